This design comes from an exercise in tuning for small area and a short achievable clock period on the open sky130 flow, not from production work. RTL that was checked went through simulation tests only; none was proved equivalent to the original. Runs are listed by start time; runs that overlapped did not see each other's results, and the first one shown may already differ from the original design. The series may have gaps, and a smaller design here may also do less where the tests do not look. For runs 1 and 12, only the layout was checked, not whether the RTL still works. Power and IR drop assume default switching activity.

==> flow/design.v <==
module fp32_lane (
    input  wire        clk,
    input  wire        rst,
    input  wire        in_valid,
    input  wire [3:0]  in_op,
    input  wire [31:0] in_a,
    input  wire [31:0] in_b,
    input  wire [31:0] in_c,
    output reg         out_valid,
    output reg  [31:0] out_result,
    output reg  [2:0]  out_flags      
);
    localparam [3:0] OP_COPY  = 4'd0,
                     OP_ADD   = 4'd1,
                     OP_SUB   = 4'd2,
                     OP_MUL   = 4'd3,
                     OP_FMA   = 4'd4,
                     OP_FMS   = 4'd5,
                     OP_NEG   = 4'd6,
                     OP_ABS   = 4'd7,
                     OP_MIN   = 4'd8,
                     OP_MAX   = 4'd9,
                     OP_CMPEQ = 4'd10,
                     OP_CMPLT = 4'd11,
                     OP_CMPLE = 4'd12;
    localparam [31:0] QNAN = 32'h7FC0_0000;
    localparam [31:0] ONE  = 32'h3F80_0000;
    reg        s1_valid;
    reg [3:0]  s1_op;
    reg [31:0] s1_a, s1_b, s1_c;
    always @(posedge clk) begin
        if (rst) s1_valid <= 1'b0;
        else     s1_valid <= in_valid;
        s1_op <= in_op;
        s1_a  <= in_a;
        s1_b  <= in_b;
        s1_c  <= in_c;
    end
    wire a_zero = (s1_a[30:23] == 8'd0);
    wire b_zero = (s1_b[30:23] == 8'd0);
    wire a_nan  = (s1_a[30:23] == 8'hFF) && (s1_a[22:0] != 23'd0);
    wire b_nan  = (s1_b[30:23] == 8'hFF) && (s1_b[22:0] != 23'd0);
    wire [31:0] a_fl = a_zero ? {s1_a[31], 31'd0} : s1_a;
    wire [31:0] b_fl = b_zero ? {s1_b[31], 31'd0} : s1_b;
    reg [31:0] x, y, z;
    always @(*) begin
        x = s1_a;
        y = s1_b;
        z = s1_c;
        case (s1_op)
            OP_ADD: begin y = ONE; z = s1_b; end
            OP_SUB: begin y = ONE; z = {~s1_b[31], s1_b[30:0]}; end
            OP_MUL: begin z = {s1_a[31] ^ s1_b[31], 31'd0}; end
            OP_FMS: begin x = {~s1_a[31], s1_a[30:0]}; end
            default: ;
        endcase
    end
    wire       xs = x[31], ys = y[31], zs = z[31];
    wire [7:0] xe = x[30:23], ye = y[30:23], ze = z[30:23];
    wire       x_zero = (xe == 8'd0);
    wire       y_zero = (ye == 8'd0);
    wire       z_zero = (ze == 8'd0);
    wire       x_inf  = (xe == 8'hFF) && (x[22:0] == 23'd0);
    wire       y_inf  = (ye == 8'hFF) && (y[22:0] == 23'd0);
    wire       z_inf  = (ze == 8'hFF) && (z[22:0] == 23'd0);
    wire       x_nan  = (xe == 8'hFF) && (x[22:0] != 23'd0);
    wire       y_nan  = (ye == 8'hFF) && (y[22:0] != 23'd0);
    wire       z_nan  = (ze == 8'hFF) && (z[22:0] != 23'd0);
    wire [23:0] xm = x_zero ? 24'd0 : {1'b1, x[22:0]};
    wire [23:0] ym = y_zero ? 24'd0 : {1'b1, y[22:0]};
    wire [23:0] zm = z_zero ? 24'd0 : {1'b1, z[22:0]};
    wire        ps = xs ^ ys;
    wire        p_zero = x_zero | y_zero;
    wire [47:0] pm = xm * ym;
    wire signed [10:0] pe = $signed({3'b000, xe}) + $signed({3'b000, ye}) - 11'sd253;
    wire [47:0] cm = {zm, 24'd0};
    wire signed [10:0] ce = $signed({3'b000, ze}) - 11'sd127;
    wire signed [10:0] ediff = pe - ce;
    wire        p_big = z_zero | (!p_zero && !ediff[10]);
    wire [47:0] lm = p_big ? pm : cm;
    wire [47:0] sm = p_big ? cm : pm;
    wire        ls = p_big ? ps : zs;
    wire        ss = p_big ? zs : ps;
    wire signed [10:0] le = p_big ? pe : ce;
    wire [10:0] dabs = p_big ? ediff : -ediff;
    wire [101:0] s_wide = {sm, 3'b000, 51'd0} >> dabs[5:0];
    wire         far    = (dabs > 11'd51);
    wire [50:0]  s_hi   = far ? 51'd0 : s_wide[101:51];
    wire         s_lost = far ? (sm != 48'd0) : (s_wide[50:0] != 51'd0);
    wire [50:0]  s_al   = {s_hi[50:1], s_hi[0] | s_lost};
    wire [50:0]  l_al   = {lm, 3'b000};
    wire        eff_sub = ls ^ ss;
    wire [51:0] sum_add = {1'b0, l_al} + {1'b0, s_al};
    wire [52:0] sum_sub = {2'b00, l_al} - {2'b00, s_al};
    wire        sub_neg = sum_sub[52];
    wire [51:0] mag     = eff_sub ? (sub_neg ? (~sum_sub[51:0] + 52'd1) : sum_sub[51:0])
                                  : sum_add;
    wire        rsign   = (eff_sub && sub_neg) ? ss : ls;
    reg [5:0] lz;
    integer i;
    always @(*) begin
        lz = 6'd52;
        for (i = 0; i < 52; i = i + 1)
            if (mag[i]) lz = 6'd51 - i[5:0];
    end
    wire [51:0] norm = mag << lz;
    wire signed [10:0] ne = le + 11'sd1 - $signed({5'd0, lz});
    wire [23:0] keep  = norm[51:28];
    wire        rbit  = norm[27];
    wire        stk   = (norm[26:0] != 27'd0);
    wire        inc   = rbit & (stk | keep[0]);
    wire [24:0] rm    = {1'b0, keep} + {24'd0, inc};
    wire [22:0] rfrac = rm[24] ? rm[23:1] : rm[22:0];
    wire signed [10:0] re = rm[24] ? ne + 11'sd1 : ne;
    wire r_ovf = (re > 11'sd127);
    wire r_unf = (re < -11'sd126);
    wire [7:0] rexp = re[7:0] + 8'd127;
    reg  [31:0] fma_res;
    reg  [2:0]  fma_flg;
    always @(*) begin
        fma_flg = 3'b000;
        if ((x_zero && y_inf) || (x_inf && y_zero)) begin
            fma_res = QNAN;
            fma_flg = 3'b100;
        end else if (x_nan || y_nan || z_nan) begin
            fma_res = QNAN;
        end else if (x_inf || y_inf) begin
            if (z_inf && (zs != ps)) begin
                fma_res = QNAN;
                fma_flg = 3'b100;
            end else begin
                fma_res = {ps, 8'hFF, 23'd0};
            end
        end else if (z_inf) begin
            fma_res = {zs, 8'hFF, 23'd0};
        end else if (p_zero && z_zero) begin
            fma_res = {ps & zs, 31'd0};
        end else if (mag == 52'd0) begin
            fma_res = 32'd0;
        end else if (r_ovf) begin
            fma_res = {rsign, 8'hFF, 23'd0};
            fma_flg = 3'b001;
        end else if (r_unf) begin
            fma_res = {rsign, 31'd0};
            fma_flg = 3'b010;
        end else begin
            fma_res = {rsign, rexp, rfrac};
        end
    end
    wire both_zero = a_zero && b_zero;
    wire mag_lt    = (a_fl[30:0] < b_fl[30:0]);
    wire mag_eq    = (a_fl[30:0] == b_fl[30:0]);
    wire f_eq      = both_zero || (a_fl == b_fl);
    wire f_lt      = !both_zero &&
                     ((a_fl[31] && !b_fl[31]) ||
                      (!a_fl[31] && !b_fl[31] && mag_lt) ||
                      (a_fl[31] && b_fl[31] && !mag_lt && !mag_eq));
    wire any_nan   = a_nan || b_nan;
    reg [31:0] min_res, max_res;
    always @(*) begin
        if (a_nan && b_nan) begin
            min_res = QNAN;
            max_res = QNAN;
        end else if (a_nan) begin
            min_res = b_fl;
            max_res = b_fl;
        end else if (b_nan) begin
            min_res = a_fl;
            max_res = a_fl;
        end else if (f_eq) begin
            min_res = a_fl[31] ? a_fl : b_fl;
            max_res = a_fl[31] ? b_fl : a_fl;
        end else begin
            min_res = f_lt ? a_fl : b_fl;
            max_res = f_lt ? b_fl : a_fl;
        end
    end
    reg [31:0] res;
    reg [2:0]  flg;
    always @(*) begin
        res = 32'd0;
        flg = 3'b000;
        case (s1_op)
            OP_COPY:  res = s1_a;
            OP_ADD, OP_SUB, OP_MUL, OP_FMA, OP_FMS: begin
                res = fma_res;
                flg = fma_flg;
            end
            OP_NEG:   res = a_nan ? QNAN : {~a_fl[31], a_fl[30:0]};
            OP_ABS:   res = a_nan ? QNAN : {1'b0, a_fl[30:0]};
            OP_MIN:   res = min_res;
            OP_MAX:   res = max_res;
            OP_CMPEQ: res = (!any_nan && f_eq) ? 32'hFFFF_FFFF : 32'd0;
            OP_CMPLT: res = (!any_nan && f_lt) ? 32'hFFFF_FFFF : 32'd0;
            OP_CMPLE: res = (!any_nan && (f_lt || f_eq)) ? 32'hFFFF_FFFF : 32'd0;
            default:  ;
        endcase
    end
    always @(posedge clk) begin
        if (rst) out_valid <= 1'b0;
        else     out_valid <= s1_valid;
        out_result <= res;
        out_flags  <= flg;
    end
endmodule
==> flow/run.sh <==
#!/bin/bash
# synth_recipe.tcl (not shown) runs the flow's synth.tcl, then flattens the netlist and writes it again
# the make line also repeats each setting of config.mk as NAME=value (left out here)
make -C /OpenROAD-flow-scripts/flow DESIGN_CONFIG=/design/flow/config.mk WORK_HOME=/design/flow/orfs CLKGATE_MAP_FILE= SYNTH_SCRIPT=/design/flow/synth_recipe.tcl finish
==> flow/config.mk <==
export PLATFORM = sky130hd
export DESIGN_NAME = fp32_lane
export DESIGN_NICKNAME = fp32_lane
export VERILOG_FILES = /design/flow/design.v
export SDC_FILE = /design/flow/constraint.sdc
export NUM_CORES = 4
export LEC_CHECK = 0
export CAP_MARGIN = 20
export CORE_MARGIN = 2
export CORE_UTILIZATION = 40
export SLEW_MARGIN = 20
==> flow/constraint.sdc <==
create_clock -name core_clock -period 24.0 [get_ports {clk}]
set_input_delay 4.8000 -clock core_clock [delete_from_list [all_inputs] [get_ports {clk}]]
set_output_delay 4.8000 -clock core_clock [all_outputs]
set_load 0.01 [all_outputs]
==> results of run 1 <==
-- Yosys cell counts, types with 137 or more instances --
master / instances
sky130_fd_sc_hd__nand3_1: 162
sky130_fd_sc_hd__ha_1: 355
sky130_fd_sc_hd__a21oi_1: 411
sky130_fd_sc_hd__fa_1: 487
sky130_fd_sc_hd__inv_1: 615
sky130_fd_sc_hd__nor3_1: 177
sky130_fd_sc_hd__dfxtp_1: 137
sky130_fd_sc_hd__nand2_1: 702
sky130_fd_sc_hd__nor2_1: 500
sky130_fd_sc_hd__o21ai_0: 285
sky130_fd_sc_hd__xnor2_1: 148
sky130_fd_sc_hd__clkbuf_1: 326
sky130_fd_sc_hd__and2_1: 411
-- final cells by class --
cell class              instances  share of cell area [%]
multi-input cells            5522                   78.06
flip-flops and latches        137                   4.929
repair buffers                535                   7.990
clock inverters                13                  0.2831
well taps                    1650                   3.707
clock buffers                  19                  0.7954
diodes                          4                 0.01797
inverters                     625                   4.213
-- flip-flops by register name (all words and copies together) (netlist names) --
| name | count |
|---|---|
| s1_a | 32 |
| s1_c | 32 |
| out_valid | 1 |
| out_flags | 3 |
| s1_op | 4 |
| s1_valid | 1 |
| out_result | 32 |
| s1_b | 32 |
-- per-stage QoR --
stage	instances	cell area, µm²	util (%)	hold WS, ps
after CTS	8501	55640	44.42	434.7
after detailed placement	8469	55040	43.95	426.4
final	8505	55690	44.46	433.1
after floorplan	6746	50280	-	413.8
after global placement	8469	55030	43.94	418.0
after global routing	8501	55680	44.46	463.8
-- worst register-to-register path, delay by kind of cell (launching register included) --
family	cells	cell delay [ps]
mux	5	1290
fa+ha+maj	10	4730
simple gates	21	4200
flops	1	550
buf+inv	9	2020
compound gates	33	10050
-- kinds of logic (layout without fill, tap and decap cells) --
family	count (synthesis)	in the layout	share of synthesized area, %
buf+inv	1087	1192	8.585
flops	137	137	5.454
other cells	0	4	0
simple gates	2476	2476	24.71
mux	137	137	3.115
fa+ha+maj	842	842	28.22
xor+xnor	212	212	3.887
compound gates	1855	1855	26.02
-- path summary, 6_finish.rpt --
kind | startpoint | end | slack (ps) | cells past startpoint
min | s1_valid | out_valid | 430 | 1
max | s1_b[29] | out_result[16] | 1070 | 78
max reg2reg | s1_b[29] | out_result[16] | 1070 | 78
min reg2reg | s1_valid | out_valid | 430 | 1
-- metal layers --
layer	vias to the layer above	global-route usage, %	routed length [µm]
li1	24160	-	-
met4	14	19.33	14710
met3	637	8.701	24890
met2	2998	57.50	105600
met5	-	0	117
met1	27160	48.23	97770
-- placed cells by master (no fill, tap or decap), types with 29 or more instances in the layout --
| cell type | synthesis | routed |
|---|---|---|
| sky130_fd_sc_hd__ha_1 | 355 | 354 |
| sky130_fd_sc_hd__and2_1 | 411 | 411 |
| sky130_fd_sc_hd__or3_1 | 38 | 38 |
| sky130_fd_sc_hd__a32oi_1 | 64 | 64 |
| sky130_fd_sc_hd__nand3_1 | 162 | 162 |
| sky130_fd_sc_hd__mux2i_1 | 87 | 87 |
| sky130_fd_sc_hd__nor2_1 | 500 | 492 |
| sky130_fd_sc_hd__xnor2_1 | 148 | 143 |
| sky130_fd_sc_hd__o21a_1 | 45 | 44 |
| sky130_fd_sc_hd__o22ai_1 | 38 | 38 |
| sky130_fd_sc_hd__inv_1 | 615 | 614 |
| sky130_fd_sc_hd__o221ai_1 | 32 | 32 |
| sky130_fd_sc_hd__or2_2 | 46 | 46 |
| sky130_fd_sc_hd__a22o_1 | 29 | 29 |
| sky130_fd_sc_hd__o21ai_0 | 285 | 283 |
| sky130_fd_sc_hd__fa_1 | 487 | 487 |
| sky130_fd_sc_hd__a21oi_1 | 411 | 410 |
| sky130_fd_sc_hd__xor2_1 | 54 | 51 |
| sky130_fd_sc_hd__clkdlybuf4s50_1 | 0 | 138 |
| sky130_fd_sc_hd__nand2_1 | 702 | 701 |
| sky130_fd_sc_hd__nand2b_1 | 66 | 66 |
| sky130_fd_sc_hd__and3_1 | 53 | 53 |
| sky130_fd_sc_hd__nor2b_1 | 36 | 36 |
| sky130_fd_sc_hd__a31oi_1 | 61 | 61 |
| sky130_fd_sc_hd__nor3_1 | 177 | 175 |
| sky130_fd_sc_hd__a21o_1 | 73 | 73 |
| sky130_fd_sc_hd__o21ai_1 | 39 | 39 |
| sky130_fd_sc_hd__buf_4 | 20 | 390 |
| sky130_fd_sc_hd__o31ai_1 | 39 | 39 |
| sky130_fd_sc_hd__nor4_1 | 69 | 67 |
| sky130_fd_sc_hd__dfxtp_1 | 137 | 135 |
| sky130_fd_sc_hd__mux2_2 | 34 | 34 |
| sky130_fd_sc_hd__o2111ai_1 | 39 | 39 |
| sky130_fd_sc_hd__o21bai_1 | 41 | 41 |
| sky130_fd_sc_hd__a22oi_1 | 73 | 73 |
| sky130_fd_sc_hd__nand4_1 | 89 | 89 |
| sky130_fd_sc_hd__o211ai_1 | 97 | 97 |
| sky130_fd_sc_hd__a211oi_1 | 81 | 81 |
==> summary.txt, run 1 <==
Status
The flow ran to the end and the layout has no timing, DRC or antenna violations.

Logic synthesis
The fraction of registers with async set/reset is 0%. The cell count after synthesis is 6,746. After synthesis, the mean cell area works out to 7.454 µm².

The area share of the largest cell type after synthesis is approximately a fifth. The total of flip-flops plus latches after synthesis is 137. The number of enable-type register cells in the synthesized netlist is 0.

The number of unique standard cell types used by synthesis is between 100 and 150. The commonest register cell after synthesis is sky130_fd_sc_hd__dfxtp_1. Sequential cells were found to cover 5.455% of the synthesized design area. By area the synthesized netlist is led by sky130_fd_sc_hd__fa_1 (19%), sky130_fd_sc_hd__ha_1 (8.8%), sky130_fd_sc_hd__dfxtp_1 (5.5%), sky130_fd_sc_hd__nand2_1 (5.2%), sky130_fd_sc_hd__and2_1 (5.1%). For this run, the number of Yosys warnings is 1.

Of all cell types, the one taking the most synthesized area is sky130_fd_sc_hd__fa_1. Summing every instance area after synthesis gives between 50,000 and 60,000 µm².

Timing
The maximum clock rate is ~44 MHz. Setup violations remaining at the end of the flow were counted as 0. The clock arrives with about 35 ps of skew.

The final count of hold timing violations came to 0. After routing, the total negative slack on setup checks comes to 0 ps. Dividing the final minimum period by the clock period gives 95.55%.

Across all setup checks in the final design, the least slack found is around 1100 ps. At the pin with the least slew margin, the transition time is 1178 ps. The headroom to the max-slew limit is between 20% and 30%. The smallest clock period supported by the final layout is computed as roughly 23,000 ps.

The number of max-slew violations in the final report was 0. Setup repair after global routing left no endpoint under its margin.

Finish
The synthesis-to-finish area growth is 10.75%. The area of the multi-input gates is between 40,000 and 50,000 µm². Counting the fill cells in the layout gives ~13,000. The post-layout net count is between 7,000 and 8,000. The layout cell share with drive strength beyond 1 is under 10%. The sequential cell area in the final layout is 2745 µm².

Setup path
The biggest cell delay along the critical path is 880 ps. The worst setup path is captured at a flip-flop. Broken down by cell family, the worst path's largest delay share belongs to compound AO/OA/AOI/OAI gates. The number of buffer and inverter instances along the worst setup path is 9. For the worst setup path, the data required time is 24,440 ps. The startpoint class of the critical path is a flip-flop. Along the worst path, the maximum fanout reaches 57. The largest individual stage delay along the critical path comes from the cell sky130_fd_sc_hd__a31oi_1.

The kind of critical path is reg2reg. Data on the critical path arrives at its endpoint at ~23,000 ps.

Clock network
Post-CTS repair changed the size of 0 cells. The maximum level of the CTS H-tree is 4. TritonCTS built the clock tree. The clock-pin slew on the worst setup and hold paths is 80 ps. The hold-fix buffer count after cts is 0. The source-to-sink clock delay at the later pin of the worst-skew pair is about 550 ps. The clock net in this run drives a total of around 140 sinks. In this run the clock root is driven by a sky130_fd_sc_hd__clkbuf_16. The total clock buffers created by CTS is 17. The clock tree buffer depth is 2.

In this run the post-CTS setup repair buffer count came out at 0.

Route
For this block, the via count after detailed routing is ~55,000. The starting DRC count in detailed routing is between 6,000 and 7,000. The first-pass iteration count of the detailed router is 6.

The post-route antenna net violation count is 0. After detailed routing, the number of vias per cell comes to approximately 6.5. The final layout contains routed wiring with a total length of 243.1 mm. After detailed routing, the average wire length per cell comes to 28.58 µm.

For this run, design rule violations remaining after detail routing come to 0.

Global route
The number of antenna violations at the first check in global routing is 16. Global routing used a little under two fifths of the available tracks across all layers. The first-pass GRT wire length is about 360 mm. The via count of the first global-routing pass is 53,170. The maximum number of pins on one net before global-route repair is between 50 and 60. The remaining global-route overflow is 0.

Floorplanning
The height of the chip is 358.6 µm. The number of standard-cell rows in the floorplan is 130. The floorplan step defined a die boundary enclosing between 100,000 and 150,000 µm². The I/O pin count is ~140.

The horizontal die dimension is ~360 µm. For this configuration, the core starts out at a cell density of around two fifths. The region available for standard cell placement spans 125,200 µm².

Place
Timing analysis after detailed placement gives a worst setup slack of between 1500 and 2000 ps. In this run the tool buffered the top-level ports with 138 buffer cells. After legalization and detailed placement, the total HPWL measured a little under 200 mm. The global placer's final weighted congestion is about 1.1.

Run
The number of violations of the max-capacitance limit is 0.

Hold path
The kind of path behind the tightest hold check is reg2reg.
Power of run 1 is left out: the tool's default activity adds up to more than one toggle a clock period on the data nets, which glitch-free logic cannot reach.
==> run 2: changes to the inputs <==
==> flow/design.v (replaced) <==
module fp32_lane (
    input  wire        clk,
    input  wire        rst,
    input  wire        in_valid,
    input  wire [3:0]  in_op,
    input  wire [31:0] in_a,
    input  wire [31:0] in_b,
    input  wire [31:0] in_c,
    output reg         out_valid,
    output reg  [31:0] out_result,
    output reg  [2:0]  out_flags      
);
    localparam [3:0] OP_COPY  = 4'd0,
                     OP_ADD   = 4'd1,
                     OP_SUB   = 4'd2,
                     OP_MUL   = 4'd3,
                     OP_FMA   = 4'd4,
                     OP_FMS   = 4'd5,
                     OP_NEG   = 4'd6,
                     OP_ABS   = 4'd7,
                     OP_MIN   = 4'd8,
                     OP_MAX   = 4'd9,
                     OP_CMPEQ = 4'd10,
                     OP_CMPLT = 4'd11,
                     OP_CMPLE = 4'd12;
    localparam [31:0] QNAN = 32'h7FC0_0000;
    localparam [31:0] ONE  = 32'h3F80_0000;
    wire i_add = (in_op == OP_ADD);
    wire i_sub = (in_op == OP_SUB);
    wire i_mul = (in_op == OP_MUL);
    wire i_fms = (in_op == OP_FMS);
    wire [31:0] x_in = {in_a[31] ^ i_fms, in_a[30:0]};
    wire [31:0] y_in = (i_add | i_sub) ? ONE : in_b;
    wire [31:0] z_in = i_add ? in_b :
                       i_sub ? {~in_b[31], in_b[30:0]} :
                       i_mul ? {in_a[31] ^ in_b[31], 31'd0} : in_c;
    reg        r0_v;
    reg [3:0]  r0_op;
    reg [31:0] r0_x, r0_y, r0_z;
    always @(posedge clk) begin
        if (rst) r0_v <= 1'b0;
        else     r0_v <= in_valid;
        r0_op <= in_op;
        r0_x  <= x_in;
        r0_y  <= y_in;
        r0_z  <= z_in;
    end
    wire [31:0] x = r0_x, y = r0_y, z = r0_z;
    wire        xs = x[31], ys = y[31], zs = z[31];
    wire [7:0]  xe = x[30:23], ye = y[30:23], ze = z[30:23];
    wire        x_zero = (xe == 8'd0);
    wire        y_zero = (ye == 8'd0);
    wire        z_zero = (ze == 8'd0);
    wire        x_fz   = (x[22:0] == 23'd0);
    wire        y_fz   = (y[22:0] == 23'd0);
    wire        z_fz   = (z[22:0] == 23'd0);
    wire        x_max  = (xe == 8'hFF);
    wire        y_max  = (ye == 8'hFF);
    wire        z_max  = (ze == 8'hFF);
    wire        x_inf  = x_max & x_fz;
    wire        y_inf  = y_max & y_fz;
    wire        z_inf  = z_max & z_fz;
    wire        x_nan  = x_max & ~x_fz;
    wire        y_nan  = y_max & ~y_fz;
    wire        z_nan  = z_max & ~z_fz;
    wire [23:0] zm = {~z_zero, z[22:0] & {23{~z_zero}}};
    wire        ps     = xs ^ ys;
    wire        p_zero = x_zero | y_zero;
    wire [47:0] cs_s, cs_c;
    fp32_lane_mulcs u_mul (.af(x[22:0]), .bf(y[22:0]), .s(cs_s), .c(cs_c));
    wire signed [9:0] pe    = $signed({2'b00, xe}) + $signed({2'b00, ye}) - 10'sd253;
    wire signed [9:0] ce    = $signed({2'b00, ze}) - 10'sd127;
    wire signed [9:0] ediff = $signed({2'b00, xe}) + $signed({2'b00, ye}) - $signed({2'b00, ze}) - 10'sd126;
    wire        p_big = z_zero | (~p_zero & ~ediff[9]);
    wire [9:0]  dabs  = p_big ? ediff : -ediff;
    wire [5:0]  sh    = (dabs[9:6] != 4'd0) ? 6'd63 : dabs[5:0];
    wire [9:0]  le    = p_big ? pe : ce;
    wire is_ar = (r0_op == OP_ADD) | (r0_op == OP_SUB) | (r0_op == OP_MUL) |
                 (r0_op == OP_FMA) | (r0_op == OP_FMS);
    reg        sp;
    reg [31:0] sp_res;
    reg        sp_inv;
    always @(*) begin
        sp     = 1'b1;
        sp_inv = 1'b0;
        sp_res = QNAN;
        if ((x_zero & y_inf) | (x_inf & y_zero)) begin
            sp_inv = 1'b1;
        end else if (x_nan | y_nan | z_nan) begin
            sp_res = QNAN;
        end else if (x_inf | y_inf) begin
            if (z_inf & (zs != ps)) sp_inv = 1'b1;
            else                    sp_res = {ps, 8'hFF, 23'd0};
        end else if (z_inf) begin
            sp_res = {zs, 8'hFF, 23'd0};
        end else if (p_zero & z_zero) begin
            sp_res = {ps & zs, 31'd0};
        end else begin
            sp = 1'b0;
        end
    end
    wire        a_zero = x_zero, b_zero = y_zero;
    wire        a_nan  = x_nan,  b_nan  = y_nan;
    wire [31:0] a_fl = a_zero ? {x[31], 31'd0} : x;
    wire [31:0] b_fl = b_zero ? {y[31], 31'd0} : y;
    wire both_zero = a_zero & b_zero;
    wire mag_lt    = (a_fl[30:0] < b_fl[30:0]);
    wire mag_eq    = (a_fl[30:0] == b_fl[30:0]);
    wire f_eq      = both_zero | (mag_eq & (a_fl[31] == b_fl[31]));
    wire f_lt      = ~both_zero &
                     ((a_fl[31] & ~b_fl[31]) |
                      (~a_fl[31] & ~b_fl[31] & mag_lt) |
                      (a_fl[31] & b_fl[31] & ~mag_lt & ~mag_eq));
    wire any_nan   = a_nan | b_nan;
    reg [31:0] min_res, max_res;
    always @(*) begin
        if (a_nan & b_nan) begin
            min_res = QNAN;
            max_res = QNAN;
        end else if (a_nan) begin
            min_res = b_fl;
            max_res = b_fl;
        end else if (b_nan) begin
            min_res = a_fl;
            max_res = a_fl;
        end else if (f_eq) begin
            min_res = a_fl[31] ? a_fl : b_fl;
            max_res = a_fl[31] ? b_fl : a_fl;
        end else begin
            min_res = f_lt ? a_fl : b_fl;
            max_res = f_lt ? b_fl : a_fl;
        end
    end
    reg [31:0] ov_res;
    always @(*) begin
        ov_res = 32'd0;
        case (r0_op)
            OP_COPY:  ov_res = x;
            OP_NEG:   ov_res = a_nan ? QNAN : {~a_fl[31], a_fl[30:0]};
            OP_ABS:   ov_res = a_nan ? QNAN : {1'b0, a_fl[30:0]};
            OP_MIN:   ov_res = min_res;
            OP_MAX:   ov_res = max_res;
            OP_CMPEQ: ov_res = {32{~any_nan & f_eq}};
            OP_CMPLT: ov_res = {32{~any_nan & f_lt}};
            OP_CMPLE: ov_res = {32{~any_nan & (f_lt | f_eq)}};
            default:  ov_res = is_ar ? sp_res : 32'd0;
        endcase
    end
    reg        r1_v, r1_ov, r1_inv;
    reg [31:0] r1_res;
    reg [47:0] r1_s, r1_c;
    reg [23:0] r1_zm;
    reg        r1_pbig, r1_pz, r1_sub, r1_ps, r1_zs;
    reg [5:0]  r1_sh;
    reg [9:0]  r1_le;
    always @(posedge clk) begin
        if (rst) r1_v <= 1'b0;
        else     r1_v <= r0_v;
        r1_ov   <= ~is_ar | sp;
        r1_inv  <= is_ar & sp_inv;
        r1_res  <= ov_res;
        r1_s    <= cs_s;
        r1_c    <= cs_c;
        r1_zm   <= zm;
        r1_pbig <= p_big;
        r1_pz   <= p_zero;
        r1_sub  <= ps ^ zs;
        r1_ps   <= ps;
        r1_zs   <= zs;
        r1_sh   <= sh;
        r1_le   <= le;
    end
    wire [47:0] pm;
    fp32_lane_add #(.N(48), .L(6)) u_padd (.a(r1_s), .b(r1_c), .cin(1'b0), .eac(1'b0), .s(pm), .co());
    wire [47:0] pmz = pm & {48{~r1_pz}};
    wire [47:0] cm2 = {r1_zm, 24'd0};
    wire [47:0] lm  = r1_pbig ? pmz : cm2;
    wire [47:0] sm  = r1_pbig ? cm2 : pmz;
    wire [50:0] s_fr = {sm, 3'b000};
    wire [50:0] s_sh = s_fr >> r1_sh;
    reg  [50:0] lmask;
    integer k;
    always @(*) for (k = 0; k < 51; k = k + 1) lmask[k] = (r1_sh > k);
    wire        s_lost = |(s_fr & lmask);
    reg        r2_v, r2_ov, r2_inv;
    reg [31:0] r2_res;
    reg [47:0] r2_l;
    reg [50:0] r2_s;
    reg [9:0]  r2_le;
    reg        r2_sub, r2_ls, r2_ss;
    always @(posedge clk) begin
        if (rst) r2_v <= 1'b0;
        else     r2_v <= r1_v;
        r2_ov  <= r1_ov;
        r2_inv <= r1_inv;
        r2_res <= r1_res;
        r2_l   <= lm;
        r2_s   <= {s_sh[50:1], s_sh[0] | s_lost};
        r2_le  <= r1_le;
        r2_sub <= r1_sub;
        r2_ls  <= r1_pbig ? r1_ps : r1_zs;
        r2_ss  <= r1_pbig ? r1_zs : r1_ps;
    end
    wire [50:0] l_al = {r2_l, 3'b000};
    wire [50:0] dsum;
    wire        dco;
    fp32_lane_add #(.N(51), .L(6)) u_sadd (.a(l_al), .b(r2_s ^ {51{r2_sub}}), .cin(1'b0),
                                    .eac(r2_sub), .s(dsum), .co(dco));
    wire        neg = r2_sub & ~dco;
    wire [51:0] mag = {~r2_sub & dco, dsum ^ {51{neg}}};
    wire [5:0]  lz;
    wire        mzero;
    fp32_lane_lzc52 u_lzc (.d(mag), .lz(lz), .zero(mzero));
    reg        r3_v, r3_ov, r3_inv;
    reg [31:0] r3_res;
    reg [51:0] r3_mag;
    reg [5:0]  r3_lz;
    reg        r3_zero, r3_sign;
    reg [9:0]  r3_le;
    always @(posedge clk) begin
        if (rst) r3_v <= 1'b0;
        else     r3_v <= r2_v;
        r3_ov   <= r2_ov;
        r3_inv  <= r2_inv;
        r3_res  <= r2_res;
        r3_mag  <= mag;
        r3_lz   <= lz;
        r3_zero <= mzero;
        r3_sign <= neg ? r2_ss : r2_ls;
        r3_le   <= r2_le;
    end
    wire [51:0] norm = r3_mag << r3_lz;
    wire [23:0] keep = norm[51:28];
    wire        rb   = norm[27];
    reg  [51:0] smask;
    integer q;
    always @(*) for (q = 0; q < 52; q = q + 1) smask[q] = ({4'd0, r3_lz} + q < 27);
    wire        st   = |(r3_mag & smask);
    wire [9:0]  ne   = r3_le + 10'd1 - {4'd0, r3_lz};
    wire        inc = rb & (st | keep[0]);
    wire [24:0] rm  = {1'b0, keep} + {24'd0, inc};
    wire [9:0]  re  = ne + {9'd0, rm[24]};
    wire        r_ovf = ~re[9] & (re[8:0] > 9'd127);
    wire        r_unf = re[9] ? (re < 10'h382) : 1'b0;    
    wire [7:0]  rexp  = re[7:0] + 8'd127;
    reg [31:0] fres;
    reg [2:0]  fflg;
    always @(*) begin
        fflg = 3'b000;
        if (r3_ov) begin
            fres = r3_res;
            fflg = {r3_inv, 2'b00};
        end else if (r3_zero) begin
            fres = 32'd0;
        end else if (r_ovf) begin
            fres = {r3_sign, 8'hFF, 23'd0};
            fflg = 3'b001;
        end else if (r_unf) begin
            fres = {r3_sign, 31'd0};
            fflg = 3'b010;
        end else begin
            fres = {r3_sign, rexp, rm[22:0]};
        end
    end
    always @(posedge clk) begin
        if (rst) out_valid <= 1'b0;
        else     out_valid <= r3_v;
        out_result <= fres;
        out_flags  <= fflg;
    end
endmodule
module fp32_lane_add #(parameter integer N = 48, parameter integer L = 6) (
    input  wire [N-1:0] a,
    input  wire [N-1:0] b,
    input  wire         cin,
    input  wire         eac,
    output wire [N-1:0] s,
    output wire         co
);
    wire [N-1:0] g [0:L];
    wire [N-1:0] p [0:L];
    assign g[0] = a & b;
    assign p[0] = a ^ b;
    genvar lv, i;
    generate
        for (lv = 0; lv < L; lv = lv + 1) begin : g_lv
            for (i = 0; i < N; i = i + 1) begin : g_i
                if ((i >> lv) & 1) begin : g_op
                    localparam integer J = ((i >> lv) << lv) - 1;
                    assign g[lv+1][i] = g[lv][i] | (p[lv][i] & g[lv][J]);
                    assign p[lv+1][i] = p[lv][i] & p[lv][J];
                end else begin : g_pass
                    assign g[lv+1][i] = g[lv][i];
                    assign p[lv+1][i] = p[lv][i];
                end
            end
        end
    endgenerate
    wire c0 = cin | (eac & g[L][N-1]);
    wire [N:0] c;
    assign c[0] = c0;
    generate
        for (i = 0; i < N; i = i + 1) begin : g_c
            assign c[i+1] = g[L][i] | (p[L][i] & c0);
        end
    endgenerate
    assign s  = p[0] ^ c[N-1:0];
    assign co = c[N];
endmodule
module fp32_lane_lzc52 (
    input  wire [51:0] d,
    output wire [5:0]  lz,
    output wire        zero
);
    wire [63:0] w = {d, 12'd0};
    wire [31:0] v1;
    wire [31:0] c1;
    genvar i;
    generate
        for (i = 0; i < 32; i = i + 1) begin : g1
            assign v1[i] = w[2*i+1] | w[2*i];
            assign c1[i] = ~w[2*i+1];
        end
    endgenerate
    wire [15:0] v2; wire [31:0] c2;
    generate
        for (i = 0; i < 16; i = i + 1) begin : g2
            assign v2[i] = v1[2*i+1] | v1[2*i];
            assign c2[2*i+1:2*i] = v1[2*i+1] ? {1'b0, c1[2*i+1]} : {1'b1, c1[2*i]};
        end
    endgenerate
    wire [7:0] v3; wire [23:0] c3;
    generate
        for (i = 0; i < 8; i = i + 1) begin : g3
            assign v3[i] = v2[2*i+1] | v2[2*i];
            assign c3[3*i+2:3*i] = v2[2*i+1] ? {1'b0, c2[4*i+3:4*i+2]} : {1'b1, c2[4*i+1:4*i]};
        end
    endgenerate
    wire [3:0] v4; wire [15:0] c4;
    generate
        for (i = 0; i < 4; i = i + 1) begin : g4
            assign v4[i] = v3[2*i+1] | v3[2*i];
            assign c4[4*i+3:4*i] = v3[2*i+1] ? {1'b0, c3[6*i+5:6*i+3]} : {1'b1, c3[6*i+2:6*i]};
        end
    endgenerate
    wire [1:0] v5; wire [9:0] c5;
    generate
        for (i = 0; i < 2; i = i + 1) begin : g5
            assign v5[i] = v4[2*i+1] | v4[2*i];
            assign c5[5*i+4:5*i] = v4[2*i+1] ? {1'b0, c4[8*i+7:8*i+4]} : {1'b1, c4[8*i+3:8*i]};
        end
    endgenerate
    assign zero = ~(v5[1] | v5[0]);
    assign lz   = v5[1] ? {1'b0, c5[9:5]} : {1'b1, c5[4:0]};
endmodule
module fp32_lane_mulcs (
    input  wire [22:0] af,
    input  wire [22:0] bf,
    output wire [47:0] s,
    output wire [47:0] c
);
    wire [23:0] a = {1'b1, af};
    wire [26:0] bb = {2'b00, 1'b1, bf, 1'b0};
    wire [25:0] aa = {1'b0, a, 1'b0};
    wire [12:0] ng;
    wire [24:0] pp0;
    wire [24:0] pp1;
    wire [24:0] pp2;
    wire [24:0] pp3;
    wire [24:0] pp4;
    wire [24:0] pp5;
    wire [24:0] pp6;
    wire [24:0] pp7;
    wire [24:0] pp8;
    wire [24:0] pp9;
    wire [24:0] pp10;
    wire [24:0] pp11;
    wire [24:0] pp12;
    genvar i, j;
    generate
        for (i = 0; i < 13; i = i + 1'b1) begin : g_row
            wire b2 = bb[2*i+2], b1 = bb[2*i+1], b0 = bb[2*i];
            wire one = b1 ^ b0;
            wire two = (b2 & ~b1 & ~b0) | (~b2 & b1 & b0);
            assign ng[i] = b2;
        end
    endgenerate
    generate for (j = 0; j < 25; j = j + 1'b1) begin : g_pp0
        assign pp0[j] = ((g_row[0].one & aa[j+1]) | (g_row[0].two & aa[j])) ^ ng[0];
    end endgenerate
    generate for (j = 0; j < 25; j = j + 1'b1) begin : g_pp1
        assign pp1[j] = ((g_row[1].one & aa[j+1]) | (g_row[1].two & aa[j])) ^ ng[1];
    end endgenerate
    generate for (j = 0; j < 25; j = j + 1'b1) begin : g_pp2
        assign pp2[j] = ((g_row[2].one & aa[j+1]) | (g_row[2].two & aa[j])) ^ ng[2];
    end endgenerate
    generate for (j = 0; j < 25; j = j + 1'b1) begin : g_pp3
        assign pp3[j] = ((g_row[3].one & aa[j+1]) | (g_row[3].two & aa[j])) ^ ng[3];
    end endgenerate
    generate for (j = 0; j < 25; j = j + 1'b1) begin : g_pp4
        assign pp4[j] = ((g_row[4].one & aa[j+1]) | (g_row[4].two & aa[j])) ^ ng[4];
    end endgenerate
    generate for (j = 0; j < 25; j = j + 1'b1) begin : g_pp5
        assign pp5[j] = ((g_row[5].one & aa[j+1]) | (g_row[5].two & aa[j])) ^ ng[5];
    end endgenerate
    generate for (j = 0; j < 25; j = j + 1'b1) begin : g_pp6
        assign pp6[j] = ((g_row[6].one & aa[j+1]) | (g_row[6].two & aa[j])) ^ ng[6];
    end endgenerate
    generate for (j = 0; j < 25; j = j + 1'b1) begin : g_pp7
        assign pp7[j] = ((g_row[7].one & aa[j+1]) | (g_row[7].two & aa[j])) ^ ng[7];
    end endgenerate
    generate for (j = 0; j < 25; j = j + 1'b1) begin : g_pp8
        assign pp8[j] = ((g_row[8].one & aa[j+1]) | (g_row[8].two & aa[j])) ^ ng[8];
    end endgenerate
    generate for (j = 0; j < 25; j = j + 1'b1) begin : g_pp9
        assign pp9[j] = ((g_row[9].one & aa[j+1]) | (g_row[9].two & aa[j])) ^ ng[9];
    end endgenerate
    generate for (j = 0; j < 25; j = j + 1'b1) begin : g_pp10
        assign pp10[j] = ((g_row[10].one & aa[j+1]) | (g_row[10].two & aa[j])) ^ ng[10];
    end endgenerate
    generate for (j = 0; j < 25; j = j + 1'b1) begin : g_pp11
        assign pp11[j] = ((g_row[11].one & aa[j+1]) | (g_row[11].two & aa[j])) ^ ng[11];
    end endgenerate
    generate for (j = 0; j < 25; j = j + 1'b1) begin : g_pp12
        assign pp12[j] = ((g_row[12].one & aa[j+1]) | (g_row[12].two & aa[j])) ^ ng[12];
    end endgenerate
    wire t1, t2;
    assign t1 = 1'b1 ^ ~ng[0];
    assign t2 = 1'b1 & ~ng[0];
    wire t3, t4;
    assign t3 = 1'b1 ^ pp1[24];
    assign t4 = 1'b1 & pp1[24];
    wire t5, t6;
    assign t5 = pp0[16] ^ pp1[14];
    assign t6 = pp0[16] & pp1[14];
    wire t7, t8;
    assign t7 = pp0[17] ^ pp1[15];
    assign t8 = pp0[17] & pp1[15];
    wire t9, t10;
    assign t9 = pp0[18] ^ pp1[16] ^ pp2[14];
    assign t10 = (pp0[18] & pp1[16]) | (pp0[18] & pp2[14]) | (pp1[16] & pp2[14]);
    wire t11, t12;
    assign t11 = pp3[12] ^ pp4[10];
    assign t12 = pp3[12] & pp4[10];
    wire t13, t14;
    assign t13 = pp0[19] ^ pp1[17] ^ pp2[15];
    assign t14 = (pp0[19] & pp1[17]) | (pp0[19] & pp2[15]) | (pp1[17] & pp2[15]);
    wire t15, t16;
    assign t15 = pp3[13] ^ pp4[11];
    assign t16 = pp3[13] & pp4[11];
    wire t17, t18;
    assign t17 = pp0[20] ^ pp1[18] ^ pp2[16];
    assign t18 = (pp0[20] & pp1[18]) | (pp0[20] & pp2[16]) | (pp1[18] & pp2[16]);
    wire t19, t20;
    assign t19 = pp3[14] ^ pp4[12] ^ pp5[10];
    assign t20 = (pp3[14] & pp4[12]) | (pp3[14] & pp5[10]) | (pp4[12] & pp5[10]);
    wire t21, t22;
    assign t21 = pp6[8] ^ pp7[6];
    assign t22 = pp6[8] & pp7[6];
    wire t23, t24;
    assign t23 = pp0[21] ^ pp1[19] ^ pp2[17];
    assign t24 = (pp0[21] & pp1[19]) | (pp0[21] & pp2[17]) | (pp1[19] & pp2[17]);
    wire t25, t26;
    assign t25 = pp3[15] ^ pp4[13] ^ pp5[11];
    assign t26 = (pp3[15] & pp4[13]) | (pp3[15] & pp5[11]) | (pp4[13] & pp5[11]);
    wire t27, t28;
    assign t27 = pp6[9] ^ pp7[7];
    assign t28 = pp6[9] & pp7[7];
    wire t29, t30;
    assign t29 = pp0[22] ^ pp1[20] ^ pp2[18];
    assign t30 = (pp0[22] & pp1[20]) | (pp0[22] & pp2[18]) | (pp1[20] & pp2[18]);
    wire t31, t32;
    assign t31 = pp3[16] ^ pp4[14] ^ pp5[12];
    assign t32 = (pp3[16] & pp4[14]) | (pp3[16] & pp5[12]) | (pp4[14] & pp5[12]);
    wire t33, t34;
    assign t33 = pp6[10] ^ pp7[8] ^ pp8[6];
    assign t34 = (pp6[10] & pp7[8]) | (pp6[10] & pp8[6]) | (pp7[8] & pp8[6]);
    wire t35, t36;
    assign t35 = pp9[4] ^ pp10[2];
    assign t36 = pp9[4] & pp10[2];
    wire t37, t38;
    assign t37 = pp0[23] ^ pp1[21] ^ pp2[19];
    assign t38 = (pp0[23] & pp1[21]) | (pp0[23] & pp2[19]) | (pp1[21] & pp2[19]);
    wire t39, t40;
    assign t39 = pp3[17] ^ pp4[15] ^ pp5[13];
    assign t40 = (pp3[17] & pp4[15]) | (pp3[17] & pp5[13]) | (pp4[15] & pp5[13]);
    wire t41, t42;
    assign t41 = pp6[11] ^ pp7[9] ^ pp8[7];
    assign t42 = (pp6[11] & pp7[9]) | (pp6[11] & pp8[7]) | (pp7[9] & pp8[7]);
    wire t43, t44;
    assign t43 = pp9[5] ^ pp10[3];
    assign t44 = pp9[5] & pp10[3];
    wire t45, t46;
    assign t45 = pp0[24] ^ pp1[22] ^ pp2[20];
    assign t46 = (pp0[24] & pp1[22]) | (pp0[24] & pp2[20]) | (pp1[22] & pp2[20]);
    wire t47, t48;
    assign t47 = pp3[18] ^ pp4[16] ^ pp5[14];
    assign t48 = (pp3[18] & pp4[16]) | (pp3[18] & pp5[14]) | (pp4[16] & pp5[14]);
    wire t49, t50;
    assign t49 = pp6[12] ^ pp7[10] ^ pp8[8];
    assign t50 = (pp6[12] & pp7[10]) | (pp6[12] & pp8[8]) | (pp7[10] & pp8[8]);
    wire t51, t52;
    assign t51 = pp9[6] ^ pp10[4] ^ pp11[2];
    assign t52 = (pp9[6] & pp10[4]) | (pp9[6] & pp11[2]) | (pp10[4] & pp11[2]);
    wire t53, t54;
    assign t53 = pp1[23] ^ pp2[21] ^ pp3[19];
    assign t54 = (pp1[23] & pp2[21]) | (pp1[23] & pp3[19]) | (pp2[21] & pp3[19]);
    wire t55, t56;
    assign t55 = pp4[17] ^ pp5[15] ^ pp6[13];
    assign t56 = (pp4[17] & pp5[15]) | (pp4[17] & pp6[13]) | (pp5[15] & pp6[13]);
    wire t57, t58;
    assign t57 = pp7[11] ^ pp8[9] ^ pp9[7];
    assign t58 = (pp7[11] & pp8[9]) | (pp7[11] & pp9[7]) | (pp8[9] & pp9[7]);
    wire t59, t60;
    assign t59 = pp10[5] ^ pp11[3] ^ pp12[1];
    assign t60 = (pp10[5] & pp11[3]) | (pp10[5] & pp12[1]) | (pp11[3] & pp12[1]);
    wire t61, t62;
    assign t61 = pp2[22] ^ pp3[20] ^ pp4[18];
    assign t62 = (pp2[22] & pp3[20]) | (pp2[22] & pp4[18]) | (pp3[20] & pp4[18]);
    wire t63, t64;
    assign t63 = pp5[16] ^ pp6[14] ^ pp7[12];
    assign t64 = (pp5[16] & pp6[14]) | (pp5[16] & pp7[12]) | (pp6[14] & pp7[12]);
    wire t65, t66;
    assign t65 = pp8[10] ^ pp9[8] ^ pp10[6];
    assign t66 = (pp8[10] & pp9[8]) | (pp8[10] & pp10[6]) | (pp9[8] & pp10[6]);
    wire t67, t68;
    assign t67 = pp11[4] ^ pp12[2] ^ t3;
    assign t68 = (pp11[4] & pp12[2]) | (pp11[4] & t3) | (pp12[2] & t3);
    wire t69, t70;
    assign t69 = ~ng[1] ^ pp2[23] ^ pp3[21];
    assign t70 = (~ng[1] & pp2[23]) | (~ng[1] & pp3[21]) | (pp2[23] & pp3[21]);
    wire t71, t72;
    assign t71 = pp4[19] ^ pp5[17] ^ pp6[15];
    assign t72 = (pp4[19] & pp5[17]) | (pp4[19] & pp6[15]) | (pp5[17] & pp6[15]);
    wire t73, t74;
    assign t73 = pp7[13] ^ pp8[11] ^ pp9[9];
    assign t74 = (pp7[13] & pp8[11]) | (pp7[13] & pp9[9]) | (pp8[11] & pp9[9]);
    wire t75, t76;
    assign t75 = pp10[7] ^ pp11[5] ^ pp12[3];
    assign t76 = (pp10[7] & pp11[5]) | (pp10[7] & pp12[3]) | (pp11[5] & pp12[3]);
    wire t77, t78;
    assign t77 = 1'b1 ^ pp2[24] ^ pp3[22];
    assign t78 = (1'b1 & pp2[24]) | (1'b1 & pp3[22]) | (pp2[24] & pp3[22]);
    wire t79, t80;
    assign t79 = pp4[20] ^ pp5[18] ^ pp6[16];
    assign t80 = (pp4[20] & pp5[18]) | (pp4[20] & pp6[16]) | (pp5[18] & pp6[16]);
    wire t81, t82;
    assign t81 = pp7[14] ^ pp8[12] ^ pp9[10];
    assign t82 = (pp7[14] & pp8[12]) | (pp7[14] & pp9[10]) | (pp8[12] & pp9[10]);
    wire t83, t84;
    assign t83 = pp10[8] ^ pp11[6];
    assign t84 = pp10[8] & pp11[6];
    wire t85, t86;
    assign t85 = ~ng[2] ^ pp3[23] ^ pp4[21];
    assign t86 = (~ng[2] & pp3[23]) | (~ng[2] & pp4[21]) | (pp3[23] & pp4[21]);
    wire t87, t88;
    assign t87 = pp5[19] ^ pp6[17] ^ pp7[15];
    assign t88 = (pp5[19] & pp6[17]) | (pp5[19] & pp7[15]) | (pp6[17] & pp7[15]);
    wire t89, t90;
    assign t89 = pp8[13] ^ pp9[11] ^ pp10[9];
    assign t90 = (pp8[13] & pp9[11]) | (pp8[13] & pp10[9]) | (pp9[11] & pp10[9]);
    wire t91, t92;
    assign t91 = 1'b1 ^ pp3[24] ^ pp4[22];
    assign t92 = (1'b1 & pp3[24]) | (1'b1 & pp4[22]) | (pp3[24] & pp4[22]);
    wire t93, t94;
    assign t93 = pp5[20] ^ pp6[18] ^ pp7[16];
    assign t94 = (pp5[20] & pp6[18]) | (pp5[20] & pp7[16]) | (pp6[18] & pp7[16]);
    wire t95, t96;
    assign t95 = pp8[14] ^ pp9[12];
    assign t96 = pp8[14] & pp9[12];
    wire t97, t98;
    assign t97 = ~ng[3] ^ pp4[23] ^ pp5[21];
    assign t98 = (~ng[3] & pp4[23]) | (~ng[3] & pp5[21]) | (pp4[23] & pp5[21]);
    wire t99, t100;
    assign t99 = pp6[19] ^ pp7[17] ^ pp8[15];
    assign t100 = (pp6[19] & pp7[17]) | (pp6[19] & pp8[15]) | (pp7[17] & pp8[15]);
    wire t101, t102;
    assign t101 = 1'b1 ^ pp4[24] ^ pp5[22];
    assign t102 = (1'b1 & pp4[24]) | (1'b1 & pp5[22]) | (pp4[24] & pp5[22]);
    wire t103, t104;
    assign t103 = pp6[20] ^ pp7[18];
    assign t104 = pp6[20] & pp7[18];
    wire t105, t106;
    assign t105 = ~ng[4] ^ pp5[23] ^ pp6[21];
    assign t106 = (~ng[4] & pp5[23]) | (~ng[4] & pp6[21]) | (pp5[23] & pp6[21]);
    wire t107, t108;
    assign t107 = 1'b1 ^ pp5[24];
    assign t108 = 1'b1 & pp5[24];
    wire t109, t110;
    assign t109 = pp0[10] ^ pp1[8];
    assign t110 = pp0[10] & pp1[8];
    wire t111, t112;
    assign t111 = pp0[11] ^ pp1[9];
    assign t112 = pp0[11] & pp1[9];
    wire t113, t114;
    assign t113 = pp0[12] ^ pp1[10] ^ pp2[8];
    assign t114 = (pp0[12] & pp1[10]) | (pp0[12] & pp2[8]) | (pp1[10] & pp2[8]);
    wire t115, t116;
    assign t115 = pp3[6] ^ pp4[4];
    assign t116 = pp3[6] & pp4[4];
    wire t117, t118;
    assign t117 = pp0[13] ^ pp1[11] ^ pp2[9];
    assign t118 = (pp0[13] & pp1[11]) | (pp0[13] & pp2[9]) | (pp1[11] & pp2[9]);
    wire t119, t120;
    assign t119 = pp3[7] ^ pp4[5];
    assign t120 = pp3[7] & pp4[5];
    wire t121, t122;
    assign t121 = pp0[14] ^ pp1[12] ^ pp2[10];
    assign t122 = (pp0[14] & pp1[12]) | (pp0[14] & pp2[10]) | (pp1[12] & pp2[10]);
    wire t123, t124;
    assign t123 = pp3[8] ^ pp4[6] ^ pp5[4];
    assign t124 = (pp3[8] & pp4[6]) | (pp3[8] & pp5[4]) | (pp4[6] & pp5[4]);
    wire t125, t126;
    assign t125 = pp6[2] ^ pp7[0];
    assign t126 = pp6[2] & pp7[0];
    wire t127, t128;
    assign t127 = pp0[15] ^ pp1[13] ^ pp2[11];
    assign t128 = (pp0[15] & pp1[13]) | (pp0[15] & pp2[11]) | (pp1[13] & pp2[11]);
    wire t129, t130;
    assign t129 = pp3[9] ^ pp4[7] ^ pp5[5];
    assign t130 = (pp3[9] & pp4[7]) | (pp3[9] & pp5[5]) | (pp4[7] & pp5[5]);
    wire t131, t132;
    assign t131 = pp6[3] ^ pp7[1];
    assign t132 = pp6[3] & pp7[1];
    wire t133, t134;
    assign t133 = pp2[12] ^ pp3[10] ^ pp4[8];
    assign t134 = (pp2[12] & pp3[10]) | (pp2[12] & pp4[8]) | (pp3[10] & pp4[8]);
    wire t135, t136;
    assign t135 = pp5[6] ^ pp6[4] ^ pp7[2];
    assign t136 = (pp5[6] & pp6[4]) | (pp5[6] & pp7[2]) | (pp6[4] & pp7[2]);
    wire t137, t138;
    assign t137 = pp8[0] ^ ng[8] ^ t5;
    assign t138 = (pp8[0] & ng[8]) | (pp8[0] & t5) | (ng[8] & t5);
    wire t139, t140;
    assign t139 = pp2[13] ^ pp3[11] ^ pp4[9];
    assign t140 = (pp2[13] & pp3[11]) | (pp2[13] & pp4[9]) | (pp3[11] & pp4[9]);
    wire t141, t142;
    assign t141 = pp5[7] ^ pp6[5] ^ pp7[3];
    assign t142 = (pp5[7] & pp6[5]) | (pp5[7] & pp7[3]) | (pp6[5] & pp7[3]);
    wire t143, t144;
    assign t143 = pp8[1] ^ t7 ^ t6;
    assign t144 = (pp8[1] & t7) | (pp8[1] & t6) | (t7 & t6);
    wire t145, t146;
    assign t145 = pp5[8] ^ pp6[6] ^ pp7[4];
    assign t146 = (pp5[8] & pp6[6]) | (pp5[8] & pp7[4]) | (pp6[6] & pp7[4]);
    wire t147, t148;
    assign t147 = pp8[2] ^ pp9[0] ^ ng[9];
    assign t148 = (pp8[2] & pp9[0]) | (pp8[2] & ng[9]) | (pp9[0] & ng[9]);
    wire t149, t150;
    assign t149 = t9 ^ t11 ^ t8;
    assign t150 = (t9 & t11) | (t9 & t8) | (t11 & t8);
    wire t151, t152;
    assign t151 = pp5[9] ^ pp6[7] ^ pp7[5];
    assign t152 = (pp5[9] & pp6[7]) | (pp5[9] & pp7[5]) | (pp6[7] & pp7[5]);
    wire t153, t154;
    assign t153 = pp8[3] ^ pp9[1] ^ t13;
    assign t154 = (pp8[3] & pp9[1]) | (pp8[3] & t13) | (pp9[1] & t13);
    wire t155, t156;
    assign t155 = t15 ^ t10 ^ t12;
    assign t156 = (t15 & t10) | (t15 & t12) | (t10 & t12);
    wire t157, t158;
    assign t157 = pp8[4] ^ pp9[2] ^ pp10[0];
    assign t158 = (pp8[4] & pp9[2]) | (pp8[4] & pp10[0]) | (pp9[2] & pp10[0]);
    wire t159, t160;
    assign t159 = ng[10] ^ t17 ^ t19;
    assign t160 = (ng[10] & t17) | (ng[10] & t19) | (t17 & t19);
    wire t161, t162;
    assign t161 = t21 ^ t14 ^ t16;
    assign t162 = (t21 & t14) | (t21 & t16) | (t14 & t16);
    wire t163, t164;
    assign t163 = pp8[5] ^ pp9[3] ^ pp10[1];
    assign t164 = (pp8[5] & pp9[3]) | (pp8[5] & pp10[1]) | (pp9[3] & pp10[1]);
    wire t165, t166;
    assign t165 = t23 ^ t25 ^ t27;
    assign t166 = (t23 & t25) | (t23 & t27) | (t25 & t27);
    wire t167, t168;
    assign t167 = t18 ^ t20 ^ t22;
    assign t168 = (t18 & t20) | (t18 & t22) | (t20 & t22);
    wire t169, t170;
    assign t169 = pp11[0] ^ ng[11] ^ t29;
    assign t170 = (pp11[0] & ng[11]) | (pp11[0] & t29) | (ng[11] & t29);
    wire t171, t172;
    assign t171 = t31 ^ t33 ^ t35;
    assign t172 = (t31 & t33) | (t31 & t35) | (t33 & t35);
    wire t173, t174;
    assign t173 = t24 ^ t26 ^ t28;
    assign t174 = (t24 & t26) | (t24 & t28) | (t26 & t28);
    wire t175, t176;
    assign t175 = pp11[1] ^ t37 ^ t39;
    assign t176 = (pp11[1] & t37) | (pp11[1] & t39) | (t37 & t39);
    wire t177, t178;
    assign t177 = t41 ^ t43 ^ t30;
    assign t178 = (t41 & t43) | (t41 & t30) | (t43 & t30);
    wire t179, t180;
    assign t179 = t32 ^ t34 ^ t36;
    assign t180 = (t32 & t34) | (t32 & t36) | (t34 & t36);
    wire t181, t182;
    assign t181 = pp12[0] ^ t45 ^ t47;
    assign t182 = (pp12[0] & t45) | (pp12[0] & t47) | (t45 & t47);
    wire t183, t184;
    assign t183 = t49 ^ t51 ^ t38;
    assign t184 = (t49 & t51) | (t49 & t38) | (t51 & t38);
    wire t185, t186;
    assign t185 = t40 ^ t42 ^ t44;
    assign t186 = (t40 & t42) | (t40 & t44) | (t42 & t44);
    wire t187, t188;
    assign t187 = t1 ^ t53 ^ t55;
    assign t188 = (t1 & t53) | (t1 & t55) | (t53 & t55);
    wire t189, t190;
    assign t189 = t57 ^ t59 ^ t46;
    assign t190 = (t57 & t59) | (t57 & t46) | (t59 & t46);
    wire t191, t192;
    assign t191 = t48 ^ t50 ^ t52;
    assign t192 = (t48 & t50) | (t48 & t52) | (t50 & t52);
    wire t193, t194;
    assign t193 = t2 ^ t61 ^ t63;
    assign t194 = (t2 & t61) | (t2 & t63) | (t61 & t63);
    wire t195, t196;
    assign t195 = t65 ^ t67 ^ t54;
    assign t196 = (t65 & t67) | (t65 & t54) | (t67 & t54);
    wire t197, t198;
    assign t197 = t56 ^ t58 ^ t60;
    assign t198 = (t56 & t58) | (t56 & t60) | (t58 & t60);
    wire t199, t200;
    assign t199 = t4 ^ t69 ^ t71;
    assign t200 = (t4 & t69) | (t4 & t71) | (t69 & t71);
    wire t201, t202;
    assign t201 = t73 ^ t75 ^ t62;
    assign t202 = (t73 & t75) | (t73 & t62) | (t75 & t62);
    wire t203, t204;
    assign t203 = t64 ^ t66 ^ t68;
    assign t204 = (t64 & t66) | (t64 & t68) | (t66 & t68);
    wire t205, t206;
    assign t205 = pp12[4] ^ t77 ^ t79;
    assign t206 = (pp12[4] & t77) | (pp12[4] & t79) | (t77 & t79);
    wire t207, t208;
    assign t207 = t81 ^ t83 ^ t70;
    assign t208 = (t81 & t83) | (t81 & t70) | (t83 & t70);
    wire t209, t210;
    assign t209 = t72 ^ t74 ^ t76;
    assign t210 = (t72 & t74) | (t72 & t76) | (t74 & t76);
    wire t211, t212;
    assign t211 = pp11[7] ^ pp12[5] ^ t85;
    assign t212 = (pp11[7] & pp12[5]) | (pp11[7] & t85) | (pp12[5] & t85);
    wire t213, t214;
    assign t213 = t87 ^ t89 ^ t78;
    assign t214 = (t87 & t89) | (t87 & t78) | (t89 & t78);
    wire t215, t216;
    assign t215 = t80 ^ t82 ^ t84;
    assign t216 = (t80 & t82) | (t80 & t84) | (t82 & t84);
    wire t217, t218;
    assign t217 = pp10[10] ^ pp11[8] ^ pp12[6];
    assign t218 = (pp10[10] & pp11[8]) | (pp10[10] & pp12[6]) | (pp11[8] & pp12[6]);
    wire t219, t220;
    assign t219 = t91 ^ t93 ^ t95;
    assign t220 = (t91 & t93) | (t91 & t95) | (t93 & t95);
    wire t221, t222;
    assign t221 = t86 ^ t88 ^ t90;
    assign t222 = (t86 & t88) | (t86 & t90) | (t88 & t90);
    wire t223, t224;
    assign t223 = pp9[13] ^ pp10[11] ^ pp11[9];
    assign t224 = (pp9[13] & pp10[11]) | (pp9[13] & pp11[9]) | (pp10[11] & pp11[9]);
    wire t225, t226;
    assign t225 = pp12[7] ^ t97 ^ t99;
    assign t226 = (pp12[7] & t97) | (pp12[7] & t99) | (t97 & t99);
    wire t227, t228;
    assign t227 = t92 ^ t94 ^ t96;
    assign t228 = (t92 & t94) | (t92 & t96) | (t94 & t96);
    wire t229, t230;
    assign t229 = pp8[16] ^ pp9[14] ^ pp10[12];
    assign t230 = (pp8[16] & pp9[14]) | (pp8[16] & pp10[12]) | (pp9[14] & pp10[12]);
    wire t231, t232;
    assign t231 = pp11[10] ^ pp12[8] ^ t101;
    assign t232 = (pp11[10] & pp12[8]) | (pp11[10] & t101) | (pp12[8] & t101);
    wire t233, t234;
    assign t233 = t103 ^ t98 ^ t100;
    assign t234 = (t103 & t98) | (t103 & t100) | (t98 & t100);
    wire t235, t236;
    assign t235 = pp7[19] ^ pp8[17] ^ pp9[15];
    assign t236 = (pp7[19] & pp8[17]) | (pp7[19] & pp9[15]) | (pp8[17] & pp9[15]);
    wire t237, t238;
    assign t237 = pp10[13] ^ pp11[11] ^ pp12[9];
    assign t238 = (pp10[13] & pp11[11]) | (pp10[13] & pp12[9]) | (pp11[11] & pp12[9]);
    wire t239, t240;
    assign t239 = t105 ^ t102 ^ t104;
    assign t240 = (t105 & t102) | (t105 & t104) | (t102 & t104);
    wire t241, t242;
    assign t241 = pp6[22] ^ pp7[20] ^ pp8[18];
    assign t242 = (pp6[22] & pp7[20]) | (pp6[22] & pp8[18]) | (pp7[20] & pp8[18]);
    wire t243, t244;
    assign t243 = pp9[16] ^ pp10[14] ^ pp11[12];
    assign t244 = (pp9[16] & pp10[14]) | (pp9[16] & pp11[12]) | (pp10[14] & pp11[12]);
    wire t245, t246;
    assign t245 = pp12[10] ^ t107 ^ t106;
    assign t246 = (pp12[10] & t107) | (pp12[10] & t106) | (t107 & t106);
    wire t247, t248;
    assign t247 = ~ng[5] ^ pp6[23] ^ pp7[21];
    assign t248 = (~ng[5] & pp6[23]) | (~ng[5] & pp7[21]) | (pp6[23] & pp7[21]);
    wire t249, t250;
    assign t249 = pp8[19] ^ pp9[17] ^ pp10[15];
    assign t250 = (pp8[19] & pp9[17]) | (pp8[19] & pp10[15]) | (pp9[17] & pp10[15]);
    wire t251, t252;
    assign t251 = pp11[13] ^ pp12[11] ^ t108;
    assign t252 = (pp11[13] & pp12[11]) | (pp11[13] & t108) | (pp12[11] & t108);
    wire t253, t254;
    assign t253 = 1'b1 ^ pp6[24] ^ pp7[22];
    assign t254 = (1'b1 & pp6[24]) | (1'b1 & pp7[22]) | (pp6[24] & pp7[22]);
    wire t255, t256;
    assign t255 = pp8[20] ^ pp9[18] ^ pp10[16];
    assign t256 = (pp8[20] & pp9[18]) | (pp8[20] & pp10[16]) | (pp9[18] & pp10[16]);
    wire t257, t258;
    assign t257 = pp11[14] ^ pp12[12];
    assign t258 = pp11[14] & pp12[12];
    wire t259, t260;
    assign t259 = ~ng[6] ^ pp7[23] ^ pp8[21];
    assign t260 = (~ng[6] & pp7[23]) | (~ng[6] & pp8[21]) | (pp7[23] & pp8[21]);
    wire t261, t262;
    assign t261 = pp9[19] ^ pp10[17] ^ pp11[15];
    assign t262 = (pp9[19] & pp10[17]) | (pp9[19] & pp11[15]) | (pp10[17] & pp11[15]);
    wire t263, t264;
    assign t263 = 1'b1 ^ pp7[24] ^ pp8[22];
    assign t264 = (1'b1 & pp7[24]) | (1'b1 & pp8[22]) | (pp7[24] & pp8[22]);
    wire t265, t266;
    assign t265 = pp9[20] ^ pp10[18];
    assign t266 = pp9[20] & pp10[18];
    wire t267, t268;
    assign t267 = ~ng[7] ^ pp8[23] ^ pp9[21];
    assign t268 = (~ng[7] & pp8[23]) | (~ng[7] & pp9[21]) | (pp8[23] & pp9[21]);
    wire t269, t270;
    assign t269 = 1'b1 ^ pp8[24];
    assign t270 = 1'b1 & pp8[24];
    wire t271, t272;
    assign t271 = pp0[6] ^ pp1[4];
    assign t272 = pp0[6] & pp1[4];
    wire t273, t274;
    assign t273 = pp0[7] ^ pp1[5];
    assign t274 = pp0[7] & pp1[5];
    wire t275, t276;
    assign t275 = pp0[8] ^ pp1[6] ^ pp2[4];
    assign t276 = (pp0[8] & pp1[6]) | (pp0[8] & pp2[4]) | (pp1[6] & pp2[4]);
    wire t277, t278;
    assign t277 = pp3[2] ^ pp4[0];
    assign t278 = pp3[2] & pp4[0];
    wire t279, t280;
    assign t279 = pp0[9] ^ pp1[7] ^ pp2[5];
    assign t280 = (pp0[9] & pp1[7]) | (pp0[9] & pp2[5]) | (pp1[7] & pp2[5]);
    wire t281, t282;
    assign t281 = pp3[3] ^ pp4[1];
    assign t282 = pp3[3] & pp4[1];
    wire t283, t284;
    assign t283 = pp2[6] ^ pp3[4] ^ pp4[2];
    assign t284 = (pp2[6] & pp3[4]) | (pp2[6] & pp4[2]) | (pp3[4] & pp4[2]);
    wire t285, t286;
    assign t285 = pp5[0] ^ ng[5] ^ t109;
    assign t286 = (pp5[0] & ng[5]) | (pp5[0] & t109) | (ng[5] & t109);
    wire t287, t288;
    assign t287 = pp2[7] ^ pp3[5] ^ pp4[3];
    assign t288 = (pp2[7] & pp3[5]) | (pp2[7] & pp4[3]) | (pp3[5] & pp4[3]);
    wire t289, t290;
    assign t289 = pp5[1] ^ t111 ^ t110;
    assign t290 = (pp5[1] & t111) | (pp5[1] & t110) | (t111 & t110);
    wire t291, t292;
    assign t291 = pp5[2] ^ pp6[0] ^ ng[6];
    assign t292 = (pp5[2] & pp6[0]) | (pp5[2] & ng[6]) | (pp6[0] & ng[6]);
    wire t293, t294;
    assign t293 = t113 ^ t115 ^ t112;
    assign t294 = (t113 & t115) | (t113 & t112) | (t115 & t112);
    wire t295, t296;
    assign t295 = pp5[3] ^ pp6[1] ^ t117;
    assign t296 = (pp5[3] & pp6[1]) | (pp5[3] & t117) | (pp6[1] & t117);
    wire t297, t298;
    assign t297 = t119 ^ t114 ^ t116;
    assign t298 = (t119 & t114) | (t119 & t116) | (t114 & t116);
    wire t299, t300;
    assign t299 = ng[7] ^ t121 ^ t123;
    assign t300 = (ng[7] & t121) | (ng[7] & t123) | (t121 & t123);
    wire t301, t302;
    assign t301 = t125 ^ t118 ^ t120;
    assign t302 = (t125 & t118) | (t125 & t120) | (t118 & t120);
    wire t303, t304;
    assign t303 = t127 ^ t129 ^ t131;
    assign t304 = (t127 & t129) | (t127 & t131) | (t129 & t131);
    wire t305, t306;
    assign t305 = t122 ^ t124 ^ t126;
    assign t306 = (t122 & t124) | (t122 & t126) | (t124 & t126);
    wire t307, t308;
    assign t307 = t133 ^ t135 ^ t137;
    assign t308 = (t133 & t135) | (t133 & t137) | (t135 & t137);
    wire t309, t310;
    assign t309 = t128 ^ t130 ^ t132;
    assign t310 = (t128 & t130) | (t128 & t132) | (t130 & t132);
    wire t311, t312;
    assign t311 = t139 ^ t141 ^ t143;
    assign t312 = (t139 & t141) | (t139 & t143) | (t141 & t143);
    wire t313, t314;
    assign t313 = t134 ^ t136 ^ t138;
    assign t314 = (t134 & t136) | (t134 & t138) | (t136 & t138);
    wire t315, t316;
    assign t315 = t145 ^ t147 ^ t149;
    assign t316 = (t145 & t147) | (t145 & t149) | (t147 & t149);
    wire t317, t318;
    assign t317 = t140 ^ t142 ^ t144;
    assign t318 = (t140 & t142) | (t140 & t144) | (t142 & t144);
    wire t319, t320;
    assign t319 = t151 ^ t153 ^ t155;
    assign t320 = (t151 & t153) | (t151 & t155) | (t153 & t155);
    wire t321, t322;
    assign t321 = t146 ^ t148 ^ t150;
    assign t322 = (t146 & t148) | (t146 & t150) | (t148 & t150);
    wire t323, t324;
    assign t323 = t157 ^ t159 ^ t161;
    assign t324 = (t157 & t159) | (t157 & t161) | (t159 & t161);
    wire t325, t326;
    assign t325 = t152 ^ t154 ^ t156;
    assign t326 = (t152 & t154) | (t152 & t156) | (t154 & t156);
    wire t327, t328;
    assign t327 = t163 ^ t165 ^ t167;
    assign t328 = (t163 & t165) | (t163 & t167) | (t165 & t167);
    wire t329, t330;
    assign t329 = t158 ^ t160 ^ t162;
    assign t330 = (t158 & t160) | (t158 & t162) | (t160 & t162);
    wire t331, t332;
    assign t331 = t169 ^ t171 ^ t173;
    assign t332 = (t169 & t171) | (t169 & t173) | (t171 & t173);
    wire t333, t334;
    assign t333 = t164 ^ t166 ^ t168;
    assign t334 = (t164 & t166) | (t164 & t168) | (t166 & t168);
    wire t335, t336;
    assign t335 = t175 ^ t177 ^ t179;
    assign t336 = (t175 & t177) | (t175 & t179) | (t177 & t179);
    wire t337, t338;
    assign t337 = t170 ^ t172 ^ t174;
    assign t338 = (t170 & t172) | (t170 & t174) | (t172 & t174);
    wire t339, t340;
    assign t339 = t181 ^ t183 ^ t185;
    assign t340 = (t181 & t183) | (t181 & t185) | (t183 & t185);
    wire t341, t342;
    assign t341 = t176 ^ t178 ^ t180;
    assign t342 = (t176 & t178) | (t176 & t180) | (t178 & t180);
    wire t343, t344;
    assign t343 = t187 ^ t189 ^ t191;
    assign t344 = (t187 & t189) | (t187 & t191) | (t189 & t191);
    wire t345, t346;
    assign t345 = t182 ^ t184 ^ t186;
    assign t346 = (t182 & t184) | (t182 & t186) | (t184 & t186);
    wire t347, t348;
    assign t347 = t193 ^ t195 ^ t197;
    assign t348 = (t193 & t195) | (t193 & t197) | (t195 & t197);
    wire t349, t350;
    assign t349 = t188 ^ t190 ^ t192;
    assign t350 = (t188 & t190) | (t188 & t192) | (t190 & t192);
    wire t351, t352;
    assign t351 = t199 ^ t201 ^ t203;
    assign t352 = (t199 & t201) | (t199 & t203) | (t201 & t203);
    wire t353, t354;
    assign t353 = t194 ^ t196 ^ t198;
    assign t354 = (t194 & t196) | (t194 & t198) | (t196 & t198);
    wire t355, t356;
    assign t355 = t205 ^ t207 ^ t209;
    assign t356 = (t205 & t207) | (t205 & t209) | (t207 & t209);
    wire t357, t358;
    assign t357 = t200 ^ t202 ^ t204;
    assign t358 = (t200 & t202) | (t200 & t204) | (t202 & t204);
    wire t359, t360;
    assign t359 = t211 ^ t213 ^ t215;
    assign t360 = (t211 & t213) | (t211 & t215) | (t213 & t215);
    wire t361, t362;
    assign t361 = t206 ^ t208 ^ t210;
    assign t362 = (t206 & t208) | (t206 & t210) | (t208 & t210);
    wire t363, t364;
    assign t363 = t217 ^ t219 ^ t221;
    assign t364 = (t217 & t219) | (t217 & t221) | (t219 & t221);
    wire t365, t366;
    assign t365 = t212 ^ t214 ^ t216;
    assign t366 = (t212 & t214) | (t212 & t216) | (t214 & t216);
    wire t367, t368;
    assign t367 = t223 ^ t225 ^ t227;
    assign t368 = (t223 & t225) | (t223 & t227) | (t225 & t227);
    wire t369, t370;
    assign t369 = t218 ^ t220 ^ t222;
    assign t370 = (t218 & t220) | (t218 & t222) | (t220 & t222);
    wire t371, t372;
    assign t371 = t229 ^ t231 ^ t233;
    assign t372 = (t229 & t231) | (t229 & t233) | (t231 & t233);
    wire t373, t374;
    assign t373 = t224 ^ t226 ^ t228;
    assign t374 = (t224 & t226) | (t224 & t228) | (t226 & t228);
    wire t375, t376;
    assign t375 = t235 ^ t237 ^ t239;
    assign t376 = (t235 & t237) | (t235 & t239) | (t237 & t239);
    wire t377, t378;
    assign t377 = t230 ^ t232 ^ t234;
    assign t378 = (t230 & t232) | (t230 & t234) | (t232 & t234);
    wire t379, t380;
    assign t379 = t241 ^ t243 ^ t245;
    assign t380 = (t241 & t243) | (t241 & t245) | (t243 & t245);
    wire t381, t382;
    assign t381 = t236 ^ t238 ^ t240;
    assign t382 = (t236 & t238) | (t236 & t240) | (t238 & t240);
    wire t383, t384;
    assign t383 = t247 ^ t249 ^ t251;
    assign t384 = (t247 & t249) | (t247 & t251) | (t249 & t251);
    wire t385, t386;
    assign t385 = t242 ^ t244 ^ t246;
    assign t386 = (t242 & t244) | (t242 & t246) | (t244 & t246);
    wire t387, t388;
    assign t387 = t253 ^ t255 ^ t257;
    assign t388 = (t253 & t255) | (t253 & t257) | (t255 & t257);
    wire t389, t390;
    assign t389 = t248 ^ t250 ^ t252;
    assign t390 = (t248 & t250) | (t248 & t252) | (t250 & t252);
    wire t391, t392;
    assign t391 = pp12[13] ^ t259 ^ t261;
    assign t392 = (pp12[13] & t259) | (pp12[13] & t261) | (t259 & t261);
    wire t393, t394;
    assign t393 = t254 ^ t256 ^ t258;
    assign t394 = (t254 & t256) | (t254 & t258) | (t256 & t258);
    wire t395, t396;
    assign t395 = pp11[16] ^ pp12[14] ^ t263;
    assign t396 = (pp11[16] & pp12[14]) | (pp11[16] & t263) | (pp12[14] & t263);
    wire t397, t398;
    assign t397 = t265 ^ t260 ^ t262;
    assign t398 = (t265 & t260) | (t265 & t262) | (t260 & t262);
    wire t399, t400;
    assign t399 = pp10[19] ^ pp11[17] ^ pp12[15];
    assign t400 = (pp10[19] & pp11[17]) | (pp10[19] & pp12[15]) | (pp11[17] & pp12[15]);
    wire t401, t402;
    assign t401 = t267 ^ t264 ^ t266;
    assign t402 = (t267 & t264) | (t267 & t266) | (t264 & t266);
    wire t403, t404;
    assign t403 = pp9[22] ^ pp10[20] ^ pp11[18];
    assign t404 = (pp9[22] & pp10[20]) | (pp9[22] & pp11[18]) | (pp10[20] & pp11[18]);
    wire t405, t406;
    assign t405 = pp12[16] ^ t269 ^ t268;
    assign t406 = (pp12[16] & t269) | (pp12[16] & t268) | (t269 & t268);
    wire t407, t408;
    assign t407 = ~ng[8] ^ pp9[23] ^ pp10[21];
    assign t408 = (~ng[8] & pp9[23]) | (~ng[8] & pp10[21]) | (pp9[23] & pp10[21]);
    wire t409, t410;
    assign t409 = pp11[19] ^ pp12[17] ^ t270;
    assign t410 = (pp11[19] & pp12[17]) | (pp11[19] & t270) | (pp12[17] & t270);
    wire t411, t412;
    assign t411 = 1'b1 ^ pp9[24] ^ pp10[22];
    assign t412 = (1'b1 & pp9[24]) | (1'b1 & pp10[22]) | (pp9[24] & pp10[22]);
    wire t413, t414;
    assign t413 = pp11[20] ^ pp12[18];
    assign t414 = pp11[20] & pp12[18];
    wire t415, t416;
    assign t415 = ~ng[9] ^ pp10[23] ^ pp11[21];
    assign t416 = (~ng[9] & pp10[23]) | (~ng[9] & pp11[21]) | (pp10[23] & pp11[21]);
    wire t417, t418;
    assign t417 = 1'b1 ^ pp10[24];
    assign t418 = 1'b1 & pp10[24];
    wire t419, t420;
    assign t419 = pp0[4] ^ pp1[2];
    assign t420 = pp0[4] & pp1[2];
    wire t421, t422;
    assign t421 = pp0[5] ^ pp1[3];
    assign t422 = pp0[5] & pp1[3];
    wire t423, t424;
    assign t423 = pp2[2] ^ pp3[0] ^ ng[3];
    assign t424 = (pp2[2] & pp3[0]) | (pp2[2] & ng[3]) | (pp3[0] & ng[3]);
    wire t425, t426;
    assign t425 = pp2[3] ^ pp3[1] ^ t273;
    assign t426 = (pp2[3] & pp3[1]) | (pp2[3] & t273) | (pp3[1] & t273);
    wire t427, t428;
    assign t427 = ng[4] ^ t275 ^ t277;
    assign t428 = (ng[4] & t275) | (ng[4] & t277) | (t275 & t277);
    wire t429, t430;
    assign t429 = t279 ^ t281 ^ t276;
    assign t430 = (t279 & t281) | (t279 & t276) | (t281 & t276);
    wire t431, t432;
    assign t431 = t283 ^ t285 ^ t280;
    assign t432 = (t283 & t285) | (t283 & t280) | (t285 & t280);
    wire t433, t434;
    assign t433 = t287 ^ t289 ^ t284;
    assign t434 = (t287 & t289) | (t287 & t284) | (t289 & t284);
    wire t435, t436;
    assign t435 = t291 ^ t293 ^ t288;
    assign t436 = (t291 & t293) | (t291 & t288) | (t293 & t288);
    wire t437, t438;
    assign t437 = t295 ^ t297 ^ t292;
    assign t438 = (t295 & t297) | (t295 & t292) | (t297 & t292);
    wire t439, t440;
    assign t439 = t299 ^ t301 ^ t296;
    assign t440 = (t299 & t301) | (t299 & t296) | (t301 & t296);
    wire t441, t442;
    assign t441 = t303 ^ t305 ^ t300;
    assign t442 = (t303 & t305) | (t303 & t300) | (t305 & t300);
    wire t443, t444;
    assign t443 = t307 ^ t309 ^ t304;
    assign t444 = (t307 & t309) | (t307 & t304) | (t309 & t304);
    wire t445, t446;
    assign t445 = t311 ^ t313 ^ t308;
    assign t446 = (t311 & t313) | (t311 & t308) | (t313 & t308);
    wire t447, t448;
    assign t447 = t315 ^ t317 ^ t312;
    assign t448 = (t315 & t317) | (t315 & t312) | (t317 & t312);
    wire t449, t450;
    assign t449 = t319 ^ t321 ^ t316;
    assign t450 = (t319 & t321) | (t319 & t316) | (t321 & t316);
    wire t451, t452;
    assign t451 = t323 ^ t325 ^ t320;
    assign t452 = (t323 & t325) | (t323 & t320) | (t325 & t320);
    wire t453, t454;
    assign t453 = t327 ^ t329 ^ t324;
    assign t454 = (t327 & t329) | (t327 & t324) | (t329 & t324);
    wire t455, t456;
    assign t455 = t331 ^ t333 ^ t328;
    assign t456 = (t331 & t333) | (t331 & t328) | (t333 & t328);
    wire t457, t458;
    assign t457 = t335 ^ t337 ^ t332;
    assign t458 = (t335 & t337) | (t335 & t332) | (t337 & t332);
    wire t459, t460;
    assign t459 = t339 ^ t341 ^ t336;
    assign t460 = (t339 & t341) | (t339 & t336) | (t341 & t336);
    wire t461, t462;
    assign t461 = t343 ^ t345 ^ t340;
    assign t462 = (t343 & t345) | (t343 & t340) | (t345 & t340);
    wire t463, t464;
    assign t463 = t347 ^ t349 ^ t344;
    assign t464 = (t347 & t349) | (t347 & t344) | (t349 & t344);
    wire t465, t466;
    assign t465 = t351 ^ t353 ^ t348;
    assign t466 = (t351 & t353) | (t351 & t348) | (t353 & t348);
    wire t467, t468;
    assign t467 = t355 ^ t357 ^ t352;
    assign t468 = (t355 & t357) | (t355 & t352) | (t357 & t352);
    wire t469, t470;
    assign t469 = t359 ^ t361 ^ t356;
    assign t470 = (t359 & t361) | (t359 & t356) | (t361 & t356);
    wire t471, t472;
    assign t471 = t363 ^ t365 ^ t360;
    assign t472 = (t363 & t365) | (t363 & t360) | (t365 & t360);
    wire t473, t474;
    assign t473 = t367 ^ t369 ^ t364;
    assign t474 = (t367 & t369) | (t367 & t364) | (t369 & t364);
    wire t475, t476;
    assign t475 = t371 ^ t373 ^ t368;
    assign t476 = (t371 & t373) | (t371 & t368) | (t373 & t368);
    wire t477, t478;
    assign t477 = t375 ^ t377 ^ t372;
    assign t478 = (t375 & t377) | (t375 & t372) | (t377 & t372);
    wire t479, t480;
    assign t479 = t379 ^ t381 ^ t376;
    assign t480 = (t379 & t381) | (t379 & t376) | (t381 & t376);
    wire t481, t482;
    assign t481 = t383 ^ t385 ^ t380;
    assign t482 = (t383 & t385) | (t383 & t380) | (t385 & t380);
    wire t483, t484;
    assign t483 = t387 ^ t389 ^ t384;
    assign t484 = (t387 & t389) | (t387 & t384) | (t389 & t384);
    wire t485, t486;
    assign t485 = t391 ^ t393 ^ t388;
    assign t486 = (t391 & t393) | (t391 & t388) | (t393 & t388);
    wire t487, t488;
    assign t487 = t395 ^ t397 ^ t392;
    assign t488 = (t395 & t397) | (t395 & t392) | (t397 & t392);
    wire t489, t490;
    assign t489 = t399 ^ t401 ^ t396;
    assign t490 = (t399 & t401) | (t399 & t396) | (t401 & t396);
    wire t491, t492;
    assign t491 = t403 ^ t405 ^ t400;
    assign t492 = (t403 & t405) | (t403 & t400) | (t405 & t400);
    wire t493, t494;
    assign t493 = t407 ^ t409 ^ t404;
    assign t494 = (t407 & t409) | (t407 & t404) | (t409 & t404);
    wire t495, t496;
    assign t495 = t411 ^ t413 ^ t408;
    assign t496 = (t411 & t413) | (t411 & t408) | (t413 & t408);
    wire t497, t498;
    assign t497 = pp12[19] ^ t415 ^ t412;
    assign t498 = (pp12[19] & t415) | (pp12[19] & t412) | (t415 & t412);
    wire t499, t500;
    assign t499 = pp11[22] ^ pp12[20] ^ t417;
    assign t500 = (pp11[22] & pp12[20]) | (pp11[22] & t417) | (pp12[20] & t417);
    wire t501, t502;
    assign t501 = ~ng[10] ^ pp11[23] ^ pp12[21];
    assign t502 = (~ng[10] & pp11[23]) | (~ng[10] & pp12[21]) | (pp11[23] & pp12[21]);
    wire t503, t504;
    assign t503 = 1'b1 ^ pp11[24];
    assign t504 = 1'b1 & pp11[24];
    wire t505, t506;
    assign t505 = pp0[2] ^ pp1[0];
    assign t506 = pp0[2] & pp1[0];
    wire t507, t508;
    assign t507 = pp0[3] ^ pp1[1];
    assign t508 = pp0[3] & pp1[1];
    wire t509, t510;
    assign t509 = pp2[0] ^ ng[2] ^ t419;
    assign t510 = (pp2[0] & ng[2]) | (pp2[0] & t419) | (ng[2] & t419);
    wire t511, t512;
    assign t511 = pp2[1] ^ t421 ^ t420;
    assign t512 = (pp2[1] & t421) | (pp2[1] & t420) | (t421 & t420);
    wire t513, t514;
    assign t513 = t271 ^ t423 ^ t422;
    assign t514 = (t271 & t423) | (t271 & t422) | (t423 & t422);
    wire t515, t516;
    assign t515 = t272 ^ t425 ^ t424;
    assign t516 = (t272 & t425) | (t272 & t424) | (t425 & t424);
    wire t517, t518;
    assign t517 = t274 ^ t427 ^ t426;
    assign t518 = (t274 & t427) | (t274 & t426) | (t427 & t426);
    wire t519, t520;
    assign t519 = t278 ^ t429 ^ t428;
    assign t520 = (t278 & t429) | (t278 & t428) | (t429 & t428);
    wire t521, t522;
    assign t521 = t282 ^ t431 ^ t430;
    assign t522 = (t282 & t431) | (t282 & t430) | (t431 & t430);
    wire t523, t524;
    assign t523 = t286 ^ t433 ^ t432;
    assign t524 = (t286 & t433) | (t286 & t432) | (t433 & t432);
    wire t525, t526;
    assign t525 = t290 ^ t435 ^ t434;
    assign t526 = (t290 & t435) | (t290 & t434) | (t435 & t434);
    wire t527, t528;
    assign t527 = t294 ^ t437 ^ t436;
    assign t528 = (t294 & t437) | (t294 & t436) | (t437 & t436);
    wire t529, t530;
    assign t529 = t298 ^ t439 ^ t438;
    assign t530 = (t298 & t439) | (t298 & t438) | (t439 & t438);
    wire t531, t532;
    assign t531 = t302 ^ t441 ^ t440;
    assign t532 = (t302 & t441) | (t302 & t440) | (t441 & t440);
    wire t533, t534;
    assign t533 = t306 ^ t443 ^ t442;
    assign t534 = (t306 & t443) | (t306 & t442) | (t443 & t442);
    wire t535, t536;
    assign t535 = t310 ^ t445 ^ t444;
    assign t536 = (t310 & t445) | (t310 & t444) | (t445 & t444);
    wire t537, t538;
    assign t537 = t314 ^ t447 ^ t446;
    assign t538 = (t314 & t447) | (t314 & t446) | (t447 & t446);
    wire t539, t540;
    assign t539 = t318 ^ t449 ^ t448;
    assign t540 = (t318 & t449) | (t318 & t448) | (t449 & t448);
    wire t541, t542;
    assign t541 = t322 ^ t451 ^ t450;
    assign t542 = (t322 & t451) | (t322 & t450) | (t451 & t450);
    wire t543, t544;
    assign t543 = t326 ^ t453 ^ t452;
    assign t544 = (t326 & t453) | (t326 & t452) | (t453 & t452);
    wire t545, t546;
    assign t545 = t330 ^ t455 ^ t454;
    assign t546 = (t330 & t455) | (t330 & t454) | (t455 & t454);
    wire t547, t548;
    assign t547 = t334 ^ t457 ^ t456;
    assign t548 = (t334 & t457) | (t334 & t456) | (t457 & t456);
    wire t549, t550;
    assign t549 = t338 ^ t459 ^ t458;
    assign t550 = (t338 & t459) | (t338 & t458) | (t459 & t458);
    wire t551, t552;
    assign t551 = t342 ^ t461 ^ t460;
    assign t552 = (t342 & t461) | (t342 & t460) | (t461 & t460);
    wire t553, t554;
    assign t553 = t346 ^ t463 ^ t462;
    assign t554 = (t346 & t463) | (t346 & t462) | (t463 & t462);
    wire t555, t556;
    assign t555 = t350 ^ t465 ^ t464;
    assign t556 = (t350 & t465) | (t350 & t464) | (t465 & t464);
    wire t557, t558;
    assign t557 = t354 ^ t467 ^ t466;
    assign t558 = (t354 & t467) | (t354 & t466) | (t467 & t466);
    wire t559, t560;
    assign t559 = t358 ^ t469 ^ t468;
    assign t560 = (t358 & t469) | (t358 & t468) | (t469 & t468);
    wire t561, t562;
    assign t561 = t362 ^ t471 ^ t470;
    assign t562 = (t362 & t471) | (t362 & t470) | (t471 & t470);
    wire t563, t564;
    assign t563 = t366 ^ t473 ^ t472;
    assign t564 = (t366 & t473) | (t366 & t472) | (t473 & t472);
    wire t565, t566;
    assign t565 = t370 ^ t475 ^ t474;
    assign t566 = (t370 & t475) | (t370 & t474) | (t475 & t474);
    wire t567, t568;
    assign t567 = t374 ^ t477 ^ t476;
    assign t568 = (t374 & t477) | (t374 & t476) | (t477 & t476);
    wire t569, t570;
    assign t569 = t378 ^ t479 ^ t478;
    assign t570 = (t378 & t479) | (t378 & t478) | (t479 & t478);
    wire t571, t572;
    assign t571 = t382 ^ t481 ^ t480;
    assign t572 = (t382 & t481) | (t382 & t480) | (t481 & t480);
    wire t573, t574;
    assign t573 = t386 ^ t483 ^ t482;
    assign t574 = (t386 & t483) | (t386 & t482) | (t483 & t482);
    wire t575, t576;
    assign t575 = t390 ^ t485 ^ t484;
    assign t576 = (t390 & t485) | (t390 & t484) | (t485 & t484);
    wire t577, t578;
    assign t577 = t394 ^ t487 ^ t486;
    assign t578 = (t394 & t487) | (t394 & t486) | (t487 & t486);
    wire t579, t580;
    assign t579 = t398 ^ t489 ^ t488;
    assign t580 = (t398 & t489) | (t398 & t488) | (t489 & t488);
    wire t581, t582;
    assign t581 = t402 ^ t491 ^ t490;
    assign t582 = (t402 & t491) | (t402 & t490) | (t491 & t490);
    wire t583, t584;
    assign t583 = t406 ^ t493 ^ t492;
    assign t584 = (t406 & t493) | (t406 & t492) | (t493 & t492);
    wire t585, t586;
    assign t585 = t410 ^ t495 ^ t494;
    assign t586 = (t410 & t495) | (t410 & t494) | (t495 & t494);
    wire t587, t588;
    assign t587 = t414 ^ t497 ^ t496;
    assign t588 = (t414 & t497) | (t414 & t496) | (t497 & t496);
    wire t589, t590;
    assign t589 = t416 ^ t499 ^ t498;
    assign t590 = (t416 & t499) | (t416 & t498) | (t499 & t498);
    wire t591, t592;
    assign t591 = t418 ^ t501 ^ t500;
    assign t592 = (t418 & t501) | (t418 & t500) | (t501 & t500);
    wire t593, t594;
    assign t593 = pp12[22] ^ t503 ^ t502;
    assign t594 = (pp12[22] & t503) | (pp12[22] & t502) | (t503 & t502);
    wire t595, t596;
    assign t595 = ~ng[11] ^ pp12[23] ^ t504;
    assign t596 = (~ng[11] & pp12[23]) | (~ng[11] & t504) | (pp12[23] & t504);
    assign s = {t595, t593, t591, t589, t587, t585, t583, t581, t579, t577, t575, t573, t571, t569, t567, t565, t563, t561, t559, t557, t555, t553, t551, t549, t547, t545, t543, t541, t539, t537, t535, t533, t531, t529, t527, t525, t523, t521, t519, t517, t515, t513, t511, t509, t507, ng[1], pp0[1], pp0[0]};
    assign c = {t594, t592, t590, t588, t586, t584, t582, t580, t578, t576, t574, t572, t570, t568, t566, t564, t562, t560, t558, t556, t554, t552, t550, t548, t546, t544, t542, t540, t538, t536, t534, t532, t530, t528, t526, t524, t522, t520, t518, t516, t514, t512, t510, t508, t506, t505, 1'b0, ng[0]};
endmodule
==> summary.txt, run 2 <==
Finish
The library cells used most frequently in the layout, excluding fill and tap cells, are sky130_fd_sc_hd__nand2_1 (645), sky130_fd_sc_hd__nor2_1 (557), sky130_fd_sc_hd__dfxtp_1 (537). In the final layout, the registers with the most flip-flops are r3_mag: 52 flops, r2_s: 51 flops. The layout cell share with drive strength beyond 1 is 7.272% (-2.6 points).

Leaving out fill and tap cells, the most frequent cell in the layout is sky130_fd_sc_hd__nand2_1. The number of flip-flops in the largest register is 52. The post-layout net count is 6,630 (-15%).

The synthesis-to-finish area growth is 9.140%. The register with the most flip-flops in the final layout is r3_mag.

Global route
The global-route usage over all layers came to 29.93% (-7.3 points). The first-pass GRT wire length is 291.7 mm (-18%). The via count of the first global-routing pass came to 44,220 (-17%). The maximum number of pins on one net before global-route repair was 64 (+8.5%). The number of antenna violations at the first check in global routing is 9 (-7).

The remaining global-route overflow is 0 (unchanged).

Logic synthesis
The number of enable-type register cells in the synthesized netlist is 0 (unchanged). The area share of the largest cell type after synthesis is 22.66% (+3.3 points). The xor and xnor fraction of the mapped netlist area is 5.800% (+1.9 points). The area share of and/or/nand/nor cells after synthesis is 17.35% (-7.4 points).

The total of flip-flops plus latches after synthesis is 564 (+310%). The fraction of registers with async set/reset is 0% (unchanged). The most repeated cell in the gate-level netlist after synthesis is sky130_fd_sc_hd__nand2_1. The dominant combinational cell family by area after synthesis is compound AO/OA/AOI/OAI gates. Ranked by total cell area, the synthesized netlist is headed by sky130_fd_sc_hd__dfxtp_1 (23%), sky130_fd_sc_hd__fa_1 (10%), sky130_fd_sc_hd__ha_1 (5.7%), sky130_fd_sc_hd__nand2_1 (4.9%), sky130_fd_sc_hd__o21ai_0 (4.5%). The post-synthesis area per instance is 7.954 µm² (+6.7%). The proportion of synthesized area in mux cells came to 5.928% (+2.8 points). The complex-gate fraction of the synthesized area is 24.72% (-1.3 points). The adder-cell area share of the yosys netlist is 16.28% (-12 points). The commonest register cell after synthesis is sky130_fd_sc_hd__dfxtp_1.

The most area-hungry cell type in the Yosys netlist is sky130_fd_sc_hd__dfxtp_1. The number of warnings issued by yosys is 3 (+2). The post-synthesis sequential area ratio is 22.66% (+17 points).

Sorting the synthesized cells by how often they occur yields sky130_fd_sc_hd__nand2_1 (646), sky130_fd_sc_hd__nor2_1 (568), sky130_fd_sc_hd__dfxtp_1 (564), sky130_fd_sc_hd__o21ai_0 (452), sky130_fd_sc_hd__clkbuf_1 (438). The number of unique standard cell types used by synthesis is 110 (-20%). The area of the mapped netlist is 49,830 µm² (-0.90%).

The cell count after synthesis was 6,265 (-7.1%).

Floorplanning
The core area is 123,600 µm² (-1.3%). The die footprint is 127,400 µm² (-0.89%). The initial core utilization is 40.31% (+0.16 points).

The number of standard-cell rows in the floorplan came to 129 (-0.77%). The horizontal die dimension is 357.0 µm (-0.44%). The height of the chip is 357.0 µm (-0.44%). The I/O pin count came to 139 (unchanged).

Hold path
The kind of path behind the tightest hold check is reg2reg. The hold path startpoint is r1_le[4].

Timing
Setup repair after global routing left no endpoint under its margin. The final cycle utilization of the critical path is 32.92% (-63 points). The final count of hold timing violations is 0 (unchanged).

The headroom to the max-slew limit came to 18.99% (-1.7 points). The number of endpoints failing setup at the final stage is 0 (unchanged). The number of max-slew violations in the final report was 0 (unchanged). The post-route setup TNS is 0 ps (unchanged).

The clock skew after layout came to 47.58 ps (+13.06 ps). The maximum clock rate is 126.6 MHz (+190%). The time the worst path needs with I/O delays and setup is 7900 ps (-15,030 ps).

The slew at the pin closest to its max-slew limit is 1215 ps (+37.56 ps).

Setup path
The number of buffer and inverter instances along the worst setup path is 2 (-7). The data arrival time of the critical path was 8430 ps (-14,940 ps). The biggest cell delay along the critical path is 650 ps (-230 ps). The startpoint class of the critical path is a flip-flop.

The category of cells accounting for the largest share of critical-path delay is simple AND/OR/NAND/NOR gates. The critical path in this run is classified as reg2reg. The worst setup path is captured at a flip-flop. The largest individual stage delay along the critical path comes from the cell sky130_fd_sc_hd__buf_4.

The maximum net fanout on the critical path is 39 (-32%). The required time of the worst setup path came to 24,530 ps (+90 ps). The startpoint of the worst-slack reg-to-reg timing path is r3_lz[0]. The critical path starts at r3_lz[0].

Clock network
The clock-pin slew on the worst setup and hold paths is 60 ps (-20 ps). The post-CTS setup buffer count came to 0 (unchanged). The TritonCTS clock tree is built. The clock tree buffer depth is 3 (+1).

The total clock buffers created by CTS was 66 (+49). Clock tree synthesis selected as its root buffer the cell sky130_fd_sc_hd__clkbuf_16. The source-to-sink clock delay at the later pin of the worst-skew pair is 660 ps (+110 ps). The post-cts sizing count came to 0 (unchanged). The hold-fix buffer count after cts was 0 (unchanged). The count of clock tree sinks is 564 (+310%).

The maximum level of the CTS H-tree is 3 (-1).

Route
The total vias in the final route came to 47,770 (-13%). The post-route antenna net violation count is 0 (unchanged). The routed via count divided by cell count is 6.178 (-4.4%).

The first-pass iteration count of the detailed router came to 7 (+1). The total DRC errors in the routed layout is 0 (unchanged). The routed length per placed instance is 25.49 µm (-11%). The overall routed net length was 197.1 mm (-19%). The starting DRC count in detailed routing is 5,786 (-16%).

Place
The count of port buffers added during placement is 138 (unchanged). The global placer's final weighted congestion is 0.9716 (-8.8%). The half-perimeter wire length after detailed placement is 145.4 mm (-27%).

Run
The number of violations of the max-capacitance limit came to 0 (unchanged).

Status
The run finished with no timing, DRC or antenna violations.
-- run 2: routing by layer --
metal  global-route usage, %  wire, µm  vias to the layer above
met2                   46.33     86180                     2661
met5                       0        37                        -
met3                   5.796     18460                      556
met1                   39.77     80900                    22820
li1                        -         -                    21730
met4                   15.05     11530                        6
-- run 2: worst register-to-register path: cells and delay by family (launching register included) --
family / cells / cell delay, ps
adder cells (fa/ha/maj): 3 / 740
XOR/XNOR: 1 / 190
multiplexers: 2 / 880
flip-flops: 1 / 600
AO/OA/AOI/OAI: 7 / 1880
AND/OR/NAND/NOR: 12 / 2790
buffers and inverters: 2 / 720
-- run 2: through the flow --
step | cell area, µm² | utilization [%] | setup slack (ps) | std cells | hold WS [ps]
after global placement | 52070 | 42.11 | 16260 | 7608 | 311.2
after detailed placement | 52070 | 42.11 | 16270 | 7608 | 312.1
after floorplan | 49830 | - | 18090 | 6265 | 309.6
after global routing | 54380 | 43.98 | 15380 | 7729 | 316.0
after CTS | 54370 | 43.98 | 16200 | 7728 | 312.9
final | 54390 | 43.99 | 16100 | 7732 | 313.7
-- run 2: final cells by class --
type / count / area (µm²)
inverters: 377 / 1415
clock inverters: 36 / 447.9
repair buffers: 262 / 2312
diodes: 3 / 7.507
multi-input cells: 4769 / 34970
clock buffers: 84 / 1853
flip-flops and latches: 564 / 11330
fillers: 12450 / 69250
well taps: 1637 / 2048
-- run 2: path summary, 6_finish.rpt --
check / endpoint / slack [ps] / depth (start not counted)
worst max-delay path: out_result[15] / 16100 / 27
worst min-delay path: r2_le[4] / 310 / 0
worst max register to register: out_result[15] / 16100 / 27
worst min register to register: r2_le[4] / 310 / 0
-- run 2: cell families after synthesis --
family          count (synthesis)
simple gates                 1870
xor+xnor                      330
mux                           213
flops                         564
fa+ha+maj                     495
buf+inv                       932
compound gates               1861
Power of run 2 is not shown: the default activity estimate is doubtful for this run.
==> run 3: changes to the inputs <==
--- a/flow/design.v
+++ b/flow/design.v
@@ -63,7 +63,6 @@
     wire        x_nan  = x_max & ~x_fz;
     wire        y_nan  = y_max & ~y_fz;
     wire        z_nan  = z_max & ~z_fz;
-    wire [23:0] zm = {~z_zero, z[22:0] & {23{~z_zero}}};
     wire        ps     = xs ^ ys;
     wire        p_zero = x_zero | y_zero;
     wire [47:0] cs_s, cs_c;
@@ -146,6 +145,9 @@
             default:  ov_res = is_ar ? sp_res : 32'd0;
         endcase
     end
+    wire        ov = ~is_ar | sp;
+    wire        zoff = z_zero | ov;
+    wire [23:0] zm = {~zoff, z[22:0] & {23{~zoff}}};
     reg        r1_v, r1_ov, r1_inv;
     reg [31:0] r1_res;
     reg [47:0] r1_s, r1_c;
@@ -156,15 +158,15 @@
     always @(posedge clk) begin
         if (rst) r1_v <= 1'b0;
         else     r1_v <= r0_v;
-        r1_ov   <= ~is_ar | sp;
+        r1_ov   <= ov;
         r1_inv  <= is_ar & sp_inv;
         r1_res  <= ov_res;
         r1_s    <= cs_s;
         r1_c    <= cs_c;
         r1_zm   <= zm;
-        r1_pbig <= p_big;
+        r1_pbig <= p_big | ov;
         r1_pz   <= p_zero;
-        r1_sub  <= ps ^ zs;
+        r1_sub  <= (ps ^ zs) & ~ov;
         r1_ps   <= ps;
         r1_zs   <= zs;
         r1_sh   <= sh;
@@ -174,7 +176,7 @@
     fp32_lane_add #(.N(48), .L(6)) u_padd (.a(r1_s), .b(r1_c), .cin(1'b0), .eac(1'b0), .s(pm), .co());
     wire [47:0] pmz = pm & {48{~r1_pz}};
     wire [47:0] cm2 = {r1_zm, 24'd0};
-    wire [47:0] lm  = r1_pbig ? pmz : cm2;
+    wire [47:0] lm  = r1_ov ? {16'd0, r1_res} : r1_pbig ? pmz : cm2;
     wire [47:0] sm  = r1_pbig ? cm2 : pmz;
     wire [50:0] s_fr = {sm, 3'b000};
     wire [50:0] s_sh = s_fr >> r1_sh;
@@ -183,7 +185,6 @@
     always @(*) for (k = 0; k < 51; k = k + 1) lmask[k] = (r1_sh > k);
     wire        s_lost = |(s_fr & lmask);
     reg        r2_v, r2_ov, r2_inv;
-    reg [31:0] r2_res;
     reg [47:0] r2_l;
     reg [50:0] r2_s;
     reg [9:0]  r2_le;
@@ -193,9 +194,8 @@
         else     r2_v <= r1_v;
         r2_ov  <= r1_ov;
         r2_inv <= r1_inv;
-        r2_res <= r1_res;
         r2_l   <= lm;
-        r2_s   <= {s_sh[50:1], s_sh[0] | s_lost};
+        r2_s   <= {s_sh[50:1], s_sh[0] | s_lost} ^ {51{r1_sub}};
         r2_le  <= r1_le;
         r2_sub <= r1_sub;
         r2_ls  <= r1_pbig ? r1_ps : r1_zs;
@@ -204,7 +204,7 @@
     wire [50:0] l_al = {r2_l, 3'b000};
     wire [50:0] dsum;
     wire        dco;
-    fp32_lane_add #(.N(51), .L(6)) u_sadd (.a(l_al), .b(r2_s ^ {51{r2_sub}}), .cin(1'b0),
+    fp32_lane_add #(.N(51), .L(6)) u_sadd (.a(l_al), .b(r2_s), .cin(1'b0),
                                     .eac(r2_sub), .s(dsum), .co(dco));
     wire        neg = r2_sub & ~dco;
     wire [51:0] mag = {~r2_sub & dco, dsum ^ {51{neg}}};
@@ -212,7 +212,6 @@
     wire        mzero;
     fp32_lane_lzc52 u_lzc (.d(mag), .lz(lz), .zero(mzero));
     reg        r3_v, r3_ov, r3_inv;
-    reg [31:0] r3_res;
     reg [51:0] r3_mag;
     reg [5:0]  r3_lz;
     reg        r3_zero, r3_sign;
@@ -222,16 +221,20 @@
         else     r3_v <= r2_v;
         r3_ov   <= r2_ov;
         r3_inv  <= r2_inv;
-        r3_res  <= r2_res;
         r3_mag  <= mag;
         r3_lz   <= lz;
         r3_zero <= mzero;
         r3_sign <= neg ? r2_ss : r2_ls;
         r3_le   <= r2_le;
     end
-    wire [51:0] norm = r3_mag << r3_lz;
-    wire [23:0] keep = norm[51:28];
-    wire        rb   = norm[27];
+    wire [51:0]  n5 = r3_lz[5] ? {r3_mag[19:0], 32'd0} : r3_mag;
+    wire [51:12] n4 = r3_lz[4] ? {n5[35:0], 4'd0} : n5[51:12];
+    wire [51:20] n3 = r3_lz[3] ? n4[43:12] : n4[51:20];
+    wire [51:24] n2 = r3_lz[2] ? n3[47:20] : n3[51:24];
+    wire [51:26] n1 = r3_lz[1] ? n2[49:24] : n2[51:26];
+    wire [51:27] n0 = r3_lz[0] ? n1[50:26] : n1[51:27];
+    wire [23:0]  keep = n0[51:28];
+    wire         rb   = n0[27];
     reg  [51:0] smask;
     integer q;
     always @(*) for (q = 0; q < 52; q = q + 1) smask[q] = ({4'd0, r3_lz} + q < 27);
@@ -239,16 +242,22 @@
     wire [9:0]  ne   = r3_le + 10'd1 - {4'd0, r3_lz};
     wire        inc = rb & (st | keep[0]);
     wire [24:0] rm  = {1'b0, keep} + {24'd0, inc};
-    wire [9:0]  re  = ne + {9'd0, rm[24]};
-    wire        r_ovf = ~re[9] & (re[8:0] > 9'd127);
-    wire        r_unf = re[9] ? (re < 10'h382) : 1'b0;    
-    wire [7:0]  rexp  = re[7:0] + 8'd127;
+    wire        rc  = rm[24];
+    wire        ovf0 = ~ne[9] & (ne[8:0] > 9'd127);      
+    wire        ovf1 = ~ne[9] & (ne[8:0] > 9'd126);      
+    wire        unf0 = ne[9] & (ne < 10'h382);           
+    wire        unf1 = ne[9] & (ne < 10'h381);           
+    wire        r_ovf = rc ? ovf1 : ovf0;
+    wire        r_unf = rc ? unf1 : unf0;
+    wire [7:0]  eb0  = ne[7:0] + 8'd127;
+    wire [7:0]  eb1  = ne[7:0] + 8'd128;
+    wire [7:0]  rexp = rc ? eb1 : eb0;
     reg [31:0] fres;
     reg [2:0]  fflg;
     always @(*) begin
         fflg = 3'b000;
         if (r3_ov) begin
-            fres = r3_res;
+            fres = r3_mag[34:3];
             fflg = {r3_inv, 2'b00};
         end else if (r3_zero) begin
             fres = 32'd0;
==> summary.txt, run 3 <==
Status
The run finished with no timing, DRC or antenna violations.

Clock network
The clock tree buffer depth is 3 (unchanged). The hold-fix buffer count after cts is 0 (unchanged). The total clock buffers created by CTS was 61 (-7.6%). The post-CTS setup buffer count came to 0 (unchanged).

The post-cts sizing count was 0 (unchanged). The source-to-sink clock delay at the later pin of the worst-skew pair is 730 ps (+70 ps). The count of clock tree sinks is 500 (-11%).

The maximum level of the CTS H-tree is 2 (-1). The clock-pin slew on the worst setup and hold paths was 60 ps (about the same). The root cell of the clock tree is sky130_fd_sc_hd__clkbuf_16.

TritonCTS built the clock tree.

Floorplanning
The initial core utilization came to 40.27% (about the same). The height of the chip is 373.1 µm (+4.5%). The I/O pin count came to 139 (unchanged).

The number of standard-cell rows in the floorplan was 135 (+4.7%). The core area came to 135,300 µm² (+9.4%). The die footprint is 139,200 µm² (+9.2%). The horizontal die dimension is 373.1 µm (+4.5%).

Timing
Setup repair after global routing left no endpoint under its margin. The clock skew after layout is 46.56 ps (-1.015 ps). The headroom to the max-slew limit came to 17.48% (-1.5 points). The maximum clock rate is 157.1 MHz (+24%).

The number of max-slew violations in the final report is 0 (unchanged). The final count of hold timing violations is 0 (unchanged). The slew at the pin closest to its max-slew limit was 1225 ps (+9.664 ps). The time the worst path needs with I/O delays and setup is 6367 ps (-1533 ps). The post-route setup TNS is 0 ps (unchanged).

The number of endpoints failing setup at the final stage is 0 (unchanged). The final-layout worst hold slack came to 323.6 ps (+9.852 ps). The final cycle utilization of the critical path is 26.53% (-6.4 points).

Finish
The final core utilization is 43.54% (-0.45 points). The number of flip-flops in the largest register was 52 (unchanged). The final instance area is 58,910 µm² (+8.3%). The number of standard cells in the final layout excluding fillers is 8,986 (+16%).

The layout cell share with drive strength beyond 1 came to 6.267% (-1.0 points). The library cell used most frequently in the layout, excluding fill and tap cells, is sky130_fd_sc_hd__nand2_1. In the layout the commonest cells are sky130_fd_sc_hd__nand2_1 (901), sky130_fd_sc_hd__nor2_1 (745), sky130_fd_sc_hd__o21ai_0 (641). The register with the most flip-flops in the final layout is r3_mag. Compared with the post-synthesis result, the final layout area differs by 8.125%. The fill cell instance count of the final layout is 13,760 (+11%).

The largest registers in the layout are r3_mag: 52 flops, r2_s: 51 flops. The post-layout net count is 7,734 (+17%).

Setup path
STA classifies the critical path endpoint as a primary output. In this design, the largest share of critical-path delay is due to buffers and inverters. The data arrival time of the critical path is 1570 ps (-6860 ps). The startpoint class of the critical path is a flip-flop. The worst register-to-register path ends at out_result[21]. The depth of the most critical reg-to-reg path is 15 (-44%). The launch point of the critical path is out_result[17].

The number of cells on the critical path is 1 (-96%). The setup slack of the worst register-to-register path came to 17,670 ps (+1570 ps). The signal on the critical path passes through clkdlybuf4s50_1. The setup path with the least slack is of type reg2out. The biggest cell delay along the critical path is 540 ps (-110 ps).

The worst register-to-register path begins at r3_lz[4]. The maximum net fanout on the critical path is 1 (-97%). The required time of the worst setup path is 19,200 ps (-5330 ps).

The cell type of the slowest stage on the worst timing path is sky130_fd_sc_hd__clkdlybuf4s50_1. The number of buffer and inverter instances along the worst setup path is 1 (-1).

Global route
The remaining global-route overflow is 0 (unchanged). The first-pass GRT wire length was 335.6 mm (+15%). The maximum number of pins on one net before global-route repair is 90 (+41%). The global-route usage over all layers was 31.36% (+1.4 points). The number of antenna violations at the first check in global routing is 6 (-3).

The via count of the first global-routing pass is 50,820 (+15%).

Route
The overall routed net length is 227.6 mm (+15%). The total DRC errors in the routed layout came to 0 (unchanged). The first-pass iteration count of the detailed router was 10 (+3). The starting DRC count in detailed routing is 6,411 (+11%). The routed via count divided by cell count was 6.277 (+1.6%).

The routed length per placed instance is 25.33 µm (-0.65%). The total vias in the final route is 56,400 (+18%). The post-route antenna net violation count is 0 (unchanged).

Power and ir drop
The part of the power in the clock network is 12.8%. In this run the power density over the cells is around 140 nW/µm². The leakage dissipation is approximately 23 nW. The internal portion of the total power is around 3.8 mW. The net switching share of the total power is 53.27%.

The highest ir drop seen on vdd is 0.00007717 V. The portion of total power attributed to combinational logic is around 70%. Of the total power, registers draw about 17%. The switching component of the power is 4.320 mW.

Logic synthesis
The number of warnings issued by yosys is 3 (unchanged). The number of enable-type register cells in the synthesized netlist is 0 (unchanged). The fraction of registers with async set/reset is 0% (unchanged). The total of flip-flops plus latches after synthesis was 500 (-11%). The area of the mapped netlist is 54,480 µm² (+9.3%).

sky130_fd_sc_hd__nand2_1 is the most common cell in the netlist. The number of unique standard cell types used by synthesis is 92 (-16%). The cell count after synthesis is 7,505 (+20%). The most area-hungry cell type in the Yosys netlist is sky130_fd_sc_hd__dfxtp_1. The post-synthesis sequential area ratio was 18.37% (-4.3 points). Sorting the synthesized cells by area gives the leading types as sky130_fd_sc_hd__dfxtp_1 (18%), sky130_fd_sc_hd__fa_1 (9.4%), sky130_fd_sc_hd__nand2_1 (6.2%), sky130_fd_sc_hd__o21ai_0 (5.9%), sky130_fd_sc_hd__a21oi_1 (5.6%).

By count the netlist is led by sky130_fd_sc_hd__nand2_1 (902), sky130_fd_sc_hd__nor2_1 (746), sky130_fd_sc_hd__o21ai_0 (642), sky130_fd_sc_hd__a21oi_1 (611), sky130_fd_sc_hd__dfxtp_1 (500). The post-synthesis area per instance is 7.260 µm² (-8.7%). For this run, the leading register cell type out of synthesis is sky130_fd_sc_hd__dfxtp_1.

The area share of the largest cell type after synthesis is 18.37% (-4.3 points).

Place
The global placer's final weighted congestion is 1.034 (+6.4%). The count of port buffers added during placement is 138 (unchanged). The area after detailed placement is 56,640 µm² (+8.8%). The half-perimeter wire length after detailed placement is 169.6 mm (+17%). The instance count after placement with tap cells included came to 8,863 (+16%).

Hold path
The worst hold path belongs to the class reg2reg. The startpoint identified for the worst hold timing path is r2_le[1]. The worst-case hold path end point is r3_le[1]. The number of cells on the worst hold path was 0 (unchanged).

Run
The number of violations of the max-capacitance limit is 0 (unchanged).
-- run 3: kinds of logic (layout without fill, tap and decap cells) --
family | count (synthesis) | count (layout) | synth area share (%)
AO/OA/AOI/OAI | 2378 | 2378 | 27.53
XOR/XNOR | 304 | 304 | 4.887
adder cells (fa/ha/maj) | 565 | 565 | 16.15
buffers and inverters | 1098 | 789 | 7.670
flip-flops | 500 | 500 | 18.37
multiplexers | 215 | 215 | 5.190
other | 0 | 9 | 0
AND/OR/NAND/NOR | 2445 | 2445 | 20.20
-- run 3: power groups by stage --
stage / combinational (mW) / sequential, mW / clock [mW]
after CTS: 5.51 / 1.40 / 1.06
after global routing: 6.11 / 1.42 / 1.10
after detailed placement: 5.49 / 1.42 / 0
after global placement: 5.45 / 1.42 / 0
final: 5.66 / 1.41 / 1.04
after floorplan: 3.66 / 1.24 / 0
-- run 3: worst max path at each step --
stage | slack [ps] | to
6_report | 17630 | out_result[17]
5_1_grt | 17370 | out_result[21]
4_1_cts | 17580 | out_flags[2]
3_5_place_dp | 17040 | r0_z[10]
3_3_place_gp | 17050 | r0_z[12]
2_1_floorplan | 18260 | r0_z[10]
-- run 3: area by class of cell --
cell class | instances | area, µm² | area share (%)
antenna | 9 | 22.52 | 0.03823
clock buffer | 81 | 1747 | 2.965
clock inverter | 33 | 501.7 | 0.8517
inverter | 399 | 1498 | 2.542
multi-input combinational | 5907 | 40370 | 68.52
sequential | 500 | 10130 | 17.19
tap | 1781 | 2228 | 3.783
timing repair buffer | 276 | 2417 | 4.103
-- run 3: routing by layer --
metal	track usage, %	routed length [µm]
met4	18.18	15430
met3	4.304	18110
met5	0	55
met2	49.21	100000
met1	41.14	93930
-- run 3: stage by stage --
step,setup slack (ps),power [mW]
6_report,17630,8.111
5_1_grt,17370,8.618
4_1_cts,17580,7.973
3_5_place_dp,17040,6.905
3_3_place_gp,17050,6.869
2_1_floorplan,18260,4.896
==> run 4: too many edits to list; what changed since run 3 <==
flow/design.v: 1332 -> 1880 lines; modules unchanged: 2
  fp32_lane: edited, 280 -> 262 lines
  fp32_lane_mulcs: edited, 968 -> 1534 lines, shown in part
==> module fp32_lane, changes in run 4 <==
@@ -76,28 +76,13 @@
     wire [9:0]  le    = p_big ? pe : ce;
     wire is_ar = (r0_op == OP_ADD) | (r0_op == OP_SUB) | (r0_op == OP_MUL) |
                  (r0_op == OP_FMA) | (r0_op == OP_FMS);
-    reg        sp;
-    reg [31:0] sp_res;
-    reg        sp_inv;
-    always @(*) begin
-        sp     = 1'b1;
-        sp_inv = 1'b0;
-        sp_res = QNAN;
-        if ((x_zero & y_inf) | (x_inf & y_zero)) begin
-            sp_inv = 1'b1;
-        end else if (x_nan | y_nan | z_nan) begin
-            sp_res = QNAN;
-        end else if (x_inf | y_inf) begin
-            if (z_inf & (zs != ps)) sp_inv = 1'b1;
-            else                    sp_res = {ps, 8'hFF, 23'd0};
-        end else if (z_inf) begin
-            sp_res = {zs, 8'hFF, 23'd0};
-        end else if (p_zero & z_zero) begin
-            sp_res = {ps & zs, 31'd0};
-        end else begin
-            sp = 1'b0;
-        end
-    end
+    wire sp_inv  = (x_zero & y_inf) | (x_inf & y_zero) |
+                   (~(x_nan | y_nan | z_nan) & (x_inf | y_inf) & z_inf & (zs != ps));
+    wire sp_nan  = sp_inv | x_nan | y_nan | z_nan;
+    wire sp_inf  = ~sp_nan & (x_inf | y_inf | z_inf);
+    wire sp_zero = ~sp_nan & ~(x_inf | y_inf | z_inf) & p_zero & z_zero;
+    wire sp      = sp_nan | sp_inf | sp_zero;
+    wire sp_sgn  = sp_inf ? ((x_inf | y_inf) ? ps : zs) : (ps & zs);
     wire        a_zero = x_zero, b_zero = y_zero;
     wire        a_nan  = x_nan,  b_nan  = y_nan;
     wire [31:0] a_fl = a_zero ? {x[31], 31'd0} : x;
@@ -111,39 +96,36 @@
                       (~a_fl[31] & ~b_fl[31] & mag_lt) |
                       (a_fl[31] & b_fl[31] & ~mag_lt & ~mag_eq));
     wire any_nan   = a_nan | b_nan;
-    reg [31:0] min_res, max_res;
-    always @(*) begin
-        if (a_nan & b_nan) begin
-            min_res = QNAN;
-            max_res = QNAN;
-        end else if (a_nan) begin
-            min_res = b_fl;
-            max_res = b_fl;
-        end else if (b_nan) begin
-            min_res = a_fl;
-            max_res = a_fl;
-        end else if (f_eq) begin
-            min_res = a_fl[31] ? a_fl : b_fl;
-            max_res = a_fl[31] ? b_fl : a_fl;
-        end else begin
-            min_res = f_lt ? a_fl : b_fl;
-            max_res = f_lt ? b_fl : a_fl;
-        end
-    end
+    wire op_copy = (r0_op == OP_COPY);
+    wire op_neg  = (r0_op == OP_NEG);
+    wire op_abs  = (r0_op == OP_ABS);
+    wire op_min  = (r0_op == OP_MIN);
+    wire op_mm   = (r0_op == OP_MIN) | (r0_op == OP_MAX);
+    wire op_eq   = (r0_op == OP_CMPEQ);
+    wire op_lt   = (r0_op == OP_CMPLT);
+    wire op_le   = (r0_op == OP_CMPLE);
+    wire op_cmp  = op_eq | op_lt | op_le;
+    wire a_first = f_eq ? a_fl[31] : f_lt;
+    wire pick_b  = op_mm & (a_nan | (~b_nan & (a_first ^ op_min)));
+    wire [31:0] src  = pick_b ? y : x;
+    wire        srcz = pick_b ? b_zero : a_zero;
+    wire [30:0] smag = src[30:0] & {31{~(srcz & ~op_copy)}};
+    wire        ssgn = (src[31] ^ op_neg) & ~op_abs;
+    wire cmp_t = ~any_nan & ((op_eq & f_eq) | (op_lt & f_lt) | (op_le & (f_lt | f_eq)));
+    wire f_qnan = (is_ar & sp & ~sp_inf & ~sp_zero) |
+                  ((op_neg | op_abs) & a_nan) | (op_mm & a_nan & b_nan);
+    wire f_ones = op_cmp & cmp_t;
+    wire f_inf  = is_ar & sp_inf;
+    wire f_zero = (is_ar & sp_zero) | (op_cmp & ~cmp_t) |
+                  ~(is_ar | op_copy | op_neg | op_abs | op_mm | op_cmp);
+    wire f_sgn  = is_ar ? sp_sgn : 1'b0;
     reg [31:0] ov_res;
     always @(*) begin
-        ov_res = 32'd0;
-        case (r0_op)
-            OP_COPY:  ov_res = x;
-            OP_NEG:   ov_res = a_nan ? QNAN : {~a_fl[31], a_fl[30:0]};
-            OP_ABS:   ov_res = a_nan ? QNAN : {1'b0, a_fl[30:0]};
-            OP_MIN:   ov_res = min_res;
-            OP_MAX:   ov_res = max_res;
-            OP_CMPEQ: ov_res = {32{~any_nan & f_eq}};
-            OP_CMPLT: ov_res = {32{~any_nan & f_lt}};
-            OP_CMPLE: ov_res = {32{~any_nan & (f_lt | f_eq)}};
-            default:  ov_res = is_ar ? sp_res : 32'd0;
-        endcase
+        if (f_qnan)      ov_res = QNAN;
+        else if (f_ones) ov_res = 32'hFFFF_FFFF;
+        else if (f_inf)  ov_res = {f_sgn, 8'hFF, 23'd0};
+        else if (f_zero) ov_res = {f_sgn, 31'd0};
+        else             ov_res = {ssgn, smag};
     end
     wire        ov = ~is_ar | sp;
     wire        zoff = z_zero | ov;
==> module fp32_lane_mulcs as of run 4, first 45 of 1534 lines <==
module fp32_lane_mulcs (
    input  wire [22:0] af,
    input  wire [22:0] bf,
    output wire [47:0] s,
    output wire [47:0] c
);
    wire [23:0] a = {1'b1, af};
    wire [23:0] b = {1'b1, bf};
    wire [23:0] ap [0:23];
    genvar i;
    generate for (i = 0; i < 24; i = i + 1) begin : g_ap
        assign ap[i] = a & {24{b[i]}};
    end endgenerate
    wire t1, t2;
    assign t1 = ap[0][19] ^ ap[1][18];
    assign t2 = ap[0][19] & ap[1][18];
    wire t3, t4;
    assign t3 = ap[0][20] ^ ap[1][19] ^ ap[2][18];
    assign t4 = (ap[0][20] & ap[1][19]) | (ap[0][20] & ap[2][18]) | (ap[1][19] & ap[2][18]);
    wire t5, t6;
    assign t5 = ap[3][17] ^ ap[4][16];
    assign t6 = ap[3][17] & ap[4][16];
    wire t7, t8;
    assign t7 = ap[0][21] ^ ap[1][20] ^ ap[2][19];
    assign t8 = (ap[0][21] & ap[1][20]) | (ap[0][21] & ap[2][19]) | (ap[1][20] & ap[2][19]);
    wire t9, t10;
    assign t9 = ap[3][18] ^ ap[4][17] ^ ap[5][16];
    assign t10 = (ap[3][18] & ap[4][17]) | (ap[3][18] & ap[5][16]) | (ap[4][17] & ap[5][16]);
    wire t11, t12;
    assign t11 = ap[6][15] ^ ap[7][14];
    assign t12 = ap[6][15] & ap[7][14];
    wire t13, t14;
    assign t13 = ap[0][22] ^ ap[1][21] ^ ap[2][20];
    assign t14 = (ap[0][22] & ap[1][21]) | (ap[0][22] & ap[2][20]) | (ap[1][21] & ap[2][20]);
    wire t15, t16;
    assign t15 = ap[3][19] ^ ap[4][18] ^ ap[5][17];
    assign t16 = (ap[3][19] & ap[4][18]) | (ap[3][19] & ap[5][17]) | (ap[4][18] & ap[5][17]);
    wire t17, t18;
    assign t17 = ap[6][16] ^ ap[7][15] ^ ap[8][14];
    assign t18 = (ap[6][16] & ap[7][15]) | (ap[6][16] & ap[8][14]) | (ap[7][15] & ap[8][14]);
    wire t19, t20;
    assign t19 = ap[9][13] ^ ap[10][12];
    assign t20 = ap[9][13] & ap[10][12];
    wire t21, t22;
    assign t21 = ap[0][23] ^ ap[1][22] ^ ap[2][21];
==> summary.txt, run 4 <==
Timing
The number of max-slew violations in the final report is 0 (unchanged). The slew at the pin closest to its max-slew limit is 1126 ps (-99.13 ps). The headroom to the max-slew limit came to 24.95% (+7.5 points). The time the worst path needs with I/O delays and setup came to 6357 ps (-10.60 ps).

The maximum clock rate is 157.3 MHz (+0.17%). Setup repair after global routing left no endpoint under its margin. The post-route setup TNS came to 0 ps (unchanged). The number of endpoints failing setup at the final stage is 0 (unchanged). The final count of hold timing violations came to 0 (unchanged). The final cycle utilization of the critical path is 26.49% (-0.044 points). The clock skew after layout was 64.49 ps (+17.93 ps).

Clock network
The count of clock tree sinks is 497 (-0.60%). The root cell of the clock tree is sky130_fd_sc_hd__clkbuf_16. The post-CTS setup buffer count is 0 (unchanged).

The maximum level of the CTS H-tree is 2 (unchanged). The clock tree buffer depth is 3 (unchanged). TritonCTS built the clock tree.

The post-cts sizing count came to 0 (unchanged). The clock-pin slew on the worst setup and hold paths is 60 ps (about the same). The hold-fix buffer count after cts is 0 (unchanged). The total clock buffers created by CTS came to 56 (-8.2%). The source-to-sink clock delay at the later pin of the worst-skew pair was 680 ps (-50 ps).

Logic synthesis
The fraction of registers with async set/reset was 0% (unchanged). The number of warnings issued by yosys is 4 (+1). The synthesized design spends more area on one cell type than any other, namely sky130_fd_sc_hd__dfxtp_1. The post-synthesis sequential area ratio is 20.73% (+2.4 points). The post-synthesis area per instance is 8.592 µm² (+18%). The number of enable-type register cells in the synthesized netlist came to 0 (unchanged). In the synthesized netlist the dominant register cell turns out to be sky130_fd_sc_hd__dfxtp_1. After synthesis, the most frequently instantiated cells are sky130_fd_sc_hd__inv_1 (552), sky130_fd_sc_hd__and2_1 (505), sky130_fd_sc_hd__dfxtp_1 (497), sky130_fd_sc_hd__fa_1 (491), sky130_fd_sc_hd__nand2_1 (475). The cell count after synthesis is 5,587 (-26%). The number of unique standard cell types used by synthesis is 102 (+11%).

The area of the mapped netlist is 48,010 µm² (-12%). Among all cell types in the netlist, the one instantiated most often is sky130_fd_sc_hd__inv_1. By area the synthesized netlist is led by sky130_fd_sc_hd__dfxtp_1 (21%), sky130_fd_sc_hd__fa_1 (20%), sky130_fd_sc_hd__and2_1 (6.6%), sky130_fd_sc_hd__ha_1 (5.6%), sky130_fd_sc_hd__xnor2_1 (4.5%).

The area share of the largest cell type after synthesis is 20.73% (+2.4 points). The total of flip-flops plus latches after synthesis is 497 (-0.60%).

Power and ir drop
The highest ir drop seen on vdd was 0.00006736 V (-13%). The leakage dissipation came to 21.82 nW (-5.3%). The power per standard cell area is 133.8 nW/µm² (-2.8%).

Finish
The area of the multi-input gates is 34,620 µm² (-14%). The layout cell share with drive strength beyond 1 came to 6.155% (-0.11 points). The sequential cell area in the final layout is 9973 µm² (-1.5%).

Relative to the synthesized area, the layout overhead comes to 9.904%. The fill cell instance count of the final layout was 11,900 (-14%). The post-layout net count is 6,342 (-18%). The register with the most flip-flops in the final layout is r3_mag. The final instance area is 52,760 µm² (-10%). The largest registers in the layout are r3_mag: 52 flops, r2_s: 51 flops, r2_l: 48 flops.

The most common library cell in the layout ignoring fill and taps is sky130_fd_sc_hd__inv_1. The top cell types in the final layout, fill and taps aside, are sky130_fd_sc_hd__inv_1 (551), sky130_fd_sc_hd__and2_1 (505), sky130_fd_sc_hd__fa_1 (491). The number of flip-flops in the largest register is 52 (unchanged).

Floorplanning
The initial core utilization is 40.17% (-0.096 points). The die footprint is 122,800 µm² (-12%). The core area is 119,500 µm² (-12%). The I/O pin count came to 139 (unchanged). The horizontal die dimension is 350.4 µm (-6.1%). The number of standard-cell rows in the floorplan is 127 (-5.9%).

The height of the chip is 350.4 µm (-6.1%).

Setup path
The data arrival time of the critical path was 1560 ps (about the same). The startpoint class of the critical path is a flip-flop. By startpoint and endpoint, the worst setup path is classified as reg2out.

The cell type of the slowest stage on the worst timing path is sky130_fd_sc_hd__clkdlybuf4s50_1. The biggest cell delay along the critical path came to 540 ps (about the same). The category of cells accounting for the largest share of critical-path delay is buffers and inverters. The maximum net fanout on the critical path is 1 (unchanged).

The depth of the most critical reg-to-reg path is 19 (+4). The signal on the critical path passes through clkdlybuf4s50_1. The number of cells on the critical path was 1 (unchanged). STA classifies the critical path endpoint as a primary output. The required time of the worst setup path is 19,200 ps (about the same).

The number of buffer and inverter instances along the worst setup path is 1 (unchanged).

Hold path
The number of cells on the worst hold path is 0 (unchanged). In this run the worst hold path is classified as reg2reg.

Route
The routed length per placed instance is 23.96 µm (-5.4%). The first-pass iteration count of the detailed router is 6 (-4). The post-route antenna net violation count is 0 (unchanged). The routed via count divided by cell count was 5.738 (-8.6%). The total DRC errors in the routed layout came to 0 (unchanged).

The overall routed net length is 172.3 mm (-24%). The total vias in the final route came to 41,240 (-27%). The starting DRC count in detailed routing is 4,189 (-35%).

Run
The number of violations of the max-capacitance limit came to 0 (unchanged).

Global route
The remaining global-route overflow is 0 (unchanged). The via count of the first global-routing pass is 40,920 (-19%). The global-route usage over all layers is 27.96% (-3.4 points).

The maximum number of pins on one net before global-route repair is 72 (-20%). The number of antenna violations at the first check in global routing is 7 (+1). The first-pass GRT wire length is 260.1 mm (-22%).

Place
The global placer's final weighted congestion is 1.001 (-3.2%). The count of port buffers added during placement is 138 (unchanged). The area after detailed placement came to 50,810 µm² (-10%). The half-perimeter wire length after detailed placement is 127.2 mm (-25%).

Status
The run finished with no timing, DRC or antenna violations.
==> run 4: kinds of logic (layout without fill, tap and decap cells) <==
logic type	after synthesis	in the layout	share of synthesized area (%)
simple gates	1850	1850	19.76
compound gates	1137	1137	15.77
buf+inv	904	890	7.222
fa+ha+maj	707	707	26.09
flops	497	497	20.73
xor+xnor	291	291	5.309
mux	201	201	5.119
other cells	0	3	0
==> run 4: worst paths after layout <==
kind | end | slack (ps) | startpoint
setup / recovery | out_result[26] | 17640 | out_result[26]
hold / removal | r3_le[6] | 320 | r2_le[6]
setup reg to reg | r1_res[12] | 17910 | r0_x[24]
hold reg to reg | r3_le[6] | 320 | r2_le[6]
==> run 4: cell type report <==
| class | count | area share, % |
|---|---|---|
| Antenna cell | 3 | 0.01423 |
| Clock buffer | 70 | 2.948 |
| Inverter | 559 | 3.977 |
| Timing Repair Buffer | 234 | 3.979 |
| Clock inverter | 27 | 0.7304 |
| Tap cell | 1612 | 3.823 |
| Multi-Input combinational cell | 4186 | 65.63 |
| Sequential cell | 497 | 18.90 |
==> run 4: stage by stage <==
stage | hold slack (ps) | util [%] | setup WS, ps | cells | power (mW)
CTS | 319.8 | 44.14 | 17590 | 7184 | 7.008
global placement | 310.2 | 42.52 | 17500 | 7087 | 6.022
global route | 325.1 | 44.15 | 17450 | 7186 | 7.637
floorplan | 309.6 | - | 18260 | 5587 | 4.594
finish | 319.3 | 44.15 | 17640 | 7188 | 7.062
detailed placement | 312.1 | 42.52 | 17450 | 7087 | 6.076
==> run 4: routing by layer <==
| metal | up-vias | part of all wire (%) | global-route usage (%) |
|---|---|---|---|
| met5 | - | 0 | 0 |
| met4 | 0 | 5.5 | 13.73 |
| met3 | 421 | 7.4 | 4.082 |
| met2 | 1841 | 46 | 45.66 |
| met1 | 20240 | 41 | 36.20 |
| li1 | 18740 | - | - |
==> run 4: power breakdown <==
| group | internal [mW] | switching [mW] |
|---|---|---|
| combinational | 1.88 | 2.92 |
| clock | 0.520 | 0.386 |
| sequential | 1.12 | 0.237 |
| total | 3.52 | 3.54 |
==> run 5: changes to the inputs <==
==> flow/design.v (replaced) <==
module fp32_lane (
    input  wire        clk,
    input  wire        rst,
    input  wire        in_valid,
    input  wire [3:0]  in_op,
    input  wire [31:0] in_a,
    input  wire [31:0] in_b,
    input  wire [31:0] in_c,
    output reg         out_valid,
    output reg  [31:0] out_result,
    output reg  [2:0]  out_flags      
);
    localparam [3:0] OP_COPY  = 4'd0,
                     OP_ADD   = 4'd1,
                     OP_SUB   = 4'd2,
                     OP_MUL   = 4'd3,
                     OP_FMA   = 4'd4,
                     OP_FMS   = 4'd5,
                     OP_NEG   = 4'd6,
                     OP_ABS   = 4'd7,
                     OP_MIN   = 4'd8,
                     OP_MAX   = 4'd9,
                     OP_CMPEQ = 4'd10,
                     OP_CMPLT = 4'd11,
                     OP_CMPLE = 4'd12;
    localparam [31:0] QNAN = 32'h7FC0_0000;
    localparam [31:0] ONE  = 32'h3F80_0000;
    wire i_add = (in_op == OP_ADD);
    wire i_sub = (in_op == OP_SUB);
    wire i_mul = (in_op == OP_MUL);
    wire i_fms = (in_op == OP_FMS);
    wire [31:0] x_in = {in_a[31] ^ i_fms, in_a[30:0]};
    wire [31:0] y_in = (i_add | i_sub) ? ONE : in_b;
    wire [31:0] z_in = i_add ? in_b :
                       i_sub ? {~in_b[31], in_b[30:0]} :
                       i_mul ? {in_a[31] ^ in_b[31], 31'd0} : in_c;
    reg        r0_v;
    reg [3:0]  r0_op;
    reg [31:0] r0_x, r0_y, r0_z;
    always @(posedge clk) begin
        if (rst) r0_v <= 1'b0;
        else     r0_v <= in_valid;
        r0_op <= in_op;
        r0_x  <= x_in;
        r0_y  <= y_in;
        r0_z  <= z_in;
    end
    wire [31:0] x = r0_x, y = r0_y, z = r0_z;
    wire        xs = x[31], ys = y[31], zs = z[31];
    wire [7:0]  xe = x[30:23], ye = y[30:23], ze = z[30:23];
    wire        x_zero = (xe == 8'd0);
    wire        y_zero = (ye == 8'd0);
    wire        z_zero = (ze == 8'd0);
    wire        x_fz   = (x[22:0] == 23'd0);
    wire        y_fz   = (y[22:0] == 23'd0);
    wire        z_fz   = (z[22:0] == 23'd0);
    wire        x_max  = (xe == 8'hFF);
    wire        y_max  = (ye == 8'hFF);
    wire        z_max  = (ze == 8'hFF);
    wire        x_inf  = x_max & x_fz;
    wire        y_inf  = y_max & y_fz;
    wire        z_inf  = z_max & z_fz;
    wire        x_nan  = x_max & ~x_fz;
    wire        y_nan  = y_max & ~y_fz;
    wire        z_nan  = z_max & ~z_fz;
    wire        ps     = xs ^ ys;
    wire        p_zero = x_zero | y_zero;
    wire [47:0] cs_s, cs_c;      
    fp32_lane_mulcs u_mul (.af(x[22:0]), .bf(y[22:0]), .sn(cs_s), .cn(cs_c));
    wire signed [9:0] pe    = $signed({2'b00, xe}) + $signed({2'b00, ye}) - 10'sd253;
    wire signed [9:0] ce    = $signed({2'b00, ze}) - 10'sd127;
    wire signed [9:0] ediff = $signed({2'b00, xe}) + $signed({2'b00, ye}) - $signed({2'b00, ze}) - 10'sd126;
    wire        p_big = z_zero | (~p_zero & ~ediff[9]);
    wire [9:0]  dabs  = p_big ? ediff : -ediff;
    wire [5:0]  sh    = (dabs[9:6] != 4'd0) ? 6'd63 : dabs[5:0];
    wire [9:0]  le    = p_big ? pe : ce;
    wire is_ar = (r0_op == OP_ADD) | (r0_op == OP_SUB) | (r0_op == OP_MUL) |
                 (r0_op == OP_FMA) | (r0_op == OP_FMS);
    wire sp_inv  = (x_zero & y_inf) | (x_inf & y_zero) |
                   (~(x_nan | y_nan | z_nan) & (x_inf | y_inf) & z_inf & (zs != ps));
    wire sp_nan  = sp_inv | x_nan | y_nan | z_nan;
    wire sp_inf  = ~sp_nan & (x_inf | y_inf | z_inf);
    wire sp_zero = ~sp_nan & ~(x_inf | y_inf | z_inf) & p_zero & z_zero;
    wire sp      = sp_nan | sp_inf | sp_zero;
    wire sp_sgn  = sp_inf ? ((x_inf | y_inf) ? ps : zs) : (ps & zs);
    wire        a_zero = x_zero, b_zero = y_zero;
    wire        a_nan  = x_nan,  b_nan  = y_nan;
    wire [31:0] a_fl = a_zero ? {x[31], 31'd0} : x;
    wire [31:0] b_fl = b_zero ? {y[31], 31'd0} : y;
    wire both_zero = a_zero & b_zero;
    wire mag_lt    = (a_fl[30:0] < b_fl[30:0]);
    wire mag_eq    = (a_fl[30:0] == b_fl[30:0]);
    wire f_eq      = both_zero | (mag_eq & (a_fl[31] == b_fl[31]));
    wire f_lt      = ~both_zero &
                     ((a_fl[31] & ~b_fl[31]) |
                      (~a_fl[31] & ~b_fl[31] & mag_lt) |
                      (a_fl[31] & b_fl[31] & ~mag_lt & ~mag_eq));
    wire any_nan   = a_nan | b_nan;
    wire op_copy = (r0_op == OP_COPY);
    wire op_neg  = (r0_op == OP_NEG);
    wire op_abs  = (r0_op == OP_ABS);
    wire op_min  = (r0_op == OP_MIN);
    wire op_mm   = (r0_op == OP_MIN) | (r0_op == OP_MAX);
    wire op_eq   = (r0_op == OP_CMPEQ);
    wire op_lt   = (r0_op == OP_CMPLT);
    wire op_le   = (r0_op == OP_CMPLE);
    wire op_cmp  = op_eq | op_lt | op_le;
    wire a_first = f_eq ? a_fl[31] : f_lt;
    wire pick_b  = op_mm & (a_nan | (~b_nan & (a_first ^ op_min)));
    wire [31:0] src  = pick_b ? y : x;
    wire        srcz = pick_b ? b_zero : a_zero;
    wire [30:0] smag = src[30:0] & {31{~(srcz & ~op_copy)}};
    wire        ssgn = (src[31] ^ op_neg) & ~op_abs;
    wire cmp_t = ~any_nan & ((op_eq & f_eq) | (op_lt & f_lt) | (op_le & (f_lt | f_eq)));
    wire f_qnan = (is_ar & sp & ~sp_inf & ~sp_zero) |
                  ((op_neg | op_abs) & a_nan) | (op_mm & a_nan & b_nan);
    wire f_ones = op_cmp & cmp_t;
    wire f_inf  = is_ar & sp_inf;
    wire f_zero = (is_ar & sp_zero) | (op_cmp & ~cmp_t) |
                  ~(is_ar | op_copy | op_neg | op_abs | op_mm | op_cmp);
    wire f_sgn  = is_ar ? sp_sgn : 1'b0;
    reg [31:0] ov_res;
    always @(*) begin
        if (f_qnan)      ov_res = QNAN;
        else if (f_ones) ov_res = 32'hFFFF_FFFF;
        else if (f_inf)  ov_res = {f_sgn, 8'hFF, 23'd0};
        else if (f_zero) ov_res = {f_sgn, 31'd0};
        else             ov_res = {ssgn, smag};
    end
    wire        ov = ~is_ar | sp;
    wire [23:0] zm = ov ? ov_res[23:0] : {~z_zero, z[22:0] & {23{~z_zero}}};
    reg        r1_v, r1_ov, r1_inv;
    reg [47:0] r1_s, r1_c;
    reg [23:0] r1_zm;
    reg        r1_pbig, r1_pz, r1_sub, r1_ps, r1_zs;
    reg [5:0]  r1_sh;
    reg [9:0]  r1_le;
    always @(posedge clk) begin
        if (rst) r1_v <= 1'b0;
        else     r1_v <= r0_v;
        r1_ov   <= ov;
        r1_inv  <= is_ar & sp_inv;
        r1_s    <= cs_s;
        r1_c    <= cs_c;
        r1_zm   <= zm;
        r1_pbig <= p_big & ~ov;
        r1_pz   <= p_zero | ov;
        r1_sub  <= (ps ^ zs) & ~ov;
        r1_ps   <= ps;
        r1_zs   <= zs;
        r1_sh   <= sh;
        r1_le   <= ov ? {2'b00, ov_res[31:24]} : le;
    end
    wire [47:0] pm;
    wire [47:0] pmn;
    fp32_lane_add #(.N(48), .L(6)) u_padd (.a(r1_s), .b(r1_c), .cin(1'b1), .eac(1'b0), .s(pmn), .co());
    wire [47:0] pmz = ~pmn & {48{~r1_pz}};
    wire [47:0] cm2 = {r1_zm, 24'd0};
    wire [47:0] lm  = r1_pbig ? pmz : {r1_zm, 16'd0, r1_le[7:0] & {8{r1_ov}}};
    wire [47:0] sm  = r1_pbig ? cm2 : pmz;
    wire [50:0] s_fr = {sm, 3'b000};
    wire [50:0] s_sh = s_fr >> r1_sh;
    reg  [50:0] lmask;
    integer k;
    always @(*) for (k = 0; k < 51; k = k + 1) lmask[k] = (r1_sh > k);
    wire        s_lost = |(s_fr & lmask);
    reg        r2_v, r2_ov, r2_inv;
    reg [47:0] r2_l;
    reg [50:0] r2_s;
    reg [9:0]  r2_le;
    reg        r2_sub, r2_ls, r2_ss;
    always @(posedge clk) begin
        if (rst) r2_v <= 1'b0;
        else     r2_v <= r1_v;
        r2_ov  <= r1_ov;
        r2_inv <= r1_inv;
        r2_l   <= lm;
        r2_s   <= {s_sh[50:1], s_sh[0] | s_lost} ^ {51{r1_sub}};
        r2_le  <= r1_le;
        r2_sub <= r1_sub;
        r2_ls  <= r1_pbig ? r1_ps : r1_zs;
        r2_ss  <= r1_pbig ? r1_zs : r1_ps;
    end
    wire [50:0] l_al = {r2_l, 3'b000};
    wire [50:0] dsum;
    wire        dco;
    fp32_lane_add #(.N(51), .L(6)) u_sadd (.a(l_al), .b(r2_s), .cin(1'b0),
                                    .eac(r2_sub), .s(dsum), .co(dco));
    wire        neg = r2_sub & ~dco;
    wire [51:0] mag = {~r2_sub & dco, dsum ^ {51{neg}}};
    wire [5:0]  lz;
    wire        mzero;
    fp32_lane_lzc52 u_lzc (.d(mag), .lz(lz), .zero(mzero));
    reg        r3_v, r3_ov, r3_inv;
    reg [51:0] r3_mag;
    reg [5:0]  r3_lz;
    reg        r3_zero, r3_sign;
    reg [9:0]  r3_le;
    always @(posedge clk) begin
        if (rst) r3_v <= 1'b0;
        else     r3_v <= r2_v;
        r3_ov   <= r2_ov;
        r3_inv  <= r2_inv;
        r3_mag  <= mag;
        r3_lz   <= lz;
        r3_zero <= mzero;
        r3_sign <= neg ? r2_ss : r2_ls;
        r3_le   <= r2_le;
    end
    wire [51:0]  n5 = r3_lz[5] ? {r3_mag[19:0], 32'd0} : r3_mag;
    wire [51:12] n4 = r3_lz[4] ? {n5[35:0], 4'd0} : n5[51:12];
    wire [51:20] n3 = r3_lz[3] ? n4[43:12] : n4[51:20];
    wire [51:24] n2 = r3_lz[2] ? n3[47:20] : n3[51:24];
    wire [51:26] n1 = r3_lz[1] ? n2[49:24] : n2[51:26];
    wire [51:27] n0 = r3_lz[0] ? n1[50:26] : n1[51:27];
    wire [23:0]  keep = n0[51:28];
    wire         rb   = n0[27];
    reg  [51:0] smask;
    integer q;
    always @(*) for (q = 0; q < 52; q = q + 1) smask[q] = ({4'd0, r3_lz} + q < 27);
    wire        st   = |(r3_mag & smask);
    wire [9:0]  ne   = r3_le + 10'd1 - {4'd0, r3_lz};
    wire        inc = rb & (st | keep[0]);
    wire [24:0] rm  = {1'b0, keep} + {24'd0, inc};
    wire        rc  = rm[24];
    wire        ovf0 = ~ne[9] & (ne[8:0] > 9'd127);      
    wire        ovf1 = ~ne[9] & (ne[8:0] > 9'd126);      
    wire        unf0 = ne[9] & (ne < 10'h382);           
    wire        unf1 = ne[9] & (ne < 10'h381);           
    wire        r_ovf = rc ? ovf1 : ovf0;
    wire        r_unf = rc ? unf1 : unf0;
    wire [7:0]  eb0  = ne[7:0] + 8'd127;
    wire [7:0]  eb1  = ne[7:0] + 8'd128;
    wire [7:0]  rexp = rc ? eb1 : eb0;
    reg [31:0] fres;
    reg [2:0]  fflg;
    always @(*) begin
        fflg = 3'b000;
        if (r3_ov) begin
            fres = {r3_mag[10:3], r3_mag[50:27]};
            fflg = {r3_inv, 2'b00};
        end else if (r3_zero) begin
            fres = 32'd0;
        end else if (r_ovf) begin
            fres = {r3_sign, 8'hFF, 23'd0};
            fflg = 3'b001;
        end else if (r_unf) begin
            fres = {r3_sign, 31'd0};
            fflg = 3'b010;
        end else begin
            fres = {r3_sign, rexp, rm[22:0]};
        end
    end
    always @(posedge clk) begin
        if (rst) out_valid <= 1'b0;
        else     out_valid <= r3_v;
        out_result <= fres;
        out_flags  <= fflg;
    end
endmodule
module fp32_lane_add #(parameter integer N = 48, parameter integer L = 6) (
    input  wire [N-1:0] a,
    input  wire [N-1:0] b,
    input  wire         cin,
    input  wire         eac,
    output wire [N-1:0] s,
    output wire         co
);
    wire [N-1:0] g [0:L];
    wire [N-1:0] p [0:L];
    assign g[0] = a & b;
    assign p[0] = a ^ b;
    genvar lv, i;
    generate
        for (lv = 0; lv < L; lv = lv + 1) begin : g_lv
            for (i = 0; i < N; i = i + 1) begin : g_i
                if ((i >> lv) & 1) begin : g_op
                    localparam integer J = ((i >> lv) << lv) - 1;
                    assign g[lv+1][i] = g[lv][i] | (p[lv][i] & g[lv][J]);
                    assign p[lv+1][i] = p[lv][i] & p[lv][J];
                end else begin : g_pass
                    assign g[lv+1][i] = g[lv][i];
                    assign p[lv+1][i] = p[lv][i];
                end
            end
        end
    endgenerate
    wire c0 = cin | (eac & g[L][N-1]);
    wire [N:0] c;
    assign c[0] = c0;
    generate
        for (i = 0; i < N; i = i + 1) begin : g_c
            assign c[i+1] = g[L][i] | (p[L][i] & c0);
        end
    endgenerate
    assign s  = p[0] ^ c[N-1:0];
    assign co = c[N];
endmodule
module fp32_lane_lzc52 (
    input  wire [51:0] d,
    output wire [5:0]  lz,
    output wire        zero
);
    wire [63:0] w = {d, 12'd0};
    wire [31:0] v1;
    wire [31:0] c1;
    genvar i;
    generate
        for (i = 0; i < 32; i = i + 1) begin : g1
            assign v1[i] = w[2*i+1] | w[2*i];
            assign c1[i] = ~w[2*i+1];
        end
    endgenerate
    wire [15:0] v2; wire [31:0] c2;
    generate
        for (i = 0; i < 16; i = i + 1) begin : g2
            assign v2[i] = v1[2*i+1] | v1[2*i];
            assign c2[2*i+1:2*i] = v1[2*i+1] ? {1'b0, c1[2*i+1]} : {1'b1, c1[2*i]};
        end
    endgenerate
    wire [7:0] v3; wire [23:0] c3;
    generate
        for (i = 0; i < 8; i = i + 1) begin : g3
            assign v3[i] = v2[2*i+1] | v2[2*i];
            assign c3[3*i+2:3*i] = v2[2*i+1] ? {1'b0, c2[4*i+3:4*i+2]} : {1'b1, c2[4*i+1:4*i]};
        end
    endgenerate
    wire [3:0] v4; wire [15:0] c4;
    generate
        for (i = 0; i < 4; i = i + 1) begin : g4
            assign v4[i] = v3[2*i+1] | v3[2*i];
            assign c4[4*i+3:4*i] = v3[2*i+1] ? {1'b0, c3[6*i+5:6*i+3]} : {1'b1, c3[6*i+2:6*i]};
        end
    endgenerate
    wire [1:0] v5; wire [9:0] c5;
    generate
        for (i = 0; i < 2; i = i + 1) begin : g5
            assign v5[i] = v4[2*i+1] | v4[2*i];
            assign c5[5*i+4:5*i] = v4[2*i+1] ? {1'b0, c4[8*i+7:8*i+4]} : {1'b1, c4[8*i+3:8*i]};
        end
    endgenerate
    assign zero = ~(v5[1] | v5[0]);
    assign lz   = v5[1] ? {1'b0, c5[9:5]} : {1'b1, c5[4:0]};
endmodule
module fp32_lane_mulcs (
    input  wire [22:0] af,
    input  wire [22:0] bf,
    output wire [47:0] sn,
    output wire [47:0] cn
);
    wire [23:0] a = {1'b1, af};
    wire [23:0] b = {1'b1, bf};
    wire [23:0] apn [0:23];
    genvar i;
    generate for (i = 0; i < 24; i = i + 1) begin : g_ap
        assign apn[i] = ~(a & {24{b[i]}});
    end endgenerate
    wire t1, t2;
    fp32_lane_han u_t1 (.a(apn[0][19]), .b(apn[1][18]), .s(t1), .co(t2));
    wire t3, t4;
    fp32_lane_fa u_t3 (.a(apn[0][20]), .b(apn[1][19]), .c(apn[2][18]), .s(t3), .co(t4));
    wire t5, t6;
    fp32_lane_han u_t5 (.a(apn[3][17]), .b(apn[4][16]), .s(t5), .co(t6));
    wire t7, t8;
    fp32_lane_fa u_t7 (.a(apn[0][21]), .b(apn[1][20]), .c(apn[2][19]), .s(t7), .co(t8));
    wire t9, t10;
    fp32_lane_fa u_t9 (.a(apn[3][18]), .b(apn[4][17]), .c(apn[5][16]), .s(t9), .co(t10));
    wire t11, t12;
    fp32_lane_han u_t11 (.a(apn[6][15]), .b(apn[7][14]), .s(t11), .co(t12));
    wire t13, t14;
    fp32_lane_fa u_t13 (.a(apn[0][22]), .b(apn[1][21]), .c(apn[2][20]), .s(t13), .co(t14));
    wire t15, t16;
    fp32_lane_fa u_t15 (.a(apn[3][19]), .b(apn[4][18]), .c(apn[5][17]), .s(t15), .co(t16));
    wire t17, t18;
    fp32_lane_fa u_t17 (.a(apn[6][16]), .b(apn[7][15]), .c(apn[8][14]), .s(t17), .co(t18));
    wire t19, t20;
    fp32_lane_han u_t19 (.a(apn[9][13]), .b(apn[10][12]), .s(t19), .co(t20));
    wire t21, t22;
    fp32_lane_fa u_t21 (.a(apn[0][23]), .b(apn[1][22]), .c(apn[2][21]), .s(t21), .co(t22));
    wire t23, t24;
    fp32_lane_fa u_t23 (.a(apn[3][20]), .b(apn[4][19]), .c(apn[5][18]), .s(t23), .co(t24));
    wire t25, t26;
    fp32_lane_fa u_t25 (.a(apn[6][17]), .b(apn[7][16]), .c(apn[8][15]), .s(t25), .co(t26));
    wire t27, t28;
    fp32_lane_fa u_t27 (.a(apn[9][14]), .b(apn[10][13]), .c(apn[11][12]), .s(t27), .co(t28));
    wire t29, t30;
    fp32_lane_han u_t29 (.a(apn[12][11]), .b(apn[13][10]), .s(t29), .co(t30));
    wire t31, t32;
    fp32_lane_fa u_t31 (.a(apn[1][23]), .b(apn[2][22]), .c(apn[3][21]), .s(t31), .co(t32));
    wire t33, t34;
    fp32_lane_fa u_t33 (.a(apn[4][20]), .b(apn[5][19]), .c(apn[6][18]), .s(t33), .co(t34));
    wire t35, t36;
    fp32_lane_fa u_t35 (.a(apn[7][17]), .b(apn[8][16]), .c(apn[9][15]), .s(t35), .co(t36));
    wire t37, t38;
    fp32_lane_fa u_t37 (.a(apn[10][14]), .b(apn[11][13]), .c(apn[12][12]), .s(t37), .co(t38));
    wire t39, t40;
    fp32_lane_han u_t39 (.a(apn[13][11]), .b(apn[14][10]), .s(t39), .co(t40));
    wire t41, t42;
    fp32_lane_fa u_t41 (.a(apn[2][23]), .b(apn[3][22]), .c(apn[4][21]), .s(t41), .co(t42));
    wire t43, t44;
    fp32_lane_fa u_t43 (.a(apn[5][20]), .b(apn[6][19]), .c(apn[7][18]), .s(t43), .co(t44));
    wire t45, t46;
    fp32_lane_fa u_t45 (.a(apn[8][17]), .b(apn[9][16]), .c(apn[10][15]), .s(t45), .co(t46));
    wire t47, t48;
    fp32_lane_fa u_t47 (.a(apn[11][14]), .b(apn[12][13]), .c(apn[13][12]), .s(t47), .co(t48));
    wire t49, t50;
    fp32_lane_fa u_t49 (.a(apn[3][23]), .b(apn[4][22]), .c(apn[5][21]), .s(t49), .co(t50));
    wire t51, t52;
    fp32_lane_fa u_t51 (.a(apn[6][20]), .b(apn[7][19]), .c(apn[8][18]), .s(t51), .co(t52));
    wire t53, t54;
    fp32_lane_fa u_t53 (.a(apn[9][17]), .b(apn[10][16]), .c(apn[11][15]), .s(t53), .co(t54));
    wire t55, t56;
    fp32_lane_fa u_t55 (.a(apn[4][23]), .b(apn[5][22]), .c(apn[6][21]), .s(t55), .co(t56));
    wire t57, t58;
    fp32_lane_fa u_t57 (.a(apn[7][20]), .b(apn[8][19]), .c(apn[9][18]), .s(t57), .co(t58));
    wire t59, t60;
    fp32_lane_fa u_t59 (.a(apn[5][23]), .b(apn[6][22]), .c(apn[7][21]), .s(t59), .co(t60));
    wire t61, t62;
    fp32_lane_han u_t61 (.a(apn[0][13]), .b(apn[1][12]), .s(t61), .co(t62));
    wire t63, t64;
    fp32_lane_fa u_t63 (.a(apn[0][14]), .b(apn[1][13]), .c(apn[2][12]), .s(t63), .co(t64));
    wire t65, t66;
    fp32_lane_han u_t65 (.a(apn[3][11]), .b(apn[4][10]), .s(t65), .co(t66));
    wire t67, t68;
    fp32_lane_fa u_t67 (.a(apn[0][15]), .b(apn[1][14]), .c(apn[2][13]), .s(t67), .co(t68));
    wire t69, t70;
    fp32_lane_fa u_t69 (.a(apn[3][12]), .b(apn[4][11]), .c(apn[5][10]), .s(t69), .co(t70));
    wire t71, t72;
    fp32_lane_han u_t71 (.a(apn[6][9]), .b(apn[7][8]), .s(t71), .co(t72));
    wire t73, t74;
    fp32_lane_fa u_t73 (.a(apn[0][16]), .b(apn[1][15]), .c(apn[2][14]), .s(t73), .co(t74));
    wire t75, t76;
    fp32_lane_fa u_t75 (.a(apn[3][13]), .b(apn[4][12]), .c(apn[5][11]), .s(t75), .co(t76));
    wire t77, t78;
    fp32_lane_fa u_t77 (.a(apn[6][10]), .b(apn[7][9]), .c(apn[8][8]), .s(t77), .co(t78));
    wire t79, t80;
    fp32_lane_han u_t79 (.a(apn[9][7]), .b(apn[10][6]), .s(t79), .co(t80));
    wire t81, t82;
    fp32_lane_fa u_t81 (.a(apn[0][17]), .b(apn[1][16]), .c(apn[2][15]), .s(t81), .co(t82));
    wire t83, t84;
    fp32_lane_fa u_t83 (.a(apn[3][14]), .b(apn[4][13]), .c(apn[5][12]), .s(t83), .co(t84));
    wire t85, t86;
    fp32_lane_fa u_t85 (.a(apn[6][11]), .b(apn[7][10]), .c(apn[8][9]), .s(t85), .co(t86));
    wire t87, t88;
    fp32_lane_fa u_t87 (.a(apn[9][8]), .b(apn[10][7]), .c(apn[11][6]), .s(t87), .co(t88));
    wire t89, t90;
    fp32_lane_han u_t89 (.a(apn[12][5]), .b(apn[13][4]), .s(t89), .co(t90));
    wire t91, t92;
    fp32_lane_fa u_t91 (.a(apn[0][18]), .b(apn[1][17]), .c(apn[2][16]), .s(t91), .co(t92));
    wire t93, t94;
    fp32_lane_fa u_t93 (.a(apn[3][15]), .b(apn[4][14]), .c(apn[5][13]), .s(t93), .co(t94));
    wire t95, t96;
    fp32_lane_fa u_t95 (.a(apn[6][12]), .b(apn[7][11]), .c(apn[8][10]), .s(t95), .co(t96));
    wire t97, t98;
    fp32_lane_fa u_t97 (.a(apn[9][9]), .b(apn[10][8]), .c(apn[11][7]), .s(t97), .co(t98));
    wire t99, t100;
    fp32_lane_fa u_t99 (.a(apn[12][6]), .b(apn[13][5]), .c(apn[14][4]), .s(t99), .co(t100));
    wire t101, t102;
    fp32_lane_han u_t101 (.a(apn[15][3]), .b(apn[16][2]), .s(t101), .co(t102));
    wire t103, t104;
    fp32_lane_fa u_t103 (.a(apn[2][17]), .b(apn[3][16]), .c(apn[4][15]), .s(t103), .co(t104));
    wire t105, t106;
    fp32_lane_fa u_t105 (.a(apn[5][14]), .b(apn[6][13]), .c(apn[7][12]), .s(t105), .co(t106));
    wire t107, t108;
    fp32_lane_fa u_t107 (.a(apn[8][11]), .b(apn[9][10]), .c(apn[10][9]), .s(t107), .co(t108));
    wire t109, t110;
    fp32_lane_fa u_t109 (.a(apn[11][8]), .b(apn[12][7]), .c(apn[13][6]), .s(t109), .co(t110));
    wire t111, t112;
    fp32_lane_fa u_t111 (.a(apn[14][5]), .b(apn[15][4]), .c(apn[16][3]), .s(t111), .co(t112));
    wire t113, t114;
    fp32_lane_fa u_t113 (.a(apn[17][2]), .b(apn[18][1]), .c(apn[19][0]), .s(t113), .co(t114));
    wire t115, t116;
    fp32_lane_fa u_t115 (.a(apn[5][15]), .b(apn[6][14]), .c(apn[7][13]), .s(t115), .co(t116));
    wire t117, t118;
    fp32_lane_fa u_t117 (.a(apn[8][12]), .b(apn[9][11]), .c(apn[10][10]), .s(t117), .co(t118));
    wire t119, t120;
    fp32_lane_fa u_t119 (.a(apn[11][9]), .b(apn[12][8]), .c(apn[13][7]), .s(t119), .co(t120));
    wire t121, t122;
    fp32_lane_fa u_t121 (.a(apn[14][6]), .b(apn[15][5]), .c(apn[16][4]), .s(t121), .co(t122));
    wire t123, t124;
    fp32_lane_fa u_t123 (.a(apn[17][3]), .b(apn[18][2]), .c(apn[19][1]), .s(t123), .co(t124));
    wire t125, t126;
    fp32_lane_fa u_t125 (.a(apn[20][0]), .b(t3), .c(t5), .s(t125), .co(t126));
    wire t127, t128;
    fp32_lane_fa u_t127 (.a(apn[8][13]), .b(apn[9][12]), .c(apn[10][11]), .s(t127), .co(t128));
    wire t129, t130;
    fp32_lane_fa u_t129 (.a(apn[11][10]), .b(apn[12][9]), .c(apn[13][8]), .s(t129), .co(t130));
    wire t131, t132;
    fp32_lane_fa u_t131 (.a(apn[14][7]), .b(apn[15][6]), .c(apn[16][5]), .s(t131), .co(t132));
    wire t133, t134;
    fp32_lane_fa u_t133 (.a(apn[17][4]), .b(apn[18][3]), .c(apn[19][2]), .s(t133), .co(t134));
    wire t135, t136;
    fp32_lane_fa u_t135 (.a(apn[20][1]), .b(apn[21][0]), .c(t7), .s(t135), .co(t136));
    wire t137, t138;
    fp32_lane_fa u_t137 (.a(t9), .b(t11), .c(t4), .s(t137), .co(t138));
    wire t139, t140;
    fp32_lane_fa u_t139 (.a(apn[11][11]), .b(apn[12][10]), .c(apn[13][9]), .s(t139), .co(t140));
    wire t141, t142;
    fp32_lane_fa u_t141 (.a(apn[14][8]), .b(apn[15][7]), .c(apn[16][6]), .s(t141), .co(t142));
    wire t143, t144;
    fp32_lane_fa u_t143 (.a(apn[17][5]), .b(apn[18][4]), .c(apn[19][3]), .s(t143), .co(t144));
    wire t145, t146;
    fp32_lane_fa u_t145 (.a(apn[20][2]), .b(apn[21][1]), .c(apn[22][0]), .s(t145), .co(t146));
    wire t147, t148;
    fp32_lane_fa u_t147 (.a(t13), .b(t15), .c(t17), .s(t147), .co(t148));
    wire t149, t150;
    fp32_lane_fa u_t149 (.a(t19), .b(t8), .c(t10), .s(t149), .co(t150));
    wire t151, t152;
    fp32_lane_fa u_t151 (.a(apn[14][9]), .b(apn[15][8]), .c(apn[16][7]), .s(t151), .co(t152));
    wire t153, t154;
    fp32_lane_fa u_t153 (.a(apn[17][6]), .b(apn[18][5]), .c(apn[19][4]), .s(t153), .co(t154));
    wire t155, t156;
    fp32_lane_fa u_t155 (.a(apn[20][3]), .b(apn[21][2]), .c(apn[22][1]), .s(t155), .co(t156));
    wire t157, t158;
    fp32_lane_fa u_t157 (.a(apn[23][0]), .b(t21), .c(t23), .s(t157), .co(t158));
    wire t159, t160;
    fp32_lane_fa u_t159 (.a(t25), .b(t27), .c(t29), .s(t159), .co(t160));
    wire t161, t162;
    fp32_lane_fa u_t161 (.a(t14), .b(t16), .c(t18), .s(t161), .co(t162));
    wire t163, t164;
    fp32_lane_fa u_t163 (.a(apn[15][9]), .b(apn[16][8]), .c(apn[17][7]), .s(t163), .co(t164));
    wire t165, t166;
    fp32_lane_fa u_t165 (.a(apn[18][6]), .b(apn[19][5]), .c(apn[20][4]), .s(t165), .co(t166));
    wire t167, t168;
    fp32_lane_fa u_t167 (.a(apn[21][3]), .b(apn[22][2]), .c(apn[23][1]), .s(t167), .co(t168));
    wire t169, t170;
    fp32_lane_fa u_t169 (.a(t31), .b(t33), .c(t35), .s(t169), .co(t170));
    wire t171, t172;
    fp32_lane_fa u_t171 (.a(t37), .b(t39), .c(t22), .s(t171), .co(t172));
    wire t173, t174;
    fp32_lane_fa u_t173 (.a(t24), .b(t26), .c(t28), .s(t173), .co(t174));
    wire t175, t176;
    fp32_lane_fa u_t175 (.a(apn[14][11]), .b(apn[15][10]), .c(apn[16][9]), .s(t175), .co(t176));
    wire t177, t178;
    fp32_lane_fa u_t177 (.a(apn[17][8]), .b(apn[18][7]), .c(apn[19][6]), .s(t177), .co(t178));
    wire t179, t180;
    fp32_lane_fa u_t179 (.a(apn[20][5]), .b(apn[21][4]), .c(apn[22][3]), .s(t179), .co(t180));
    wire t181, t182;
    fp32_lane_fa u_t181 (.a(apn[23][2]), .b(t41), .c(t43), .s(t181), .co(t182));
    wire t183, t184;
    fp32_lane_fa u_t183 (.a(t45), .b(t47), .c(t32), .s(t183), .co(t184));
    wire t185, t186;
    fp32_lane_fa u_t185 (.a(t34), .b(t36), .c(t38), .s(t185), .co(t186));
    wire t187, t188;
    fp32_lane_fa u_t187 (.a(apn[12][14]), .b(apn[13][13]), .c(apn[14][12]), .s(t187), .co(t188));
    wire t189, t190;
    fp32_lane_fa u_t189 (.a(apn[15][11]), .b(apn[16][10]), .c(apn[17][9]), .s(t189), .co(t190));
    wire t191, t192;
    fp32_lane_fa u_t191 (.a(apn[18][8]), .b(apn[19][7]), .c(apn[20][6]), .s(t191), .co(t192));
    wire t193, t194;
    fp32_lane_fa u_t193 (.a(apn[21][5]), .b(apn[22][4]), .c(apn[23][3]), .s(t193), .co(t194));
    wire t195, t196;
    fp32_lane_fa u_t195 (.a(t49), .b(t51), .c(t53), .s(t195), .co(t196));
    wire t197, t198;
    fp32_lane_fa u_t197 (.a(t42), .b(t44), .c(t46), .s(t197), .co(t198));
    wire t199, t200;
    fp32_lane_fa u_t199 (.a(apn[10][17]), .b(apn[11][16]), .c(apn[12][15]), .s(t199), .co(t200));
    wire t201, t202;
    fp32_lane_fa u_t201 (.a(apn[13][14]), .b(apn[14][13]), .c(apn[15][12]), .s(t201), .co(t202));
    wire t203, t204;
    fp32_lane_fa u_t203 (.a(apn[16][11]), .b(apn[17][10]), .c(apn[18][9]), .s(t203), .co(t204));
    wire t205, t206;
    fp32_lane_fa u_t205 (.a(apn[19][8]), .b(apn[20][7]), .c(apn[21][6]), .s(t205), .co(t206));
    wire t207, t208;
    fp32_lane_fa u_t207 (.a(apn[22][5]), .b(apn[23][4]), .c(t55), .s(t207), .co(t208));
    wire t209, t210;
    fp32_lane_fa u_t209 (.a(t57), .b(t50), .c(t52), .s(t209), .co(t210));
    wire t211, t212;
    fp32_lane_fa u_t211 (.a(apn[8][20]), .b(apn[9][19]), .c(apn[10][18]), .s(t211), .co(t212));
    wire t213, t214;
    fp32_lane_fa u_t213 (.a(apn[11][17]), .b(apn[12][16]), .c(apn[13][15]), .s(t213), .co(t214));
    wire t215, t216;
    fp32_lane_fa u_t215 (.a(apn[14][14]), .b(apn[15][13]), .c(apn[16][12]), .s(t215), .co(t216));
    wire t217, t218;
    fp32_lane_fa u_t217 (.a(apn[17][11]), .b(apn[18][10]), .c(apn[19][9]), .s(t217), .co(t218));
    wire t219, t220;
    fp32_lane_fa u_t219 (.a(apn[20][8]), .b(apn[21][7]), .c(apn[22][6]), .s(t219), .co(t220));
    wire t221, t222;
    fp32_lane_fa u_t221 (.a(apn[23][5]), .b(t59), .c(t56), .s(t221), .co(t222));
    wire t223, t224;
    fp32_lane_fa u_t223 (.a(apn[6][23]), .b(apn[7][22]), .c(apn[8][21]), .s(t223), .co(t224));
    wire t225, t226;
    fp32_lane_fa u_t225 (.a(apn[9][20]), .b(apn[10][19]), .c(apn[11][18]), .s(t225), .co(t226));
    wire t227, t228;
    fp32_lane_fa u_t227 (.a(apn[12][17]), .b(apn[13][16]), .c(apn[14][15]), .s(t227), .co(t228));
    wire t229, t230;
    fp32_lane_fa u_t229 (.a(apn[15][14]), .b(apn[16][13]), .c(apn[17][12]), .s(t229), .co(t230));
    wire t231, t232;
    fp32_lane_fa u_t231 (.a(apn[18][11]), .b(apn[19][10]), .c(apn[20][9]), .s(t231), .co(t232));
    wire t233, t234;
    fp32_lane_fa u_t233 (.a(apn[21][8]), .b(apn[22][7]), .c(apn[23][6]), .s(t233), .co(t234));
    wire t235, t236;
    fp32_lane_fa u_t235 (.a(apn[7][23]), .b(apn[8][22]), .c(apn[9][21]), .s(t235), .co(t236));
    wire t237, t238;
    fp32_lane_fa u_t237 (.a(apn[10][20]), .b(apn[11][19]), .c(apn[12][18]), .s(t237), .co(t238));
    wire t239, t240;
    fp32_lane_fa u_t239 (.a(apn[13][17]), .b(apn[14][16]), .c(apn[15][15]), .s(t239), .co(t240));
    wire t241, t242;
    fp32_lane_fa u_t241 (.a(apn[16][14]), .b(apn[17][13]), .c(apn[18][12]), .s(t241), .co(t242));
    wire t243, t244;
    fp32_lane_fa u_t243 (.a(apn[19][11]), .b(apn[20][10]), .c(apn[21][9]), .s(t243), .co(t244));
    wire t245, t246;
    fp32_lane_fa u_t245 (.a(apn[8][23]), .b(apn[9][22]), .c(apn[10][21]), .s(t245), .co(t246));
    wire t247, t248;
    fp32_lane_fa u_t247 (.a(apn[11][20]), .b(apn[12][19]), .c(apn[13][18]), .s(t247), .co(t248));
    wire t249, t250;
    fp32_lane_fa u_t249 (.a(apn[14][17]), .b(apn[15][16]), .c(apn[16][15]), .s(t249), .co(t250));
    wire t251, t252;
    fp32_lane_fa u_t251 (.a(apn[17][14]), .b(apn[18][13]), .c(apn[19][12]), .s(t251), .co(t252));
    wire t253, t254;
    fp32_lane_fa u_t253 (.a(apn[9][23]), .b(apn[10][22]), .c(apn[11][21]), .s(t253), .co(t254));
    wire t255, t256;
    fp32_lane_fa u_t255 (.a(apn[12][20]), .b(apn[13][19]), .c(apn[14][18]), .s(t255), .co(t256));
    wire t257, t258;
    fp32_lane_fa u_t257 (.a(apn[15][17]), .b(apn[16][16]), .c(apn[17][15]), .s(t257), .co(t258));
    wire t259, t260;
    fp32_lane_fa u_t259 (.a(apn[10][23]), .b(apn[11][22]), .c(apn[12][21]), .s(t259), .co(t260));
    wire t261, t262;
    fp32_lane_fa u_t261 (.a(apn[13][20]), .b(apn[14][19]), .c(apn[15][18]), .s(t261), .co(t262));
    wire t263, t264;
    fp32_lane_fa u_t263 (.a(apn[11][23]), .b(apn[12][22]), .c(apn[13][21]), .s(t263), .co(t264));
    wire t265, t266;
    fp32_lane_han u_t265 (.a(apn[0][9]), .b(apn[1][8]), .s(t265), .co(t266));
    wire t267, t268;
    fp32_lane_fa u_t267 (.a(apn[0][10]), .b(apn[1][9]), .c(apn[2][8]), .s(t267), .co(t268));
    wire t269, t270;
    fp32_lane_han u_t269 (.a(apn[3][7]), .b(apn[4][6]), .s(t269), .co(t270));
    wire t271, t272;
    fp32_lane_fa u_t271 (.a(apn[0][11]), .b(apn[1][10]), .c(apn[2][9]), .s(t271), .co(t272));
    wire t273, t274;
    fp32_lane_fa u_t273 (.a(apn[3][8]), .b(apn[4][7]), .c(apn[5][6]), .s(t273), .co(t274));
    wire t275, t276;
    fp32_lane_han u_t275 (.a(apn[6][5]), .b(apn[7][4]), .s(t275), .co(t276));
    wire t277, t278;
    fp32_lane_fa u_t277 (.a(apn[0][12]), .b(apn[1][11]), .c(apn[2][10]), .s(t277), .co(t278));
    wire t279, t280;
    fp32_lane_fa u_t279 (.a(apn[3][9]), .b(apn[4][8]), .c(apn[5][7]), .s(t279), .co(t280));
    wire t281, t282;
    fp32_lane_fa u_t281 (.a(apn[6][6]), .b(apn[7][5]), .c(apn[8][4]), .s(t281), .co(t282));
    wire t283, t284;
    fp32_lane_han u_t283 (.a(apn[9][3]), .b(apn[10][2]), .s(t283), .co(t284));
    wire t285, t286;
    fp32_lane_fa u_t285 (.a(apn[2][11]), .b(apn[3][10]), .c(apn[4][9]), .s(t285), .co(t286));
    wire t287, t288;
    fp32_lane_fa u_t287 (.a(apn[5][8]), .b(apn[6][7]), .c(apn[7][6]), .s(t287), .co(t288));
    wire t289, t290;
    fp32_lane_fa u_t289 (.a(apn[8][5]), .b(apn[9][4]), .c(apn[10][3]), .s(t289), .co(t290));
    wire t291, t292;
    fp32_lane_fa u_t291 (.a(apn[11][2]), .b(apn[12][1]), .c(apn[13][0]), .s(t291), .co(t292));
    wire t293, t294;
    fp32_lane_fa u_t293 (.a(apn[5][9]), .b(apn[6][8]), .c(apn[7][7]), .s(t293), .co(t294));
    wire t295, t296;
    fp32_lane_fa u_t295 (.a(apn[8][6]), .b(apn[9][5]), .c(apn[10][4]), .s(t295), .co(t296));
    wire t297, t298;
    fp32_lane_fa u_t297 (.a(apn[11][3]), .b(apn[12][2]), .c(apn[13][1]), .s(t297), .co(t298));
    wire t299, t300;
    fp32_lane_fa u_t299 (.a(apn[14][0]), .b(t63), .c(t65), .s(t299), .co(t300));
    wire t301, t302;
    fp32_lane_fa u_t301 (.a(apn[8][7]), .b(apn[9][6]), .c(apn[10][5]), .s(t301), .co(t302));
    wire t303, t304;
    fp32_lane_fa u_t303 (.a(apn[11][4]), .b(apn[12][3]), .c(apn[13][2]), .s(t303), .co(t304));
    wire t305, t306;
    fp32_lane_fa u_t305 (.a(apn[14][1]), .b(apn[15][0]), .c(t67), .s(t305), .co(t306));
    wire t307, t308;
    fp32_lane_fa u_t307 (.a(t69), .b(t71), .c(t64), .s(t307), .co(t308));
    wire t309, t310;
    fp32_lane_fa u_t309 (.a(apn[11][5]), .b(apn[12][4]), .c(apn[13][3]), .s(t309), .co(t310));
    wire t311, t312;
    fp32_lane_fa u_t311 (.a(apn[14][2]), .b(apn[15][1]), .c(apn[16][0]), .s(t311), .co(t312));
    wire t313, t314;
    fp32_lane_fa u_t313 (.a(t73), .b(t75), .c(t77), .s(t313), .co(t314));
    wire t315, t316;
    fp32_lane_fa u_t315 (.a(t79), .b(t68), .c(t70), .s(t315), .co(t316));
    wire t317, t318;
    fp32_lane_fa u_t317 (.a(apn[14][3]), .b(apn[15][2]), .c(apn[16][1]), .s(t317), .co(t318));
    wire t319, t320;
    fp32_lane_fa u_t319 (.a(apn[17][0]), .b(t81), .c(t83), .s(t319), .co(t320));
    wire t321, t322;
    fp32_lane_fa u_t321 (.a(t85), .b(t87), .c(t89), .s(t321), .co(t322));
    wire t323, t324;
    fp32_lane_fa u_t323 (.a(t74), .b(t76), .c(t78), .s(t323), .co(t324));
    wire t325, t326;
    fp32_lane_fa u_t325 (.a(apn[17][1]), .b(apn[18][0]), .c(t91), .s(t325), .co(t326));
    wire t327, t328;
    fp32_lane_fa u_t327 (.a(t93), .b(t95), .c(t97), .s(t327), .co(t328));
    wire t329, t330;
    fp32_lane_fa u_t329 (.a(t99), .b(t101), .c(t82), .s(t329), .co(t330));
    wire t331, t332;
    fp32_lane_fa u_t331 (.a(t84), .b(t86), .c(t88), .s(t331), .co(t332));
    wire t333, t334;
    fp32_lane_fa u_t333 (.a(t1), .b(t103), .c(t105), .s(t333), .co(t334));
    wire t335, t336;
    fp32_lane_fa u_t335 (.a(t107), .b(t109), .c(t111), .s(t335), .co(t336));
    wire t337, t338;
    fp32_lane_fa u_t337 (.a(t113), .b(t92), .c(t94), .s(t337), .co(t338));
    wire t339, t340;
    fp32_lane_fa u_t339 (.a(t96), .b(t98), .c(t100), .s(t339), .co(t340));
    wire t341, t342;
    fp32_lane_fa u_t341 (.a(t2), .b(t115), .c(t117), .s(t341), .co(t342));
    wire t343, t344;
    fp32_lane_fa u_t343 (.a(t119), .b(t121), .c(t123), .s(t343), .co(t344));
    wire t345, t346;
    fp32_lane_fa u_t345 (.a(t125), .b(t104), .c(t106), .s(t345), .co(t346));
    wire t347, t348;
    fp32_lane_fa u_t347 (.a(t108), .b(t110), .c(t112), .s(t347), .co(t348));
    wire t349, t350;
    fp32_lane_fa u_t349 (.a(t6), .b(t127), .c(t129), .s(t349), .co(t350));
    wire t351, t352;
    fp32_lane_fa u_t351 (.a(t131), .b(t133), .c(t135), .s(t351), .co(t352));
    wire t353, t354;
    fp32_lane_fa u_t353 (.a(t137), .b(t116), .c(t118), .s(t353), .co(t354));
    wire t355, t356;
    fp32_lane_fa u_t355 (.a(t120), .b(t122), .c(t124), .s(t355), .co(t356));
    wire t357, t358;
    fp32_lane_fa u_t357 (.a(t12), .b(t139), .c(t141), .s(t357), .co(t358));
    wire t359, t360;
    fp32_lane_fa u_t359 (.a(t143), .b(t145), .c(t147), .s(t359), .co(t360));
    wire t361, t362;
    fp32_lane_fa u_t361 (.a(t149), .b(t128), .c(t130), .s(t361), .co(t362));
    wire t363, t364;
    fp32_lane_fa u_t363 (.a(t132), .b(t134), .c(t136), .s(t363), .co(t364));
    wire t365, t366;
    fp32_lane_fa u_t365 (.a(t20), .b(t151), .c(t153), .s(t365), .co(t366));
    wire t367, t368;
    fp32_lane_fa u_t367 (.a(t155), .b(t157), .c(t159), .s(t367), .co(t368));
    wire t369, t370;
    fp32_lane_fa u_t369 (.a(t161), .b(t140), .c(t142), .s(t369), .co(t370));
    wire t371, t372;
    fp32_lane_fa u_t371 (.a(t144), .b(t146), .c(t148), .s(t371), .co(t372));
    wire t373, t374;
    fp32_lane_fa u_t373 (.a(t30), .b(t163), .c(t165), .s(t373), .co(t374));
    wire t375, t376;
    fp32_lane_fa u_t375 (.a(t167), .b(t169), .c(t171), .s(t375), .co(t376));
    wire t377, t378;
    fp32_lane_fa u_t377 (.a(t173), .b(t152), .c(t154), .s(t377), .co(t378));
    wire t379, t380;
    fp32_lane_fa u_t379 (.a(t156), .b(t158), .c(t160), .s(t379), .co(t380));
    wire t381, t382;
    fp32_lane_fa u_t381 (.a(t40), .b(t175), .c(t177), .s(t381), .co(t382));
    wire t383, t384;
    fp32_lane_fa u_t383 (.a(t179), .b(t181), .c(t183), .s(t383), .co(t384));
    wire t385, t386;
    fp32_lane_fa u_t385 (.a(t185), .b(t164), .c(t166), .s(t385), .co(t386));
    wire t387, t388;
    fp32_lane_fa u_t387 (.a(t168), .b(t170), .c(t172), .s(t387), .co(t388));
    wire t389, t390;
    fp32_lane_fa u_t389 (.a(t48), .b(t187), .c(t189), .s(t389), .co(t390));
    wire t391, t392;
    fp32_lane_fa u_t391 (.a(t191), .b(t193), .c(t195), .s(t391), .co(t392));
    wire t393, t394;
    fp32_lane_fa u_t393 (.a(t197), .b(t176), .c(t178), .s(t393), .co(t394));
    wire t395, t396;
    fp32_lane_fa u_t395 (.a(t180), .b(t182), .c(t184), .s(t395), .co(t396));
    wire t397, t398;
    fp32_lane_fa u_t397 (.a(t54), .b(t199), .c(t201), .s(t397), .co(t398));
    wire t399, t400;
    fp32_lane_fa u_t399 (.a(t203), .b(t205), .c(t207), .s(t399), .co(t400));
    wire t401, t402;
    fp32_lane_fa u_t401 (.a(t209), .b(t188), .c(t190), .s(t401), .co(t402));
    wire t403, t404;
    fp32_lane_fa u_t403 (.a(t192), .b(t194), .c(t196), .s(t403), .co(t404));
    wire t405, t406;
    fp32_lane_fa u_t405 (.a(t58), .b(t211), .c(t213), .s(t405), .co(t406));
    wire t407, t408;
    fp32_lane_fa u_t407 (.a(t215), .b(t217), .c(t219), .s(t407), .co(t408));
    wire t409, t410;
    fp32_lane_fa u_t409 (.a(t221), .b(t200), .c(t202), .s(t409), .co(t410));
    wire t411, t412;
    fp32_lane_fa u_t411 (.a(t204), .b(t206), .c(t208), .s(t411), .co(t412));
    wire t413, t414;
    fp32_lane_fa u_t413 (.a(t60), .b(t223), .c(t225), .s(t413), .co(t414));
    wire t415, t416;
    fp32_lane_fa u_t415 (.a(t227), .b(t229), .c(t231), .s(t415), .co(t416));
    wire t417, t418;
    fp32_lane_fa u_t417 (.a(t233), .b(t212), .c(t214), .s(t417), .co(t418));
    wire t419, t420;
    fp32_lane_fa u_t419 (.a(t216), .b(t218), .c(t220), .s(t419), .co(t420));
    wire t421, t422;
    fp32_lane_fa u_t421 (.a(apn[22][8]), .b(apn[23][7]), .c(t235), .s(t421), .co(t422));
    wire t423, t424;
    fp32_lane_fa u_t423 (.a(t237), .b(t239), .c(t241), .s(t423), .co(t424));
    wire t425, t426;
    fp32_lane_fa u_t425 (.a(t243), .b(t224), .c(t226), .s(t425), .co(t426));
    wire t427, t428;
    fp32_lane_fa u_t427 (.a(t228), .b(t230), .c(t232), .s(t427), .co(t428));
    wire t429, t430;
    fp32_lane_fa u_t429 (.a(apn[20][11]), .b(apn[21][10]), .c(apn[22][9]), .s(t429), .co(t430));
    wire t431, t432;
    fp32_lane_fa u_t431 (.a(apn[23][8]), .b(t245), .c(t247), .s(t431), .co(t432));
    wire t433, t434;
    fp32_lane_fa u_t433 (.a(t249), .b(t251), .c(t236), .s(t433), .co(t434));
    wire t435, t436;
    fp32_lane_fa u_t435 (.a(t238), .b(t240), .c(t242), .s(t435), .co(t436));
    wire t437, t438;
    fp32_lane_fa u_t437 (.a(apn[18][14]), .b(apn[19][13]), .c(apn[20][12]), .s(t437), .co(t438));
    wire t439, t440;
    fp32_lane_fa u_t439 (.a(apn[21][11]), .b(apn[22][10]), .c(apn[23][9]), .s(t439), .co(t440));
    wire t441, t442;
    fp32_lane_fa u_t441 (.a(t253), .b(t255), .c(t257), .s(t441), .co(t442));
    wire t443, t444;
    fp32_lane_fa u_t443 (.a(t246), .b(t248), .c(t250), .s(t443), .co(t444));
    wire t445, t446;
    fp32_lane_fa u_t445 (.a(apn[16][17]), .b(apn[17][16]), .c(apn[18][15]), .s(t445), .co(t446));
    wire t447, t448;
    fp32_lane_fa u_t447 (.a(apn[19][14]), .b(apn[20][13]), .c(apn[21][12]), .s(t447), .co(t448));
    wire t449, t450;
    fp32_lane_fa u_t449 (.a(apn[22][11]), .b(apn[23][10]), .c(t259), .s(t449), .co(t450));
    wire t451, t452;
    fp32_lane_fa u_t451 (.a(t261), .b(t254), .c(t256), .s(t451), .co(t452));
    wire t453, t454;
    fp32_lane_fa u_t453 (.a(apn[14][20]), .b(apn[15][19]), .c(apn[16][18]), .s(t453), .co(t454));
    wire t455, t456;
    fp32_lane_fa u_t455 (.a(apn[17][17]), .b(apn[18][16]), .c(apn[19][15]), .s(t455), .co(t456));
    wire t457, t458;
    fp32_lane_fa u_t457 (.a(apn[20][14]), .b(apn[21][13]), .c(apn[22][12]), .s(t457), .co(t458));
    wire t459, t460;
    fp32_lane_fa u_t459 (.a(apn[23][11]), .b(t263), .c(t260), .s(t459), .co(t460));
    wire t461, t462;
    fp32_lane_fa u_t461 (.a(apn[12][23]), .b(apn[13][22]), .c(apn[14][21]), .s(t461), .co(t462));
    wire t463, t464;
    fp32_lane_fa u_t463 (.a(apn[15][20]), .b(apn[16][19]), .c(apn[17][18]), .s(t463), .co(t464));
    wire t465, t466;
    fp32_lane_fa u_t465 (.a(apn[18][17]), .b(apn[19][16]), .c(apn[20][15]), .s(t465), .co(t466));
    wire t467, t468;
    fp32_lane_fa u_t467 (.a(apn[21][14]), .b(apn[22][13]), .c(apn[23][12]), .s(t467), .co(t468));
    wire t469, t470;
    fp32_lane_fa u_t469 (.a(apn[13][23]), .b(apn[14][22]), .c(apn[15][21]), .s(t469), .co(t470));
    wire t471, t472;
    fp32_lane_fa u_t471 (.a(apn[16][20]), .b(apn[17][19]), .c(apn[18][18]), .s(t471), .co(t472));
    wire t473, t474;
    fp32_lane_fa u_t473 (.a(apn[19][17]), .b(apn[20][16]), .c(apn[21][15]), .s(t473), .co(t474));
    wire t475, t476;
    fp32_lane_fa u_t475 (.a(apn[14][23]), .b(apn[15][22]), .c(apn[16][21]), .s(t475), .co(t476));
    wire t477, t478;
    fp32_lane_fa u_t477 (.a(apn[17][20]), .b(apn[18][19]), .c(apn[19][18]), .s(t477), .co(t478));
    wire t479, t480;
    fp32_lane_fa u_t479 (.a(apn[15][23]), .b(apn[16][22]), .c(apn[17][21]), .s(t479), .co(t480));
    wire t481, t482;
    fp32_lane_han u_t481 (.a(apn[0][6]), .b(apn[1][5]), .s(t481), .co(t482));
    wire t483, t484;
    fp32_lane_fa u_t483 (.a(apn[0][7]), .b(apn[1][6]), .c(apn[2][5]), .s(t483), .co(t484));
    wire t485, t486;
    fp32_lane_han u_t485 (.a(apn[3][4]), .b(apn[4][3]), .s(t485), .co(t486));
    wire t487, t488;
    fp32_lane_fa u_t487 (.a(apn[0][8]), .b(apn[1][7]), .c(apn[2][6]), .s(t487), .co(t488));
    wire t489, t490;
    fp32_lane_fa u_t489 (.a(apn[3][5]), .b(apn[4][4]), .c(apn[5][3]), .s(t489), .co(t490));
    wire t491, t492;
    fp32_lane_han u_t491 (.a(apn[6][2]), .b(apn[7][1]), .s(t491), .co(t492));
    wire t493, t494;
    fp32_lane_fa u_t493 (.a(apn[2][7]), .b(apn[3][6]), .c(apn[4][5]), .s(t493), .co(t494));
    wire t495, t496;
    fp32_lane_fa u_t495 (.a(apn[5][4]), .b(apn[6][3]), .c(apn[7][2]), .s(t495), .co(t496));
    wire t497, t498;
    fp32_lane_fa u_t497 (.a(apn[8][1]), .b(apn[9][0]), .c(t265), .s(t497), .co(t498));
    wire t499, t500;
    fp32_lane_fa u_t499 (.a(apn[5][5]), .b(apn[6][4]), .c(apn[7][3]), .s(t499), .co(t500));
    wire t501, t502;
    fp32_lane_fa u_t501 (.a(apn[8][2]), .b(apn[9][1]), .c(apn[10][0]), .s(t501), .co(t502));
    wire t503, t504;
    fp32_lane_fa u_t503 (.a(t267), .b(t269), .c(t266), .s(t503), .co(t504));
    wire t505, t506;
    fp32_lane_fa u_t505 (.a(apn[8][3]), .b(apn[9][2]), .c(apn[10][1]), .s(t505), .co(t506));
    wire t507, t508;
    fp32_lane_fa u_t507 (.a(apn[11][0]), .b(t271), .c(t273), .s(t507), .co(t508));
    wire t509, t510;
    fp32_lane_fa u_t509 (.a(t275), .b(t268), .c(t270), .s(t509), .co(t510));
    wire t511, t512;
    fp32_lane_fa u_t511 (.a(apn[11][1]), .b(apn[12][0]), .c(t277), .s(t511), .co(t512));
    wire t513, t514;
    fp32_lane_fa u_t513 (.a(t279), .b(t281), .c(t283), .s(t513), .co(t514));
    wire t515, t516;
    fp32_lane_fa u_t515 (.a(t272), .b(t274), .c(t276), .s(t515), .co(t516));
    wire t517, t518;
    fp32_lane_fa u_t517 (.a(t61), .b(t285), .c(t287), .s(t517), .co(t518));
    wire t519, t520;
    fp32_lane_fa u_t519 (.a(t289), .b(t291), .c(t278), .s(t519), .co(t520));
    wire t521, t522;
    fp32_lane_fa u_t521 (.a(t280), .b(t282), .c(t284), .s(t521), .co(t522));
    wire t523, t524;
    fp32_lane_fa u_t523 (.a(t62), .b(t293), .c(t295), .s(t523), .co(t524));
    wire t525, t526;
    fp32_lane_fa u_t525 (.a(t297), .b(t299), .c(t286), .s(t525), .co(t526));
    wire t527, t528;
    fp32_lane_fa u_t527 (.a(t288), .b(t290), .c(t292), .s(t527), .co(t528));
    wire t529, t530;
    fp32_lane_fa u_t529 (.a(t66), .b(t301), .c(t303), .s(t529), .co(t530));
    wire t531, t532;
    fp32_lane_fa u_t531 (.a(t305), .b(t307), .c(t294), .s(t531), .co(t532));
    wire t533, t534;
    fp32_lane_fa u_t533 (.a(t296), .b(t298), .c(t300), .s(t533), .co(t534));
    wire t535, t536;
    fp32_lane_fa u_t535 (.a(t72), .b(t309), .c(t311), .s(t535), .co(t536));
    wire t537, t538;
    fp32_lane_fa u_t537 (.a(t313), .b(t315), .c(t302), .s(t537), .co(t538));
    wire t539, t540;
    fp32_lane_fa u_t539 (.a(t304), .b(t306), .c(t308), .s(t539), .co(t540));
    wire t541, t542;
    fp32_lane_fa u_t541 (.a(t80), .b(t317), .c(t319), .s(t541), .co(t542));
    wire t543, t544;
    fp32_lane_fa u_t543 (.a(t321), .b(t323), .c(t310), .s(t543), .co(t544));
    wire t545, t546;
    fp32_lane_fa u_t545 (.a(t312), .b(t314), .c(t316), .s(t545), .co(t546));
    wire t547, t548;
    fp32_lane_fa u_t547 (.a(t90), .b(t325), .c(t327), .s(t547), .co(t548));
    wire t549, t550;
    fp32_lane_fa u_t549 (.a(t329), .b(t331), .c(t318), .s(t549), .co(t550));
    wire t551, t552;
    fp32_lane_fa u_t551 (.a(t320), .b(t322), .c(t324), .s(t551), .co(t552));
    wire t553, t554;
    fp32_lane_fa u_t553 (.a(t102), .b(t333), .c(t335), .s(t553), .co(t554));
    wire t555, t556;
    fp32_lane_fa u_t555 (.a(t337), .b(t339), .c(t326), .s(t555), .co(t556));
    wire t557, t558;
    fp32_lane_fa u_t557 (.a(t328), .b(t330), .c(t332), .s(t557), .co(t558));
    wire t559, t560;
    fp32_lane_fa u_t559 (.a(t114), .b(t341), .c(t343), .s(t559), .co(t560));
    wire t561, t562;
    fp32_lane_fa u_t561 (.a(t345), .b(t347), .c(t334), .s(t561), .co(t562));
    wire t563, t564;
    fp32_lane_fa u_t563 (.a(t336), .b(t338), .c(t340), .s(t563), .co(t564));
    wire t565, t566;
    fp32_lane_fa u_t565 (.a(t126), .b(t349), .c(t351), .s(t565), .co(t566));
    wire t567, t568;
    fp32_lane_fa u_t567 (.a(t353), .b(t355), .c(t342), .s(t567), .co(t568));
    wire t569, t570;
    fp32_lane_fa u_t569 (.a(t344), .b(t346), .c(t348), .s(t569), .co(t570));
    wire t571, t572;
    fp32_lane_fa u_t571 (.a(t138), .b(t357), .c(t359), .s(t571), .co(t572));
    wire t573, t574;
    fp32_lane_fa u_t573 (.a(t361), .b(t363), .c(t350), .s(t573), .co(t574));
    wire t575, t576;
    fp32_lane_fa u_t575 (.a(t352), .b(t354), .c(t356), .s(t575), .co(t576));
    wire t577, t578;
    fp32_lane_fa u_t577 (.a(t150), .b(t365), .c(t367), .s(t577), .co(t578));
    wire t579, t580;
    fp32_lane_fa u_t579 (.a(t369), .b(t371), .c(t358), .s(t579), .co(t580));
    wire t581, t582;
    fp32_lane_fa u_t581 (.a(t360), .b(t362), .c(t364), .s(t581), .co(t582));
    wire t583, t584;
    fp32_lane_fa u_t583 (.a(t162), .b(t373), .c(t375), .s(t583), .co(t584));
    wire t585, t586;
    fp32_lane_fa u_t585 (.a(t377), .b(t379), .c(t366), .s(t585), .co(t586));
    wire t587, t588;
    fp32_lane_fa u_t587 (.a(t368), .b(t370), .c(t372), .s(t587), .co(t588));
    wire t589, t590;
    fp32_lane_fa u_t589 (.a(t174), .b(t381), .c(t383), .s(t589), .co(t590));
    wire t591, t592;
    fp32_lane_fa u_t591 (.a(t385), .b(t387), .c(t374), .s(t591), .co(t592));
    wire t593, t594;
    fp32_lane_fa u_t593 (.a(t376), .b(t378), .c(t380), .s(t593), .co(t594));
    wire t595, t596;
    fp32_lane_fa u_t595 (.a(t186), .b(t389), .c(t391), .s(t595), .co(t596));
    wire t597, t598;
    fp32_lane_fa u_t597 (.a(t393), .b(t395), .c(t382), .s(t597), .co(t598));
    wire t599, t600;
    fp32_lane_fa u_t599 (.a(t384), .b(t386), .c(t388), .s(t599), .co(t600));
    wire t601, t602;
    fp32_lane_fa u_t601 (.a(t198), .b(t397), .c(t399), .s(t601), .co(t602));
    wire t603, t604;
    fp32_lane_fa u_t603 (.a(t401), .b(t403), .c(t390), .s(t603), .co(t604));
    wire t605, t606;
    fp32_lane_fa u_t605 (.a(t392), .b(t394), .c(t396), .s(t605), .co(t606));
    wire t607, t608;
    fp32_lane_fa u_t607 (.a(t210), .b(t405), .c(t407), .s(t607), .co(t608));
    wire t609, t610;
    fp32_lane_fa u_t609 (.a(t409), .b(t411), .c(t398), .s(t609), .co(t610));
    wire t611, t612;
    fp32_lane_fa u_t611 (.a(t400), .b(t402), .c(t404), .s(t611), .co(t612));
    wire t613, t614;
    fp32_lane_fa u_t613 (.a(t222), .b(t413), .c(t415), .s(t613), .co(t614));
    wire t615, t616;
    fp32_lane_fa u_t615 (.a(t417), .b(t419), .c(t406), .s(t615), .co(t616));
    wire t617, t618;
    fp32_lane_fa u_t617 (.a(t408), .b(t410), .c(t412), .s(t617), .co(t618));
    wire t619, t620;
    fp32_lane_fa u_t619 (.a(t234), .b(t421), .c(t423), .s(t619), .co(t620));
    wire t621, t622;
    fp32_lane_fa u_t621 (.a(t425), .b(t427), .c(t414), .s(t621), .co(t622));
    wire t623, t624;
    fp32_lane_fa u_t623 (.a(t416), .b(t418), .c(t420), .s(t623), .co(t624));
    wire t625, t626;
    fp32_lane_fa u_t625 (.a(t244), .b(t429), .c(t431), .s(t625), .co(t626));
    wire t627, t628;
    fp32_lane_fa u_t627 (.a(t433), .b(t435), .c(t422), .s(t627), .co(t628));
    wire t629, t630;
    fp32_lane_fa u_t629 (.a(t424), .b(t426), .c(t428), .s(t629), .co(t630));
    wire t631, t632;
    fp32_lane_fa u_t631 (.a(t252), .b(t437), .c(t439), .s(t631), .co(t632));
    wire t633, t634;
    fp32_lane_fa u_t633 (.a(t441), .b(t443), .c(t430), .s(t633), .co(t634));
    wire t635, t636;
    fp32_lane_fa u_t635 (.a(t432), .b(t434), .c(t436), .s(t635), .co(t636));
    wire t637, t638;
    fp32_lane_fa u_t637 (.a(t258), .b(t445), .c(t447), .s(t637), .co(t638));
    wire t639, t640;
    fp32_lane_fa u_t639 (.a(t449), .b(t451), .c(t438), .s(t639), .co(t640));
    wire t641, t642;
    fp32_lane_fa u_t641 (.a(t440), .b(t442), .c(t444), .s(t641), .co(t642));
    wire t643, t644;
    fp32_lane_fa u_t643 (.a(t262), .b(t453), .c(t455), .s(t643), .co(t644));
    wire t645, t646;
    fp32_lane_fa u_t645 (.a(t457), .b(t459), .c(t446), .s(t645), .co(t646));
    wire t647, t648;
    fp32_lane_fa u_t647 (.a(t448), .b(t450), .c(t452), .s(t647), .co(t648));
    wire t649, t650;
    fp32_lane_fa u_t649 (.a(t264), .b(t461), .c(t463), .s(t649), .co(t650));
    wire t651, t652;
    fp32_lane_fa u_t651 (.a(t465), .b(t467), .c(t454), .s(t651), .co(t652));
    wire t653, t654;
    fp32_lane_fa u_t653 (.a(t456), .b(t458), .c(t460), .s(t653), .co(t654));
    wire t655, t656;
    fp32_lane_fa u_t655 (.a(apn[22][14]), .b(apn[23][13]), .c(t469), .s(t655), .co(t656));
    wire t657, t658;
    fp32_lane_fa u_t657 (.a(t471), .b(t473), .c(t462), .s(t657), .co(t658));
    wire t659, t660;
    fp32_lane_fa u_t659 (.a(t464), .b(t466), .c(t468), .s(t659), .co(t660));
    wire t661, t662;
    fp32_lane_fa u_t661 (.a(apn[20][17]), .b(apn[21][16]), .c(apn[22][15]), .s(t661), .co(t662));
    wire t663, t664;
    fp32_lane_fa u_t663 (.a(apn[23][14]), .b(t475), .c(t477), .s(t663), .co(t664));
    wire t665, t666;
    fp32_lane_fa u_t665 (.a(t470), .b(t472), .c(t474), .s(t665), .co(t666));
    wire t667, t668;
    fp32_lane_fa u_t667 (.a(apn[18][20]), .b(apn[19][19]), .c(apn[20][18]), .s(t667), .co(t668));
    wire t669, t670;
    fp32_lane_fa u_t669 (.a(apn[21][17]), .b(apn[22][16]), .c(apn[23][15]), .s(t669), .co(t670));
    wire t671, t672;
    fp32_lane_fa u_t671 (.a(t479), .b(t476), .c(t478), .s(t671), .co(t672));
    wire t673, t674;
    fp32_lane_fa u_t673 (.a(apn[16][23]), .b(apn[17][22]), .c(apn[18][21]), .s(t673), .co(t674));
    wire t675, t676;
    fp32_lane_fa u_t675 (.a(apn[19][20]), .b(apn[20][19]), .c(apn[21][18]), .s(t675), .co(t676));
    wire t677, t678;
    fp32_lane_fa u_t677 (.a(apn[22][17]), .b(apn[23][16]), .c(t480), .s(t677), .co(t678));
    wire t679, t680;
    fp32_lane_fa u_t679 (.a(apn[17][23]), .b(apn[18][22]), .c(apn[19][21]), .s(t679), .co(t680));
    wire t681, t682;
    fp32_lane_fa u_t681 (.a(apn[20][20]), .b(apn[21][19]), .c(apn[22][18]), .s(t681), .co(t682));
    wire t683, t684;
    fp32_lane_fa u_t683 (.a(apn[18][23]), .b(apn[19][22]), .c(apn[20][21]), .s(t683), .co(t684));
    wire t685, t686;
    fp32_lane_han u_t685 (.a(apn[0][4]), .b(apn[1][3]), .s(t685), .co(t686));
    wire t687, t688;
    fp32_lane_fa u_t687 (.a(apn[0][5]), .b(apn[1][4]), .c(apn[2][3]), .s(t687), .co(t688));
    wire t689, t690;
    fp32_lane_han u_t689 (.a(apn[3][2]), .b(apn[4][1]), .s(t689), .co(t690));
    wire t691, t692;
    fp32_lane_fa u_t691 (.a(apn[2][4]), .b(apn[3][3]), .c(apn[4][2]), .s(t691), .co(t692));
    wire t693, t694;
    fp32_lane_fa u_t693 (.a(apn[5][1]), .b(apn[6][0]), .c(t481), .s(t693), .co(t694));
    wire t695, t696;
    fp32_lane_fa u_t695 (.a(apn[5][2]), .b(apn[6][1]), .c(apn[7][0]), .s(t695), .co(t696));
    wire t697, t698;
    fp32_lane_fa u_t697 (.a(t483), .b(t485), .c(t482), .s(t697), .co(t698));
    wire t699, t700;
    fp32_lane_fa u_t699 (.a(apn[8][0]), .b(t487), .c(t489), .s(t699), .co(t700));
    wire t701, t702;
    fp32_lane_fa u_t701 (.a(t491), .b(t484), .c(t486), .s(t701), .co(t702));
    wire t703, t704;
    fp32_lane_fa u_t703 (.a(t493), .b(t495), .c(t497), .s(t703), .co(t704));
    wire t705, t706;
    fp32_lane_fa u_t705 (.a(t488), .b(t490), .c(t492), .s(t705), .co(t706));
    wire t707, t708;
    fp32_lane_fa u_t707 (.a(t499), .b(t501), .c(t503), .s(t707), .co(t708));
    wire t709, t710;
    fp32_lane_fa u_t709 (.a(t494), .b(t496), .c(t498), .s(t709), .co(t710));
    wire t711, t712;
    fp32_lane_fa u_t711 (.a(t505), .b(t507), .c(t509), .s(t711), .co(t712));
    wire t713, t714;
    fp32_lane_fa u_t713 (.a(t500), .b(t502), .c(t504), .s(t713), .co(t714));
    wire t715, t716;
    fp32_lane_fa u_t715 (.a(t511), .b(t513), .c(t515), .s(t715), .co(t716));
    wire t717, t718;
    fp32_lane_fa u_t717 (.a(t506), .b(t508), .c(t510), .s(t717), .co(t718));
    wire t719, t720;
    fp32_lane_fa u_t719 (.a(t517), .b(t519), .c(t521), .s(t719), .co(t720));
    wire t721, t722;
    fp32_lane_fa u_t721 (.a(t512), .b(t514), .c(t516), .s(t721), .co(t722));
    wire t723, t724;
    fp32_lane_fa u_t723 (.a(t523), .b(t525), .c(t527), .s(t723), .co(t724));
    wire t725, t726;
    fp32_lane_fa u_t725 (.a(t518), .b(t520), .c(t522), .s(t725), .co(t726));
    wire t727, t728;
    fp32_lane_fa u_t727 (.a(t529), .b(t531), .c(t533), .s(t727), .co(t728));
    wire t729, t730;
    fp32_lane_fa u_t729 (.a(t524), .b(t526), .c(t528), .s(t729), .co(t730));
    wire t731, t732;
    fp32_lane_fa u_t731 (.a(t535), .b(t537), .c(t539), .s(t731), .co(t732));
    wire t733, t734;
    fp32_lane_fa u_t733 (.a(t530), .b(t532), .c(t534), .s(t733), .co(t734));
    wire t735, t736;
    fp32_lane_fa u_t735 (.a(t541), .b(t543), .c(t545), .s(t735), .co(t736));
    wire t737, t738;
    fp32_lane_fa u_t737 (.a(t536), .b(t538), .c(t540), .s(t737), .co(t738));
    wire t739, t740;
    fp32_lane_fa u_t739 (.a(t547), .b(t549), .c(t551), .s(t739), .co(t740));
    wire t741, t742;
    fp32_lane_fa u_t741 (.a(t542), .b(t544), .c(t546), .s(t741), .co(t742));
    wire t743, t744;
    fp32_lane_fa u_t743 (.a(t553), .b(t555), .c(t557), .s(t743), .co(t744));
    wire t745, t746;
    fp32_lane_fa u_t745 (.a(t548), .b(t550), .c(t552), .s(t745), .co(t746));
    wire t747, t748;
    fp32_lane_fa u_t747 (.a(t559), .b(t561), .c(t563), .s(t747), .co(t748));
    wire t749, t750;
    fp32_lane_fa u_t749 (.a(t554), .b(t556), .c(t558), .s(t749), .co(t750));
    wire t751, t752;
    fp32_lane_fa u_t751 (.a(t565), .b(t567), .c(t569), .s(t751), .co(t752));
    wire t753, t754;
    fp32_lane_fa u_t753 (.a(t560), .b(t562), .c(t564), .s(t753), .co(t754));
    wire t755, t756;
    fp32_lane_fa u_t755 (.a(t571), .b(t573), .c(t575), .s(t755), .co(t756));
    wire t757, t758;
    fp32_lane_fa u_t757 (.a(t566), .b(t568), .c(t570), .s(t757), .co(t758));
    wire t759, t760;
    fp32_lane_fa u_t759 (.a(t577), .b(t579), .c(t581), .s(t759), .co(t760));
    wire t761, t762;
    fp32_lane_fa u_t761 (.a(t572), .b(t574), .c(t576), .s(t761), .co(t762));
    wire t763, t764;
    fp32_lane_fa u_t763 (.a(t583), .b(t585), .c(t587), .s(t763), .co(t764));
    wire t765, t766;
    fp32_lane_fa u_t765 (.a(t578), .b(t580), .c(t582), .s(t765), .co(t766));
    wire t767, t768;
    fp32_lane_fa u_t767 (.a(t589), .b(t591), .c(t593), .s(t767), .co(t768));
    wire t769, t770;
    fp32_lane_fa u_t769 (.a(t584), .b(t586), .c(t588), .s(t769), .co(t770));
    wire t771, t772;
    fp32_lane_fa u_t771 (.a(t595), .b(t597), .c(t599), .s(t771), .co(t772));
    wire t773, t774;
    fp32_lane_fa u_t773 (.a(t590), .b(t592), .c(t594), .s(t773), .co(t774));
    wire t775, t776;
    fp32_lane_fa u_t775 (.a(t601), .b(t603), .c(t605), .s(t775), .co(t776));
    wire t777, t778;
    fp32_lane_fa u_t777 (.a(t596), .b(t598), .c(t600), .s(t777), .co(t778));
    wire t779, t780;
    fp32_lane_fa u_t779 (.a(t607), .b(t609), .c(t611), .s(t779), .co(t780));
    wire t781, t782;
    fp32_lane_fa u_t781 (.a(t602), .b(t604), .c(t606), .s(t781), .co(t782));
    wire t783, t784;
    fp32_lane_fa u_t783 (.a(t613), .b(t615), .c(t617), .s(t783), .co(t784));
    wire t785, t786;
    fp32_lane_fa u_t785 (.a(t608), .b(t610), .c(t612), .s(t785), .co(t786));
    wire t787, t788;
    fp32_lane_fa u_t787 (.a(t619), .b(t621), .c(t623), .s(t787), .co(t788));
    wire t789, t790;
    fp32_lane_fa u_t789 (.a(t614), .b(t616), .c(t618), .s(t789), .co(t790));
    wire t791, t792;
    fp32_lane_fa u_t791 (.a(t625), .b(t627), .c(t629), .s(t791), .co(t792));
    wire t793, t794;
    fp32_lane_fa u_t793 (.a(t620), .b(t622), .c(t624), .s(t793), .co(t794));
    wire t795, t796;
    fp32_lane_fa u_t795 (.a(t631), .b(t633), .c(t635), .s(t795), .co(t796));
    wire t797, t798;
    fp32_lane_fa u_t797 (.a(t626), .b(t628), .c(t630), .s(t797), .co(t798));
    wire t799, t800;
    fp32_lane_fa u_t799 (.a(t637), .b(t639), .c(t641), .s(t799), .co(t800));
    wire t801, t802;
    fp32_lane_fa u_t801 (.a(t632), .b(t634), .c(t636), .s(t801), .co(t802));
    wire t803, t804;
    fp32_lane_fa u_t803 (.a(t643), .b(t645), .c(t647), .s(t803), .co(t804));
    wire t805, t806;
    fp32_lane_fa u_t805 (.a(t638), .b(t640), .c(t642), .s(t805), .co(t806));
    wire t807, t808;
    fp32_lane_fa u_t807 (.a(t649), .b(t651), .c(t653), .s(t807), .co(t808));
    wire t809, t810;
    fp32_lane_fa u_t809 (.a(t644), .b(t646), .c(t648), .s(t809), .co(t810));
    wire t811, t812;
    fp32_lane_fa u_t811 (.a(t655), .b(t657), .c(t659), .s(t811), .co(t812));
    wire t813, t814;
    fp32_lane_fa u_t813 (.a(t650), .b(t652), .c(t654), .s(t813), .co(t814));
    wire t815, t816;
    fp32_lane_fa u_t815 (.a(t661), .b(t663), .c(t665), .s(t815), .co(t816));
    wire t817, t818;
    fp32_lane_fa u_t817 (.a(t656), .b(t658), .c(t660), .s(t817), .co(t818));
    wire t819, t820;
    fp32_lane_fa u_t819 (.a(t667), .b(t669), .c(t671), .s(t819), .co(t820));
    wire t821, t822;
    fp32_lane_fa u_t821 (.a(t662), .b(t664), .c(t666), .s(t821), .co(t822));
    wire t823, t824;
    fp32_lane_fa u_t823 (.a(t673), .b(t675), .c(t677), .s(t823), .co(t824));
    wire t825, t826;
    fp32_lane_fa u_t825 (.a(t668), .b(t670), .c(t672), .s(t825), .co(t826));
    wire t827, t828;
    fp32_lane_fa u_t827 (.a(apn[23][17]), .b(t679), .c(t681), .s(t827), .co(t828));
    wire t829, t830;
    fp32_lane_fa u_t829 (.a(t674), .b(t676), .c(t678), .s(t829), .co(t830));
    wire t831, t832;
    fp32_lane_fa u_t831 (.a(apn[21][20]), .b(apn[22][19]), .c(apn[23][18]), .s(t831), .co(t832));
    wire t833, t834;
    fp32_lane_fa u_t833 (.a(t683), .b(t680), .c(t682), .s(t833), .co(t834));
    wire t835, t836;
    fp32_lane_fa u_t835 (.a(apn[19][23]), .b(apn[20][22]), .c(apn[21][21]), .s(t835), .co(t836));
    wire t837, t838;
    fp32_lane_fa u_t837 (.a(apn[22][20]), .b(apn[23][19]), .c(t684), .s(t837), .co(t838));
    wire t839, t840;
    fp32_lane_fa u_t839 (.a(apn[20][23]), .b(apn[21][22]), .c(apn[22][21]), .s(t839), .co(t840));
    wire t841, t842;
    fp32_lane_han u_t841 (.a(apn[0][3]), .b(apn[1][2]), .s(t841), .co(t842));
    wire t843, t844;
    fp32_lane_fa u_t843 (.a(apn[2][2]), .b(apn[3][1]), .c(apn[4][0]), .s(t843), .co(t844));
    wire t845, t846;
    fp32_lane_fa u_t845 (.a(apn[5][0]), .b(t687), .c(t689), .s(t845), .co(t846));
    wire t847, t848;
    fp32_lane_fa u_t847 (.a(t691), .b(t693), .c(t688), .s(t847), .co(t848));
    wire t849, t850;
    fp32_lane_fa u_t849 (.a(t695), .b(t697), .c(t692), .s(t849), .co(t850));
    wire t851, t852;
    fp32_lane_fa u_t851 (.a(t699), .b(t701), .c(t696), .s(t851), .co(t852));
    wire t853, t854;
    fp32_lane_fa u_t853 (.a(t703), .b(t705), .c(t700), .s(t853), .co(t854));
    wire t855, t856;
    fp32_lane_fa u_t855 (.a(t707), .b(t709), .c(t704), .s(t855), .co(t856));
    wire t857, t858;
    fp32_lane_fa u_t857 (.a(t711), .b(t713), .c(t708), .s(t857), .co(t858));
    wire t859, t860;
    fp32_lane_fa u_t859 (.a(t715), .b(t717), .c(t712), .s(t859), .co(t860));
    wire t861, t862;
    fp32_lane_fa u_t861 (.a(t719), .b(t721), .c(t716), .s(t861), .co(t862));
    wire t863, t864;
    fp32_lane_fa u_t863 (.a(t723), .b(t725), .c(t720), .s(t863), .co(t864));
    wire t865, t866;
    fp32_lane_fa u_t865 (.a(t727), .b(t729), .c(t724), .s(t865), .co(t866));
    wire t867, t868;
    fp32_lane_fa u_t867 (.a(t731), .b(t733), .c(t728), .s(t867), .co(t868));
    wire t869, t870;
    fp32_lane_fa u_t869 (.a(t735), .b(t737), .c(t732), .s(t869), .co(t870));
    wire t871, t872;
    fp32_lane_fa u_t871 (.a(t739), .b(t741), .c(t736), .s(t871), .co(t872));
    wire t873, t874;
    fp32_lane_fa u_t873 (.a(t743), .b(t745), .c(t740), .s(t873), .co(t874));
    wire t875, t876;
    fp32_lane_fa u_t875 (.a(t747), .b(t749), .c(t744), .s(t875), .co(t876));
    wire t877, t878;
    fp32_lane_fa u_t877 (.a(t751), .b(t753), .c(t748), .s(t877), .co(t878));
    wire t879, t880;
    fp32_lane_fa u_t879 (.a(t755), .b(t757), .c(t752), .s(t879), .co(t880));
    wire t881, t882;
    fp32_lane_fa u_t881 (.a(t759), .b(t761), .c(t756), .s(t881), .co(t882));
    wire t883, t884;
    fp32_lane_fa u_t883 (.a(t763), .b(t765), .c(t760), .s(t883), .co(t884));
    wire t885, t886;
    fp32_lane_fa u_t885 (.a(t767), .b(t769), .c(t764), .s(t885), .co(t886));
    wire t887, t888;
    fp32_lane_fa u_t887 (.a(t771), .b(t773), .c(t768), .s(t887), .co(t888));
    wire t889, t890;
    fp32_lane_fa u_t889 (.a(t775), .b(t777), .c(t772), .s(t889), .co(t890));
    wire t891, t892;
    fp32_lane_fa u_t891 (.a(t779), .b(t781), .c(t776), .s(t891), .co(t892));
    wire t893, t894;
    fp32_lane_fa u_t893 (.a(t783), .b(t785), .c(t780), .s(t893), .co(t894));
    wire t895, t896;
    fp32_lane_fa u_t895 (.a(t787), .b(t789), .c(t784), .s(t895), .co(t896));
    wire t897, t898;
    fp32_lane_fa u_t897 (.a(t791), .b(t793), .c(t788), .s(t897), .co(t898));
    wire t899, t900;
    fp32_lane_fa u_t899 (.a(t795), .b(t797), .c(t792), .s(t899), .co(t900));
    wire t901, t902;
    fp32_lane_fa u_t901 (.a(t799), .b(t801), .c(t796), .s(t901), .co(t902));
    wire t903, t904;
    fp32_lane_fa u_t903 (.a(t803), .b(t805), .c(t800), .s(t903), .co(t904));
    wire t905, t906;
    fp32_lane_fa u_t905 (.a(t807), .b(t809), .c(t804), .s(t905), .co(t906));
    wire t907, t908;
    fp32_lane_fa u_t907 (.a(t811), .b(t813), .c(t808), .s(t907), .co(t908));
    wire t909, t910;
    fp32_lane_fa u_t909 (.a(t815), .b(t817), .c(t812), .s(t909), .co(t910));
    wire t911, t912;
    fp32_lane_fa u_t911 (.a(t819), .b(t821), .c(t816), .s(t911), .co(t912));
    wire t913, t914;
    fp32_lane_fa u_t913 (.a(t823), .b(t825), .c(t820), .s(t913), .co(t914));
    wire t915, t916;
    fp32_lane_fa u_t915 (.a(t827), .b(t829), .c(t824), .s(t915), .co(t916));
    wire t917, t918;
    fp32_lane_fa u_t917 (.a(t831), .b(t833), .c(t828), .s(t917), .co(t918));
    wire t919, t920;
    fp32_lane_fa u_t919 (.a(t835), .b(t837), .c(t832), .s(t919), .co(t920));
    wire t921, t922;
    fp32_lane_fa u_t921 (.a(apn[23][20]), .b(t839), .c(t836), .s(t921), .co(t922));
    wire t923, t924;
    fp32_lane_fa u_t923 (.a(apn[21][23]), .b(apn[22][22]), .c(apn[23][21]), .s(t923), .co(t924));
    wire t925, t926;
    fp32_lane_han u_t925 (.a(apn[0][2]), .b(apn[1][1]), .s(t925), .co(t926));
    wire t927, t928;
    fp32_lane_fa u_t927 (.a(apn[2][1]), .b(apn[3][0]), .c(t841), .s(t927), .co(t928));
    wire t929, t930;
    fp32_lane_fa u_t929 (.a(t685), .b(t843), .c(t842), .s(t929), .co(t930));
    wire t931, t932;
    fp32_lane_fa u_t931 (.a(t686), .b(t845), .c(t844), .s(t931), .co(t932));
    wire t933, t934;
    fp32_lane_fa u_t933 (.a(t690), .b(t847), .c(t846), .s(t933), .co(t934));
    wire t935, t936;
    fp32_lane_fa u_t935 (.a(t694), .b(t849), .c(t848), .s(t935), .co(t936));
    wire t937, t938;
    fp32_lane_fa u_t937 (.a(t698), .b(t851), .c(t850), .s(t937), .co(t938));
    wire t939, t940;
    fp32_lane_fa u_t939 (.a(t702), .b(t853), .c(t852), .s(t939), .co(t940));
    wire t941, t942;
    fp32_lane_fa u_t941 (.a(t706), .b(t855), .c(t854), .s(t941), .co(t942));
    wire t943, t944;
    fp32_lane_fa u_t943 (.a(t710), .b(t857), .c(t856), .s(t943), .co(t944));
    wire t945, t946;
    fp32_lane_fa u_t945 (.a(t714), .b(t859), .c(t858), .s(t945), .co(t946));
    wire t947, t948;
    fp32_lane_fa u_t947 (.a(t718), .b(t861), .c(t860), .s(t947), .co(t948));
    wire t949, t950;
    fp32_lane_fa u_t949 (.a(t722), .b(t863), .c(t862), .s(t949), .co(t950));
    wire t951, t952;
    fp32_lane_fa u_t951 (.a(t726), .b(t865), .c(t864), .s(t951), .co(t952));
    wire t953, t954;
    fp32_lane_fa u_t953 (.a(t730), .b(t867), .c(t866), .s(t953), .co(t954));
    wire t955, t956;
    fp32_lane_fa u_t955 (.a(t734), .b(t869), .c(t868), .s(t955), .co(t956));
    wire t957, t958;
    fp32_lane_fa u_t957 (.a(t738), .b(t871), .c(t870), .s(t957), .co(t958));
    wire t959, t960;
    fp32_lane_fa u_t959 (.a(t742), .b(t873), .c(t872), .s(t959), .co(t960));
    wire t961, t962;
    fp32_lane_fa u_t961 (.a(t746), .b(t875), .c(t874), .s(t961), .co(t962));
    wire t963, t964;
    fp32_lane_fa u_t963 (.a(t750), .b(t877), .c(t876), .s(t963), .co(t964));
    wire t965, t966;
    fp32_lane_fa u_t965 (.a(t754), .b(t879), .c(t878), .s(t965), .co(t966));
    wire t967, t968;
    fp32_lane_fa u_t967 (.a(t758), .b(t881), .c(t880), .s(t967), .co(t968));
    wire t969, t970;
    fp32_lane_fa u_t969 (.a(t762), .b(t883), .c(t882), .s(t969), .co(t970));
    wire t971, t972;
    fp32_lane_fa u_t971 (.a(t766), .b(t885), .c(t884), .s(t971), .co(t972));
    wire t973, t974;
    fp32_lane_fa u_t973 (.a(t770), .b(t887), .c(t886), .s(t973), .co(t974));
    wire t975, t976;
    fp32_lane_fa u_t975 (.a(t774), .b(t889), .c(t888), .s(t975), .co(t976));
    wire t977, t978;
    fp32_lane_fa u_t977 (.a(t778), .b(t891), .c(t890), .s(t977), .co(t978));
    wire t979, t980;
    fp32_lane_fa u_t979 (.a(t782), .b(t893), .c(t892), .s(t979), .co(t980));
    wire t981, t982;
    fp32_lane_fa u_t981 (.a(t786), .b(t895), .c(t894), .s(t981), .co(t982));
    wire t983, t984;
    fp32_lane_fa u_t983 (.a(t790), .b(t897), .c(t896), .s(t983), .co(t984));
    wire t985, t986;
    fp32_lane_fa u_t985 (.a(t794), .b(t899), .c(t898), .s(t985), .co(t986));
    wire t987, t988;
    fp32_lane_fa u_t987 (.a(t798), .b(t901), .c(t900), .s(t987), .co(t988));
    wire t989, t990;
    fp32_lane_fa u_t989 (.a(t802), .b(t903), .c(t902), .s(t989), .co(t990));
    wire t991, t992;
    fp32_lane_fa u_t991 (.a(t806), .b(t905), .c(t904), .s(t991), .co(t992));
    wire t993, t994;
    fp32_lane_fa u_t993 (.a(t810), .b(t907), .c(t906), .s(t993), .co(t994));
    wire t995, t996;
    fp32_lane_fa u_t995 (.a(t814), .b(t909), .c(t908), .s(t995), .co(t996));
    wire t997, t998;
    fp32_lane_fa u_t997 (.a(t818), .b(t911), .c(t910), .s(t997), .co(t998));
    wire t999, t1000;
    fp32_lane_fa u_t999 (.a(t822), .b(t913), .c(t912), .s(t999), .co(t1000));
    wire t1001, t1002;
    fp32_lane_fa u_t1001 (.a(t826), .b(t915), .c(t914), .s(t1001), .co(t1002));
    wire t1003, t1004;
    fp32_lane_fa u_t1003 (.a(t830), .b(t917), .c(t916), .s(t1003), .co(t1004));
    wire t1005, t1006;
    fp32_lane_fa u_t1005 (.a(t834), .b(t919), .c(t918), .s(t1005), .co(t1006));
    wire t1007, t1008;
    fp32_lane_fa u_t1007 (.a(t838), .b(t921), .c(t920), .s(t1007), .co(t1008));
    wire t1009, t1010;
    fp32_lane_fa u_t1009 (.a(t840), .b(t923), .c(t922), .s(t1009), .co(t1010));
    wire t1011, t1012;
    fp32_lane_fa u_t1011 (.a(apn[22][23]), .b(apn[23][22]), .c(t924), .s(t1011), .co(t1012));
    assign sn = {1'b1, apn[23][23], t1011, t1009, t1007, t1005, t1003, t1001, t999, t997, t995, t993, t991, t989, t987, t985, t983, t981, t979, t977, t975, t973, t971, t969, t967, t965, t963, t961, t959, t957, t955, t953, t951, t949, t947, t945, t943, t941, t939, t937, t935, t933, t931, t929, t927, apn[2][0], apn[0][1], apn[0][0]};
    assign cn = {1'b1, t1012, t1010, t1008, t1006, t1004, t1002, t1000, t998, t996, t994, t992, t990, t988, t986, t984, t982, t980, t978, t976, t974, t972, t970, t968, t966, t964, t962, t960, t958, t956, t954, t952, t950, t948, t946, t944, t942, t940, t938, t936, t934, t932, t930, t928, t926, t925, apn[1][0], 1'b1};
endmodule
module fp32_lane_fa (input wire a, input wire b, input wire c, output wire s, output wire co);
    assign s  = a ^ b ^ c;
    assign co = (a & b) | (a & c) | (b & c);
endmodule
module fp32_lane_han (input wire a, input wire b, output wire s, output wire co);
    fp32_lane_xnor2 u_s (.a(a), .b(b), .y(s));
    fp32_lane_or2   u_c (.a(a), .b(b), .y(co));
endmodule
module fp32_lane_xnor2 (input wire a, input wire b, output wire y);
    assign y = ~(a ^ b);
endmodule
module fp32_lane_or2 (input wire a, input wire b, output wire y);
    assign y = a | b;
endmodule
--- a/flow/config.mk
+++ b/flow/config.mk
@@ -9,3 +9,4 @@
 export CORE_MARGIN = 2
 export CORE_UTILIZATION = 40
 export SLEW_MARGIN = 20
+export SYNTH_HIERARCHICAL = 1
==> summary.txt, run 5 <==
Finish
Compared with the post-synthesis result, the final layout area differs by 7.360%. The largest register by flop count is r3_mag. The post-layout net count is 5,530 (-13%). The largest registers in the layout are r3_mag: 52 flops, r2_s: 51 flops. The top cell types in the final layout, fill and taps aside, are sky130_fd_sc_hd__nand2_1 (810), sky130_fd_sc_hd__fa_1 (488), sky130_fd_sc_hd__dfxtp_1 (452).

The number of diodes added for antenna fixing came to 0 (-3). The number of flip-flops in the largest register was 52 (unchanged). The most common library cell in the layout ignoring fill and taps is sky130_fd_sc_hd__nand2_1. The final core utilization came to 43.32% (-0.83 points). The layout cell share with drive strength beyond 1 is 7.789% (+1.6 points).

Clock network
The total clock buffers created by CTS came to 56 (unchanged). The clock-pin slew on the worst setup and hold paths is 60 ps (about the same). The post-cts sizing count came to 0 (unchanged).

The root cell of the clock tree is sky130_fd_sc_hd__clkbuf_16. TritonCTS built the clock tree. The post-CTS setup buffer count is 0 (unchanged). The hold-fix buffer count after cts is 0 (unchanged). The count of clock tree sinks came to 469 (-5.6%). The source-to-sink clock delay at the later pin of the worst-skew pair is 670 ps (about the same). The clock tree buffer depth is 3 (unchanged). The maximum level of the CTS H-tree came to 2 (unchanged).

Floorplanning
The initial core utilization is 40.35% (+0.18 points). The core area is 110,700 µm² (-7.4%). The horizontal die dimension was 338.1 µm (-3.5%).

The I/O pin count came to 139 (unchanged). The number of standard-cell rows in the floorplan is 122 (-3.9%). The die footprint came to 114,300 µm² (-6.9%). The height of the chip is 338.1 µm (-3.5%).

Route
The first-pass iteration count of the detailed router came to 8 (+2). The met3 wire length is 12.11 mm (-4.4%). The uppermost signal routing layer after detailed routing is met4. The post-route antenna net violation count is 0 (unchanged). The met2 layer wire length in the routed design is 65.91 mm (-17%).

The total vias in the final route came to 36,220 (-12%). The routed via count divided by cell count is 5.771 (+0.57%). The total DRC errors in the routed layout is 0 (unchanged). The overall routed net length is 143.7 mm (-17%). The detailed-route wire length on metal 1 is 58.58 mm (-17%). The routed length per placed instance is 22.90 µm (-4.4%).

The starting DRC count in detailed routing came to 3,310 (-21%).

Setup path
The category of cells accounting for the largest share of critical-path delay is buffers and inverters. The maximum net fanout on the critical path is 1 (unchanged). The required time of the worst setup path came to 19,200 ps (about the same). The kind of capture point of the worst setup path is a primary output. The cell type of the slowest stage on the worst timing path is sky130_fd_sc_hd__clkdlybuf4s50_1.

Walking the worst path, the cells encountered are clkdlybuf4s50_1. The critical path is of the reg2out type. The number of buffer and inverter instances along the worst setup path is 1 (unchanged). The biggest cell delay along the critical path came to 530 ps (about the same).

The data arrival time of the critical path came to 1510 ps (-50 ps). The startpoint class of the critical path is a flip-flop.

Logic synthesis
The post-synthesis area per instance came to 9.227 µm² (+7.4%). The cell count after synthesis is 4,840 (-13%). The area of the mapped netlist came to 44,660 µm² (-7.0%). The number of warnings issued by yosys is 10 (+6).

Timing
The post-route setup TNS is 0 ps (unchanged). The slew at the pin closest to its max-slew limit is 1111 ps (-14.46 ps). The number of max-slew violations in the final report is 0 (unchanged). Setup repair after global routing left no endpoint under its margin. The number of endpoints failing setup at the final stage is 0 (unchanged).

The time the worst path needs with I/O delays and setup came to 6309 ps (-47.30 ps). The clock skew after layout was 32.47 ps (-32.03 ps). The final cycle utilization of the critical path is 26.29% (-0.20 points). The maximum clock rate was 158.5 MHz (+0.75%). The headroom to the max-slew limit is 25.38% (+0.43 points). The final count of hold timing violations is 0 (unchanged).

Hold path
The kind of path behind the tightest hold check is reg2reg.

Global route
The via count of the first global-routing pass is 36,570 (-11%). The maximum number of pins on one net before global-route repair is 75 (+4.2%). The number of antenna violations at the first check in global routing is 0 (-7). The global-route usage over all layers is 24.58% (-3.4 points). The first-pass GRT wire length is 219.9 mm (-15%). The remaining global-route overflow is 0 (unchanged).

Place
The half-perimeter wire length after detailed placement is 103.1 mm (-19%). The global placer's final weighted congestion is 0.9644 (-3.6%). The count of port buffers added during placement is 138 (unchanged).

Power and ir drop
The share of total power in sequential cells is 20.2% (+1.0 points). The highest ir drop seen on vdd is 0.00007401 V (+9.9%). The total internal power is 3.251 mW (-7.6%).

The portion of total power attributed to combinational logic came to 65.1% (-2.9 points). The power per standard cell area was 130.1 nW/µm² (-2.8%). The part of the power in the clock network is 14.7% (+1.9 points). The net switching share of the total power is 47.90% (-2.3 points). The leakage dissipation was 18.22 nW (-16%). The switching component of the power is 2.989 mW (-16%).

Run
The number of violations of the max-capacitance limit came to 0 (unchanged).

Status
The flow ran to the end and the layout has no timing, DRC or antenna violations.
## run 5: worst paths after layout
path / start / end / slack [ps] / depth (start not counted)
worst max-delay path: out_result[21] / out_result[21] / 17690 / 1
worst min-delay path: r2_le[4] / r3_le[4] / 330 / 0
worst max register to register: r0_x[27] / r1_zm[13] / 17710 / 16
worst min register to register: r2_le[4] / r3_le[4] / 330 / 0
## run 5: power groups by stage
stage / combinational (mW) / sequential, mW / clock [mW]
6_report: 4.06 / 1.26 / 0.916
5_1_grt: 4.48 / 1.27 / 0.969
4_1_cts: 4.01 / 1.25 / 0.938
3_5_place_dp: 3.99 / 1.27 / 0
3_3_place_gp: 3.94 / 1.27 / 0
2_1_floorplan: 3.50 / 1.15 / 0
## run 5: cell type report
| cell class | count | area (µm²) |
|---|---|---|
| Clock inverter | 30 | 396.6 |
| Sequential cell | 469 | 9415 |
| Multi-Input combinational cell | 3828 | 32090 |
| Tap cell | 1488 | 1862 |
| Fill cell | 10810 | 62730 |
| Inverter | 176 | 660.6 |
| Clock buffer | 74 | 1580 |
| Timing Repair Buffer | 212 | 1937 |
## run 5: stage by stage
step                instances  setup WS [ps]  cell area, µm²  hold WS [ps]  total power, mW
floorplan                4853          18260           44710         309.6            4.649
global placement         6172          17570           45960         310.5            5.202
detailed placement       6172          17570           45960         312.1            5.255
CTS                      6276          17630           47940         324.3            6.194
global route             6277          17360           47940         329.8            6.714
finish                   6277          17690           47940         325.9            6.240
## run 5: per-layer routing
layer	vias to the layer above	global-route usage (%)
met5	-	0
met4	0	11.52
met2	1681	40.14
li1	16350	-
met3	386	5.632
met1	17810	30.75
==> run 6: changes to the inputs <==
==> flow/flow/run.sh (new file) <==
#!/bin/bash
# Layout flow: the standard layout (standard.sh), with every input and
# output port buffered by a plain buf_2 instead of the default port buffer.
set -euo pipefail
echo 'export BUFFER_PORTS_ARGS = -inputs -outputs -buffer_cell sky130_fd_sc_hd__buf_2' >> config.mk
bash standard.sh finish > standard.log 2>&1
==> flow/standard.sh (new file) <==
#!/bin/bash
# synth_recipe.tcl (not shown) runs the flow's synth.tcl, then flattens the netlist and writes it again
# the make line also repeats each setting of config.mk as NAME=value (left out here)
make -C /OpenROAD-flow-scripts/flow DESIGN_CONFIG=/design/flow/config.mk WORK_HOME=/design/flow/orfs CLKGATE_MAP_FILE= SYNTH_SCRIPT=/design/flow/synth_recipe.tcl "${@:-finish}"
--- a/flow/config.mk
+++ b/flow/config.mk
@@ -10,3 +10,4 @@
 export CORE_UTILIZATION = 40
 export SLEW_MARGIN = 20
 export SYNTH_HIERARCHICAL = 1
+export BUFFER_PORTS_ARGS = -inputs -outputs -buffer_cell sky130_fd_sc_hd__buf_2
removed: flow/run.sh
==> summary.txt, run 6 <==
Floorplanning
The horizontal die dimension is 338.1 µm (unchanged). The number of standard-cell rows in the floorplan is 122 (unchanged). The die footprint is 114,300 µm² (unchanged).

The I/O pin count is 139 (unchanged). The core area came to 110,700 µm² (unchanged). The initial core utilization is 40.35% (unchanged).

The height of the chip is 338.1 µm (unchanged).

Timing
The number of endpoints failing setup at the final stage is 0 (unchanged). The maximum clock rate is 159.0 MHz (+0.30%). The final-layout worst hold slack came to 323.5 ps (-2.383 ps).

The slew at the pin closest to its max-slew limit is 1060 ps (-51.65 ps). The final count of hold timing violations is 0 (unchanged). The clock skew after layout came to 27.92 ps (-4.545 ps). The time the worst path needs with I/O delays and setup was 6290 ps (-19.10 ps).

The post-route setup TNS is 0 ps (unchanged). The number of max-slew violations in the final report is 0 (unchanged). The final cycle utilization of the critical path came to 26.21% (-0.080 points).

Setup repair after global routing left no endpoint under its margin. The headroom to the max-slew limit came to 29.14% (+3.8 points).

Power and ir drop
The highest ir drop seen on vdd came to 0.00007419 V (+0.25%). The power per standard cell area is 131.7 nW/µm² (+1.2%). The leakage dissipation was 18.25 nW (+0.18%). The total chip power was 6.230 mW (-0.15%).

Setup path
The endpoint identified for the worst register-to-register timing path is r1_zm[18]. The required time of the worst setup path is 24,550 ps (+5350 ps). The startpoint identified for the worst register-to-register timing path is r0_x[27]. The setup slack of the worst register-to-register path came to 17,710 ps (about the same).

The data arrival time of the critical path is 6850 ps (+5340 ps). The maximum net fanout on the critical path is 40 (+39). STA classifies the critical path endpoint as a flip-flop.

The setup path with the least slack is of type reg2reg. The launch point of the critical path is r0_x[27]. The depth of the most critical reg-to-reg path is 15 (-1).

The worst setup path is launched from a flip-flop.

Finish
The largest registers in the layout are r3_mag: 52 flops, r2_s: 51 flops. The number of standard cells in the final layout excluding fillers came to 6,275 (-0.032%). The final instance area is 47,290 µm² (-1.4%). The most common library cell in the layout ignoring fill and taps is sky130_fd_sc_hd__nand2_1. The number of flip-flops in the largest register is 52 (unchanged). The area growth from synthesis to layout is 5.898%.

The fill cell instance count of the final layout was 10,850 (+0.35%). The post-layout net count is 5,527 (-0.054%). The layout cell share with drive strength beyond 1 was 10.68% (+2.9 points). Counting flops per register, the top entry is r3_mag.

The top cell types in the final layout, fill and taps aside, are sky130_fd_sc_hd__nand2_1 (810), sky130_fd_sc_hd__fa_1 (488), sky130_fd_sc_hd__dfxtp_1 (455).

Route
The starting DRC count in detailed routing is 3,133 (-5.3%). The first-pass iteration count of the detailed router is 6 (-2). The total DRC errors in the routed layout is 0 (unchanged). The overall routed net length is 145.3 mm (+1.1%). The routed via count divided by cell count is 5.838 (+1.2%). The total vias in the final route is 36,640 (+1.1%). The routed length per placed instance came to 23.15 µm (+1.1%). The post-route antenna net violation count is 0 (unchanged).

Clock network
The clock-pin slew on the worst setup and hold paths is 70 ps (about the same). The count of clock tree sinks is 469 (unchanged). The clock tree buffer depth was 3 (unchanged). The source-to-sink clock delay at the later pin of the worst-skew pair is 660 ps (about the same). The tree is rooted in a sky130_fd_sc_hd__clkbuf_16.

The total clock buffers created by CTS is 55 (-1.8%). The maximum level of the CTS H-tree came to 2 (unchanged). The hold-fix buffer count after cts came to 0 (unchanged). The TritonCTS clock tree is built. The post-cts sizing count was 0 (unchanged). The post-CTS setup buffer count is 0 (unchanged).

Logic synthesis
The cell count after synthesis is 4,840 (unchanged). The number of warnings issued by yosys is 10 (unchanged). The area of the mapped netlist came to 44,660 µm² (unchanged). The post-synthesis area per instance is 9.227 µm² (unchanged).

Place
The instance count after placement with tap cells included is 6,171 (-0.016%). The global placer's final weighted congestion came to 0.9660 (+0.17%). The area after detailed placement is 45,260 µm² (-1.5%). The half-perimeter wire length after detailed placement is 103.5 mm (+0.33%).

The count of port buffers added during placement is 138 (unchanged).

Status
The run finished with no timing, DRC or antenna violations.

Global route
The first-pass GRT wire length was 222.5 mm (+1.2%). The number of antenna violations at the first check in global routing is 2 (+2). The remaining global-route overflow is 0 (unchanged).

The via count of the first global-routing pass is 37,370 (+2.2%). The global-route usage over all layers came to 24.90% (+0.32 points). The maximum number of pins on one net before global-route repair is 84 (+12%).

Hold path
The number of cells on the worst hold path was 0 (unchanged). The kind of path behind the tightest hold check is reg2reg. The hold path startpoint is r2_le[1]. The path with the worst hold slack has its endpoint at r3_le[1].

Run
The number of violations of the max-capacitance limit is 0 (unchanged).
run 6: power breakdown:
part           switching (mW)  leakage, nW  internal (mW)
clock network           0.366        0.982          0.569
logic                    2.38         13.3           1.64
registers               0.239         3.93           1.03
total                    2.99         18.3           3.24
run 6: stage by stage:
step | setup slack [ps] | utilization (%)
4_1_cts | 17820 | 42.73
3_5_place_dp | 17820 | 40.89
5_1_grt | 17250 | 42.73
3_3_place_gp | 17850 | 40.89
6_report | 17710 | 42.73
2_1_floorplan | 18260 | -
run 6: per-layer routing:
metal  track usage (%)  part of all wire [%]  vias up
li1                  -                     -    16360
met1             31.34                    41    18080
met2             40.07                    45     1763
met3             4.992                   8.4      433
met4             13.63                   5.9        4
met5                 0                 0.021        -
run 6: critical path, cell delays in order, from the launching register on:
cell and delay (ps):
sky130_fd_sc_hd__dfxtp_1 360, sky130_fd_sc_hd__nor4_1 370, sky130_fd_sc_hd__nand2_1 600, sky130_fd_sc_hd__and2_1 410, sky130_fd_sc_hd__ha_1 300, sky130_fd_sc_hd__nor2b_1 130, sky130_fd_sc_hd__o21ai_0 160, sky130_fd_sc_hd__a21oi_1 90
sky130_fd_sc_hd__o21ai_0 240, sky130_fd_sc_hd__a311oi_1 190, sky130_fd_sc_hd__or4b_2 680, sky130_fd_sc_hd__a211oi_1 190, sky130_fd_sc_hd__a211o_2 820, sky130_fd_sc_hd__mux2i_1 370, sky130_fd_sc_hd__nand3b_1 780, sky130_fd_sc_hd__o221ai_1 480
run 6: worst max path at each step:
stage / cells after the start / slack [ps] / to
after floorplan: 5 / 18260 / r0_z[10]
after global placement: 5 / 17850 / r0_z[14]
after detailed placement: 5 / 17820 / r0_z[21]
after CTS: 15 / 17820 / r1_zm[18]
after global routing: 15 / 17250 / r1_zm[17]
final: 15 / 17710 / r1_zm[18]
run 6: layout make-up:
class / instances / area (µm²) / share of cell area, %
diodes: 1 / 2.502 / 0.005292
clock buffers: 62 / 1454 / 3.074
clock inverters: 41 / 575.6 / 1.217
inverters: 176 / 660.6 / 1.397
multi-input cells: 3828 / 32090 / 67.86
flip-flops and latches: 469 / 9412 / 19.90
well taps: 1488 / 1862 / 3.937
repair buffers: 210 / 1231 / 2.603
==> run 7: changes to the inputs <==
--- a/flow/config.mk
+++ b/flow/config.mk
@@ -8,6 +8,6 @@
 export CAP_MARGIN = 20
 export CORE_MARGIN = 2
 export CORE_UTILIZATION = 40
-export SLEW_MARGIN = 20
+export SLEW_MARGIN = 70
 export SYNTH_HIERARCHICAL = 1
 export BUFFER_PORTS_ARGS = -inputs -outputs -buffer_cell sky130_fd_sc_hd__buf_2
==> summary.txt, run 7 <==
Power and ir drop
The power per standard cell area came to 130.6 nW/µm² (-0.85%). The leakage dissipation came to 18.85 nW (+3.3%). The highest ir drop seen on vdd was 0.00007670 V (+3.4%).

Timing
The headroom to the max-slew limit came to 67.12% (+38 points). Setup repair after global routing left no endpoint under its margin. The final setup slack of the worst path is 18,130 ps (+415.3 ps).

The clock skew after layout came to 42.53 ps (+14.61 ps). The post-route setup TNS is 0 ps (unchanged). The number of endpoints failing setup at the final stage is 0 (unchanged). The slew at the pin closest to its max-slew limit came to 479.4 ps (-580.2 ps). The number of max-slew violations in the final report came to 0 (unchanged). The time the worst path needs with I/O delays and setup is 5875 ps (-415.3 ps). The final count of hold timing violations is 0 (unchanged). The maximum clock rate came to 170.2 MHz (+7.1%). The final cycle utilization of the critical path is 24.48% (-1.7 points).

Global route
The global-route usage over all layers is 24.98% (+0.081 points). The maximum number of pins on one net before global-route repair came to 57 (-32%). The number of antenna violations at the first check in global routing came to 0 (-2). The first-pass GRT wire length is 223.4 mm (+0.41%).

The via count of the first global-routing pass is 37,500 (+0.36%). The remaining global-route overflow is 0 (unchanged).

Finish
In the layout the commonest cells are sky130_fd_sc_hd__nand2_1 (806), sky130_fd_sc_hd__fa_1 (488), sky130_fd_sc_hd__dfxtp_1 (443). The fill cell instance count of the final layout came to 10,730 (-1.1%). Leaving out fill and tap cells, the most frequent cell in the layout is sky130_fd_sc_hd__nand2_1. The final instance area is 48,820 µm² (+3.2%). The layout cell share with drive strength beyond 1 came to 13.87% (+3.2 points). Relative to the synthesized area, the layout overhead comes to 9.319%. The largest registers in the layout are r3_mag: 52 flops, r2_s: 51 flops. The register with the most flip-flops in the final layout is r3_mag. The number of flip-flops in the largest register came to 52 (unchanged).

The number of diodes added for antenna fixing is 0 (-1). The post-layout net count came to 5,565 (+0.69%).

Floorplanning
The initial core utilization is 40.35% (unchanged). The die footprint is 114,300 µm² (unchanged). The horizontal die dimension was 338.1 µm (unchanged). The core area is 110,700 µm² (unchanged). The number of standard-cell rows in the floorplan is 122 (unchanged). The height of the chip is 338.1 µm (unchanged). The I/O pin count is 139 (unchanged).

Clock network
The source-to-sink clock delay at the later pin of the worst-skew pair was 670 ps (about the same). The tree is rooted in a sky130_fd_sc_hd__clkbuf_16. TritonCTS built the clock tree. The clock-pin slew on the worst setup and hold paths is 60 ps (about the same). The total clock buffers created by CTS is 55 (unchanged). The maximum level of the CTS H-tree came to 2 (unchanged).

The clock tree buffer depth is 3 (unchanged). The hold-fix buffer count after cts came to 0 (unchanged). The post-CTS setup buffer count is 0 (unchanged). The count of clock tree sinks was 469 (unchanged). The post-cts sizing count was 0 (unchanged).

Route
The routed via count divided by cell count was 5.813 (-0.43%). The total DRC errors in the routed layout was 0 (unchanged). The starting DRC count in detailed routing came to 3,122 (-0.35%).

The post-route antenna net violation count is 0 (unchanged). The overall routed net length is 145.7 mm (+0.29%). The routed length per placed instance is 23.08 µm (-0.30%). The total vias in the final route is 36,690 (+0.16%). The first-pass iteration count of the detailed router is 6 (unchanged).

Place
The post-place setup slack is 17,790 ps (-23.10 ps). The area after detailed placement is 46,550 µm² (+2.9%). The global placer's final weighted congestion is 0.9660 (unchanged). The half-perimeter wire length after detailed placement is 105.1 mm (+1.5%). The count of port buffers added during placement was 138 (unchanged).

Setup path
STA classifies the critical path startpoint as a flip-flop. The category of cells accounting for the largest share of critical-path delay is flip-flops. The required time of the worst setup path is 19,200 ps (-5350 ps). The biggest cell delay along the critical path is 320 ps (-500 ps). The kind of capture point of the worst setup path is a primary output.

The kind of critical path is reg2out. The data arrival time of the critical path is 1070 ps (-5780 ps). The cell type of the slowest stage on the worst timing path is sky130_fd_sc_hd__dfxtp_1.

The number of buffer and inverter instances along the worst setup path was 1 (+1). The maximum net fanout on the critical path is 1 (-98%). Walking the worst path, the cells encountered are buf_2.

Logic synthesis
The post-synthesis area per instance is 9.227 µm² (unchanged). The cell count after synthesis is 4,840 (unchanged). The number of warnings issued by yosys is 10 (unchanged). The area of the mapped netlist was 44,660 µm² (unchanged).

Hold path
The path class of the tightest hold or removal check is reg2reg.

Status
The flow ran to the end and the layout has no timing, DRC or antenna violations.

Run
The number of violations of the max-capacitance limit is 0 (unchanged).
==> run 7: cell count changes in the layout (fill, tap and decap cells not counted), moves of 12 or more <==
cell                      before  now
sky130_fd_sc_hd__buf_4        72   19
sky130_fd_sc_hd__mux2i_1     176  164
sky130_fd_sc_hd__a21oi_1     251  238
sky130_fd_sc_hd__dfxtp_1     455  443
sky130_fd_sc_hd__buf_6         0   45
sky130_fd_sc_hd__xnor2_1     220  188
sky130_fd_sc_hd__xnor2_2       0   29
sky130_fd_sc_hd__xor2_1      102   90
sky130_fd_sc_hd__a21oi_2       9   21
==> run 7: path summary, 6_finish.rpt <==
path | start | endpoint | slack, ps | cells past startpoint
worst min-delay path | r2_le[3] | r3_le[3] | 330 | 0
worst max register to register | r3_lz[3] | out_result[10] | 18310 | 16
worst max-delay path | out_result[14] | out_result[14] | 18130 | 1
worst min register to register | r2_le[3] | r3_le[3] | 330 | 0
==> run 7: power by group <==
part	leakage [nW]	total [mW]	internal, mW	switching, mW
sequential	3.93	1.27	1.03	0.238
clock	0.925	0.874	0.506	0.368
combinational	14.0	4.23	1.76	2.47
total	18.8	6.38	3.30	3.08
==> run 7: worst reg2reg max path, stage by stage, from the launching register on <==
cell	delay (ps)
sky130_fd_sc_hd__dfxtp_4	540
sky130_fd_sc_hd__clkbuf_8	450
sky130_fd_sc_hd__nor2b_2	500
sky130_fd_sc_hd__a222oi_1	190
sky130_fd_sc_hd__clkdlybuf4s25_1	320
sky130_fd_sc_hd__clkdlybuf4s18_1	250
sky130_fd_sc_hd__clkdlybuf4s50_1	460
sky130_fd_sc_hd__clkdlybuf4s50_1	450
sky130_fd_sc_hd__a22o_1	250
sky130_fd_sc_hd__a221oi_2	300
sky130_fd_sc_hd__nand3_1	200
sky130_fd_sc_hd__nor4_4	360
sky130_fd_sc_hd__nand4_4	290
sky130_fd_sc_hd__mux2i_1	300
sky130_fd_sc_hd__nand2_1	100
sky130_fd_sc_hd__a2bb2o_4	420
sky130_fd_sc_hd__a32o_1	250
==> run 7: layout make-up <==
type	count	area, µm²	share of cell area (%)
inverter	176	668.1	1.369
tap	1488	1862	3.814
clock buffer	66	1500	3.073
multi-input combinational	3828	32930	67.46
timing repair buffer	248	2016	4.129
clock inverter	37	394.1	0.8073
sequential	469	9447	19.35
==> run 7: routing by layer <==
| metal | part of all wire (%) | routed length [µm] | GRT usage, % |
|---|---|---|---|
| met5 | 0 | 0 | 0 |
| met1 | 40 | 58920 | 31.77 |
| met2 | 45 | 65660 | 40.07 |
| met3 | 8.4 | 12290 | 4.751 |
| met4 | 6.1 | 8851 | 13.56 |
==> run 7: metrics by stage <==
| stage | power (mW) | util (%) | cells | hold WS [ps] |
|---|---|---|---|---|
| finish | 6.377 | 44.11 | 6312 | 325.9 |
| floorplan | 4.649 | - | 4853 | 309.6 |
| global route | 6.851 | 44.11 | 6312 | 329.5 |
| global placement | 5.166 | 40.89 | 6171 | 311.3 |
| CTS | 6.252 | 43.77 | 6307 | 326.9 |
| detailed placement | 5.354 | 42.06 | 6204 | 312.1 |
==> run 8: changes to the inputs <==
--- a/flow/design.v
+++ b/flow/design.v
@@ -85,16 +85,17 @@
     wire sp_sgn  = sp_inf ? ((x_inf | y_inf) ? ps : zs) : (ps & zs);
     wire        a_zero = x_zero, b_zero = y_zero;
     wire        a_nan  = x_nan,  b_nan  = y_nan;
-    wire [31:0] a_fl = a_zero ? {x[31], 31'd0} : x;
-    wire [31:0] b_fl = b_zero ? {y[31], 31'd0} : y;
-    wire both_zero = a_zero & b_zero;
-    wire mag_lt    = (a_fl[30:0] < b_fl[30:0]);
-    wire mag_eq    = (a_fl[30:0] == b_fl[30:0]);
-    wire f_eq      = both_zero | (mag_eq & (a_fl[31] == b_fl[31]));
+    wire        both_zero = a_zero & b_zero;
+    wire        raw_lt = (x[30:0] < y[30:0]);
+    wire        raw_eq = (x[30:0] == y[30:0]);
+    wire        mag_lt = a_zero ? ~b_zero : (~b_zero & raw_lt);
+    wire        mag_eq = both_zero | (~a_zero & ~b_zero & raw_eq);
+    wire        sa = x[31], sb = y[31];
+    wire f_eq      = both_zero | (mag_eq & (sa == sb));
     wire f_lt      = ~both_zero &
-                     ((a_fl[31] & ~b_fl[31]) |
-                      (~a_fl[31] & ~b_fl[31] & mag_lt) |
-                      (a_fl[31] & b_fl[31] & ~mag_lt & ~mag_eq));
+                     ((sa & ~sb) |
+                      (~sa & ~sb & mag_lt) |
+                      (sa & sb & ~mag_lt & ~mag_eq));
     wire any_nan   = a_nan | b_nan;
     wire op_copy = (r0_op == OP_COPY);
     wire op_neg  = (r0_op == OP_NEG);
@@ -105,28 +106,22 @@
     wire op_lt   = (r0_op == OP_CMPLT);
     wire op_le   = (r0_op == OP_CMPLE);
     wire op_cmp  = op_eq | op_lt | op_le;
-    wire a_first = f_eq ? a_fl[31] : f_lt;
-    wire pick_b  = op_mm & (a_nan | (~b_nan & (a_first ^ op_min)));
-    wire [31:0] src  = pick_b ? y : x;
-    wire        srcz = pick_b ? b_zero : a_zero;
-    wire [30:0] smag = src[30:0] & {31{~(srcz & ~op_copy)}};
-    wire        ssgn = (src[31] ^ op_neg) & ~op_abs;
-    wire cmp_t = ~any_nan & ((op_eq & f_eq) | (op_lt & f_lt) | (op_le & (f_lt | f_eq)));
-    wire f_qnan = (is_ar & sp & ~sp_inf & ~sp_zero) |
-                  ((op_neg | op_abs) & a_nan) | (op_mm & a_nan & b_nan);
-    wire f_ones = op_cmp & cmp_t;
+    wire cmp_t   = ~any_nan & ((op_eq & f_eq) | (op_lt & f_lt) | (op_le & (f_lt | f_eq)));
+    wire f_qnan = (is_ar & sp_nan) | ((op_neg | op_abs) & a_nan) | (op_mm & a_nan & b_nan);
     wire f_inf  = is_ar & sp_inf;
-    wire f_zero = (is_ar & sp_zero) | (op_cmp & ~cmp_t) |
-                  ~(is_ar | op_copy | op_neg | op_abs | op_mm | op_cmp);
+    wire f_zero = (is_ar & sp_zero) | ~(is_ar | op_copy | op_neg | op_abs | op_mm | op_cmp);
     wire f_sgn  = is_ar ? sp_sgn : 1'b0;
-    reg [31:0] ov_res;
+    reg [31:0] xv;
     always @(*) begin
-        if (f_qnan)      ov_res = QNAN;
-        else if (f_ones) ov_res = 32'hFFFF_FFFF;
-        else if (f_inf)  ov_res = {f_sgn, 8'hFF, 23'd0};
-        else if (f_zero) ov_res = {f_sgn, 31'd0};
-        else             ov_res = {ssgn, smag};
+        if (f_qnan)      xv = QNAN;
+        else if (f_inf)  xv = {f_sgn, 8'hFF, 23'd0};
+        else if (f_zero) xv = {f_sgn, 31'd0};
+        else             xv = {(x[31] ^ op_neg) & ~op_abs, x[30:0] & {31{~(a_zero & ~op_copy)}}};
     end
+    wire [31:0] yv = {y[31], y[30:0] & {31{~b_zero}}};
+    wire a_first = f_eq ? sa : f_lt;
+    wire pick_b  = op_mm & ~(a_nan & b_nan) & (a_nan | (~b_nan & (a_first ^ op_min)));
+    wire [31:0] ov_res = op_cmp ? {32{cmp_t}} : pick_b ? yv : xv;
     wire        ov = ~is_ar | sp;
     wire [23:0] zm = ov ? ov_res[23:0] : {~z_zero, z[22:0] & {23{~z_zero}}};
     reg        r1_v, r1_ov, r1_inv;
--- a/flow/config.mk
+++ b/flow/config.mk
@@ -8,6 +8,6 @@
 export CAP_MARGIN = 20
 export CORE_MARGIN = 2
 export CORE_UTILIZATION = 40
-export SLEW_MARGIN = 70
+export SLEW_MARGIN = 20
 export SYNTH_HIERARCHICAL = 1
 export BUFFER_PORTS_ARGS = -inputs -outputs -buffer_cell sky130_fd_sc_hd__buf_2
==> summary.txt, run 8 <==
Setup path
The depth of the most critical reg-to-reg path was 16 (unchanged). The number of cells on the critical path is 1 (unchanged). The most critical setup path has its startpoint at out_result[1].

The cell type of the slowest stage on the worst timing path is sky130_fd_sc_hd__dfxtp_1. The kind of capture point of the worst setup path is a primary output. The startpoint class of the critical path is a flip-flop. The capture point of the worst path is out_result[1]. The maximum net fanout on the critical path was 1 (unchanged). The kind of critical path is reg2out.

Broken down by cell family, the worst path's largest delay share belongs to flip-flops. The signal on the critical path passes through buf_2. The required time of the worst setup path was 19,200 ps (about the same). The data arrival time of the critical path was 1150 ps (+80 ps). The number of buffer and inverter instances along the worst setup path is 1 (unchanged). The setup slack of the worst register-to-register path came to 18,050 ps (-260 ps).

The biggest cell delay along the critical path is 350 ps (+30 ps). The startpoint identified for the worst register-to-register timing path is r3_lz[3]. The capture instance of the worst register-to-register path is out_result[3].

Clock network
The post-cts sizing count is 0 (unchanged). The total clock buffers created by CTS was 50 (-9.1%). The TritonCTS clock tree is built. The source-to-sink clock delay at the later pin of the worst-skew pair came to 660 ps (about the same). The maximum level of the CTS H-tree is 2 (unchanged).

The clock-pin slew on the worst setup and hold paths is 70 ps (about the same). The clock tree buffer depth came to 3 (unchanged). The count of clock tree sinks is 469 (unchanged). The post-CTS setup buffer count was 0 (unchanged). The root cell of the clock tree is sky130_fd_sc_hd__clkbuf_16. The hold-fix buffer count after cts was 0 (unchanged).

Route
The overall routed net length is 143.0 mm (-1.9%). The routed via count divided by cell count is 5.769 (-0.77%). The total DRC errors in the routed layout is 0 (unchanged). The starting DRC count in detailed routing is 3,473 (+11%). The first-pass iteration count of the detailed router is 6 (unchanged).

The post-route antenna net violation count is 0 (unchanged). The total vias in the final route is 36,190 (-1.4%). The routed length per placed instance is 22.79 µm (-1.3%).

Power and ir drop
The power per standard cell area is 130.9 nW/µm² (+0.23%). The total chip power was 6.168 mW (-3.3%). The leakage dissipation is 18.20 nW (-3.4%). The highest ir drop seen on vdd was 0.00007977 V (+4.0%).

Finish
The largest registers in the layout are r3_mag: 52 flops, r2_s: 51 flops. The post-layout net count came to 5,529 (-0.65%). The synthesis-to-finish area growth is 5.877%.

The fill cell instance count of the final layout came to 10,840 (+1.0%). The most common library cell in the layout ignoring fill and taps is sky130_fd_sc_hd__nand2_1. The library cells used most frequently in the layout, excluding fill and tap cells, are sky130_fd_sc_hd__nand2_1 (816), sky130_fd_sc_hd__fa_1 (488), sky130_fd_sc_hd__dfxtp_1 (448). The number of flip-flops in the largest register is 52 (unchanged).

The layout cell share with drive strength beyond 1 is 10.14% (-3.7 points). The register with the most flip-flops in the final layout is r3_mag. The number of standard cells in the final layout excluding fillers is 6,274 (-0.60%).

Global route
The met2 layer usage reported by global route is 41.14% (+1.1 points). The met1 usage was 32.14% (+0.37 points). The most used routing layer in global routing is met2. The remaining global-route overflow is 0 (unchanged). The maximum number of pins on one net before global-route repair is 81 (+42%). The via count of the first global-routing pass is 36,080 (-3.8%). The number of antenna violations at the first check in global routing was 3 (+3).

The first-pass GRT wire length is 218.8 mm (-2.1%). The global-route usage over all layers is 24.98% (about the same). The met3 track demand over resource is 3.895% (-0.86 points).

Timing
Setup repair after global routing left no endpoint under its margin. The number of endpoints failing setup at the final stage is 0 (unchanged). The post-route setup TNS is 0 ps (unchanged). The time the worst path needs with I/O delays and setup is 5952 ps (+77.20 ps). The final-layout worst hold slack is 324.0 ps (-1.856 ps). The headroom to the max-slew limit is 29.71% (-37 points). The clock skew after layout is 64.72 ps (+22.19 ps). The final cycle utilization of the critical path is 24.80% (+0.32 points).

The final count of hold timing violations is 0 (unchanged). The slew at the pin closest to its max-slew limit was 1045 ps (+565.2 ps). The number of max-slew violations in the final report is 0 (unchanged). The maximum clock rate came to 168.0 MHz (-1.3%).

Hold path
The number of cells on the worst hold path is 0 (unchanged). In this run the worst hold path is classified as reg2reg.

Floorplanning
The number of standard-cell rows in the floorplan is 122 (unchanged). The initial core utilization is 40.26% (-0.089 points). The core area is 110,500 µm² (-0.14%).

The I/O pin count is 139 (unchanged). The die footprint is 113,900 µm² (-0.35%). The height of the chip came to 337.5 µm (-0.18%). The horizontal die dimension came to 337.5 µm (-0.18%).

Status
The flow ran to the end and the layout has no timing, DRC or antenna violations.

Place
The count of port buffers added during placement is 138 (unchanged). The global placer's final weighted congestion is 0.9697 (+0.38%). The half-perimeter wire length after detailed placement is 103.9 mm (-1.1%). The instance count after placement with tap cells included is 6,178 (-0.42%).

Run
The number of violations of the max-capacitance limit is 0 (unchanged).

Logic synthesis
The cell count after synthesis was 4,838 (-0.041%). The number of warnings issued by yosys is 10 (unchanged). The post-synthesis area per instance is 9.197 µm² (-0.32%). The area of the mapped netlist was 44,500 µm² (-0.36%).
## run 8: metrics by stage
stage                     util (%)  setup slack [ps]  cell area, µm²
after CTS                    42.62             18010           47110
after floorplan                  -             18260           44550
after global placement       40.85             17780           45140
after detailed placement     40.87             17830           45170
after global routing         42.62             17680           47110
final                        42.63             18050           47110
## run 8: final cells by class
| class | instances | area, µm² | share of cell area [%] |
|---|---|---|---|
| multi-input cells | 3828 | 31950 | 67.81 |
| clock inverters | 37 | 589.3 | 1.251 |
| repair buffers | 211 | 1259 | 2.672 |
| flip-flops and latches | 469 | 9418 | 19.99 |
| diodes | 2 | 5.005 | 0.01062 |
| inverters | 182 | 683.2 | 1.450 |
| well taps | 1488 | 1862 | 3.952 |
| clock buffers | 57 | 1348 | 2.860 |
## run 8: how the worst min path moves through the flow
| stage | from | slack [ps] | end |
|---|---|---|---|
| 2_1_floorplan | r1_inv | 310 | r2_inv |
| 3_3_place_gp | r2_le[1] | 310 | r3_le[1] |
| 3_5_place_dp | r1_le[9] | 310 | r2_le[9] |
| 4_1_cts | r2_le[7] | 330 | r3_le[7] |
| 5_1_grt | r2_le[6] | 330 | r3_le[6] |
| 6_report | r2_le[9] | 320 | r3_le[9] |
## run 8: where the power goes
group / switching (mW) / internal [mW]
clock network: 0.360 / 0.532
logic: 2.38 / 1.63
registers: 0.240 / 1.03
total: 2.98 / 3.19
## run 8: per-layer routing
layer,part of all wire (%),up-vias
li1,-,16330
met1,41,17800
met2,47,1630
met3,7.4,428
met4,5.0,2
met5,0.014,-
==> run 9: changes to the inputs <==
--- a/flow/design.v
+++ b/flow/design.v
@@ -210,10 +210,9 @@
     wire [51:27] n0 = r3_lz[0] ? n1[50:26] : n1[51:27];
     wire [23:0]  keep = n0[51:28];
     wire         rb   = n0[27];
-    reg  [51:0] smask;
-    integer q;
-    always @(*) for (q = 0; q < 52; q = q + 1) smask[q] = ({4'd0, r3_lz} + q < 27);
-    wire        st   = |(r3_mag & smask);
+    wire        st   = (~r3_lz[4] & (|n5[11:0])) | (~r3_lz[3] & (|n4[19:12])) |
+                       (~r3_lz[2] & (|n3[23:20])) | (~r3_lz[1] & (|n2[25:24])) |
+                       (~r3_lz[0] & n1[26]);
     wire [9:0]  ne   = r3_le + 10'd1 - {4'd0, r3_lz};
     wire        inc = rb & (st | keep[0]);
     wire [24:0] rm  = {1'b0, keep} + {24'd0, inc};
--- a/flow/config.mk
+++ b/flow/config.mk
@@ -7,7 +7,7 @@
 export LEC_CHECK = 0
 export CAP_MARGIN = 20
 export CORE_MARGIN = 2
-export CORE_UTILIZATION = 40
+export CORE_UTILIZATION = 60
 export SLEW_MARGIN = 20
 export SYNTH_HIERARCHICAL = 1
 export BUFFER_PORTS_ARGS = -inputs -outputs -buffer_cell sky130_fd_sc_hd__buf_2
==> summary.txt, run 9 <==
Finish
The number of flip-flops in the largest register is 52 (unchanged). The final instance area came to 44,880 µm² (-4.7%). The layout cell share with drive strength beyond 1 is 10.79% (+0.65 points). The final core utilization is 63.00% (+20 points). The library cells used most frequently in the layout, excluding fill and tap cells, are sky130_fd_sc_hd__nand2_1 (723), sky130_fd_sc_hd__fa_1 (488), sky130_fd_sc_hd__dfxtp_1 (451). The library cell used most frequently in the layout, excluding fill and tap cells, is sky130_fd_sc_hd__nand2_1. The post-layout net count was 5,274 (-4.6%). In the final layout, the registers with the most flip-flops are r3_mag: 52 flops, r2_s: 51 flops. The largest register by flop count is r3_mag. From synthesis to final layout, the design area changed by 4.270%. The number of standard cells in the final layout excluding fillers came to 5,494 (-12%).

Timing
The number of endpoints failing setup at the final stage came to 0 (unchanged). The headroom to the max-slew limit is 23.73% (-6.0 points). The post-route setup TNS was 0 ps (unchanged).

The final count of hold timing violations is 0 (unchanged). The final cycle utilization of the critical path came to 24.54% (-0.26 points). The maximum clock rate is 169.8 MHz (+1.0%). The final setup slack of the worst path was 18,110 ps (+61.70 ps). The time the worst path needs with I/O delays and setup is 5890 ps (-61.70 ps). The number of max-slew violations in the final report came to 0 (unchanged). The final-layout worst hold slack was 318.4 ps (-5.654 ps).

The slew at the pin closest to its max-slew limit is 1141 ps (+96.04 ps). Setup repair after global routing left no endpoint under its margin. The clock skew after layout was 26.38 ps (-38.34 ps).

Route
The total vias in the final route was 34,520 (-4.6%). The overall routed net length came to 134.9 mm (-5.7%). The total DRC errors in the routed layout was 0 (unchanged). The first-pass iteration count of the detailed router is 6 (unchanged). The post-route antenna net violation count was 0 (unchanged).

The routed via count divided by cell count came to 6.284 (+8.9%). The routed length per placed instance is 24.55 µm (+7.7%). The starting DRC count in detailed routing was 3,348 (-3.6%).

Clock network
The source-to-sink clock delay at the later pin of the worst-skew pair was 610 ps (-50 ps). The post-CTS setup buffer count was 0 (unchanged). The count of clock tree sinks is 469 (unchanged). The total clock buffers created by CTS is 52 (+4.0%). The post-cts sizing count was 0 (unchanged).

The hold-fix buffer count after cts is 0 (unchanged). The root cell of the clock tree is sky130_fd_sc_hd__clkbuf_16. The clock-pin slew on the worst setup and hold paths was 60 ps (about the same). The clock tree buffer depth is 3 (unchanged).

TritonCTS built the clock tree. The maximum level of the CTS H-tree was 2 (unchanged).

Place
The instance count after placement with tap cells included is 5,399 (-13%). The post-place setup slack is 17,580 ps (-246.8 ps). The area after detailed placement is 43,030 µm² (-4.7%).

The half-perimeter wire length after detailed placement is 98.23 mm (-5.4%). The count of port buffers added during placement was 138 (unchanged). The global placer's final weighted congestion is 0.9646 (-0.53%).

Global route
The number of antenna violations at the first check in global routing was 3 (unchanged). The maximum number of pins on one net before global-route repair is 80 (-1.2%). The remaining global-route overflow is 0 (unchanged). The via count of the first global-routing pass was 34,600 (-4.1%). The global-route usage over all layers was 36.34% (+11 points). The first-pass GRT wire length is 205.6 mm (-6.0%).

Status
The run finished with no timing, DRC or antenna violations.

Setup path
The required time of the worst setup path was 24,430 ps (+5230 ps). The startpoint class of the critical path is a flip-flop. The maximum net fanout on the critical path came to 26 (+25). The kind of critical path is reg2reg. The data arrival time of the critical path was 6320 ps (+5170 ps). The kind of capture point of the worst setup path is a flip-flop.

Floorplanning
The I/O pin count is 139 (unchanged). The core area was 71,240 µm² (-36%). The number of standard-cell rows in the floorplan is 98 (-20%). The initial core utilization is 60.42% (+20 points).

The horizontal die dimension is 271.8 µm (-19%). The die footprint is 73,900 µm² (-35%). The height of the chip is 271.8 µm (-19%).

Logic synthesis
The post-synthesis area per instance was 9.411 µm² (+2.3%). The area of the mapped netlist was 43,040 µm² (-3.3%). The cell count after synthesis is 4,574 (-5.5%). The number of warnings issued by yosys came to 10 (unchanged).

Run
The number of violations of the max-capacitance limit is 0 (unchanged).

Hold path
In this run the worst hold path is classified as reg2reg.

Power and ir drop
The leakage dissipation is 17.45 nW (-4.2%). The highest ir drop seen on vdd is 0.0002363 V (+200%). The total chip power is 6.162 mW (-0.10%). The power per standard cell area is 137.3 nW/µm² (+4.9%).
-- run 9: layout make-up --
| cell class | instances | area [µm²] |
|---|---|---|
| Clock buffer | 67 | 1448 |
| Timing Repair Buffer | 210 | 1231 |
| Sequential cell | 469 | 9412 |
| Clock inverter | 27 | 402.9 |
| Antenna cell | 1 | 2.502 |
| Fill cell | 6213 | 26360 |
| Tap cell | 950 | 1189 |
| Inverter | 207 | 777.0 |
| Multi-Input combinational cell | 3563 | 30420 |
-- run 9: layer usage --
layer	GRT usage, %	part of all wire, %
met1	46.77	40
met2	59.60	46
met3	6.797	8.7
met4	16.74	5.3
met5	0	0
-- run 9: critical path, stage by stage (launching register included) --
cell and delay, ps:
sky130_fd_sc_hd__dfxtp_2 930, sky130_fd_sc_hd__inv_1 140, sky130_fd_sc_hd__ha_1 320, sky130_fd_sc_hd__nand4_1 100, sky130_fd_sc_hd__nor4_1 360, sky130_fd_sc_hd__nand4_1 310
sky130_fd_sc_hd__o211a_1 310, sky130_fd_sc_hd__a2111oi_0 520, sky130_fd_sc_hd__o21ai_0 370, sky130_fd_sc_hd__nand3_1 490, sky130_fd_sc_hd__nand4_1 1000, sky130_fd_sc_hd__o221ai_1 820
-- run 9: final timing paths --
path | start | end | slack [ps] | depth (start not counted)
min reg2reg | r2_le[1] | r3_le[1] | 320 | 0
min | r2_le[1] | r3_le[1] | 320 | 0
max | r0_y[15] | r1_zm[21] | 18110 | 11
max reg2reg | r0_y[15] | r1_zm[21] | 18110 | 11
-- run 9: report_power, final --
group / leakage [nW] / internal [mW] / switching [mW]
clock network: 0.873 / 0.515 / 0.341
registers: 3.92 / 1.03 / 0.191
logic: 12.6 / 1.65 / 2.44
==> run 10: changes to the inputs <==
==> flow/flow/run.sh (replaced) <==
#!/bin/bash
# Layout flow: the standard layout (standard.sh) with two changes:
#  - every input and output port is buffered by a plain buf_2 instead of the
#    default port buffer;
#  - the timing repair after CTS and global routing aims for a setup slack of
#    18.15 ns at the design's 24 ns clock (paths of at most 5.85 ns); the SDC
#    and the clock period are the design's, unchanged;
#  - after global routing, gates off the critical paths are downsized
#    (RECOVER_POWER).
set -euo pipefail
cat >> config.mk <<'EOC'
export BUFFER_PORTS_ARGS = -inputs -outputs -buffer_cell sky130_fd_sc_hd__buf_2
export SETUP_SLACK_MARGIN = 18.15
export RECOVER_POWER = 100
EOC
bash standard.sh finish > standard.log 2>&1
--- a/flow/config.mk
+++ b/flow/config.mk
@@ -11,3 +11,5 @@
 export SLEW_MARGIN = 20
 export SYNTH_HIERARCHICAL = 1
 export BUFFER_PORTS_ARGS = -inputs -outputs -buffer_cell sky130_fd_sc_hd__buf_2
+export SETUP_SLACK_MARGIN = 18.15
+export RECOVER_POWER = 100
==> summary.txt, run 10 <==
Setup path
The number of buffer and inverter instances along the worst setup path is 1 (unchanged). The category of cells accounting for the largest share of critical-path delay is simple AND/OR/NAND/NOR gates. Tracing the worst setup path back leads to its startpoint at r2_s[45]. The required time of the worst setup path is 24,470 ps (+40 ps).

STA classifies the critical path endpoint as a flip-flop. The biggest cell delay along the critical path is 1330 ps (+330 ps). The setup slack of the worst register-to-register path was 15,580 ps (-2530 ps).

The data arrival time of the critical path is 8890 ps (+2570 ps). The kind of critical path is reg2reg. Traced cell by cell, the critical path runs through ha_1, and4_1, nor2b_1, nand4_1, o32ai_1, o31ai_1, o21ai_0, a21boi_0, o21bai_1, nand2b_1, clkbuf_1, xnor2_1, nor4_1, nand4_2, nor3_1, o31a_1, a32oi_1. The maximum net fanout on the critical path was 27 (+3.8%). The startpoint class of the critical path is a flip-flop. The startpoint of the worst-slack reg-to-reg timing path is r2_s[45]. The slowest stage of the critical path belongs to the cell sky130_fd_sc_hd__clkbuf_1.

Timing
The headroom to the max-slew limit came to -142.6% (-170 points). The final cycle utilization of the critical path is 35.07% (+11 points). The final count of hold timing violations was 0 (unchanged).

The final-layout worst hold slack is 318.1 ps (-0.2480 ps). The number of max-slew violations in the final report is 380 (+380). The clock skew after layout came to 27.06 ps (+0.6788 ps). The number of endpoints failing setup at the final stage is 0 (unchanged). The slew at the pin closest to its max-slew limit is 3639 ps (+2499 ps). The post-route setup TNS is 0 ps (unchanged). The maximum clock rate came to 118.8 MHz (-30%). The time the worst path needs with I/O delays and setup is 8416 ps (+2526 ps). Setup repair after global routing could not meet its margin everywhere.

Finish
The number of standard cells in the final layout excluding fillers is 5,495 (+0.018%). The largest registers in the layout are r3_mag: 52 flops, r2_s: 51 flops. The post-layout net count came to 5,275 (+0.019%). The number of flip-flops in the largest register was 52 (unchanged). The library cell used most frequently in the layout, excluding fill and tap cells, is sky130_fd_sc_hd__nand2_1. From synthesis to final layout, the design area changed by 3.950%. The layout cell share with drive strength beyond 1 was 9.397% (-1.4 points). In the layout the commonest cells are sky130_fd_sc_hd__nand2_1 (725), sky130_fd_sc_hd__fa_1 (488), sky130_fd_sc_hd__dfxtp_1 (454). The largest register by flop count is r3_mag.

Place
The half-perimeter wire length after detailed placement came to 98.23 mm (unchanged). The global placer's final weighted congestion came to 0.9646 (unchanged). The instance count after placement with tap cells included is 5,399 (unchanged). The count of port buffers added during placement was 138 (unchanged).

Global route
The via count of the first global-routing pass is 34,600 (unchanged). The remaining global-route overflow came to 0 (unchanged). The global-route usage over all layers is 36.33% (about the same). The maximum number of pins on one net before global-route repair is 80 (unchanged). The first-pass GRT wire length was 205.6 mm (about the same). The number of antenna violations at the first check in global routing is 3 (unchanged).

Floorplanning
The initial core utilization was 60.42% (unchanged). The number of standard-cell rows in the floorplan was 98 (unchanged). The height of the chip came to 271.8 µm (unchanged). The I/O pin count is 139 (unchanged). The die footprint is 73,900 µm² (unchanged).

The core area came to 71,240 µm² (unchanged). The horizontal die dimension is 271.8 µm (unchanged).

Route
The routed via count divided by cell count is 6.260 (-0.38%). The overall routed net length is 135.2 mm (+0.25%). The post-route antenna net violation count came to 0 (unchanged). The total vias in the final route is 34,400 (-0.36%). The total DRC errors in the routed layout is 0 (unchanged).

The first-pass iteration count of the detailed router is 6 (unchanged). The routed length per placed instance is 24.61 µm (+0.23%). The starting DRC count in detailed routing came to 3,350 (+0.060%).

Clock network
The TritonCTS clock tree is built. The total clock buffers created by CTS is 52 (unchanged). The hold-fix buffer count after cts is 0 (unchanged). The source-to-sink clock delay at the later pin of the worst-skew pair is 610 ps (about the same). The post-CTS setup buffer count is 0 (unchanged). The maximum level of the CTS H-tree is 2 (unchanged). The clock-pin slew on the worst setup and hold paths is 60 ps (about the same). The root cell of the clock tree is sky130_fd_sc_hd__clkbuf_16. The clock tree buffer depth is 3 (unchanged). The count of clock tree sinks is 469 (unchanged).

Power and ir drop
The total internal power came to 3.189 mW (-0.11%). The leakage dissipation is 17.27 nW (-0.99%). The power per standard cell area is 137.7 nW/µm² (+0.27%). The highest ir drop seen on vdd is 0.0002362 V (about the same). The portion of total power attributed to combinational logic is 66.2% (about the same). The net switching share of the total power is 48.23% (about the same). The total chip power is 6.160 mW (about the same). The switching component of the power was 2.971 mW (about the same). The share of total power in sequential cells is 19.9% (about the same). The part of the power in the clock network is 13.9% (about the same).

Run
The number of violations of the max-capacitance limit is 9 (+9).

Logic synthesis
The post-synthesis area per instance came to 9.411 µm² (unchanged). The number of warnings issued by yosys is 10 (unchanged). The cell count after synthesis is 4,574 (unchanged).

The area of the mapped netlist is 43,040 µm² (unchanged).

Hold path
The kind of path behind the tightest hold check is reg2reg. The hold path startpoint is r2_le[1].

Status
The flow ran to the end, but the layout failed its checks. The checks that failed: capacitance limit, slew limit.
==> run 10: cell count changes in the layout (fill, tap and decap cells not counted), sizes merged <==
| cell | change |
|---|---|
| buf | -42 |
| clkbuf | +42 |
| nand4 | +1 |
==> run 10: metal layers <==
metal | vias up | GRT usage (%) | wire [µm]
met5 | - | 0 | 0
met4 | 0 | 16.74 | 7120
met3 | 411 | 6.797 | 11370
met2 | 1734 | 59.60 | 62430
met1 | 16760 | 46.76 | 54290
li1 | 15500 | - | -
==> run 10: worst register-to-register path, stage by stage, from the launching register on <==
cell and delay [ps]:
sky130_fd_sc_hd__dfxtp_1 310, sky130_fd_sc_hd__ha_1 360, sky130_fd_sc_hd__and4_1 250, sky130_fd_sc_hd__nor2b_1 350, sky130_fd_sc_hd__nand4_1 250, sky130_fd_sc_hd__o32ai_1 470, sky130_fd_sc_hd__o31ai_1 270, sky130_fd_sc_hd__o21ai_0 790
sky130_fd_sc_hd__a21boi_0 480, sky130_fd_sc_hd__o21bai_1 260, sky130_fd_sc_hd__nand2b_1 1060, sky130_fd_sc_hd__clkbuf_1 1330, sky130_fd_sc_hd__xnor2_1 390, sky130_fd_sc_hd__nor4_1 680, sky130_fd_sc_hd__nand4_2 260, sky130_fd_sc_hd__nor3_1 500
sky130_fd_sc_hd__o31a_1 240, sky130_fd_sc_hd__a32oi_1 50
==> run 10: through the flow <==
stage	instance area [µm²]	util, %	worst slack [ps]
after floorplan	43120	-	18260
after global placement	43030	60.40	17560
after detailed placement	43030	60.40	17580
after CTS	44890	63.01	18140
after global routing	44740	62.80	14740
final	44740	62.81	15580
==> run 10: area by class of cell <==
cell class,instances,area (µm²)
antenna,1,2.502
sequential,469,9408
timing repair buffer,210,1206
fill,6255,26500
clock inverter,27,402.9
tap,950,1189
inverter,207,777.0
multi-input combinational,3564,30310
clock buffer,67,1448
==> run 10: repair_timing <==
action	in CTS	in global routing
gates cloned	0	1
setup endpoints to repair	10	51
gates resized for setup	3	19
pin swaps	0	1
==> run 10: worst paths after layout <==
path	to	depth (start not counted)
max	r3_lz[0]	17
min	r3_le[1]	0
min reg2reg	r3_le[1]	0
max reg2reg	r3_lz[0]	17
==> run 10: power groups by stage <==
stage               Clock [mW]  Sequential, mW  Combinational [mW]
CTS                      0.873            1.21                4.01
detailed placement           0            1.23                3.99
global placement             0            1.22                3.97
global route             0.904            1.23                4.45
finish                   0.857            1.22                4.08
floorplan                    0            1.14                3.38
==> run 11: changes to the inputs <==
==> flow/flow/run.sh (replaced) <==
#!/bin/bash
# Layout flow: the standard layout (standard.sh) with two changes:
#  - every input and output port is buffered by a plain buf_2 instead of the
#    default port buffer;
#  - the timing repair after CTS and global routing aims for a setup slack of
#    18.15 ns at the design's 24 ns clock (paths of at most 5.85 ns); the SDC
#    and the clock period are the design's, unchanged.
set -euo pipefail
cat >> config.mk <<'EOC'
export BUFFER_PORTS_ARGS = -inputs -outputs -buffer_cell sky130_fd_sc_hd__buf_2
export SETUP_SLACK_MARGIN = 18.15
EOC
bash standard.sh finish > standard.log 2>&1
--- a/flow/config.mk
+++ b/flow/config.mk
@@ -12,4 +12,3 @@
 export SYNTH_HIERARCHICAL = 1
 export BUFFER_PORTS_ARGS = -inputs -outputs -buffer_cell sky130_fd_sc_hd__buf_2
 export SETUP_SLACK_MARGIN = 18.15
-export RECOVER_POWER = 100
==> summary.txt, run 11 <==
Clock network
The post-CTS setup buffer count came to 0 (unchanged). The source-to-sink clock delay at the later pin of the worst-skew pair was 610 ps (about the same). The total clock buffers created by CTS was 52 (unchanged). The tree is rooted in a sky130_fd_sc_hd__clkbuf_16.

TritonCTS built the clock tree. The count of clock tree sinks is 469 (unchanged). The clock-pin slew on the worst setup and hold paths is 60 ps (about the same). The clock tree buffer depth is 3 (unchanged).

The maximum level of the CTS H-tree is 2 (unchanged).

Global route
The global-route usage over all layers is 36.33% (unchanged). The remaining global-route overflow came to 0 (unchanged). The first-pass GRT wire length came to 205.6 mm (unchanged). The via count of the first global-routing pass is 34,600 (unchanged). The number of antenna violations at the first check in global routing was 3 (unchanged). The maximum number of pins on one net before global-route repair is 80 (unchanged).

Floorplanning
The horizontal die dimension is 271.8 µm (unchanged). The height of the chip is 271.8 µm (unchanged). The I/O pin count is 139 (unchanged). The core area is 71,240 µm² (unchanged). The initial core utilization is 60.42% (unchanged).

The die footprint is 73,900 µm² (unchanged). The number of standard-cell rows in the floorplan is 98 (unchanged).

Route
The first-pass iteration count of the detailed router is 6 (unchanged). The overall routed net length was 135.1 mm (about the same). The starting DRC count in detailed routing was 3,209 (-4.2%). The total vias in the final route is 34,560 (+0.47%). The routed length per placed instance is 24.58 µm (about the same). The post-route antenna net violation count is 0 (unchanged). The routed via count divided by cell count is 6.290 (+0.47%).

The total DRC errors in the routed layout was 0 (unchanged).

Setup path
The kind of critical path is reg2out. In this design, the largest share of critical-path delay is due to flip-flops. The biggest cell delay along the critical path is 310 ps (-1020 ps). The worst setup path is captured at a primary output. The required time of the worst setup path is 19,200 ps (-5270 ps). The maximum net fanout on the critical path is 1 (-96%). The setup slack of the worst register-to-register path is 18,380 ps (+2800 ps).

The number of buffer and inverter instances along the worst setup path was 1 (unchanged). STA classifies the critical path startpoint as a flip-flop. The data arrival time of the critical path is 1030 ps (-7860 ps). Walking the worst path, the cells encountered are buf_6. The cell type of the slowest stage on the worst timing path is sky130_fd_sc_hd__dfxtp_2.

Status
The run finished with no timing, DRC or antenna violations.

Finish
The final core utilization is 63.14% (+0.34 points). The post-layout net count is 5,275 (unchanged). The final instance area was 44,980 µm² (+0.53%). In the final layout, the registers with the most flip-flops are r3_mag: 52 flops, r2_s: 51 flops.

The number of flip-flops in the largest register was 52 (unchanged). The synthesis-to-finish area growth is 4.505%. The largest register by flop count is r3_mag.

The most common library cell in the layout ignoring fill and taps is sky130_fd_sc_hd__nand2_1. In the layout the commonest cells are sky130_fd_sc_hd__nand2_1 (723), sky130_fd_sc_hd__fa_1 (488), sky130_fd_sc_hd__dfxtp_1 (443). The layout cell share with drive strength beyond 1 was 11.05% (+1.7 points).

Timing
The slew at the pin closest to its max-slew limit came to 982.4 ps (-2657 ps). The post-route setup TNS is 0 ps (unchanged). Setup repair after global routing could not meet its margin everywhere. The number of max-slew violations in the final report is 0 (-100%). The final cycle utilization of the critical path is 24.28% (-11 points).

The number of endpoints failing setup at the final stage is 0 (unchanged). The clock skew after layout was 23.91 ps (-3.152 ps). The headroom to the max-slew limit came to 34.51% (+180 points). The maximum clock rate is 171.6 MHz (+44%). The time the worst path needs with I/O delays and setup is 5828 ps (-2588 ps). The final count of hold timing violations is 0 (unchanged).

Power and ir drop
The highest ir drop seen on vdd was 0.0002223 V (-5.9%). The total chip power was 6.179 mW (+0.31%). The leakage dissipation is 17.47 nW (+1.2%).

The power per standard cell area is 137.4 nW/µm² (-0.23%).

Hold path
The worst hold path belongs to the class reg2reg.

Place
The area after detailed placement is 43,030 µm² (unchanged). The half-perimeter wire length after detailed placement is 98.23 mm (unchanged). The global placer's final weighted congestion came to 0.9646 (unchanged). The count of port buffers added during placement is 138 (unchanged).

Logic synthesis
The cell count after synthesis is 4,574 (unchanged). The post-synthesis area per instance is 9.411 µm² (unchanged). The area of the mapped netlist is 43,040 µm² (unchanged). The number of warnings issued by yosys is 10 (unchanged).

Run
The number of violations of the max-capacitance limit was 0 (-9).
run 11: area by class of cell:
cell class              count  area, µm²
flip-flops and latches    469       9422
clock buffers              67       1448
fillers                  6207      26260
clock inverters            27      402.9
repair buffers            210       1281
well taps                 950       1189
multi-input cells        3564      30460
diodes                      1      2.502
inverters                 207      777.0
run 11: final timing paths:
path | from | to | depth (start not counted)
hold reg to reg | r2_le[1] | r3_le[1] | 0
hold / removal | r2_le[1] | r3_le[1] | 0
setup reg to reg | r0_y[15] | r1_zm[21] | 13
setup / recovery | out_valid | out_valid | 1
run 11: report_power, final:
part           internal [mW]  switching, mW
Clock                  0.515          0.341
Sequential              1.03          0.193
Combinational           1.66           2.44
run 11: through the flow:
step	cells	hold WS (ps)	setup WS [ps]
after floorplan	4595	309.6	18260
after global placement	5399	309.9	17560
after detailed placement	5399	312.1	17580
after CTS	5493	325.2	18140
after global routing	5494	330.6	18140
final	5495	318.0	18170
run 11: what timing repair did:
action / 4_1_cts / 5_1_grt
cloned: 0 / 1
setup endpoints to repair: 10 / 51
hold buffers: 0 / 0
pin swaps: 0 / 1
resized for setup: 3 / 19
run 11: metal layers:
metal,routed length (µm),part of all wire (%),track usage (%),vias up
met1,53410,40,46.76,16810
met2,62680,46,59.60,1813
li1,-,-,-,15510
met5,0,0,0,-
met3,12010,8.9,6.797,428
met4,6973,5.2,16.74,0
==> run 12: changes to the inputs <==
==> flow/design.v (replaced) <==
module fp32_lane (
    input  wire        clk,
    input  wire        rst,
    input  wire        in_valid,
    input  wire [3:0]  in_op,
    input  wire [31:0] in_a,
    input  wire [31:0] in_b,
    input  wire [31:0] in_c,
    output reg         out_valid,
    output reg  [31:0] out_result,
    output reg  [2:0]  out_flags      
);
    localparam [3:0] OP_COPY  = 4'd0,
                     OP_ADD   = 4'd1,
                     OP_SUB   = 4'd2,
                     OP_MUL   = 4'd3,
                     OP_FMA   = 4'd4,
                     OP_FMS   = 4'd5,
                     OP_NEG   = 4'd6,
                     OP_ABS   = 4'd7,
                     OP_MIN   = 4'd8,
                     OP_MAX   = 4'd9,
                     OP_CMPEQ = 4'd10,
                     OP_CMPLT = 4'd11,
                     OP_CMPLE = 4'd12;
    localparam [31:0] QNAN = 32'h7FC0_0000;
    localparam [31:0] ONE  = 32'h3F80_0000;
    wire i_add = (in_op == OP_ADD);
    wire i_sub = (in_op == OP_SUB);
    wire i_mul = (in_op == OP_MUL);
    wire i_fms = (in_op == OP_FMS);
    wire [31:0] x_in = {in_a[31] ^ i_fms, in_a[30:0]};
    wire [31:0] y_in = (i_add | i_sub) ? ONE : in_b;
    wire [31:0] z_in = i_add ? in_b :
                       i_sub ? {~in_b[31], in_b[30:0]} :
                       i_mul ? {in_a[31] ^ in_b[31], 31'd0} : in_c;
    reg        r0_v;
    reg [3:0]  r0_op;
    reg [31:0] r0_x, r0_y, r0_z;
    always @(posedge clk) begin
        if (rst) r0_v <= 1'b0;
        else     r0_v <= in_valid;
        r0_op <= in_op;
        r0_x  <= x_in;
        r0_y  <= y_in;
        r0_z  <= z_in;
    end
    wire [31:0] x = r0_x, y = r0_y, z = r0_z;
    wire        xs = x[31], ys = y[31], zs = z[31];
    wire [7:0]  xe = x[30:23], ye = y[30:23], ze = z[30:23];
    wire        x_zero = (xe == 8'd0);
    wire        y_zero = (ye == 8'd0);
    wire        z_zero = (ze == 8'd0);
    wire        x_fz   = (x[22:0] == 23'd0);
    wire        y_fz   = (y[22:0] == 23'd0);
    wire        z_fz   = (z[22:0] == 23'd0);
    wire        x_max  = (xe == 8'hFF);
    wire        y_max  = (ye == 8'hFF);
    wire        z_max  = (ze == 8'hFF);
    wire        x_inf  = x_max & x_fz;
    wire        y_inf  = y_max & y_fz;
    wire        z_inf  = z_max & z_fz;
    wire        x_nan  = x_max & ~x_fz;
    wire        y_nan  = y_max & ~y_fz;
    wire        z_nan  = z_max & ~z_fz;
    wire        ps     = xs ^ ys;
    wire        p_zero = x_zero | y_zero;
    wire [47:0] cs_s, cs_c;      
    fp32_lane_mulcs u_mul (.af(x[22:0]), .bf(y[22:0]), .s(cs_s), .c(cs_c));
    wire signed [9:0] pe    = $signed({2'b00, xe}) + $signed({2'b00, ye}) - 10'sd253;
    wire signed [9:0] ce    = $signed({2'b00, ze}) - 10'sd127;
    wire signed [9:0] ediff = $signed({2'b00, xe}) + $signed({2'b00, ye}) - $signed({2'b00, ze}) - 10'sd126;
    wire        p_big = z_zero | (~p_zero & ~ediff[9]);
    wire [9:0]  dabs  = p_big ? ediff : -ediff;
    wire [5:0]  sh    = (dabs[9:6] != 4'd0) ? 6'd63 : dabs[5:0];
    wire [9:0]  le    = p_big ? pe : ce;
    wire is_ar = (r0_op == OP_ADD) | (r0_op == OP_SUB) | (r0_op == OP_MUL) |
                 (r0_op == OP_FMA) | (r0_op == OP_FMS);
    wire sp_inv  = (x_zero & y_inf) | (x_inf & y_zero) |
                   (~(x_nan | y_nan | z_nan) & (x_inf | y_inf) & z_inf & (zs != ps));
    wire sp_nan  = sp_inv | x_nan | y_nan | z_nan;
    wire sp_inf  = ~sp_nan & (x_inf | y_inf | z_inf);
    wire sp_zero = ~sp_nan & ~(x_inf | y_inf | z_inf) & p_zero & z_zero;
    wire sp      = sp_nan | sp_inf | sp_zero;
    wire sp_sgn  = sp_inf ? ((x_inf | y_inf) ? ps : zs) : (ps & zs);
    wire        a_zero = x_zero, b_zero = y_zero;
    wire        a_nan  = x_nan,  b_nan  = y_nan;
    wire        both_zero = a_zero & b_zero;
    wire        raw_lt = (x[30:0] < y[30:0]);
    wire        raw_eq = (x[30:0] == y[30:0]);
    wire        mag_lt = a_zero ? ~b_zero : (~b_zero & raw_lt);
    wire        mag_eq = both_zero | (~a_zero & ~b_zero & raw_eq);
    wire        sa = x[31], sb = y[31];
    wire f_eq      = both_zero | (mag_eq & (sa == sb));
    wire f_lt      = ~both_zero &
                     ((sa & ~sb) |
                      (~sa & ~sb & mag_lt) |
                      (sa & sb & ~mag_lt & ~mag_eq));
    wire any_nan   = a_nan | b_nan;
    wire op_copy = (r0_op == OP_COPY);
    wire op_neg  = (r0_op == OP_NEG);
    wire op_abs  = (r0_op == OP_ABS);
    wire op_min  = (r0_op == OP_MIN);
    wire op_mm   = (r0_op == OP_MIN) | (r0_op == OP_MAX);
    wire op_eq   = (r0_op == OP_CMPEQ);
    wire op_lt   = (r0_op == OP_CMPLT);
    wire op_le   = (r0_op == OP_CMPLE);
    wire op_cmp  = op_eq | op_lt | op_le;
    wire cmp_t   = ~any_nan & ((op_eq & f_eq) | (op_lt & f_lt) | (op_le & (f_lt | f_eq)));
    wire f_qnan = (is_ar & sp_nan) | ((op_neg | op_abs) & a_nan) | (op_mm & a_nan & b_nan);
    wire f_inf  = is_ar & sp_inf;
    wire f_zero = (is_ar & sp_zero) | ~(is_ar | op_copy | op_neg | op_abs | op_mm | op_cmp);
    wire f_sgn  = is_ar ? sp_sgn : 1'b0;
    reg [31:0] xv;
    always @(*) begin
        if (f_qnan)      xv = QNAN;
        else if (f_inf)  xv = {f_sgn, 8'hFF, 23'd0};
        else if (f_zero) xv = {f_sgn, 31'd0};
        else             xv = {(x[31] ^ op_neg) & ~op_abs, x[30:0] & {31{~(a_zero & ~op_copy)}}};
    end
    wire [31:0] yv = {y[31], y[30:0] & {31{~b_zero}}};
    wire a_first = f_eq ? sa : f_lt;
    wire pick_b  = op_mm & ~(a_nan & b_nan) & (a_nan | (~b_nan & (a_first ^ op_min)));
    wire [31:0] ov_res = op_cmp ? {32{cmp_t}} : pick_b ? yv : xv;
    wire        ov = ~is_ar | sp;
    wire [23:0] zm = ov ? ov_res[23:0] : {~z_zero, z[22:0] & {23{~z_zero}}};
    reg        r1_v, r1_ov, r1_inv;
    reg [47:0] r1_s, r1_c;
    reg [23:0] r1_zm;
    reg        r1_pbig, r1_pz, r1_sub, r1_ps, r1_zs;
    reg [5:0]  r1_sh;
    reg [9:0]  r1_le;
    always @(posedge clk) begin
        if (rst) r1_v <= 1'b0;
        else     r1_v <= r0_v;
        r1_ov   <= ov;
        r1_inv  <= is_ar & sp_inv;
        r1_s    <= cs_s;
        r1_c    <= cs_c;
        r1_zm   <= zm;
        r1_pbig <= p_big & ~ov;
        r1_pz   <= p_zero | ov;
        r1_sub  <= (ps ^ zs) & ~ov;
        r1_ps   <= ps;
        r1_zs   <= zs;
        r1_sh   <= sh;
        r1_le   <= ov ? {2'b00, ov_res[31:24]} : le;
    end
    wire [47:0] pm;
    fp32_lane_add #(.N(48), .L(6)) u_padd (.a(r1_s), .b(r1_c), .cin(1'b0), .eac(1'b0), .s(pm), .co());
    wire [47:0] pmz = pm & {48{~r1_pz}};
    wire [47:0] cm2 = {r1_zm, 24'd0};
    wire [47:0] lm  = r1_pbig ? pmz : {r1_zm, 16'd0, r1_le[7:0] & {8{r1_ov}}};
    wire [47:0] sm  = r1_pbig ? cm2 : pmz;
    wire [50:0] s_fr = {sm, 3'b000};
    wire [50:0] s_sh = s_fr >> r1_sh;
    reg  [50:0] lmask;
    integer k;
    always @(*) for (k = 0; k < 51; k = k + 1) lmask[k] = (r1_sh > k);
    wire        s_lost = |(s_fr & lmask);
    reg        r2_v, r2_ov, r2_inv;
    reg [47:0] r2_l;
    reg [50:0] r2_s;
    reg [9:0]  r2_le;
    reg        r2_sub, r2_ls, r2_ss;
    always @(posedge clk) begin
        if (rst) r2_v <= 1'b0;
        else     r2_v <= r1_v;
        r2_ov  <= r1_ov;
        r2_inv <= r1_inv;
        r2_l   <= lm;
        r2_s   <= {s_sh[50:1], s_sh[0] | s_lost} ^ {51{r1_sub}};
        r2_le  <= r1_le;
        r2_sub <= r1_sub;
        r2_ls  <= r1_pbig ? r1_ps : r1_zs;
        r2_ss  <= r1_pbig ? r1_zs : r1_ps;
    end
    wire [50:0] l_al = {r2_l, 3'b000};
    wire [50:0] dsum;
    wire        dco;
    fp32_lane_add #(.N(51), .L(6)) u_sadd (.a(l_al), .b(r2_s), .cin(1'b0),
                                    .eac(r2_sub), .s(dsum), .co(dco));
    wire        neg = r2_sub & ~dco;
    wire [51:0] mag = {~r2_sub & dco, dsum ^ {51{neg}}};
    wire [5:0]  lz;
    wire        mzero;
    fp32_lane_lzc52 u_lzc (.d(mag), .lz(lz), .zero(mzero));
    reg        r3_v, r3_ov, r3_inv;
    reg [51:0] r3_mag;
    reg [5:0]  r3_lz;
    reg        r3_zero, r3_sign;
    reg [9:0]  r3_le;
    always @(posedge clk) begin
        if (rst) r3_v <= 1'b0;
        else     r3_v <= r2_v;
        r3_ov   <= r2_ov;
        r3_inv  <= r2_inv;
        r3_mag  <= mag;
        r3_lz   <= lz;
        r3_zero <= mzero;
        r3_sign <= neg ? r2_ss : r2_ls;
        r3_le   <= r2_le;
    end
    wire [51:0]  n5 = r3_lz[5] ? {r3_mag[19:0], 32'd0} : r3_mag;
    wire [51:12] n4 = r3_lz[4] ? {n5[35:0], 4'd0} : n5[51:12];
    wire [51:20] n3 = r3_lz[3] ? n4[43:12] : n4[51:20];
    wire [51:24] n2 = r3_lz[2] ? n3[47:20] : n3[51:24];
    wire [51:26] n1 = r3_lz[1] ? n2[49:24] : n2[51:26];
    wire [51:27] n0 = r3_lz[0] ? n1[50:26] : n1[51:27];
    wire [23:0]  keep = n0[51:28];
    wire         rb   = n0[27];
    wire        st   = (~r3_lz[4] & (|n5[11:0])) | (~r3_lz[3] & (|n4[19:12])) |
                       (~r3_lz[2] & (|n3[23:20])) | (~r3_lz[1] & (|n2[25:24])) |
                       (~r3_lz[0] & n1[26]);
    wire [9:0]  ne   = r3_le + 10'd1 - {4'd0, r3_lz};
    wire        inc = rb & (st | keep[0]);
    wire [24:0] rm  = {1'b0, keep} + {24'd0, inc};
    wire        rc  = rm[24];
    wire        ovf0 = ~ne[9] & (ne[8:0] > 9'd127);      
    wire        ovf1 = ~ne[9] & (ne[8:0] > 9'd126);      
    wire        unf0 = ne[9] & (ne < 10'h382);           
    wire        unf1 = ne[9] & (ne < 10'h381);           
    wire        r_ovf = rc ? ovf1 : ovf0;
    wire        r_unf = rc ? unf1 : unf0;
    wire [7:0]  eb0  = ne[7:0] + 8'd127;
    wire [7:0]  eb1  = ne[7:0] + 8'd128;
    wire [7:0]  rexp = rc ? eb1 : eb0;
    reg [31:0] fres;
    reg [2:0]  fflg;
    always @(*) begin
        fflg = 3'b000;
        if (r3_ov) begin
            fres = {r3_mag[10:3], r3_mag[50:27]};
            fflg = {r3_inv, 2'b00};
        end else if (r3_zero) begin
            fres = 32'd0;
        end else if (r_ovf) begin
            fres = {r3_sign, 8'hFF, 23'd0};
            fflg = 3'b001;
        end else if (r_unf) begin
            fres = {r3_sign, 31'd0};
            fflg = 3'b010;
        end else begin
            fres = {r3_sign, rexp, rm[22:0]};
        end
    end
    always @(posedge clk) begin
        if (rst) out_valid <= 1'b0;
        else     out_valid <= r3_v;
        out_result <= fres;
        out_flags  <= fflg;
    end
endmodule
module fp32_lane_add #(parameter integer N = 48, parameter integer L = 6) (
    input  wire [N-1:0] a,
    input  wire [N-1:0] b,
    input  wire         cin,
    input  wire         eac,
    output wire [N-1:0] s,
    output wire         co
);
    wire [N-1:0] g [0:L];
    wire [N-1:0] p [0:L];
    assign g[0] = a & b;
    assign p[0] = a ^ b;
    genvar lv, i;
    generate
        for (lv = 0; lv < L; lv = lv + 1) begin : g_lv
            for (i = 0; i < N; i = i + 1) begin : g_i
                if ((i >> lv) & 1) begin : g_op
                    localparam integer J = ((i >> lv) << lv) - 1;
                    assign g[lv+1][i] = g[lv][i] | (p[lv][i] & g[lv][J]);
                    assign p[lv+1][i] = p[lv][i] & p[lv][J];
                end else begin : g_pass
                    assign g[lv+1][i] = g[lv][i];
                    assign p[lv+1][i] = p[lv][i];
                end
            end
        end
    endgenerate
    wire c0 = cin | (eac & g[L][N-1]);
    wire [N:0] c;
    assign c[0] = c0;
    generate
        for (i = 0; i < N; i = i + 1) begin : g_c
            assign c[i+1] = g[L][i] | (p[L][i] & c0);
        end
    endgenerate
    assign s  = p[0] ^ c[N-1:0];
    assign co = c[N];
endmodule
module fp32_lane_lzc52 (
    input  wire [51:0] d,
    output wire [5:0]  lz,
    output wire        zero
);
    wire [63:0] w = {d, 12'd0};
    wire [31:0] v1;
    wire [31:0] c1;
    genvar i;
    generate
        for (i = 0; i < 32; i = i + 1) begin : g1
            assign v1[i] = w[2*i+1] | w[2*i];
            assign c1[i] = ~w[2*i+1];
        end
    endgenerate
    wire [15:0] v2; wire [31:0] c2;
    generate
        for (i = 0; i < 16; i = i + 1) begin : g2
            assign v2[i] = v1[2*i+1] | v1[2*i];
            assign c2[2*i+1:2*i] = v1[2*i+1] ? {1'b0, c1[2*i+1]} : {1'b1, c1[2*i]};
        end
    endgenerate
    wire [7:0] v3; wire [23:0] c3;
    generate
        for (i = 0; i < 8; i = i + 1) begin : g3
            assign v3[i] = v2[2*i+1] | v2[2*i];
            assign c3[3*i+2:3*i] = v2[2*i+1] ? {1'b0, c2[4*i+3:4*i+2]} : {1'b1, c2[4*i+1:4*i]};
        end
    endgenerate
    wire [3:0] v4; wire [15:0] c4;
    generate
        for (i = 0; i < 4; i = i + 1) begin : g4
            assign v4[i] = v3[2*i+1] | v3[2*i];
            assign c4[4*i+3:4*i] = v3[2*i+1] ? {1'b0, c3[6*i+5:6*i+3]} : {1'b1, c3[6*i+2:6*i]};
        end
    endgenerate
    wire [1:0] v5; wire [9:0] c5;
    generate
        for (i = 0; i < 2; i = i + 1) begin : g5
            assign v5[i] = v4[2*i+1] | v4[2*i];
            assign c5[5*i+4:5*i] = v4[2*i+1] ? {1'b0, c4[8*i+7:8*i+4]} : {1'b1, c4[8*i+3:8*i]};
        end
    endgenerate
    assign zero = ~(v5[1] | v5[0]);
    assign lz   = v5[1] ? {1'b0, c5[9:5]} : {1'b1, c5[4:0]};
endmodule
module fp32_lane_mulcs (
    input  wire [22:0] af,
    input  wire [22:0] bf,
    output wire [47:0] s,
    output wire [47:0] c
);
    wire [23:0] a = {1'b1, af};
    wire [26:0] bb = {2'b00, 1'b1, bf, 1'b0};
    wire [25:0] aa = {1'b0, a, 1'b0};
    wire [12:0] ng, one, two;
    wire [24:0] pp0;
    wire [24:0] pp1;
    wire [24:0] pp2;
    wire [24:0] pp3;
    wire [24:0] pp4;
    wire [24:0] pp5;
    wire [24:0] pp6;
    wire [24:0] pp7;
    wire [24:0] pp8;
    wire [24:0] pp9;
    wire [24:0] pp10;
    wire [24:0] pp11;
    wire [24:0] pp12;
    genvar i, j;
    generate
        for (i = 0; i < 13; i = i + 1) begin : g_row
            assign one[i] = bb[2*i+1] ^ bb[2*i];
            assign two[i] = (bb[2*i+2] & ~bb[2*i+1] & ~bb[2*i]) | (~bb[2*i+2] & bb[2*i+1] & bb[2*i]);
            assign ng[i]  = bb[2*i+2];
            wire [24:0] ppr;
            for (j = 0; j < 25; j = j + 1) begin : g_pp
                fp32_lane_bsel u_sel (.one(one[i]), .two(two[i]), .a1(aa[j+1]), .a0(aa[j]), .ng(ng[i]), .p(ppr[j]));
            end
        end
    endgenerate
    assign pp0 = g_row[0].ppr;
    assign pp1 = g_row[1].ppr;
    assign pp2 = g_row[2].ppr;
    assign pp3 = g_row[3].ppr;
    assign pp4 = g_row[4].ppr;
    assign pp5 = g_row[5].ppr;
    assign pp6 = g_row[6].ppr;
    assign pp7 = g_row[7].ppr;
    assign pp8 = g_row[8].ppr;
    assign pp9 = g_row[9].ppr;
    assign pp10 = g_row[10].ppr;
    assign pp11 = g_row[11].ppr;
    assign pp12 = g_row[12].ppr;
    wire t1, t2;
    assign t1 = ~(~ng[0]);
    assign t2 = ~ng[0];
    wire t3, t4;
    assign t3 = ~(pp1[24]);
    assign t4 = pp1[24];
    wire t5, t6;
    fp32_lane_ha u_t5 (.a(pp0[16]), .b(pp1[14]), .s(t5), .co(t6));
    wire t7, t8;
    fp32_lane_ha u_t7 (.a(pp0[17]), .b(pp1[15]), .s(t7), .co(t8));
    wire t9, t10;
    fp32_lane_fa u_t9 (.a(pp0[18]), .b(pp1[16]), .c(pp2[14]), .s(t9), .co(t10));
    wire t11, t12;
    fp32_lane_ha u_t11 (.a(pp3[12]), .b(pp4[10]), .s(t11), .co(t12));
    wire t13, t14;
    fp32_lane_fa u_t13 (.a(pp0[19]), .b(pp1[17]), .c(pp2[15]), .s(t13), .co(t14));
    wire t15, t16;
    fp32_lane_ha u_t15 (.a(pp3[13]), .b(pp4[11]), .s(t15), .co(t16));
    wire t17, t18;
    fp32_lane_fa u_t17 (.a(pp0[20]), .b(pp1[18]), .c(pp2[16]), .s(t17), .co(t18));
    wire t19, t20;
    fp32_lane_fa u_t19 (.a(pp3[14]), .b(pp4[12]), .c(pp5[10]), .s(t19), .co(t20));
    wire t21, t22;
    fp32_lane_ha u_t21 (.a(pp6[8]), .b(pp7[6]), .s(t21), .co(t22));
    wire t23, t24;
    fp32_lane_fa u_t23 (.a(pp0[21]), .b(pp1[19]), .c(pp2[17]), .s(t23), .co(t24));
    wire t25, t26;
    fp32_lane_fa u_t25 (.a(pp3[15]), .b(pp4[13]), .c(pp5[11]), .s(t25), .co(t26));
    wire t27, t28;
    fp32_lane_ha u_t27 (.a(pp6[9]), .b(pp7[7]), .s(t27), .co(t28));
    wire t29, t30;
    fp32_lane_fa u_t29 (.a(pp0[22]), .b(pp1[20]), .c(pp2[18]), .s(t29), .co(t30));
    wire t31, t32;
    fp32_lane_fa u_t31 (.a(pp3[16]), .b(pp4[14]), .c(pp5[12]), .s(t31), .co(t32));
    wire t33, t34;
    fp32_lane_fa u_t33 (.a(pp6[10]), .b(pp7[8]), .c(pp8[6]), .s(t33), .co(t34));
    wire t35, t36;
    fp32_lane_ha u_t35 (.a(pp9[4]), .b(pp10[2]), .s(t35), .co(t36));
    wire t37, t38;
    fp32_lane_fa u_t37 (.a(pp0[23]), .b(pp1[21]), .c(pp2[19]), .s(t37), .co(t38));
    wire t39, t40;
    fp32_lane_fa u_t39 (.a(pp3[17]), .b(pp4[15]), .c(pp5[13]), .s(t39), .co(t40));
    wire t41, t42;
    fp32_lane_fa u_t41 (.a(pp6[11]), .b(pp7[9]), .c(pp8[7]), .s(t41), .co(t42));
    wire t43, t44;
    fp32_lane_ha u_t43 (.a(pp9[5]), .b(pp10[3]), .s(t43), .co(t44));
    wire t45, t46;
    fp32_lane_fa u_t45 (.a(pp0[24]), .b(pp1[22]), .c(pp2[20]), .s(t45), .co(t46));
    wire t47, t48;
    fp32_lane_fa u_t47 (.a(pp3[18]), .b(pp4[16]), .c(pp5[14]), .s(t47), .co(t48));
    wire t49, t50;
    fp32_lane_fa u_t49 (.a(pp6[12]), .b(pp7[10]), .c(pp8[8]), .s(t49), .co(t50));
    wire t51, t52;
    fp32_lane_fa u_t51 (.a(pp9[6]), .b(pp10[4]), .c(pp11[2]), .s(t51), .co(t52));
    wire t53, t54;
    fp32_lane_fa u_t53 (.a(pp1[23]), .b(pp2[21]), .c(pp3[19]), .s(t53), .co(t54));
    wire t55, t56;
    fp32_lane_fa u_t55 (.a(pp4[17]), .b(pp5[15]), .c(pp6[13]), .s(t55), .co(t56));
    wire t57, t58;
    fp32_lane_fa u_t57 (.a(pp7[11]), .b(pp8[9]), .c(pp9[7]), .s(t57), .co(t58));
    wire t59, t60;
    fp32_lane_fa u_t59 (.a(pp10[5]), .b(pp11[3]), .c(pp12[1]), .s(t59), .co(t60));
    wire t61, t62;
    fp32_lane_fa u_t61 (.a(pp2[22]), .b(pp3[20]), .c(pp4[18]), .s(t61), .co(t62));
    wire t63, t64;
    fp32_lane_fa u_t63 (.a(pp5[16]), .b(pp6[14]), .c(pp7[12]), .s(t63), .co(t64));
    wire t65, t66;
    fp32_lane_fa u_t65 (.a(pp8[10]), .b(pp9[8]), .c(pp10[6]), .s(t65), .co(t66));
    wire t67, t68;
    fp32_lane_fa u_t67 (.a(pp11[4]), .b(pp12[2]), .c(t3), .s(t67), .co(t68));
    wire t69, t70;
    fp32_lane_fa u_t69 (.a(~ng[1]), .b(pp2[23]), .c(pp3[21]), .s(t69), .co(t70));
    wire t71, t72;
    fp32_lane_fa u_t71 (.a(pp4[19]), .b(pp5[17]), .c(pp6[15]), .s(t71), .co(t72));
    wire t73, t74;
    fp32_lane_fa u_t73 (.a(pp7[13]), .b(pp8[11]), .c(pp9[9]), .s(t73), .co(t74));
    wire t75, t76;
    fp32_lane_fa u_t75 (.a(pp10[7]), .b(pp11[5]), .c(pp12[3]), .s(t75), .co(t76));
    wire t77, t78;
    fp32_lane_fa1 u_t77 (.a(pp2[24]), .b(pp3[22]), .s(t77), .co(t78));
    wire t79, t80;
    fp32_lane_fa u_t79 (.a(pp4[20]), .b(pp5[18]), .c(pp6[16]), .s(t79), .co(t80));
    wire t81, t82;
    fp32_lane_fa u_t81 (.a(pp7[14]), .b(pp8[12]), .c(pp9[10]), .s(t81), .co(t82));
    wire t83, t84;
    fp32_lane_ha u_t83 (.a(pp10[8]), .b(pp11[6]), .s(t83), .co(t84));
    wire t85, t86;
    fp32_lane_fa u_t85 (.a(~ng[2]), .b(pp3[23]), .c(pp4[21]), .s(t85), .co(t86));
    wire t87, t88;
    fp32_lane_fa u_t87 (.a(pp5[19]), .b(pp6[17]), .c(pp7[15]), .s(t87), .co(t88));
    wire t89, t90;
    fp32_lane_fa u_t89 (.a(pp8[13]), .b(pp9[11]), .c(pp10[9]), .s(t89), .co(t90));
    wire t91, t92;
    fp32_lane_fa1 u_t91 (.a(pp3[24]), .b(pp4[22]), .s(t91), .co(t92));
    wire t93, t94;
    fp32_lane_fa u_t93 (.a(pp5[20]), .b(pp6[18]), .c(pp7[16]), .s(t93), .co(t94));
    wire t95, t96;
    fp32_lane_ha u_t95 (.a(pp8[14]), .b(pp9[12]), .s(t95), .co(t96));
    wire t97, t98;
    fp32_lane_fa u_t97 (.a(~ng[3]), .b(pp4[23]), .c(pp5[21]), .s(t97), .co(t98));
    wire t99, t100;
    fp32_lane_fa u_t99 (.a(pp6[19]), .b(pp7[17]), .c(pp8[15]), .s(t99), .co(t100));
    wire t101, t102;
    fp32_lane_fa1 u_t101 (.a(pp4[24]), .b(pp5[22]), .s(t101), .co(t102));
    wire t103, t104;
    fp32_lane_ha u_t103 (.a(pp6[20]), .b(pp7[18]), .s(t103), .co(t104));
    wire t105, t106;
    fp32_lane_fa u_t105 (.a(~ng[4]), .b(pp5[23]), .c(pp6[21]), .s(t105), .co(t106));
    wire t107, t108;
    assign t107 = ~(pp5[24]);
    assign t108 = pp5[24];
    wire t109, t110;
    fp32_lane_ha u_t109 (.a(pp0[10]), .b(pp1[8]), .s(t109), .co(t110));
    wire t111, t112;
    fp32_lane_ha u_t111 (.a(pp0[11]), .b(pp1[9]), .s(t111), .co(t112));
    wire t113, t114;
    fp32_lane_fa u_t113 (.a(pp0[12]), .b(pp1[10]), .c(pp2[8]), .s(t113), .co(t114));
    wire t115, t116;
    fp32_lane_ha u_t115 (.a(pp3[6]), .b(pp4[4]), .s(t115), .co(t116));
    wire t117, t118;
    fp32_lane_fa u_t117 (.a(pp0[13]), .b(pp1[11]), .c(pp2[9]), .s(t117), .co(t118));
    wire t119, t120;
    fp32_lane_ha u_t119 (.a(pp3[7]), .b(pp4[5]), .s(t119), .co(t120));
    wire t121, t122;
    fp32_lane_fa u_t121 (.a(pp0[14]), .b(pp1[12]), .c(pp2[10]), .s(t121), .co(t122));
    wire t123, t124;
    fp32_lane_fa u_t123 (.a(pp3[8]), .b(pp4[6]), .c(pp5[4]), .s(t123), .co(t124));
    wire t125, t126;
    fp32_lane_ha u_t125 (.a(pp6[2]), .b(pp7[0]), .s(t125), .co(t126));
    wire t127, t128;
    fp32_lane_fa u_t127 (.a(pp0[15]), .b(pp1[13]), .c(pp2[11]), .s(t127), .co(t128));
    wire t129, t130;
    fp32_lane_fa u_t129 (.a(pp3[9]), .b(pp4[7]), .c(pp5[5]), .s(t129), .co(t130));
    wire t131, t132;
    fp32_lane_ha u_t131 (.a(pp6[3]), .b(pp7[1]), .s(t131), .co(t132));
    wire t133, t134;
    fp32_lane_fa u_t133 (.a(pp2[12]), .b(pp3[10]), .c(pp4[8]), .s(t133), .co(t134));
    wire t135, t136;
    fp32_lane_fa u_t135 (.a(pp5[6]), .b(pp6[4]), .c(pp7[2]), .s(t135), .co(t136));
    wire t137, t138;
    fp32_lane_fa u_t137 (.a(pp8[0]), .b(ng[8]), .c(t5), .s(t137), .co(t138));
    wire t139, t140;
    fp32_lane_fa u_t139 (.a(pp2[13]), .b(pp3[11]), .c(pp4[9]), .s(t139), .co(t140));
    wire t141, t142;
    fp32_lane_fa u_t141 (.a(pp5[7]), .b(pp6[5]), .c(pp7[3]), .s(t141), .co(t142));
    wire t143, t144;
    fp32_lane_fa u_t143 (.a(pp8[1]), .b(t7), .c(t6), .s(t143), .co(t144));
    wire t145, t146;
    fp32_lane_fa u_t145 (.a(pp5[8]), .b(pp6[6]), .c(pp7[4]), .s(t145), .co(t146));
    wire t147, t148;
    fp32_lane_fa u_t147 (.a(pp8[2]), .b(pp9[0]), .c(ng[9]), .s(t147), .co(t148));
    wire t149, t150;
    fp32_lane_fa u_t149 (.a(t9), .b(t11), .c(t8), .s(t149), .co(t150));
    wire t151, t152;
    fp32_lane_fa u_t151 (.a(pp5[9]), .b(pp6[7]), .c(pp7[5]), .s(t151), .co(t152));
    wire t153, t154;
    fp32_lane_fa u_t153 (.a(pp8[3]), .b(pp9[1]), .c(t13), .s(t153), .co(t154));
    wire t155, t156;
    fp32_lane_fa u_t155 (.a(t15), .b(t10), .c(t12), .s(t155), .co(t156));
    wire t157, t158;
    fp32_lane_fa u_t157 (.a(pp8[4]), .b(pp9[2]), .c(pp10[0]), .s(t157), .co(t158));
    wire t159, t160;
    fp32_lane_fa u_t159 (.a(ng[10]), .b(t17), .c(t19), .s(t159), .co(t160));
    wire t161, t162;
    fp32_lane_fa u_t161 (.a(t21), .b(t14), .c(t16), .s(t161), .co(t162));
    wire t163, t164;
    fp32_lane_fa u_t163 (.a(pp8[5]), .b(pp9[3]), .c(pp10[1]), .s(t163), .co(t164));
    wire t165, t166;
    fp32_lane_fa u_t165 (.a(t23), .b(t25), .c(t27), .s(t165), .co(t166));
    wire t167, t168;
    fp32_lane_fa u_t167 (.a(t18), .b(t20), .c(t22), .s(t167), .co(t168));
    wire t169, t170;
    fp32_lane_fa u_t169 (.a(pp11[0]), .b(ng[11]), .c(t29), .s(t169), .co(t170));
    wire t171, t172;
    fp32_lane_fa u_t171 (.a(t31), .b(t33), .c(t35), .s(t171), .co(t172));
    wire t173, t174;
    fp32_lane_fa u_t173 (.a(t24), .b(t26), .c(t28), .s(t173), .co(t174));
    wire t175, t176;
    fp32_lane_fa u_t175 (.a(pp11[1]), .b(t37), .c(t39), .s(t175), .co(t176));
    wire t177, t178;
    fp32_lane_fa u_t177 (.a(t41), .b(t43), .c(t30), .s(t177), .co(t178));
    wire t179, t180;
    fp32_lane_fa u_t179 (.a(t32), .b(t34), .c(t36), .s(t179), .co(t180));
    wire t181, t182;
    fp32_lane_fa u_t181 (.a(pp12[0]), .b(t45), .c(t47), .s(t181), .co(t182));
    wire t183, t184;
    fp32_lane_fa u_t183 (.a(t49), .b(t51), .c(t38), .s(t183), .co(t184));
    wire t185, t186;
    fp32_lane_fa u_t185 (.a(t40), .b(t42), .c(t44), .s(t185), .co(t186));
    wire t187, t188;
    fp32_lane_fa u_t187 (.a(t1), .b(t53), .c(t55), .s(t187), .co(t188));
    wire t189, t190;
    fp32_lane_fa u_t189 (.a(t57), .b(t59), .c(t46), .s(t189), .co(t190));
    wire t191, t192;
    fp32_lane_fa u_t191 (.a(t48), .b(t50), .c(t52), .s(t191), .co(t192));
    wire t193, t194;
    fp32_lane_fa u_t193 (.a(t2), .b(t61), .c(t63), .s(t193), .co(t194));
    wire t195, t196;
    fp32_lane_fa u_t195 (.a(t65), .b(t67), .c(t54), .s(t195), .co(t196));
    wire t197, t198;
    fp32_lane_fa u_t197 (.a(t56), .b(t58), .c(t60), .s(t197), .co(t198));
    wire t199, t200;
    fp32_lane_fa u_t199 (.a(t4), .b(t69), .c(t71), .s(t199), .co(t200));
    wire t201, t202;
    fp32_lane_fa u_t201 (.a(t73), .b(t75), .c(t62), .s(t201), .co(t202));
    wire t203, t204;
    fp32_lane_fa u_t203 (.a(t64), .b(t66), .c(t68), .s(t203), .co(t204));
    wire t205, t206;
    fp32_lane_fa u_t205 (.a(pp12[4]), .b(t77), .c(t79), .s(t205), .co(t206));
    wire t207, t208;
    fp32_lane_fa u_t207 (.a(t81), .b(t83), .c(t70), .s(t207), .co(t208));
    wire t209, t210;
    fp32_lane_fa u_t209 (.a(t72), .b(t74), .c(t76), .s(t209), .co(t210));
    wire t211, t212;
    fp32_lane_fa u_t211 (.a(pp11[7]), .b(pp12[5]), .c(t85), .s(t211), .co(t212));
    wire t213, t214;
    fp32_lane_fa u_t213 (.a(t87), .b(t89), .c(t78), .s(t213), .co(t214));
    wire t215, t216;
    fp32_lane_fa u_t215 (.a(t80), .b(t82), .c(t84), .s(t215), .co(t216));
    wire t217, t218;
    fp32_lane_fa u_t217 (.a(pp10[10]), .b(pp11[8]), .c(pp12[6]), .s(t217), .co(t218));
    wire t219, t220;
    fp32_lane_fa u_t219 (.a(t91), .b(t93), .c(t95), .s(t219), .co(t220));
    wire t221, t222;
    fp32_lane_fa u_t221 (.a(t86), .b(t88), .c(t90), .s(t221), .co(t222));
    wire t223, t224;
    fp32_lane_fa u_t223 (.a(pp9[13]), .b(pp10[11]), .c(pp11[9]), .s(t223), .co(t224));
    wire t225, t226;
    fp32_lane_fa u_t225 (.a(pp12[7]), .b(t97), .c(t99), .s(t225), .co(t226));
    wire t227, t228;
    fp32_lane_fa u_t227 (.a(t92), .b(t94), .c(t96), .s(t227), .co(t228));
    wire t229, t230;
    fp32_lane_fa u_t229 (.a(pp8[16]), .b(pp9[14]), .c(pp10[12]), .s(t229), .co(t230));
    wire t231, t232;
    fp32_lane_fa u_t231 (.a(pp11[10]), .b(pp12[8]), .c(t101), .s(t231), .co(t232));
    wire t233, t234;
    fp32_lane_fa u_t233 (.a(t103), .b(t98), .c(t100), .s(t233), .co(t234));
    wire t235, t236;
    fp32_lane_fa u_t235 (.a(pp7[19]), .b(pp8[17]), .c(pp9[15]), .s(t235), .co(t236));
    wire t237, t238;
    fp32_lane_fa u_t237 (.a(pp10[13]), .b(pp11[11]), .c(pp12[9]), .s(t237), .co(t238));
    wire t239, t240;
    fp32_lane_fa u_t239 (.a(t105), .b(t102), .c(t104), .s(t239), .co(t240));
    wire t241, t242;
    fp32_lane_fa u_t241 (.a(pp6[22]), .b(pp7[20]), .c(pp8[18]), .s(t241), .co(t242));
    wire t243, t244;
    fp32_lane_fa u_t243 (.a(pp9[16]), .b(pp10[14]), .c(pp11[12]), .s(t243), .co(t244));
    wire t245, t246;
    fp32_lane_fa u_t245 (.a(pp12[10]), .b(t107), .c(t106), .s(t245), .co(t246));
    wire t247, t248;
    fp32_lane_fa u_t247 (.a(~ng[5]), .b(pp6[23]), .c(pp7[21]), .s(t247), .co(t248));
    wire t249, t250;
    fp32_lane_fa u_t249 (.a(pp8[19]), .b(pp9[17]), .c(pp10[15]), .s(t249), .co(t250));
    wire t251, t252;
    fp32_lane_fa u_t251 (.a(pp11[13]), .b(pp12[11]), .c(t108), .s(t251), .co(t252));
    wire t253, t254;
    fp32_lane_fa1 u_t253 (.a(pp6[24]), .b(pp7[22]), .s(t253), .co(t254));
    wire t255, t256;
    fp32_lane_fa u_t255 (.a(pp8[20]), .b(pp9[18]), .c(pp10[16]), .s(t255), .co(t256));
    wire t257, t258;
    fp32_lane_ha u_t257 (.a(pp11[14]), .b(pp12[12]), .s(t257), .co(t258));
    wire t259, t260;
    fp32_lane_fa u_t259 (.a(~ng[6]), .b(pp7[23]), .c(pp8[21]), .s(t259), .co(t260));
    wire t261, t262;
    fp32_lane_fa u_t261 (.a(pp9[19]), .b(pp10[17]), .c(pp11[15]), .s(t261), .co(t262));
    wire t263, t264;
    fp32_lane_fa1 u_t263 (.a(pp7[24]), .b(pp8[22]), .s(t263), .co(t264));
    wire t265, t266;
    fp32_lane_ha u_t265 (.a(pp9[20]), .b(pp10[18]), .s(t265), .co(t266));
    wire t267, t268;
    fp32_lane_fa u_t267 (.a(~ng[7]), .b(pp8[23]), .c(pp9[21]), .s(t267), .co(t268));
    wire t269, t270;
    assign t269 = ~(pp8[24]);
    assign t270 = pp8[24];
    wire t271, t272;
    fp32_lane_ha u_t271 (.a(pp0[6]), .b(pp1[4]), .s(t271), .co(t272));
    wire t273, t274;
    fp32_lane_ha u_t273 (.a(pp0[7]), .b(pp1[5]), .s(t273), .co(t274));
    wire t275, t276;
    fp32_lane_fa u_t275 (.a(pp0[8]), .b(pp1[6]), .c(pp2[4]), .s(t275), .co(t276));
    wire t277, t278;
    fp32_lane_ha u_t277 (.a(pp3[2]), .b(pp4[0]), .s(t277), .co(t278));
    wire t279, t280;
    fp32_lane_fa u_t279 (.a(pp0[9]), .b(pp1[7]), .c(pp2[5]), .s(t279), .co(t280));
    wire t281, t282;
    fp32_lane_ha u_t281 (.a(pp3[3]), .b(pp4[1]), .s(t281), .co(t282));
    wire t283, t284;
    fp32_lane_fa u_t283 (.a(pp2[6]), .b(pp3[4]), .c(pp4[2]), .s(t283), .co(t284));
    wire t285, t286;
    fp32_lane_fa u_t285 (.a(pp5[0]), .b(ng[5]), .c(t109), .s(t285), .co(t286));
    wire t287, t288;
    fp32_lane_fa u_t287 (.a(pp2[7]), .b(pp3[5]), .c(pp4[3]), .s(t287), .co(t288));
    wire t289, t290;
    fp32_lane_fa u_t289 (.a(pp5[1]), .b(t111), .c(t110), .s(t289), .co(t290));
    wire t291, t292;
    fp32_lane_fa u_t291 (.a(pp5[2]), .b(pp6[0]), .c(ng[6]), .s(t291), .co(t292));
    wire t293, t294;
    fp32_lane_fa u_t293 (.a(t113), .b(t115), .c(t112), .s(t293), .co(t294));
    wire t295, t296;
    fp32_lane_fa u_t295 (.a(pp5[3]), .b(pp6[1]), .c(t117), .s(t295), .co(t296));
    wire t297, t298;
    fp32_lane_fa u_t297 (.a(t119), .b(t114), .c(t116), .s(t297), .co(t298));
    wire t299, t300;
    fp32_lane_fa u_t299 (.a(ng[7]), .b(t121), .c(t123), .s(t299), .co(t300));
    wire t301, t302;
    fp32_lane_fa u_t301 (.a(t125), .b(t118), .c(t120), .s(t301), .co(t302));
    wire t303, t304;
    fp32_lane_fa u_t303 (.a(t127), .b(t129), .c(t131), .s(t303), .co(t304));
    wire t305, t306;
    fp32_lane_fa u_t305 (.a(t122), .b(t124), .c(t126), .s(t305), .co(t306));
    wire t307, t308;
    fp32_lane_fa u_t307 (.a(t133), .b(t135), .c(t137), .s(t307), .co(t308));
    wire t309, t310;
    fp32_lane_fa u_t309 (.a(t128), .b(t130), .c(t132), .s(t309), .co(t310));
    wire t311, t312;
    fp32_lane_fa u_t311 (.a(t139), .b(t141), .c(t143), .s(t311), .co(t312));
    wire t313, t314;
    fp32_lane_fa u_t313 (.a(t134), .b(t136), .c(t138), .s(t313), .co(t314));
    wire t315, t316;
    fp32_lane_fa u_t315 (.a(t145), .b(t147), .c(t149), .s(t315), .co(t316));
    wire t317, t318;
    fp32_lane_fa u_t317 (.a(t140), .b(t142), .c(t144), .s(t317), .co(t318));
    wire t319, t320;
    fp32_lane_fa u_t319 (.a(t151), .b(t153), .c(t155), .s(t319), .co(t320));
    wire t321, t322;
    fp32_lane_fa u_t321 (.a(t146), .b(t148), .c(t150), .s(t321), .co(t322));
    wire t323, t324;
    fp32_lane_fa u_t323 (.a(t157), .b(t159), .c(t161), .s(t323), .co(t324));
    wire t325, t326;
    fp32_lane_fa u_t325 (.a(t152), .b(t154), .c(t156), .s(t325), .co(t326));
    wire t327, t328;
    fp32_lane_fa u_t327 (.a(t163), .b(t165), .c(t167), .s(t327), .co(t328));
    wire t329, t330;
    fp32_lane_fa u_t329 (.a(t158), .b(t160), .c(t162), .s(t329), .co(t330));
    wire t331, t332;
    fp32_lane_fa u_t331 (.a(t169), .b(t171), .c(t173), .s(t331), .co(t332));
    wire t333, t334;
    fp32_lane_fa u_t333 (.a(t164), .b(t166), .c(t168), .s(t333), .co(t334));
    wire t335, t336;
    fp32_lane_fa u_t335 (.a(t175), .b(t177), .c(t179), .s(t335), .co(t336));
    wire t337, t338;
    fp32_lane_fa u_t337 (.a(t170), .b(t172), .c(t174), .s(t337), .co(t338));
    wire t339, t340;
    fp32_lane_fa u_t339 (.a(t181), .b(t183), .c(t185), .s(t339), .co(t340));
    wire t341, t342;
    fp32_lane_fa u_t341 (.a(t176), .b(t178), .c(t180), .s(t341), .co(t342));
    wire t343, t344;
    fp32_lane_fa u_t343 (.a(t187), .b(t189), .c(t191), .s(t343), .co(t344));
    wire t345, t346;
    fp32_lane_fa u_t345 (.a(t182), .b(t184), .c(t186), .s(t345), .co(t346));
    wire t347, t348;
    fp32_lane_fa u_t347 (.a(t193), .b(t195), .c(t197), .s(t347), .co(t348));
    wire t349, t350;
    fp32_lane_fa u_t349 (.a(t188), .b(t190), .c(t192), .s(t349), .co(t350));
    wire t351, t352;
    fp32_lane_fa u_t351 (.a(t199), .b(t201), .c(t203), .s(t351), .co(t352));
    wire t353, t354;
    fp32_lane_fa u_t353 (.a(t194), .b(t196), .c(t198), .s(t353), .co(t354));
    wire t355, t356;
    fp32_lane_fa u_t355 (.a(t205), .b(t207), .c(t209), .s(t355), .co(t356));
    wire t357, t358;
    fp32_lane_fa u_t357 (.a(t200), .b(t202), .c(t204), .s(t357), .co(t358));
    wire t359, t360;
    fp32_lane_fa u_t359 (.a(t211), .b(t213), .c(t215), .s(t359), .co(t360));
    wire t361, t362;
    fp32_lane_fa u_t361 (.a(t206), .b(t208), .c(t210), .s(t361), .co(t362));
    wire t363, t364;
    fp32_lane_fa u_t363 (.a(t217), .b(t219), .c(t221), .s(t363), .co(t364));
    wire t365, t366;
    fp32_lane_fa u_t365 (.a(t212), .b(t214), .c(t216), .s(t365), .co(t366));
    wire t367, t368;
    fp32_lane_fa u_t367 (.a(t223), .b(t225), .c(t227), .s(t367), .co(t368));
    wire t369, t370;
    fp32_lane_fa u_t369 (.a(t218), .b(t220), .c(t222), .s(t369), .co(t370));
    wire t371, t372;
    fp32_lane_fa u_t371 (.a(t229), .b(t231), .c(t233), .s(t371), .co(t372));
    wire t373, t374;
    fp32_lane_fa u_t373 (.a(t224), .b(t226), .c(t228), .s(t373), .co(t374));
    wire t375, t376;
    fp32_lane_fa u_t375 (.a(t235), .b(t237), .c(t239), .s(t375), .co(t376));
    wire t377, t378;
    fp32_lane_fa u_t377 (.a(t230), .b(t232), .c(t234), .s(t377), .co(t378));
    wire t379, t380;
    fp32_lane_fa u_t379 (.a(t241), .b(t243), .c(t245), .s(t379), .co(t380));
    wire t381, t382;
    fp32_lane_fa u_t381 (.a(t236), .b(t238), .c(t240), .s(t381), .co(t382));
    wire t383, t384;
    fp32_lane_fa u_t383 (.a(t247), .b(t249), .c(t251), .s(t383), .co(t384));
    wire t385, t386;
    fp32_lane_fa u_t385 (.a(t242), .b(t244), .c(t246), .s(t385), .co(t386));
    wire t387, t388;
    fp32_lane_fa u_t387 (.a(t253), .b(t255), .c(t257), .s(t387), .co(t388));
    wire t389, t390;
    fp32_lane_fa u_t389 (.a(t248), .b(t250), .c(t252), .s(t389), .co(t390));
    wire t391, t392;
    fp32_lane_fa u_t391 (.a(pp12[13]), .b(t259), .c(t261), .s(t391), .co(t392));
    wire t393, t394;
    fp32_lane_fa u_t393 (.a(t254), .b(t256), .c(t258), .s(t393), .co(t394));
    wire t395, t396;
    fp32_lane_fa u_t395 (.a(pp11[16]), .b(pp12[14]), .c(t263), .s(t395), .co(t396));
    wire t397, t398;
    fp32_lane_fa u_t397 (.a(t265), .b(t260), .c(t262), .s(t397), .co(t398));
    wire t399, t400;
    fp32_lane_fa u_t399 (.a(pp10[19]), .b(pp11[17]), .c(pp12[15]), .s(t399), .co(t400));
    wire t401, t402;
    fp32_lane_fa u_t401 (.a(t267), .b(t264), .c(t266), .s(t401), .co(t402));
    wire t403, t404;
    fp32_lane_fa u_t403 (.a(pp9[22]), .b(pp10[20]), .c(pp11[18]), .s(t403), .co(t404));
    wire t405, t406;
    fp32_lane_fa u_t405 (.a(pp12[16]), .b(t269), .c(t268), .s(t405), .co(t406));
    wire t407, t408;
    fp32_lane_fa u_t407 (.a(~ng[8]), .b(pp9[23]), .c(pp10[21]), .s(t407), .co(t408));
    wire t409, t410;
    fp32_lane_fa u_t409 (.a(pp11[19]), .b(pp12[17]), .c(t270), .s(t409), .co(t410));
    wire t411, t412;
    fp32_lane_fa1 u_t411 (.a(pp9[24]), .b(pp10[22]), .s(t411), .co(t412));
    wire t413, t414;
    fp32_lane_ha u_t413 (.a(pp11[20]), .b(pp12[18]), .s(t413), .co(t414));
    wire t415, t416;
    fp32_lane_fa u_t415 (.a(~ng[9]), .b(pp10[23]), .c(pp11[21]), .s(t415), .co(t416));
    wire t417, t418;
    assign t417 = ~(pp10[24]);
    assign t418 = pp10[24];
    wire t419, t420;
    fp32_lane_ha u_t419 (.a(pp0[4]), .b(pp1[2]), .s(t419), .co(t420));
    wire t421, t422;
    fp32_lane_ha u_t421 (.a(pp0[5]), .b(pp1[3]), .s(t421), .co(t422));
    wire t423, t424;
    fp32_lane_fa u_t423 (.a(pp2[2]), .b(pp3[0]), .c(ng[3]), .s(t423), .co(t424));
    wire t425, t426;
    fp32_lane_fa u_t425 (.a(pp2[3]), .b(pp3[1]), .c(t273), .s(t425), .co(t426));
    wire t427, t428;
    fp32_lane_fa u_t427 (.a(ng[4]), .b(t275), .c(t277), .s(t427), .co(t428));
    wire t429, t430;
    fp32_lane_fa u_t429 (.a(t279), .b(t281), .c(t276), .s(t429), .co(t430));
    wire t431, t432;
    fp32_lane_fa u_t431 (.a(t283), .b(t285), .c(t280), .s(t431), .co(t432));
    wire t433, t434;
    fp32_lane_fa u_t433 (.a(t287), .b(t289), .c(t284), .s(t433), .co(t434));
    wire t435, t436;
    fp32_lane_fa u_t435 (.a(t291), .b(t293), .c(t288), .s(t435), .co(t436));
    wire t437, t438;
    fp32_lane_fa u_t437 (.a(t295), .b(t297), .c(t292), .s(t437), .co(t438));
    wire t439, t440;
    fp32_lane_fa u_t439 (.a(t299), .b(t301), .c(t296), .s(t439), .co(t440));
    wire t441, t442;
    fp32_lane_fa u_t441 (.a(t303), .b(t305), .c(t300), .s(t441), .co(t442));
    wire t443, t444;
    fp32_lane_fa u_t443 (.a(t307), .b(t309), .c(t304), .s(t443), .co(t444));
    wire t445, t446;
    fp32_lane_fa u_t445 (.a(t311), .b(t313), .c(t308), .s(t445), .co(t446));
    wire t447, t448;
    fp32_lane_fa u_t447 (.a(t315), .b(t317), .c(t312), .s(t447), .co(t448));
    wire t449, t450;
    fp32_lane_fa u_t449 (.a(t319), .b(t321), .c(t316), .s(t449), .co(t450));
    wire t451, t452;
    fp32_lane_fa u_t451 (.a(t323), .b(t325), .c(t320), .s(t451), .co(t452));
    wire t453, t454;
    fp32_lane_fa u_t453 (.a(t327), .b(t329), .c(t324), .s(t453), .co(t454));
    wire t455, t456;
    fp32_lane_fa u_t455 (.a(t331), .b(t333), .c(t328), .s(t455), .co(t456));
    wire t457, t458;
    fp32_lane_fa u_t457 (.a(t335), .b(t337), .c(t332), .s(t457), .co(t458));
    wire t459, t460;
    fp32_lane_fa u_t459 (.a(t339), .b(t341), .c(t336), .s(t459), .co(t460));
    wire t461, t462;
    fp32_lane_fa u_t461 (.a(t343), .b(t345), .c(t340), .s(t461), .co(t462));
    wire t463, t464;
    fp32_lane_fa u_t463 (.a(t347), .b(t349), .c(t344), .s(t463), .co(t464));
    wire t465, t466;
    fp32_lane_fa u_t465 (.a(t351), .b(t353), .c(t348), .s(t465), .co(t466));
    wire t467, t468;
    fp32_lane_fa u_t467 (.a(t355), .b(t357), .c(t352), .s(t467), .co(t468));
    wire t469, t470;
    fp32_lane_fa u_t469 (.a(t359), .b(t361), .c(t356), .s(t469), .co(t470));
    wire t471, t472;
    fp32_lane_fa u_t471 (.a(t363), .b(t365), .c(t360), .s(t471), .co(t472));
    wire t473, t474;
    fp32_lane_fa u_t473 (.a(t367), .b(t369), .c(t364), .s(t473), .co(t474));
    wire t475, t476;
    fp32_lane_fa u_t475 (.a(t371), .b(t373), .c(t368), .s(t475), .co(t476));
    wire t477, t478;
    fp32_lane_fa u_t477 (.a(t375), .b(t377), .c(t372), .s(t477), .co(t478));
    wire t479, t480;
    fp32_lane_fa u_t479 (.a(t379), .b(t381), .c(t376), .s(t479), .co(t480));
    wire t481, t482;
    fp32_lane_fa u_t481 (.a(t383), .b(t385), .c(t380), .s(t481), .co(t482));
    wire t483, t484;
    fp32_lane_fa u_t483 (.a(t387), .b(t389), .c(t384), .s(t483), .co(t484));
    wire t485, t486;
    fp32_lane_fa u_t485 (.a(t391), .b(t393), .c(t388), .s(t485), .co(t486));
    wire t487, t488;
    fp32_lane_fa u_t487 (.a(t395), .b(t397), .c(t392), .s(t487), .co(t488));
    wire t489, t490;
    fp32_lane_fa u_t489 (.a(t399), .b(t401), .c(t396), .s(t489), .co(t490));
    wire t491, t492;
    fp32_lane_fa u_t491 (.a(t403), .b(t405), .c(t400), .s(t491), .co(t492));
    wire t493, t494;
    fp32_lane_fa u_t493 (.a(t407), .b(t409), .c(t404), .s(t493), .co(t494));
    wire t495, t496;
    fp32_lane_fa u_t495 (.a(t411), .b(t413), .c(t408), .s(t495), .co(t496));
    wire t497, t498;
    fp32_lane_fa u_t497 (.a(pp12[19]), .b(t415), .c(t412), .s(t497), .co(t498));
    wire t499, t500;
    fp32_lane_fa u_t499 (.a(pp11[22]), .b(pp12[20]), .c(t417), .s(t499), .co(t500));
    wire t501, t502;
    fp32_lane_fa u_t501 (.a(~ng[10]), .b(pp11[23]), .c(pp12[21]), .s(t501), .co(t502));
    wire t503, t504;
    assign t503 = ~(pp11[24]);
    assign t504 = pp11[24];
    wire t505, t506;
    fp32_lane_ha u_t505 (.a(pp0[2]), .b(pp1[0]), .s(t505), .co(t506));
    wire t507, t508;
    fp32_lane_ha u_t507 (.a(pp0[3]), .b(pp1[1]), .s(t507), .co(t508));
    wire t509, t510;
    fp32_lane_fa u_t509 (.a(pp2[0]), .b(ng[2]), .c(t419), .s(t509), .co(t510));
    wire t511, t512;
    fp32_lane_fa u_t511 (.a(pp2[1]), .b(t421), .c(t420), .s(t511), .co(t512));
    wire t513, t514;
    fp32_lane_fa u_t513 (.a(t271), .b(t423), .c(t422), .s(t513), .co(t514));
    wire t515, t516;
    fp32_lane_fa u_t515 (.a(t272), .b(t425), .c(t424), .s(t515), .co(t516));
    wire t517, t518;
    fp32_lane_fa u_t517 (.a(t274), .b(t427), .c(t426), .s(t517), .co(t518));
    wire t519, t520;
    fp32_lane_fa u_t519 (.a(t278), .b(t429), .c(t428), .s(t519), .co(t520));
    wire t521, t522;
    fp32_lane_fa u_t521 (.a(t282), .b(t431), .c(t430), .s(t521), .co(t522));
    wire t523, t524;
    fp32_lane_fa u_t523 (.a(t286), .b(t433), .c(t432), .s(t523), .co(t524));
    wire t525, t526;
    fp32_lane_fa u_t525 (.a(t290), .b(t435), .c(t434), .s(t525), .co(t526));
    wire t527, t528;
    fp32_lane_fa u_t527 (.a(t294), .b(t437), .c(t436), .s(t527), .co(t528));
    wire t529, t530;
    fp32_lane_fa u_t529 (.a(t298), .b(t439), .c(t438), .s(t529), .co(t530));
    wire t531, t532;
    fp32_lane_fa u_t531 (.a(t302), .b(t441), .c(t440), .s(t531), .co(t532));
    wire t533, t534;
    fp32_lane_fa u_t533 (.a(t306), .b(t443), .c(t442), .s(t533), .co(t534));
    wire t535, t536;
    fp32_lane_fa u_t535 (.a(t310), .b(t445), .c(t444), .s(t535), .co(t536));
    wire t537, t538;
    fp32_lane_fa u_t537 (.a(t314), .b(t447), .c(t446), .s(t537), .co(t538));
    wire t539, t540;
    fp32_lane_fa u_t539 (.a(t318), .b(t449), .c(t448), .s(t539), .co(t540));
    wire t541, t542;
    fp32_lane_fa u_t541 (.a(t322), .b(t451), .c(t450), .s(t541), .co(t542));
    wire t543, t544;
    fp32_lane_fa u_t543 (.a(t326), .b(t453), .c(t452), .s(t543), .co(t544));
    wire t545, t546;
    fp32_lane_fa u_t545 (.a(t330), .b(t455), .c(t454), .s(t545), .co(t546));
    wire t547, t548;
    fp32_lane_fa u_t547 (.a(t334), .b(t457), .c(t456), .s(t547), .co(t548));
    wire t549, t550;
    fp32_lane_fa u_t549 (.a(t338), .b(t459), .c(t458), .s(t549), .co(t550));
    wire t551, t552;
    fp32_lane_fa u_t551 (.a(t342), .b(t461), .c(t460), .s(t551), .co(t552));
    wire t553, t554;
    fp32_lane_fa u_t553 (.a(t346), .b(t463), .c(t462), .s(t553), .co(t554));
    wire t555, t556;
    fp32_lane_fa u_t555 (.a(t350), .b(t465), .c(t464), .s(t555), .co(t556));
    wire t557, t558;
    fp32_lane_fa u_t557 (.a(t354), .b(t467), .c(t466), .s(t557), .co(t558));
    wire t559, t560;
    fp32_lane_fa u_t559 (.a(t358), .b(t469), .c(t468), .s(t559), .co(t560));
    wire t561, t562;
    fp32_lane_fa u_t561 (.a(t362), .b(t471), .c(t470), .s(t561), .co(t562));
    wire t563, t564;
    fp32_lane_fa u_t563 (.a(t366), .b(t473), .c(t472), .s(t563), .co(t564));
    wire t565, t566;
    fp32_lane_fa u_t565 (.a(t370), .b(t475), .c(t474), .s(t565), .co(t566));
    wire t567, t568;
    fp32_lane_fa u_t567 (.a(t374), .b(t477), .c(t476), .s(t567), .co(t568));
    wire t569, t570;
    fp32_lane_fa u_t569 (.a(t378), .b(t479), .c(t478), .s(t569), .co(t570));
    wire t571, t572;
    fp32_lane_fa u_t571 (.a(t382), .b(t481), .c(t480), .s(t571), .co(t572));
    wire t573, t574;
    fp32_lane_fa u_t573 (.a(t386), .b(t483), .c(t482), .s(t573), .co(t574));
    wire t575, t576;
    fp32_lane_fa u_t575 (.a(t390), .b(t485), .c(t484), .s(t575), .co(t576));
    wire t577, t578;
    fp32_lane_fa u_t577 (.a(t394), .b(t487), .c(t486), .s(t577), .co(t578));
    wire t579, t580;
    fp32_lane_fa u_t579 (.a(t398), .b(t489), .c(t488), .s(t579), .co(t580));
    wire t581, t582;
    fp32_lane_fa u_t581 (.a(t402), .b(t491), .c(t490), .s(t581), .co(t582));
    wire t583, t584;
    fp32_lane_fa u_t583 (.a(t406), .b(t493), .c(t492), .s(t583), .co(t584));
    wire t585, t586;
    fp32_lane_fa u_t585 (.a(t410), .b(t495), .c(t494), .s(t585), .co(t586));
    wire t587, t588;
    fp32_lane_fa u_t587 (.a(t414), .b(t497), .c(t496), .s(t587), .co(t588));
    wire t589, t590;
    fp32_lane_fa u_t589 (.a(t416), .b(t499), .c(t498), .s(t589), .co(t590));
    wire t591, t592;
    fp32_lane_fa u_t591 (.a(t418), .b(t501), .c(t500), .s(t591), .co(t592));
    wire t593, t594;
    fp32_lane_fa u_t593 (.a(pp12[22]), .b(t503), .c(t502), .s(t593), .co(t594));
    wire t595, t596;
    fp32_lane_fa u_t595 (.a(~ng[11]), .b(pp12[23]), .c(t504), .s(t595), .co(t596));
    assign s = {t595, t593, t591, t589, t587, t585, t583, t581, t579, t577, t575, t573, t571, t569, t567, t565, t563, t561, t559, t557, t555, t553, t551, t549, t547, t545, t543, t541, t539, t537, t535, t533, t531, t529, t527, t525, t523, t521, t519, t517, t515, t513, t511, t509, t507, ng[1], pp0[1], pp0[0]};
    assign c = {t594, t592, t590, t588, t586, t584, t582, t580, t578, t576, t574, t572, t570, t568, t566, t564, t562, t560, t558, t556, t554, t552, t550, t548, t546, t544, t542, t540, t538, t536, t534, t532, t530, t528, t526, t524, t522, t520, t518, t516, t514, t512, t510, t508, t506, t505, 1'b0, ng[0]};
endmodule
module fp32_lane_bsel (input wire one, input wire two, input wire a1, input wire a0, input wire ng, output wire p);
    wire sn;
    fp32_lane_aoi22 u_s (.a1(one), .a2(a1), .b1(two), .b2(a0), .y(sn));
    fp32_lane_xnor2 u_p (.a(sn), .b(ng), .y(p));
endmodule
module fp32_lane_fa (input wire a, input wire b, input wire c, output wire s, output wire co);
    assign s  = a ^ b ^ c;
    assign co = (a & b) | (a & c) | (b & c);
endmodule
module fp32_lane_ha (input wire a, input wire b, output wire s, output wire co);
    assign s  = a ^ b;
    assign co = a & b;
endmodule
module fp32_lane_fa1 (input wire a, input wire b, output wire s, output wire co);
    fp32_lane_xnor2 u_s (.a(a), .b(b), .y(s));
    fp32_lane_or2   u_c (.a(a), .b(b), .y(co));
endmodule
module fp32_lane_aoi22 (input wire a1, input wire a2, input wire b1, input wire b2, output wire y);
    assign y = ~((a1 & a2) | (b1 & b2));
endmodule
module fp32_lane_xnor2 (input wire a, input wire b, output wire y);
    assign y = ~(a ^ b);
endmodule
module fp32_lane_or2 (input wire a, input wire b, output wire y);
    assign y = a | b;
endmodule
==> summary.txt, run 12 <==
Hold path
The path with the worst hold slack has its endpoint at r2_le[9]. The startpoint identified for the worst hold timing path is r1_le[9]. The kind of path behind the tightest hold check is reg2reg. The number of cells on the worst hold path is 0 (unchanged).

Global route
The number of antenna violations at the first check in global routing is 3 (unchanged). The first-pass GRT wire length is 210.5 mm (+2.4%). The remaining global-route overflow is 0 (unchanged). The global-route usage over all layers came to 37.13% (+0.79 points). The maximum number of pins on one net before global-route repair is 98 (+23%). The via count of the first global-routing pass is 35,230 (+1.8%).

Timing
The slew at the pin closest to its max-slew limit is 1175 ps (+192.2 ps). Setup repair after global routing could not meet its margin everywhere. The headroom to the max-slew limit is 20.97% (-14 points). The number of endpoints failing setup at the final stage is 0 (unchanged). The final count of hold timing violations is 0 (unchanged). The number of max-slew violations in the final report is 0 (unchanged).

The final cycle utilization of the critical path is 24.37% (+0.089 points). The clock skew after layout came to 34.37 ps (+10.47 ps). The post-route setup TNS is 0 ps (unchanged). The maximum clock rate came to 171.0 MHz (-0.36%).

The time the worst path needs with I/O delays and setup came to 5849 ps (+21.40 ps).

Floorplanning
The height of the chip is 270.5 µm (-0.51%). The die footprint is 73,150 µm² (-1.0%). The number of standard-cell rows in the floorplan was 97 (-1.0%). The horizontal die dimension is 270.5 µm (-0.51%). The I/O pin count is 139 (unchanged). The initial core utilization is 60.73% (+0.31 points).

The core area is 70,150 µm² (-1.5%).

Setup path
The number of buffer and inverter instances along the worst setup path came to 1 (unchanged). The required time of the worst setup path came to 19,200 ps (about the same). The kind of critical path is reg2out. The critical path goes through buf_6. The setup slack of the worst register-to-register path is 18,520 ps (+140 ps).

The cell type of the slowest stage on the worst timing path is sky130_fd_sc_hd__dfxtp_2. The startpoint of the worst-slack reg-to-reg timing path is r3_lz[3]. The category of cells accounting for the largest share of critical-path delay is flip-flops. The maximum net fanout on the critical path is 1 (unchanged). The depth of the most critical reg-to-reg path is 16 (+3).

The worst setup path is launched from a flip-flop. The kind of capture point of the worst setup path is a primary output. The capture instance of the worst register-to-register path is out_result[8]. The biggest cell delay along the critical path is 320 ps (about the same).

The number of cells on the critical path is 1 (unchanged). The data arrival time of the critical path is 1050 ps (+20 ps).

Route
The routed length per placed instance is 24.92 µm (+1.4%). The total vias in the final route is 35,460 (+2.6%). The post-route antenna net violation count is 0 (unchanged).

The first-pass iteration count of the detailed router is 5 (-1). The overall routed net length is 138.2 mm (+2.3%). The total DRC errors in the routed layout is 0 (unchanged). The routed via count divided by cell count came to 6.392 (+1.6%). The starting DRC count in detailed routing is 3,522 (+9.8%).

Logic synthesis
The number of warnings issued by yosys is 9 (-1). The area of the mapped netlist is 42,600 µm² (-1.0%). The post-synthesis area per instance came to 9.718 µm² (+3.3%). The cell count after synthesis was 4,384 (-4.2%).

Place
The half-perimeter wire length after detailed placement came to 97.91 mm (-0.33%). The count of port buffers added during placement is 138 (unchanged). The area after detailed placement was 44,670 µm² (+3.8%). The global placer's final weighted congestion came to 0.9815 (+1.8%).

Clock network
The clock-pin slew on the worst setup and hold paths was 60 ps (about the same). The tree is rooted in a sky130_fd_sc_hd__clkbuf_16. The maximum level of the CTS H-tree is 2 (unchanged).

The clock tree buffer depth is 3 (unchanged). The TritonCTS clock tree is built. The source-to-sink clock delay at the later pin of the worst-skew pair is 620 ps (about the same).

The count of clock tree sinks is 469 (unchanged). The total clock buffers created by CTS came to 53 (+1.9%).

Finish
The post-layout net count is 5,142 (-2.5%). The largest registers in the layout are r3_mag: 52 flops, r2_s: 51 flops. The top cell types in the final layout, fill and taps aside, are sky130_fd_sc_hd__xnor2_1 (500), sky130_fd_sc_hd__dfxtp_1 (418), sky130_fd_sc_hd__a22oi_2 (325). The most common library cell in the layout ignoring fill and taps is sky130_fd_sc_hd__xnor2_1. The number of flip-flops in the largest register is 52 (unchanged). The synthesis-to-finish area growth is 9.589%. The layout cell share with drive strength beyond 1 is 19.51% (+8.5 points). r3_mag holds more flip-flops than any other register. The final instance area is 46,690 µm² (+3.8%).

Run
The number of violations of the max-capacitance limit is 0 (unchanged).

Power and ir drop
The power per standard cell area is 146.4 nW/µm² (+6.6%). The leakage dissipation was 18.04 nW (+3.2%). The highest ir drop seen on vdd is 0.00008752 V (-61%).

Status
The flow ran to the end and the layout has no timing, DRC or antenna violations.
## run 12: changes by cell type in the layout (fill, tap and decap cells not counted), sizes merged, moves of 48 or more
cell   change
o21ai     +53
inv       -49
conb     +141
fa       -225
nand2    -478
xnor2    +309
nor2      -48
a22oi    +344
## run 12: per-stage QoR
step | total power, mW | setup slack, ps | utilization, % | std cells | hold slack (ps)
finish | 6.836 | 18150 | 66.55 | 5548 | 326.4
global route | 7.273 | 18120 | 66.55 | 5547 | 329.8
CTS | 6.702 | 18120 | 66.44 | 5547 | 327.8
detailed placement | 5.786 | 17710 | 63.68 | 5452 | 312.8
global placement | 5.723 | 17570 | 63.66 | 5451 | 310.6
floorplan | 5.285 | 18260 | - | 4547 | 309.6
## run 12: final cells by class
class / instances / area, µm²
Antenna cell: 1 / 2.502
Tap cell: 940 / 1176
Inverter: 162 / 608.1
Fill cell: 5950 / 23460
Clock buffer: 71 / 1545
Clock inverter: 24 / 385.4
Sequential cell: 469 / 9453
Timing Repair Buffer: 234 / 1475
Multi-Input combinational cell: 3647 / 32040
## run 12: how the worst max path moves through the flow
stage	startpoint	to	slack [ps]
floorplan	in_op[0]	r0_z[10]	18260
global placement	in_op[2]	r0_z[14]	17570
detailed placement	in_op[1]	r0_y[10]	17710
CTS	out_result[9]	out_result[9]	18120
global route	out_result[4]	out_result[4]	18120
finish	out_result[9]	out_result[9]	18150
## run 12: repair_timing
item	CTS	global route
hold buffers	0	0
gates resized for setup	2	18
setup buffers	0	0
pin swaps	0	0
endpoints found under the setup margin	35	38
## run 12: report_power, final
group	internal (mW)	total, mW	switching [mW]
clock network	0.548	0.891	0.343
logic	1.94	4.71	2.77
registers	1.06	1.24	0.173
## run 12: metal layers
| layer | global-route usage [%] | up-vias | wire length, µm |
|---|---|---|---|
| met2 | 60.90 | 1811 | 64190 |
| li1 | - | 16030 | - |
| met3 | 7.349 | 420 | 12420 |
| met5 | 0 | - | 28 |
| met4 | 17.39 | 4 | 6907 |
| met1 | 47.10 | 17200 | 54690 |
==> run 13: changes to the inputs <==
==> flow/design.v: back to that of run 9 <==
--- a/flow/config.mk
+++ b/flow/config.mk
@@ -8,6 +8,8 @@
 export CAP_MARGIN = 20
 export CORE_MARGIN = 2
 export CORE_UTILIZATION = 60
+export CTS_CLUSTER_DIAMETER = 80
+export CTS_CLUSTER_SIZE = 20
 export SLEW_MARGIN = 20
 export SYNTH_HIERARCHICAL = 1
 export BUFFER_PORTS_ARGS = -inputs -outputs -buffer_cell sky130_fd_sc_hd__buf_2
==> summary.txt, run 13 <==
Timing
The final cycle utilization of the critical path is 24.26% (-0.11 points). The post-route setup TNS is 0 ps (unchanged). The number of max-slew violations in the final report is 0 (unchanged). The slew at the pin closest to its max-slew limit is 993.1 ps (-181.4 ps).

The final count of hold timing violations came to 0 (unchanged). The headroom to the max-slew limit is 33.79% (+13 points). The number of endpoints failing setup at the final stage was 0 (unchanged). Setup repair after global routing could not meet its margin everywhere. The time the worst path needs with I/O delays and setup is 5823 ps (-26.40 ps). The clock skew after layout is 35.34 ps (+0.9668 ps). The maximum clock rate is 171.7 MHz (+0.45%).

Floorplanning
The I/O pin count came to 139 (unchanged). The number of standard-cell rows in the floorplan came to 98 (+1.0%). The horizontal die dimension is 271.8 µm (+0.51%). The die footprint is 73,900 µm² (+1.0%). The core area came to 71,240 µm² (+1.6%). The initial core utilization was 60.42% (-0.31 points). The height of the chip is 271.8 µm (+0.51%).

Run
The number of violations of the max-capacitance limit was 0 (unchanged).

Place
The half-perimeter wire length after detailed placement is 98.23 mm (+0.33%). The count of port buffers added during placement is 138 (unchanged). The global placer's final weighted congestion is 0.9646 (-1.7%).

Finish
The largest register by flop count is r3_mag. The area of the multi-input gates is 30,460 µm² (-4.9%). The top cell types in the final layout, fill and taps aside, are sky130_fd_sc_hd__nand2_1 (723), sky130_fd_sc_hd__fa_1 (488), sky130_fd_sc_hd__dfxtp_1 (441).

The layout cell share with drive strength beyond 1 was 10.51% (-9.0 points). The number of flip-flops in the largest register is 52 (unchanged). The largest registers in the layout are r3_mag: 52 flops, r2_s: 51 flops. The most common library cell in the layout ignoring fill and taps is sky130_fd_sc_hd__nand2_1. The post-layout net count came to 5,260 (+2.3%). Compared with the post-synthesis result, the final layout area differs by 3.142%. The final core utilization is 62.32% (-4.2 points). The sequential cell area in the final layout is 9424 µm² (-0.30%). The fill cell instance count of the final layout came to 6,239 (+4.9%).

Hold path
The kind of path behind the tightest hold check is reg2reg. The startpoint identified for the worst hold timing path is r1_inv.

Setup path
The number of buffer and inverter instances along the worst setup path is 1 (unchanged). The number of cells on the critical path is 1 (unchanged). The setup slack of the worst register-to-register path is 18,370 ps (-150 ps). The kind of capture point of the worst setup path is a primary output. The depth of the most critical reg-to-reg path is 13 (-3). The worst register-to-register path begins at r0_y[15]. STA classifies the critical path startpoint as a flip-flop.

The critical path goes through buf_2. The required time of the worst setup path is 19,200 ps (about the same). The biggest cell delay along the critical path is 320 ps (about the same). The category of cells accounting for the largest share of critical-path delay is flip-flops. The data arrival time of the critical path is 1020 ps (-30 ps).

The critical path is of the reg2out type. The most critical setup path has its endpoint at out_flags[0]. The maximum net fanout on the critical path is 1 (unchanged).

The capture instance of the worst register-to-register path is r1_zm[21]. The launch point of the critical path is out_flags[0]. The cell type of the slowest stage on the worst timing path is sky130_fd_sc_hd__dfxtp_1.

Status
The flow ran to the end and the layout has no timing, DRC or antenna violations.

Global route
The first-pass GRT wire length came to 205.3 mm (-2.4%). The number of antenna violations at the first check in global routing is 4 (+1). The global-route usage over all layers was 36.32% (-0.81 points). met2 is the most crowded layer. The remaining global-route overflow is 0 (unchanged).

The maximum number of pins on one net before global-route repair is 80 (-18%). The met3 track demand over resource is 6.753% (-0.60 points). The met1 usage is 46.90% (-0.20 points). The met2 layer usage reported by global route is 59.35% (-1.5 points). The via count of the first global-routing pass is 34,430 (-2.3%).

Power and ir drop
The highest ir drop seen on vdd came to 0.0002254 V (+160%). The power per standard cell area is 134.7 nW/µm² (-8.0%). The total chip power came to 5.978 mW (-13%). The leakage dissipation is 17.20 nW (-4.6%).

Route
The starting DRC count in detailed routing was 3,168 (-10%). The total vias in the final route is 34,500 (-2.7%). The routed length per placed instance came to 24.70 µm (-0.85%). The overall routed net length is 134.9 mm (-2.4%). The routed via count divided by cell count was 6.320 (-1.1%).

The post-route antenna net violation count is 0 (unchanged). The first-pass iteration count of the detailed router came to 6 (+1). The total DRC errors in the routed layout came to 0 (unchanged).

Logic synthesis
The cell count after synthesis is 4,574 (+4.3%). The area of the mapped netlist is 43,040 µm² (+1.0%). The number of warnings issued by yosys is 10 (+1). The post-synthesis area per instance is 9.411 µm² (-3.2%).

Clock network
The clock-pin slew on the worst setup and hold paths came to 80 ps (+20 ps). The count of clock tree sinks is 469 (unchanged). The clock tree buffer depth is 3 (unchanged). The root cell of the clock tree is sky130_fd_sc_hd__clkbuf_16.

The source-to-sink clock delay at the later pin of the worst-skew pair is 600 ps (-20 ps). The hold-fix buffer count after cts is 0 (unchanged). The maximum level of the CTS H-tree is 2 (unchanged).

The post-CTS setup buffer count was 0 (unchanged). The total clock buffers created by CTS came to 37 (-30%). The TritonCTS clock tree is built.
run 13: final cells by class:
class	count	area share, %
multi-input combinational	3564	68.62
sequential	469	21.23
timing repair buffer	210	2.914
tap	950	2.677
clock buffer	41	2.260
inverter	207	1.750
clock inverter	17	0.5496
antenna	1	0.005637
run 13: how the worst min path moves through the flow:
stage,end,cells after the start,slack [ps]
after CTS,r2_le[9],0,320
final,r2_inv,0,330
after global placement,r3_inv,0,310
after global routing,r3_le[8],0,330
after detailed placement,r3_le[5],0,310
after floorplan,r2_inv,0,310
run 13: metrics by stage:
stage               worst slack, ps  area, µm²  hold slack (ps)  std cells
floorplan                     18260      43120            309.6       4595
global placement              17560      43030            309.9       5399
detailed placement            17580      43030            312.1       5399
CTS                           18130      44290            323.2       5457
global route                  18130      44390            331.7       5458
finish                        18180      44400            329.8       5459
run 13: per-layer routing:
layer / up-vias / part of all wire [%]
met4: 0 / 5.2
li1: 15460 / -
met5: - / 0
met2: 1838 / 46
met1: 16800 / 39
met3: 401 / 9.1
run 13: timing repair:
action | 4_1_cts | 5_1_grt
gates cloned | 0 | 1
pin swaps | 0 | 1
endpoints found under the setup margin | 27 | 62
endpoints found under the hold margin | 0 | 0
resized for setup | 5 | 23
run 13: worst reg2reg max path, stage by stage (launching register included):
cell and delay (ps):
sky130_fd_sc_hd__dfxtp_2 940, sky130_fd_sc_hd__inv_1 160, sky130_fd_sc_hd__ha_1 220, sky130_fd_sc_hd__a21o_1 150, sky130_fd_sc_hd__a21o_1 170, sky130_fd_sc_hd__a21oi_1 150
sky130_fd_sc_hd__o21ai_0 170, sky130_fd_sc_hd__a221oi_1 550, sky130_fd_sc_hd__o32a_1 350, sky130_fd_sc_hd__a2111oi_0 150, sky130_fd_sc_hd__o21ai_0 560, sky130_fd_sc_hd__nand3_2 460
sky130_fd_sc_hd__or3_1 880, sky130_fd_sc_hd__o221ai_1 570
run 13: where the power goes:
| group | leakage [nW] | internal, mW | switching [mW] |
|---|---|---|---|
| logic | 12.7 | 1.66 | 2.44 |
| clock network | 0.598 | 0.326 | 0.326 |
| registers | 3.93 | 1.03 | 0.193 |
==> run 14: changes to the inputs <==
--- a/flow/config.mk
+++ b/flow/config.mk
@@ -7,9 +7,7 @@
 export LEC_CHECK = 0
 export CAP_MARGIN = 20
 export CORE_MARGIN = 2
-export CORE_UTILIZATION = 60
-export CTS_CLUSTER_DIAMETER = 80
-export CTS_CLUSTER_SIZE = 20
+export CORE_UTILIZATION = 70
 export SLEW_MARGIN = 20
 export SYNTH_HIERARCHICAL = 1
 export BUFFER_PORTS_ARGS = -inputs -outputs -buffer_cell sky130_fd_sc_hd__buf_2
==> summary.txt, run 14 <==
Finish
In the layout the commonest cells are sky130_fd_sc_hd__nand2_1 (724), sky130_fd_sc_hd__fa_1 (488), sky130_fd_sc_hd__dfxtp_1 (444). The final instance area is 44,560 µm² (+0.36%). The layout cell share with drive strength beyond 1 came to 10.84% (+0.32 points). The number of flip-flops in the largest register is 52 (unchanged). The post-layout net count was 5,271 (+0.21%). Compared with the post-synthesis result, the final layout area differs by 3.511%. The library cell used most frequently in the layout, excluding fill and tap cells, is sky130_fd_sc_hd__nand2_1. The fill cell instance count of the final layout is 4,556 (-27%).

The number of standard cells in the final layout excluding fillers is 5,324 (-2.5%). The final core utilization is 73.54% (+11 points). The largest registers in the layout are r3_mag: 52 flops, r2_s: 51 flops. The largest register by flop count is r3_mag.

Logic synthesis
The area of the mapped netlist is 43,040 µm² (unchanged). The number of warnings issued by yosys was 10 (unchanged). The cell count after synthesis is 4,574 (unchanged). The post-synthesis area per instance is 9.411 µm² (unchanged).

Global route
The maximum number of pins on one net before global-route repair is 80 (unchanged). The via count of the first global-routing pass is 34,810 (+1.1%). The first-pass GRT wire length is 200.6 mm (-2.3%). The number of antenna violations at the first check in global routing came to 5 (+1). The global-route usage over all layers is 41.29% (+5.0 points). The remaining global-route overflow is 0 (unchanged).

Run
The number of violations of the max-capacitance limit is 0 (unchanged).

Clock network
The clock tree buffer depth came to 3 (unchanged). The maximum level of the CTS H-tree is 2 (unchanged). The total clock buffers created by CTS is 48 (+30%). The hold-fix buffer count after cts is 0 (unchanged). The post-CTS setup buffer count is 0 (unchanged).

The clock-pin slew on the worst setup and hold paths is 60 ps (-20 ps). The root cell of the clock tree is sky130_fd_sc_hd__clkbuf_16. The source-to-sink clock delay at the later pin of the worst-skew pair is 610 ps (about the same). The TritonCTS clock tree is built. The count of clock tree sinks is 469 (unchanged).

Timing
The headroom to the max-slew limit came to 32.99% (-0.80 points). The post-route setup TNS is 0 ps (unchanged). Setup repair after global routing could not meet its margin everywhere. The time the worst path needs with I/O delays and setup is 5843 ps (+20.40 ps).

The final-layout worst hold slack is 325.7 ps (-4.072 ps). The clock skew after layout is 40.96 ps (+5.615 ps). The slew at the pin closest to its max-slew limit is 1004 ps (+10.56 ps).

The maximum clock rate is 171.1 MHz (-0.35%). The number of endpoints failing setup at the final stage is 0 (unchanged). The number of max-slew violations in the final report is 0 (unchanged). The final cycle utilization of the critical path is 24.35% (+0.085 points). The final count of hold timing violations was 0 (unchanged). The final setup slack of the worst path is 18,160 ps (-20.40 ps).

Place
The count of port buffers added during placement is 138 (unchanged). The area after detailed placement was 42,810 µm² (-0.50%). The global placer's final weighted congestion is 1.017 (+5.4%). The instance count after placement with tap cells included came to 5,231 (-3.1%). The post-place setup slack was 17,680 ps (+94.70 ps).

The half-perimeter wire length after detailed placement is 95.27 mm (-3.0%).

Route
The routed length per placed instance is 24.90 µm (+0.81%). The total vias in the final route is 35,630 (+3.3%). The routed via count divided by cell count is 6.692 (+5.9%).

The overall routed net length came to 132.6 mm (-1.7%). The first-pass iteration count of the detailed router is 17 (+11). The starting DRC count in detailed routing is 4,083 (+29%). The post-route antenna net violation count is 0 (unchanged).

The total DRC errors in the routed layout is 0 (unchanged).

Setup path
The category of cells accounting for the largest share of critical-path delay is flip-flops. The required time of the worst setup path is 19,200 ps (about the same). The kind of capture point of the worst setup path is a primary output. In this run the worst setup path terminates at out_valid. The number of cells on the critical path came to 1 (unchanged).

The worst register-to-register path ends at r3_lz[0]. The kind of critical path is reg2out. The number of buffer and inverter instances along the worst setup path came to 1 (unchanged). The cell type of the slowest stage on the worst timing path is sky130_fd_sc_hd__dfxtp_1. The biggest cell delay along the critical path is 310 ps (about the same).

The data arrival time of the critical path is 1040 ps (+20 ps). The maximum net fanout on the critical path was 1 (unchanged). The launch point of the critical path is out_valid. In this run the critical register-to-register path is launched from r2_l[38].

The signal on the critical path passes through buf_2. The depth of the most critical reg-to-reg path is 17 (+4). The setup slack of the worst register-to-register path was 18,430 ps (+60 ps). STA classifies the critical path startpoint as a flip-flop.

Power and ir drop
The power per standard cell area is 138.0 nW/µm² (+2.5%). The highest ir drop seen on vdd came to 0.0001275 V (-43%). The leakage dissipation is 17.41 nW (+1.2%). The total chip power is 6.149 mW (+2.9%).

Floorplanning
The die footprint was 63,490 µm² (-14%). The number of standard-cell rows in the floorplan is 90 (-8.2%). The I/O pin count is 139 (unchanged). The horizontal die dimension came to 252.0 µm (-7.3%).

The height of the chip came to 252.0 µm (-7.3%). The core area is 60,580 µm² (-15%). The initial core utilization came to 71.05% (+11 points).

Status
The run finished with no timing, DRC or antenna violations.

Hold path
The kind of path behind the tightest hold check is reg2reg.
## run 14: repair_timing
action,in CTS,in global routing
endpoints found under the setup margin,5,23
pin swaps,0,1
gates cloned,0,1
gates resized for setup,5,20
## run 14: area by class of cell
class                      count  area [µm²]  area share (%)
clock buffer                  65        1386           3.111
multi-input combinational   3564       30430           68.31
tap                          782       978.4           2.196
antenna                        3       7.507         0.01685
clock inverter                24       251.5          0.5644
inverter                     207       777.0           1.744
timing repair buffer         210        1300           2.918
sequential                   469        9420           21.14
## run 14: worst min path at each step
| stage | depth (start not counted) | end | slack, ps | from |
|---|---|---|---|---|
| global route | 0 | r3_le[2] | 330 | r2_le[2] |
| global placement | 0 | r2_le[9] | 310 | r1_le[9] |
| finish | 0 | r3_le[6] | 330 | r2_le[6] |
| CTS | 0 | r3_le[2] | 320 | r2_le[2] |
| detailed placement | 0 | r3_le[3] | 310 | r2_le[3] |
| floorplan | 0 | r2_inv | 310 | r1_inv |
## run 14: power breakdown
part           switching, mW  internal, mW  total [mW]
sequential             0.187          1.03        1.22
clock                  0.326         0.443       0.769
combinational           2.49          1.68        4.16
## run 14: layer usage
metal	vias up	GRT usage, %	share of wire [%]
li1	15480	-	-
met1	17070	51.89	37
met2	2440	64.73	44
met3	632	10.98	12
met4	8	23.58	6.9
met5	-	0	0.042
==> run 15: changes to the inputs <==
--- a/flow/config.mk
+++ b/flow/config.mk
@@ -7,7 +7,9 @@
 export LEC_CHECK = 0
 export CAP_MARGIN = 20
 export CORE_MARGIN = 2
-export CORE_UTILIZATION = 70
+export CORE_UTILIZATION = 60
+export CTS_CLUSTER_DIAMETER = 90
+export CTS_CLUSTER_SIZE = 28
 export SLEW_MARGIN = 20
 export SYNTH_HIERARCHICAL = 1
 export BUFFER_PORTS_ARGS = -inputs -outputs -buffer_cell sky130_fd_sc_hd__buf_2
==> summary.txt, run 15 <==
Status
The run finished with no timing, DRC or antenna violations.

Timing
The final setup slack of the worst path was 18,100 ps (-56.40 ps). The headroom to the max-slew limit is 34.08% (+1.1 points). The final-layout worst hold slack is 335.0 ps (+9.301 ps). The final cycle utilization of the critical path was 24.58% (+0.24 points). Setup repair after global routing could not meet its margin everywhere. The maximum clock rate is 169.5 MHz (-0.96%). The time the worst path needs with I/O delays and setup is 5900 ps (+56.40 ps). The final count of hold timing violations came to 0 (unchanged). The number of max-slew violations in the final report is 0 (unchanged).

The post-route setup TNS is 0 ps (unchanged). The slew at the pin closest to its max-slew limit came to 988.8 ps (-14.85 ps). The number of endpoints failing setup at the final stage is 0 (unchanged).

The clock skew after layout is 41.03 ps (+0.07630 ps).

Setup path
The number of buffer and inverter instances along the worst setup path is 1 (unchanged). The signal on the critical path passes through buf_2. The kind of capture point of the worst setup path is a primary output. The biggest cell delay along the critical path is 330 ps (+20 ps). The maximum net fanout on the critical path is 1 (unchanged). The data arrival time of the critical path was 1100 ps (+60 ps). The worst setup path is launched from a flip-flop.

The required time of the worst setup path came to 19,200 ps (about the same). Among cell families on the critical path, the largest total delay comes from flip-flops. The kind of critical path is reg2out.

The setup slack of the worst register-to-register path is 18,360 ps (-70 ps). The cell type of the slowest stage on the worst timing path is sky130_fd_sc_hd__dfxtp_1.

Clock network
The total clock buffers created by CTS is 29 (-40%). The count of clock tree sinks came to 469 (unchanged). The hold-fix buffer count after cts came to 0 (unchanged). The clock-pin slew on the worst setup and hold paths was 100 ps (+40 ps).

The source-to-sink clock delay at the later pin of the worst-skew pair was 660 ps (+50 ps). The clock tree buffer depth came to 3 (unchanged). The TritonCTS clock tree is built. The maximum level of the CTS H-tree is 1 (-1). The root cell of the clock tree is sky130_fd_sc_hd__clkbuf_16.

Power and ir drop
The highest ir drop seen on vdd is 0.0002474 V (+94%). The total chip power was 5.895 mW (-4.1%). The power per standard cell area is 133.4 nW/µm² (-3.3%). The leakage dissipation came to 17.10 nW (-1.8%).

Finish
The largest registers in the layout are r3_mag: 52 flops, r2_s: 51 flops. The final instance area was 44,180 µm² (-0.83%). The number of flip-flops in the largest register is 52 (unchanged). The largest register by flop count is r3_mag. The synthesis-to-finish area growth is 2.648%. The number of standard cells in the final layout excluding fillers was 5,450 (+2.4%). The final core utilization is 62.02% (-12 points). The layout cell share with drive strength beyond 1 is 10.25% (-0.59 points). The post-layout net count is 5,252 (-0.36%). In the layout the commonest cells are sky130_fd_sc_hd__nand2_1 (723), sky130_fd_sc_hd__fa_1 (488), sky130_fd_sc_hd__dfxtp_1 (442). Leaving out fill and tap cells, the most frequent cell in the layout is sky130_fd_sc_hd__nand2_1. The fill cell instance count of the final layout is 6,275 (+38%).

Floorplanning
The die footprint is 73,900 µm² (+16%). The height of the chip is 271.8 µm (+7.9%). The initial core utilization came to 60.42% (-11 points). The number of standard-cell rows in the floorplan was 98 (+8.9%). The core area is 71,240 µm² (+18%).

The I/O pin count is 139 (unchanged). The horizontal die dimension is 271.8 µm (+7.9%).

Global route
The number of antenna violations at the first check in global routing was 4 (-1). The first-pass GRT wire length came to 204.7 mm (+2.0%). The global-route usage over all layers is 36.12% (-5.2 points). The remaining global-route overflow is 0 (unchanged).

The maximum number of pins on one net before global-route repair was 80 (unchanged). The via count of the first global-routing pass is 34,300 (-1.5%).

Hold path
The kind of path behind the tightest hold check is reg2reg.

Run
The number of violations of the max-capacitance limit is 0 (unchanged).

Route
The total vias in the final route is 34,370 (-3.5%). The total DRC errors in the routed layout is 0 (unchanged). The overall routed net length is 134.6 mm (+1.5%). The routed via count divided by cell count is 6.306 (-5.8%). The starting DRC count in detailed routing is 3,001 (-27%).

The post-route antenna net violation count is 0 (unchanged). The first-pass iteration count of the detailed router came to 6 (-11). The routed length per placed instance is 24.70 µm (-0.82%).

Place
The post-place setup slack is 17,580 ps (-94.70 ps). The count of port buffers added during placement is 138 (unchanged). The half-perimeter wire length after detailed placement was 98.23 mm (+3.1%).

The instance count after placement with tap cells included came to 5,399 (+3.2%). The area after detailed placement is 43,030 µm² (+0.51%). The global placer's final weighted congestion is 0.9646 (-5.1%).

Logic synthesis
The number of warnings issued by yosys is 10 (unchanged). The area of the mapped netlist is 43,040 µm² (unchanged). The post-synthesis area per instance is 9.411 µm² (unchanged). The cell count after synthesis is 4,574 (unchanged).
[run 15: cell types whose count changed in the layout (fill, tap and decap cells not counted), sizes merged]
cell	before	now
bufinv	3	0
clkbuf	65	31
clkinv	13	9
clkinvlp	3	0
diode	3	1
inv	212	216
[run 15: worst paths after layout]
check	from	endpoint	cells after the start
hold reg to reg	r2_le[9]	r3_le[9]	0
setup reg to reg	r0_y[15]	r1_zm[21]	13
setup / recovery	out_flags[0]	out_flags[0]	1
hold / removal	r2_le[9]	r3_le[9]	0
[run 15: power by group]
group / switching (mW) / total [mW] / internal (mW)
logic: 2.44 / 4.10 / 1.66
clock network: 0.325 / 0.571 / 0.246
registers: 0.193 / 1.22 / 1.03
[run 15: cell type report]
| cell class | instances | area, µm² | share of cell area, % |
|---|---|---|---|
| Antenna cell | 1 | 2.502 | 0.005664 |
| Clock buffer | 31 | 733.2 | 1.659 |
| Clock inverter | 18 | 312.8 | 0.7080 |
| Inverter | 207 | 777.0 | 1.759 |
| Multi-Input combinational cell | 3564 | 30460 | 68.94 |
| Sequential cell | 469 | 9423 | 21.33 |
| Tap cell | 950 | 1189 | 2.690 |
| Timing Repair Buffer | 210 | 1287 | 2.914 |
[run 15: routing by layer]
metal / up-vias / track usage [%] / wire [µm]
li1: 15440 / - / -
met1: 16770 / 46.83 / 53570
met2: 1777 / 59.60 / 62450
met3: 380 / 6.109 / 11900
met4: 0 / 16.09 / 6696
met5: - / 0 / 0
[run 15: what timing repair did]
action                     in CTS  in global routing
gates cloned                    0                  1
setup endpoints to repair      37                 64
pin swaps                       0                  1
gates resized for setup         4                 20
setup buffers                   0                  0
==> run 16: changes to the inputs <==
--- a/flow/design.v
+++ b/flow/design.v
@@ -146,19 +146,21 @@
         r1_sh   <= sh;
         r1_le   <= ov ? {2'b00, ov_res[31:24]} : le;
     end
-    wire [47:0] pm;
     wire [47:0] pmn;
     fp32_lane_add #(.N(48), .L(6)) u_padd (.a(r1_s), .b(r1_c), .cin(1'b1), .eac(1'b0), .s(pmn), .co());
-    wire [47:0] pmz = ~pmn & {48{~r1_pz}};
-    wire [47:0] cm2 = {r1_zm, 24'd0};
-    wire [47:0] lm  = r1_pbig ? pmz : {r1_zm, 16'd0, r1_le[7:0] & {8{r1_ov}}};
-    wire [47:0] sm  = r1_pbig ? cm2 : pmz;
-    wire [50:0] s_fr = {sm, 3'b000};
-    wire [50:0] s_sh = s_fr >> r1_sh;
-    reg  [50:0] lmask;
-    integer k;
-    always @(*) for (k = 0; k < 51; k = k + 1) lmask[k] = (r1_sh > k);
-    wire        s_lost = |(s_fr & lmask);
+    wire [47:0] pm  = ~pmn;
+    wire        selp = ~r1_pbig & ~r1_pz;
+    wire [47:0] lm  = r1_pbig ? pm : {r1_zm, 16'd0, r1_le[7:0] & {8{r1_ov}}};
+    wire [47:0] sm  = {(r1_pbig ? r1_zm : pm[47:24] & {24{~r1_pz}}), pm[23:0] & {24{selp}}};
+    wire [50:0] a5 = r1_sh[5] ? {32'd0, sm[47:29]} : {sm, 3'b000};
+    wire [50:0] a4 = r1_sh[4] ? {16'd0, a5[50:16]} : a5;
+    wire [50:0] a3 = r1_sh[3] ? {8'd0,  a4[50:8]}  : a4;
+    wire [50:0] a2 = r1_sh[2] ? {4'd0,  a3[50:4]}  : a3;
+    wire [50:0] a1 = r1_sh[1] ? {2'd0,  a2[50:2]}  : a2;
+    wire [50:0] s_sh = r1_sh[0] ? {1'd0,  a1[50:1]}  : a1;
+    wire        s_lost = (r1_sh[5] & (|sm[28:0])) | (r1_sh[4] & (|a5[15:0])) |
+                         (r1_sh[3] & (|a4[7:0])) | (r1_sh[2] & (|a3[3:0])) |
+                         (r1_sh[1] & (|a2[1:0])) | (r1_sh[0] & a1[0]);
     reg        r2_v, r2_ov, r2_inv;
     reg [47:0] r2_l;
     reg [50:0] r2_s;
--- a/flow/config.mk
+++ b/flow/config.mk
@@ -8,8 +8,8 @@
 export CAP_MARGIN = 20
 export CORE_MARGIN = 2
 export CORE_UTILIZATION = 60
-export CTS_CLUSTER_DIAMETER = 90
-export CTS_CLUSTER_SIZE = 28
+export CTS_CLUSTER_DIAMETER = 80
+export CTS_CLUSTER_SIZE = 20
 export SLEW_MARGIN = 20
 export SYNTH_HIERARCHICAL = 1
 export BUFFER_PORTS_ARGS = -inputs -outputs -buffer_cell sky130_fd_sc_hd__buf_2
==> summary.txt, run 16 <==
Finish
In the layout the commonest cells are sky130_fd_sc_hd__nand2_1 (802), sky130_fd_sc_hd__fa_1 (488), sky130_fd_sc_hd__dfxtp_1 (442). The largest register by flop count is r3_mag. The layout cell share with drive strength beyond 1 is 10.70% (+0.46 points). The post-layout net count is 5,210 (-0.80%).

From synthesis to final layout, the design area changed by 2.928%. The fill cell instance count of the final layout is 6,201 (-1.2%). The area of the multi-input gates came to 30,100 µm² (-1.2%). The sequential cell area in the final layout is 9423 µm² (unchanged). The library cell used most frequently in the layout, excluding fill and tap cells, is sky130_fd_sc_hd__nand2_1.

The final instance area is 43,850 µm² (-0.76%). The final core utilization is 62.50% (+0.48 points). The number of flip-flops in the largest register came to 52 (unchanged).

The largest registers in the layout are r3_mag: 52 flops, r2_s: 51 flops.

Setup path
The largest individual stage delay along the critical path comes from the cell sky130_fd_sc_hd__dfxtp_2. The biggest cell delay along the critical path is 330 ps (about the same). The data arrival time of the critical path is 1010 ps (-90 ps). The worst setup path is launched from a flip-flop.

The depth of the most critical reg-to-reg path was 20 (+7). The setup slack of the worst register-to-register path came to 18,480 ps (+120 ps). The startpoint identified for the worst register-to-register timing path is r1_s[25]. The category of cells accounting for the largest share of critical-path delay is flip-flops. The maximum net fanout on the critical path came to 1 (unchanged). The number of buffer and inverter instances along the worst setup path is 1 (unchanged). The kind of capture point of the worst setup path is a primary output. The number of cells on the critical path is 1 (unchanged). The signal on the critical path passes through buf_6.

The required time of the worst setup path is 19,200 ps (about the same). The critical path starts at out_result[21]. The capture point of the worst path is out_result[21]. The critical path is of the reg2out type. In this run the critical register-to-register path is captured at r2_s[0].

Clock network
The total clock buffers created by CTS is 35 (+21%). The clock-pin slew on the worst setup and hold paths was 80 ps (-20 ps). The clock tree buffer depth is 3 (unchanged).

The post-CTS setup buffer count is 0 (unchanged). The hold-fix buffer count after cts is 0 (unchanged). The TritonCTS clock tree is built. The root cell of the clock tree is sky130_fd_sc_hd__clkbuf_16. The maximum level of the CTS H-tree is 2 (+1). The source-to-sink clock delay at the later pin of the worst-skew pair is 600 ps (-60 ps). The count of clock tree sinks is 469 (unchanged).

Place
The global placer's final weighted congestion was 0.9625 (-0.22%). The count of port buffers added during placement is 138 (unchanged). The area after detailed placement is 42,580 µm² (-1.0%).

The half-perimeter wire length after detailed placement is 96.24 mm (-2.0%).

Route
The overall routed net length is 129.4 mm (-3.9%). The starting DRC count in detailed routing was 2,926 (-2.5%). The routed length per placed instance was 23.96 µm (-3.0%). The post-route antenna net violation count is 0 (unchanged). The first-pass iteration count of the detailed router is 6 (unchanged). The total DRC errors in the routed layout is 0 (unchanged).

The routed via count divided by cell count is 6.199 (-1.7%). The total vias in the final route is 33,480 (-2.6%).

Floorplanning
The initial core utilization is 60.73% (+0.31 points). The I/O pin count is 139 (unchanged). The horizontal die dimension is 270.5 µm (-0.51%). The core area is 70,150 µm² (-1.5%).

The height of the chip is 270.5 µm (-0.51%). The die footprint is 73,150 µm² (-1.0%). The number of standard-cell rows in the floorplan is 97 (-1.0%).

Timing
The final cycle utilization of the critical path was 24.21% (-0.37 points). The maximum clock rate is 172.1 MHz (+1.5%). The final count of hold timing violations came to 0 (unchanged).

The number of endpoints failing setup at the final stage is 0 (unchanged). The number of max-slew violations in the final report is 0 (unchanged). The time the worst path needs with I/O delays and setup came to 5811 ps (-89.20 ps). Setup repair after global routing could not meet its margin everywhere. The post-route setup TNS came to 0 ps (unchanged). The slew at the pin closest to its max-slew limit was 1054 ps (+65.66 ps). The clock skew after layout is 37.65 ps (-3.379 ps).

The headroom to the max-slew limit is 28.96% (-5.1 points).

Run
The number of violations of the max-capacitance limit was 0 (unchanged).

Power and ir drop
The leakage dissipation came to 16.89 nW (-1.2%). The switching component of the power is 2.924 mW (-1.3%). The net switching share of the total power is 49.47% (-0.78 points). The share of total power in sequential cells is 21.2% (+0.5 points).

The portion of total power attributed to combinational logic came to 68.4% (-1.2 points). The power per standard cell area is 134.8 nW/µm² (+1.0%). The total internal power is 2.987 mW (+1.9%). The part of the power in the clock network is 10.5% (+0.8 points). The highest ir drop seen on vdd came to 0.0001563 V (-37%).

Hold path
The hold path startpoint is r2_le[3]. The kind of path behind the tightest hold check is reg2reg.

Global route
The first-pass GRT wire length is 197.9 mm (-3.3%). The maximum number of pins on one net before global-route repair was 74 (-7.5%). The remaining global-route overflow came to 0 (unchanged). The global-route usage over all layers was 35.05% (-1.1 points). The via count of the first global-routing pass is 33,230 (-3.1%). The number of antenna violations at the first check in global routing is 7 (+3).

Logic synthesis
The cell count after synthesis was 4,520 (-1.2%). The post-synthesis area per instance is 9.425 µm² (+0.15%). The area of the mapped netlist was 42,600 µm² (-1.0%). The number of warnings issued by yosys is 10 (unchanged).

Status
The run finished with no timing, DRC or antenna violations.
==> run 16: how the worst min path moves through the flow <==
stage | slack, ps | cells past startpoint | end
CTS | 330 | 0 | r3_le[1]
finish | 330 | 0 | r3_le[3]
detailed placement | 310 | 0 | r2_le[9]
global route | 340 | 0 | r3_le[6]
floorplan | 310 | 0 | r2_inv
global placement | 310 | 0 | r3_le[3]
==> run 16: final cells by class <==
| type | instances | share of cell area, % |
|---|---|---|
| diodes | 3 | 0.01712 |
| clock buffers | 41 | 2.166 |
| clock inverters | 14 | 0.4623 |
| inverters | 191 | 1.638 |
| multi-input cells | 3535 | 68.66 |
| flip-flops and latches | 469 | 21.49 |
| well taps | 940 | 2.682 |
| repair buffers | 207 | 2.888 |
==> run 16: per-layer routing <==
metal | routed length (µm) | GRT usage (%) | vias up
li1 | - | - | 15170
met1 | 53340 | 45.81 | 16400
met2 | 59340 | 56.69 | 1547
met3 | 10320 | 6.692 | 356
met4 | 6344 | 15.70 | 2
met5 | 20 | 0 | -
==> run 16: power groups by stage <==
| stage | Combinational, mW | Sequential [mW] | Clock (mW) |
|---|---|---|---|
| after floorplan | 3.30 | 1.16 | 0 |
| after global placement | 3.92 | 1.26 | 0 |
| after detailed placement | 3.95 | 1.26 | 0 |
| after CTS | 3.97 | 1.24 | 0.630 |
| after global routing | 4.40 | 1.26 | 0.658 |
| final | 4.04 | 1.25 | 0.619 |
==> run 16: per-stage QoR <==
step                power (mW)  instances  hold WS [ps]  setup slack [ps]
floorplan                4.463       4541         309.6             18260
global placement         5.171       5340         310.6             17620
detailed placement       5.212       5340         312.1             17620
CTS                      5.838       5395         331.2             18150
global route             6.324       5397         336.0             18140
finish                   5.911       5400         330.0             18190
==> run 16: timing repair <==
item	in CTS	in global routing
hold endpoints to repair	0	0
gates cloned	0	1
setup endpoints to repair	3	52
pin swaps	0	1
resized for setup	3	16
==> run 17: changes to the inputs <==
--- a/flow/config.mk
+++ b/flow/config.mk
@@ -7,7 +7,7 @@
 export LEC_CHECK = 0
 export CAP_MARGIN = 20
 export CORE_MARGIN = 2
-export CORE_UTILIZATION = 60
+export CORE_UTILIZATION = 70
 export CTS_CLUSTER_DIAMETER = 80
 export CTS_CLUSTER_SIZE = 20
 export SLEW_MARGIN = 20
==> summary.txt, run 17 <==
Clock network
The maximum level of the CTS H-tree is 2 (unchanged). The post-CTS setup buffer count came to 0 (unchanged). The TritonCTS clock tree is built. The clock tree buffer depth came to 3 (unchanged). The clock-pin slew on the worst setup and hold paths came to 80 ps (about the same). The source-to-sink clock delay at the later pin of the worst-skew pair is 590 ps (about the same).

The count of clock tree sinks was 469 (unchanged). The total clock buffers created by CTS came to 36 (+2.9%). The cell sitting at the root of the clock tree is a sky130_fd_sc_hd__clkbuf_16.

Place
The half-perimeter wire length after detailed placement is 93.11 mm (-3.3%). The instance count after placement with tap cells included is 5,188 (-2.8%). The global placer's final weighted congestion is 1.023 (+6.3%). The area after detailed placement is 42,420 µm² (-0.37%). The count of port buffers added during placement is 138 (unchanged). The post-place setup slack is 17,620 ps (+0.8000 ps).

Route
The starting DRC count in detailed routing is 2,988 (+2.1%). The overall routed net length is 125.4 mm (-3.1%). The first-pass iteration count of the detailed router is 6 (unchanged).

The post-route antenna net violation count is 0 (unchanged). The routed via count divided by cell count is 6.504 (+4.9%). The total vias in the final route is 34,110 (+1.9%). The routed length per placed instance was 23.92 µm (-0.17%). The total DRC errors in the routed layout came to 0 (unchanged).

Timing
The slew at the pin closest to its max-slew limit is 1104 ps (+49.77 ps). The number of max-slew violations in the final report was 0 (unchanged). The clock skew after layout came to 37.31 ps (-0.3423 ps). The maximum clock rate came to 172.0 MHz (about the same).

The number of endpoints failing setup at the final stage is 0 (unchanged). The time the worst path needs with I/O delays and setup is 5814 ps (+3.500 ps). The final setup slack of the worst path is 18,190 ps (-3.500 ps).

The headroom to the max-slew limit is 26.38% (-2.6 points). Setup repair after global routing left no endpoint under its margin. The final cycle utilization of the critical path is 24.23% (about the same).

The final count of hold timing violations came to 0 (unchanged). The post-route setup TNS came to 0 ps (unchanged). The final-layout worst hold slack came to 323.5 ps (-6.447 ps).

Setup path
The data arrival time of the critical path was 1010 ps (about the same). STA classifies the critical path endpoint as a primary output. The startpoint of the worst-slack reg-to-reg timing path is r2_l[42]. Grouping stages by cell kind, the critical path spends the most delay in flip-flops. The number of cells on the critical path is 1 (unchanged).

The setup slack of the worst register-to-register path came to 18,540 ps (+60 ps). In this run the worst setup path terminates at out_flags[2]. The slowest stage of the critical path is the sky130_fd_sc_hd__dfxtp_2 cell.

The worst register-to-register path ends at r3_lz[0]. The number of buffer and inverter instances along the worst setup path is 1 (unchanged). The startpoint class of the critical path is a flip-flop. The kind of critical path is reg2out.

The depth of the most critical reg-to-reg path is 17 (-15%). The required time of the worst setup path is 19,200 ps (about the same). The maximum net fanout on the critical path was 1 (unchanged). Tracing the worst setup path back leads to its startpoint at out_flags[2]. Walking the worst path, the cells encountered are buf_2. The biggest cell delay along the critical path is 320 ps (about the same).

Global route
The first-pass GRT wire length is 194.3 mm (-1.8%). The global-route usage over all layers was 39.98% (+4.9 points). The via count of the first global-routing pass is 34,170 (+2.8%). The number of antenna violations at the first check in global routing came to 5 (-2). The remaining global-route overflow is 0 (unchanged). The maximum number of pins on one net before global-route repair is 74 (unchanged).

Finish
The synthesis-to-finish area growth is 2.379%. The fill cell instance count of the final layout is 4,739 (-24%). Leaving out fill and tap cells, the most frequent cell in the layout is sky130_fd_sc_hd__nand2_1. The final instance area is 43,610 µm² (-0.53%).

The sequential cell area in the final layout is 9408 µm² (-0.16%). The area of the multi-input gates is 30,090 µm² (about the same). The number of standard cells in the final layout excluding fillers was 5,244 (-2.9%). The final core utilization was 72.39% (+9.9 points). The number of flip-flops in the largest register is 52 (unchanged). The post-layout net count came to 5,217 (+0.13%). The largest registers in the layout are r3_mag: 52 flops, r2_s: 51 flops. The layout cell share with drive strength beyond 1 is 10.56% (-0.14 points). Ranked by flip-flop count, first place goes to r3_mag. The library cells used most frequently in the layout, excluding fill and tap cells, are sky130_fd_sc_hd__nand2_1 (802), sky130_fd_sc_hd__fa_1 (488), sky130_fd_sc_hd__dfxtp_1 (454).

Floorplanning
The horizontal die dimension is 250.7 µm (-7.3%). The I/O pin count is 139 (unchanged). The height of the chip is 250.7 µm (-7.3%). The die footprint is 62,850 µm² (-14%). The number of standard-cell rows in the floorplan was 90 (-7.2%). The initial core utilization is 70.71% (+10 points). The core area was 60,250 µm² (-14%).

Hold path
The hold path startpoint is r2_le[4]. The worst hold path belongs to the class reg2reg.

Logic synthesis
The number of warnings issued by yosys is 10 (unchanged). The cell count after synthesis is 4,520 (unchanged). The post-synthesis area per instance is 9.425 µm² (unchanged). The area of the mapped netlist is 42,600 µm² (unchanged).

Power and ir drop
The highest ir drop seen on vdd is 0.0002667 V (+71%). The total chip power is 5.925 mW (+0.23%). The leakage dissipation was 16.89 nW (about the same). The power per standard cell area is 135.9 nW/µm² (+0.77%).

Status
The flow ran to the end and the layout has no timing, DRC or antenna violations.

Run
The number of violations of the max-capacitance limit came to 0 (unchanged).
==> run 17: layout make-up <==
class | count | area share (%)
Antenna cell | 2 | 0.01148
Multi-Input combinational cell | 3535 | 68.98
Inverter | 191 | 1.652
Sequential cell | 469 | 21.57
Tap cell | 782 | 2.243
Clock buffer | 40 | 2.218
Timing Repair Buffer | 213 | 2.920
Clock inverter | 12 | 0.3988
==> run 17: power breakdown <==
part,internal [mW],switching [mW]
combinational,1.63,2.44
clock,0.302,0.315
sequential,1.05,0.189
total,2.99,2.94
==> run 17: how the worst min path moves through the flow <==
stage	to	slack, ps	depth (start not counted)
final	r3_le[4]	320	0
after global routing	r3_le[5]	340	0
after CTS	r3_le[4]	330	0
after detailed placement	r3_le[9]	310	0
after global placement	r3_le[0]	310	0
after floorplan	r2_inv	310	0
==> run 17: repair_timing <==
item	in CTS	in global routing
pin swaps	0	1
resized for setup	1	6
endpoints found under the setup margin	1	38
hold buffers	0	0
gates cloned	0	1
==> run 17: layer usage <==
layer,part of all wire [%],track usage [%],vias to the layer above
met5,0,0,-
met1,38,49.92,16390
met3,10,9.207,534
met2,45,64.47,1995
li1,-,-,15190
met4,6.7,22.10,0
==> run 18: changes to the inputs <==
--- a/flow/design.v
+++ b/flow/design.v
@@ -124,8 +124,15 @@
     wire [31:0] ov_res = op_cmp ? {32{cmp_t}} : pick_b ? yv : xv;
     wire        ov = ~is_ar | sp;
     wire [23:0] zm = ov ? ov_res[23:0] : {~z_zero, z[22:0] & {23{~z_zero}}};
+    wire [10:0] lo_sum;
+    wire        lo_co;
+    fp32_lane_add #(.N(11), .L(4)) u_ladd (.a(cs_s[10:0]), .b(cs_c[10:0]), .cin(1'b1), .eac(1'b0),
+                                          .s(lo_sum), .co(lo_co));
     reg        r1_v, r1_ov, r1_inv;
-    reg [47:0] r1_s, r1_c;
+    reg [45:11] r1_s;            
+    reg [46:11] r1_c;
+    reg [10:0] r1_lo;            
+    reg        r1_lc;            
     reg [23:0] r1_zm;
     reg        r1_pbig, r1_pz, r1_sub, r1_ps, r1_zs;
     reg [5:0]  r1_sh;
@@ -135,8 +142,10 @@
         else     r1_v <= r0_v;
         r1_ov   <= ov;
         r1_inv  <= is_ar & sp_inv;
-        r1_s    <= cs_s;
-        r1_c    <= cs_c;
+        r1_s    <= cs_s[45:11];
+        r1_c    <= cs_c[46:11];
+        r1_lo   <= lo_sum;
+        r1_lc   <= lo_co;
         r1_zm   <= zm;
         r1_pbig <= p_big & ~ov;
         r1_pz   <= p_zero | ov;
@@ -147,7 +156,10 @@
         r1_le   <= ov ? {2'b00, ov_res[31:24]} : le;
     end
     wire [47:0] pmn;
-    fp32_lane_add #(.N(48), .L(6)) u_padd (.a(r1_s), .b(r1_c), .cin(1'b1), .eac(1'b0), .s(pmn), .co());
+    wire [36:0] hi_sum;
+    fp32_lane_add #(.N(37), .L(6)) u_padd (.a({2'b10, r1_s}), .b({1'b1, r1_c}), .cin(r1_lc), .eac(1'b0),
+                                          .s(hi_sum), .co());
+    assign pmn = {hi_sum, r1_lo};
     wire [47:0] pm  = ~pmn;
     wire        selp = ~r1_pbig & ~r1_pz;
     wire [47:0] lm  = r1_pbig ? pm : {r1_zm, 16'd0, r1_le[7:0] & {8{r1_ov}}};
--- a/flow/config.mk
+++ b/flow/config.mk
@@ -7,7 +7,7 @@
 export LEC_CHECK = 0
 export CAP_MARGIN = 20
 export CORE_MARGIN = 2
-export CORE_UTILIZATION = 70
+export CORE_UTILIZATION = 60
 export CTS_CLUSTER_DIAMETER = 80
 export CTS_CLUSTER_SIZE = 20
 export SLEW_MARGIN = 20
==> summary.txt, run 18 <==
Finish
The post-layout net count was 5,229 (+0.23%). The final core utilization is 62.70% (-9.7 points). In the layout the commonest cells are sky130_fd_sc_hd__nand2_1 (795), sky130_fd_sc_hd__fa_1 (488), sky130_fd_sc_hd__dfxtp_1 (424). The number of standard cells in the final layout excluding fillers is 5,424 (+3.4%).

The final instance area is 43,830 µm² (+0.49%). The largest register by flop count is r3_mag. The synthesis-to-finish area growth is 3.584%. The most common library cell in the layout ignoring fill and taps is sky130_fd_sc_hd__nand2_1.

The number of flip-flops in the largest register is 52 (unchanged). The largest registers in the layout are r3_mag: 52 flops, r2_s: 51 flops, r2_l: 48 flops. The layout cell share with drive strength beyond 1 was 10.71% (+0.15 points).

Route
The routed length per placed instance came to 23.79 µm (-0.52%). The starting DRC count in detailed routing was 2,473 (-17%). The total DRC errors in the routed layout is 0 (unchanged). The routed via count divided by cell count is 6.204 (-4.6%).

The first-pass iteration count of the detailed router is 6 (unchanged). The post-route antenna net violation count is 0 (unchanged). The total vias in the final route came to 33,650 (-1.3%). The overall routed net length is 129.0 mm (+2.9%).

Hold path
The worst hold path belongs to the class reg2reg.

Clock network
The source-to-sink clock delay at the later pin of the worst-skew pair was 620 ps (+30 ps). The clock tree buffer depth was 3 (unchanged). The maximum level of the CTS H-tree came to 2 (unchanged). The TritonCTS clock tree is built. The clock-pin slew on the worst setup and hold paths came to 80 ps (about the same).

The count of clock tree sinks was 456 (-2.8%). The total clock buffers created by CTS is 40 (+11%). The hold-fix buffer count after cts is 0 (unchanged). The root cell of the clock tree is sky130_fd_sc_hd__clkbuf_16.

Global route
The first-pass GRT wire length was 200.0 mm (+3.0%). The maximum number of pins on one net before global-route repair is 74 (unchanged). The global-route usage over all layers is 35.52% (-4.5 points). The remaining global-route overflow is 0 (unchanged). The number of antenna violations at the first check in global routing is 1 (-4). The via count of the first global-routing pass is 34,310 (+0.39%).

Timing
The final cycle utilization of the critical path was 24.38% (+0.16 points). The post-route setup TNS was 0 ps (unchanged). The headroom to the max-slew limit is 27.48% (+1.1 points). The final count of hold timing violations is 0 (unchanged).

The final-layout worst hold slack came to 325.9 ps (+2.380 ps). Setup repair after global routing could not meet its margin everywhere. The number of max-slew violations in the final report is 0 (unchanged). The slew at the pin closest to its max-slew limit is 1088 ps (-16.41 ps). The maximum clock rate is 170.9 MHz (-0.65%). The number of endpoints failing setup at the final stage is 0 (unchanged). The time the worst path needs with I/O delays and setup is 5852 ps (+37.90 ps).

The clock skew after layout is 36.56 ps (-0.7537 ps). The final setup slack of the worst path is 18,150 ps (-37.90 ps).

Power and ir drop
The power per standard cell area is 130.6 nW/µm² (-3.9%). The leakage dissipation was 16.83 nW (-0.38%). The total chip power is 5.725 mW (-3.4%). The highest ir drop seen on vdd is 0.00007614 V (-71%).

Setup path
The number of buffer and inverter instances along the worst setup path is 1 (unchanged). The maximum net fanout on the critical path is 1 (unchanged). The kind of capture point of the worst setup path is a primary output. The kind of critical path is reg2out. The startpoint class of the critical path is a flip-flop.

The data arrival time of the critical path is 1050 ps (+40 ps). The required time of the worst setup path was 19,200 ps (about the same). The biggest cell delay along the critical path was 320 ps (about the same).

Walking the worst path, the cells encountered are buf_2. The category of cells accounting for the largest share of critical-path delay is flip-flops. The largest individual stage delay along the critical path comes from the cell sky130_fd_sc_hd__dfxtp_1.

Place
The instance count after placement with tap cells included was 5,356 (+3.2%). The area after detailed placement was 42,390 µm² (about the same). The post-place setup slack is 17,520 ps (-102.2 ps). The count of port buffers added during placement is 138 (unchanged). The half-perimeter wire length after detailed placement is 94.98 mm (+2.0%). The global placer's final weighted congestion is 0.9862 (-3.6%).

Logic synthesis
The post-synthesis area per instance is 9.347 µm² (-0.83%). The number of warnings issued by yosys is 11 (+1). The area of the mapped netlist is 42,310 µm² (-0.68%).

The cell count after synthesis is 4,527 (+0.15%).

Floorplanning
The height of the chip is 269.6 µm (+7.5%). The initial core utilization is 60.53% (-10 points). The horizontal die dimension is 269.6 µm (+7.5%). The core area is 69,910 µm² (+16%). The die footprint is 72,660 µm² (+16%).

The number of standard-cell rows in the floorplan is 97 (+7.8%). The I/O pin count was 139 (unchanged).

Run
The number of violations of the max-capacitance limit is 0 (unchanged).

Status
The run finished with no timing, DRC or antenna violations.
[run 18: report_power, final]
group | switching, mW | internal, mW | total [mW]
registers | 0.191 | 1.03 | 1.22
logic | 2.28 | 1.55 | 3.83
clock network | 0.344 | 0.330 | 0.674
total | 2.81 | 2.91 | 5.72
[run 18: metal layers]
layer | wire length, µm | track usage [%] | vias to the layer above | part of all wire, %
met5 | 0 | 0 | - | 0
met3 | 8991 | 5.584 | 398 | 7.0
met2 | 60270 | 58.84 | 1438 | 47
met1 | 51900 | 44.75 | 16510 | 40
met4 | 7881 | 19.12 | 0 | 6.1
li1 | - | - | 15310 | -
[run 18: repair_timing]
action	CTS	global route
setup buffers	0	0
endpoints found under the setup margin	33	59
gates resized for setup	4	23
[run 18: area by class of cell]
type / count / area [µm²]
Inverter: 191 / 716.9
Multi-Input combinational cell: 3557 / 30110
Timing Repair Buffer: 212 / 1321
Clock buffer: 43 / 1022
Clock inverter: 23 / 311.5
Antenna cell: 2 / 5.005
Fill cell: 6106 / 26080
Tap cell: 940 / 1176
Sequential cell: 456 / 9169
[run 18: worst paths after layout]
kind | slack, ps | cells after the start | to | start
worst max register to register | 18290 | 19 | r2_s[0] | r1_s[21]
worst max-delay path | 18150 | 1 | out_result[31] | out_result[31]
worst min-delay path | 330 | 0 | r3_inv | r2_inv
worst min register to register | 330 | 0 | r3_inv | r2_inv
==> run 19: changes to the inputs <==
--- a/flow/design.v
+++ b/flow/design.v
@@ -124,15 +124,8 @@
     wire [31:0] ov_res = op_cmp ? {32{cmp_t}} : pick_b ? yv : xv;
     wire        ov = ~is_ar | sp;
     wire [23:0] zm = ov ? ov_res[23:0] : {~z_zero, z[22:0] & {23{~z_zero}}};
-    wire [10:0] lo_sum;
-    wire        lo_co;
-    fp32_lane_add #(.N(11), .L(4)) u_ladd (.a(cs_s[10:0]), .b(cs_c[10:0]), .cin(1'b1), .eac(1'b0),
-                                          .s(lo_sum), .co(lo_co));
     reg        r1_v, r1_ov, r1_inv;
-    reg [45:11] r1_s;            
-    reg [46:11] r1_c;
-    reg [10:0] r1_lo;            
-    reg        r1_lc;            
+    reg [47:0] r1_s, r1_c;
     reg [23:0] r1_zm;
     reg        r1_pbig, r1_pz, r1_sub, r1_ps, r1_zs;
     reg [5:0]  r1_sh;
@@ -142,10 +135,8 @@
         else     r1_v <= r0_v;
         r1_ov   <= ov;
         r1_inv  <= is_ar & sp_inv;
-        r1_s    <= cs_s[45:11];
-        r1_c    <= cs_c[46:11];
-        r1_lo   <= lo_sum;
-        r1_lc   <= lo_co;
+        r1_s    <= cs_s;
+        r1_c    <= cs_c;
         r1_zm   <= zm;
         r1_pbig <= p_big & ~ov;
         r1_pz   <= p_zero | ov;
@@ -156,10 +147,7 @@
         r1_le   <= ov ? {2'b00, ov_res[31:24]} : le;
     end
     wire [47:0] pmn;
-    wire [36:0] hi_sum;
-    fp32_lane_add #(.N(37), .L(6)) u_padd (.a({2'b10, r1_s}), .b({1'b1, r1_c}), .cin(r1_lc), .eac(1'b0),
-                                          .s(hi_sum), .co());
-    assign pmn = {hi_sum, r1_lo};
+    fp32_lane_add #(.N(48), .L(6)) u_padd (.a(r1_s), .b(r1_c), .cin(1'b1), .eac(1'b0), .s(pmn), .co());
     wire [47:0] pm  = ~pmn;
     wire        selp = ~r1_pbig & ~r1_pz;
     wire [47:0] lm  = r1_pbig ? pm : {r1_zm, 16'd0, r1_le[7:0] & {8{r1_ov}}};
==> flow/flow/run.sh (replaced) <==
#!/bin/bash
# Layout flow: the standard layout (standard.sh) with two changes:
#  - every input and output port is buffered by a plain buf_2 instead of the
#    default port buffer;
#  - the timing repair after CTS and global routing aims for a setup slack of
#    18.3 ns at the design's 24 ns clock (paths of at most 5.7 ns); the SDC
#    and the clock period are the design's, unchanged.
set -euo pipefail
cat >> config.mk <<'EOC'
export BUFFER_PORTS_ARGS = -inputs -outputs -buffer_cell sky130_fd_sc_hd__buf_2
export SETUP_SLACK_MARGIN = 18.3
EOC
bash standard.sh finish > standard.log 2>&1
--- a/flow/config.mk
+++ b/flow/config.mk
@@ -13,4 +13,4 @@
 export SLEW_MARGIN = 20
 export SYNTH_HIERARCHICAL = 1
 export BUFFER_PORTS_ARGS = -inputs -outputs -buffer_cell sky130_fd_sc_hd__buf_2
-export SETUP_SLACK_MARGIN = 18.15
+export SETUP_SLACK_MARGIN = 18.3
==> summary.txt, run 19 <==
Finish
The layout cell share with drive strength beyond 1 is 10.84% (+0.13 points). The area growth from synthesis to layout is 2.925%. The final core utilization was 62.50% (-0.19 points). In the layout the commonest cells are sky130_fd_sc_hd__nand2_1 (803), sky130_fd_sc_hd__fa_1 (488), sky130_fd_sc_hd__dfxtp_1 (437). The number of flip-flops in the largest register is 52 (unchanged).

The post-layout net count came to 5,210 (-0.36%). The library cell used most frequently in the layout, excluding fill and tap cells, is sky130_fd_sc_hd__nand2_1. The largest register by flop count is r3_mag. The fill cell instance count of the final layout is 6,088 (-0.29%).

The number of standard cells in the final layout excluding fillers is 5,396 (-0.52%). The largest registers in the layout are r3_mag: 52 flops, r2_s: 51 flops.

Timing
The slew at the pin closest to its max-slew limit is 1145 ps (+57.53 ps). The final setup slack of the worst path is 18,180 ps (+35.00 ps). The post-route setup TNS came to 0 ps (unchanged).

The maximum clock rate is 171.9 MHz (+0.60%). The headroom to the max-slew limit is 23.64% (-3.8 points). The clock skew after layout is 38.75 ps (+2.188 ps). The final count of hold timing violations is 0 (unchanged).

The number of endpoints failing setup at the final stage came to 0 (unchanged). The time the worst path needs with I/O delays and setup is 5817 ps (-35.00 ps). The number of max-slew violations in the final report is 0 (unchanged).

Setup repair after global routing could not meet its margin everywhere. The final cycle utilization of the critical path is 24.24% (-0.15 points).

Clock network
The maximum level of the CTS H-tree is 2 (unchanged). The clock tree buffer depth came to 3 (unchanged). The clock-pin slew on the worst setup and hold paths is 80 ps (about the same). The count of clock tree sinks came to 469 (+2.9%).

The source-to-sink clock delay at the later pin of the worst-skew pair is 580 ps (-40 ps). TritonCTS built the clock tree. CTS placed an instance of sky130_fd_sc_hd__clkbuf_16 at the clock tree root. The total clock buffers created by CTS was 35 (-13%).

Floorplanning
The number of standard-cell rows in the floorplan is 97 (unchanged). The height of the chip is 270.5 µm (+0.33%). The initial core utilization came to 60.73% (+0.20 points). The core area is 70,150 µm² (+0.35%). The die footprint is 73,150 µm² (+0.67%).

The I/O pin count is 139 (unchanged). The horizontal die dimension is 270.5 µm (+0.33%).

Route
The overall routed net length is 129.9 mm (+0.64%). The post-route antenna net violation count is 0 (unchanged). The routed via count divided by cell count is 6.226 (+0.35%). The first-pass iteration count of the detailed router is 6 (unchanged). The routed length per placed instance is 24.07 µm (+1.2%). The total vias in the final route is 33,590 (-0.17%).

The total DRC errors in the routed layout came to 0 (unchanged). The starting DRC count in detailed routing came to 2,777 (+12%).

Setup path
The required time of the worst setup path is 19,200 ps (about the same). The signal on the critical path passes through buf_2. The number of buffer and inverter instances along the worst setup path is 1 (unchanged).

By startpoint and endpoint, the worst setup path is classified as reg2out. The cell type of the slowest stage on the worst timing path is sky130_fd_sc_hd__dfxtp_1. The category of cells accounting for the largest share of critical-path delay is flip-flops.

The data arrival time of the critical path is 1020 ps (-30 ps). The biggest cell delay along the critical path came to 320 ps (about the same). The maximum net fanout on the critical path is 1 (unchanged). The kind of capture point of the worst setup path is a primary output. The startpoint class of the critical path is a flip-flop.

Power and ir drop
The power per standard cell area was 136.0 nW/µm² (+4.1%). The highest ir drop seen on vdd is 0.0002155 V (+180%). The leakage dissipation is 16.86 nW (+0.22%).

Logic synthesis
The post-synthesis area per instance is 9.425 µm² (+0.84%). The cell count after synthesis came to 4,520 (-0.15%). The area of the mapped netlist is 42,600 µm² (+0.68%). The number of warnings issued by yosys is 10 (-1).

Global route
The number of antenna violations at the first check in global routing is 4 (+3). The maximum number of pins on one net before global-route repair is 74 (unchanged). The global-route usage over all layers is 35.33% (-0.19 points). The remaining global-route overflow is 0 (unchanged). The first-pass GRT wire length is 199.4 mm (-0.29%). The via count of the first global-routing pass came to 33,520 (-2.3%).

Place
The global placer's final weighted congestion is 0.9713 (-1.5%). The instance count after placement with tap cells included is 5,341 (-0.28%). The count of port buffers added during placement came to 138 (unchanged).

The post-place setup slack is 17,970 ps (+445.0 ps). The half-perimeter wire length after detailed placement came to 96.70 mm (+1.8%).

Hold path
The kind of path behind the tightest hold check is reg2reg.

Status
The flow ran to the end and the layout has no timing, DRC or antenna violations.

Run
The number of violations of the max-capacitance limit is 0 (unchanged).
-- run 19: cell type report --
class / instances / area (µm²) / share of cell area (%)
Multi-Input combinational cell: 3535 / 30100 / 68.66
Sequential cell: 469 / 9429 / 21.51
Timing Repair Buffer: 207 / 1313 / 2.993
Tap cell: 940 / 1176 / 2.682
Clock buffer: 38 / 907.1 / 2.069
Inverter: 191 / 721.9 / 1.647
Clock inverter: 15 / 193.9 / 0.4423
Antenna cell: 1 / 2.502 / 0.005707
-- run 19: repair_timing --
action | 4_1_cts | 5_1_grt
hold buffers | 0 | 0
setup buffers | 0 | 0
cloned | 0 | 1
resized for setup | 10 | 28
pin swaps | 0 | 1
setup endpoints to repair | 36 | 62
-- run 19: worst paths after layout --
check | startpoint | cells after the start | end | slack, ps
min reg2reg | r2_le[5] | 0 | r3_le[5] | 330
max reg2reg | r3_lz[4] | 17 | out_result[18] | 18650
min | r2_le[5] | 0 | r3_le[5] | 330
max | out_valid | 1 | out_valid | 18180
-- run 19: power by group --
group / switching (mW) / internal, mW / total [mW]
combinational: 2.46 / 1.65 / 4.11
clock: 0.310 / 0.285 / 0.595
sequential: 0.201 / 1.05 / 1.25
-- run 19: metrics by stage --
| step | hold slack (ps) | power (mW) | instance area [µm²] |
|---|---|---|---|
| after floorplan | 309.6 | 4.463 | 42680 |
| after global placement | 309.9 | 5.218 | 42580 |
| after detailed placement | 313.6 | 5.255 | 42580 |
| after CTS | 330.8 | 5.865 | 43720 |
| after global routing | 332.7 | 6.369 | 43840 |
| final | 330.6 | 5.962 | 43850 |
-- run 19: per-layer routing --
| layer | part of all wire (%) | global-route usage [%] | vias up |
|---|---|---|---|
| li1 | - | - | 15170 |
| met4 | 4.8 | 15.06 | 2 |
| met1 | 40 | 45.97 | 16430 |
| met3 | 8.7 | 7.322 | 358 |
| met2 | 46 | 57.28 | 1628 |
| met5 | 0.0092 | 0 | - |
==> run 20: changes to the inputs <==
--- a/flow/design.v
+++ b/flow/design.v
@@ -124,8 +124,15 @@
     wire [31:0] ov_res = op_cmp ? {32{cmp_t}} : pick_b ? yv : xv;
     wire        ov = ~is_ar | sp;
     wire [23:0] zm = ov ? ov_res[23:0] : {~z_zero, z[22:0] & {23{~z_zero}}};
+    wire [10:0] lo_sum;
+    wire        lo_co;
+    fp32_lane_add #(.N(11), .L(4)) u_ladd (.a(cs_s[10:0]), .b(cs_c[10:0]), .cin(1'b1), .eac(1'b0),
+                                          .s(lo_sum), .co(lo_co));
     reg        r1_v, r1_ov, r1_inv;
-    reg [47:0] r1_s, r1_c;
+    reg [45:11] r1_s;            
+    reg [46:11] r1_c;
+    reg [10:0] r1_lo;            
+    reg        r1_lc;            
     reg [23:0] r1_zm;
     reg        r1_pbig, r1_pz, r1_sub, r1_ps, r1_zs;
     reg [5:0]  r1_sh;
@@ -135,8 +142,10 @@
         else     r1_v <= r0_v;
         r1_ov   <= ov;
         r1_inv  <= is_ar & sp_inv;
-        r1_s    <= cs_s;
-        r1_c    <= cs_c;
+        r1_s    <= cs_s[45:11];
+        r1_c    <= cs_c[46:11];
+        r1_lo   <= lo_sum;
+        r1_lc   <= lo_co;
         r1_zm   <= zm;
         r1_pbig <= p_big & ~ov;
         r1_pz   <= p_zero | ov;
@@ -147,7 +156,10 @@
         r1_le   <= ov ? {2'b00, ov_res[31:24]} : le;
     end
     wire [47:0] pmn;
-    fp32_lane_add #(.N(48), .L(6)) u_padd (.a(r1_s), .b(r1_c), .cin(1'b1), .eac(1'b0), .s(pmn), .co());
+    wire [36:0] hi_sum;
+    fp32_lane_add #(.N(37), .L(6)) u_padd (.a({2'b10, r1_s}), .b({1'b1, r1_c}), .cin(r1_lc), .eac(1'b0),
+                                          .s(hi_sum), .co());
+    assign pmn = {hi_sum, r1_lo};
     wire [47:0] pm  = ~pmn;
     wire        selp = ~r1_pbig & ~r1_pz;
     wire [47:0] lm  = r1_pbig ? pm : {r1_zm, 16'd0, r1_le[7:0] & {8{r1_ov}}};
==> summary.txt, run 20 <==
Timing
The number of max-slew violations in the final report is 0 (unchanged). The final-layout worst hold slack was 326.9 ps (-3.627 ps). The time the worst path needs with I/O delays and setup is 5822 ps (+4.800 ps). The final count of hold timing violations is 0 (unchanged).

The headroom to the max-slew limit is 27.79% (+4.1 points). The slew at the pin closest to its max-slew limit is 1083 ps (-62.16 ps). The maximum clock rate is 171.8 MHz (about the same). The clock skew after layout is 37.09 ps (-1.658 ps). The number of endpoints failing setup at the final stage is 0 (unchanged). The final cycle utilization of the critical path came to 24.26% (about the same). Setup repair after global routing could not meet its margin everywhere.

The post-route setup TNS is 0 ps (unchanged).

Floorplanning
The height of the chip came to 269.6 µm (-0.33%). The number of standard-cell rows in the floorplan is 97 (unchanged). The die footprint is 72,660 µm² (-0.66%).

The core area is 69,910 µm² (-0.35%). The initial core utilization is 60.53% (-0.20 points). The horizontal die dimension came to 269.6 µm (-0.33%).

The I/O pin count was 139 (unchanged).

Route
The total DRC errors in the routed layout came to 0 (unchanged). The total vias in the final route was 33,780 (+0.54%). The routed via count divided by cell count came to 6.241 (+0.24%).

The first-pass iteration count of the detailed router was 6 (unchanged). The routed length per placed instance came to 23.80 µm (-1.1%). The post-route antenna net violation count was 0 (unchanged). The starting DRC count in detailed routing is 3,103 (+12%). The overall routed net length was 128.8 mm (-0.83%).

Place
The global placer's final weighted congestion is 0.9999 (+2.9%). The count of port buffers added during placement is 138 (unchanged). The half-perimeter wire length after detailed placement is 94.74 mm (-2.0%).

The area after detailed placement is 42,350 µm² (-0.54%).

Setup path
Walking the worst path, the cells encountered are buf_2. In this design, the largest share of critical-path delay is due to flip-flops. The required time of the worst setup path is 19,200 ps (about the same). The biggest cell delay along the critical path was 310 ps (about the same).

The startpoint class of the critical path is a flip-flop. The cell type of the slowest stage on the worst timing path is sky130_fd_sc_hd__dfxtp_1. STA classifies the critical path endpoint as a primary output. The data arrival time of the critical path was 1020 ps (about the same). The number of buffer and inverter instances along the worst setup path is 1 (unchanged). The worst setup path is of the reg2out kind.

The maximum net fanout on the critical path is 1 (unchanged).

Clock network
TritonCTS built the clock tree. The maximum level of the CTS H-tree is 2 (unchanged). The clock-pin slew on the worst setup and hold paths is 80 ps (about the same). The count of clock tree sinks came to 456 (-2.8%). The clock tree buffer depth was 3 (unchanged). The total clock buffers created by CTS is 38 (+8.6%).

The source-to-sink clock delay at the later pin of the worst-skew pair was 600 ps (+20 ps). The tree is rooted in a sky130_fd_sc_hd__clkbuf_16.

Finish
The layout cell share with drive strength beyond 1 came to 10.49% (-0.35 points). The final instance area was 43,700 µm² (-0.34%). The sequential cell area in the final layout is 9168 µm² (-2.8%).

More flip-flops sit in one register than any other, and that register is r3_mag. The fill cell instance count of the final layout was 6,138 (+0.82%). The number of diodes added for antenna fixing is 0 (-1). The number of flip-flops in the largest register is 52 (unchanged). The post-layout net count was 5,222 (+0.23%). In the layout the commonest cells are sky130_fd_sc_hd__nand2_1 (795), sky130_fd_sc_hd__fa_1 (488), sky130_fd_sc_hd__dfxtp_1 (425).

The area of the multi-input gates is 30,120 µm² (about the same). The synthesis-to-finish area growth is 3.277%. In the final layout, the registers with the most flip-flops are r3_mag: 52 flops, r2_s: 51 flops, r2_l: 48 flops. The most common library cell in the layout ignoring fill and taps is sky130_fd_sc_hd__nand2_1.

Global route
The via count of the first global-routing pass is 33,900 (+1.1%). The number of antenna violations at the first check in global routing came to 0 (-4). The maximum number of pins on one net before global-route repair is 74 (unchanged).

The remaining global-route overflow came to 0 (unchanged). The first-pass GRT wire length is 198.5 mm (-0.47%). The global-route usage over all layers was 35.28% (-0.052 points).

Logic synthesis
The area of the mapped netlist came to 42,310 µm² (-0.68%). The cell count after synthesis is 4,527 (+0.15%). The number of warnings issued by yosys came to 11 (+1). The post-synthesis area per instance was 9.347 µm² (-0.83%).

Power and ir drop
The leakage dissipation came to 16.77 nW (-0.57%). The highest ir drop seen on vdd is 0.00008069 V (-63%). The power per standard cell area is 130.4 nW/µm² (-4.1%). The total chip power is 5.698 mW (-4.4%).

Run
The number of violations of the max-capacitance limit was 0 (unchanged).

Hold path
The path class of the tightest hold or removal check is reg2reg.

Status
The flow ran to the end and the layout has no timing, DRC or antenna violations.
run 20: area by class of cell:
cell class,count,area share [%]
multi-input combinational,3557,68.92
sequential,456,20.98
timing repair buffer,207,2.961
tap,940,2.691
clock buffer,43,2.314
inverter,191,1.641
clock inverter,18,0.4925
run 20: path summary, 6_finish.rpt:
kind | depth (start not counted) | slack (ps) | endpoint | start
worst max register to register | 19 | 18460 | r2_s[0] | r1_s[21]
worst max-delay path | 1 | 18180 | out_result[22] | out_result[22]
worst min register to register | 0 | 330 | r3_le[9] | r2_le[9]
worst min-delay path | 0 | 330 | r3_le[9] | r2_le[9]
run 20: routing by layer:
layer / vias to the layer above / track usage [%] / share of wire (%)
met3: 371 / 5.361 / 7.6
li1: 15280 / - / -
met1: 16560 / 45.47 / 40
met4: 0 / 17.18 / 5.6
met2: 1568 / 58.24 / 47
met5: - / 0 / 0
run 20: timing repair:
item / CTS / global route
setup endpoints to repair: 68 / 65
hold buffers: 0 / 0
setup buffers: 0 / 0
gates resized for setup: 2 / 30
run 20: power breakdown:
group | switching, mW | internal, mW
Sequential | 0.197 | 1.03
Combinational | 2.28 | 1.56
Clock | 0.317 | 0.317
Total | 2.79 | 2.91
run 20: metrics by stage:
stage	utilization (%)	worst slack [ps]	instances
2_1_floorplan	-	18300	4547
3_3_place_gp	60.57	17600	5351
3_5_place_dp	60.58	17510	5351
4_1_cts	62.34	18130	5412
5_1_grt	62.51	18120	5412
6_report	62.51	18180	5412
==> run 21: changes to the inputs <==
--- a/flow/config.mk
+++ b/flow/config.mk
@@ -8,6 +8,7 @@
 export CAP_MARGIN = 20
 export CORE_MARGIN = 2
 export CORE_UTILIZATION = 60
+export CTS_BUF_LIST = sky130_fd_sc_hd__clkbuf_8 sky130_fd_sc_hd__clkbuf_16
 export CTS_CLUSTER_DIAMETER = 80
 export CTS_CLUSTER_SIZE = 20
 export SLEW_MARGIN = 20
==> summary.txt, run 21 <==
Status
The flow ran to the end and the layout has no timing, DRC or antenna violations.

Setup path
The depth of the most critical reg-to-reg path is 19 (unchanged). The startpoint of the worst-slack reg-to-reg timing path is r1_s[21]. In this design, the largest share of critical-path delay is due to flip-flops. The launch point of the critical path is out_result[22].

STA classifies the critical path endpoint as a primary output. The startpoint class of the critical path is a flip-flop. The number of buffer and inverter instances along the worst setup path was 1 (unchanged). In this run the critical register-to-register path is captured at r2_s[0]. The biggest cell delay along the critical path came to 310 ps (about the same). The number of cells on the critical path was 1 (unchanged). The required time of the worst setup path is 19,200 ps (about the same). The signal on the critical path passes through buf_2.

The setup slack of the worst register-to-register path is 18,450 ps (about the same). The data arrival time of the critical path is 1020 ps (about the same). The maximum net fanout on the critical path was 1 (unchanged). The worst setup path is of the reg2out kind.

The cell type of the slowest stage on the worst timing path is sky130_fd_sc_hd__dfxtp_1.

Global route
The via count of the first global-routing pass is 33,900 (unchanged). The maximum number of pins on one net before global-route repair was 74 (unchanged). The number of antenna violations at the first check in global routing came to 0 (unchanged).

The remaining global-route overflow is 0 (unchanged). The first-pass GRT wire length is 198.5 mm (unchanged). The global-route usage over all layers is 35.28% (unchanged).

Place
The half-perimeter wire length after detailed placement is 94.74 mm (unchanged). The post-place setup slack was 17,510 ps (unchanged). The area after detailed placement is 42,350 µm² (unchanged). The global placer's final weighted congestion came to 0.9999 (unchanged).

The instance count after placement with tap cells included is 5,351 (unchanged). The count of port buffers added during placement came to 138 (unchanged).

Finish
The most common library cell in the layout ignoring fill and taps is sky130_fd_sc_hd__nand2_1. The number of standard cells in the final layout excluding fillers came to 5,412 (unchanged). Counting flops per register, the top entry is r3_mag. In the final layout, the registers with the most flip-flops are r3_mag: 52 flops, r2_s: 51 flops, r2_l: 48 flops. The synthesis-to-finish area growth is 3.277% (unchanged).

The number of flip-flops in the largest register is 52 (unchanged). The number of diodes added for antenna fixing is 0 (unchanged). The post-layout net count came to 5,222 (unchanged). The layout cell share with drive strength beyond 1 is 10.49% (unchanged). In the layout the commonest cells are sky130_fd_sc_hd__nand2_1 (795), sky130_fd_sc_hd__fa_1 (488), sky130_fd_sc_hd__dfxtp_1 (425). The final instance area came to 43,700 µm² (unchanged). The final core utilization is 62.51% (unchanged).

Hold path
The worst hold path terminates at r3_le[9]. The number of cells on the worst hold path was 0 (unchanged). The startpoint identified for the worst hold timing path is r2_le[9]. The min-delay analysis places its worst path in the category reg2reg.

Timing
The number of endpoints failing setup at the final stage is 0 (unchanged). The clock skew after layout is 37.01 ps (-0.07900 ps). The post-route setup TNS is 0 ps (unchanged).

The maximum clock rate is 171.8 MHz (about the same). The final setup slack of the worst path is 18,180 ps (+0.1000 ps). The headroom to the max-slew limit is 27.25% (-0.53 points). The final count of hold timing violations is 0 (unchanged). The final cycle utilization of the critical path is 24.26% (about the same). The slew at the pin closest to its max-slew limit is 1091 ps (+7.963 ps). Setup repair after global routing could not meet its margin everywhere.

The time the worst path needs with I/O delays and setup came to 5822 ps (-0.1000 ps). The number of max-slew violations in the final report came to 0 (unchanged).

Clock network
The TritonCTS clock tree is built. The maximum level of the CTS H-tree came to 2 (unchanged). The count of clock tree sinks came to 456 (unchanged). The total clock buffers created by CTS is 38 (unchanged). The cell sitting at the root of the clock tree is a sky130_fd_sc_hd__clkbuf_16. The clock-pin slew on the worst setup and hold paths was 80 ps (about the same).

The source-to-sink clock delay at the later pin of the worst-skew pair was 600 ps (about the same). The clock tree buffer depth came to 3 (unchanged).

Floorplanning
The core area was 69,910 µm² (unchanged). The die footprint is 72,660 µm² (unchanged). The number of standard-cell rows in the floorplan is 97 (unchanged). The height of the chip is 269.6 µm (unchanged).

The horizontal die dimension is 269.6 µm (unchanged). The I/O pin count is 139 (unchanged). The initial core utilization is 60.53% (unchanged).

Route
The overall routed net length came to 128.7 mm (about the same). The total vias in the final route came to 33,770 (-0.033%). The post-route antenna net violation count is 0 (unchanged). The routed length per placed instance is 23.78 µm (about the same).

The routed via count divided by cell count is 6.239 (about the same). The starting DRC count in detailed routing is 3,102 (-0.032%). The first-pass iteration count of the detailed router is 6 (unchanged). The total DRC errors in the routed layout is 0 (unchanged).

Power and ir drop
The leakage dissipation was 16.78 nW (about the same). The highest ir drop seen on vdd is 0.00008067 V (about the same). The power per standard cell area was 130.4 nW/µm² (about the same).

Logic synthesis
The post-synthesis area per instance is 9.347 µm² (unchanged). The cell count after synthesis is 4,527 (unchanged). The area of the mapped netlist is 42,310 µm² (unchanged). The number of warnings issued by yosys is 11 (unchanged).

Run
The number of violations of the max-capacitance limit is 0 (unchanged).
-- run 21: cell count changes in the layout (fill, tap and decap cells not counted), sizes merged --
cell	change
clkbuf	-2
inv	+2
-- run 21: layout make-up --
class,instances,area [µm²]
Clock inverter,20,222.7
Inverter,191,716.9
Fill cell,6138,26210
Timing Repair Buffer,207,1294
Clock buffer,41,1003
Sequential cell,456,9168
Tap cell,940,1176
Multi-Input combinational cell,3557,30120
-- run 21: timing repair --
item | in CTS | in global routing
setup buffers | 0 | 0
endpoints found under the setup margin | 68 | 65
endpoints found under the hold margin | 0 | 0
hold buffers | 0 | 0
gates resized for setup | 2 | 30
pin swaps | 0 | 0
-- run 21: per-stage QoR --
step | hold WS (ps) | power [mW]
3_5_place_dp | 312.1 | 4.986
6_report | 326.7 | 5.697
4_1_cts | 325.6 | 5.639
3_3_place_gp | 310.1 | 4.949
2_1_floorplan | 309.6 | 4.470
5_1_grt | 332.7 | 6.151
-- run 21: how the worst max path moves through the flow --
| stage | endpoint |
|---|---|
| 5_1_grt | out_result[29] |
| 2_1_floorplan | r0_z[21] |
| 6_report | out_result[22] |
| 3_3_place_gp | r0_z[9] |
| 4_1_cts | out_result[21] |
| 3_5_place_dp | r0_z[19] |
-- run 21: per-layer routing --
metal  track usage, %  routed length (µm)
met1            45.47               51460
met2            58.24               59990
met3            5.361                9914
met4            17.18                7304
met5                0                   0
-- run 21: power by group --
part	switching [mW]	total (mW)	leakage, nW	internal, mW
registers	0.197	1.23	3.82	1.03
clock network	0.317	0.633	0.606	0.316
logic	2.28	3.84	12.4	1.56
==> run 22: changes to the inputs <==
--- a/flow/config.mk
+++ b/flow/config.mk
@@ -7,10 +7,10 @@
 export LEC_CHECK = 0
 export CAP_MARGIN = 20
 export CORE_MARGIN = 2
-export CORE_UTILIZATION = 60
-export CTS_BUF_LIST = sky130_fd_sc_hd__clkbuf_8 sky130_fd_sc_hd__clkbuf_16
+export CORE_UTILIZATION = 50
 export CTS_CLUSTER_DIAMETER = 80
 export CTS_CLUSTER_SIZE = 20
+export PLACE_DENSITY = 0.85
 export SLEW_MARGIN = 20
 export SYNTH_HIERARCHICAL = 1
 export BUFFER_PORTS_ARGS = -inputs -outputs -buffer_cell sky130_fd_sc_hd__buf_2
==> summary.txt, run 22 <==
Timing
The number of max-slew violations in the final report is 0 (unchanged). The clock skew after layout is 31.17 ps (-5.841 ps). The final count of hold timing violations came to 0 (unchanged). The post-route setup TNS is 0 ps (unchanged).

The number of endpoints failing setup at the final stage is 0 (unchanged). The final cycle utilization of the critical path was 24.31% (+0.052 points). The headroom to the max-slew limit was 19.13% (-8.1 points). Setup repair after global routing could not meet its margin everywhere. The maximum clock rate is 171.4 MHz (-0.22%). The slew at the pin closest to its max-slew limit is 1210 ps (+118.8 ps). The time the worst path needs with I/O delays and setup is 5834 ps (+12.60 ps).

Clock network
The hold-fix buffer count after cts is 0 (unchanged). The source-to-sink clock delay at the later pin of the worst-skew pair was 600 ps (about the same). The post-CTS setup buffer count came to 0 (unchanged). The TritonCTS clock tree is built. The count of clock tree sinks is 456 (unchanged).

The maximum level of the CTS H-tree is 2 (unchanged). The clock tree buffer depth is 3 (unchanged). The clock-pin slew on the worst setup and hold paths is 80 ps (about the same).

The root cell of the clock tree is sky130_fd_sc_hd__clkbuf_16. The total clock buffers created by CTS is 37 (-2.6%). The post-cts sizing count is 17 (+15).

Finish
The number of flip-flops in the largest register was 52 (unchanged). The final instance area is 44,090 µm² (+0.90%). The layout cell share with drive strength beyond 1 is 10.47% (-0.019 points). The most common library cell in the layout ignoring fill and taps is sky130_fd_sc_hd__nand2_1. The area growth from synthesis to layout is 4.211%. Leaving out fill and tap cells, the most frequent cells in the layout are sky130_fd_sc_hd__nand2_1 (795), sky130_fd_sc_hd__fa_1 (488), sky130_fd_sc_hd__dfxtp_1 (435). The largest register by flop count is r3_mag. The largest registers in the layout are r3_mag: 52 flops, r2_s: 51 flops, r2_l: 48 flops.

The fill cell instance count of the final layout is 7,248 (+18%). The post-layout net count is 5,228 (+0.11%).

Power and ir drop
The total internal power is 2.986 mW (+2.7%). The highest ir drop seen on vdd is 0.00008619 V (+6.8%). The switching component of the power is 2.880 mW (+3.2%). The share of total power in sequential cells is 20.6% (-0.9 points). The power per standard cell area was 133.0 nW/µm² (+2.0%). The portion of total power attributed to combinational logic came to 67.9% (+0.5 points). The leakage dissipation came to 16.84 nW (+0.39%). The part of the power in the clock network came to 11.5% (+0.4 points). The total chip power came to 5.866 mW (+3.0%). The net switching share of the total power is 49.10% (+0.11 points).

Route
The post-route antenna net violation count is 0 (unchanged). The total DRC errors in the routed layout was 0 (unchanged). The starting DRC count in detailed routing is 4,035 (+30%). The overall routed net length is 126.6 mm (-1.6%).

The total vias in the final route is 35,300 (+4.5%). The routed via count divided by cell count is 6.287 (+0.77%). The routed length per placed instance is 22.54 µm (-5.2%). The first-pass iteration count of the detailed router was 7 (+1).

Place
The area after detailed placement is 42,620 µm² (+0.64%). The global placer's final weighted congestion came to 1.001 (+0.11%). The half-perimeter wire length after detailed placement is 90.62 mm (-4.4%). The count of port buffers added during placement is 138 (unchanged).

Floorplanning
The initial core utilization is 50.56% (-10 points). The core area is 83,690 µm² (+20%). The horizontal die dimension is 294.9 µm (+9.4%). The height of the chip is 294.9 µm (+9.4%). The I/O pin count came to 139 (unchanged). The number of standard-cell rows in the floorplan is 106 (+9.3%). The die footprint came to 86,970 µm² (+20%).

Logic synthesis
The post-synthesis area per instance is 9.347 µm² (unchanged). The cell count after synthesis was 4,527 (unchanged). The area of the mapped netlist was 42,310 µm² (unchanged).

The number of warnings issued by yosys is 11 (unchanged).

Setup path
The depth of the most critical reg-to-reg path is 19 (unchanged). The kind of critical path is reg2out. The cell family contributing the most delay on the critical path is flip-flops. The number of cells on the critical path is 1 (unchanged). The data arrival time of the critical path came to 1030 ps (about the same). The number of buffer and inverter instances along the worst setup path came to 1 (unchanged). The required time of the worst setup path was 19,200 ps (about the same).

The cell type of the slowest stage on the worst timing path is sky130_fd_sc_hd__dfxtp_2. STA classifies the critical path startpoint as a flip-flop. STA classifies the critical path endpoint as a primary output. The maximum net fanout on the critical path is 1 (unchanged). Walking the worst path, the cells encountered are buf_6. The biggest cell delay along the critical path is 330 ps (+20 ps).

Global route
The via count of the first global-routing pass is 35,610 (+5.1%). The first-pass GRT wire length is 194.7 mm (-1.9%). The number of antenna violations at the first check in global routing is 4 (+4). The remaining global-route overflow is 0 (unchanged).

The maximum number of pins on one net before global-route repair came to 74 (unchanged). The global-route usage over all layers is 28.64% (-6.6 points).

Hold path
The number of cells on the worst hold path is 0 (unchanged). The kind of path behind the tightest hold check is reg2reg.

Status
The run finished with no timing, DRC or antenna violations.

Run
The number of violations of the max-capacitance limit is 0 (unchanged).
==> run 22: area by class of cell <==
| type | count | area (µm²) | area share (%) |
|---|---|---|---|
| clock buffers | 39 | 953.4 | 2.162 |
| flip-flops and latches | 456 | 9155 | 20.76 |
| repair buffers | 214 | 1371 | 3.110 |
| inverters | 191 | 721.9 | 1.637 |
| clock inverters | 23 | 361.6 | 0.8201 |
| diodes | 1 | 2.502 | 0.005675 |
| multi-input cells | 3557 | 30110 | 68.28 |
| well taps | 1134 | 1419 | 3.218 |
==> run 22: power by group through the flow <==
stage | combinational [mW] | sequential, mW | clock [mW]
after floorplan | 3.33 | 1.14 | 0
after global placement | 3.68 | 1.20 | 0
after detailed placement | 3.80 | 1.21 | 0
after CTS | 3.85 | 1.19 | 0.682
after global routing | 4.28 | 1.22 | 0.707
final | 3.98 | 1.21 | 0.673
==> run 22: stage by stage <==
step                      worst slack, ps  hold slack, ps  cells  utilization, %
final                               18170           324.8   5615           52.69
after global routing                18140           336.9   5614           52.69
after CTS                           18140           329.3   5614           52.58
after detailed placement            17600           312.1   5552           50.93
after global placement              17600           312.1   5552           50.93
after floorplan                     18300           309.6   4547               -
==> run 22: layer usage <==
metal	global-route usage, %	up-vias	share of wire, %
met5	0.2772	-	0.0063
met4	17.63	2	7.0
met3	7.466	684	11
met2	45.89	2490	45
met1	34.46	16840	37
li1	-	15290	-
==> run 22: final timing paths <==
check,startpoint,endpoint,slack (ps)
worst min register to register,r2_le[9],r3_le[9],320
worst min-delay path,r2_le[9],r3_le[9],320
worst max register to register,r1_s[11],r2_s[0],18520
worst max-delay path,out_result[21],out_result[21],18170
==> run 23: changes to the inputs <==
--- a/flow/config.mk
+++ b/flow/config.mk
@@ -7,10 +7,10 @@
 export LEC_CHECK = 0
 export CAP_MARGIN = 20
 export CORE_MARGIN = 2
-export CORE_UTILIZATION = 50
+export CORE_UTILIZATION = 60
 export CTS_CLUSTER_DIAMETER = 80
 export CTS_CLUSTER_SIZE = 20
-export PLACE_DENSITY = 0.85
+export PLACE_DENSITY = 0.75
 export SLEW_MARGIN = 20
 export SYNTH_HIERARCHICAL = 1
 export BUFFER_PORTS_ARGS = -inputs -outputs -buffer_cell sky130_fd_sc_hd__buf_2
==> summary.txt, run 23 <==
Status
The run finished with no timing, DRC or antenna violations.

Place
The global placer's final weighted congestion is 0.9889 (-1.2%). The half-perimeter wire length after detailed placement is 91.62 mm (+1.1%). The instance count after placement with tap cells included is 5,355 (-3.5%). The post-place setup slack is 17,590 ps (-17.90 ps). The count of port buffers added during placement is 138 (unchanged).

Setup path
The launch point of the critical path is out_result[18]. The kind of capture point of the worst setup path is a primary output. The kind of critical path is reg2out.

The category of cells accounting for the largest share of critical-path delay is flip-flops. The slowest stage of the critical path is the sky130_fd_sc_hd__dfxtp_2 cell. The capture instance of the worst register-to-register path is r2_s[0]. The maximum net fanout on the critical path is 1 (unchanged). The startpoint of the worst-slack reg-to-reg timing path is r1_s[21].

The critical path goes through buf_6. The setup slack of the worst register-to-register path came to 18,450 ps (-70 ps). The capture point of the worst path is out_result[18]. The data arrival time of the critical path came to 1020 ps (about the same). The startpoint class of the critical path is a flip-flop. The required time of the worst setup path is 19,200 ps (about the same). The number of buffer and inverter instances along the worst setup path is 1 (unchanged). The depth of the most critical reg-to-reg path is 19 (unchanged).

The biggest cell delay along the critical path is 330 ps (about the same). The number of cells on the critical path is 1 (unchanged).

Finish
The number of flip-flops in the largest register is 52 (unchanged). The synthesis-to-finish area growth is 3.182%. Leaving out fill and tap cells, the most frequent cells in the layout are sky130_fd_sc_hd__nand2_1 (795), sky130_fd_sc_hd__fa_1 (488), sky130_fd_sc_hd__dfxtp_1 (425). The area of the multi-input gates is 30,120 µm² (about the same).

r3_mag holds more flip-flops than any other register. The post-layout net count is 5,224 (-0.077%). The number of diodes added for antenna fixing is 0 (-1). The fill cell instance count of the final layout is 5,923 (-18%). The largest registers in the layout are r3_mag: 52 flops, r2_s: 51 flops, r2_l: 48 flops. The number of standard cells in the final layout excluding fillers was 5,413 (-3.6%). The library cell used most frequently in the layout, excluding fill and tap cells, is sky130_fd_sc_hd__nand2_1. The sequential cell area in the final layout is 9168 µm² (+0.14%). The layout cell share with drive strength beyond 1 is 10.57% (+0.11 points).

Logic synthesis
The area of the mapped netlist came to 42,310 µm² (unchanged). The number of warnings issued by yosys is 11 (unchanged). The cell count after synthesis is 4,527 (unchanged). The post-synthesis area per instance is 9.347 µm² (unchanged).

Timing
The maximum clock rate came to 171.8 MHz (+0.26%). The slew at the pin closest to its max-slew limit is 1096 ps (-113.8 ps). The headroom to the max-slew limit is 26.92% (+7.8 points). The final setup slack of the worst path is 18,180 ps (+15.10 ps).

The clock skew after layout is 33.80 ps (+2.628 ps). The number of endpoints failing setup at the final stage came to 0 (unchanged). The time the worst path needs with I/O delays and setup is 5819 ps (-15.10 ps). The final-layout worst hold slack was 329.3 ps (+4.425 ps).

The number of max-slew violations in the final report is 0 (unchanged). Setup repair after global routing could not meet its margin everywhere. The final count of hold timing violations is 0 (unchanged). The post-route setup TNS came to 0 ps (unchanged). The final cycle utilization of the critical path is 24.25% (-0.063 points).

Power and ir drop
The power per standard cell area is 129.8 nW/µm² (-2.4%). The switching component of the power came to 2.790 mW (-3.1%). The net switching share of the total power is 49.22% (+0.12 points).

The total internal power came to 2.878 mW (-3.6%). The part of the power in the clock network is 10.9% (-0.6 points). The share of total power in sequential cells came to 21.5% (+0.9 points).

The highest ir drop seen on vdd is 0.00008825 V (+2.4%). The leakage dissipation is 16.76 nW (-0.51%). The portion of total power attributed to combinational logic came to 67.6% (-0.3 points).

Floorplanning
The die footprint was 72,660 µm² (-16%). The height of the chip is 269.6 µm (-8.6%). The initial core utilization was 60.53% (+10 points).

The I/O pin count is 139 (unchanged). The number of standard-cell rows in the floorplan is 97 (-8.5%). The core area is 69,910 µm² (-16%). The horizontal die dimension was 269.6 µm (-8.6%).

Clock network
TritonCTS built the clock tree. The clock tree buffer depth is 3 (unchanged). The count of clock tree sinks was 456 (unchanged). The clock-pin slew on the worst setup and hold paths is 80 ps (about the same).

The source-to-sink clock delay at the later pin of the worst-skew pair is 590 ps (about the same). The maximum level of the CTS H-tree is 2 (unchanged). The total clock buffers created by CTS is 36 (-2.7%). Clock tree synthesis selected as its root buffer the cell sky130_fd_sc_hd__clkbuf_16.

Global route
The remaining global-route overflow is 0 (unchanged). The global-route usage over all layers is 34.31% (+5.7 points). The maximum number of pins on one net before global-route repair is 74 (unchanged).

The via count of the first global-routing pass is 34,800 (-2.3%). The number of antenna violations at the first check in global routing was 0 (-4). The first-pass GRT wire length is 195.6 mm (+0.45%).

Route
The met3 wire length was 10.45 mm (-26%). The uppermost signal routing layer after detailed routing is met4. The total vias in the final route is 34,260 (-2.9%). The detailed-route wire length on metal 1 was 47.58 mm (+1.5%). The first-pass iteration count of the detailed router is 8 (+1). The routed via count divided by cell count is 6.330 (+0.68%).

The post-route antenna net violation count is 0 (unchanged). The routed length per placed instance is 23.18 µm (+2.9%). The total DRC errors in the routed layout was 0 (unchanged). The overall routed net length was 125.5 mm (-0.85%).

The met2 layer wire length in the routed design was 58.87 mm (+3.8%). The starting DRC count in detailed routing is 3,271 (-19%).

Run
The number of violations of the max-capacitance limit was 0 (unchanged).

Hold path
The kind of path behind the tightest hold check is reg2reg.
-- run 23: worst min path at each step --
stage                         from       end  slack [ps]  cells past startpoint
after floorplan             r1_inv    r2_inv         310                      0
after global placement    r1_le[9]  r2_le[9]         310                      0
after detailed placement  r1_le[8]  r2_le[8]         310                      0
after CTS                 r1_le[8]  r2_le[8]         330                      0
after global routing        r2_inv    r3_inv         330                      0
final                     r2_le[0]  r3_le[0]         330                      0
-- run 23: per-stage QoR --
step	power [mW]	util (%)	area, µm²
3_5_place_dp	4.947	60.63	42380
2_1_floorplan	4.470	-	42390
5_1_grt	6.081	62.45	43660
6_report	5.669	62.45	43660
4_1_cts	5.580	62.31	43560
3_3_place_gp	4.862	60.62	42380
-- run 23: cell type report --
cell class | instances | area share (%)
Clock buffer | 39 | 2.184
Multi-Input combinational cell | 3557 | 68.99
Clock inverter | 19 | 0.4757
Sequential cell | 456 | 21.00
Inverter | 191 | 1.642
Tap cell | 940 | 2.694
Timing Repair Buffer | 211 | 3.012
-- run 23: repair_timing --
item / CTS / global route
hold buffers: 0 / 0
gates resized for setup: 5 / 25
setup buffers: 0 / 0
setup endpoints to repair: 67 / 83
-- run 23: routing by layer --
layer  vias up  global-route usage, %
met2      1834                  56.87
li1      15280                      -
met4         0                  21.07
met3       526                  6.350
met5         -                      0
met1     16620                  41.54
-- run 23: power by group through the flow --
stage	sequential [mW]	clock (mW)	combinational [mW]
floorplan	1.14	0	3.33
global placement	1.22	0	3.64
detailed placement	1.22	0	3.73
CTS	1.20	0.630	3.75
global route	1.23	0.654	4.20
finish	1.22	0.618	3.83

==> static timing again, ports no longer ideal <==
The results above use ideal ports. As a check the final layouts listed here were re-extracted and re-timed, cells and wires unchanged.
Step 1, drivers: a clkbuf_16 drives clk and a buf_2 each remaining input, both assumed.
Step 2 times the ports against the registers' clock, not the clock port: input delays grow and output delays shrink by t, the midpoint of the rising clock arrivals with the driver on.
Three values: ideal ports, drivers, drivers and shift; two values: the first two.
| run | t (ns) | slack for setup (ns) | worst setup path at the end |
|---|---|---|---|
| run 1 | 0.597 | 1.067 / 1.067 / 1.067 | register to register |
| run 2 | 0.707 | 16.100 / 16.100 / 16.100 | register to register |
| run 3 | 0.759 | 17.633 / 17.579 / 17.026 | input to register |
| run 4 | 0.734 | 17.644 / 17.561 / 17.416 | input to register |
| run 5 | 0.725 | 17.691 / 17.620 / 17.585 | input to register |
| run 6 | 0.717 | 17.710 / 17.710 / 17.710 | register to register |
| run 7 | 0.716 | 18.125 / 18.054 / 17.740 | input to register |
| run 8 | 0.686 | 18.048 / 17.986 / 17.858 | input to register |
| run 9 | 0.671 | 18.110 / 18.092 / 17.921 | input to register |
| run 10 | 0.671 | 15.584 / 15.584 / 15.584 | register to register |
| run 11 | 0.669 | 18.172 / 18.100 / 17.947 | input to register |
| run 12 | 0.673 | 18.151 / 18.080 / 17.696 | input to register |
| run 13 | 0.647 | 18.177 / 18.108 / 17.954 | input to register |
| run 14 | 0.648 | 18.156 / 18.097 / 17.652 | input to register |
| run 15 | 0.704 | 18.100 / 18.032 / 17.942 | input to register |
| run 16 | 0.637 | 18.189 / 18.130 / 17.999 | input to register |
| run 17 | 0.629 | 18.186 / 18.126 / 17.706 | input to register |
| run 18 | 0.673 | 18.148 / 18.074 / 17.868 | input to register |
| run 19 | 0.628 | 18.183 / 18.119 / 17.920 | input to register |
| run 20 | 0.648 | 18.178 / 18.107 / 17.814 | input to register |
| run 21 | 0.647 | 18.178 / 18.107 / 17.821 | input to register |
| run 22 | 0.658 | 18.166 / 18.094 / 17.977 | input to register |
| run 23 | 0.640 | 18.181 / 18.111 / 17.929 | input to register |
The setup slack of run 3, which loses most, moves by -0.054 ns with the drivers and by -0.607 ns with both steps.
